This design comes from an exercise in tuning for small area, a short achievable clock period and few clock cycles per item on the open sky130 flow, not from production work. Where RTL was checked, it was by simulation tests only, not by an equivalence proof against the original. Runs are listed by start time; runs that overlapped did not see each other's results, and the first one shown may already differ from the original design. Some runs may be left out. An edit can pass the tests and still lose a function that they never use. Only the layout flow was run in runs 1 to 10, 13 and 30; the RTL was not checked for function there. Power is estimated from default activity; no workload was simulated.

[flow/run.sh]
#!/bin/bash
# synth_recipe.tcl (not shown) runs the flow's synth.tcl, then flattens the netlist and writes it again
# the make line also repeats each setting of config.mk as NAME=value (left out here)
make -C /OpenROAD-flow-scripts/flow DESIGN_CONFIG=/design/flow/config.mk WORK_HOME=/design/flow/orfs CLKGATE_MAP_FILE= SYNTH_SCRIPT=/design/flow/synth_recipe.tcl finish
[flow/config.mk]
export PLATFORM = sky130hd
export DESIGN_NAME = stream_filter
export DESIGN_NICKNAME = stream_filter
export VERILOG_FILES = /design/flow/design.v
export SDC_FILE = /design/flow/constraint.sdc
export NUM_CORES = 4
export LEC_CHECK = 0
export CAP_MARGIN = 20
export CORE_MARGIN = 2
export CORE_UTILIZATION = 40
export PLACE_DENSITY = 0.6
export SLEW_MARGIN = 20
[flow/constraint.sdc]
create_clock -name core_clock -period 120.0 [get_ports {clk}]
set_input_delay 24.0000 -clock core_clock [delete_from_list [all_inputs] [get_ports {clk}]]
set_output_delay 24.0000 -clock core_clock [all_outputs]
set_load 0.01 [all_outputs]
[flow/design.v]
module stream_filter (
    input  wire        clk,
    input  wire        rst,          
    input  wire        cfg_we,
    input  wire [31:0] cfg_wdata,
    output wire [31:0] cfg_rdata,
    output reg         cfg_err,
    input  wire        in_valid,
    input  wire [31:0] in_data,
    output wire        in_ready,
    output reg         out_valid,
    output reg  [31:0] out_val,
    output reg         out_emit
);
    localparam [2:0] F_NONE = 3'd0,
                     F_AVG  = 3'd1,
                     F_MED3 = 3'd2,
                     F_IIR  = 3'd3;
    localparam NST = 4;
    function integer nsteps(input integer s);
        case (s)
            0: nsteps = 6;
            1: nsteps = 8;
            2: nsteps = 8;
            3: nsteps = 8;
            default: nsteps = 2;
        endcase
    endfunction
    reg [2:0] filter;
    reg [6:0] param;
    reg [7:0] decim;
    reg       bat_en;
    reg       policy;
    assign cfg_rdata = {6'd0, policy, bat_en, decim, 1'b0, param, 5'd0, filter};
    wire [2:0] w_filter = cfg_wdata[2:0];
    wire [6:0] w_param  = cfg_wdata[14:8];
    wire [7:0] w_decim  = cfg_wdata[23:16];
    reg w_ok;
    always @(*) begin
        case (w_filter)
            F_NONE:  w_ok = (w_param == 7'd0);
            F_AVG:   w_ok = (w_param >= 7'd2) && (w_param <= 7'd64);
            F_MED3:  w_ok = (w_param == 7'd0);
            F_IIR:   w_ok = (w_param >= 7'd1) && (w_param <= 7'd15);
            default: w_ok = 1'b0;
        endcase
        if (w_decim == 8'd0)
            w_ok = 1'b0;
    end
    wire cfg_take = cfg_we && w_ok;
    always @(posedge clk) begin
        if (rst) begin
            filter  <= F_NONE;
            param   <= 7'd0;
            decim   <= 8'd1;
            bat_en  <= 1'b0;
            policy  <= 1'b0;
            cfg_err <= 1'b0;
        end else begin
            cfg_err <= cfg_we && !w_ok;
            if (cfg_take) begin
                filter <= w_filter;
                param  <= w_param;
                decim  <= w_decim;
                bat_en <= cfg_wdata[24];
                policy <= cfg_wdata[25];
            end
        end
    end
    wire is_avg = (filter == F_AVG);
    wire is_med = (filter == F_MED3);
    wire is_iir = (filter == F_IIR);
    wire [5:0] ring_m = is_avg ? param[5:0] - 6'd1 : is_med ? 6'd3 : 6'd0;
    reg  [5:0] rot;                  
    reg        rdy;
    assign in_ready = rdy;
    wire take = in_valid && rdy;     
    reg  [31:0] r0;
    reg  [31:0] s1  [0:0];
    reg  [31:0] s2  [0:1];
    reg  [31:0] s4  [0:3];
    reg  [31:0] s8  [0:7];
    reg  [31:0] s16 [0:15];
    reg  [31:0] s32 [0:31];
    wire [31:0] o1 = ring_m[0] ? s1[0]   : r0;
    wire [31:0] o2 = ring_m[1] ? s2[1]   : o1;
    wire [31:0] o3 = ring_m[2] ? s4[3]   : o2;
    wire [31:0] o4 = ring_m[3] ? s8[7]   : o3;
    wire [31:0] o5 = ring_m[4] ? s16[15] : o4;
    wire [31:0] o6 = ring_m[5] ? s32[31] : o5;    
    integer i;
    always @(posedge clk) begin
        r0     <= take ? in_data : o6;
        s1[0]  <= r0;
        s2[0]  <= o1;
        s4[0]  <= o2;
        s8[0]  <= o3;
        s16[0] <= o4;
        s32[0] <= o5;
        s2[1]  <= s2[0];
        for (i = 1; i < 4;  i = i + 1) s4[i]  <= s4[i-1];
        for (i = 1; i < 8;  i = i + 1) s8[i]  <= s8[i-1];
        for (i = 1; i < 16; i = i + 1) s16[i] <= s16[i-1];
        for (i = 1; i < 32; i = i + 1) s32[i] <= s32[i-1];
    end
    wire [5:0] rot_inc = (rot == ring_m) ? 6'd0 : rot + 6'd1;
    wire [5:0] rot_nxt = take ? 6'd0 : rot_inc;
    always @(posedge clk) begin
        if (rst || cfg_take) begin
            rot <= 6'd0;
            rdy <= 1'b1;
        end else begin
            rot <= rot_nxt;
            rdy <= (rot_nxt == 6'd0);
        end
    end
    reg                v1;           
    reg                clr;          
    reg  [6:0]         count;        
    reg  signed [37:0] part;         
    reg  signed [31:0] iir_y;
    reg  [7:0]         dcnt;         
    reg                bc;           
    always @(posedge clk) begin
        if (rst)
            v1 <= 1'b0;
        else
            v1 <= take;
        clr <= rst || cfg_take;
    end
    wire signed [31:0] x = r0;
    wire [6:0]         cnt1     = count + 7'd1;
    wire               full     = (cnt1 >= param);
    wire [6:0]         n_new    = full ? param : cnt1;
    wire signed [37:0] sum_new  = part + x;
    wire signed [37:0] part_new = sum_new - (full ? $signed(o6) : 32'sd0);
    wire signed [31:0] a = x;
    wire signed [31:0] b = s1[0];
    wire signed [31:0] c = s2[0];
    wire ab = a >= b;
    wire ac = a >= c;
    reg  signed [31:0] med;
    always @(*) begin
        if (count < 7'd2)
            med = x;
        else if (ab == ac)           
            med = (bc == ab) ? b : c;
        else
            med = a;
    end
    wire signed [32:0] diff    = x - iir_y;
    wire signed [32:0] step    = diff >>> param[3:0];
    wire signed [31:0] iir_new = (count == 7'd0) ? x : iir_y + step[31:0];
    reg signed [31:0] y;
    always @(*) begin
        case (filter)
            F_MED3:  y = med;
            F_IIR:   y = iir_new;
            default: y = x;
        endcase
    end
    wire signed [37:0] num = is_avg ? sum_new : {{6{y[31]}}, y};
    wire [6:0]         den = is_avg ? n_new : 7'd1;
    wire               neg = num[37];
    wire [37:0]        mag = num ^ {38{neg}};
    wire emit_now = (dcnt + 8'd1 == decim);
    always @(posedge clk) begin
        if (clr) begin
            count <= 7'd0;
            part  <= 38'sd0;
            iir_y <= 32'sd0;
            dcnt  <= 8'd0;
        end else if (v1) begin
            if (count != 7'd64)
                count <= cnt1;
            part  <= part_new;
            iir_y <= iir_new;
            dcnt  <= emit_now ? 8'd0 : dcnt + 8'd1;
        end
        if (v1)
            bc <= ab;
    end
    function [37:0] steps;           
        input [5:0]  rem;
        input [31:0] w;              
        input [6:0]  nb;             
        input integer k;
        reg   [6:0]  t, d;
        reg   [7:0]  cy;
        integer j, i;
        begin
            for (j = 0; j < k; j = j + 1) begin
                t     = {rem, w[31]};
                cy[0] = 1'b1;
                for (i = 0; i < 7; i = i + 1) begin
                    d[i]    = t[i] ^ nb[i] ^ cy[i];
                    cy[i+1] = (t[i] & nb[i]) | (t[i] & cy[i]) | (nb[i] & cy[i]);
                end
                w   = {w[30:0], cy[7]};
                rem = cy[7] ? d[5:0] : t[5:0];
            end
            steps = {rem, w};
        end
    endfunction
    reg        dv [1:NST];
    reg  [5:0] dr [1:NST];
    reg [31:0] dw [1:NST];
    reg  [6:0] dn [1:NST];
    reg        dg [1:NST];           
    reg        de [1:NST];           
    wire [37:0] s0 = steps(mag[37:32], mag[31:0], ~den, nsteps(0));
    always @(posedge clk) begin
        if (rst)
            dv[1] <= 1'b0;
        else
            dv[1] <= v1;
        {dr[1], dw[1]} <= s0;
        dn[1] <= ~den;
        dg[1] <= neg;
        de[1] <= emit_now && bat_en;
    end
    genvar g;
    generate
        for (g = 2; g <= NST; g = g + 1) begin : stage
            wire [37:0] s = steps(dr[g-1], dw[g-1], dn[g-1], nsteps(g-1));
            always @(posedge clk) begin
                if (rst)
                    dv[g] <= 1'b0;
                else
                    dv[g] <= dv[g-1];
                {dr[g], dw[g]} <= s;
                dn[g] <= dn[g-1];
                dg[g] <= dg[g-1];
                de[g] <= de[g-1];
            end
        end
    endgenerate
    wire [37:0] sl  = steps(dr[NST], dw[NST], dn[NST], nsteps(NST));
    wire [31:0] q   = sl[31:0];
    wire        c1  = ({1'b0, sl[37:32]} + 7'd1 == ~dn[NST]);   
    wire [31:0] res = (q ^ {32{dg[NST]}}) + {31'd0, dg[NST] & !c1};
    always @(posedge clk) begin
        if (rst) begin
            out_valid <= 1'b0;
            out_val   <= 32'd0;
            out_emit  <= 1'b0;
        end else begin
            out_valid <= dv[NST];
            out_emit  <= dv[NST] && de[NST];
            if (dv[NST])
                out_val <= res;
        end
    end
endmodule
==> results.json, run 1 <==
{
  "max_stage_delay_ns": 0.84,
  "grt_pass1_wl_mm": 236,
  "tightest_slew_ns": 1.16,
  "hold_viol_final": 0,
  "die_y_um": 435,
  "grt_overflow": 0,
  "place_ws_ns": 92.97,
  "critPathCaptureType": "primary output",
  "timing.final.ws_setup_ns": 93.67,
  "ir_drop_v": 0.0000144,
  "instances_no_fill": 8840,
  "cp.arrival_ns": 2.33,
  "powerDensity_nw_per_um2": 26.9,
  "setup_tns_ns": 0,
  "leakagePower_nw": 36.4,
  "synth_edf_count": 1,
  "layout_common_cells": "dfxtp_1, nor2_1, inv_1, a21oi_1, nand2_1",
  "worstHoldPathType": "reg -> reg",
  "pin_count": 136,
  "path_delay_family": "flip-flops",
  "cts_hold_buf": 0,
  "root_buffer": "clkbuf_16",
  "seq_area_frac_synth_pct": 64.5,
  "cts_tree": "done",
  "antenna_found_initial": 8,
  "skew_ns": 0.0891,
  "cts_buffer_depth": 3,
  "postLayoutCoreUtil_pct": 46.6,
  "drt_iter0_markers": 2485,
  "layout_commonest_cell": "dfxtp_1",
  "htreeDepth": 4,
  "synth_ff_type": "dfxtp_1",
  "crit_chain": "clkdlybuf4s50_1",
  "synth-seq-cells": 2390,
  "area_delta_synth_final_pct": 16.1,
  "die-area_um2": 189000,
  "clk_pin_slew_ns": 0.06,
  "fp.dieW_um": 435,
  "drtPass1Iterations": 5,
  "async_flop_share_pct": 0,
  "setup.worst_path.start_class": "flip-flop",
  "clock_latency_ns": 0.87,
  "netlist_area_um2": 74200,
  "ant_nets": 0,
  "grt_max_degree": 67,
  "ys_warn_count": 13,
  "syn_inst": 5963,
  "slew_viol_final": 0,
  "post-route-min-period_ns": 26.33,
  "crit_type": "reg -> out",
  "viasPerCell": 4.71,
  "synth_cell_type_count": 101,
  "fin_nets": 6647,
  "fin_crit_sh_pct": 21.9,
  "syn_area_per_cell_um2": 12.5,
  "layout-drive-gt1-share_pct": 11.8,
  "initial_core_util_pct": 40.2,
  "status": "complete, no violations",
  "avgRoutedWirePerCell_um": 17.0,
  "critPathBufInv": 1,
  "place_inst": 8428,
  "worstPathMaxFanout": 9,
  "drc_errors": 0,
  "rsz0062_at_grt": "no",
  "numCtsBuffers": 217,
  "finalSetupViolations": 0,
  "crit_slowest_cell": "dfxtp_1",
  "globalplace.congestion": 0.926,
  "grt_pass1_vias": 41500,
  "slew_headroom_pct": 22.0,
  "hpwl_mm": 105,
  "critPathRequiredTime_ns": 96.00,
  "cts_setup_buffers": 0,
  "dr_total_vias": 41700,
  "clock_sinks": 2390,
  "cap_violations": 0,
  "port-buffer-count": 111,
  "grt_usage_pct": 15.8,
  "rows": 158,
  "core-area_um2": 185000,
  "wirelength_mm": 150,
  "fmax_ghz": 0.0380,
  "cts_resized": 0
}
-- state kept, by name, indices dropped and copies added, names as in the netlist, 7 cells and up --
signal,cells
dcnt,8
r0,32
decim,8
s2,64
count,7
dr,24
iir_y,32
dw,128
s4,128
part,38
s16,512
param,7
out_val,32
s1,32
s8,256
s32,1024
dn,28
-- Yosys cell counts (all sizes together) (11+ instances only) --
master  number  share of area, %
fa         161               4.3
dfxtp     2389                64
o21ai      236               1.6
xor2        80              0.95
mux2       249               3.8
and3        31              0.26
o31ai       13              0.17
o211ai      12              0.13
a21oi      271               1.8
nand2      258               1.3
a21o        83              0.84
xnor2      144               1.7
nor4        12              0.10
nor2b       37              0.31
a31oi       22              0.19
buf         55              0.40
o21a        43              0.43
o221ai      12              0.16
a311oi      19              0.22
ha         251               4.2
inv        284               1.4
mux2i      207               2.8
a22oi       13              0.13
nor3b       11              0.11
nor3        51              0.34
o21bai      12              0.12
o22ai       18              0.15
and2        20              0.17
or2         12              0.10
a221oi      15              0.18
nand3       61              0.41
clkbuf     132              0.67
nand4       26              0.22
a211oi      80              0.82
nor2       392               2.0
or3         32              0.28
nand2b      72              0.61
-- cells by family after synthesis --
kind of cell	synth area share, %
AOI/OAI and AO/OA	8.21
xor gates and xnor gates	2.68
adders and majority gates	8.72
buffers and inverters	2.51
DFF	64.5
muxes	6.80
other	0.00505
and+or+nand+nor	6.61
-- metal layers --
layer / routed length, um / global-route usage, % / share of wire (%)
met5: 0 / 0 / 0
met4: 4630 / 5.74 / 3.1
met3: 7340 / 3.14 / 4.9
met2: 65900 / 24.7 / 44
met1: 72400 / 21.7 / 48
-- per-stage QoR --
| step | power (mW) | hold slack (ns) | cell area (um2) |
|---|---|---|---|
| detailed placement | 1.59 | 0.312 | 78100 |
| floorplan | 1.45 | 0.310 | 74300 |
| global placement | 1.57 | 0.310 | 78100 |
| CTS | 2.34 | 0.234 | 86200 |
| finish | 2.32 | 0.242 | 86200 |
| global route | 2.46 | 0.245 | 86200 |
-- where the power goes --
group | internal (mW) | switching, mW
Sequential | 0.960 | 0.0504
Clock | 0.439 | 0.303
Combinational | 0.243 | 0.322
Total | 1.64 | 0.676
-- final timing paths --
path / start / endpoint / slack (ns) / cells after the start
min reg2reg: s32[14][30]$_DFF_P_ / s32[15][30]$_DFF_P_ / 0.24 / 0
max: filter[2]$_SDFFE_PP0P_ / cfg_rdata[2] / 93.67 / 1
max reg2reg: dn[3][1]$_DFF_P_ / dr[4][0]$_DFF_P_ / 96.15 / 73
min: s32[14][30]$_DFF_P_ / s32[15][30]$_DFF_P_ / 0.24 / 0
-- cell type report --
cell class | count | area, um2
Antenna cell | 4 | 10.0
Clock buffer | 283 | 6100
Clock inverter | 125 | 1950
Fill cell | 16400 | 98600
Inverter | 284 | 1070
Multi-Input combinational cell | 3113 | 24600
Sequential cell | 2390 | 47900
Tap cell | 2480 | 3100
Timing Repair Buffer | 161 | 1480
==> run 2, diff against run 1 <==
==> flow/design.v (replaced) <==
module stream_filter (
    input  wire        clk,
    input  wire        rst,          
    input  wire        cfg_we,
    input  wire [31:0] cfg_wdata,
    output wire [31:0] cfg_rdata,
    output reg         cfg_err,
    input  wire        in_valid,
    input  wire [31:0] in_data,
    output wire        in_ready,
    output reg         out_valid,
    output reg  [31:0] out_val,
    output reg         out_emit
);
    localparam [2:0] F_NONE = 3'd0,
                     F_AVG  = 3'd1,
                     F_MED3 = 3'd2,
                     F_IIR  = 3'd3;
    localparam NST = 4;
    function integer nsteps(input integer s);
        nsteps = 8;
    endfunction
    function [37:0] add38(input [37:0] a, input [37:0] b, input ci);
        reg c;
        integer i;
        begin
            c = ci;
            for (i = 0; i < 38; i = i + 1) begin
                add38[i] = a[i] ^ b[i] ^ c;
                c = (a[i] & b[i]) | (a[i] & c) | (b[i] & c);
            end
        end
    endfunction
    function ge32(input [31:0] a, input [31:0] b);
        reg [31:0] p, q;
        reg c;
        integer i;
        begin
            p = a ^ 32'h8000_0000;
            q = ~(b ^ 32'h8000_0000);
            c = 1'b1;
            for (i = 0; i < 32; i = i + 1)
                c = (p[i] & q[i]) | (p[i] & c) | (q[i] & c);
            ge32 = c;
        end
    endfunction
    reg [2:0] filter;
    reg [6:0] param;
    reg [7:0] decim;
    reg       bat_en;
    reg       policy;
    assign cfg_rdata = {6'd0, policy, bat_en, decim, 1'b0, param, 5'd0, filter};
    wire [2:0] w_filter = cfg_wdata[2:0];
    wire [6:0] w_param  = cfg_wdata[14:8];
    wire [7:0] w_decim  = cfg_wdata[23:16];
    wire p_zero  = (w_param == 7'd0);
    wire p_avg   = w_param[6] ? (w_param[5:0] == 6'd0) : (w_param[5:1] != 5'd0);
    wire p_iir   = (w_param[6:4] == 3'd0) && !p_zero;
    wire w_ok    = (w_decim != 8'd0) && !w_filter[2] &&
                   (w_filter[0] ? (w_filter[1] ? p_iir : p_avg) : p_zero);
    wire cfg_take = cfg_we && w_ok;
    always @(posedge clk) begin
        if (rst) begin
            filter  <= F_NONE;
            param   <= 7'd0;
            decim   <= 8'd1;
            bat_en  <= 1'b0;
            policy  <= 1'b0;
            cfg_err <= 1'b0;
        end else begin
            cfg_err <= cfg_we && !w_ok;
            if (cfg_take) begin
                filter <= w_filter;
                param  <= w_param;
                decim  <= w_decim;
                bat_en <= cfg_wdata[24];
                policy <= cfg_wdata[25];
            end
        end
    end
    reg       f_avg, f_med, f_iir;
    reg [5:0] ring_m;                
    reg [6:0] cap;                   
    reg [3:0] kk;                    
    reg [7:0] dm1;                   
    always @(posedge clk) begin
        f_avg  <= (filter == F_AVG);
        f_med  <= (filter == F_MED3);
        f_iir  <= (filter == F_IIR);
        ring_m <= (filter == F_AVG) ? param[5:0] - 6'd1 : (filter == F_MED3) ? 6'd3 : 6'd0;
        cap    <= (filter == F_AVG) ? param : 7'd3;
        kk     <= param[3:0];
        dm1    <= decim - 8'd1;
    end
    reg  [5:0] rot;                  
    reg        nrdy;                 
    reg        rdy_o;                
    assign in_ready = rdy_o;
    wire take = in_valid && !nrdy;   
    reg  [31:0] r0;
    reg  [31:0] s1  [0:0];
    reg  [31:0] s2  [0:1];
    reg  [31:0] s4  [0:3];
    reg  [31:0] s8  [0:7];
    reg  [31:0] s16 [0:15];
    reg  [31:0] s32 [0:31];
    wire [31:0] o1 = ring_m[0] ? s1[0]   : r0;
    wire [31:0] o2 = ring_m[1] ? s2[1]   : o1;
    wire [31:0] o3 = ring_m[2] ? s4[3]   : o2;
    wire [31:0] o4 = ring_m[3] ? s8[7]   : o3;
    wire [31:0] o5 = ring_m[4] ? s16[15] : o4;
    wire [31:0] o6 = ring_m[5] ? s32[31] : o5;    
    integer i;
    always @(posedge clk) begin
        r0     <= take ? in_data : o6;
        s1[0]  <= r0;
        s2[0]  <= o1;
        s4[0]  <= o2;
        s8[0]  <= o3;
        s16[0] <= o4;
        s32[0] <= o5;
        s2[1]  <= s2[0];
        for (i = 1; i < 4;  i = i + 1) s4[i]  <= s4[i-1];
        for (i = 1; i < 8;  i = i + 1) s8[i]  <= s8[i-1];
        for (i = 1; i < 16; i = i + 1) s16[i] <= s16[i-1];
        for (i = 1; i < 32; i = i + 1) s32[i] <= s32[i-1];
    end
    reg clr;                         
    wire [5:0] rot_nxt = (take || rot >= ring_m) ? 6'd0 : rot + 6'd1;
    wire       rdy_nxt = (rot_nxt == 6'd0);
    always @(posedge clk) begin
        if (rst || cfg_take || clr) begin
            rot   <= 6'd0;
            nrdy  <= 1'b0;
            rdy_o <= 1'b1;
        end else begin
            rot   <= rot_nxt;
            nrdy  <= !rdy_nxt;
            rdy_o <= rdy_nxt;
        end
    end
    reg                v1;           
    reg  [6:0]         ncnt;         
    reg  [37:0]        acc;          
    reg  [7:0]         dcnt;         
    reg                bc;           
    always @(posedge clk) begin
        if (rst)
            v1 <= 1'b0;
        else
            v1 <= take;
        clr <= rst || cfg_take;
    end
    wire [31:0] x     = r0;
    wire [37:0] x38   = {{6{x[31]}}, x};
    wire        full  = (ncnt == cap);
    wire        first = (ncnt == 7'd1);
    wire [37:0] sum   = add38(x38, acc ^ {38{f_iir}}, f_iir);
    wire [31:0] drop  = full ? o6 : 32'd0;
    wire [37:0] part  = add38(sum, ~{{6{drop[31]}}, drop}, 1'b1);
    wire [3:0]  sh    = first ? 4'd0 : kk;
    wire [32:0] st0   = sum[32:0];
    wire [32:0] st1   = sh[0] ? {st0[32],      st0[32:1]} : st0;
    wire [32:0] st2   = sh[1] ? {{2{st1[32]}}, st1[32:2]} : st1;
    wire [32:0] st3   = sh[2] ? {{4{st2[32]}}, st2[32:4]} : st2;
    wire [32:0] st4   = sh[3] ? {{8{st3[32]}}, st3[32:8]} : st3;
    wire [37:0] iir   = add38(acc, {{5{st4[32]}}, st4}, 1'b0);
    wire [31:0] b  = s1[0];
    wire [31:0] c  = s2[0];
    wire        ab = ge32(x, b);
    wire        ac = ge32(x, c);
    wire        lt2 = (ncnt[6:2] == 5'd0) && !(ncnt[1] && ncnt[0]);    
    wire [31:0] med = (!f_med || lt2 || ab != ac) ? x : (bc == ab) ? b : c;
    wire [37:0] num = f_avg ? sum : f_iir ? {{6{iir[31]}}, iir[31:0]} : {{6{med[31]}}, med};
    wire [6:0]  den = f_avg ? ncnt : 7'd1;
    wire emit_now = (dcnt == dm1);
    always @(posedge clk) begin
        if (clr) begin
            ncnt <= 7'd1;
            acc  <= 38'd0;
            dcnt <= 8'd0;
        end else if (v1) begin
            if (!full)
                ncnt <= ncnt + 7'd1;
            acc  <= f_iir ? iir : part;
            dcnt <= emit_now ? 8'd0 : dcnt + 8'd1;
        end
        if (v1)
            bc <= ab;
    end
    function [37:0] steps;           
        input [5:0]  rem;
        input [31:0] w;              
        input [6:0]  nb;             
        input integer k;
        reg   [6:0]  t, d;
        reg   [7:0]  cy;
        integer j, i;
        begin
            for (j = 0; j < k; j = j + 1) begin
                t     = {rem, w[31]};
                cy[0] = 1'b1;
                for (i = 0; i < 7; i = i + 1) begin
                    d[i]    = t[i] ^ nb[i] ^ cy[i];
                    cy[i+1] = (t[i] & nb[i]) | (t[i] & cy[i]) | (nb[i] & cy[i]);
                end
                w   = {w[30:0], cy[7]};
                rem = cy[7] ? d[5:0] : t[5:0];
            end
            steps = {rem, w};
        end
    endfunction
    reg        dv [1:NST];
    reg  [5:0] dr [1:NST];
    reg [31:0] dw [1:NST];
    reg  [6:0] dn [1:NST];
    reg        dg [1:NST];           
    reg        de [1:NST];           
    always @(posedge clk) begin
        if (rst)
            dv[1] <= 1'b0;
        else
            dv[1] <= v1;
        {dr[1], dw[1]} <= num ^ {38{num[37]}};
        dn[1] <= ~den;
        dg[1] <= num[37];
        de[1] <= emit_now && bat_en;
    end
    genvar g;
    generate
        for (g = 2; g <= NST; g = g + 1) begin : stage
            wire [37:0] s = steps(dr[g-1], dw[g-1], dn[g-1], nsteps(g-1));
            always @(posedge clk) begin
                if (rst)
                    dv[g] <= 1'b0;
                else
                    dv[g] <= dv[g-1];
                {dr[g], dw[g]} <= s;
                dn[g] <= dn[g-1];
                dg[g] <= dg[g-1];
                de[g] <= de[g-1];
            end
        end
    endgenerate
    wire [37:0] sl  = steps(dr[NST], dw[NST], dn[NST], nsteps(NST));
    wire [31:0] q   = sl[31:0];
    wire        c1  = ({1'b0, sl[37:32]} + 7'd1 == ~dn[NST]);    
    wire        inc = dg[NST] && !c1;
    wire [31:0] qx  = q ^ {32{dg[NST]}};
    reg  [31:0] pre;                 
    reg  [31:0] pt [0:5];
    integer lv, k;
    always @(*) begin
        pt[0] = {qx[30:0], 1'b1};
        for (lv = 0; lv < 5; lv = lv + 1)
            for (k = 0; k < 32; k = k + 1)
                pt[lv+1][k] = (k >= (1 << lv)) ? pt[lv][k] & pt[lv][k - (1 << lv)] : pt[lv][k];
        pre = pt[5];
    end
    wire [31:0] res = qx ^ (pre & {32{inc}});
    always @(posedge clk) begin
        if (rst) begin
            out_valid <= 1'b0;
            out_val   <= 32'd0;
            out_emit  <= 1'b0;
        end else begin
            out_valid <= dv[NST];
            out_emit  <= dv[NST] && de[NST];
            if (dv[NST])
                out_val <= res;
        end
    end
endmodule
--- a/flow/config.mk
+++ b/flow/config.mk
@@ -7,6 +7,9 @@
 export LEC_CHECK = 0
 export CAP_MARGIN = 20
 export CORE_MARGIN = 2
-export CORE_UTILIZATION = 40
-export PLACE_DENSITY = 0.6
+export CORE_UTILIZATION = 60
+export CTS_BUF_LIST = sky130_fd_sc_hd__clkbuf_16
+export CTS_CLUSTER_DIAMETER = 60
+export CTS_CLUSTER_SIZE = 24
+export PLACE_DENSITY = 0.75
 export SLEW_MARGIN = 20
==> results.json, run 2 <==
{
  "clock_sinks": 2386,
  "ys_warn_count": 14,
  "min_from": "s32[7][11]$_DFF_P_",
  "rows": 124,
  "critPathCaptureType": "flip-flop",
  "cts_resized": 0,
  "finalSetupViolations": 0,
  "fmax_ghz": 0.0328,
  "leakagePower_nw": 31.5,
  "layout_commonest_cell": "dfxtp_1",
  "grt_pass1_wl_mm": 188,
  "async_flop_share_pct": 0,
  "grt_max_degree": 82,
  "worst_r2r_startpoint": "dn[4][1]$_DFF_P_",
  "grt_pass1_vias": 34600,
  "crit_type": "reg -> reg",
  "synthTopCellsByCount": "dfxtp_1, nand2_1, fa_1",
  "ir_drop_v": 0.0000174,
  "layout_common_cells": "dfxtp_1, nand2_1, fa_1, nor2_1, mux2i_1",
  "layout-drive-gt1-share_pct": 9.85,
  "n_fill_cell": 8093,
  "pin_count": 136,
  "synth_cell_type_count": 99,
  "synth_area_leader_cell": "dfxtp_1",
  "largest_reg_flops": 1024,
  "cts_tree": "done",
  "die-area_um2": 118000,
  "synth_most_common_cell": "dfxtp_1",
  "drtPass1Iterations": 5,
  "drc_errors": 0,
  "avgRoutedWirePerCell_um": 17.5,
  "setup_tns_ns": 0,
  "setup.worst_path.start_class": "flip-flop",
  "ant_nets": 0,
  "syn_area_per_cell_um2": 13.6,
  "viasPerCell": 5.07,
  "status": "complete, no violations",
  "drt_iter0_markers": 1989,
  "antenna_found_initial": 3,
  "synth_top_area_share_pct": 69.1,
  "slew_viol_final": 0,
  "top_register": "s32",
  "powerDensity_nw_per_um2": 25.9,
  "grt_overflow": 0,
  "clk_pin_slew_ns": 0.08,
  "fin_crit_sh_pct": 25.4,
  "synth_edf_count": 1,
  "post-route-min-period_ns": 30.44,
  "die_y_um": 343,
  "worstHoldPathType": "reg -> reg",
  "htreeDepth": 4,
  "fp.dieW_um": 343,
  "netlist_area_um2": 69100,
  "hpwl_mm": 79.5,
  "clock_latency_ns": 0.78,
  "critPathRequiredTime_ns": 120.66,
  "area_delta_synth_final_pct": 9.85,
  "max_stage_delay_ns": 0.74,
  "hold_viol_final": 0,
  "tightest_slew_ns": 1.07,
  "root_buffer": "clkbuf_16",
  "seq_area_frac_synth_pct": 69.1,
  "rsz0062_at_grt": "no",
  "numCtsBuffers": 134,
  "dr_total_vias": 34300,
  "synth_area_leaders": "dfxtp_1, fa_1, mux2_2",
  "cap_violations": 0,
  "port-buffer-count": 111,
  "grt_usage_pct": 20.3,
  "hold_ws_ns": 0.305,
  "core-area_um2": 114000,
  "rrSetupSlack_ns": 89.56,
  "reg_top3": "s32 (1024), s16 (512), s8 (256)",
  "cts_buffer_depth": 3,
  "crit_slowest_cell": "dfxtp_1",
  "worstPathMaxFanout": 17,
  "synth_ff_type": "dfxtp_1",
  "crit_top_cell": "fa_1",
  "startpoint": "dn[4][1]$_DFF_P_",
  "slew_headroom_pct": 28.7,
  "cts_hold_buf": 0,
  "fin_nets": 5573,
  "wirelength_mm": 119,
  "skew_ns": 0.0334,
  "cts_setup_buffers": 0,
  "synth-seq-cells": 2386,
  "initial_core_util_pct": 60.5,
  "syn_inst": 5065,
  "globalplace.congestion": 0.884,
  "cp.arrival_ns": 31.10
}
-- run 2: changes by cell type after synthesis, moves of 73 or more --
cell | before | now
fa_1 | 161 | 263
o21ai_0 | 232 | 135
ha_1 | 251 | 53
a21oi_1 | 269 | 73
nor2_1 | 392 | 218
a21o_1 | 83 | 10
inv_1 | 284 | 207
-- run 2: final cells by class --
type	instances	area, um2	area share [%]
flip-flops and latches	2386	47800	62.9
clock inverters	51	797	1.05
inverters	213	800	1.05
diodes	7	17.5	0.0231
repair buffers	140	1340	1.77
multi-input cells	2314	20000	26.3
well taps	1512	1890	2.49
clock buffers	134	3350	4.42
-- run 2: path summary, 6_finish.rpt --
path / to / cells past startpoint
setup reg to reg: out_val[18]$_SDFFE_PP0P_ / 91
hold reg to reg: s32[8][11]$_DFF_P_ / 0
hold / removal: s32[8][11]$_DFF_P_ / 0
setup / recovery: out_val[18]$_SDFFE_PP0P_ / 91
-- run 2: report_power, final --
group | internal (mW) | switching (mW) | total (mW)
Sequential | 0.977 | 0.0591 | 1.04
Combinational | 0.201 | 0.253 | 0.454
Clock | 0.217 | 0.262 | 0.479
Total | 1.39 | 0.574 | 1.97
-- run 2: cells by family after synthesis --
| family | count (synthesis) | share of synthesized area [%] |
|---|---|---|
| flops | 2386 | 69.1 |
| simple gates | 847 | 5.75 |
| compound gates | 504 | 5.05 |
| mux | 429 | 6.64 |
| buf+inv | 376 | 2.17 |
| fa+ha+maj | 353 | 9.14 |
| xor+xnor | 169 | 2.14 |
| other cells | 1 | 0.00542 |
-- run 2: metal layers --
| layer | vias up | GRT usage (%) | wire length (um) | part of all wire [%] |
|---|---|---|---|---|
| met5 | - | 0 | 0 | 0 |
| met4 | 0 | 6.52 | 2950 | 2.5 |
| met3 | 180 | 3.21 | 4720 | 4.0 |
| met2 | 646 | 32.2 | 54100 | 46 |
| met1 | 16600 | 28.8 | 56800 | 48 |
| li1 | 16900 | - | - | - |
-- run 2: through the flow --
step / utilization, % / cells / cell area, um2 / setup WS [ns] / power [mW]
floorplan: - / 5076 / 69200 / 92.35 / 1.38
global placement: 62.7 / 6564 / 71700 / 89.93 / 1.48
detailed placement: 62.7 / 6564 / 71700 / 89.77 / 1.51
CTS: 66.4 / 6749 / 75900 / 89.51 / 1.99
global route: 66.4 / 6750 / 75900 / 88.08 / 2.09
finish: 66.4 / 6757 / 75900 / 89.56 / 1.97
-- run 2: worst max-delay path: cells and delay by family, from the launching register on --
family                   cells  cell delay [ns]
flip-flops                   1             0.74
multiplexers                 2             0.33
buffers and inverters        3             0.45
AND/OR/NAND/NOR             15             4.28
AO/OA/AOI/OAI               30             7.29
adder cells (fa/ha/maj)     41            17.15
==> run 3, diff against run 2 <==
--- a/flow/config.mk
+++ b/flow/config.mk
@@ -8,8 +8,8 @@
 export CAP_MARGIN = 20
 export CORE_MARGIN = 2
 export CORE_UTILIZATION = 60
-export CTS_BUF_LIST = sky130_fd_sc_hd__clkbuf_16
-export CTS_CLUSTER_DIAMETER = 60
-export CTS_CLUSTER_SIZE = 24
+export CTS_BUF_LIST = sky130_fd_sc_hd__clkbuf_8
+export CTS_CLUSTER_DIAMETER = 50
+export CTS_CLUSTER_SIZE = 16
 export PLACE_DENSITY = 0.75
 export SLEW_MARGIN = 20
==> results.json, run 3 <==
{
  "synth_area_leaders": "dfxtp_1, fa_1, mux2_2",
  "top_register": "s32",
  "grt_usage_pct": 19.8,
  "synth_edf_count": 1,
  "cts_tree": "done",
  "hold_viol_final": 0,
  "post-route-min-period_ns": 30.42,
  "grt_overflow": 0,
  "finalSetupViolations": 0,
  "crit_top_cell": "fa_1",
  "instances_no_fill": 6818,
  "timing.final.ws_setup_ns": 89.58,
  "fin_crit_sh_pct": 25.3,
  "fin_nets": 5625,
  "die-area_um2": 118000,
  "globalplace.congestion": 0.884,
  "worstPathMaxFanout": 17,
  "hold_end": "s32[8][25]$_DFF_P_",
  "netlist_area_um2": 69100,
  "area_delta_synth_final_pct": 8.59,
  "slew_viol_final": 0,
  "cap_violations": 0,
  "setup.worst_path.start_class": "flip-flop",
  "power_mw": 1.89,
  "clock_sinks": 2386,
  "reg2reg_depth": 91,
  "crit_type": "reg -> reg",
  "layout_commonest_cell": "dfxtp_1",
  "rrSetupSlack_ns": 89.58,
  "dr_total_vias": 34400,
  "status": "complete, no violations",
  "synth_cell_type_count": 99,
  "grt_use_met3_pct": 3.24,
  "use_met1_pct": 28.3,
  "layout-drive-gt1-share_pct": 10.9,
  "cts_buffer_depth": 3,
  "cp.arrival_ns": 31.17,
  "ys_warn_count": 14,
  "hold_ws_ns": 0.296,
  "max_stage_delay_ns": 0.74,
  "syn_area_per_cell_um2": 13.6,
  "clk_pin_slew_ns": 0.09,
  "critPathRequiredTime_ns": 120.76,
  "rsz0062_at_grt": "no",
  "htreeDepth": 4,
  "pin_count": 136,
  "synth_most_common_cell": "dfxtp_1",
  "powerDensity_nw_per_um2": 25.2,
  "grt_max_degree": 82,
  "use_met2_pct": 31.0,
  "drt_iter0_markers": 2043,
  "reg_top3": "s32 (1024), s16 (512), s8 (256)",
  "port-buffer-count": 111,
  "clock_latency_ns": 0.88,
  "r2r_end": "out_val[18]$_SDFFE_PP0P_",
  "fmax_ghz": 0.0329,
  "async_flop_share_pct": 0,
  "core-area_um2": 114000,
  "wirelength_mm": 115,
  "rows": 124,
  "cts_hold_buf": 0,
  "grt_pass1_wl_mm": 184,
  "cts_resized": 0,
  "tightest_slew_ns": 1.10,
  "slew_headroom_pct": 26.9,
  "crit_slowest_cell": "dfxtp_1",
  "seq_area_frac_synth_pct": 69.1,
  "ir_drop_v": 0.0000148,
  "viasPerCell": 5.04,
  "synthTopCellsByCount": "dfxtp_1, nand2_1, fa_1",
  "ant_nets": 0,
  "avgRoutedWirePerCell_um": 16.9,
  "grt-busiest-layer": "met2",
  "die_y_um": 343,
  "grt_pass1_vias": 34500,
  "layout_common_cells": "dfxtp_1, nand2_1, fa_1, nor2_1, mux2i_1",
  "fp.dieW_um": 343,
  "hpwl_mm": 79.5,
  "drc_errors": 0,
  "largest_reg_flops": 1024,
  "synth_top_area_share_pct": 69.1,
  "cts_setup_buffers": 0,
  "setup_tns_ns": 0,
  "antenna_found_initial": 6,
  "worstHoldPathType": "reg -> reg",
  "place_ws_ns": 89.77,
  "skew_ns": 0.0430,
  "synth_ff_type": "dfxtp_1",
  "synth_area_leader_cell": "dfxtp_1",
  "root_buffer": "clkbuf_8",
  "numCtsBuffers": 186,
  "min_from": "s32[7][25]$_DFF_P_",
  "syn_inst": 5065,
  "initial_core_util_pct": 60.5,
  "synth-seq-cells": 2386,
  "place_inst": 6564,
  "critPathCaptureType": "flip-flop",
  "worst_r2r_startpoint": "dn[4][1]$_DFF_P_",
  "leakagePower_nw": 31.2,
  "min_path_cells": 0,
  "drtPass1Iterations": 7
}
==> run 3: power by group <==
| group | total, mW | internal, mW | leakage, nW | switching, mW |
|---|---|---|---|---|
| combinational | 0.454 | 0.201 | 9.50 | 0.253 |
| sequential | 1.03 | 0.976 | 20.0 | 0.0566 |
| clock | 0.402 | 0.156 | 1.68 | 0.247 |
| total | 1.89 | 1.33 | 31.2 | 0.556 |
==> run 3: logic make-up after synthesis <==
logic type | Yosys count | synth area share (%)
adder cells (fa/ha/maj) | 353 | 9.14
AO/OA/AOI/OAI | 504 | 5.05
XOR/XNOR | 169 | 2.14
other | 1 | 0.00542
flip-flops | 2386 | 69.1
buffers and inverters | 376 | 2.17
AND/OR/NAND/NOR | 847 | 5.75
multiplexers | 429 | 6.64
==> run 3: worst max-delay path by stage <==
stage	endpoint	slack (ns)	startpoint
after floorplan	out_val[18]$_SDFFE_PP0P_	92.35	dn[4][1]$_DFF_P_
after global placement	out_val[18]$_SDFFE_PP0P_	89.93	dn[4][1]$_DFF_P_
after detailed placement	out_val[18]$_SDFFE_PP0P_	89.77	dn[4][1]$_DFF_P_
after CTS	out_val[18]$_SDFFE_PP0P_	89.54	dn[4][1]$_DFF_P_
after global routing	out_val[18]$_SDFFE_PP0P_	88.11	dn[4][1]$_DFF_P_
final	out_val[18]$_SDFFE_PP0P_	89.58	dn[4][1]$_DFF_P_
==> run 3: critical path: cells and delay by family, from the launching register on <==
family                   cells  cell delay (ns)
AO/OA/AOI/OAI               30             7.32
adder cells (fa/ha/maj)     41            17.18
buffers and inverters        3             0.45
flip-flops                   1             0.74
multiplexers                 2             0.33
AND/OR/NAND/NOR             15             4.26
==> run 3: area by class of cell <==
| cell class | count | area (um2) |
|---|---|---|
| diodes | 8 | 20.0 |
| clock buffers | 192 | 2640 |
| clock inverters | 53 | 633 |
| fillers | 8191 | 39300 |
| inverters | 213 | 800 |
| multi-input cells | 2314 | 20000 |
| flip-flops and latches | 2386 | 47800 |
| well taps | 1512 | 1890 |
| repair buffers | 140 | 1340 |
==> run 3: layer usage <==
metal,routed length (um),vias to the layer above
met2,52000,639
met1,56000,16600
met4,2650,0
met3,4820,176
li1,-,17000
met5,0,-
==> run 3: per-stage QoR <==
step / util, % / cell area, um2
after floorplan: - / 69200
after global placement: 62.7 / 71700
after detailed placement: 62.7 / 71700
after CTS: 65.6 / 75000
after global routing: 65.6 / 75100
final: 65.6 / 75100
==> run 4, diff against run 3 <==
--- a/flow/design.v
+++ b/flow/design.v
@@ -16,9 +16,9 @@
                      F_AVG  = 3'd1,
                      F_MED3 = 3'd2,
                      F_IIR  = 3'd3;
-    localparam NST = 4;
+    localparam NST = 5;
     function integer nsteps(input integer s);
-        nsteps = 8;
+        nsteps = (s == NST) ? 4 : 7;
     endfunction
     function [37:0] add38(input [37:0] a, input [37:0] b, input ci);
         reg c;
@@ -155,7 +155,7 @@
     wire [37:0] x38   = {{6{x[31]}}, x};
     wire        full  = (ncnt == cap);
     wire        first = (ncnt == 7'd1);
-    wire [37:0] sum   = add38(x38, acc ^ {38{f_iir}}, f_iir);
+    wire [37:0] sum   = add38(x38, acc, f_iir);
     wire [31:0] drop  = full ? o6 : 32'd0;
     wire [37:0] part  = add38(sum, ~{{6{drop[31]}}, drop}, 1'b1);
     wire [3:0]  sh    = first ? 4'd0 : kk;
@@ -164,14 +164,14 @@
     wire [32:0] st2   = sh[1] ? {{2{st1[32]}}, st1[32:2]} : st1;
     wire [32:0] st3   = sh[2] ? {{4{st2[32]}}, st2[32:4]} : st2;
     wire [32:0] st4   = sh[3] ? {{8{st3[32]}}, st3[32:8]} : st3;
-    wire [37:0] iir   = add38(acc, {{5{st4[32]}}, st4}, 1'b0);
+    wire [37:0] iir   = add38(acc, ~{{5{st4[32]}}, st4}, 1'b1);
     wire [31:0] b  = s1[0];
     wire [31:0] c  = s2[0];
     wire        ab = ge32(x, b);
     wire        ac = ge32(x, c);
     wire        lt2 = (ncnt[6:2] == 5'd0) && !(ncnt[1] && ncnt[0]);    
     wire [31:0] med = (!f_med || lt2 || ab != ac) ? x : (bc == ab) ? b : c;
-    wire [37:0] num = f_avg ? sum : f_iir ? {{6{iir[31]}}, iir[31:0]} : {{6{med[31]}}, med};
+    wire [37:0] num = f_avg ? sum : f_iir ? ~{{6{iir[31]}}, iir[31:0]} : {{6{med[31]}}, med};
     wire [6:0]  den = f_avg ? ncnt : 7'd1;
     wire emit_now = (dcnt == dm1);
     always @(posedge clk) begin
@@ -221,15 +221,17 @@
             dv[1] <= 1'b0;
         else
             dv[1] <= v1;
-        {dr[1], dw[1]} <= num ^ {38{num[37]}};
+        {dr[1], dw[1]} <= num;
         dn[1] <= ~den;
         dg[1] <= num[37];
         de[1] <= emit_now && bat_en;
     end
+    wire [37:0] mag1 = {dr[1], dw[1]} ^ {38{dg[1]}};
     genvar g;
     generate
         for (g = 2; g <= NST; g = g + 1) begin : stage
-            wire [37:0] s = steps(dr[g-1], dw[g-1], dn[g-1], nsteps(g-1));
+            wire [37:0] s = (g == 2) ? steps(mag1[37:32], mag1[31:0], dn[1], nsteps(1))
+                                     : steps(dr[g-1], dw[g-1], dn[g-1], nsteps(g-1));
             always @(posedge clk) begin
                 if (rst)
                     dv[g] <= 1'b0;
==> results.json, run 4 <==
{
  "status": "complete, no violations",
  "min_path_cells": 0,
  "crit_slowest_cell": "clkdlybuf4s50_1",
  "globalplace.congestion": 0.898,
  "critPathCaptureType": "primary output",
  "root_buffer": "clkbuf_8",
  "hold_end": "s4[2][14]$_DFF_P_",
  "clock_latency_ns": 0.90,
  "cp.arrival_ns": 1.99,
  "cts_tree": "done",
  "cts_hold_buf": 0,
  "setup.worst_path.start_class": "flip-flop",
  "drtPass1Iterations": 5,
  "fp.dieW_um": 346,
  "n_fill_cell": 8258,
  "synth_area_leaders": "dfxtp_1, fa_1, mux2i_1",
  "r2r_end": "dr[3][1]$_DFF_P_",
  "hold_viol_final": 0,
  "critPathBufInv": 1,
  "die_y_um": 346,
  "rows": 125,
  "rrSetupSlack_ns": 98.21,
  "setup_tns_ns": 0,
  "synth_area_leader_cell": "dfxtp_1",
  "grt_usage_pct": 20.2,
  "seq_area_frac_synth_pct": 69.5,
  "fin_crit_sh_pct": 21.7,
  "cts_setup_buffers": 0,
  "crit_type": "reg -> out",
  "ant_nets": 0,
  "layout_commonest_cell": "dfxtp_1",
  "syn_area_per_cell_um2": 13.6,
  "worst_r2r_startpoint": "dn[2][1]$_DFF_P_",
  "worstPathMaxFanout": 7,
  "area_delta_synth_final_pct": 8.47,
  "grt_overflow": 0,
  "wirelength_mm": 119,
  "drt_iter0_markers": 1987,
  "synth_most_common_cell": "dfxtp_1",
  "reg_top3": "s32 (1024), s16 (512), s8 (256)",
  "grt_max_degree": 66,
  "tightest_slew_ns": 1.07,
  "synthTopCellsByCount": "dfxtp_1, nor2_1, inv_1",
  "layout_common_cells": "dfxtp_1, inv_1, nor2_1, fa_1, nand2_1",
  "top_register": "s32",
  "drc_errors": 0,
  "leakagePower_nw": 31.7,
  "finalSetupViolations": 0,
  "skew_ns": 0.0374,
  "cap_violations": 0,
  "port-buffer-count": 111,
  "min_from": "s4[1][14]$_DFF_P_",
  "powerDensity_nw_per_um2": 24.3,
  "syn_inst": 5140,
  "instances_no_fill": 6911,
  "grt_pass1_vias": 35800,
  "reg2reg_depth": 67,
  "post-route-min-period_ns": 25.99,
  "netlist_area_um2": 70100,
  "worstHoldPathType": "reg -> reg",
  "layout-drive-gt1-share_pct": 10.3,
  "cts_buffer_depth": 3,
  "fmax_ghz": 0.0385,
  "dr_total_vias": 35100,
  "clk_pin_slew_ns": 0.10,
  "crit_chain": "clkdlybuf4s50_1",
  "path_delay_family": "buffers and inverters",
  "numCtsBuffers": 188,
  "clock_sinks": 2434,
  "place_inst": 6658,
  "initial_core_util_pct": 60.4,
  "synth_cell_type_count": 109,
  "synth-seq-cells": 2434,
  "slew_headroom_pct": 28.0,
  "grt_pass1_wl_mm": 192,
  "synth_ff_type": "dfxtp_1",
  "viasPerCell": 5.08,
  "ir_drop_v": 0.0000171,
  "hpwl_mm": 81.3,
  "pin_count": 136,
  "ys_warn_count": 14,
  "avgRoutedWirePerCell_um": 17.3,
  "core-area_um2": 116000,
  "cts_resized": 0,
  "slew_viol_final": 0,
  "largest_reg_flops": 1024,
  "fin_nets": 5710,
  "async_flop_share_pct": 0,
  "critPathRequiredTime_ns": 96.00,
  "die-area_um2": 120000,
  "max_stage_delay_ns": 0.60,
  "synth_edf_count": 1,
  "synth_top_area_share_pct": 69.5,
  "htreeDepth": 4,
  "rsz0062_at_grt": "no",
  "antenna_found_initial": 6
}
-- run 4: changes by cell type after synthesis, sizes merged, moves of 34 or more --
cell	before	now
a21oi	78	112
xnor2	86	43
dfxtp	2385	2433
inv	208	285
nor2	219	286
nand2	309	239
-- run 4: metrics by stage --
stage               hold slack, ns  setup WS, ns  power (mW)  instance area [um2]  util [%]
floorplan                    0.310         94.07        1.34                70100         -
global placement             0.310         93.28        1.43                72700      62.7
detailed placement           0.312         93.24        1.46                72700      62.7
CTS                          0.292         93.91        1.86                76000      65.5
global route                 0.308         93.91        1.96                76000      65.5
finish                       0.302         94.01        1.85                76000      65.5
-- run 4: metal layers --
metal | up-vias | wire (um) | GRT usage [%]
met5 | - | 0 | 0
met4 | 0 | 3790 | 7.66
met3 | 229 | 4780 | 3.18
met2 | 733 | 56100 | 32.9
met1 | 17000 | 54700 | 27.2
li1 | 17200 | - | -
-- run 4: layout make-up --
type / instances / area, um2 / area share (%)
tap: 1524 / 1910 / 2.51
inverter: 289 / 1080 / 1.43
sequential: 2434 / 48700 / 64.1
clock buffer: 195 / 2680 / 3.53
multi-input combinational: 2269 / 19600 / 25.8
clock inverter: 52 / 602 / 0.792
antenna: 5 / 12.5 / 0.0165
timing repair buffer: 143 / 1350 / 1.78
-- run 4: worst max path at each step --
stage                                start                  endpoint  slack, ns  cells after the start
global placement                       rst  out_val[14]$_SDFFE_PP0P_      93.28                      8
finish               param[2]$_SDFFE_PP0P_             cfg_rdata[10]      94.01                      1
floorplan                     cfg_wdata[8]     decim[1]$_SDFFE_PP0P_      94.07                      9
global route        filter[0]$_SDFFE_PP0P_              cfg_rdata[0]      93.91                      1
CTS                  param[2]$_SDFFE_PP0P_             cfg_rdata[10]      93.91                      1
detailed placement                     rst  out_val[14]$_SDFFE_PP0P_      93.24                      8
-- run 4: worst register-to-register path, delay by kind of cell (launching register included) --
kind                     cells  cell delay [ns]
AND/OR/NAND/NOR              9             2.54
flip-flops                   1             0.47
buffers and inverters        7             0.58
multiplexers                 3             0.79
adder cells (fa/ha/maj)     36            14.51
AO/OA/AOI/OAI               12             2.80
-- run 4: report_power, final --
group / internal, mW / total (mW) / switching (mW)
sequential: 0.990 / 1.05 / 0.0569
combinational: 0.170 / 0.392 / 0.222
clock: 0.159 / 0.409 / 0.250
-- run 4: cell families (layout without fill, tap and decap cells) --
logic type,after synthesis,after routing,share of synthesized area (%)
flops,2434,2434,69.5
simple gates,800,800,5.29
compound gates,570,570,5.72
buf+inv,448,679,2.54
mux,440,440,6.68
fa+ha+maj,341,341,8.89
xor+xnor,106,106,1.34
other cells,1,17,0.00535
==> run 5, diff against run 4 <==
--- a/flow/design.v
+++ b/flow/design.v
@@ -78,20 +78,12 @@
             end
         end
     end
-    reg       f_avg, f_med, f_iir;
-    reg [5:0] ring_m;                
-    reg [6:0] cap;                   
-    reg [3:0] kk;                    
-    reg [7:0] dm1;                   
-    always @(posedge clk) begin
-        f_avg  <= (filter == F_AVG);
-        f_med  <= (filter == F_MED3);
-        f_iir  <= (filter == F_IIR);
-        ring_m <= (filter == F_AVG) ? param[5:0] - 6'd1 : (filter == F_MED3) ? 6'd3 : 6'd0;
-        cap    <= (filter == F_AVG) ? param : 7'd3;
-        kk     <= param[3:0];
-        dm1    <= decim - 8'd1;
-    end
+    wire       f_avg  = (filter == F_AVG);
+    wire       f_med  = (filter == F_MED3);
+    wire       f_iir  = (filter == F_IIR);
+    wire [5:0] ring_m = f_avg ? param[5:0] - 6'd1 : f_med ? 6'd3 : 6'd0;    
+    wire [6:0] cap    = f_avg ? param : 7'd3;    
+    wire [3:0] kk     = param[3:0];              
     reg  [5:0] rot;                  
     reg        nrdy;                 
     reg        rdy_o;                
@@ -173,7 +165,7 @@
     wire [31:0] med = (!f_med || lt2 || ab != ac) ? x : (bc == ab) ? b : c;
     wire [37:0] num = f_avg ? sum : f_iir ? ~{{6{iir[31]}}, iir[31:0]} : {{6{med[31]}}, med};
     wire [6:0]  den = f_avg ? ncnt : 7'd1;
-    wire emit_now = (dcnt == dm1);
+    wire emit_now = (dcnt + 8'd1 == decim);
     always @(posedge clk) begin
         if (clr) begin
             ncnt <= 7'd1;
@@ -193,17 +185,18 @@
         input [31:0] w;              
         input [6:0]  nb;             
         input integer k;
-        reg   [6:0]  t, d;
+        reg   [6:0]  t, d, gn, pr;
         reg   [7:0]  cy;
         integer j, i;
         begin
             for (j = 0; j < k; j = j + 1) begin
                 t     = {rem, w[31]};
+                gn    = t & nb;
+                pr    = t ^ nb;
                 cy[0] = 1'b1;
-                for (i = 0; i < 7; i = i + 1) begin
-                    d[i]    = t[i] ^ nb[i] ^ cy[i];
-                    cy[i+1] = (t[i] & nb[i]) | (t[i] & cy[i]) | (nb[i] & cy[i]);
-                end
+                for (i = 0; i < 7; i = i + 1)
+                    cy[i+1] = gn[i] | (pr[i] & cy[i]);
+                d = pr ^ cy[6:0];
                 w   = {w[30:0], cy[7]};
                 rem = cy[7] ? d[5:0] : t[5:0];
             end
==> results.json, run 5 <==
{
  "slew_viol_final": 0,
  "largest_reg_flops": 1024,
  "layout-drive-gt1-share_pct": 9.14,
  "seq_area_frac_synth_pct": 69.7,
  "synth_mux_area_share_pct": 5.99,
  "worstPathMaxFanout": 22,
  "ys_warn_count": 14,
  "tightest_slew_ns": 0.982,
  "grt_usage_pct": 20.5,
  "critPathCaptureType": "flip-flop",
  "clk_pin_slew_ns": 0.09,
  "skew_ns": 0.0547,
  "syn_area_per_cell_um2": 13.4,
  "crit_type": "in -> reg",
  "setup.worst_path.start_class": "primary input",
  "synth_ff_type": "dfxtp_1",
  "layout_common_cells": "dfxtp_1, nand2_1, inv_1, fa_1, nor2_1",
  "rows": 124,
  "async_flop_share_pct": 0,
  "cts_setup_buffers": 0,
  "synthTopCellsByCount": "dfxtp_1, nand2_1, inv_1",
  "synth-compound-area-share_pct": 5.43,
  "top_register": "s32",
  "synth-seq-cells": 2406,
  "grt_overflow": 0,
  "htreeDepth": 4,
  "fp.dieW_um": 343,
  "area_delta_synth_final_pct": 8.59,
  "core-area_um2": 114000,
  "post-route-min-period_ns": 26.51,
  "netlist_area_um2": 69100,
  "grt_max_degree": 89,
  "layout_commonest_cell": "dfxtp_1",
  "hold_viol_final": 0,
  "syn_inst": 5176,
  "grt_pass1_wl_mm": 189,
  "pin_count": 136,
  "viasPerCell": 5.08,
  "hpwl_mm": 82.7,
  "dr_total_vias": 35200,
  "cap_violations": 0,
  "fin_crit_sh_pct": 22.1,
  "status": "complete, no violations",
  "ant_nets": 0,
  "initial_core_util_pct": 60.5,
  "fmax_ghz": 0.0377,
  "die-area_um2": 118000,
  "clock_sinks": 2406,
  "rsz0062_at_grt": "no",
  "grt_pass1_vias": 35100,
  "synth_area_leaders": "dfxtp_1, fa_1, mux2i_1",
  "synth_comb_area_leader": "adder cells",
  "cts_resized": 0,
  "finalSetupViolations": 0,
  "cts_hold_buf": 0,
  "fin_nets": 5774,
  "synthXorXnorAreaFrac_pct": 1.06,
  "cp.arrival_ns": 27.34,
  "reg_top3": "s32 (1024), s16 (512), s8 (256)",
  "synth_area_leader_cell": "dfxtp_1",
  "avgRoutedWirePerCell_um": 17.2,
  "drc_errors": 0,
  "antenna_found_initial": 12,
  "cts_tree": "done",
  "drt_iter0_markers": 1956,
  "cts_buffer_depth": 3,
  "die_y_um": 343,
  "setup_tns_ns": 0,
  "port-buffer-count": 111,
  "slew_headroom_pct": 32.9,
  "globalplace.congestion": 0.903,
  "clock_latency_ns": 0.90,
  "synth_edf_count": 1,
  "wirelength_mm": 119,
  "synth_top_area_share_pct": 69.6,
  "synth_most_common_cell": "dfxtp_1",
  "numCtsBuffers": 186,
  "worstHoldPathType": "reg -> reg",
  "root_buffer": "clkbuf_8",
  "synth_cell_type_count": 93,
  "drtPass1Iterations": 9,
  "yosys.area_share.adder_pct": 9.32,
  "yosys.area_share.simple_pct": 5.72,
  "critPathRequiredTime_ns": 120.83,
  "n_fill_cell": 8234
}
==> run 5: cell types whose count changed in the layout (fill, tap and decap cells not counted), sizes merged, moves of 19 or more <==
cell / previous run / this run
inv: 309 / 354
a221o: 20 / 1
a21oi: 112 / 148
o221ai: 9 / 39
ha: 48 / 78
nand2: 239 / 360
mux2i: 236 / 210
mux2: 204 / 181
a311oi: 4 / 24
nor2: 286 / 257
dfxtp: 2433 / 2405
==> run 5: kinds of logic (layout without fill, tap and decap cells) <==
group                      after synthesis  count (layout)
DFF                                   2406            2406
and+or+nand+nor                        884             884
AOI/OAI and AO/OA                      564             564
buffers and inverters                  491             719
muxes                                  391             391
adders and majority gates              355             355
xor gates and xnor gates                84              84
other                                    1              15
==> run 5: final timing paths <==
path,start,end,depth (start not counted),slack [ns]
max,cfg_wdata[9],rdy_o$_SDFF_PP1_,11,93.49
max reg2reg,filter[0]$_SDFFE_PP0P_,acc[37]$_SDFFE_PP0P_,71,97.86
min reg2reg,s8[3][10]$_DFF_P_,s8[4][10]$_DFF_P_,0,0.29
min,s8[3][10]$_DFF_P_,s8[4][10]$_DFF_P_,0,0.29
==> run 5: stage by stage <==
stage	worst slack [ns]	hold slack [ns]	utilization (%)	area (um2)	instances
finish	93.49	0.294	65.6	75100	6930
global route	93.34	0.303	65.6	75100	6928
CTS	93.52	0.277	65.6	75100	6927
detailed placement	92.57	0.312	62.8	71800	6683
global placement	92.57	0.310	62.8	71800	6683
floorplan	93.53	0.310	-	69200	5187
==> run 5: final cells by class <==
class	count	area, um2	area share [%]
sequential	2406	48200	64.2
multi-input combinational	2290	19100	25.5
clock buffer	192	2640	3.52
tap	1512	1890	2.52
timing repair buffer	144	1350	1.80
inverter	331	1240	1.66
clock inverter	52	626	0.833
antenna	3	7.51	0.0100
==> run 5: critical path: stages <==
cell and delay, ns:
clkdlybuf4s50_1 0.53, or3_1 0.51, nor3_1 0.21, mux2i_1 0.20, o21ai_0 0.09, a2111oi_0 0.53
and2_1 0.20, buf_4 0.37, nor2_1 0.20, nand3_1 0.30, a31o_2 0.17
==> run 5: metal layers <==
metal | part of all wire, % | vias to the layer above | track usage (%)
met2 | 46 | 762 | 32.7
met4 | 3.4 | 2 | 8.30
li1 | - | 17200 | -
met5 | 0.010 | - | 0
met3 | 4.5 | 248 | 3.50
met1 | 46 | 17000 | 28.1
Power of run 5 is not shown: the default activity estimate is doubtful for this run.
==> run 6, diff against run 5 <==
--- a/flow/design.v
+++ b/flow/design.v
@@ -16,9 +16,9 @@
                      F_AVG  = 3'd1,
                      F_MED3 = 3'd2,
                      F_IIR  = 3'd3;
-    localparam NST = 5;
+    localparam NST = 4;
     function integer nsteps(input integer s);
-        nsteps = (s == NST) ? 4 : 7;
+        nsteps = 8;
     endfunction
     function [37:0] add38(input [37:0] a, input [37:0] b, input ci);
         reg c;
==> results.json, run 6 <==
{
  "cts_buffer_depth": 3,
  "fmax_ghz": 0.0374,
  "clock_latency_ns": 0.90,
  "slew_headroom_pct": 25.9,
  "fp.dieW_um": 340,
  "ant_nets": 0,
  "hpwl_mm": 77.8,
  "grt_max_degree": 72,
  "reg2reg_depth": 72,
  "core-area_um2": 112000,
  "crit_slowest_cell": "nor2_1",
  "syn_area_per_cell_um2": 13.5,
  "crit_chain": "clkdlybuf4s50_1, or3_1, nor3_1, o21ai_0, o21ai_0, a2111oi_0, and2_1, buf_4, nor2_1, nand3_1, a41oi_1, inv_1",
  "min_from": "s32[6][21]$_DFF_P_",
  "synth-seq-cells": 2358,
  "fin_crit_sh_pct": 22.3,
  "status": "complete, no violations",
  "numCtsBuffers": 186,
  "skew_ns": 0.0517,
  "tightest_slew_ns": 1.11,
  "viasPerCell": 5.04,
  "die_y_um": 340,
  "pin_count": 136,
  "synth_area_leader_cell": "dfxtp_1",
  "synth_most_common_cell": "dfxtp_1",
  "rsz0062_at_grt": "no",
  "globalplace.congestion": 0.904,
  "cap_violations": 0,
  "area_delta_synth_final_pct": 8.85,
  "cts_tree": "done",
  "initial_core_util_pct": 60.3,
  "seq_area_frac_synth_pct": 69.6,
  "path_depth": 12,
  "antenna_found_initial": 6,
  "post-route-min-period_ns": 26.75,
  "syn_inst": 5006,
  "die-area_um2": 116000,
  "synth_ff_type": "dfxtp_1",
  "dr_total_vias": 34100,
  "cts_setup_buffers": 0,
  "avgRoutedWirePerCell_um": 17.0,
  "ys_warn_count": 14,
  "cp.arrival_ns": 27.53,
  "synth_top_area_share_pct": 69.6,
  "wirelength_mm": 115,
  "rows": 123,
  "critPathRequiredTime_ns": 120.78,
  "layout-drive-gt1-share_pct": 9.60,
  "synth_area_leaders": "dfxtp_1, fa_1, mux2i_1",
  "drt_iter0_markers": 2219,
  "layout_commonest_cell": "dfxtp_1",
  "wl_met1_mm": 53.8,
  "critPathCaptureType": "flip-flop",
  "crit_top_cell": "o21ai_0",
  "hold_end": "s32[7][21]$_DFF_P_",
  "n_fill_cell": 8065,
  "r2r_end": "out_val[1]$_SDFFE_PP0P_",
  "netlist_area_um2": 67800,
  "path_delay_family": "simple AND/OR/NAND/NOR gates",
  "layout_common_cells": "dfxtp_1, nand2_1, inv_1, fa_1, nor2_1",
  "rrSetupSlack_ns": 94.76,
  "top_register": "s32",
  "top_layer": "met4",
  "synthTopCellsByCount": "dfxtp_1, nand2_1, inv_1",
  "grt_pass1_wl_mm": 184,
  "drtPass1Iterations": 6,
  "largest_reg_flops": 1024,
  "finalSetupViolations": 0,
  "setup_tns_ns": 0,
  "hold_viol_final": 0,
  "setup.worst_path.start_class": "primary input",
  "worstPathMaxFanout": 12,
  "port-buffer-count": 111,
  "synth_cell_type_count": 90,
  "htreeDepth": 4,
  "route.met3.wl_mm": 5.95,
  "min_path_cells": 0,
  "reg_top3": "s32 (1024), s16 (512), s8 (256)",
  "fin_nets": 5614,
  "clock_sinks": 2358,
  "synth_edf_count": 1,
  "slew_viol_final": 0,
  "grt_usage_pct": 20.1,
  "worstHoldPathType": "reg -> reg",
  "worst_r2r_startpoint": "dn[4][1]$_DFF_P_",
  "critPathBufInv": 3,
  "cts_hold_buf": 0,
  "grt_overflow": 0,
  "max_stage_delay_ns": 0.51,
  "root_buffer": "clkbuf_8",
  "async_flop_share_pct": 0,
  "drc_errors": 0,
  "grt_pass1_vias": 34500,
  "cts_resized": 0,
  "clk_pin_slew_ns": 0.09,
  "routed-wl-met2_mm": 51.4,
  "crit_type": "in -> reg"
}
-- run 6: cell types whose count changed after synthesis, moves of 16 or more --
cell / change
dfxtp_1: -48
nand2_1: -39
inv_1: -36
o211ai_1: -26
o21ai_0: +19
a32oi_1: +16
and3_1: -16
or2_1: +16
-- run 6: metal layers --
metal  GRT usage, %  vias up
met2           31.5      829
met3           3.61      238
met4           7.65        0
met5              0        -
met1           28.0    16400
li1               -    16600
-- run 6: kinds of logic after synthesis --
kind of cell             after synthesis  share of synthesized area, %
flip-flops                          2358                          69.6
AND/OR/NAND/NOR                      821                          5.44
AO/OA/AOI/OAI                        513                          4.95
buffers and inverters                440                          2.57
multiplexers                         414                          6.47
adder cells (fa/ha/maj)              367                          9.68
XOR/XNOR                              92                          1.24
other                                  1                       0.00553
-- run 6: worst max path at each step --
| stage | to | startpoint |
|---|---|---|
| 2_1_floorplan | decim[3]$_SDFFE_PP0P_ | cfg_wdata[9] |
| 3_3_place_gp | rdy_o$_SDFF_PP1_ | cfg_wdata[9] |
| 3_5_place_dp | rdy_o$_SDFF_PP1_ | cfg_wdata[9] |
| 4_1_cts | rdy_o$_SDFF_PP1_ | cfg_wdata[9] |
| 5_1_grt | nrdy$_SDFF_PP0_ | cfg_wdata[9] |
| 6_report | rdy_o$_SDFF_PP1_ | cfg_wdata[9] |
-- run 6: final cells by class --
cell class	instances	area (um2)	share of cell area [%]
inverter	291	1090	1.48
sequential	2358	47200	64.0
timing repair buffer	143	1350	1.82
clock inverter	54	653	0.885
clock buffer	194	2670	3.62
multi-input combinational	2219	18900	25.6
antenna	6	15.0	0.0203
tap	1500	1880	2.54
-- run 6: metrics by stage --
stage	util, %	area (um2)	std cells	worst slack (ns)	hold WS [ns]
2_1_floorplan	-	67800	5017	93.67	0.310
3_3_place_gp	62.7	70400	6511	92.50	0.310
3_5_place_dp	62.7	70400	6511	92.38	0.312
4_1_cts	65.7	73800	6759	93.37	0.300
5_1_grt	65.7	73800	6760	93.15	0.299
6_report	65.7	73800	6765	93.25	0.305
Power of run 6 is not shown: default switching activity piles up to over one toggle a cycle in this logic, so the estimate is an artifact.
==> run 7, diff against run 6 <==
--- a/flow/design.v
+++ b/flow/design.v
@@ -120,16 +120,11 @@
     reg clr;                         
     wire [5:0] rot_nxt = (take || rot >= ring_m) ? 6'd0 : rot + 6'd1;
     wire       rdy_nxt = (rot_nxt == 6'd0);
-    always @(posedge clk) begin
-        if (rst || cfg_take || clr) begin
-            rot   <= 6'd0;
-            nrdy  <= 1'b0;
-            rdy_o <= 1'b1;
-        end else begin
-            rot   <= rot_nxt;
-            nrdy  <= !rdy_nxt;
-            rdy_o <= rdy_nxt;
-        end
+    wire       rdy_d   = rdy_nxt || rst || clr;
+    always @(posedge clk) begin
+        rot   <= (rst || clr) ? 6'd0 : rot_nxt;
+        nrdy  <= !(rdy_d || cfg_take);
+        rdy_o <= rdy_d || cfg_take;
     end
     reg                v1;           
     reg  [6:0]         ncnt;         
@@ -148,22 +143,22 @@
     wire        full  = (ncnt == cap);
     wire        first = (ncnt == 7'd1);
     wire [37:0] sum   = add38(x38, acc, f_iir);
-    wire [31:0] drop  = full ? o6 : 32'd0;
-    wire [37:0] part  = add38(sum, ~{{6{drop[31]}}, drop}, 1'b1);
     wire [3:0]  sh    = first ? 4'd0 : kk;
     wire [32:0] st0   = sum[32:0];
     wire [32:0] st1   = sh[0] ? {st0[32],      st0[32:1]} : st0;
     wire [32:0] st2   = sh[1] ? {{2{st1[32]}}, st1[32:2]} : st1;
     wire [32:0] st3   = sh[2] ? {{4{st2[32]}}, st2[32:4]} : st2;
     wire [32:0] st4   = sh[3] ? {{8{st3[32]}}, st3[32:8]} : st3;
-    wire [37:0] iir   = add38(acc, ~{{5{st4[32]}}, st4}, 1'b1);
+    wire [37:0] minu  = f_iir ? acc : sum;
+    wire [37:0] subt  = f_iir ? {{5{st4[32]}}, st4} : (full ? {{6{o6[31]}}, o6} : 38'd0);
+    wire [37:0] nacc  = add38(minu, ~subt, 1'b1);
     wire [31:0] b  = s1[0];
     wire [31:0] c  = s2[0];
     wire        ab = ge32(x, b);
     wire        ac = ge32(x, c);
     wire        lt2 = (ncnt[6:2] == 5'd0) && !(ncnt[1] && ncnt[0]);    
     wire [31:0] med = (!f_med || lt2 || ab != ac) ? x : (bc == ab) ? b : c;
-    wire [37:0] num = f_avg ? sum : f_iir ? ~{{6{iir[31]}}, iir[31:0]} : {{6{med[31]}}, med};
+    wire [37:0] num = f_avg ? sum : f_iir ? ~{{6{nacc[31]}}, nacc[31:0]} : {{6{med[31]}}, med};
     wire [6:0]  den = f_avg ? ncnt : 7'd1;
     wire emit_now = (dcnt + 8'd1 == decim);
     always @(posedge clk) begin
@@ -174,7 +169,7 @@
         end else if (v1) begin
             if (!full)
                 ncnt <= ncnt + 7'd1;
-            acc  <= f_iir ? iir : part;
+            acc  <= nacc;
             dcnt <= emit_now ? 8'd0 : dcnt + 8'd1;
         end
         if (v1)
--- a/flow/config.mk
+++ b/flow/config.mk
@@ -12,4 +12,4 @@
 export CTS_CLUSTER_DIAMETER = 50
 export CTS_CLUSTER_SIZE = 16
 export PLACE_DENSITY = 0.75
-export SLEW_MARGIN = 20
+export SLEW_MARGIN = 70
==> results.json, run 7 <==
{
  "synth_area_leaders": "dfxtp_1, fa_1, mux2_2",
  "seq_area_frac_synth_pct": 70.0,
  "clk_pin_slew_ns": 0.09,
  "layout_common_cells": "dfxtp_1, mux2_2, nand2_1, nor2_1, fa_1",
  "hpwl_mm": 84.3,
  "slew_viol_final": 0,
  "setup.worst_path.start_class": "flip-flop",
  "reg_top3": "s32 (1024), s16 (512), s8 (256)",
  "final-seq-area_um2": 47300,
  "layout-drive-gt1-share_pct": 13.7,
  "crit_type": "reg -> out",
  "antenna_found_initial": 8,
  "grt_pass1_vias": 34400,
  "skew_ns": 0.0471,
  "synth_edf_count": 1,
  "dr_total_vias": 34000,
  "multi_input_area_um2": 19200,
  "drt_iter0_markers": 2089,
  "synth_ff_type": "dfxtp_1",
  "wirelength_mm": 121,
  "cts_resized": 0,
  "grt_usage_pct": 21.2,
  "synth_area_leader_cell": "dfxtp_1",
  "clock_latency_ns": 0.91,
  "grt_max_degree": 54,
  "drtPass1Iterations": 8,
  "initial_core_util_pct": 60.7,
  "viasPerCell": 5.14,
  "htreeDepth": 4,
  "globalplace.congestion": 0.916,
  "critPathCaptureType": "primary output",
  "avgRoutedWirePerCell_um": 18.3,
  "grt_pass1_wl_mm": 191,
  "netlist_area_um2": 67400,
  "die-area_um2": 115000,
  "cap_violations": 0,
  "hold_viol_final": 0,
  "fin_nets": 5454,
  "synth_top_area_share_pct": 70.0,
  "cts_hold_buf": 0,
  "syn_area_per_cell_um2": 13.8,
  "synth-seq-cells": 2358,
  "cts_tree": "done",
  "syn_inst": 4883,
  "setup_tns_ns": 0,
  "grt_overflow": 0,
  "status": "complete, no violations",
  "worstPathMaxFanout": 36,
  "cts_setup_buffers": 0,
  "cts_buffer_depth": 3,
  "top_register": "s32",
  "n_fill_cell": 7911,
  "ys_warn_count": 14,
  "layout_commonest_cell": "dfxtp_1",
  "rsz0062_at_grt": "no",
  "synth_cell_type_count": 88,
  "async_flop_share_pct": 0,
  "die_y_um": 339,
  "worstHoldPathType": "reg -> reg",
  "numCtsBuffers": 185,
  "drc_errors": 0,
  "synth_most_common_cell": "dfxtp_1",
  "finalSetupViolations": 0,
  "clock_sinks": 2358,
  "postLayoutCoreUtil_pct": 66.6,
  "synthTopCellsByCount": "dfxtp_1, mux2_2, nand2_1",
  "area_delta_synth_final_pct": 9.84,
  "largest_reg_flops": 1024,
  "rows": 122,
  "core-area_um2": 111000,
  "cp.arrival_ns": 2.24,
  "post-route-min-period_ns": 26.24,
  "pin_count": 136,
  "critPathRequiredTime_ns": 96.00,
  "fin_crit_sh_pct": 21.9,
  "fp.dieW_um": 339,
  "ant_nets": 0,
  "fmax_ghz": 0.0381,
  "port-buffer-count": 111,
  "root_buffer": "clkbuf_8"
}
## run 7: cell types whose count changed in the layout (fill, tap and decap cells not counted), sizes merged, moves of 16 or more
cell	delta
o221ai	-16
or2	-17
nand2	-59
a2111oi	+37
a221o	+31
mux2	+95
fa	-36
inv	-64
o21ai	-77
and3	+19
mux2i	-31
## run 7: logic make-up (layout without fill, tap and decap cells)
group	after synthesis	count (layout)	share of synthesized area, %
AO/OA/AOI/OAI	513	513	5.35
flip-flops	2358	2358	70.0
adder cells (fa/ha/maj)	331	331	8.66
buffers and inverters	387	624	2.28
XOR/XNOR	84	84	1.11
multiplexers	478	478	7.67
other	1	15	0.00556
AND/OR/NAND/NOR	731	731	4.87
## run 7: layout make-up
class	instances	area share, %
antenna	3	0.0101
multi-input combinational	2149	26.0
sequential	2358	63.8
timing repair buffer	156	2.10
clock inverter	47	0.793
inverter	225	1.15
clock buffer	196	3.64
tap	1488	2.51
## run 7: worst max-delay path, cell delays in order, from the launching register on
cell	delay, ns
dfxtp_2	0.34
buf_8	0.33
clkdlybuf4s50_1	0.65
## run 7: metrics by stage
| stage | setup slack [ns] | std cells | instance area (um2) | hold slack [ns] |
|---|---|---|---|---|
| 3_5_place_dp | 93.15 | 6375 | 70600 | 0.312 |
| 3_3_place_gp | 92.11 | 6366 | 70000 | 0.310 |
| 5_1_grt | 93.21 | 6622 | 74000 | 0.294 |
| 6_report | 93.76 | 6622 | 74000 | 0.291 |
| 4_1_cts | 93.67 | 6618 | 73900 | 0.294 |
| 2_1_floorplan | 93.49 | 4894 | 67400 | 0.310 |
## run 7: final timing paths
kind                                from                       to  slack (ns)  depth (start not counted)
setup / recovery  filter[1]$_SDFFE_PP0P_             cfg_rdata[1]       93.76                          2
hold / removal        s32[7][13]$_DFF_P_       s32[8][13]$_DFF_P_        0.29                          0
setup reg to reg        dn[4][0]$_DFF_P_  out_val[1]$_SDFFE_PP0P_       94.45                         77
hold reg to reg       s32[7][13]$_DFF_P_       s32[8][13]$_DFF_P_        0.29                          0
## run 7: per-layer routing
metal	vias up	part of all wire [%]	track usage (%)
met5	-	0	0
li1	16500	-	-
met4	0	4.0	9.13
met1	16500	46	29.0
met2	697	46	33.8
met3	250	4.2	3.36
Power of run 7 is left out for the same reason.
==> run 8, diff against run 7 <==
--- a/flow/config.mk
+++ b/flow/config.mk
@@ -12,4 +12,4 @@
 export CTS_CLUSTER_DIAMETER = 50
 export CTS_CLUSTER_SIZE = 16
 export PLACE_DENSITY = 0.75
-export SLEW_MARGIN = 70
+export SLEW_MARGIN = 20
==> results.json, run 8 <==
{
  "slew_viol_final": 0,
  "pin_count": 136,
  "ys_warn_count": 14,
  "crit_type": "in -> reg",
  "synth_top_area_share_pct": 70.0,
  "synth_most_common_cell": "dfxtp_1",
  "initial_core_util_pct": 60.7,
  "placed_area_um2": 70000,
  "synth_ff_type": "dfxtp_1",
  "clock_sinks": 2358,
  "drt_iter0_markers": 2020,
  "synth_area_leaders": "dfxtp_1, fa_1, mux2_2",
  "status": "complete, no violations",
  "post-route-min-period_ns": 26.53,
  "layout_common_cells": "dfxtp_1, mux2_2, nand2_1, nor2_1, fa_1",
  "critPathBufInv": 2,
  "layout_commonest_cell": "dfxtp_1",
  "rsz0062_at_grt": "no",
  "cts_resized": 0,
  "syn_area_per_cell_um2": 13.8,
  "cts_buffer_depth": 3,
  "fmax_ghz": 0.0377,
  "cts_tree": "done",
  "grt_pass1_vias": 34100,
  "globalplace.congestion": 0.916,
  "rows": 122,
  "postLayoutCoreUtil_pct": 65.9,
  "largest_reg_flops": 1024,
  "clk_pin_slew_ns": 0.09,
  "drtPass1Iterations": 6,
  "die-area_um2": 115000,
  "skew_ns": 0.0388,
  "n_fill_cell": 8074,
  "crit_chain": "clkdlybuf4s50_1, or3_1, nor3_1, mux2i_1, o21ai_0, a2111oi_0, and2_2, nor2_1, inv_1, nor2_1",
  "wirelength_mm": 120,
  "setup.worst_path.start_class": "primary input",
  "synth_edf_count": 1,
  "tightest_slew_ns": 1.15,
  "cts_setup_buffers": 0,
  "fin_nets": 5442,
  "syn_inst": 4883,
  "setup_tns_ns": 0,
  "seq_area_frac_synth_pct": 70.0,
  "port-buffer-count": 111,
  "htreeDepth": 4,
  "grt_usage_pct": 20.9,
  "clock_latency_ns": 0.89,
  "fin_crit_sh_pct": 22.1,
  "hpwl_mm": 83.4,
  "antenna_found_initial": 5,
  "cap_violations": 0,
  "synth_area_leader_cell": "dfxtp_1",
  "worstPathMaxFanout": 23,
  "worst_r2r_startpoint": "dn[4][1]$_DFF_P_",
  "slew_headroom_pct": 21.1,
  "crit_slowest_cell": "and2_2",
  "root_buffer": "clkbuf_8",
  "critPathCaptureType": "flip-flop",
  "ant_nets": 0,
  "critPathRequiredTime_ns": 120.77,
  "layout-drive-gt1-share_pct": 11.5,
  "async_flop_share_pct": 0,
  "synth-seq-cells": 2358,
  "core-area_um2": 111000,
  "cts_hold_buf": 0,
  "max_stage_delay_ns": 0.72,
  "drc_errors": 0,
  "netlist_area_um2": 67400,
  "area_delta_synth_final_pct": 8.68,
  "grt_max_degree": 65,
  "reg_top3": "s32 (1024), s16 (512), s8 (256)",
  "crit_top_cell": "nor2_1",
  "worstHoldPathType": "reg -> reg",
  "numCtsBuffers": 183,
  "fp.dieW_um": 339,
  "dr_total_vias": 33900,
  "synthTopCellsByCount": "dfxtp_1, mux2_2, nand2_1",
  "top_register": "s32",
  "grt_pass1_wl_mm": 189,
  "avgRoutedWirePerCell_um": 18.1,
  "synth_cell_type_count": 88,
  "finalSetupViolations": 0,
  "grt_overflow": 0,
  "hold_ws_ns": 0.301,
  "fin_area_um2": 73300,
  "hold_viol_final": 0,
  "viasPerCell": 5.13,
  "path_delay_family": "simple AND/OR/NAND/NOR gates",
  "die_y_um": 339,
  "min_from": "s16[11][16]$_DFF_P_",
  "cp.arrival_ns": 27.31,
  "startpoint": "cfg_wdata[9]"
}
-- run 8: through the flow --
step	cells	setup WS, ns
2_1_floorplan	4894	93.49
3_3_place_gp	6366	92.11
3_5_place_dp	6366	92.56
4_1_cts	6610	93.49
5_1_grt	6611	92.38
6_report	6613	93.47
-- run 8: cells by family after synthesis --
kind of cell	share of synthesized area (%)
XOR/XNOR	1.11
AND/OR/NAND/NOR	4.87
other	0.00556
AO/OA/AOI/OAI	5.35
multiplexers	7.67
adder cells (fa/ha/maj)	8.66
buffers and inverters	2.28
flip-flops	70.0
-- run 8: routing by layer --
layer,part of all wire [%],track usage [%],up-vias
met5,0,0,-
met4,4.0,9.14,0
met2,46,33.2,745
met3,4.1,3.29,247
met1,46,28.7,16400
li1,-,-,16500
-- run 8: final timing paths --
path	to	slack (ns)	depth (start not counted)
worst max-delay path	filter[2]$_SDFFE_PP0P_	93.47	10
worst min-delay path	s16[12][16]$_DFF_P_	0.30	0
worst max register to register	out_val[1]$_SDFFE_PP0P_	93.77	76
worst min register to register	s16[12][16]$_DFF_P_	0.30	0
-- run 8: final cells by class --
type / instances / area (um2) / share of cell area, %
diodes: 3 / 7.51 / 0.0102
clock buffers: 189 / 2600 / 3.55
clock inverters: 55 / 616 / 0.840
inverters: 225 / 845 / 1.15
multi-input cells: 2149 / 18700 / 25.6
flip-flops and latches: 2358 / 47200 / 64.5
well taps: 1488 / 1860 / 2.54
repair buffers: 146 / 1370 / 1.87
Power of run 8 is left out for the same reason.
==> run 9, diff against run 8 <==
--- a/flow/design.v
+++ b/flow/design.v
@@ -18,7 +18,7 @@
                      F_IIR  = 3'd3;
     localparam NST = 4;
     function integer nsteps(input integer s);
-        nsteps = 8;
+        nsteps = (s == 1) ? 7 : 8;
     endfunction
     function [37:0] add38(input [37:0] a, input [37:0] b, input ci);
         reg c;
@@ -142,7 +142,10 @@
     wire [37:0] x38   = {{6{x[31]}}, x};
     wire        full  = (ncnt == cap);
     wire        first = (ncnt == 7'd1);
-    wire [37:0] sum   = add38(x38, acc, f_iir);
+    reg         ci_iir;          
+    always @(posedge clk)
+        ci_iir <= (filter == F_IIR);
+    wire [37:0] sum   = add38(x38, acc, ci_iir);
     wire [3:0]  sh    = first ? 4'd0 : kk;
     wire [32:0] st0   = sum[32:0];
     wire [32:0] st1   = sh[0] ? {st0[32],      st0[32:1]} : st0;
@@ -158,8 +161,10 @@
     wire        ac = ge32(x, c);
     wire        lt2 = (ncnt[6:2] == 5'd0) && !(ncnt[1] && ncnt[0]);    
     wire [31:0] med = (!f_med || lt2 || ab != ac) ? x : (bc == ab) ? b : c;
-    wire [37:0] num = f_avg ? sum : f_iir ? ~{{6{nacc[31]}}, nacc[31:0]} : {{6{med[31]}}, med};
-    wire [6:0]  den = f_avg ? ncnt : 7'd1;
+    wire [37:0] sumr  = add38(sum, {31'd0, ncnt - 7'd1}, 1'b0);
+    wire [31:0] y     = f_iir ? ~nacc[31:0] : med;
+    wire [37:0] w     = f_avg ? (sum[37] ? sumr : sum) : {{6{y[31]}}, y};
+    wire [6:0]  den   = f_avg ? ncnt : 7'd1;
     wire emit_now = (dcnt + 8'd1 == decim);
     always @(posedge clk) begin
         if (clr) begin
@@ -175,24 +180,25 @@
         if (v1)
             bc <= ab;
     end
-    function [37:0] steps;           
+    function [36:0] steps;           
         input [5:0]  rem;
-        input [31:0] w;              
+        input [30:0] w;              
         input [6:0]  nb;             
+        input        ng;             
         input integer k;
         reg   [6:0]  t, d, gn, pr;
         reg   [7:0]  cy;
         integer j, i;
         begin
             for (j = 0; j < k; j = j + 1) begin
-                t     = {rem, w[31]};
+                t     = {rem, w[30]};
                 gn    = t & nb;
                 pr    = t ^ nb;
                 cy[0] = 1'b1;
                 for (i = 0; i < 7; i = i + 1)
                     cy[i+1] = gn[i] | (pr[i] & cy[i]);
                 d = pr ^ cy[6:0];
-                w   = {w[30:0], cy[7]};
+                w   = {w[29:0], cy[7] ^ ng};
                 rem = cy[7] ? d[5:0] : t[5:0];
             end
             steps = {rem, w};
@@ -200,7 +206,7 @@
     endfunction
     reg        dv [1:NST];
     reg  [5:0] dr [1:NST];
-    reg [31:0] dw [1:NST];
+    reg [30:0] dw [1:NST];
     reg  [6:0] dn [1:NST];
     reg        dg [1:NST];           
     reg        de [1:NST];           
@@ -209,17 +215,16 @@
             dv[1] <= 1'b0;
         else
             dv[1] <= v1;
-        {dr[1], dw[1]} <= num;
+        {dr[1], dw[1]} <= w[36:0];
         dn[1] <= ~den;
-        dg[1] <= num[37];
+        dg[1] <= w[37];
         de[1] <= emit_now && bat_en;
     end
-    wire [37:0] mag1 = {dr[1], dw[1]} ^ {38{dg[1]}};
     genvar g;
     generate
         for (g = 2; g <= NST; g = g + 1) begin : stage
-            wire [37:0] s = (g == 2) ? steps(mag1[37:32], mag1[31:0], dn[1], nsteps(1))
-                                     : steps(dr[g-1], dw[g-1], dn[g-1], nsteps(g-1));
+            wire [36:0] s = (g == 2) ? steps(dr[1] ^ {6{dg[1]}}, dw[1] ^ {31{dg[1]}}, dn[1], dg[1], nsteps(1))
+                                     : steps(dr[g-1], dw[g-1], dn[g-1], dg[g-1], nsteps(g-1));
             always @(posedge clk) begin
                 if (rst)
                     dv[g] <= 1'b0;
@@ -232,22 +237,8 @@
             end
         end
     endgenerate
-    wire [37:0] sl  = steps(dr[NST], dw[NST], dn[NST], nsteps(NST));
-    wire [31:0] q   = sl[31:0];
-    wire        c1  = ({1'b0, sl[37:32]} + 7'd1 == ~dn[NST]);    
-    wire        inc = dg[NST] && !c1;
-    wire [31:0] qx  = q ^ {32{dg[NST]}};
-    reg  [31:0] pre;                 
-    reg  [31:0] pt [0:5];
-    integer lv, k;
-    always @(*) begin
-        pt[0] = {qx[30:0], 1'b1};
-        for (lv = 0; lv < 5; lv = lv + 1)
-            for (k = 0; k < 32; k = k + 1)
-                pt[lv+1][k] = (k >= (1 << lv)) ? pt[lv][k] & pt[lv][k - (1 << lv)] : pt[lv][k];
-        pre = pt[5];
-    end
-    wire [31:0] res = qx ^ (pre & {32{inc}});
+    wire [36:0] sl  = steps(dr[NST], dw[NST], dn[NST], dg[NST], nsteps(NST));
+    wire [31:0] res = {dg[NST], sl[30:0]};
     always @(posedge clk) begin
         if (rst) begin
             out_valid <= 1'b0;
--- a/flow/config.mk
+++ b/flow/config.mk
@@ -12,4 +12,4 @@
 export CTS_CLUSTER_DIAMETER = 50
 export CTS_CLUSTER_SIZE = 16
 export PLACE_DENSITY = 0.75
-export SLEW_MARGIN = 20
+export SLEW_MARGIN = 70
==> results.json, run 9 <==
{
  "status": "complete, no violations",
  "cp.arrival_ns": 27.02,
  "cts_setup_buffers": 0,
  "drt_iter0_markers": 1883,
  "grt_pass1_wl_mm": 184,
  "antenna_found_initial": 2,
  "globalplace.congestion": 0.905,
  "reg_top3": "s32 (1024), s16 (512), s8 (256)",
  "area_delta_synth_final_pct": 9.90,
  "pin_count": 136,
  "seq_area_frac_synth_pct": 70.2,
  "skew_ns": 0.0494,
  "grt_usage_pct": 20.4,
  "synth_top_area_share_pct": 70.2,
  "synth_area_leader_cell": "dfxtp_1",
  "path_delay_family": "simple AND/OR/NAND/NOR gates",
  "netlist_area_um2": 67200,
  "fin_crit_sh_pct": 21.9,
  "die_y_um": 339,
  "critPathCaptureType": "flip-flop",
  "layout_commonest_cell": "dfxtp_1",
  "layout_common_cells": "dfxtp_1, nor2_1, mux2i_1, inv_1, fa_1",
  "setup.worst_path.start_class": "primary input",
  "synth_area_leaders": "dfxtp_1, fa_1, mux2i_1",
  "grt_pass1_vias": 33600,
  "clock_latency_ns": 0.90,
  "rsz0062_at_grt": "no",
  "syn_area_per_cell_um2": 13.7,
  "grt_overflow": 0,
  "synth_edf_count": 1,
  "htreeDepth": 4,
  "slew_viol_final": 0,
  "cts_resized": 0,
  "clk_pin_slew_ns": 0.09,
  "fin_nets": 5502,
  "worstHoldPathType": "reg -> reg",
  "grt_max_degree": 63,
  "rows": 122,
  "drc_errors": 0,
  "cts_buffer_depth": 3,
  "synth_ff_type": "dfxtp_1",
  "ant_nets": 0,
  "synth-seq-cells": 2356,
  "layout-drive-gt1-share_pct": 12.0,
  "numCtsBuffers": 183,
  "wirelength_mm": 116,
  "worstPathMaxFanout": 13,
  "critPathBufInv": 3,
  "synth_most_common_cell": "dfxtp_1",
  "hold_viol_final": 0,
  "finalSetupViolations": 0,
  "syn_inst": 4901,
  "crit_chain": "clkdlybuf4s50_1, or3_1, nor3_1, mux2i_1, o21ai_1, a2111oi_2, buf_4, and2_2, buf_4, mux2i_1, nor2_1",
  "dr_total_vias": 33200,
  "setup_tns_ns": 0,
  "fmax_ghz": 0.0381,
  "viasPerCell": 5.00,
  "cts_tree": "done",
  "avgRoutedWirePerCell_um": 17.5,
  "critPathRequiredTime_ns": 120.78,
  "ys_warn_count": 13,
  "cap_violations": 0,
  "core-area_um2": 111000,
  "async_flop_share_pct": 0,
  "max_stage_delay_ns": 0.44,
  "cts_hold_buf": 0,
  "top_register": "s32",
  "crit_slowest_cell": "clkdlybuf4s50_1",
  "fp.dieW_um": 339,
  "synth_cell_type_count": 90,
  "port-buffer-count": 111,
  "largest_reg_flops": 1024,
  "post-route-min-period_ns": 26.25,
  "synthTopCellsByCount": "dfxtp_1, nor2_1, mux2i_1",
  "crit_type": "in -> reg",
  "hpwl_mm": 80.1,
  "root_buffer": "clkbuf_8",
  "clock_sinks": 2356,
  "drtPass1Iterations": 5,
  "initial_core_util_pct": 60.6,
  "die-area_um2": 115000
}
[run 9: changes by cell type after synthesis, moves of 31 or more]
cell       delta
a22o_1       +31
a21oi_1      +45
a221o_1      -32
mux2_2      -106
ha_1         +32
a2111oi_0    -37
mux2i_1      +63
nor2_1      +109
nand2_1      -34
[run 9: metal layers]
layer | vias up | routed length (um) | GRT usage, % | share of wire, %
li1 | 16300 | - | - | -
met1 | 16000 | 55200 | 28.4 | 47
met2 | 739 | 51800 | 31.9 | 45
met3 | 228 | 5480 | 3.72 | 4.7
met4 | 0 | 3920 | 7.90 | 3.4
met5 | - | 0 | 0 | 0
[run 9: final timing paths]
check | from | slack (ns) | depth (start not counted) | endpoint
setup reg to reg | r0[0]$_DFF_P_ | 97.26 | 72 | acc[37]$_SDFFE_PP0P_
setup / recovery | cfg_wdata[9] | 93.75 | 11 | filter[1]$_SDFFE_PP0P_
hold reg to reg | s32[17][13]$_DFF_P_ | 0.31 | 0 | s32[18][13]$_DFF_P_
hold / removal | s32[17][13]$_DFF_P_ | 0.31 | 0 | s32[18][13]$_DFF_P_
[run 9: logic make-up after synthesis]
group / after synthesis / synth area share, %
flops: 2356 / 70.2
simple gates: 762 / 4.90
compound gates: 471 / 4.93
mux: 435 / 6.84
buf+inv: 416 / 2.58
fa+ha+maj: 352 / 9.07
xor+xnor: 108 / 1.44
other cells: 1 / 0.00558
[run 9: area by class of cell]
class | instances | area (um2)
Inverter | 251 | 945
Tap cell | 1488 | 1860
Fill cell | 7838 | 37000
Multi-Input combinational cell | 2140 | 18800
Sequential cell | 2356 | 47200
Clock inverter | 60 | 649
Timing Repair Buffer | 163 | 1770
Clock buffer | 185 | 2550
Antenna cell | 1 | 2.50
[run 9: metrics by stage]
step	setup slack (ns)	utilization (%)	cells	cell area [um2]	hold WS, ns
floorplan	93.62	-	4912	67200	0.310
global placement	92.50	62.9	6379	69700	0.310
detailed placement	92.63	63.5	6390	70400	0.312
CTS	93.59	66.4	6635	73600	0.302
global route	93.54	66.6	6644	73800	0.319
finish	93.75	66.6	6644	73800	0.313
Power of run 9 is left out for the same reason.
==> run 10, diff against run 9 <==
--- a/flow/config.mk
+++ b/flow/config.mk
@@ -12,4 +12,4 @@
 export CTS_CLUSTER_DIAMETER = 50
 export CTS_CLUSTER_SIZE = 16
 export PLACE_DENSITY = 0.75
-export SLEW_MARGIN = 70
+export SLEW_MARGIN = 20
==> results.json, run 10 <==
{
  "rsz0062_at_grt": "no",
  "async_flop_share_pct": 0,
  "globalplace.congestion": 0.905,
  "root_buffer": "clkbuf_8",
  "crit_path_end": "filter[1]$_SDFFE_PP0P_",
  "avgRoutedWirePerCell_um": 17.3,
  "drt_iter0_markers": 2147,
  "critPathRequiredTime_ns": 120.75,
  "synth_cell_type_count": 90,
  "synth-seq-cells": 2356,
  "synth_most_common_cell": "dfxtp_1",
  "fp.dieW_um": 339,
  "path_delay_family": "simple AND/OR/NAND/NOR gates",
  "largest_reg_flops": 1024,
  "die_y_um": 339,
  "cts_buffer_depth": 3,
  "hold_viol_final": 0,
  "hpwl_mm": 78.9,
  "area_delta_synth_final_pct": 8.63,
  "rows": 122,
  "port-buffer-count": 111,
  "path_depth": 11,
  "top_register": "s32",
  "grt_pass1_wl_mm": 181,
  "core-area_um2": 111000,
  "dr_total_vias": 33000,
  "antenna_found_initial": 4,
  "synth_edf_count": 1,
  "fin_crit_sh_pct": 22.1,
  "reg_top3": "s32 (1024), s16 (512), s8 (256)",
  "grt_pass1_vias": 33000,
  "syn_inst": 4901,
  "hold_ws_ns": 0.304,
  "clock_sinks": 2356,
  "grt_max_degree": 66,
  "cp.arrival_ns": 27.31,
  "layout_common_cells": "dfxtp_1, nor2_1, mux2i_1, inv_1, fa_1",
  "skew_ns": 0.0633,
  "synth_ff_type": "dfxtp_1",
  "r2r_end": "dr[3][1]$_DFF_P_",
  "postLayoutCoreUtil_pct": 65.8,
  "grt_overflow": 0,
  "slew_headroom_pct": 32.0,
  "tightest_slew_ns": 1.02,
  "syn_area_per_cell_um2": 13.7,
  "finalSetupViolations": 0,
  "wirelength_mm": 115,
  "synth_top_area_share_pct": 70.2,
  "clk_pin_slew_ns": 0.09,
  "worstPathMaxFanout": 13,
  "critPathCaptureType": "flip-flop",
  "drtPass1Iterations": 5,
  "synthXorXnorAreaFrac_pct": 1.44,
  "synth_comb_area_leader": "adder cells",
  "ys_warn_count": 13,
  "grt_usage_pct": 20.1,
  "cts_resized": 0,
  "die-area_um2": 115000,
  "slew_viol_final": 0,
  "setup.worst_path.start_class": "primary input",
  "synth-compound-area-share_pct": 4.93,
  "reg2reg_depth": 67,
  "layout-drive-gt1-share_pct": 9.94,
  "fin_nets": 5482,
  "startpoint": "cfg_wdata[9]",
  "synth_area_leaders": "dfxtp_1, fa_1, mux2i_1",
  "critPathBufInv": 3,
  "htreeDepth": 4,
  "max_stage_delay_ns": 0.54,
  "netlist_area_um2": 67200,
  "pin_count": 136,
  "ant_nets": 0,
  "synthTopCellsByCount": "dfxtp_1, nor2_1, mux2i_1",
  "drc_errors": 0,
  "clock_latency_ns": 0.92,
  "rrSetupSlack_ns": 96.75,
  "status": "complete, no violations",
  "fmax_ghz": 0.0376,
  "min_path_cells": 0,
  "cts_setup_buffers": 0,
  "numCtsBuffers": 182,
  "seq_area_frac_synth_pct": 70.2,
  "layout_commonest_cell": "dfxtp_1",
  "viasPerCell": 4.98,
  "cts_hold_buf": 0,
  "crit_type": "in -> reg",
  "yosys.area_share.simple_pct": 4.90,
  "yosys.area_share.adder_pct": 9.07,
  "crit_chain": "clkdlybuf4s50_1, or3_1, nor3_1, mux2i_1, o21ai_0, a2111oi_0, buf_4, and2_1, buf_4, mux2i_1, nor2_1",
  "initial_core_util_pct": 60.6,
  "worst_r2r_startpoint": "dn[2][1]$_DFF_P_",
  "post-route-min-period_ns": 26.56,
  "worstHoldPathType": "reg -> reg",
  "setup_tns_ns": 0,
  "crit_slowest_cell": "and2_1",
  "synth_area_leader_cell": "dfxtp_1",
  "cap_violations": 0,
  "cts_tree": "done",
  "synth_mux_area_share_pct": 6.84
}
[run 10: cell counts after synthesis]
Identical to the previous run, type by type.
[run 10: layout make-up]
class / count / area (um2)
clock buffer: 183 / 2520
sequential: 2356 / 47200
inverter: 251 / 942
multi-input combinational: 2140 / 18400
clock inverter: 57 / 746
fill: 7963 / 37900
tap: 1488 / 1860
timing repair buffer: 144 / 1350
antenna: 3 / 7.51
[run 10: worst reg2reg max path, delay by kind of cell (launching register included)]
family          cells  cell delay (ns)
fa+ha+maj          40            15.70
compound gates     11             4.43
mux                 5             1.54
buf+inv            10             0.86
flops               1             0.52
simple gates        1             0.12
[run 10: layer usage]
layer	GRT usage, %	vias to the layer above	share of wire, %
li1	-	16200	-
met1	28.4	15800	48
met2	31.2	747	44
met3	3.49	200	4.9
met4	7.73	0	3.0
met5	0	-	0
[run 10: worst min-delay path by stage]
stage | start | to | slack, ns
after floorplan | de[1]$_DFF_P_ | de[2]$_DFF_P_ | 0.31
after global placement | s16[13][13]$_DFF_P_ | s16[14][13]$_DFF_P_ | 0.31
after detailed placement | s32[25][1]$_DFF_P_ | s32[26][1]$_DFF_P_ | 0.31
after CTS | s32[28][28]$_DFF_P_ | s32[29][28]$_DFF_P_ | 0.28
after global routing | s32[28][28]$_DFF_P_ | s32[29][28]$_DFF_P_ | 0.30
final | s32[28][28]$_DFF_P_ | s32[29][28]$_DFF_P_ | 0.30
[run 10: logic make-up after synthesis]
logic type / after synthesis
xor gates and xnor gates: 108
adders and majority gates: 352
DFF: 2356
buffers and inverters: 416
and+or+nand+nor: 762
muxes: 435
AOI/OAI and AO/OA: 471
other: 1
[run 10: through the flow]
| stage | cell area [um2] | setup WS, ns | instances |
|---|---|---|---|
| after floorplan | 67200 | 93.62 | 4912 |
| after global routing | 73000 | 93.19 | 6620 |
| after global placement | 69700 | 92.50 | 6379 |
| after CTS | 73000 | 93.48 | 6619 |
| after detailed placement | 69700 | 92.49 | 6379 |
| final | 73000 | 93.44 | 6622 |
Power of run 10 is left out for the same reason.
==> run 11, diff against run 10 <==
--- a/flow/design.v
+++ b/flow/design.v
@@ -78,12 +78,20 @@
             end
         end
     end
-    wire       f_avg  = (filter == F_AVG);
-    wire       f_med  = (filter == F_MED3);
-    wire       f_iir  = (filter == F_IIR);
-    wire [5:0] ring_m = f_avg ? param[5:0] - 6'd1 : f_med ? 6'd3 : 6'd0;    
-    wire [6:0] cap    = f_avg ? param : 7'd3;    
-    wire [3:0] kk     = param[3:0];              
+    reg  [2:0] c_filter;
+    reg  [6:0] c_param;
+    reg  [7:0] c_decim;
+    always @(posedge clk) begin
+        c_filter <= filter;
+        c_param  <= param;
+        c_decim  <= decim;
+    end
+    wire       f_avg  = (c_filter == F_AVG);
+    wire       f_med  = (c_filter == F_MED3);
+    wire       f_iir  = (c_filter == F_IIR);
+    wire [5:0] ring_m = f_avg ? c_param[5:0] - 6'd1 : f_med ? 6'd3 : 6'd0;    
+    wire [6:0] cap    = f_avg ? c_param : 7'd3;  
+    wire [3:0] kk     = c_param[3:0];            
     reg  [5:0] rot;                  
     reg        nrdy;                 
     reg        rdy_o;                
@@ -165,7 +173,7 @@
     wire [31:0] y     = f_iir ? ~nacc[31:0] : med;
     wire [37:0] w     = f_avg ? (sum[37] ? sumr : sum) : {{6{y[31]}}, y};
     wire [6:0]  den   = f_avg ? ncnt : 7'd1;
-    wire emit_now = (dcnt + 8'd1 == decim);
+    wire emit_now = (dcnt + 8'd1 == c_decim);
     always @(posedge clk) begin
         if (clr) begin
             ncnt <= 7'd1;
--- a/flow/config.mk
+++ b/flow/config.mk
@@ -5,6 +5,7 @@
 export SDC_FILE = /design/flow/constraint.sdc
 export NUM_CORES = 4
 export LEC_CHECK = 0
+export ABC_AREA = 1
 export CAP_MARGIN = 20
 export CORE_MARGIN = 2
 export CORE_UTILIZATION = 60
@@ -12,4 +13,4 @@
 export CTS_CLUSTER_DIAMETER = 50
 export CTS_CLUSTER_SIZE = 16
 export PLACE_DENSITY = 0.75
-export SLEW_MARGIN = 20
+export SLEW_MARGIN = 70
==> results.json, run 11 <==
{
  "status": "complete, no violations",
  "instances_no_fill": 7182,
  "timing.final.ws_setup_ns": 94.05,
  "synth_ff_type": "dfxtp_1",
  "place_inst": 6932,
  "cts_setup_buffers": 0,
  "slew_viol_final": 0,
  "setup.worst_path.start_class": "flip-flop",
  "finalSetupViolations": 0,
  "crit_type": "reg -> out",
  "initial_core_util_pct": 60.5,
  "grt_max_degree": 77,
  "hpwl_mm": 79.4,
  "critPathBufInv": 1,
  "cp.arrival_ns": 1.95,
  "globalplace.congestion": 0.897,
  "numCtsBuffers": 185,
  "clock_latency_ns": 0.88,
  "ant_nets": 0,
  "rows": 122,
  "grt_pass1_wl_mm": 185,
  "layout_common_cells": "dfxtp_1, nand2_1, inv_1, o21ai_0, nor2_1",
  "crit_chain": "clkdlybuf4s50_1",
  "cts_tree": "done",
  "wirelength_mm": 114,
  "root_buffer": "clkbuf_8",
  "async_flop_share_pct": 0,
  "n_fill_cell": 7951,
  "avgRoutedWirePerCell_um": 15.9,
  "fmax_ghz": 0.0385,
  "setup_tns_ns": 0,
  "synth-seq-cells": 2374,
  "seq_area_frac_synth_pct": 71.1,
  "netlist_area_um2": 66800,
  "die-area_um2": 114000,
  "cts_hold_buf": 0,
  "viasPerCell": 4.90,
  "cts_buffer_depth": 3,
  "top_register": "s32",
  "hold_viol_final": 0,
  "critPathCaptureType": "primary output",
  "synth_most_common_cell": "dfxtp_1",
  "worstHoldPathType": "reg -> reg",
  "post-route-min-period_ns": 25.95,
  "fin_nets": 6040,
  "clock_sinks": 2374,
  "syn_area_per_cell_um2": 12.3,
  "cap_violations": 0,
  "pin_count": 136,
  "largest_reg_flops": 1024,
  "grt_pass1_vias": 34900,
  "rsz0062_at_grt": "no",
  "critPathRequiredTime_ns": 96.00,
  "dr_total_vias": 35200,
  "layout-drive-gt1-share_pct": 8.15,
  "place_ws_ns": 93.20,
  "fp.dieW_um": 338,
  "drt_iter0_markers": 2073,
  "max_stage_delay_ns": 0.67,
  "syn_inst": 5448,
  "skew_ns": 0.0527,
  "ys_warn_count": 13,
  "grt_usage_pct": 20.7,
  "synth_area_leaders": "dfxtp_1, fa_1, nand2_1",
  "drtPass1Iterations": 5,
  "fin_crit_sh_pct": 21.6,
  "reg_top3": "s32 (1024), s16 (512), s8 (256)",
  "htreeDepth": 4,
  "cts_resized": 0,
  "hold_ws_ns": 0.299,
  "antenna_found_initial": 10,
  "synth_top_area_share_pct": 71.1,
  "layout_commonest_cell": "dfxtp_1",
  "drc_errors": 0,
  "grt_overflow": 0,
  "die_y_um": 338,
  "worstPathMaxFanout": 3,
  "synth_area_leader_cell": "dfxtp_1",
  "clk_pin_slew_ns": 0.08,
  "core-area_um2": 111000,
  "crit_slowest_cell": "clkdlybuf4s50_1",
  "synth_cell_type_count": 52,
  "synth_edf_count": 1,
  "area_delta_synth_final_pct": 9.65,
  "synthTopCellsByCount": "dfxtp_1, nand2_1, inv_1",
  "path_delay_family": "buffers and inverters",
  "port-buffer-count": 111
}
==> run 11: worst register-to-register path, delay by kind of cell, from the launching register on <==
family / cells / cell delay, ns
adders and majority gates: 40 / 16.51
muxes: 1 / 0.21
buffers and inverters: 12 / 1.52
and+or+nand+nor: 1 / 0.07
DFF: 1 / 0.52
AOI/OAI and AO/OA: 15 / 3.99
==> run 11: layer usage <==
layer / track usage, % / vias up / wire length [um]
li1: - / 17600 / -
met2: 32.2 / 805 / 51400
met3: 3.41 / 197 / 5210
met4: 6.86 / 0 / 2820
met5: 0 / - / 0
met1: 29.6 / 16600 / 55000
==> run 11: area by class of cell <==
type / count / area [um2] / share of cell area (%)
flip-flops and latches: 2374 / 47600 / 64.9
multi-input cells: 2532 / 17500 / 23.9
clock buffers: 191 / 2630 / 3.59
well taps: 1488 / 1860 / 2.54
repair buffers: 159 / 1630 / 2.22
inverters: 381 / 1440 / 1.96
clock inverters: 54 / 633 / 0.864
diodes: 3 / 7.51 / 0.0102
==> run 11: path summary, 6_finish.rpt <==
check | from | slack (ns) | depth (start not counted) | endpoint
max reg2reg | dn[3][1]$_DFF_P_ | 97.10 | 69 | dr[4][4]$_DFF_P_
min reg2reg | dw[2][13]$_DFF_P_ | 0.30 | 0 | dw[3][21]$_DFF_P_
max | param[2]$_SDFFE_PP0P_ | 94.05 | 1 | cfg_rdata[10]
min | dw[2][13]$_DFF_P_ | 0.30 | 0 | dw[3][21]$_DFF_P_
==> run 11: kinds of logic (layout without fill, tap and decap cells) <==
logic type / Yosys count / after routing / share of synthesized area, %
XOR/XNOR: 90 / 90 / 1.18
multiplexers: 131 / 131 / 2.08
AND/OR/NAND/NOR: 1287 / 1287 / 7.65
flip-flops: 2374 / 2374 / 71.1
AO/OA/AOI/OAI: 673 / 673 / 5.77
buffers and inverters: 553 / 785 / 3.27
other: 1 / 15 / 0.00561
adder cells (fa/ha/maj): 339 / 339 / 8.92
==> run 11: per-stage QoR <==
stage | instance area, um2 | utilization (%)
6_report | 73300 | 66.3
5_1_grt | 73300 | 66.3
4_1_cts | 73200 | 66.2
3_5_place_dp | 69900 | 63.2
3_3_place_gp | 69400 | 62.8
2_1_floorplan | 66900 | -
Testbench counts for the RTL of run 11, summed over its fixed seeds: cycles 17,431, items 17,303.
Power of run 11 is left out for the same reason.
==> run 12, diff against run 11 <==
--- a/flow/config.mk
+++ b/flow/config.mk
@@ -13,4 +13,4 @@
 export CTS_CLUSTER_DIAMETER = 50
 export CTS_CLUSTER_SIZE = 16
 export PLACE_DENSITY = 0.75
-export SLEW_MARGIN = 70
+export SLEW_MARGIN = 20
==> results.json, run 12 <==
{
  "fp.dieW_um": 338,
  "die_y_um": 338,
  "ys_warn_count": 13,
  "hold_viol_final": 0,
  "finalSetupViolations": 0,
  "hpwl_mm": 79.0,
  "critPathBufInv": 2,
  "globalplace.congestion": 0.897,
  "grt_pass1_wl_mm": 186,
  "grt_usage_pct": 20.8,
  "cts_tree": "done",
  "critPathCaptureType": "flip-flop",
  "synthXorXnorAreaFrac_pct": 1.18,
  "cts_setup_buffers": 0,
  "clock_latency_ns": 0.87,
  "netlist_area_um2": 66800,
  "fin_nets": 6030,
  "post-route-min-period_ns": 26.76,
  "setup_tns_ns": 0,
  "drtPass1Iterations": 5,
  "cap_violations": 0,
  "cts_resized": 0,
  "wirelength_mm": 115,
  "antenna_found_initial": 12,
  "core-area_um2": 111000,
  "slew_headroom_pct": 34.0,
  "worstPathMaxFanout": 24,
  "clk_pin_slew_ns": 0.09,
  "synth_area_leader_cell": "dfxtp_1",
  "rsz0062_at_grt": "no",
  "path_delay_family": "simple AND/OR/NAND/NOR gates",
  "syn_inst": 5448,
  "synth_most_common_cell": "dfxtp_1",
  "setup.worst_path.start_class": "primary input",
  "skew_ns": 0.0467,
  "fin_crit_sh_pct": 22.3,
  "crit_slowest_cell": "nor2_1",
  "syn_area_per_cell_um2": 12.3,
  "layout-drive-gt1-share_pct": 6.67,
  "port-buffer-count": 111,
  "grt_pass1_vias": 35100,
  "fmax_ghz": 0.0374,
  "grt_max_degree": 84,
  "cp.arrival_ns": 27.49,
  "drc_errors": 0,
  "n_fill_cell": 8014,
  "synth_mux_area_share_pct": 2.08,
  "drt_iter0_markers": 2097,
  "crit_chain": "clkdlybuf4s50_1, nor4_1, or3b_2, a221oi_1, o211ai_1, nor2_1, inv_1, o21ai_0, a21oi_1",
  "critPathRequiredTime_ns": 120.73,
  "yosys.area_share.adder_pct": 8.92,
  "crit_type": "in -> reg",
  "top_register": "s32",
  "synth-seq-cells": 2374,
  "synth_area_leaders": "dfxtp_1, fa_1, nand2_1",
  "synth_cell_type_count": 52,
  "synthTopCellsByCount": "dfxtp_1, nand2_1, inv_1",
  "htreeDepth": 4,
  "status": "complete, no violations",
  "cts_buffer_depth": 3,
  "ant_nets": 0,
  "max_stage_delay_ns": 0.74,
  "yosys.area_share.simple_pct": 7.65,
  "largest_reg_flops": 1024,
  "async_flop_share_pct": 0,
  "layout_commonest_cell": "dfxtp_1",
  "seq_area_frac_synth_pct": 71.1,
  "slew_viol_final": 0,
  "synth_top_area_share_pct": 71.1,
  "synth-compound-area-share_pct": 5.77,
  "rows": 122,
  "die-area_um2": 114000,
  "reg_top3": "s32 (1024), s16 (512), s8 (256)",
  "pin_count": 136,
  "layout_common_cells": "dfxtp_1, nand2_1, inv_1, o21ai_0, nor2_1",
  "area_delta_synth_final_pct": 8.80,
  "tightest_slew_ns": 0.990,
  "root_buffer": "clkbuf_8",
  "synth_ff_type": "dfxtp_1",
  "worstHoldPathType": "reg -> reg",
  "numCtsBuffers": 185,
  "synth_comb_area_leader": "adder cells",
  "cts_hold_buf": 0,
  "synth_edf_count": 1,
  "initial_core_util_pct": 60.5,
  "grt_overflow": 0,
  "dr_total_vias": 35200,
  "viasPerCell": 4.91,
  "clock_sinks": 2374,
  "avgRoutedWirePerCell_um": 16.1
}
run 12: changes by cell type in the layout (fill, tap and decap cells not counted), moves of 7 or more:
cell,before,now
a21oi_1,107,126
a21oi_2,10,0
a21oi_4,9,0
buf_4,28,38
buf_6,8,0
buf_8,7,0
dfxtp_1,2350,2372
dfxtp_2,23,1
mux2i_1,43,66
mux2i_2,23,0
run 12: path summary, 6_finish.rpt:
| kind | end | slack, ns | startpoint | depth (start not counted) |
|---|---|---|---|---|
| setup / recovery | filter[0]$_SDFFE_PP0P_ | 93.24 | cfg_wdata[9] | 9 |
| hold / removal | s32[29][26]$_DFF_P_ | 0.30 | s32[28][26]$_DFF_P_ | 0 |
| setup reg to reg | dr[4][5]$_DFF_P_ | 95.25 | dn[3][1]$_DFF_P_ | 69 |
| hold reg to reg | s32[29][26]$_DFF_P_ | 0.30 | s32[28][26]$_DFF_P_ | 0 |
run 12: per-stage QoR:
stage	area [um2]	setup WS [ns]	cells	utilization (%)	hold slack, ns
6_report	72700	93.24	7173	65.8	0.304
5_1_grt	72700	92.93	7172	65.8	0.308
4_1_cts	72700	93.32	7171	65.8	0.295
3_5_place_dp	69400	92.35	6924	62.8	0.312
3_3_place_gp	69400	92.44	6924	62.8	0.310
2_1_floorplan	66900	93.99	5459	-	0.310
run 12: layer usage:
| layer | track usage (%) | up-vias | share of wire [%] |
|---|---|---|---|
| li1 | - | 17600 | - |
| met1 | 29.5 | 16600 | 48 |
| met2 | 32.4 | 793 | 45 |
| met3 | 3.30 | 216 | 4.6 |
| met4 | 7.92 | 0 | 3.0 |
| met5 | 0 | - | 0 |
run 12: kinds of logic (layout without fill, tap and decap cells):
logic type / count (synthesis) / count (layout)
flip-flops: 2374 / 2374
AND/OR/NAND/NOR: 1287 / 1287
AO/OA/AOI/OAI: 673 / 673
buffers and inverters: 553 / 777
adder cells (fa/ha/maj): 339 / 339
multiplexers: 131 / 131
XOR/XNOR: 90 / 90
other: 1 / 14
run 12: layout make-up:
| type | count | area (um2) | area share (%) |
|---|---|---|---|
| Sequential cell | 2374 | 47500 | 65.4 |
| Multi-Input combinational cell | 2532 | 17200 | 23.7 |
| Clock buffer | 191 | 2630 | 3.62 |
| Tap cell | 1488 | 1860 | 2.56 |
| Inverter | 381 | 1430 | 1.97 |
| Timing Repair Buffer | 149 | 1400 | 1.92 |
| Clock inverter | 56 | 642 | 0.883 |
| Antenna cell | 2 | 5.00 | 0.00688 |
Power of run 12 is left out for the same reason.
==> run 13, diff against run 12 <==
--- a/flow/design.v
+++ b/flow/design.v
@@ -169,10 +169,11 @@
     wire        ac = ge32(x, c);
     wire        lt2 = (ncnt[6:2] == 5'd0) && !(ncnt[1] && ncnt[0]);    
     wire [31:0] med = (!f_med || lt2 || ab != ac) ? x : (bc == ab) ? b : c;
-    wire [37:0] sumr  = add38(sum, {31'd0, ncnt - 7'd1}, 1'b0);
+    wire [5:0]  nm1   = ncnt[5:0] - 6'd1;        
+    wire [37:0] sumr  = add38(sum, {32'd0, nm1}, 1'b0);
     wire [31:0] y     = f_iir ? ~nacc[31:0] : med;
     wire [37:0] w     = f_avg ? (sum[37] ? sumr : sum) : {{6{y[31]}}, y};
-    wire [6:0]  den   = f_avg ? ncnt : 7'd1;
+    wire [5:0]  dm1   = f_avg ? nm1 : 6'd0;      
     wire emit_now = (dcnt + 8'd1 == c_decim);
     always @(posedge clk) begin
         if (clr) begin
@@ -191,18 +192,19 @@
     function [36:0] steps;           
         input [5:0]  rem;
         input [30:0] w;              
-        input [6:0]  nb;             
+        input [5:0]  nm;             
         input        ng;             
         input integer k;
-        reg   [6:0]  t, d, gn, pr;
+        reg   [6:0]  t, d, gn, pr, nb;
         reg   [7:0]  cy;
         integer j, i;
         begin
             for (j = 0; j < k; j = j + 1) begin
                 t     = {rem, w[30]};
+                nb    = {1'b1, nm};
                 gn    = t & nb;
                 pr    = t ^ nb;
-                cy[0] = 1'b1;
+                cy[0] = 1'b0;
                 for (i = 0; i < 7; i = i + 1)
                     cy[i+1] = gn[i] | (pr[i] & cy[i]);
                 d = pr ^ cy[6:0];
@@ -215,7 +217,7 @@
     reg        dv [1:NST];
     reg  [5:0] dr [1:NST];
     reg [30:0] dw [1:NST];
-    reg  [6:0] dn [1:NST];
+    reg  [5:0] dn [1:NST];
     reg        dg [1:NST];           
     reg        de [1:NST];           
     always @(posedge clk) begin
@@ -224,7 +226,7 @@
         else
             dv[1] <= v1;
         {dr[1], dw[1]} <= w[36:0];
-        dn[1] <= ~den;
+        dn[1] <= ~dm1;
         dg[1] <= w[37];
         de[1] <= emit_now && bat_en;
     end
--- a/flow/config.mk
+++ b/flow/config.mk
@@ -13,4 +13,4 @@
 export CTS_CLUSTER_DIAMETER = 50
 export CTS_CLUSTER_SIZE = 16
 export PLACE_DENSITY = 0.75
-export SLEW_MARGIN = 20
+export SLEW_MARGIN = 70
==> results.json, run 13 <==
{
  "top_register": "s32",
  "reg2reg_depth": 73,
  "min_path_cells": 0,
  "crit_type": "reg -> out",
  "synth_cell_type_count": 56,
  "post-route-min-period_ns": 25.86,
  "critPathBufInv": 1,
  "fmax_ghz": 0.0387,
  "critPathRequiredTime_ns": 96.00,
  "worstPathMaxFanout": 3,
  "fp.dieW_um": 337,
  "slew_viol_final": 0,
  "n_fill_cell": 8129,
  "core-area_um2": 111000,
  "rrSetupSlack_ns": 97.51,
  "grt_max_degree": 66,
  "cts_buffer_depth": 3,
  "layout_common_cells": "dfxtp_1, nand2_1, inv_1, o21ai_0, fa_1",
  "grt_pass1_vias": 34200,
  "viasPerCell": 4.89,
  "clk_pin_slew_ns": 0.10,
  "root_buffer": "clkbuf_8",
  "max_stage_delay_ns": 0.56,
  "cts_setup_buffers": 0,
  "fin_crit_sh_pct": 21.6,
  "initial_core_util_pct": 60.3,
  "cp.arrival_ns": 1.86,
  "cts_resized": 0,
  "crit_slowest_cell": "clkdlybuf4s50_1",
  "netlist_area_um2": 66700,
  "synth_area_leader_cell": "dfxtp_1",
  "async_flop_share_pct": 0,
  "rows": 122,
  "hold_end": "s32[4][15]$_DFF_P_",
  "pwr-share-comb_pct": 22.4,
  "fin_nets": 5895,
  "synthTopCellsByCount": "dfxtp_1, nand2_1, inv_1",
  "hold_viol_final": 0,
  "htreeDepth": 4,
  "die_y_um": 337,
  "cap_violations": 0,
  "min_from": "s32[3][15]$_DFF_P_",
  "p_int_mw": 1.35,
  "drtPass1Iterations": 6,
  "clock_latency_ns": 0.90,
  "worst_r2r_startpoint": "ci_iir$_DFF_P_",
  "skew_ns": 0.0474,
  "area_delta_synth_final_pct": 9.78,
  "r2r_end": "acc[37]$_SDFFE_PP0P_",
  "grt_pass1_wl_mm": 184,
  "dr_total_vias": 34600,
  "die-area_um2": 114000,
  "syn_area_per_cell_um2": 12.5,
  "antenna_found_initial": 15,
  "setup.worst_path.start_class": "flip-flop",
  "seq_area_frac_synth_pct": 71.2,
  "hpwl_mm": 81.1,
  "pin_count": 136,
  "setup_tns_ns": 0,
  "synth_area_leaders": "dfxtp_1, fa_1, nand2_1",
  "ant_nets": 0,
  "cts_hold_buf": 0,
  "synth_top_area_share_pct": 71.1,
  "reg_top3": "s32 (1024), s16 (512), s8 (256)",
  "avgRoutedWirePerCell_um": 16.4,
  "worstHoldPathType": "reg -> reg",
  "powerDensity_nw_per_um2": 26.3,
  "port-buffer-count": 111,
  "grt_usage_pct": 20.8,
  "synth_ff_type": "dfxtp_1",
  "grt_overflow": 0,
  "p_sw_share_pct": 29.8,
  "rsz0062_at_grt": "no",
  "clock_sinks": 2370,
  "synth-seq-cells": 2370,
  "wirelength_mm": 116,
  "layout-drive-gt1-share_pct": 10.1,
  "crit_chain": "clkdlybuf4s50_1",
  "status": "complete, no violations",
  "p_clk_share_pct": 20.8,
  "numCtsBuffers": 183,
  "synth_edf_count": 1,
  "leakagePower_nw": 32.0,
  "cts_tree": "done",
  "ir_drop_v": 0.0000183,
  "syn_inst": 5323,
  "synth_most_common_cell": "dfxtp_1",
  "p_switching_mw": 0.573,
  "postLayoutCoreUtil_pct": 66.3,
  "finalSetupViolations": 0,
  "critPathCaptureType": "primary output",
  "layout_commonest_cell": "dfxtp_1",
  "largest_reg_flops": 1024,
  "path_delay_family": "buffers and inverters",
  "power_frac_seq_pct": 56.8,
  "drc_errors": 0,
  "ys_warn_count": 13,
  "globalplace.congestion": 0.944,
  "drt_iter0_markers": 1969
}
run 13: power groups by stage:
stage	Clock, mW	Sequential [mW]	Combinational, mW
2_1_floorplan	0	1.08	0.332
3_3_place_gp	0	1.10	0.407
3_5_place_dp	0	1.11	0.433
4_1_cts	0.413	1.10	0.432
5_1_grt	0.442	1.12	0.501
6_report	0.401	1.09	0.431
run 13: metrics by stage:
step	area, um2	std cells	setup slack [ns]	total power, mW	hold WS (ns)
4_1_cts	73100	7058	94.03	1.94	0.292
6_report	73200	7070	94.14	1.92	0.304
5_1_grt	73200	7065	94.04	2.06	0.298
2_1_floorplan	66700	5334	93.99	1.41	0.310
3_5_place_dp	69800	6817	93.49	1.54	0.312
3_3_place_gp	69300	6806	93.27	1.51	0.310
run 13: cell type report:
class                      count  area (um2)  share of cell area [%]
sequential                  2370       47500                    64.8
multi-input combinational   2389       17400                    23.7
clock buffer                 189        2600                    3.55
tap                         1488        1860                    2.54
timing repair buffer         161        1680                    2.30
inverter                     414        1560                    2.13
clock inverter                52         649                   0.887
antenna                        7        17.5                  0.0239
run 13: metal layers:
layer / routed length, um / vias up / GRT usage, %
met4: 3610 / 4 / 8.34
met5: 31 / - / 0
li1: - / 17200 / -
met3: 7330 / 226 / 4.04
met2: 50400 / 893 / 31.8
met1: 54600 / 16300 / 29.4
run 13: worst max path at each step:
stage | end | cells past startpoint | startpoint | slack, ns
6_report | cfg_rdata[23] | 1 | decim[7]$_SDFFE_PP0P_ | 94.14
5_1_grt | cfg_rdata[2] | 1 | filter[2]$_SDFFE_PP0P_ | 94.04
4_1_cts | cfg_rdata[2] | 1 | filter[2]$_SDFFE_PP0P_ | 94.03
3_5_place_dp | filter[1]$_SDFFE_PP0P_ | 9 | cfg_wdata[8] | 93.49
3_3_place_gp | filter[1]$_SDFFE_PP0P_ | 9 | cfg_wdata[9] | 93.27
2_1_floorplan | decim[1]$_SDFFE_PP0P_ | 9 | cfg_wdata[8] | 93.99
run 13: cell families (layout without fill, tap and decap cells):
logic type,count (synthesis),after routing,share of synthesized area (%)
AOI/OAI and AO/OA,572,572,4.92
xor gates and xnor gates,86,86,1.14
adders and majority gates,308,308,8.34
buffers and inverters,575,816,3.41
DFF,2370,2370,71.2
muxes,226,226,3.65
other,1,19,0.00562
and+or+nand+nor,1185,1185,7.37
==> run 14, diff against run 13 <==
--- a/flow/design.v
+++ b/flow/design.v
@@ -16,9 +16,9 @@
                      F_AVG  = 3'd1,
                      F_MED3 = 3'd2,
                      F_IIR  = 3'd3;
-    localparam NST = 4;
+    localparam NST = 3;
     function integer nsteps(input integer s);
-        nsteps = (s == 1) ? 7 : 8;
+        nsteps = (s == 3) ? 11 : 10;
     endfunction
     function [37:0] add38(input [37:0] a, input [37:0] b, input ci);
         reg c;
==> results.json, run 14 <==
{
  "status": "complete, no violations",
  "root_buffer": "clkbuf_8",
  "finalSetupViolations": 0,
  "cts_resized": 0,
  "globalplace.congestion": 0.908,
  "worstHoldPathType": "reg -> reg",
  "synth_top_area_share_pct": 70.6,
  "power_frac_seq_pct": 55.3,
  "grt_pass1_wl_mm": 183,
  "antenna_found_initial": 10,
  "n_fill_cell": 7780,
  "cp.arrival_ns": 1.87,
  "area_delta_synth_final_pct": 9.33,
  "fp.dieW_um": 335,
  "synth_area_leaders": "dfxtp_1, fa_1, nand2_1",
  "p_clk_share_pct": 20.3,
  "p_sw_share_pct": 30.8,
  "fin_crit_sh_pct": 21.6,
  "instances_no_fill": 7059,
  "synth_cell_type_count": 62,
  "layout_commonest_cell": "dfxtp_1",
  "cts_setup_buffers": 0,
  "postLayoutCoreUtil_pct": 66.2,
  "powerDensity_nw_per_um2": 26.8,
  "drt_iter0_markers": 2007,
  "worstPathMaxFanout": 4,
  "critPathBufInv": 1,
  "pwr-share-comb_pct": 24.4,
  "setup.worst_path.start_class": "flip-flop",
  "seq_area_frac_synth_pct": 70.6,
  "hpwl_mm": 78.8,
  "async_flop_share_pct": 0,
  "cts_tree": "done",
  "setup_tns_ns": 0,
  "clk_pin_slew_ns": 0.09,
  "clock_latency_ns": 0.92,
  "hold_ws_ns": 0.296,
  "synth_ff_type": "dfxtp_1",
  "final-seq-area_um2": 46600,
  "die-area_um2": 112000,
  "p_int_mw": 1.34,
  "ys_warn_count": 13,
  "avgRoutedWirePerCell_um": 16.2,
  "fin_nets": 5963,
  "synth_edf_count": 1,
  "synthTopCellsByCount": "dfxtp_1, nand2_1, inv_1",
  "syn_area_per_cell_um2": 12.2,
  "critPathRequiredTime_ns": 96.00,
  "grt_overflow": 0,
  "core-area_um2": 109000,
  "post-route-min-period_ns": 25.87,
  "hold_viol_final": 0,
  "synth_most_common_cell": "dfxtp_1",
  "reg_top3": "s32 (1024), s16 (512), s8 (256)",
  "rsz0062_at_grt": "no",
  "cap_violations": 0,
  "largest_reg_flops": 1024,
  "viasPerCell": 4.93,
  "clock_sinks": 2324,
  "numCtsBuffers": 178,
  "slew_viol_final": 0,
  "cts_buffer_depth": 3,
  "crit_chain": "clkdlybuf4s50_1",
  "ir_drop_v": 0.0000199,
  "leakagePower_nw": 31.7,
  "die_y_um": 335,
  "crit_type": "reg -> out",
  "syn_inst": 5400,
  "rows": 121,
  "crit_slowest_cell": "clkdlybuf4s50_1",
  "initial_core_util_pct": 60.5,
  "grt_usage_pct": 20.7,
  "pin_count": 136,
  "grt_pass1_vias": 34100,
  "ant_nets": 0,
  "drc_errors": 0,
  "top_register": "s32",
  "cts_hold_buf": 0,
  "skew_ns": 0.0502,
  "critPathCaptureType": "primary output",
  "grt_max_degree": 67,
  "dr_total_vias": 34800,
  "multi_input_area_um2": 17300,
  "place_inst": 6820,
  "drtPass1Iterations": 7,
  "layout-drive-gt1-share_pct": 8.94,
  "layout_common_cells": "dfxtp_1, nand2_1, inv_1, o21ai_0, fa_1",
  "port-buffer-count": 111,
  "p_switching_mw": 0.594,
  "wirelength_mm": 114,
  "netlist_area_um2": 65900,
  "path_delay_family": "buffers and inverters",
  "fmax_ghz": 0.0387,
  "synth-seq-cells": 2324,
  "max_stage_delay_ns": 0.59,
  "synth_area_leader_cell": "dfxtp_1",
  "htreeDepth": 4
}
## run 14: cell count changes in the layout (fill, tap and decap cells not counted), moves of 10 or more
cell,previous run,this run
a21oi_1,66,90
nand2_2,21,36
dfxtp_2,16,6
a31oi_1,1,32
inv_1,381,406
mux2i_1,74,61
mux2_2,127,68
inv_2,37,19
nor2_1,167,202
nand2_1,793,872
dfxtp_1,2352,2312
## run 14: area by class of cell
type                       instances  area share (%)
antenna                            6          0.0208
clock buffer                     183            3.50
clock inverter                    49           0.900
inverter                         435            2.32
multi-input combinational       2492            24.0
sequential                      2324            64.6
tap                             1414            2.46
timing repair buffer             156            2.18
## run 14: cells by family (layout without fill, tap and decap cells)
family,Yosys count,count (layout),synth area share (%)
AO/OA/AOI/OAI,619,619,5.46
multiplexers,151,151,2.44
flip-flops,2324,2324,70.6
other,1,18,0.00569
adder cells (fa/ha/maj),308,308,8.45
buffers and inverters,595,823,3.56
XOR/XNOR,86,86,1.15
AND/OR/NAND/NOR,1316,1316,8.29
## run 14: per-stage QoR
stage          cell area (um2)  worst slack, ns  total power [mW]
2_1_floorplan            65900            93.99              1.42
3_3_place_gp             68500            92.49              1.52
3_5_place_dp             68800            93.15              1.56
4_1_cts                  71900            94.03              1.95
5_1_grt                  72000            93.91              2.06
6_report                 72000            94.13              1.93
## run 14: final timing paths
| kind | from | to | slack (ns) | cells after the start |
|---|---|---|---|---|
| hold / removal | s32[7][28]$_DFF_P_ | s32[8][28]$_DFF_P_ | 0.30 | 0 |
| setup reg to reg | dn[3][0]$_DFF_P_ | out_val[0]$_SDFFE_PP0P_ | 95.48 | 108 |
| setup / recovery | filter[2]$_SDFFE_PP0P_ | cfg_rdata[2] | 94.13 | 1 |
| hold reg to reg | s32[7][28]$_DFF_P_ | s32[8][28]$_DFF_P_ | 0.30 | 0 |
## run 14: metal layers
layer	vias up	routed length (um)	track usage [%]
met1	16400	55500	29.6
met4	4	3120	6.92
li1	17300	-	-
met3	204	5330	3.64
met5	-	23	0
met2	790	50300	31.9
## run 14: power groups by stage
stage                     clock, mW  combinational [mW]  sequential (mW)
after floorplan                   0               0.369             1.06
after global placement            0               0.448             1.07
after detailed placement          0               0.472             1.09
after CTS                     0.405               0.472             1.07
after global routing          0.432               0.541             1.09
final                         0.392               0.471             1.07
Testbench counts for the RTL of run 14, summed over its fixed seeds: cycles 17,423, items 17,303.
==> run 15, diff against run 14 <==
==> flow/flow/run.sh (new file) <==
#!/bin/bash
# Layout: the standard flow (standard.sh), with the port buffers that
# ORFS's placement step adds made sky130_fd_sc_hd__buf_2 cells. Everything
# else, synthesis included, is the standard flow unchanged.
set -euo pipefail
export BUFFER_PORTS_ARGS="-buffer_cell sky130_fd_sc_hd__buf_2"
bash standard.sh finish > standard_flow.log 2>&1
==> flow/standard.sh (new file) <==
#!/bin/bash
# synth_recipe.tcl (not shown) runs the flow's synth.tcl, then flattens the netlist and writes it again
# the make line also repeats each setting of config.mk as NAME=value (left out here)
make -C /OpenROAD-flow-scripts/flow DESIGN_CONFIG=/design/flow/config.mk WORK_HOME=/design/flow/orfs CLKGATE_MAP_FILE= SYNTH_SCRIPT=/design/flow/synth_recipe.tcl "${@:-finish}"
removed: flow/run.sh
==> results.json, run 15 <==
{
  "pin_count": 136,
  "worstHoldPathType": "reg -> reg",
  "async_flop_share_pct": 0,
  "critPathRequiredTime_ns": 120.76,
  "place_ws_ns": 93.49,
  "powerDensity_nw_per_um2": 26.9,
  "die_y_um": 335,
  "leakagePower_nw": 31.7,
  "skew_ns": 0.0660,
  "synthTopCellsByCount": "dfxtp_1, nand2_1, inv_1",
  "cts_resized": 0,
  "drc_errors": 0,
  "synth-seq-cells": 2324,
  "cts_hold_buf": 0,
  "postLayoutCoreUtil_pct": 65.5,
  "critPathBufInv": 2,
  "fmax_ghz": 0.0392,
  "grt_max_degree": 69,
  "synth_edf_count": 1,
  "p_int_mw": 1.33,
  "crit_type": "in -> reg",
  "slew_viol_final": 0,
  "layout-drive-gt1-share_pct": 10.9,
  "timing.final.ws_setup_ns": 94.48,
  "viasPerCell": 4.93,
  "hold_ws_ns": 0.297,
  "reg_top3": "s32 (1024), s16 (512), s8 (256)",
  "worstPathMaxFanout": 24,
  "p_clk_share_pct": 19.9,
  "setup_tns_ns": 0,
  "critPathCaptureType": "flip-flop",
  "rows": 121,
  "power_mw": 1.92,
  "numCtsBuffers": 176,
  "area_delta_synth_final_pct": 8.28,
  "antenna_found_initial": 8,
  "largest_reg_flops": 1024,
  "power_frac_seq_pct": 55.6,
  "fin_area_um2": 71300,
  "grt_pass1_wl_mm": 184,
  "root_buffer": "clkbuf_8",
  "layout_commonest_cell": "dfxtp_1",
  "cts_setup_buffers": 0,
  "core-area_um2": 109000,
  "n_fill_cell": 7891,
  "crit_chain": "buf_2, nor4_2, or3b_2, a221oi_1, o211ai_1, nor2_4, inv_2, o21ai_0, a21oi_1",
  "avgRoutedWirePerCell_um": 16.2,
  "cp.arrival_ns": 26.28,
  "ir_drop_v": 0.0000181,
  "layout_common_cells": "dfxtp_1, nand2_1, inv_1, o21ai_0, fa_1",
  "die-area_um2": 112000,
  "hpwl_mm": 79.6,
  "synth_area_leader_cell": "dfxtp_1",
  "drt_iter0_markers": 2098,
  "p_sw_share_pct": 30.7,
  "setup.worst_path.start_class": "primary input",
  "fp.dieW_um": 335,
  "ys_warn_count": 13,
  "seq_area_frac_synth_pct": 70.6,
  "netlist_area_um2": 65900,
  "wirelength_mm": 114,
  "instances_no_fill": 7050,
  "cts_tree": "done",
  "grt_pass1_vias": 34600,
  "p_switching_mw": 0.591,
  "placed_area_um2": 68200,
  "syn_area_per_cell_um2": 12.2,
  "clock_latency_ns": 0.91,
  "port-buffer-count": 111,
  "hold_viol_final": 0,
  "path_delay_family": "simple AND/OR/NAND/NOR gates",
  "synth_ff_type": "dfxtp_1",
  "fin_nets": 5960,
  "cts_buffer_depth": 3,
  "grt_usage_pct": 20.7,
  "dr_total_vias": 34800,
  "synth_cell_type_count": 62,
  "clock_sinks": 2324,
  "fin_crit_sh_pct": 21.3,
  "cap_violations": 0,
  "initial_core_util_pct": 60.5,
  "htreeDepth": 4,
  "grt_overflow": 0,
  "max_stage_delay_ns": 0.48,
  "rsz0062_at_grt": "no",
  "top_register": "s32",
  "crit_slowest_cell": "or3b_2",
  "finalSetupViolations": 0,
  "syn_inst": 5400,
  "place_inst": 6820,
  "synth_area_leaders": "dfxtp_1, fa_1, nand2_1",
  "ant_nets": 0,
  "clk_pin_slew_ns": 0.09,
  "synth_most_common_cell": "dfxtp_1",
  "synth_top_area_share_pct": 70.6,
  "post-route-min-period_ns": 25.52,
  "pwr-share-comb_pct": 24.5,
  "status": "complete, no violations",
  "drtPass1Iterations": 5,
  "globalplace.congestion": 0.918
}
run 15: path summary, 6_finish.rpt:
kind | startpoint | cells past startpoint | slack [ns] | to
max | cfg_wdata[9] | 9 | 94.48 | filter[1]$_SDFFE_PP0P_
min | s32[11][13]$_DFF_P_ | 0 | 0.30 | s32[12][13]$_DFF_P_
max reg2reg | dn[3][0]$_DFF_P_ | 108 | 95.46 | out_val[0]$_SDFFE_PP0P_
min reg2reg | s32[11][13]$_DFF_P_ | 0 | 0.30 | s32[12][13]$_DFF_P_
run 15: kinds of logic (layout without fill, tap and decap cells):
kind of cell	count (synthesis)	count (layout)	synth area share, %
flops	2324	2324	70.6
simple gates	1316	1316	8.29
compound gates	619	619	5.46
buf+inv	595	815	3.56
fa+ha+maj	308	308	8.45
mux	151	151	2.44
xor+xnor	86	86	1.15
other cells	1	17	0.00569
run 15: power by group through the flow:
stage          Clock (mW)  Sequential, mW  Combinational [mW]
2_1_floorplan           0            1.06               0.369
3_3_place_gp            0            1.07               0.446
3_5_place_dp            0            1.09               0.472
4_1_cts             0.394            1.07               0.472
5_1_grt             0.422            1.09               0.544
6_report            0.382            1.07               0.471
run 15: layer usage:
layer / global-route usage, % / vias to the layer above / wire [um]
met5: 0 / - / 0
met4: 6.60 / 0 / 2630
met3: 3.74 / 200 / 5670
met2: 31.8 / 782 / 50300
met1: 30.0 / 16400 / 55500
li1: - / 17300 / -
run 15: final cells by class:
class                   count  area [um2]  area share, %
clock inverters            43         497          0.696
inverters                 435        1670           2.34
diodes                      5        12.5         0.0175
clock buffers             182        2500           3.51
multi-input cells        2492       17300           24.3
well taps                1414        1770           2.48
repair buffers            155        1000           1.41
flip-flops and latches   2324       46600           65.3
run 15: worst register-to-register path: cells and delay by family (launching register included):
family	cells	cell delay (ns)
fa+ha+maj	52	17.27
buf+inv	24	1.88
mux	7	1.76
simple gates	16	1.71
compound gates	9	1.35
flops	1	0.46
==> run 16, diff against run 15 <==
--- a/flow/design.v
+++ b/flow/design.v
@@ -53,11 +53,14 @@
     wire [2:0] w_filter = cfg_wdata[2:0];
     wire [6:0] w_param  = cfg_wdata[14:8];
     wire [7:0] w_decim  = cfg_wdata[23:16];
-    wire p_zero  = (w_param == 7'd0);
-    wire p_avg   = w_param[6] ? (w_param[5:0] == 6'd0) : (w_param[5:1] != 5'd0);
-    wire p_iir   = (w_param[6:4] == 3'd0) && !p_zero;
-    wire w_ok    = (w_decim != 8'd0) && !w_filter[2] &&
-                   (w_filter[0] ? (w_filter[1] ? p_iir : p_avg) : p_zero);
+    wire pz_lo   = ~|w_param[3:0];
+    wire pz_hi   = ~|w_param[6:4];
+    wire p_zero  = pz_lo & pz_hi;
+    wire p_iir   = pz_hi & ~pz_lo;
+    wire p_avg   = (w_param[6] & ~|w_param[5:0]) | (~w_param[6] & |w_param[5:1]);
+    wire w_ok    = |w_decim & ~w_filter[2] &
+                   ((~w_filter[0] & p_zero) | (w_filter[0] & ~w_filter[1] & p_avg) |
+                    (w_filter[0] & w_filter[1] & p_iir));
     wire cfg_take = cfg_we && w_ok;
     always @(posedge clk) begin
         if (rst) begin
@@ -80,11 +83,9 @@
     end
     reg  [2:0] c_filter;
     reg  [6:0] c_param;
-    reg  [7:0] c_decim;
     always @(posedge clk) begin
         c_filter <= filter;
         c_param  <= param;
-        c_decim  <= decim;
     end
     wire       f_avg  = (c_filter == F_AVG);
     wire       f_med  = (c_filter == F_MED3);
@@ -174,7 +175,7 @@
     wire [31:0] y     = f_iir ? ~nacc[31:0] : med;
     wire [37:0] w     = f_avg ? (sum[37] ? sumr : sum) : {{6{y[31]}}, y};
     wire [5:0]  dm1   = f_avg ? nm1 : 6'd0;      
-    wire emit_now = (dcnt + 8'd1 == c_decim);
+    wire emit_now = (dcnt + 8'd1 == decim);
     always @(posedge clk) begin
         if (clr) begin
             ncnt <= 7'd1;
==> results.json, run 16 <==
{
  "p_sw_share_pct": 29.6,
  "layout_commonest_cell": "dfxtp_1",
  "grt_usage_pct": 21.1,
  "cts_tree": "done",
  "ys_warn_count": 13,
  "synth_area_leader_cell": "dfxtp_1",
  "hold_viol_final": 0,
  "critPathBufInv": 1,
  "max_stage_delay_ns": 0.40,
  "use_met1_pct": 29.9,
  "reg_top3": "s32 (1024), s16 (512), s8 (256)",
  "clk_pin_slew_ns": 0.09,
  "fin_crit_sh_pct": 21.2,
  "cts_resized": 0,
  "synth_area_leaders": "dfxtp_1, fa_1, nand2_1",
  "cp.arrival_ns": 1.45,
  "initial_core_util_pct": 60.5,
  "fmax_ghz": 0.0393,
  "top_register": "s32",
  "skew_ns": 0.0565,
  "drt_iter0_markers": 2331,
  "synth_most_common_cell": "dfxtp_1",
  "crit_type": "reg -> out",
  "finalSetupViolations": 0,
  "avgRoutedWirePerCell_um": 16.4,
  "tightest_slew_ns": 0.462,
  "cts_buffer_depth": 3,
  "port-buffer-count": 111,
  "slew_headroom_pct": 68.3,
  "p_clk_share_pct": 22.5,
  "syn_inst": 5402,
  "grt_pass1_vias": 35100,
  "grt_overflow": 0,
  "pwr-share-comb_pct": 21.0,
  "p_switching_mw": 0.521,
  "clock_latency_ns": 0.91,
  "drtPass1Iterations": 6,
  "post-route-min-period_ns": 25.45,
  "slew_viol_final": 0,
  "fin_nets": 5971,
  "die-area_um2": 112000,
  "netlist_area_um2": 65800,
  "cts_hold_buf": 0,
  "die_y_um": 335,
  "antenna_found_initial": 11,
  "critPathCaptureType": "primary output",
  "pin_count": 136,
  "synth-seq-cells": 2316,
  "async_flop_share_pct": 0,
  "ir_drop_v": 0.0000172,
  "setup_tns_ns": 0,
  "ant_nets": 0,
  "cap_violations": 0,
  "dr_total_vias": 35000,
  "grt_pass1_wl_mm": 186,
  "largest_reg_flops": 1024,
  "grt_max_degree": 66,
  "core-area_um2": 109000,
  "cts_setup_buffers": 0,
  "rsz0062_at_grt": "no",
  "area_delta_synth_final_pct": 8.82,
  "drc_errors": 0,
  "globalplace.congestion": 0.931,
  "seq_area_frac_synth_pct": 70.4,
  "synth_ff_type": "dfxtp_1",
  "syn_area_per_cell_um2": 12.2,
  "worstPathMaxFanout": 4,
  "powerDensity_nw_per_um2": 24.6,
  "grt-busiest-layer": "met2",
  "crit_slowest_cell": "dfxtp_1",
  "path_delay_family": "flip-flops",
  "power_mw": 1.76,
  "status": "complete, no violations",
  "crit_chain": "buf_2",
  "root_buffer": "clkbuf_8",
  "worstHoldPathType": "reg -> reg",
  "layout_common_cells": "dfxtp_1, nand2_1, inv_1, o21ai_0, fa_1",
  "layout-drive-gt1-share_pct": 11.3,
  "critPathRequiredTime_ns": 96.00,
  "power_frac_seq_pct": 56.5,
  "rows": 121,
  "postLayoutCoreUtil_pct": 65.8,
  "p_int_mw": 1.24,
  "synth_top_area_share_pct": 70.4,
  "synthTopCellsByCount": "dfxtp_1, nand2_1, inv_1",
  "synth_cell_type_count": 63,
  "htreeDepth": 4,
  "leakagePower_nw": 31.9,
  "clock_sinks": 2316,
  "synth_edf_count": 1,
  "hpwl_mm": 80.0,
  "use_met2_pct": 32.8,
  "grt_use_met3_pct": 3.53,
  "viasPerCell": 4.96,
  "wirelength_mm": 116,
  "numCtsBuffers": 181,
  "fp.dieW_um": 335,
  "setup.worst_path.start_class": "flip-flop"
}
run 16: cell types whose count changed after synthesis, sizes merged, moves of 3 or more:
cell and delta:
dfxtp -8, inv +7, o21ai -7, nor2 -13, or2 +3, o211ai +3
nand3 +9, nor3 +3, o221ai -5, xnor2 -3, nand2 -3, o22ai +3
a21oi +5
run 16: final cells by class:
type	instances	area (um2)
Clock buffer	184	2530
Fill cell	7816	37200
Multi-Input combinational cell	2491	17400
Tap cell	1414	1770
Inverter	443	1720
Timing Repair Buffer	162	1170
Clock inverter	57	697
Antenna cell	2	5.00
Sequential cell	2316	46400
run 16: metrics by stage:
step,hold slack [ns],setup slack (ns),std cells,area [um2]
floorplan,0.310,94.45,5413,65900
global placement,0.310,93.99,6809,67900
detailed placement,0.312,94.11,6824,68300
CTS,0.298,94.44,7065,71600
global route,0.305,93.57,7068,71600
finish,0.302,94.55,7069,71600
run 16: metal layers:
layer  wire [um]  vias to the layer above
li1            -                    17400
met1       54900                    16700
met2       52400                      784
met3        5760                      198
met4        3000                        0
met5           0                        -
run 16: logic make-up (layout without fill, tap and decap cells):
logic type | count (synthesis) | in the layout | synth area share [%]
multiplexers | 148 | 148 | 2.39
flip-flops | 2316 | 2316 | 70.4
XOR/XNOR | 83 | 83 | 1.12
other | 1 | 14 | 0.00570
AO/OA/AOI/OAI | 625 | 625 | 5.56
buffers and inverters | 606 | 846 | 3.65
adder cells (fa/ha/maj) | 308 | 308 | 8.45
AND/OR/NAND/NOR | 1315 | 1315 | 8.38
run 16: path summary, 6_finish.rpt:
path / start / endpoint / slack (ns) / cells past startpoint
setup reg to reg: dn[3][0]$_DFF_P_ / out_val[0]$_SDFFE_PP0P_ / 95.14 / 110
hold / removal: s16[13][2]$_DFF_P_ / s16[14][2]$_DFF_P_ / 0.30 / 0
setup / recovery: filter[2]$_SDFFE_PP0P_ / cfg_rdata[2] / 94.55 / 1
hold reg to reg: s16[13][2]$_DFF_P_ / s16[14][2]$_DFF_P_ / 0.30 / 0
run 16: power groups by stage:
stage / clock network, mW / logic (mW) / registers (mW)
floorplan: 0 / 0.288 / 0.989
global placement: 0 / 0.348 / 1.00
detailed placement: 0 / 0.371 / 1.01
CTS: 0.407 / 0.372 / 0.999
global route: 0.436 / 0.425 / 1.01
finish: 0.396 / 0.370 / 0.996
Testbench counts for the RTL of run 16, summed over its fixed seeds: cycles 17,423, items 17,303.
==> run 17, diff against run 16 <==
--- a/flow/config.mk
+++ b/flow/config.mk
@@ -13,4 +13,4 @@
 export CTS_CLUSTER_DIAMETER = 50
 export CTS_CLUSTER_SIZE = 16
 export PLACE_DENSITY = 0.75
-export SLEW_MARGIN = 70
+export SLEW_MARGIN = 40
==> results.json, run 17 <==
{
  "clock_sinks": 2316,
  "power_mw": 1.76,
  "rrSetupSlack_ns": 95.00,
  "antenna_found_initial": 6,
  "power_frac_seq_pct": 56.7,
  "cp.arrival_ns": 1.46,
  "pwr-share-comb_pct": 20.8,
  "p_switching_mw": 0.516,
  "synth_top_area_share_pct": 70.4,
  "area_delta_synth_final_pct": 8.02,
  "initial_core_util_pct": 60.5,
  "fmax_ghz": 0.0393,
  "numCtsBuffers": 180,
  "critPathCaptureType": "primary output",
  "grt_pass1_vias": 35200,
  "top_layer": "met5",
  "hold_viol_final": 0,
  "tightest_slew_ns": 0.775,
  "wl_met1_mm": 54.5,
  "core-area_um2": 109000,
  "cts_tree": "done",
  "grt_usage_pct": 21.1,
  "layout_common_cells": "dfxtp_1, nand2_1, inv_1, o21ai_0, fa_1",
  "p_clk_share_pct": 22.5,
  "layout-drive-gt1-share_pct": 10.3,
  "ant_nets": 0,
  "grt_pass1_wl_mm": 186,
  "routed-wl-met2_mm": 53.4,
  "pin_count": 136,
  "cap_violations": 0,
  "p_int_mw": 1.24,
  "status": "complete, no violations",
  "critPathBufInv": 1,
  "synth_most_common_cell": "dfxtp_1",
  "hold_end": "s32[12][10]$_DFF_P_",
  "viasPerCell": 4.97,
  "drtPass1Iterations": 8,
  "fp.dieW_um": 335,
  "dr_total_vias": 35000,
  "reg_top3": "s32 (1024), s16 (512), s8 (256)",
  "critPathRequiredTime_ns": 96.00,
  "grt_overflow": 0,
  "powerDensity_nw_per_um2": 24.7,
  "setup.worst_path.start_class": "flip-flop",
  "post-route-min-period_ns": 25.46,
  "async_flop_share_pct": 0,
  "layout_commonest_cell": "dfxtp_1",
  "rows": 121,
  "drt_iter0_markers": 2047,
  "wirelength_mm": 117,
  "skew_ns": 0.0444,
  "min_from": "s32[11][10]$_DFF_P_",
  "drc_errors": 0,
  "crit_chain": "buf_2",
  "p_sw_share_pct": 29.4,
  "synth_area_leaders": "dfxtp_1, fa_1, nand2_1",
  "synth_cell_type_count": 63,
  "worstPathMaxFanout": 4,
  "htreeDepth": 4,
  "cts_buffer_depth": 3,
  "globalplace.congestion": 0.931,
  "reg2reg_depth": 110,
  "worstHoldPathType": "reg -> reg",
  "clk_pin_slew_ns": 0.09,
  "multi_input_area_um2": 17200,
  "crit_slowest_cell": "dfxtp_1",
  "final-seq-area_um2": 46400,
  "synth-seq-cells": 2316,
  "fin_crit_sh_pct": 21.2,
  "root_buffer": "clkbuf_8",
  "synth_edf_count": 1,
  "seq_area_frac_synth_pct": 70.4,
  "die-area_um2": 112000,
  "ys_warn_count": 13,
  "finalSetupViolations": 0,
  "slew_headroom_pct": 48.3,
  "route.met3.wl_mm": 6.05,
  "ir_drop_v": 0.0000189,
  "die_y_um": 335,
  "r2r_end": "out_val[0]$_SDFFE_PP0P_",
  "cts_hold_buf": 0,
  "top_register": "s32",
  "setup_tns_ns": 0,
  "netlist_area_um2": 65800,
  "n_fill_cell": 7886,
  "grt_max_degree": 88,
  "worst_r2r_startpoint": "dn[3][0]$_DFF_P_",
  "path_delay_family": "flip-flops",
  "synth_ff_type": "dfxtp_1",
  "slew_viol_final": 0,
  "placed_area_um2": 67900,
  "max_stage_delay_ns": 0.40,
  "cts_setup_buffers": 0,
  "syn_inst": 5402,
  "syn_area_per_cell_um2": 12.2,
  "synth_area_leader_cell": "dfxtp_1",
  "hpwl_mm": 79.1,
  "leakagePower_nw": 31.7,
  "min_path_cells": 0,
  "avgRoutedWirePerCell_um": 16.6,
  "fin_nets": 5954,
  "crit_type": "reg -> out",
  "rsz0062_at_grt": "no",
  "port-buffer-count": 111,
  "cts_resized": 0,
  "clock_latency_ns": 0.90,
  "synthTopCellsByCount": "dfxtp_1, nand2_1, inv_1",
  "largest_reg_flops": 1024,
  "fin_area_um2": 71100
}
-- run 17: cell counts after synthesis --
No cell type changed its count.
-- run 17: worst reg2reg max path: cells and delay by family (launching register included) --
family	cells	cell delay, ns
DFF	1	0.47
buffers and inverters	26	1.98
AOI/OAI and AO/OA	11	1.64
adders and majority gates	52	17.28
and+or+nand+nor	15	1.84
muxes	6	1.64
-- run 17: how the worst max path moves through the flow --
stage / from / endpoint / slack (ns) / cells after the start
2_1_floorplan: cfg_wdata[14] / decim[1]$_SDFFE_PP0P_ / 94.45 / 9
3_3_place_gp: cfg_wdata[14] / filter[0]$_SDFFE_PP0P_ / 93.99 / 10
3_5_place_dp: cfg_wdata[14] / filter[0]$_SDFFE_PP0P_ / 93.91 / 10
4_1_cts: param[2]$_SDFFE_PP0P_ / cfg_rdata[10] / 94.45 / 1
5_1_grt: dn[3][0]$_DFF_P_ / out_val[0]$_SDFFE_PP0P_ / 93.35 / 110
6_report: filter[2]$_SDFFE_PP0P_ / cfg_rdata[2] / 94.54 / 1
-- run 17: power by group through the flow --
stage               sequential, mW  clock (mW)  combinational, mW
floorplan                    0.989           0              0.288
global placement              1.00           0              0.348
detailed placement            1.01           0              0.368
CTS                          0.999       0.407              0.368
global route                  1.01       0.434              0.420
finish                       0.996       0.395              0.365
-- run 17: cells by family after synthesis --
group           after synthesis  share of synthesized area [%]
xor+xnor                     83                           1.12
other cells                   1                        0.00570
simple gates               1315                           8.38
mux                         148                           2.39
buf+inv                     606                           3.65
flops                      2316                           70.4
compound gates              625                           5.56
fa+ha+maj                   308                           8.45
-- run 17: stage by stage --
stage	hold WS [ns]	instances	worst slack [ns]	util, %
after CTS	0.303	7040	94.45	65.3
final	0.316	7042	94.54	65.3
after global placement	0.310	6809	93.99	62.3
after global routing	0.302	7042	93.35	65.3
after floorplan	0.310	5413	94.45	-
after detailed placement	0.312	6810	93.91	62.4
-- run 17: cell type report --
cell class | instances | area share [%]
flip-flops and latches | 2316 | 65.2
multi-input cells | 2491 | 24.2
clock buffers | 186 | 3.60
well taps | 1414 | 2.49
inverters | 443 | 2.40
repair buffers | 146 | 1.18
clock inverters | 44 | 0.883
diodes | 2 | 0.00704
-- run 17: per-layer routing --
metal,vias up,global-route usage [%]
met5,-,0
met4,2,7.02
met3,193,3.60
met2,773,33.6
met1,16700,29.4
li1,17300,-
==> run 18, diff against run 17 <==
--- a/flow/config.mk
+++ b/flow/config.mk
@@ -9,8 +9,8 @@
 export CAP_MARGIN = 20
 export CORE_MARGIN = 2
 export CORE_UTILIZATION = 60
-export CTS_BUF_LIST = sky130_fd_sc_hd__clkbuf_8
-export CTS_CLUSTER_DIAMETER = 50
-export CTS_CLUSTER_SIZE = 16
+export CTS_BUF_LIST = sky130_fd_sc_hd__clkbuf_16
+export CTS_CLUSTER_DIAMETER = 60
+export CTS_CLUSTER_SIZE = 28
 export PLACE_DENSITY = 0.75
 export SLEW_MARGIN = 40
==> results.json, run 18 <==
{
  "cts_resized": 0,
  "r2r_end": "out_val[0]$_SDFFE_PP0P_",
  "fin_crit_sh_pct": 21.1,
  "rows": 121,
  "post-route-min-period_ns": 25.36,
  "layout_common_cells": "dfxtp_1, nand2_1, inv_1, o21ai_0, fa_1",
  "critPathRequiredTime_ns": 120.60,
  "startpoint": "cfg_wdata[14]",
  "synth_area_leaders": "dfxtp_1, fa_1, nand2_1",
  "path_delay_family": "compound AO/OA/AOI/OAI gates",
  "critPathBufInv": 3,
  "timing.final.ws_setup_ns": 94.64,
  "instances_no_fill": 6981,
  "status": "complete, no violations",
  "drtPass1Iterations": 8,
  "cap_violations": 0,
  "dr_total_vias": 35000,
  "worstPathMaxFanout": 21,
  "hpwl_mm": 79.1,
  "postLayoutCoreUtil_pct": 65.9,
  "hold_viol_final": 0,
  "grt_pass1_wl_mm": 189,
  "hold_end": "s32[23][20]$_DFF_P_",
  "p_switching_mw": 0.534,
  "final-seq-area_um2": 46400,
  "clk_pin_slew_ns": 0.10,
  "power_frac_seq_pct": 55.2,
  "synth_area_leader_cell": "dfxtp_1",
  "clock_sinks": 2316,
  "wirelength_mm": 119,
  "syn_area_per_cell_um2": 12.2,
  "rsz0062_at_grt": "no",
  "root_buffer": "clkbuf_16",
  "cts_setup_buffers": 0,
  "max_stage_delay_ns": 0.38,
  "port-buffer-count": 111,
  "fin_nets": 5889,
  "min_from": "s32[22][20]$_DFF_P_",
  "synth_most_common_cell": "dfxtp_1",
  "synthTopCellsByCount": "dfxtp_1, nand2_1, inv_1",
  "initial_core_util_pct": 60.5,
  "p_int_mw": 1.27,
  "numCtsBuffers": 115,
  "ys_warn_count": 13,
  "grt_usage_pct": 21.4,
  "place_inst": 6810,
  "core-area_um2": 109000,
  "place_ws_ns": 93.91,
  "synth_ff_type": "dfxtp_1",
  "synth-seq-cells": 2316,
  "grt_pass1_vias": 35100,
  "synth_top_area_share_pct": 70.4,
  "pwr-share-comb_pct": 20.3,
  "crit_type": "in -> reg",
  "pin_count": 136,
  "setup.worst_path.start_class": "primary input",
  "syn_inst": 5402,
  "finalSetupViolations": 0,
  "layout-drive-gt1-share_pct": 9.23,
  "ir_drop_v": 0.0000219,
  "viasPerCell": 5.01,
  "top_register": "s32",
  "worstHoldPathType": "reg -> reg",
  "largest_reg_flops": 1024,
  "crit_chain": "buf_2, nor3_1, nand4_1, o311ai_0, nand2_1, nor2_1, buf_4, inv_1, o21ai_0, a21oi_1",
  "cts_buffer_depth": 3,
  "slew_viol_final": 0,
  "layout_commonest_cell": "dfxtp_1",
  "avgRoutedWirePerCell_um": 17.1,
  "seq_area_frac_synth_pct": 70.4,
  "hold_ws_ns": 0.305,
  "setup_tns_ns": 0,
  "p_clk_share_pct": 24.4,
  "drt_iter0_markers": 2030,
  "synth_edf_count": 1,
  "leakagePower_nw": 31.8,
  "drc_errors": 0,
  "antenna_found_initial": 10,
  "skew_ns": 0.0356,
  "area_delta_synth_final_pct": 8.89,
  "htreeDepth": 3,
  "slew_headroom_pct": 47.9,
  "synth_cell_type_count": 63,
  "die_y_um": 335,
  "p_sw_share_pct": 29.6,
  "grt_max_degree": 88,
  "die-area_um2": 112000,
  "reg2reg_depth": 110,
  "globalplace.congestion": 0.931,
  "powerDensity_nw_per_um2": 25.2,
  "multi_input_area_um2": 17200,
  "grt_overflow": 0,
  "min_path_cells": 0,
  "crit_slowest_cell": "o311ai_0",
  "cts_tree": "done",
  "n_fill_cell": 7809,
  "clock_latency_ns": 0.75,
  "worst_r2r_startpoint": "dn[3][0]$_DFF_P_",
  "tightest_slew_ns": 0.781,
  "fp.dieW_um": 335,
  "fmax_ghz": 0.0394,
  "cts_hold_buf": 0,
  "ant_nets": 0,
  "cp.arrival_ns": 25.95,
  "critPathCaptureType": "flip-flop",
  "netlist_area_um2": 65800,
  "rrSetupSlack_ns": 94.87,
  "async_flop_share_pct": 0,
  "reg_top3": "s32 (1024), s16 (512), s8 (256)"
}
[run 18: logic make-up after synthesis]
group / share of synthesized area, %
DFF: 70.4
and+or+nand+nor: 8.38
adders and majority gates: 8.45
xor gates and xnor gates: 1.12
muxes: 2.39
buffers and inverters: 3.65
AOI/OAI and AO/OA: 5.56
other: 0.00570
[run 18: power by group through the flow]
stage	Sequential [mW]	Combinational [mW]	Clock (mW)
3_3_place_gp	1.00	0.348	0
3_5_place_dp	1.01	0.368	0
6_report	0.998	0.367	0.442
2_1_floorplan	0.989	0.288	0
4_1_cts	1.00	0.369	0.452
5_1_grt	1.01	0.421	0.479
[run 18: layout make-up]
type                       count  area share, %
sequential                  2316           64.7
inverter                     443           2.39
clock inverter                54           1.20
tap                         1414           2.47
antenna                        1        0.00349
clock buffer                 116           4.05
timing repair buffer         146           1.17
multi-input combinational   2491           24.0
[run 18: per-stage QoR]
stage          power, mW  instance area, um2
6_report            1.81               71700
3_5_place_dp        1.38               67900
3_3_place_gp        1.35               67900
2_1_floorplan       1.28               65900
4_1_cts             1.82               71700
5_1_grt             1.91               71700
[run 18: how the worst max path moves through the flow]
stage                                    to  slack [ns]  cells past startpoint
finish                  bat_en$_SDFFE_PP0P_       94.64                     10
global route        out_val[0]$_SDFFE_PP0P_       93.32                    110
CTS                           cfg_rdata[10]       94.66                      1
detailed placement   filter[0]$_SDFFE_PP0P_       93.91                     10
global placement     filter[0]$_SDFFE_PP0P_       93.99                     10
floorplan             decim[1]$_SDFFE_PP0P_       94.45                      9
[run 18: routing by layer]
layer	vias to the layer above	track usage (%)	part of all wire [%]
li1	17200	-	-
met1	16800	29.9	46
met2	727	35.0	47
met3	210	3.25	4.6
met4	4	6.10	2.6
met5	-	0	0.022
==> run 19, diff against run 18 <==
==> flow/flow/run.sh (replaced) <==
#!/bin/bash
# Layout: the standard flow (standard.sh), with the port buffers that
# ORFS's placement step adds made sky130_fd_sc_hd__buf_2 cells. Everything
# else, synthesis included, is the standard flow unchanged.
set -euo pipefail
export BUFFER_PORTS_ARGS="-buffer_cell sky130_fd_sc_hd__buf_1"
bash standard.sh finish > standard_flow.log 2>&1
--- a/flow/config.mk
+++ b/flow/config.mk
@@ -9,8 +9,8 @@
 export CAP_MARGIN = 20
 export CORE_MARGIN = 2
 export CORE_UTILIZATION = 60
-export CTS_BUF_LIST = sky130_fd_sc_hd__clkbuf_16
-export CTS_CLUSTER_DIAMETER = 60
-export CTS_CLUSTER_SIZE = 28
+export CTS_BUF_LIST = sky130_fd_sc_hd__clkbuf_8
+export CTS_CLUSTER_DIAMETER = 50
+export CTS_CLUSTER_SIZE = 16
 export PLACE_DENSITY = 0.75
-export SLEW_MARGIN = 40
+export SLEW_MARGIN = 20
==> results.json, run 19 <==
{
  "status": "complete, no violations",
  "die-area_um2": 112000,
  "fin_crit_sh_pct": 21.2,
  "min_path_cells": 0,
  "fin_area_um2": 70900,
  "cts_buffer_depth": 3,
  "skew_ns": 0.0515,
  "async_flop_share_pct": 0,
  "layout_commonest_cell": "dfxtp_1",
  "reg_top3": "s32 (1024), s16 (512), s8 (256)",
  "powerDensity_nw_per_um2": 24.7,
  "n_fill_cell": 7960,
  "post-route-min-period_ns": 25.48,
  "top_register": "s32",
  "die_y_um": 335,
  "synth_area_leader_cell": "dfxtp_1",
  "port-buffer-count": 111,
  "largest_reg_flops": 1024,
  "synth-seq-cells": 2316,
  "r2r_end": "out_val[0]$_SDFFE_PP0P_",
  "grt_overflow": 0,
  "synth_most_common_cell": "dfxtp_1",
  "reg2reg_depth": 110,
  "cts_tree": "done",
  "numCtsBuffers": 181,
  "drt_iter0_markers": 2425,
  "place_ws_ns": 93.89,
  "dr_total_vias": 34900,
  "worst_r2r_startpoint": "dn[3][0]$_DFF_P_",
  "netlist_area_um2": 65800,
  "syn_inst": 5402,
  "crit_type": "reg -> out",
  "seq_area_frac_synth_pct": 70.4,
  "critPathBufInv": 1,
  "area_delta_synth_final_pct": 7.71,
  "synth_area_leaders": "dfxtp_1, fa_1, nand2_1",
  "leakagePower_nw": 31.3,
  "startpoint": "decim[1]$_SDFFE_PP0P_",
  "worstPathMaxFanout": 3,
  "rsz0062_at_grt": "no",
  "cts_hold_buf": 0,
  "htreeDepth": 4,
  "instances_no_fill": 7054,
  "rrSetupSlack_ns": 94.88,
  "syn_area_per_cell_um2": 12.2,
  "crit_slowest_cell": "dfxtp_1",
  "max_stage_delay_ns": 0.40,
  "ir_drop_v": 0.0000173,
  "hold_viol_final": 0,
  "hold_end": "s16[12][9]$_DFF_P_",
  "fin_nets": 5958,
  "setup.worst_path.start_class": "flip-flop",
  "tightest_slew_ns": 1.04,
  "path_delay_family": "flip-flops",
  "critPathCaptureType": "primary output",
  "fp.dieW_um": 335,
  "cap_violations": 0,
  "ant_nets": 0,
  "min_from": "s16[11][9]$_DFF_P_",
  "root_buffer": "clkbuf_8",
  "avgRoutedWirePerCell_um": 16.5,
  "slew_viol_final": 0,
  "hold_ws_ns": 0.298,
  "worstHoldPathType": "reg -> reg",
  "critPathRequiredTime_ns": 96.00,
  "layout_common_cells": "dfxtp_1, nand2_1, inv_1, o21ai_0, fa_1",
  "setup_tns_ns": 0,
  "layout-drive-gt1-share_pct": 8.31,
  "clock_latency_ns": 0.93,
  "grt_max_degree": 98,
  "crit_chain": "buf_1",
  "synth_cell_type_count": 63,
  "finalSetupViolations": 0,
  "cp.arrival_ns": 1.48,
  "viasPerCell": 4.94,
  "synth_edf_count": 1,
  "antenna_found_initial": 8,
  "initial_core_util_pct": 60.5,
  "core-area_um2": 109000,
  "rows": 121,
  "placed_area_um2": 67700,
  "cts_resized": 0,
  "grt_pass1_vias": 34600,
  "timing.final.ws_setup_ns": 94.52,
  "pin_count": 136,
  "hpwl_mm": 78.6,
  "slew_headroom_pct": 30.5,
  "fmax_ghz": 0.0392,
  "synth_ff_type": "dfxtp_1",
  "globalplace.congestion": 0.941,
  "synth_top_area_share_pct": 70.4,
  "grt_pass1_wl_mm": 186,
  "clock_sinks": 2316,
  "drtPass1Iterations": 7,
  "ys_warn_count": 13,
  "drc_errors": 0,
  "clk_pin_slew_ns": 0.09,
  "grt_usage_pct": 21.1,
  "synthTopCellsByCount": "dfxtp_1, nand2_1, inv_1",
  "cts_setup_buffers": 0,
  "place_inst": 6813,
  "wirelength_mm": 117
}
run 19: metrics by stage:
step	utilization, %	power (mW)
2_1_floorplan	-	1.28
3_3_place_gp	62.2	1.35
3_5_place_dp	62.2	1.38
4_1_cts	65.1	1.77
5_1_grt	65.1	1.86
6_report	65.1	1.75
run 19: logic make-up (layout without fill, tap and decap cells):
kind of cell	after synthesis	after routing	share of synthesized area (%)
fa+ha+maj	308	308	8.45
flops	2316	2316	70.4
simple gates	1315	1315	8.38
compound gates	625	625	5.56
buf+inv	606	828	3.65
xor+xnor	83	83	1.12
mux	148	148	2.39
other cells	1	17	0.00570
run 19: layout make-up:
type | instances | area, um2 | area share, %
antenna | 5 | 12.5 | 0.0176
clock buffer | 188 | 2590 | 3.65
clock inverter | 48 | 567 | 0.799
inverter | 443 | 1710 | 2.41
multi-input combinational | 2491 | 17200 | 24.2
sequential | 2316 | 46400 | 65.4
tap | 1414 | 1770 | 2.49
timing repair buffer | 149 | 702 | 0.990
run 19: worst max-delay path by stage:
stage	end	slack (ns)	cells after the start
global placement	nrdy$_DFF_P_	93.99	10
floorplan	decim[1]$_SDFFE_PP0P_	94.45	9
detailed placement	bat_en$_SDFFE_PP0P_	93.89	10
CTS	cfg_rdata[2]	94.42	1
finish	cfg_rdata[17]	94.52	1
global route	out_val[0]$_SDFFE_PP0P_	93.21	110
run 19: per-layer routing:
metal	vias to the layer above	track usage (%)	share of wire, %
li1	17400	-	-
met4	0	7.71	2.8
met5	-	0	0
met3	244	3.60	4.8
met2	763	32.6	45
met1	16500	30.1	48
run 19: where the power goes:
group	internal (mW)	switching, mW	leakage, nW
registers	0.943	0.0526	19.4
logic	0.140	0.225	10.2
clock network	0.150	0.241	1.62
==> run 20, diff against run 19 <==
==> flow/flow/run.sh (replaced) <==
#!/bin/bash
# Layout: the standard flow (standard.sh), with the port buffers that
# ORFS's placement step adds made sky130_fd_sc_hd__buf_2 cells. Everything
# else, synthesis included, is the standard flow unchanged.
set -euo pipefail
export BUFFER_PORTS_ARGS="-buffer_cell sky130_fd_sc_hd__buf_2"
bash standard.sh finish > standard_flow.log 2>&1
--- a/flow/config.mk
+++ b/flow/config.mk
@@ -9,8 +9,8 @@
 export CAP_MARGIN = 20
 export CORE_MARGIN = 2
 export CORE_UTILIZATION = 60
-export CTS_BUF_LIST = sky130_fd_sc_hd__clkbuf_8
-export CTS_CLUSTER_DIAMETER = 50
-export CTS_CLUSTER_SIZE = 16
+export CTS_BUF_LIST = sky130_fd_sc_hd__clkbuf_4
+export CTS_CLUSTER_DIAMETER = 40
+export CTS_CLUSTER_SIZE = 10
 export PLACE_DENSITY = 0.75
 export SLEW_MARGIN = 20
==> results.json, run 20 <==
{
  "fin_area_um2": 70600,
  "critPathRequiredTime_ns": 96.00,
  "die-area_um2": 112000,
  "postLayoutCoreUtil_pct": 64.9,
  "layout_commonest_cell": "dfxtp_1",
  "n_fill_cell": 8065,
  "slew_viol_final": 0,
  "area_delta_synth_final_pct": 7.29,
  "path_delay_family": "flip-flops",
  "worst_r2r_startpoint": "dn[3][0]$_DFF_P_",
  "fmax_ghz": 0.0389,
  "clk_pin_slew_ns": 0.10,
  "fin_crit_sh_pct": 21.4,
  "synth_top_area_share_pct": 70.4,
  "reg_top3": "s32 (1024), s16 (512), s8 (256)",
  "critPathBufInv": 1,
  "initial_core_util_pct": 60.5,
  "die_y_um": 335,
  "netlist_area_um2": 65800,
  "cts_setup_buffers": 0,
  "synth_area_leaders": "dfxtp_1, fa_1, nand2_1",
  "grt_max_degree": 88,
  "instances_no_fill": 7170,
  "min_path_cells": 0,
  "ys_warn_count": 13,
  "r2r_end": "out_val[0]$_SDFFE_PP0P_",
  "max_stage_delay_ns": 0.40,
  "root_buffer": "clkbuf_4",
  "antenna_found_initial": 9,
  "cts_hold_buf": 0,
  "grt_pass1_vias": 35800,
  "fp.dieW_um": 335,
  "hold_viol_final": 0,
  "grt_usage_pct": 20.9,
  "critPathCaptureType": "primary output",
  "cp.arrival_ns": 1.73,
  "drt_iter0_markers": 2018,
  "avgRoutedWirePerCell_um": 16.1,
  "status": "complete, no violations",
  "largest_reg_flops": 1024,
  "pin_count": 136,
  "rows": 121,
  "hold_ws_ns": 0.263,
  "cap_violations": 0,
  "rsz0062_at_grt": "no",
  "rrSetupSlack_ns": 95.04,
  "tightest_slew_ns": 1.04,
  "cts_resized": 0,
  "htreeDepth": 5,
  "layout_common_cells": "dfxtp_1, nand2_1, inv_1, o21ai_0, clkbuf_4",
  "top_register": "s32",
  "powerDensity_nw_per_um2": 24.4,
  "hpwl_mm": 78.8,
  "post-route-min-period_ns": 25.73,
  "crit_slowest_cell": "dfxtp_1",
  "drtPass1Iterations": 6,
  "synth_area_leader_cell": "dfxtp_1",
  "min_from": "s32[3][1]$_DFF_P_",
  "reg2reg_depth": 110,
  "multi_input_area_um2": 17200,
  "synth_cell_type_count": 63,
  "synth-seq-cells": 2316,
  "worstHoldPathType": "reg -> reg",
  "grt_pass1_wl_mm": 185,
  "syn_area_per_cell_um2": 12.2,
  "dr_total_vias": 35600,
  "viasPerCell": 4.97,
  "ir_drop_v": 0.0000167,
  "grt_overflow": 0,
  "seq_area_frac_synth_pct": 70.4,
  "clock_latency_ns": 1.20,
  "slew_headroom_pct": 30.4,
  "cts_tree": "done",
  "hold_end": "s32[4][1]$_DFF_P_",
  "port-buffer-count": 111,
  "clock_sinks": 2316,
  "placed_area_um2": 67900,
  "finalSetupViolations": 0,
  "wirelength_mm": 115,
  "place_inst": 6809,
  "layout-drive-gt1-share_pct": 12.0,
  "core-area_um2": 109000,
  "synth_ff_type": "dfxtp_1",
  "synth_most_common_cell": "dfxtp_1",
  "numCtsBuffers": 298,
  "crit_chain": "buf_2",
  "worstPathMaxFanout": 3,
  "cts_buffer_depth": 4,
  "syn_inst": 5402,
  "skew_ns": 0.0994,
  "setup_tns_ns": 0,
  "globalplace.congestion": 0.931,
  "setup.worst_path.start_class": "flip-flop",
  "fin_nets": 6072,
  "synth_edf_count": 1,
  "crit_type": "reg -> out",
  "drc_errors": 0,
  "final-seq-area_um2": 46400,
  "leakagePower_nw": 31.6,
  "synthTopCellsByCount": "dfxtp_1, nand2_1, inv_1",
  "ant_nets": 0,
  "async_flop_share_pct": 0
}
==> run 20: per-stage QoR <==
| stage | power, mW | worst slack, ns |
|---|---|---|
| 6_report | 1.72 | 94.27 |
| 5_1_grt | 1.84 | 93.48 |
| 4_1_cts | 1.74 | 94.11 |
| 3_5_place_dp | 1.38 | 93.93 |
| 3_3_place_gp | 1.35 | 93.99 |
| 2_1_floorplan | 1.28 | 94.45 |
==> run 20: cell families (layout without fill, tap and decap cells) <==
kind of cell               Yosys count  in the layout  synth area share (%)
DFF                               2316           2316                  70.4
buffers and inverters              606            941                  3.65
adders and majority gates          308            308                  8.45
and+or+nand+nor                   1315           1315                  8.38
xor gates and xnor gates            83             83                  1.12
other                                1             20               0.00570
muxes                              148            148                  2.39
AOI/OAI and AO/OA                  625            625                  5.56
==> run 20: power breakdown <==
part           internal, mW  switching (mW)  total [mW]  leakage, nW
Sequential            0.943          0.0510       0.994         19.4
Clock                 0.135           0.229       0.364         1.60
Combinational         0.140           0.225       0.365         10.6
Total                  1.22           0.505        1.72         31.6
==> run 20: cell type report <==
type                            count  area share [%]
Antenna cell                        8          0.0283
Clock buffer                      307            3.26
Clock inverter                     45           0.616
Inverter                          443            2.42
Multi-Input combinational cell   2491            24.3
Sequential cell                  2316            65.6
Tap cell                         1414            2.50
Timing Repair Buffer              146            1.17
==> run 20: metal layers <==
| metal | share of wire [%] | GRT usage [%] | up-vias |
|---|---|---|---|
| met3 | 5.3 | 4.27 | 206 |
| met5 | 0 | 0 | - |
| met4 | 2.3 | 7.61 | 0 |
| met1 | 47 | 29.1 | 16900 |
| met2 | 45 | 32.4 | 831 |
| li1 | - | - | 17700 |
==> run 20: how the worst max path moves through the flow <==
stage | start | cells past startpoint | end
2_1_floorplan | cfg_wdata[14] | 9 | decim[1]$_SDFFE_PP0P_
3_3_place_gp | cfg_wdata[14] | 10 | filter[0]$_SDFFE_PP0P_
3_5_place_dp | cfg_wdata[14] | 10 | filter[0]$_SDFFE_PP0P_
4_1_cts | decim[1]$_SDFFE_PP0P_ | 1 | cfg_rdata[17]
5_1_grt | dn[3][0]$_DFF_P_ | 110 | out_val[0]$_SDFFE_PP0P_
6_report | decim[1]$_SDFFE_PP0P_ | 1 | cfg_rdata[17]
==> run 21, diff against run 20 <==
--- a/flow/config.mk
+++ b/flow/config.mk
@@ -9,8 +9,8 @@
 export CAP_MARGIN = 20
 export CORE_MARGIN = 2
 export CORE_UTILIZATION = 60
-export CTS_BUF_LIST = sky130_fd_sc_hd__clkbuf_4
-export CTS_CLUSTER_DIAMETER = 40
-export CTS_CLUSTER_SIZE = 10
+export CTS_BUF_LIST = sky130_fd_sc_hd__clkbuf_8
+export CTS_CLUSTER_DIAMETER = 50
+export CTS_CLUSTER_SIZE = 16
 export PLACE_DENSITY = 0.75
 export SLEW_MARGIN = 20
==> results.json, run 21 <==
{
  "status": "complete, no violations",
  "fin_crit_sh_pct": 21.2,
  "max_stage_delay_ns": 0.39,
  "crit_type": "reg -> out",
  "reg2reg_depth": 110,
  "cap_violations": 0,
  "hold_viol_final": 0,
  "clk_pin_slew_ns": 0.09,
  "cp.arrival_ns": 1.41,
  "layout-drive-gt1-share_pct": 10.1,
  "worstHoldPathType": "reg -> reg",
  "cts_resized": 0,
  "synth_area_leaders": "dfxtp_1, fa_1, nand2_1",
  "ir_drop_v": 0.0000172,
  "grt_max_degree": 88,
  "area_delta_synth_final_pct": 7.77,
  "syn_area_per_cell_um2": 12.2,
  "port-buffer-count": 111,
  "clock_sinks": 2316,
  "synth_area_leader_cell": "dfxtp_1",
  "core-area_um2": 109000,
  "setup.worst_path.start_class": "flip-flop",
  "finalSetupViolations": 0,
  "multi_input_area_um2": 17200,
  "dr_total_vias": 34800,
  "seq_area_frac_synth_pct": 70.4,
  "crit_chain": "buf_2",
  "path_delay_family": "flip-flops",
  "drt_iter0_markers": 2135,
  "layout_commonest_cell": "dfxtp_1",
  "grt_overflow": 0,
  "htreeDepth": 4,
  "fmax_ghz": 0.0393,
  "postLayoutCoreUtil_pct": 65.2,
  "grt_usage_pct": 20.9,
  "die_y_um": 335,
  "rrSetupSlack_ns": 95.04,
  "power_mw": 1.75,
  "rsz0062_at_grt": "no",
  "r2r_end": "out_val[0]$_SDFFE_PP0P_",
  "critPathBufInv": 1,
  "synth-seq-cells": 2316,
  "grt_pass1_wl_mm": 185,
  "final-seq-area_um2": 46400,
  "syn_inst": 5402,
  "slew_headroom_pct": 29.7,
  "fp.dieW_um": 335,
  "largest_reg_flops": 1024,
  "synth_ff_type": "dfxtp_1",
  "worstPathMaxFanout": 4,
  "cts_tree": "done",
  "synth_top_area_share_pct": 70.4,
  "antenna_found_initial": 10,
  "fin_nets": 5952,
  "netlist_area_um2": 65800,
  "cts_setup_buffers": 0,
  "tightest_slew_ns": 1.05,
  "clock_latency_ns": 0.87,
  "synth_most_common_cell": "dfxtp_1",
  "setup_tns_ns": 0,
  "avgRoutedWirePerCell_um": 16.4,
  "powerDensity_nw_per_um2": 24.6,
  "hpwl_mm": 78.8,
  "grt_pass1_vias": 34800,
  "crit_slowest_cell": "dfxtp_1",
  "synth_edf_count": 1,
  "synth_cell_type_count": 63,
  "critPathRequiredTime_ns": 96.00,
  "numCtsBuffers": 178,
  "startpoint": "filter[2]$_SDFFE_PP0P_",
  "synthTopCellsByCount": "dfxtp_1, nand2_1, inv_1",
  "pin_count": 136,
  "rows": 121,
  "async_flop_share_pct": 0,
  "post-route-min-period_ns": 25.41,
  "critPathCaptureType": "primary output",
  "skew_ns": 0.0466,
  "reg_top3": "s32 (1024), s16 (512), s8 (256)",
  "wirelength_mm": 116,
  "top_register": "s32",
  "n_fill_cell": 7941,
  "cts_buffer_depth": 3,
  "die-area_um2": 112000,
  "viasPerCell": 4.94,
  "slew_viol_final": 0,
  "ant_nets": 0,
  "crit_path_end": "cfg_rdata[2]",
  "worst_r2r_startpoint": "dn[3][0]$_DFF_P_",
  "ys_warn_count": 13,
  "layout_common_cells": "dfxtp_1, nand2_1, inv_1, o21ai_0, fa_1",
  "path_depth": 1,
  "initial_core_util_pct": 60.5,
  "root_buffer": "clkbuf_8",
  "drtPass1Iterations": 6,
  "globalplace.congestion": 0.931,
  "leakagePower_nw": 31.6,
  "cts_hold_buf": 0,
  "drc_errors": 0
}
-- run 21: cell counts after synthesis --
No cell type changed its count.
-- run 21: power by group --
part	total (mW)	internal [mW]	switching, mW
clock	0.387	0.150	0.237
combinational	0.366	0.140	0.226
sequential	0.995	0.943	0.0519
total	1.75	1.23	0.514
-- run 21: worst min-delay path by stage --
| stage | from | to | slack [ns] | cells after the start |
|---|---|---|---|---|
| global placement | s16[4][8]$_DFF_P_ | s16[5][8]$_DFF_P_ | 0.31 | 0 |
| CTS | s8[2][27]$_DFF_P_ | s8[3][27]$_DFF_P_ | 0.30 | 0 |
| global route | s32[22][20]$_DFF_P_ | s32[23][20]$_DFF_P_ | 0.31 | 0 |
| detailed placement | s32[0][26]$_DFF_P_ | s32[1][26]$_DFF_P_ | 0.31 | 0 |
| finish | s32[29][19]$_DFF_P_ | s32[30][19]$_DFF_P_ | 0.31 | 0 |
| floorplan | de[1]$_DFF_P_ | de[2]$_DFF_P_ | 0.31 | 0 |
-- run 21: cell type report --
class                      count  share of cell area [%]
multi-input combinational   2491                    24.2
clock inverter                47                   0.772
timing repair buffer         146                    1.16
clock buffer                 183                    3.55
tap                         1414                    2.49
inverter                     443                    2.41
sequential                  2316                    65.4
antenna                        3                  0.0106
-- run 21: stage by stage --
stage	std cells	setup slack, ns	hold slack (ns)	instance area, um2
final	7043	94.59	0.310	71000
after floorplan	5413	94.45	0.310	65900
after global placement	6809	93.99	0.310	67900
after global routing	7042	93.49	0.311	71000
after CTS	7039	94.50	0.303	70900
after detailed placement	6809	93.93	0.312	67900
-- run 21: metal layers --
metal | wire length, um | part of all wire [%] | track usage (%) | vias up
met5 | 0 | 0 | 0 | -
met3 | 5630 | 4.9 | 3.42 | 181
met1 | 55400 | 48 | 29.8 | 16500
met2 | 52300 | 45 | 32.9 | 759
li1 | - | - | - | 17300
met4 | 2490 | 2.2 | 6.56 | 0
-- run 21: kinds of logic (layout without fill, tap and decap cells) --
kind of cell               Yosys count  after routing  synth area share (%)
DFF                               2316           2316                  70.4
and+or+nand+nor                   1315           1315                  8.38
AOI/OAI and AO/OA                  625            625                  5.56
buffers and inverters              606            819                  3.65
adders and majority gates          308            308                  8.45
muxes                              148            148                  2.39
xor gates and xnor gates            83             83                  1.12
other                                1             15               0.00570
==> run 22, diff against run 21 <==
--- a/flow/config.mk
+++ b/flow/config.mk
@@ -6,11 +6,11 @@
 export NUM_CORES = 4
 export LEC_CHECK = 0
 export ABC_AREA = 1
-export CAP_MARGIN = 20
+export CAP_MARGIN = 0
 export CORE_MARGIN = 2
 export CORE_UTILIZATION = 60
 export CTS_BUF_LIST = sky130_fd_sc_hd__clkbuf_8
 export CTS_CLUSTER_DIAMETER = 50
 export CTS_CLUSTER_SIZE = 16
 export PLACE_DENSITY = 0.75
-export SLEW_MARGIN = 20
+export SLEW_MARGIN = 0
==> results.json, run 22 <==
{
  "cts_hold_buf": 0,
  "die-area_um2": 112000,
  "synth_edf_count": 1,
  "viasPerCell": 4.96,
  "min_from": "s32[29][19]$_DFF_P_",
  "finalSetupViolations": 0,
  "synth_cell_type_count": 63,
  "tightest_slew_ns": 1.27,
  "grt_usage_pct": 20.9,
  "setup_tns_ns": 0,
  "drt_iter0_markers": 2064,
  "pwr-share-comb_pct": 20.9,
  "rsz0062_at_grt": "no",
  "worstHoldPathType": "reg -> reg",
  "rrSetupSlack_ns": 95.02,
  "r2r_end": "out_val[0]$_SDFFE_PP0P_",
  "cts_tree": "done",
  "layout_common_cells": "dfxtp_1, nand2_1, inv_1, o21ai_0, fa_1",
  "synth_most_common_cell": "dfxtp_1",
  "p_switching_mw": 0.514,
  "fp.dieW_um": 335,
  "reg_top3": "s32 (1024), s16 (512), s8 (256)",
  "max_stage_delay_ns": 0.39,
  "hold_viol_final": 0,
  "netlist_area_um2": 65800,
  "status": "complete, no violations",
  "grt_pass1_vias": 34800,
  "crit_type": "reg -> out",
  "worstPathMaxFanout": 4,
  "synth_area_leader_cell": "dfxtp_1",
  "p_clk_share_pct": 22.1,
  "avgRoutedWirePerCell_um": 16.5,
  "port-buffer-count": 111,
  "p_int_mw": 1.23,
  "leakagePower_nw": 31.6,
  "cts_setup_buffers": 0,
  "root_buffer": "clkbuf_8",
  "fmax_ghz": 0.0394,
  "critPathCaptureType": "primary output",
  "syn_inst": 5402,
  "ir_drop_v": 0.0000174,
  "wirelength_mm": 116,
  "critPathBufInv": 1,
  "cts_resized": 0,
  "p_sw_share_pct": 29.4,
  "core-area_um2": 109000,
  "layout-drive-gt1-share_pct": 10.1,
  "ant_nets": 0,
  "area_delta_synth_final_pct": 7.73,
  "cap_violations": 0,
  "synthTopCellsByCount": "dfxtp_1, nand2_1, inv_1",
  "clock_sinks": 2316,
  "die_y_um": 335,
  "power_frac_seq_pct": 57.0,
  "initial_core_util_pct": 60.5,
  "grt_max_degree": 88,
  "layout_commonest_cell": "dfxtp_1",
  "async_flop_share_pct": 0,
  "pin_count": 136,
  "globalplace.congestion": 0.931,
  "slew_viol_final": 0,
  "skew_ns": 0.0476,
  "synth_area_leaders": "dfxtp_1, fa_1, nand2_1",
  "place_ws_ns": 93.93,
  "critPathRequiredTime_ns": 96.00,
  "dr_total_vias": 34900,
  "timing.final.ws_setup_ns": 94.59,
  "powerDensity_nw_per_um2": 24.6,
  "seq_area_frac_synth_pct": 70.4,
  "drc_errors": 0,
  "post-route-min-period_ns": 25.41,
  "largest_reg_flops": 1024,
  "worst_r2r_startpoint": "dn[3][0]$_DFF_P_",
  "reg2reg_depth": 110,
  "synth_top_area_share_pct": 70.4,
  "cp.arrival_ns": 1.41,
  "synth_ff_type": "dfxtp_1",
  "drtPass1Iterations": 6,
  "setup.worst_path.start_class": "flip-flop",
  "crit_chain": "buf_2",
  "rows": 121,
  "crit_slowest_cell": "dfxtp_1",
  "grt_pass1_wl_mm": 185,
  "grt_overflow": 0,
  "clock_latency_ns": 0.87,
  "min_path_cells": 0,
  "cts_buffer_depth": 3,
  "clk_pin_slew_ns": 0.09,
  "htreeDepth": 4,
  "slew_headroom_pct": 14.8,
  "antenna_found_initial": 10,
  "hold_end": "s32[30][19]$_DFF_P_",
  "top_register": "s32",
  "path_delay_family": "flip-flops",
  "fin_crit_sh_pct": 21.2,
  "fin_nets": 5951,
  "synth-seq-cells": 2316,
  "ys_warn_count": 13,
  "hpwl_mm": 78.8,
  "numCtsBuffers": 178,
  "syn_area_per_cell_um2": 12.2
}
[run 22: cell counts after synthesis]
No cell type changed its count.
[run 22: worst max-delay path by stage]
stage	cells after the start	start	endpoint	slack [ns]
finish	1	filter[2]$_SDFFE_PP0P_	cfg_rdata[2]	94.59
global route	110	dn[3][0]$_DFF_P_	out_val[0]$_SDFFE_PP0P_	93.49
CTS	1	param[2]$_SDFFE_PP0P_	cfg_rdata[10]	94.50
detailed placement	10	cfg_wdata[14]	filter[0]$_SDFFE_PP0P_	93.93
global placement	10	cfg_wdata[14]	filter[0]$_SDFFE_PP0P_	93.99
floorplan	9	cfg_wdata[14]	decim[1]$_SDFFE_PP0P_	94.45
[run 22: cell type report]
type,count,area (um2)
diodes,3,7.51
clock buffers,183,2520
clock inverters,47,548
fillers,7946,37900
inverters,443,1710
multi-input cells,2491,17200
flip-flops and latches,2316,46400
well taps,1414,1770
repair buffers,145,811
[run 22: kinds of logic after synthesis]
family / share of synthesized area, %
buf+inv: 3.65
flops: 70.4
mux: 2.39
compound gates: 5.56
simple gates: 8.38
xor+xnor: 1.12
other cells: 0.00570
fa+ha+maj: 8.45
[run 22: through the flow]
stage / power [mW] / utilization (%) / hold WS (ns) / cell area, um2 / cells
floorplan: 1.28 / - / 0.310 / 65900 / 5413
global placement: 1.35 / 62.3 / 0.310 / 67900 / 6809
detailed placement: 1.38 / 62.3 / 0.312 / 67900 / 6809
CTS: 1.76 / 65.2 / 0.303 / 70900 / 7039
global route: 1.86 / 65.2 / 0.311 / 70900 / 7041
finish: 1.75 / 65.2 / 0.310 / 70900 / 7042
[run 22: routing by layer]
metal,vias to the layer above,GRT usage [%],share of wire [%],wire length (um)
met2,787,32.9,45,52300
met5,-,0,0,0
met3,189,3.42,4.7,5500
li1,17300,-,-,-
met4,0,6.56,2.2,2550
met1,16600,29.8,48,55500
[run 22: power by group through the flow]
stage | clock (mW) | combinational (mW) | sequential (mW)
6_report | 0.386 | 0.366 | 0.995
5_1_grt | 0.426 | 0.420 | 1.01
4_1_cts | 0.397 | 0.367 | 0.998
3_5_place_dp | 0 | 0.367 | 1.01
3_3_place_gp | 0 | 0.348 | 1.00
2_1_floorplan | 0 | 0.288 | 0.989
[run 22: worst register-to-register path: cells and delay by family, from the launching register on]
kind	cells	cell delay, ns
AO/OA/AOI/OAI	11	1.66
multiplexers	6	1.65
flip-flops	1	0.47
buffers and inverters	26	2.01
AND/OR/NAND/NOR	15	1.87
adder cells (fa/ha/maj)	52	17.21
==> run 23, diff against run 22 <==
--- a/flow/config.mk
+++ b/flow/config.mk
@@ -9,7 +9,7 @@
 export CAP_MARGIN = 0
 export CORE_MARGIN = 2
 export CORE_UTILIZATION = 60
-export CTS_BUF_LIST = sky130_fd_sc_hd__clkbuf_8
+export CTS_BUF_LIST = sky130_fd_sc_hd__clkbuf_4 sky130_fd_sc_hd__clkbuf_8 sky130_fd_sc_hd__clkbuf_16
 export CTS_CLUSTER_DIAMETER = 50
 export CTS_CLUSTER_SIZE = 16
 export PLACE_DENSITY = 0.75
==> results.json, run 23 <==
{
  "cts_resized": 0,
  "place_ws_ns": 93.93,
  "fmax_ghz": 0.0395,
  "grt_pass1_vias": 36000,
  "cts_setup_buffers": 0,
  "min_from": "s32[10][25]$_DFF_P_",
  "grt_overflow": 0,
  "cp.arrival_ns": 1.34,
  "fin_area_um2": 73100,
  "synth_top_area_share_pct": 70.4,
  "seq_area_frac_synth_pct": 70.4,
  "cap_violations": 0,
  "timing.final.ws_setup_ns": 94.66,
  "drtPass1Iterations": 8,
  "path_delay_family": "flip-flops",
  "placed_area_um2": 67900,
  "skew_ns": 0.0483,
  "synth_cell_type_count": 63,
  "post-route-min-period_ns": 25.34,
  "layout_common_cells": "dfxtp_1, nand2_1, inv_1, o21ai_0, fa_1",
  "crit_slowest_cell": "dfxtp_1",
  "cts_tree": "done",
  "path_depth": 1,
  "cts_buffer_depth": 3,
  "top_register": "s32",
  "clock_sinks": 2316,
  "drc_errors": 0,
  "pin_count": 136,
  "wirelength_mm": 123,
  "setup_tns_ns": 0,
  "layout_commonest_cell": "dfxtp_1",
  "synth_ff_type": "dfxtp_1",
  "ys_warn_count": 13,
  "die_y_um": 335,
  "largest_reg_flops": 1024,
  "core-area_um2": 109000,
  "crit_chain": "buf_2",
  "dr_total_vias": 35400,
  "critPathCaptureType": "primary output",
  "instances_no_fill": 7040,
  "rsz0062_at_grt": "no",
  "syn_area_per_cell_um2": 12.2,
  "root_buffer": "clkbuf_16",
  "fin_nets": 5951,
  "min_path_cells": 0,
  "cts_hold_buf": 0,
  "synth-seq-cells": 2316,
  "area_delta_synth_final_pct": 11.0,
  "grt_usage_pct": 22.2,
  "avgRoutedWirePerCell_um": 17.5,
  "setup.worst_path.start_class": "flip-flop",
  "postLayoutCoreUtil_pct": 67.1,
  "synth_edf_count": 1,
  "ir_drop_v": 0.0000210,
  "crit_type": "reg -> out",
  "slew_viol_final": 0,
  "port-buffer-count": 111,
  "status": "complete, no violations",
  "synth_area_leader_cell": "dfxtp_1",
  "synth_area_leaders": "dfxtp_1, fa_1, nand2_1",
  "n_fill_cell": 7578,
  "rrSetupSlack_ns": 94.99,
  "clock_latency_ns": 0.79,
  "powerDensity_nw_per_um2": 26.2,
  "clk_pin_slew_ns": 0.07,
  "worst_r2r_startpoint": "dn[3][0]$_DFF_P_",
  "hpwl_mm": 78.8,
  "power_mw": 1.91,
  "antenna_found_initial": 16,
  "synthTopCellsByCount": "dfxtp_1, nand2_1, inv_1",
  "netlist_area_um2": 65800,
  "tightest_slew_ns": 1.26,
  "worstPathMaxFanout": 4,
  "initial_core_util_pct": 60.5,
  "grt_max_degree": 88,
  "rows": 121,
  "synth_most_common_cell": "dfxtp_1",
  "fp.dieW_um": 335,
  "reg2reg_depth": 110,
  "leakagePower_nw": 32.6,
  "drt_iter0_markers": 2264,
  "async_flop_share_pct": 0,
  "globalplace.congestion": 0.931,
  "numCtsBuffers": 178,
  "worstHoldPathType": "reg -> reg",
  "place_inst": 6809,
  "hold_ws_ns": 0.309,
  "reg_top3": "s32 (1024), s16 (512), s8 (256)",
  "hold_end": "s32[11][25]$_DFF_P_",
  "critPathRequiredTime_ns": 96.00,
  "hold_viol_final": 0,
  "max_stage_delay_ns": 0.39,
  "slew_headroom_pct": 15.8,
  "finalSetupViolations": 0,
  "ant_nets": 0,
  "fin_crit_sh_pct": 21.1,
  "htreeDepth": 4,
  "grt_pass1_wl_mm": 195,
  "syn_inst": 5402,
  "die-area_um2": 112000,
  "layout-drive-gt1-share_pct": 10.2,
  "r2r_end": "out_val[0]$_SDFFE_PP0P_",
  "viasPerCell": 5.03,
  "critPathBufInv": 1
}
run 23: cell families after synthesis:
family / share of synthesized area (%)
compound gates: 5.56
fa+ha+maj: 8.45
mux: 2.39
flops: 70.4
other cells: 0.00570
xor+xnor: 1.12
buf+inv: 3.65
simple gates: 8.38
run 23: worst max-delay path by stage:
stage / slack (ns) / endpoint / from
floorplan: 94.45 / decim[1]$_SDFFE_PP0P_ / cfg_wdata[14]
global placement: 93.99 / filter[0]$_SDFFE_PP0P_ / cfg_wdata[14]
detailed placement: 93.93 / filter[0]$_SDFFE_PP0P_ / cfg_wdata[14]
CTS: 94.62 / cfg_rdata[2] / filter[2]$_SDFFE_PP0P_
global route: 93.50 / out_val[0]$_SDFFE_PP0P_ / dn[3][0]$_DFF_P_
finish: 94.66 / cfg_rdata[2] / filter[2]$_SDFFE_PP0P_
run 23: layout make-up:
type                            instances  area [um2]  area share [%]
Sequential cell                      2316       46400            63.5
Inverter                              443        1710            2.34
Antenna cell                            1        2.50         0.00342
Multi-Input combinational cell       2491       17200            23.5
Clock inverter                         44         661           0.904
Timing Repair Buffer                  145         811            1.11
Tap cell                             1414        1770            2.42
Clock buffer                          186        4570            6.25
run 23: where the power goes:
group | internal, mW | switching (mW)
Combinational | 0.140 | 0.227
Sequential | 0.945 | 0.0561
Clock | 0.282 | 0.265
run 23: per-layer routing:
layer	global-route usage, %	vias up	part of all wire [%]
met3	3.58	216	4.8
li1	-	17400	-
met5	0	-	0
met2	36.6	830	47
met1	30.4	17000	45
met4	6.69	0	2.3
==> run 24, diff against run 23 <==
--- a/flow/config.mk
+++ b/flow/config.mk
@@ -8,9 +8,9 @@
 export ABC_AREA = 1
 export CAP_MARGIN = 0
 export CORE_MARGIN = 2
-export CORE_UTILIZATION = 60
-export CTS_BUF_LIST = sky130_fd_sc_hd__clkbuf_4 sky130_fd_sc_hd__clkbuf_8 sky130_fd_sc_hd__clkbuf_16
+export CORE_UTILIZATION = 67
+export CTS_BUF_LIST = sky130_fd_sc_hd__clkbuf_8
 export CTS_CLUSTER_DIAMETER = 50
 export CTS_CLUSTER_SIZE = 16
-export PLACE_DENSITY = 0.75
+export PLACE_DENSITY = 0.8
 export SLEW_MARGIN = 0
==> results.json, run 24 <==
{
  "async_flop_share_pct": 0,
  "grt_use_met3_pct": 3.70,
  "drc_errors": 0,
  "ant_nets": 0,
  "drt_iter0_markers": 2305,
  "synthXorXnorAreaFrac_pct": 1.12,
  "largest_reg_flops": 1024,
  "initial_core_util_pct": 67.9,
  "crit_type": "in -> reg",
  "cp.arrival_ns": 26.77,
  "dr_total_vias": 35400,
  "layout-drive-gt1-share_pct": 9.98,
  "port-buffer-count": 111,
  "cts_resized": 0,
  "fin_nets": 5947,
  "clock_sinks": 2316,
  "die-area_um2": 101000,
  "hold_viol_final": 0,
  "grt_overflow": 0,
  "power_mw": 1.75,
  "hpwl_mm": 82.4,
  "critPathRequiredTime_ns": 120.77,
  "worstHoldPathType": "reg -> reg",
  "ys_warn_count": 13,
  "grt_max_degree": 88,
  "syn_area_per_cell_um2": 12.2,
  "synthTopCellsByCount": "dfxtp_1, nand2_1, inv_1",
  "numCtsBuffers": 173,
  "netlist_area_um2": 65800,
  "antenna_found_initial": 8,
  "root_buffer": "clkbuf_8",
  "use_met2_pct": 38.8,
  "core-area_um2": 97000,
  "cts_tree": "done",
  "synth_area_leaders": "dfxtp_1, fa_1, nand2_1",
  "worstPathMaxFanout": 21,
  "setup.worst_path.start_class": "primary input",
  "wirelength_mm": 119,
  "grt_usage_pct": 23.8,
  "grt_pass1_wl_mm": 189,
  "htreeDepth": 4,
  "cts_buffer_depth": 3,
  "tightest_slew_ns": 1.05,
  "skew_ns": 0.0577,
  "powerDensity_nw_per_um2": 24.7,
  "top_register": "s32",
  "clock_latency_ns": 0.91,
  "timing.final.ws_setup_ns": 94.00,
  "fp.dieW_um": 317,
  "critPathCaptureType": "flip-flop",
  "synth_top_area_share_pct": 70.4,
  "area_delta_synth_final_pct": 7.29,
  "layout_commonest_cell": "dfxtp_1",
  "use_met1_pct": 32.7,
  "post-route-min-period_ns": 26.00,
  "place_ws_ns": 93.13,
  "synth_mux_area_share_pct": 2.39,
  "fmax_ghz": 0.0385,
  "rsz0062_at_grt": "no",
  "setup_tns_ns": 0,
  "synth_edf_count": 1,
  "yosys.area_share.adder_pct": 8.45,
  "pin_count": 136,
  "grt-busiest-layer": "met2",
  "leakagePower_nw": 31.5,
  "status": "complete, no violations",
  "die_y_um": 317,
  "ir_drop_v": 0.0000178,
  "yosys.area_share.simple_pct": 8.38,
  "postLayoutCoreUtil_pct": 72.8,
  "synth-compound-area-share_pct": 5.56,
  "finalSetupViolations": 0,
  "grt_pass1_vias": 36000,
  "seq_area_frac_synth_pct": 70.4,
  "syn_inst": 5402,
  "fin_crit_sh_pct": 21.7,
  "clk_pin_slew_ns": 0.09,
  "cap_violations": 0,
  "synth_most_common_cell": "dfxtp_1",
  "slew_viol_final": 0,
  "synth_cell_type_count": 63,
  "synth_area_leader_cell": "dfxtp_1",
  "rows": 114,
  "globalplace.congestion": 0.946,
  "synth_ff_type": "dfxtp_1",
  "reg_top3": "s32 (1024), s16 (512), s8 (256)",
  "synth_comb_area_leader": "adder cells",
  "cts_setup_buffers": 0,
  "viasPerCell": 5.14,
  "drtPass1Iterations": 6,
  "layout_common_cells": "dfxtp_1, nand2_1, inv_1, o21ai_0, fa_1",
  "cts_hold_buf": 0,
  "slew_headroom_pct": 29.6,
  "synth-seq-cells": 2316,
  "avgRoutedWirePerCell_um": 17.2
}
## run 24: cell counts after synthesis
Identical to the previous run, type by type.
## run 24: final timing paths
path                                  end  slack [ns]  cells after the start                start
hold reg to reg       s32[11][17]$_DFF_P_        0.31                      0  s32[10][17]$_DFF_P_
hold / removal        s32[11][17]$_DFF_P_        0.31                      0  s32[10][17]$_DFF_P_
setup / recovery    decim[4]$_SDFFE_PP0P_       94.00                      9        cfg_wdata[14]
setup reg to reg  out_val[0]$_SDFFE_PP0P_       95.04                    110     dn[3][0]$_DFF_P_
## run 24: cells by family (layout without fill, tap and decap cells)
kind of cell / after synthesis / count (layout)
flip-flops: 2316 / 2316
AND/OR/NAND/NOR: 1315 / 1315
AO/OA/AOI/OAI: 625 / 625
buffers and inverters: 606 / 807
adder cells (fa/ha/maj): 308 / 308
multiplexers: 148 / 148
XOR/XNOR: 83 / 83
other: 1 / 17
## run 24: report_power, final
part | total [mW] | internal [mW] | switching [mW]
Combinational | 0.369 | 0.141 | 0.229
Clock | 0.377 | 0.145 | 0.232
Sequential | 0.999 | 0.944 | 0.0552
Total | 1.75 | 1.23 | 0.516
## run 24: through the flow
step | hold WS [ns] | area, um2 | cells
floorplan | 0.310 | 65900 | 5413
CTS | 0.307 | 70600 | 6890
global route | 0.309 | 70600 | 6894
detailed placement | 0.312 | 67700 | 6672
global placement | 0.309 | 67700 | 6672
finish | 0.307 | 70600 | 6895
## run 24: final cells by class
type | count | area (um2)
well taps | 1276 | 1600
clock buffers | 178 | 2450
fillers | 6236 | 26400
clock inverters | 40 | 487
inverters | 443 | 1710
flip-flops and latches | 2316 | 46400
repair buffers | 146 | 818
multi-input cells | 2491 | 17200
diodes | 5 | 12.5
## run 24: critical path, cell delays in order
cell	delay, ns
buf_2	0.11
nor3_1	0.24
nand4_1	0.13
o311ai_0	0.38
nand2_1	0.13
nor2_1	0.80
inv_1	0.59
o21ai_0	0.32
a21oi_1	0.06
## run 24: metal layers
layer | vias to the layer above | share of wire (%)
li1 | 17300 | -
met3 | 201 | 5.2
met4 | 0 | 2.5
met2 | 915 | 47
met1 | 17000 | 45
met5 | - | 0
==> run 25, diff against run 24 <==
--- a/flow/config.mk
+++ b/flow/config.mk
@@ -8,9 +8,11 @@
 export ABC_AREA = 1
 export CAP_MARGIN = 0
 export CORE_MARGIN = 2
-export CORE_UTILIZATION = 67
+export CORE_UTILIZATION = 60
 export CTS_BUF_LIST = sky130_fd_sc_hd__clkbuf_8
 export CTS_CLUSTER_DIAMETER = 50
 export CTS_CLUSTER_SIZE = 16
-export PLACE_DENSITY = 0.8
+export GPL_ROUTABILITY_DRIVEN = 0
+export GPL_TIMING_DRIVEN = 0
+export PLACE_DENSITY = 0.75
 export SLEW_MARGIN = 0
==> results.json, run 25 <==
{
  "status": "complete, no violations",
  "wirelength_mm": 123,
  "drtPass1Iterations": 8,
  "viasPerCell": 5.06,
  "top_register": "s32",
  "hold_viol_final": 0,
  "yosys.area_share.adder_pct": 8.45,
  "rsz0062_at_grt": "no",
  "power_mw": 1.76,
  "synth-compound-area-share_pct": 5.56,
  "critPathCaptureType": "primary output",
  "cts_hold_buf": 0,
  "drc_errors": 0,
  "fp.dieW_um": 335,
  "worstPathMaxFanout": 3,
  "postLayoutCoreUtil_pct": 65.6,
  "reg2reg_depth": 111,
  "layout_common_cells": "dfxtp_1, nand2_1, inv_1, o21ai_0, fa_1",
  "layout-drive-gt1-share_pct": 9.35,
  "pin_count": 136,
  "yosys.area_share.simple_pct": 8.38,
  "grt_overflow": 0,
  "path_delay_family": "flip-flops",
  "slew_headroom_pct": 24.2,
  "reg_top3": "s32 (1024), s16 (512), s8 (256)",
  "min_path_cells": 0,
  "root_buffer": "clkbuf_8",
  "syn_area_per_cell_um2": 12.2,
  "leakagePower_nw": 31.8,
  "worst_r2r_startpoint": "dn[3][0]$_DFF_P_",
  "numCtsBuffers": 181,
  "synth_most_common_cell": "dfxtp_1",
  "crit_slowest_cell": "dfxtp_1",
  "synth_comb_area_leader": "adder cells",
  "avgRoutedWirePerCell_um": 17.2,
  "cts_resized": 0,
  "post-route-min-period_ns": 25.49,
  "crit_type": "reg -> out",
  "grt_pass1_vias": 35800,
  "timing.final.ws_setup_ns": 94.51,
  "clock_latency_ns": 0.91,
  "ir_drop_v": 0.0000185,
  "synth_top_area_share_pct": 70.4,
  "netlist_area_um2": 65800,
  "fmax_ghz": 0.0392,
  "critPathRequiredTime_ns": 96.00,
  "max_stage_delay_ns": 0.42,
  "clk_pin_slew_ns": 0.10,
  "synth-seq-cells": 2316,
  "synthXorXnorAreaFrac_pct": 1.12,
  "clock_sinks": 2316,
  "drt_iter0_markers": 3159,
  "initial_core_util_pct": 60.5,
  "tightest_slew_ns": 1.14,
  "min_from": "s32[5][20]$_DFF_P_",
  "worstHoldPathType": "reg -> reg",
  "seq_area_frac_synth_pct": 70.4,
  "critPathBufInv": 1,
  "die-area_um2": 112000,
  "synth_area_leader_cell": "dfxtp_1",
  "layout_commonest_cell": "dfxtp_1",
  "powerDensity_nw_per_um2": 24.7,
  "cts_buffer_depth": 3,
  "synth_area_leaders": "dfxtp_1, fa_1, nand2_1",
  "place_ws_ns": 93.86,
  "setup_tns_ns": 0,
  "synth_cell_type_count": 63,
  "cap_violations": 0,
  "antenna_found_initial": 9,
  "ant_nets": 0,
  "grt_usage_pct": 22.2,
  "grt_pass1_wl_mm": 193,
  "largest_reg_flops": 1024,
  "cts_setup_buffers": 0,
  "hpwl_mm": 89.3,
  "htreeDepth": 4,
  "slew_viol_final": 0,
  "fin_crit_sh_pct": 21.2,
  "area_delta_synth_final_pct": 8.47,
  "dr_total_vias": 36300,
  "grt_max_degree": 17,
  "r2r_end": "out_val[0]$_SDFFE_PP0P_",
  "rows": 121,
  "synth_mux_area_share_pct": 2.39,
  "setup.worst_path.start_class": "flip-flop",
  "synth_ff_type": "dfxtp_1",
  "skew_ns": 0.0465,
  "die_y_um": 335,
  "finalSetupViolations": 0,
  "cts_tree": "done",
  "fin_nets": 6082,
  "cp.arrival_ns": 1.49,
  "syn_inst": 5402,
  "rrSetupSlack_ns": 95.10,
  "port-buffer-count": 110,
  "synthTopCellsByCount": "dfxtp_1, nand2_1, inv_1",
  "hold_end": "s32[6][20]$_DFF_P_",
  "synth_edf_count": 1,
  "crit_chain": "buf_2",
  "core-area_um2": 109000,
  "async_flop_share_pct": 0,
  "ys_warn_count": 13
}
-- run 25: cell counts after synthesis --
No cell type changed its count.
-- run 25: final cells by class --
type                       instances  area [um2]
multi-input combinational       2491       17100
inverter                         443        1710
buffer                           163         696
clock buffer                     183        2520
timing repair buffer             110         551
fill                            7804       37400
tap                             1414        1770
clock inverter                    51         673
antenna                            9        22.5
sequential                      2316       46400
-- run 25: stage by stage --
| step | area [um2] | hold slack [ns] | std cells |
|---|---|---|---|
| after floorplan | 65900 | 0.310 | 5413 |
| after detailed placement | 68200 | 0.312 | 6937 |
| final | 71400 | 0.312 | 7180 |
| after global routing | 71400 | 0.312 | 7173 |
| after CTS | 71400 | 0.297 | 7171 |
| after global placement | 68200 | 0.310 | 6937 |
-- run 25: per-layer routing --
metal,global-route usage [%],up-vias,share of wire [%]
met5,0,-,0.035
met4,10.9,6,4.8
met3,5.04,389,7.3
met2,34.0,1265,44
met1,29.9,17000,44
li1,-,17600,-
-- run 25: worst max-delay path by stage --
stage                                       from                 endpoint  cells past startpoint
after floorplan                    cfg_wdata[14]    decim[1]$_SDFFE_PP0P_                      9
after global placement             cfg_wdata[14]    param[5]$_SDFFE_PP0P_                     10
after detailed placement           cfg_wdata[14]    decim[3]$_SDFFE_PP0P_                     10
after CTS                 filter[0]$_SDFFE_PP0P_             cfg_rdata[0]                      1
after global routing            dn[3][0]$_DFF_P_  out_val[0]$_SDFFE_PP0P_                    111
final                     filter[0]$_SDFFE_PP0P_             cfg_rdata[0]                      1
-- run 25: cells by family after synthesis --
kind of cell / count (synthesis)
mux: 148
other cells: 1
simple gates: 1315
compound gates: 625
fa+ha+maj: 308
flops: 2316
xor+xnor: 83
buf+inv: 606
-- run 25: power by group --
group / internal, mW / switching, mW / leakage (nW) / total [mW]
registers: 0.943 / 0.0508 / 19.4 / 0.994
logic: 0.141 / 0.233 / 10.7 / 0.374
clock network: 0.157 / 0.237 / 1.64 / 0.394
total: 1.24 / 0.521 / 31.8 / 1.76
==> run 26, diff against run 25 <==
--- a/flow/config.mk
+++ b/flow/config.mk
@@ -10,9 +10,7 @@
 export CORE_MARGIN = 2
 export CORE_UTILIZATION = 60
 export CTS_BUF_LIST = sky130_fd_sc_hd__clkbuf_8
-export CTS_CLUSTER_DIAMETER = 50
-export CTS_CLUSTER_SIZE = 16
-export GPL_ROUTABILITY_DRIVEN = 0
-export GPL_TIMING_DRIVEN = 0
+export CTS_CLUSTER_DIAMETER = 45
+export CTS_CLUSTER_SIZE = 20
 export PLACE_DENSITY = 0.75
 export SLEW_MARGIN = 0
==> results.json, run 26 <==
{
  "status": "complete, no violations",
  "fin_nets": 5939,
  "numCtsBuffers": 166,
  "cts_buffer_depth": 3,
  "crit_type": "reg -> out",
  "cts_setup_buffers": 0,
  "largest_reg_flops": 1024,
  "antenna_found_initial": 9,
  "clock_latency_ns": 0.90,
  "max_stage_delay_ns": 0.40,
  "leakagePower_nw": 31.8,
  "slew_headroom_pct": 15.5,
  "place_ws_ns": 93.93,
  "grt_usage_pct": 20.9,
  "synth_top_area_share_pct": 70.4,
  "avgRoutedWirePerCell_um": 16.4,
  "die-area_um2": 112000,
  "post-route-min-period_ns": 25.45,
  "grt_pass1_vias": 34800,
  "synth_most_common_cell": "dfxtp_1",
  "worstHoldPathType": "reg -> reg",
  "ant_nets": 0,
  "synth_ff_type": "dfxtp_1",
  "layout_common_cells": "dfxtp_1, nand2_1, inv_1, o21ai_0, fa_1",
  "cap_violations": 0,
  "setup_tns_ns": 0,
  "layout_commonest_cell": "dfxtp_1",
  "grt_pass1_wl_mm": 184,
  "synth_area_leader_cell": "dfxtp_1",
  "skew_ns": 0.0669,
  "synth_cell_type_count": 63,
  "port-buffer-count": 111,
  "grt_max_degree": 88,
  "top_register": "s32",
  "async_flop_share_pct": 0,
  "fin_crit_sh_pct": 21.2,
  "pin_count": 136,
  "syn_inst": 5402,
  "synth_area_leaders": "dfxtp_1, fa_1, nand2_1",
  "area_delta_synth_final_pct": 8.37,
  "synth-seq-cells": 2316,
  "timing.final.ws_setup_ns": 94.55,
  "finalSetupViolations": 0,
  "layout-drive-gt1-share_pct": 10.5,
  "initial_core_util_pct": 60.5,
  "critPathRequiredTime_ns": 96.00,
  "worstPathMaxFanout": 4,
  "setup.worst_path.start_class": "flip-flop",
  "instances_no_fill": 7073,
  "path_delay_family": "flip-flops",
  "dr_total_vias": 34900,
  "critPathBufInv": 1,
  "fmax_ghz": 0.0393,
  "place_inst": 6809,
  "root_buffer": "clkbuf_8",
  "crit_slowest_cell": "dfxtp_1",
  "ys_warn_count": 13,
  "seq_area_frac_synth_pct": 70.4,
  "cts_tree": "done",
  "clock_sinks": 2316,
  "tightest_slew_ns": 1.26,
  "hold_viol_final": 0,
  "netlist_area_um2": 65800,
  "ir_drop_v": 0.0000195,
  "die_y_um": 335,
  "crit_chain": "buf_2",
  "hpwl_mm": 78.8,
  "rows": 121,
  "powerDensity_nw_per_um2": 24.8,
  "wirelength_mm": 116,
  "cp.arrival_ns": 1.45,
  "clk_pin_slew_ns": 0.10,
  "synth_edf_count": 1,
  "grt_overflow": 0,
  "globalplace.congestion": 0.931,
  "drt_iter0_markers": 2230,
  "fp.dieW_um": 335,
  "rsz0062_at_grt": "no",
  "slew_viol_final": 0,
  "drtPass1Iterations": 8,
  "core-area_um2": 109000,
  "cts_hold_buf": 0,
  "synthTopCellsByCount": "dfxtp_1, nand2_1, inv_1",
  "drc_errors": 0,
  "viasPerCell": 4.94,
  "reg_top3": "s32 (1024), s16 (512), s8 (256)",
  "cts_resized": 0,
  "critPathCaptureType": "primary output",
  "htreeDepth": 4,
  "syn_area_per_cell_um2": 12.2
}
==> run 26: cell counts after synthesis <==
Identical to the previous run, type by type.
==> run 26: cell type report <==
cell class,count,area [um2]
Inverter,443,1710
Tap cell,1414,1770
Clock inverter,81,997
Timing Repair Buffer,145,811
Sequential cell,2316,46400
Clock buffer,181,2490
Antenna cell,2,5.00
Multi-Input combinational cell,2491,17200
Fill cell,7941,37500
==> run 26: final timing paths <==
check | startpoint | end | slack, ns | cells past startpoint
setup / recovery | filter[2]$_SDFFE_PP0P_ | cfg_rdata[2] | 94.55 | 1
hold reg to reg | s32[4][28]$_DFF_P_ | s32[5][28]$_DFF_P_ | 0.30 | 0
hold / removal | s32[4][28]$_DFF_P_ | s32[5][28]$_DFF_P_ | 0.30 | 0
setup reg to reg | dn[3][0]$_DFF_P_ | out_val[0]$_SDFFE_PP0P_ | 94.95 | 110
==> run 26: cells by family (layout without fill, tap and decap cells) <==
logic type / after synthesis / count (layout) / share of synthesized area [%]
simple gates: 1315 / 1315 / 8.38
buf+inv: 606 / 850 / 3.65
xor+xnor: 83 / 83 / 1.12
compound gates: 625 / 625 / 5.56
flops: 2316 / 2316 / 70.4
fa+ha+maj: 308 / 308 / 8.45
mux: 148 / 148 / 2.39
other cells: 1 / 14 / 0.00570
==> run 26: metrics by stage <==
stage                     total power, mW  hold WS, ns  util (%)  area (um2)
after floorplan                      1.28        0.310         -       65900
after global placement               1.35        0.310      62.3       67900
after detailed placement             1.38        0.312      62.3       67900
after CTS                            1.79        0.282      65.5       71300
after global routing                 1.88        0.295      65.5       71300
final                                1.77        0.297      65.5       71300
==> run 26: power breakdown <==
part	switching (mW)	internal [mW]
Sequential	0.0517	0.943
Clock	0.253	0.159
Combinational	0.225	0.140
Total	0.530	1.24
==> run 26: per-layer routing <==
layer  track usage, %  vias up  routed length, um
met4             6.99        0               2770
li1                 -    17400                  -
met2             32.8      751              52100
met3             3.55      186               5810
met5                0        -                  0
met1             29.5    16600              55000
==> run 27, diff against run 26 <==
--- a/flow/config.mk
+++ b/flow/config.mk
@@ -10,7 +10,7 @@
 export CORE_MARGIN = 2
 export CORE_UTILIZATION = 60
 export CTS_BUF_LIST = sky130_fd_sc_hd__clkbuf_8
-export CTS_CLUSTER_DIAMETER = 45
-export CTS_CLUSTER_SIZE = 20
+export CTS_CLUSTER_DIAMETER = 40
+export CTS_CLUSTER_SIZE = 18
 export PLACE_DENSITY = 0.75
 export SLEW_MARGIN = 0
==> results.json, run 27 <==
{
  "clk_pin_slew_ns": 0.10,
  "critPathBufInv": 1,
  "cp.arrival_ns": 1.45,
  "crit_chain": "buf_2",
  "grt_overflow": 0,
  "syn_inst": 5402,
  "path_depth": 1,
  "initial_core_util_pct": 60.5,
  "synthTopCellsByCount": "dfxtp_1, nand2_1, inv_1",
  "reg2reg_depth": 110,
  "min_path_cells": 0,
  "finalSetupViolations": 0,
  "synth_most_common_cell": "dfxtp_1",
  "fin_nets": 5954,
  "status": "complete, no violations",
  "seq_area_frac_synth_pct": 70.4,
  "critPathRequiredTime_ns": 96.00,
  "fin_crit_sh_pct": 21.2,
  "die_y_um": 335,
  "rsz0062_at_grt": "no",
  "crit_type": "reg -> out",
  "port-buffer-count": 111,
  "drc_errors": 0,
  "cts_setup_buffers": 0,
  "hpwl_mm": 78.8,
  "synth_ff_type": "dfxtp_1",
  "post-route-min-period_ns": 25.45,
  "reg_top3": "s32 (1024), s16 (512), s8 (256)",
  "max_stage_delay_ns": 0.40,
  "instances_no_fill": 7100,
  "path_delay_family": "flip-flops",
  "fp.dieW_um": 335,
  "fin_area_um2": 71600,
  "cts_hold_buf": 0,
  "synth_top_area_share_pct": 70.4,
  "tightest_slew_ns": 1.26,
  "netlist_area_um2": 65800,
  "worstPathMaxFanout": 4,
  "cap_violations": 0,
  "htreeDepth": 4,
  "cts_tree": "done",
  "placed_area_um2": 67900,
  "ys_warn_count": 13,
  "synth_cell_type_count": 63,
  "rows": 121,
  "grt_pass1_vias": 34900,
  "synth-seq-cells": 2316,
  "synth_area_leaders": "dfxtp_1, fa_1, nand2_1",
  "slew_headroom_pct": 15.8,
  "numCtsBuffers": 181,
  "hold_viol_final": 0,
  "postLayoutCoreUtil_pct": 65.8,
  "clock_sinks": 2316,
  "grt_usage_pct": 20.8,
  "layout-drive-gt1-share_pct": 10.8,
  "synth_area_leader_cell": "dfxtp_1",
  "leakagePower_nw": 31.9,
  "core-area_um2": 109000,
  "setup.worst_path.start_class": "flip-flop",
  "async_flop_share_pct": 0,
  "globalplace.congestion": 0.931,
  "place_inst": 6809,
  "fmax_ghz": 0.0393,
  "ir_drop_v": 0.0000179,
  "cts_buffer_depth": 3,
  "ant_nets": 0,
  "drt_iter0_markers": 1959,
  "dr_total_vias": 34900,
  "skew_ns": 0.0534,
  "top_register": "s32",
  "antenna_found_initial": 9,
  "critPathCaptureType": "primary output",
  "powerDensity_nw_per_um2": 24.9,
  "viasPerCell": 4.92,
  "syn_area_per_cell_um2": 12.2,
  "slew_viol_final": 0,
  "largest_reg_flops": 1024,
  "grt_pass1_wl_mm": 184,
  "power_mw": 1.78,
  "layout_common_cells": "dfxtp_1, nand2_1, inv_1, o21ai_0, fa_1",
  "die-area_um2": 112000,
  "grt_max_degree": 88,
  "synth_edf_count": 1,
  "crit_slowest_cell": "dfxtp_1",
  "wirelength_mm": 115,
  "worstHoldPathType": "reg -> reg",
  "area_delta_synth_final_pct": 8.72,
  "cts_resized": 0,
  "setup_tns_ns": 0,
  "root_buffer": "clkbuf_8",
  "avgRoutedWirePerCell_um": 16.2,
  "clock_latency_ns": 0.90,
  "pin_count": 136,
  "layout_commonest_cell": "dfxtp_1",
  "drtPass1Iterations": 8
}
-- run 27: cell types whose count changed in the layout (fill, tap and decap cells not counted) --
cell        before  now
clkinv_4         6    8
clkinvlp_4       6    9
clkinv_8        19   14
inv_12          10   13
inv_6           10   12
inv_1          431  436
clkbuf_8       181  193
clkinv_2         7   10
inv_8            9   10
diode_2          2    5
bufinv_16        3    6
inv_16           6    1
-- run 27: report_power, final --
part           switching [mW]  leakage (nW)  internal, mW
sequential             0.0516          19.4         0.943
clock                   0.253          1.92         0.173
combinational           0.225          10.6         0.140
-- run 27: kinds of logic after synthesis --
group,count (synthesis),synth area share (%)
flip-flops,2316,70.4
AND/OR/NAND/NOR,1315,8.38
XOR/XNOR,83,1.12
AO/OA/AOI/OAI,625,5.56
other,1,0.00570
adder cells (fa/ha/maj),308,8.45
buffers and inverters,606,3.65
multiplexers,148,2.39
-- run 27: routing by layer --
metal	global-route usage (%)	part of all wire, %
met5	0	0
met4	7.16	2.4
met3	3.51	4.8
met2	32.7	45
met1	29.4	48
-- run 27: path summary, 6_finish.rpt --
check	end	start	slack (ns)
setup / recovery	cfg_rdata[2]	filter[2]$_SDFFE_PP0P_	94.55
hold / removal	s32[14][8]$_DFF_P_	s32[13][8]$_DFF_P_	0.31
setup reg to reg	out_val[0]$_SDFFE_PP0P_	dn[3][0]$_DFF_P_	95.05
hold reg to reg	s32[14][8]$_DFF_P_	s32[13][8]$_DFF_P_	0.31
-- run 27: final cells by class --
cell class / instances / area (um2)
Sequential cell: 2316 / 46400
Clock inverter: 93 / 1060
Timing Repair Buffer: 145 / 811
Antenna cell: 5 / 12.5
Fill cell: 7846 / 37300
Inverter: 443 / 1710
Clock buffer: 193 / 2660
Multi-Input combinational cell: 2491 / 17200
Tap cell: 1414 / 1770
-- run 27: through the flow --
stage / setup WS, ns / hold WS [ns]
6_report: 94.55 / 0.309
5_1_grt: 93.51 / 0.301
2_1_floorplan: 94.45 / 0.310
4_1_cts: 94.45 / 0.288
3_5_place_dp: 93.93 / 0.312
3_3_place_gp: 93.99 / 0.310
==> run 28, diff against run 27 <==
--- a/flow/design.v
+++ b/flow/design.v
@@ -196,21 +196,21 @@
         input [5:0]  nm;             
         input        ng;             
         input integer k;
-        reg   [6:0]  t, d, gn, pr, nb;
-        reg   [7:0]  cy;
+        reg   [6:0]  t, cy;
+        reg   [5:0]  e;
+        reg          q;
         integer j, i;
         begin
             for (j = 0; j < k; j = j + 1) begin
                 t     = {rem, w[30]};
-                nb    = {1'b1, nm};
-                gn    = t & nb;
-                pr    = t ^ nb;
                 cy[0] = 1'b0;
-                for (i = 0; i < 7; i = i + 1)
-                    cy[i+1] = gn[i] | (pr[i] & cy[i]);
-                d = pr ^ cy[6:0];
-                w   = {w[29:0], cy[7] ^ ng};
-                rem = cy[7] ? d[5:0] : t[5:0];
+                for (i = 0; i < 6; i = i + 1) begin
+                    e[i]    = nm[i] ^ cy[i];
+                    cy[i+1] = (t[i] & nm[i]) | (t[i] & cy[i]) | (nm[i] & cy[i]);
+                end
+                q   = t[6] | cy[6];
+                w   = {w[29:0], q ^ ng};
+                rem = q ? (t[5:0] ^ e) : t[5:0];
             end
             steps = {rem, w};
         end
--- a/flow/config.mk
+++ b/flow/config.mk
@@ -10,7 +10,7 @@
 export CORE_MARGIN = 2
 export CORE_UTILIZATION = 60
 export CTS_BUF_LIST = sky130_fd_sc_hd__clkbuf_8
-export CTS_CLUSTER_DIAMETER = 40
-export CTS_CLUSTER_SIZE = 18
+export CTS_CLUSTER_DIAMETER = 50
+export CTS_CLUSTER_SIZE = 16
 export PLACE_DENSITY = 0.75
 export SLEW_MARGIN = 0
==> results.json, run 28 <==
{
  "fin_crit_sh_pct": 21.3,
  "startpoint": "param[3]$_SDFFE_PP0P_",
  "placed_area_um2": 67700,
  "rsz0062_at_grt": "no",
  "die_y_um": 335,
  "port-buffer-count": 111,
  "r2r_end": "dr[3][0]$_DFF_P_",
  "setup.worst_path.start_class": "flip-flop",
  "viasPerCell": 4.94,
  "core-area_um2": 109000,
  "clock_latency_ns": 0.88,
  "drtPass1Iterations": 7,
  "hold_viol_final": 0,
  "reg2reg_depth": 91,
  "layout_common_cells": "dfxtp_1, nand2_1, inv_1, o21ai_0, nor2_1",
  "cp.arrival_ns": 1.55,
  "slew_viol_final": 0,
  "synth_area_leader_cell": "dfxtp_1",
  "cts_tree": "done",
  "critPathBufInv": 1,
  "setup_tns_ns": 0,
  "dr_total_vias": 34900,
  "worstPathMaxFanout": 3,
  "cts_hold_buf": 0,
  "largest_reg_flops": 1024,
  "worstHoldPathType": "reg -> reg",
  "synth_edf_count": 1,
  "hold_ws_ns": 0.297,
  "netlist_area_um2": 65700,
  "avgRoutedWirePerCell_um": 15.9,
  "synth_area_leaders": "dfxtp_1, fa_1, nand2_1",
  "grt_pass1_vias": 34600,
  "die-area_um2": 112000,
  "fp.dieW_um": 335,
  "syn_area_per_cell_um2": 12.1,
  "worst_r2r_startpoint": "dn[2][2]$_DFF_P_",
  "layout_commonest_cell": "dfxtp_1",
  "synth_cell_type_count": 53,
  "htreeDepth": 4,
  "root_buffer": "clkbuf_8",
  "globalplace.congestion": 0.889,
  "grt_pass1_wl_mm": 182,
  "synth_ff_type": "dfxtp_1",
  "synth_top_area_share_pct": 70.5,
  "ys_warn_count": 13,
  "cts_resized": 0,
  "wirelength_mm": 112,
  "power_mw": 1.74,
  "fin_nets": 5962,
  "cts_setup_buffers": 0,
  "tightest_slew_ns": 1.22,
  "place_ws_ns": 94.11,
  "rrSetupSlack_ns": 95.35,
  "rows": 121,
  "post-route-min-period_ns": 25.55,
  "top_register": "s32",
  "clk_pin_slew_ns": 0.10,
  "clock_sinks": 2316,
  "drc_errors": 0,
  "fin_area_um2": 70800,
  "syn_inst": 5428,
  "initial_core_util_pct": 60.5,
  "hpwl_mm": 75.7,
  "path_delay_family": "flip-flops",
  "area_delta_synth_final_pct": 7.71,
  "critPathRequiredTime_ns": 96.00,
  "synth_most_common_cell": "dfxtp_1",
  "synthTopCellsByCount": "dfxtp_1, nand2_1, inv_1",
  "status": "complete, no violations",
  "powerDensity_nw_per_um2": 24.5,
  "max_stage_delay_ns": 0.44,
  "min_from": "s32[21][28]$_DFF_P_",
  "grt_max_degree": 92,
  "fmax_ghz": 0.0391,
  "leakagePower_nw": 31.5,
  "ir_drop_v": 0.0000185,
  "slew_headroom_pct": 18.6,
  "synth-seq-cells": 2316,
  "antenna_found_initial": 10,
  "crit_slowest_cell": "dfxtp_1",
  "grt_overflow": 0,
  "cts_buffer_depth": 3,
  "numCtsBuffers": 180,
  "seq_area_frac_synth_pct": 70.5,
  "ant_nets": 0,
  "crit_path_end": "cfg_rdata[11]",
  "pin_count": 136,
  "drt_iter0_markers": 2452,
  "async_flop_share_pct": 0,
  "path_depth": 1,
  "critPathCaptureType": "primary output",
  "skew_ns": 0.0415,
  "n_fill_cell": 7926,
  "layout-drive-gt1-share_pct": 9.20,
  "crit_type": "reg -> out",
  "crit_chain": "buf_2",
  "finalSetupViolations": 0,
  "reg_top3": "s32 (1024), s16 (512), s8 (256)",
  "grt_usage_pct": 20.5,
  "cap_violations": 0,
  "timing.final.ws_setup_ns": 94.45
}
run 28: changes by cell type after synthesis, sizes merged, moves of 6 or more:
cell    delta
a21oi      -9
xor2      +11
inv        -8
mux2i     +12
o21ai     -13
nor2      +48
a211oi     +8
nand3      +6
o22ai     +12
nand2     -28
fa         -8
run 28: layout make-up:
class,count,area (um2),share of cell area [%]
clock buffers,186,2560,3.62
diodes,4,10.0,0.0141
multi-input cells,2522,17100,24.2
inverters,435,1650,2.32
flip-flops and latches,2316,46400,65.5
repair buffers,136,743,1.05
well taps,1414,1770,2.50
clock inverters,49,563,0.795
run 28: kinds of logic after synthesis:
logic type,count (synthesis),share of synthesized area [%]
flops,2316,70.5
other cells,1,0.00570
simple gates,1340,8.29
mux,162,2.62
xor+xnor,93,1.24
compound gates,612,5.42
buf+inv,601,3.59
fa+ha+maj,303,8.28
run 28: layer usage:
metal	part of all wire (%)	global-route usage, %	vias to the layer above
li1	-	-	17400
met1	47	28.9	16400
met2	44	31.7	851
met3	4.9	3.48	213
met4	3.4	8.38	0
met5	0	0	-
run 28: power breakdown:
group	internal (mW)	switching, mW	leakage (nW)
logic	0.133	0.221	10.4
registers	0.943	0.0506	19.4
clock network	0.150	0.239	1.60
run 28: per-stage QoR:
stage,std cells,util (%)
2_1_floorplan,5439,-
3_3_place_gp,6823,62.3
3_5_place_dp,6823,62.3
4_1_cts,7058,65.1
5_1_grt,7060,65.1
6_report,7062,65.1
run 28: worst min path at each step:
stage / to / slack (ns) / depth (start not counted)
after floorplan: de[2]$_DFF_P_ / 0.31 / 0
after global placement: s16[6][3]$_DFF_P_ / 0.31 / 0
after detailed placement: s32[31][1]$_DFF_P_ / 0.31 / 0
after CTS: s4[2][1]$_DFF_P_ / 0.28 / 0
after global routing: s4[2][1]$_DFF_P_ / 0.28 / 0
final: s32[22][28]$_DFF_P_ / 0.30 / 0
Testbench counts for the RTL of run 28, summed over its fixed seeds: cycles 17,423, items 17,303.
==> run 29, diff against run 28 <==
--- a/flow/config.mk
+++ b/flow/config.mk
@@ -12,5 +12,5 @@
 export CTS_BUF_LIST = sky130_fd_sc_hd__clkbuf_8
 export CTS_CLUSTER_DIAMETER = 50
 export CTS_CLUSTER_SIZE = 16
-export PLACE_DENSITY = 0.75
+export PLACE_DENSITY = 0.85
 export SLEW_MARGIN = 0
==> results.json, run 29 <==
{
  "status": "complete, no violations",
  "critPathCaptureType": "primary output",
  "post-route-min-period_ns": 25.55,
  "synthTopCellsByCount": "dfxtp_1, nand2_1, inv_1",
  "p_int_mw": 1.22,
  "synth_cell_type_count": 53,
  "slew_viol_final": 0,
  "hold_viol_final": 0,
  "pin_count": 136,
  "htreeDepth": 4,
  "p_clk_share_pct": 22.0,
  "rrSetupSlack_ns": 95.12,
  "core-area_um2": 109000,
  "layout-drive-gt1-share_pct": 9.08,
  "async_flop_share_pct": 0,
  "grt_max_degree": 89,
  "avgRoutedWirePerCell_um": 17.3,
  "dr_total_vias": 35800,
  "place_ws_ns": 94.05,
  "numCtsBuffers": 177,
  "crit_type": "reg -> out",
  "min_from": "s32[17][31]$_DFF_P_",
  "cts_tree": "done",
  "synth-seq-cells": 2316,
  "antenna_found_initial": 6,
  "syn_area_per_cell_um2": 12.1,
  "cp.arrival_ns": 1.55,
  "netlist_area_um2": 65700,
  "grt_usage_pct": 22.0,
  "synth_top_area_share_pct": 70.5,
  "top_register": "s32",
  "root_buffer": "clkbuf_8",
  "cts_resized": 0,
  "drt_iter0_markers": 2735,
  "ir_drop_v": 0.0000163,
  "fp.dieW_um": 335,
  "r2r_end": "acc[37]$_SDFFE_PP0P_",
  "leakagePower_nw": 31.4,
  "skew_ns": 0.0759,
  "placed_area_um2": 67700,
  "max_stage_delay_ns": 0.45,
  "grt_pass1_wl_mm": 193,
  "cap_violations": 0,
  "die_y_um": 335,
  "seq_area_frac_synth_pct": 70.5,
  "p_sw_share_pct": 29.8,
  "cts_buffer_depth": 3,
  "critPathBufInv": 1,
  "p_switching_mw": 0.520,
  "synth_most_common_cell": "dfxtp_1",
  "fin_crit_sh_pct": 21.3,
  "rows": 121,
  "largest_reg_flops": 1024,
  "clock_latency_ns": 0.90,
  "drtPass1Iterations": 7,
  "slew_headroom_pct": 23.3,
  "tightest_slew_ns": 1.15,
  "hpwl_mm": 83.0,
  "fin_area_um2": 70700,
  "clk_pin_slew_ns": 0.09,
  "die-area_um2": 112000,
  "path_delay_family": "flip-flops",
  "synth_edf_count": 1,
  "viasPerCell": 5.08,
  "clock_sinks": 2316,
  "setup.worst_path.start_class": "flip-flop",
  "syn_inst": 5428,
  "drc_errors": 0,
  "worstHoldPathType": "reg -> reg",
  "reg2reg_depth": 67,
  "layout_common_cells": "dfxtp_1, nand2_1, inv_1, o21ai_0, nor2_1",
  "cts_hold_buf": 0,
  "finalSetupViolations": 0,
  "min_path_cells": 0,
  "worstPathMaxFanout": 3,
  "crit_chain": "buf_2",
  "powerDensity_nw_per_um2": 24.7,
  "port-buffer-count": 111,
  "synth_area_leaders": "dfxtp_1, fa_1, nand2_1",
  "globalplace.congestion": 0.923,
  "reg_top3": "s32 (1024), s16 (512), s8 (256)",
  "synth_area_leader_cell": "dfxtp_1",
  "fmax_ghz": 0.0391,
  "grt_pass1_vias": 36200,
  "postLayoutCoreUtil_pct": 65.1,
  "critPathRequiredTime_ns": 96.00,
  "ys_warn_count": 13,
  "wirelength_mm": 122,
  "grt_overflow": 0,
  "rsz0062_at_grt": "no",
  "pwr-share-comb_pct": 20.7,
  "worst_r2r_startpoint": "r0[0]$_DFF_P_",
  "fin_nets": 5958,
  "area_delta_synth_final_pct": 7.58,
  "initial_core_util_pct": 60.5,
  "power_frac_seq_pct": 57.3,
  "synth_ff_type": "dfxtp_1",
  "timing.final.ws_setup_ns": 94.45,
  "ant_nets": 0,
  "setup_tns_ns": 0,
  "n_fill_cell": 7482,
  "cts_setup_buffers": 0,
  "hold_end": "s32[18][31]$_DFF_P_",
  "crit_slowest_cell": "dfxtp_1",
  "layout_commonest_cell": "dfxtp_1"
}
## run 29: logic make-up after synthesis
| logic type | share of synthesized area (%) |
|---|---|
| adders and majority gates | 8.28 |
| DFF | 70.5 |
| muxes | 2.62 |
| other | 0.00570 |
| buffers and inverters | 3.59 |
| xor gates and xnor gates | 1.24 |
| and+or+nand+nor | 8.29 |
| AOI/OAI and AO/OA | 5.42 |
## run 29: metal layers
layer | GRT usage (%) | up-vias | share of wire, %
li1 | - | 17400 | -
met1 | 29.1 | 17100 | 44
met2 | 36.1 | 1102 | 47
met3 | 3.75 | 265 | 6.2
met4 | 8.83 | 2 | 3.2
met5 | 0 | - | 0.0057
## run 29: cell type report
type	count	area (um2)	share of cell area, %
clock buffers	183	2520	3.56
flip-flops and latches	2316	46400	65.6
diodes	5	12.5	0.0177
clock inverters	45	518	0.733
inverters	435	1650	2.33
multi-input cells	2522	17100	24.2
well taps	1414	1770	2.50
repair buffers	135	736	1.04
## run 29: through the flow
stage | hold slack [ns] | total power [mW] | instances
after floorplan | 0.310 | 1.26 | 5439
after global placement | 0.310 | 1.34 | 6822
after detailed placement | 0.312 | 1.37 | 6822
after CTS | 0.283 | 1.76 | 7050
after global routing | 0.293 | 1.85 | 7052
final | 0.292 | 1.74 | 7055
## run 29: how the worst max path moves through the flow
stage	startpoint	endpoint	slack [ns]	depth (start not counted)
2_1_floorplan	cfg_wdata[12]	bat_en$_SDFFE_PP0P_	94.39	9
3_3_place_gp	in_valid	nrdy$_DFF_P_	94.17	12
3_5_place_dp	cfg_wdata[12]	decim[2]$_SDFFE_PP0P_	94.05	9
4_1_cts	param[3]$_SDFFE_PP0P_	cfg_rdata[11]	94.36	1
5_1_grt	dn[2][2]$_DFF_P_	dr[3][5]$_DFF_P_	93.86	91
6_report	param[3]$_SDFFE_PP0P_	cfg_rdata[11]	94.45	1
## run 29: power groups by stage
stage,combinational [mW],sequential (mW),clock (mW)
global placement,0.336,1.00,0
detailed placement,0.357,1.02,0
floorplan,0.276,0.988,0
CTS,0.360,1.00,0.393
finish,0.361,1.00,0.385
global route,0.414,1.02,0.420
==> run 30, diff against run 29 <==
--- a/flow/design.v
+++ b/flow/design.v
@@ -153,7 +153,10 @@
     wire        first = (ncnt == 7'd1);
     reg         ci_iir;          
     always @(posedge clk)
-        ci_iir <= (filter == F_IIR);
+        if (rst)
+            ci_iir <= 1'b0;
+        else if (cfg_take)
+            ci_iir <= (w_filter == F_IIR);
     wire [37:0] sum   = add38(x38, acc, ci_iir);
     wire [3:0]  sh    = first ? 4'd0 : kk;
     wire [32:0] st0   = sum[32:0];
@@ -196,21 +199,21 @@
         input [5:0]  nm;             
         input        ng;             
         input integer k;
-        reg   [6:0]  t, cy;
-        reg   [5:0]  e;
-        reg          q;
+        reg   [6:0]  t, d, gn, pr, nb;
+        reg   [7:0]  cy;
         integer j, i;
         begin
             for (j = 0; j < k; j = j + 1) begin
                 t     = {rem, w[30]};
+                nb    = {1'b1, nm};
+                gn    = t & nb;
+                pr    = t ^ nb;
                 cy[0] = 1'b0;
-                for (i = 0; i < 6; i = i + 1) begin
-                    e[i]    = nm[i] ^ cy[i];
-                    cy[i+1] = (t[i] & nm[i]) | (t[i] & cy[i]) | (nm[i] & cy[i]);
-                end
-                q   = t[6] | cy[6];
-                w   = {w[29:0], q ^ ng};
-                rem = q ? (t[5:0] ^ e) : t[5:0];
+                for (i = 0; i < 7; i = i + 1)
+                    cy[i+1] = gn[i] | (pr[i] & cy[i]);
+                d = pr ^ cy[6:0];
+                w   = {w[29:0], cy[7] ^ ng};
+                rem = cy[7] ? d[5:0] : t[5:0];
             end
             steps = {rem, w};
         end
--- a/flow/config.mk
+++ b/flow/config.mk
@@ -12,5 +12,5 @@
 export CTS_BUF_LIST = sky130_fd_sc_hd__clkbuf_8
 export CTS_CLUSTER_DIAMETER = 50
 export CTS_CLUSTER_SIZE = 16
-export PLACE_DENSITY = 0.85
+export PLACE_DENSITY = 0.75
 export SLEW_MARGIN = 0
==> results.json, run 30 <==
{
  "netlist_area_um2": 65900,
  "drc_errors": 0,
  "synth_cell_type_count": 69,
  "seq_area_frac_synth_pct": 70.4,
  "cp.arrival_ns": 27.14,
  "clk_pin_slew_ns": 0.09,
  "synthTopCellsByCount": "dfxtp_1, nand2_1, inv_1",
  "syn_area_per_cell_um2": 12.2,
  "synth_top_area_share_pct": 70.4,
  "cts_setup_buffers": 0,
  "drtPass1Iterations": 8,
  "ir_drop_v": 0.0000163,
  "wirelength_mm": 113,
  "initial_core_util_pct": 60.5,
  "crit_type": "in -> reg",
  "worstPathMaxFanout": 24,
  "antenna_found_initial": 7,
  "synth_most_common_cell": "dfxtp_1",
  "critPathCaptureType": "flip-flop",
  "critPathRequiredTime_ns": 120.76,
  "layout-drive-gt1-share_pct": 10.1,
  "cap_violations": 0,
  "final-seq-area_um2": 46400,
  "crit_slowest_cell": "nor2_1",
  "cts_buffer_depth": 3,
  "root_buffer": "clkbuf_8",
  "ant_nets": 0,
  "multi_input_area_um2": 17200,
  "worstHoldPathType": "reg -> reg",
  "grt_usage_pct": 20.4,
  "core-area_um2": 109000,
  "htreeDepth": 4,
  "post-route-min-period_ns": 26.38,
  "cts_tree": "done",
  "viasPerCell": 4.95,
  "layout_commonest_cell": "dfxtp_1",
  "synth_ff_type": "dfxtp_1",
  "crit_top_cell": "inv_1",
  "ys_warn_count": 13,
  "cts_resized": 0,
  "skew_ns": 0.0396,
  "synth_area_leader_cell": "dfxtp_1",
  "grt_overflow": 0,
  "pin_count": 136,
  "avgRoutedWirePerCell_um": 16.0,
  "crit_chain": "buf_2, nor3_1, nand4_1, o311ai_0, nand2_1, nor2_1, inv_1, nand3_1, inv_1",
  "status": "complete, no violations",
  "fmax_ghz": 0.0379,
  "hold_ws_ns": 0.294,
  "synth-seq-cells": 2316,
  "hold_viol_final": 0,
  "die-area_um2": 112000,
  "dr_total_vias": 34900,
  "fin_crit_sh_pct": 22.0,
  "reg_top3": "s32 (1024), s16 (512), s8 (256)",
  "fp.dieW_um": 335,
  "synth_area_leaders": "dfxtp_1, fa_1, nand2_1",
  "slew_headroom_pct": 16.9,
  "grt_pass1_wl_mm": 182,
  "n_fill_cell": 7879,
  "clock_latency_ns": 0.87,
  "critPathBufInv": 3,
  "async_flop_share_pct": 0,
  "numCtsBuffers": 180,
  "powerDensity_nw_per_um2": 24.5,
  "fin_nets": 5944,
  "max_stage_delay_ns": 0.94,
  "grt_pass1_vias": 34700,
  "largest_reg_flops": 1024,
  "clock_sinks": 2316,
  "die_y_um": 335,
  "top_register": "s32",
  "path_delay_family": "simple AND/OR/NAND/NOR gates",
  "synth_edf_count": 1,
  "layout_common_cells": "dfxtp_1, nand2_1, inv_1, o21ai_0, fa_1",
  "globalplace.congestion": 0.915,
  "setup.worst_path.start_class": "primary input",
  "drt_iter0_markers": 2387,
  "rsz0062_at_grt": "no",
  "leakagePower_nw": 31.6,
  "setup_tns_ns": 0,
  "syn_inst": 5397,
  "area_delta_synth_final_pct": 7.85,
  "tightest_slew_ns": 1.24,
  "grt_max_degree": 86,
  "port-buffer-count": 111,
  "slew_viol_final": 0,
  "finalSetupViolations": 0,
  "cts_hold_buf": 0,
  "hpwl_mm": 75.9,
  "rows": 121
}
[run 30: cell count changes in the layout (fill, tap and decap cells not counted), sizes merged, moves of 7 or more]
cell,previous run,this run
nor2,244,192
nand2,898,925
o22ai,54,39
o21ai,330,344
mux2i,91,79
xor2,84,74
fa,220,228
o211ai,44,52
a211oi,9,2
a21oi,87,94
clkbuf,183,190
[run 30: routing by layer]
metal | up-vias | GRT usage (%) | routed length, um
met4 | 0 | 7.63 | 3140
met3 | 228 | 3.44 | 5030
li1 | 17400 | - | -
met5 | - | 0 | 0
met2 | 730 | 32.0 | 50500
met1 | 16600 | 28.7 | 53900
[run 30: path summary, 6_finish.rpt]
check,end,slack [ns],cells after the start,startpoint
hold reg to reg,s32[8][29]$_DFF_P_,0.29,0,s32[7][29]$_DFF_P_
setup reg to reg,out_val[0]$_SDFFE_PP0P_,94.94,110,dn[3][0]$_DFF_P_
setup / recovery,nrdy$_DFF_P_,93.62,9,cfg_wdata[14]
hold / removal,s32[8][29]$_DFF_P_,0.29,0,s32[7][29]$_DFF_P_
[run 30: worst register-to-register path, delay by kind of cell, from the launching register on]
family,cells,cell delay (ns)
AO/OA/AOI/OAI,11,1.69
buffers and inverters,26,2.02
AND/OR/NAND/NOR,15,1.90
multiplexers,6,1.63
flip-flops,1,0.47
adder cells (fa/ha/maj),52,17.22
[run 30: per-stage QoR]
| step | area (um2) | power, mW | utilization [%] | worst slack, ns | cells |
|---|---|---|---|---|---|
| floorplan | 65900 | 1.27 | - | 94.34 | 5408 |
| global placement | 67800 | 1.34 | 62.3 | 92.81 | 6800 |
| detailed placement | 67800 | 1.37 | 62.3 | 92.75 | 6800 |
| CTS | 71000 | 1.76 | 65.2 | 93.74 | 7042 |
| global route | 71000 | 1.85 | 65.2 | 93.19 | 7043 |
| finish | 71000 | 1.74 | 65.2 | 93.62 | 7046 |
[run 30: cell families after synthesis]
family | synth area share, %
compound gates | 5.60
flops | 70.4
simple gates | 8.35
xor+xnor | 1.12
other cells | 0.00569
buf+inv | 3.66
mux | 2.40
fa+ha+maj | 8.45
[run 30: layout make-up]
class	count	share of cell area (%)
sequential	2316	65.3
multi-input combinational	2489	24.2
clock buffer	190	3.68
tap	1414	2.49
inverter	441	2.39
timing repair buffer	140	1.09
clock inverter	52	0.826
antenna	4	0.0141
[run 30: report_power, final]
group          leakage, nW  internal [mW]  switching (mW)  total (mW)
clock network         1.65          0.156           0.237       0.393
registers             19.4          0.943          0.0504       0.993
logic                 10.5          0.136           0.219       0.354
==> run 31, diff against run 30 <==
--- a/flow/design.v
+++ b/flow/design.v
@@ -153,10 +153,7 @@
     wire        first = (ncnt == 7'd1);
     reg         ci_iir;          
     always @(posedge clk)
-        if (rst)
-            ci_iir <= 1'b0;
-        else if (cfg_take)
-            ci_iir <= (w_filter == F_IIR);
+        ci_iir <= (filter == F_IIR);
     wire [37:0] sum   = add38(x38, acc, ci_iir);
     wire [3:0]  sh    = first ? 4'd0 : kk;
     wire [32:0] st0   = sum[32:0];
--- a/flow/config.mk
+++ b/flow/config.mk
@@ -10,7 +10,7 @@
 export CORE_MARGIN = 2
 export CORE_UTILIZATION = 60
 export CTS_BUF_LIST = sky130_fd_sc_hd__clkbuf_8
-export CTS_CLUSTER_DIAMETER = 50
+export CTS_CLUSTER_DIAMETER = 80
 export CTS_CLUSTER_SIZE = 16
 export PLACE_DENSITY = 0.75
 export SLEW_MARGIN = 0
==> results.json, run 31 <==
{
  "status": "complete, no violations",
  "rsz0062_at_grt": "no",
  "clock_sinks": 2316,
  "cap_violations": 0,
  "post-route-min-period_ns": 25.43,
  "powerDensity_nw_per_um2": 24.4,
  "fin_nets": 5938,
  "seq_area_frac_synth_pct": 70.4,
  "ant_nets": 0,
  "rrSetupSlack_ns": 95.05,
  "slew_viol_final": 0,
  "crit_slowest_cell": "dfxtp_1",
  "setup.worst_path.start_class": "flip-flop",
  "netlist_area_um2": 65800,
  "clock_latency_ns": 0.88,
  "ir_drop_v": 0.0000180,
  "cts_buffer_depth": 3,
  "crit_chain": "buf_2",
  "synth_edf_count": 1,
  "grt_usage_pct": 20.9,
  "reg_top3": "s32 (1024), s16 (512), s8 (256)",
  "final-seq-area_um2": 46400,
  "synth-seq-cells": 2316,
  "pin_count": 136,
  "max_stage_delay_ns": 0.40,
  "area_delta_synth_final_pct": 7.05,
  "fin_crit_sh_pct": 21.2,
  "htreeDepth": 4,
  "ys_warn_count": 13,
  "finalSetupViolations": 0,
  "root_buffer": "clkbuf_8",
  "drtPass1Iterations": 7,
  "synth_top_area_share_pct": 70.4,
  "crit_type": "reg -> out",
  "avgRoutedWirePerCell_um": 16.6,
  "cp.arrival_ns": 1.43,
  "slew_headroom_pct": 16.6,
  "tightest_slew_ns": 1.24,
  "layout-drive-gt1-share_pct": 9.49,
  "top_register": "s32",
  "numCtsBuffers": 165,
  "skew_ns": 0.0416,
  "fmax_ghz": 0.0393,
  "syn_inst": 5402,
  "die_y_um": 335,
  "synth_most_common_cell": "dfxtp_1",
  "grt_pass1_vias": 34700,
  "critPathRequiredTime_ns": 96.00,
  "synth_area_leader_cell": "dfxtp_1",
  "setup_tns_ns": 0,
  "drc_errors": 0,
  "critPathBufInv": 1,
  "die-area_um2": 112000,
  "cts_hold_buf": 0,
  "synthTopCellsByCount": "dfxtp_1, nand2_1, inv_1",
  "grt_max_degree": 88,
  "synth_cell_type_count": 63,
  "cts_setup_buffers": 0,
  "hold_viol_final": 0,
  "drt_iter0_markers": 2106,
  "synth_area_leaders": "dfxtp_1, fa_1, nand2_1",
  "largest_reg_flops": 1024,
  "fp.dieW_um": 335,
  "globalplace.congestion": 0.931,
  "rows": 121,
  "leakagePower_nw": 31.4,
  "cts_tree": "done",
  "antenna_found_initial": 8,
  "async_flop_share_pct": 0,
  "postLayoutCoreUtil_pct": 64.8,
  "multi_input_area_um2": 17200,
  "clk_pin_slew_ns": 0.09,
  "worstHoldPathType": "reg -> reg",
  "cts_resized": 0,
  "viasPerCell": 4.95,
  "port-buffer-count": 111,
  "hpwl_mm": 78.8,
  "grt_pass1_wl_mm": 185,
  "worstPathMaxFanout": 4,
  "layout_common_cells": "dfxtp_1, nand2_1, inv_1, o21ai_0, fa_1",
  "grt_overflow": 0,
  "synth_ff_type": "dfxtp_1",
  "wirelength_mm": 116,
  "initial_core_util_pct": 60.5,
  "dr_total_vias": 34700,
  "path_delay_family": "flip-flops",
  "critPathCaptureType": "primary output",
  "syn_area_per_cell_um2": 12.2,
  "n_fill_cell": 7970,
  "layout_commonest_cell": "dfxtp_1",
  "core-area_um2": 109000
}
[run 31: cell count changes after synthesis, moves of 4 or more]
| cell | before | now |
|---|---|---|
| nand2_2 | 32 | 40 |
| o211ai_1 | 52 | 46 |
| nand2_1 | 869 | 864 |
| nor2_1 | 190 | 194 |
[run 31: where the power goes]
part           switching (mW)  internal (mW)  leakage, nW
Clock                   0.225          0.136         1.34
Sequential             0.0521          0.943         19.4
Combinational           0.225          0.140         10.6
Total                   0.502           1.22         31.4
[run 31: metrics by stage]
stage | power (mW) | instances | area [um2] | worst slack, ns | hold WS, ns
3_5_place_dp | 1.38 | 6809 | 67900 | 93.93 | 0.312
4_1_cts | 1.74 | 6999 | 70500 | 94.49 | 0.277
2_1_floorplan | 1.28 | 5413 | 65900 | 94.45 | 0.310
6_report | 1.72 | 7002 | 70500 | 94.57 | 0.303
5_1_grt | 1.83 | 7001 | 70500 | 93.50 | 0.291
3_3_place_gp | 1.35 | 6809 | 67900 | 93.99 | 0.310
[run 31: metal layers]
layer | wire [um] | GRT usage (%)
met1 | 55600 | 29.8
met2 | 52500 | 32.9
met3 | 5480 | 3.44
met4 | 2490 | 6.71
met5 | 0 | 0
[run 31: cell families (layout without fill, tap and decap cells)]
group | after synthesis | in the layout | synth area share (%)
multiplexers | 148 | 148 | 2.39
flip-flops | 2316 | 2316 | 70.4
AO/OA/AOI/OAI | 625 | 625 | 5.56
adder cells (fa/ha/maj) | 308 | 308 | 8.45
other | 1 | 15 | 0.00570
AND/OR/NAND/NOR | 1315 | 1315 | 8.38
buffers and inverters | 606 | 778 | 3.65
XOR/XNOR | 83 | 83 | 1.12
[run 31: cell type report]
type	count	area share [%]
flip-flops and latches	2316	65.8
multi-input cells	2491	24.4
clock buffers	167	3.26
well taps	1414	2.51
inverters	443	2.43
repair buffers	145	1.15
clock inverters	23	0.456
diodes	3	0.0107
[run 31: final timing paths]
| check | endpoint | depth (start not counted) | start |
|---|---|---|---|
| worst max-delay path | cfg_rdata[2] | 1 | filter[2]$_SDFFE_PP0P_ |
| worst max register to register | out_val[0]$_SDFFE_PP0P_ | 110 | dn[3][0]$_DFF_P_ |
| worst min-delay path | dw[3][21]$_DFF_P_ | 0 | dw[2][11]$_DFF_P_ |
| worst min register to register | dw[3][21]$_DFF_P_ | 0 | dw[2][11]$_DFF_P_ |
Testbench counts for the RTL of run 31, summed over its fixed seeds: cycles 17,423, items 17,303.
==> run 32, diff against run 31 <==
==> flow/flow/run.sh (replaced) <==
#!/bin/bash
# Layout: the standard flow (standard.sh) with two changes to how the
# layout is made: the port buffers that ORFS's placement step adds are
# sky130_fd_sc_hd__buf_2 cells, and clock tree synthesis adds no dummy
# loads (its other settings are config.mk's). Everything else, synthesis
# included, is the standard flow unchanged. The full output goes to
# standard_flow.log here and to ORFS's own logs under orfs/logs.
set -euo pipefail
export BUFFER_PORTS_ARGS="-buffer_cell sky130_fd_sc_hd__buf_2"
export CTS_ARGS="-sink_clustering_enable -repair_clock_nets -sink_clustering_size 16 -sink_clustering_max_diameter 50 -buf_list sky130_fd_sc_hd__clkbuf_8 -dont_use_dummy_load"
bash standard.sh finish > standard_flow.log 2>&1
--- a/flow/config.mk
+++ b/flow/config.mk
@@ -10,7 +10,7 @@
 export CORE_MARGIN = 2
 export CORE_UTILIZATION = 60
 export CTS_BUF_LIST = sky130_fd_sc_hd__clkbuf_8
-export CTS_CLUSTER_DIAMETER = 80
+export CTS_CLUSTER_DIAMETER = 50
 export CTS_CLUSTER_SIZE = 16
 export PLACE_DENSITY = 0.75
 export SLEW_MARGIN = 0
==> results.json, run 32 <==
{
  "fin_crit_sh_pct": 21.1,
  "fmax_ghz": 0.0394,
  "crit_type": "reg -> out",
  "multi_input_area_um2": 17200,
  "synth_top_area_share_pct": 70.4,
  "core-area_um2": 109000,
  "powerDensity_nw_per_um2": 24.3,
  "drtPass1Iterations": 6,
  "post-route-min-period_ns": 25.38,
  "path_depth": 1,
  "die_y_um": 335,
  "clk_pin_slew_ns": 0.08,
  "rows": 121,
  "synth_area_leaders": "dfxtp_1, fa_1, nand2_1",
  "fin_area_um2": 70300,
  "die-area_um2": 112000,
  "pin_count": 136,
  "htreeDepth": 4,
  "n_fill_cell": 7993,
  "layout-drive-gt1-share_pct": 9.33,
  "place_inst": 6809,
  "reg_top3": "s32 (1024), s16 (512), s8 (256)",
  "status": "complete, no violations",
  "finalSetupViolations": 0,
  "hpwl_mm": 78.8,
  "setup.worst_path.start_class": "flip-flop",
  "initial_core_util_pct": 60.5,
  "clock_latency_ns": 0.88,
  "slew_headroom_pct": 15.1,
  "skew_ns": 0.113,
  "crit_slowest_cell": "dfxtp_1",
  "netlist_area_um2": 65800,
  "place_ws_ns": 93.93,
  "hold_ws_ns": 0.275,
  "clock_sinks": 2316,
  "grt_usage_pct": 20.8,
  "timing.final.ws_setup_ns": 94.62,
  "numCtsBuffers": 178,
  "max_stage_delay_ns": 0.39,
  "area_delta_synth_final_pct": 6.80,
  "hold_viol_final": 0,
  "min_path_cells": 0,
  "critPathBufInv": 1,
  "tightest_slew_ns": 1.27,
  "avgRoutedWirePerCell_um": 16.5,
  "grt_pass1_vias": 34700,
  "synthTopCellsByCount": "dfxtp_1, nand2_1, inv_1",
  "drt_iter0_markers": 2099,
  "rsz0062_at_grt": "no",
  "reg2reg_depth": 110,
  "placed_area_um2": 67900,
  "top_register": "s32",
  "setup_tns_ns": 0,
  "syn_inst": 5402,
  "syn_area_per_cell_um2": 12.2,
  "async_flop_share_pct": 0,
  "worstPathMaxFanout": 4,
  "critPathCaptureType": "primary output",
  "rrSetupSlack_ns": 94.99,
  "ir_drop_v": 0.0000172,
  "largest_reg_flops": 1024,
  "grt_pass1_wl_mm": 184,
  "critPathRequiredTime_ns": 96.00,
  "fp.dieW_um": 335,
  "globalplace.congestion": 0.931,
  "cts_hold_buf": 0,
  "cts_setup_buffers": 0,
  "slew_viol_final": 0,
  "worstHoldPathType": "reg -> reg",
  "viasPerCell": 4.98,
  "cts_buffer_depth": 3,
  "ant_nets": 0,
  "port-buffer-count": 111,
  "path_delay_family": "flip-flops",
  "cts_tree": "done",
  "ys_warn_count": 13,
  "final-seq-area_um2": 46400,
  "synth-seq-cells": 2316,
  "synth_edf_count": 1,
  "leakagePower_nw": 31.3,
  "synth_most_common_cell": "dfxtp_1",
  "cp.arrival_ns": 1.38,
  "grt_max_degree": 88,
  "fin_nets": 5951,
  "instances_no_fill": 6991,
  "cts_resized": 0,
  "postLayoutCoreUtil_pct": 64.6,
  "grt_overflow": 0,
  "synth_cell_type_count": 63,
  "root_buffer": "clkbuf_8",
  "seq_area_frac_synth_pct": 70.4,
  "antenna_found_initial": 9,
  "drc_errors": 0,
  "synth_area_leader_cell": "dfxtp_1",
  "layout_common_cells": "dfxtp_1, nand2_1, inv_1, o21ai_0, fa_1",
  "wirelength_mm": 115,
  "power_mw": 1.71,
  "crit_chain": "buf_2",
  "synth_ff_type": "dfxtp_1",
  "dr_total_vias": 34800,
  "cap_violations": 0,
  "layout_commonest_cell": "dfxtp_1"
}
==> run 32: cell counts after synthesis <==
Identical to the previous run, type by type.
==> run 32: final cells by class <==
| cell class | instances | share of cell area, % |
|---|---|---|
| clock buffers | 178 | 3.48 |
| repair buffers | 145 | 1.15 |
| multi-input cells | 2491 | 24.4 |
| diodes | 4 | 0.0142 |
| flip-flops and latches | 2316 | 66.0 |
| well taps | 1414 | 2.52 |
| inverters | 443 | 2.43 |
==> run 32: final timing paths <==
path | to | start
worst min-delay path | s32[26][20]$_DFF_P_ | s32[25][20]$_DFF_P_
worst min register to register | s32[26][20]$_DFF_P_ | s32[25][20]$_DFF_P_
worst max register to register | out_val[0]$_SDFFE_PP0P_ | dn[3][0]$_DFF_P_
worst max-delay path | cfg_rdata[2] | filter[2]$_SDFFE_PP0P_
==> run 32: routing by layer <==
layer	up-vias	GRT usage, %	part of all wire (%)
li1	17300	-	-
met1	16600	29.5	48
met2	753	32.8	45
met3	205	3.44	5.0
met4	0	6.89	2.5
met5	-	0	0
==> run 32: logic make-up after synthesis <==
| kind of cell | synth area share [%] |
|---|---|
| other | 0.00570 |
| adders and majority gates | 8.45 |
| muxes | 2.39 |
| AOI/OAI and AO/OA | 5.56 |
| DFF | 70.4 |
| xor gates and xnor gates | 1.12 |
| buffers and inverters | 3.65 |
| and+or+nand+nor | 8.38 |
==> run 32: report_power, final <==
group          internal [mW]  total (mW)  switching (mW)
sequential             0.943       0.995          0.0515
clock                  0.132       0.348           0.216
combinational          0.140       0.364           0.225
total                   1.22        1.71           0.492
==> run 33, diff against run 32 <==
--- a/flow/flow/run.sh
+++ b/flow/flow/run.sh
@@ -7,5 +7,5 @@
 # standard_flow.log here and to ORFS's own logs under orfs/logs.
 set -euo pipefail
 export BUFFER_PORTS_ARGS="-buffer_cell sky130_fd_sc_hd__buf_2"
-export CTS_ARGS="-sink_clustering_enable -repair_clock_nets -sink_clustering_size 16 -sink_clustering_max_diameter 50 -buf_list sky130_fd_sc_hd__clkbuf_8 -dont_use_dummy_load"
+export CTS_ARGS="-sink_clustering_enable -repair_clock_nets -sink_clustering_size 16 -sink_clustering_max_diameter 120 -buf_list sky130_fd_sc_hd__clkbuf_8 -dont_use_dummy_load"
 bash standard.sh finish > standard_flow.log 2>&1
--- a/flow/config.mk
+++ b/flow/config.mk
@@ -10,7 +10,7 @@
 export CORE_MARGIN = 2
 export CORE_UTILIZATION = 60
 export CTS_BUF_LIST = sky130_fd_sc_hd__clkbuf_8
-export CTS_CLUSTER_DIAMETER = 50
+export CTS_CLUSTER_DIAMETER = 120
 export CTS_CLUSTER_SIZE = 16
 export PLACE_DENSITY = 0.75
 export SLEW_MARGIN = 0
==> results.json, run 33 <==
{
  "initial_core_util_pct": 60.5,
  "globalplace.congestion": 0.931,
  "rsz0062_at_grt": "no",
  "die_y_um": 335,
  "setup_tns_ns": 0,
  "synthTopCellsByCount": "dfxtp_1, nand2_1, inv_1",
  "grt_use_met3_pct": 3.53,
  "pin_count": 136,
  "worstHoldPathType": "reg -> reg",
  "antenna_found_initial": 8,
  "drtPass1Iterations": 6,
  "use_met2_pct": 32.2,
  "synth-seq-cells": 2316,
  "reg2reg_depth": 110,
  "setup.worst_path.start_class": "flip-flop",
  "synth_edf_count": 1,
  "grt-busiest-layer": "met2",
  "yosys.area_share.simple_pct": 8.38,
  "avgRoutedWirePerCell_um": 16.4,
  "powerDensity_nw_per_um2": 24.2,
  "clk_pin_slew_ns": 0.09,
  "cts_buffer_depth": 3,
  "startpoint": "filter[2]$_SDFFE_PP0P_",
  "layout-drive-gt1-share_pct": 9.07,
  "top_register": "s32",
  "grt_pass1_vias": 34400,
  "cap_violations": 0,
  "layout_common_cells": "dfxtp_1, nand2_1, inv_1, o21ai_0, fa_1",
  "crit_chain": "buf_2",
  "hold_viol_final": 0,
  "drt_iter0_markers": 2031,
  "synth_area_leaders": "dfxtp_1, fa_1, nand2_1",
  "viasPerCell": 4.95,
  "use_met1_pct": 29.4,
  "die-area_um2": 112000,
  "syn_area_per_cell_um2": 12.2,
  "synthXorXnorAreaFrac_pct": 1.12,
  "finalSetupViolations": 0,
  "critPathCaptureType": "primary output",
  "rows": 121,
  "crit_slowest_cell": "dfxtp_1",
  "leakagePower_nw": 31.2,
  "worstPathMaxFanout": 4,
  "synth_top_area_share_pct": 70.4,
  "grt_usage_pct": 20.6,
  "cts_hold_buf": 0,
  "cp.arrival_ns": 1.37,
  "path_depth": 1,
  "cts_setup_buffers": 0,
  "synth_area_leader_cell": "dfxtp_1",
  "cts_resized": 0,
  "grt_pass1_wl_mm": 182,
  "drc_errors": 0,
  "synth_most_common_cell": "dfxtp_1",
  "critPathBufInv": 1,
  "synth-compound-area-share_pct": 5.56,
  "layout_commonest_cell": "dfxtp_1",
  "crit_type": "reg -> out",
  "fin_area_um2": 70100,
  "slew_headroom_pct": 17.8,
  "slew_viol_final": 0,
  "grt_max_degree": 88,
  "tightest_slew_ns": 1.23,
  "port-buffer-count": 111,
  "yosys.area_share.adder_pct": 8.45,
  "grt_overflow": 0,
  "min_path_cells": 0,
  "htreeDepth": 4,
  "critPathRequiredTime_ns": 96.00,
  "clock_latency_ns": 0.87,
  "post-route-min-period_ns": 25.37,
  "largest_reg_flops": 1024,
  "postLayoutCoreUtil_pct": 64.4,
  "fmax_ghz": 0.0394,
  "cts_tree": "done",
  "fin_crit_sh_pct": 21.1,
  "max_stage_delay_ns": 0.40,
  "numCtsBuffers": 162,
  "fp.dieW_um": 335,
  "placed_area_um2": 67900,
  "synth_cell_type_count": 63,
  "synth_mux_area_share_pct": 2.39,
  "hpwl_mm": 78.8,
  "synth_ff_type": "dfxtp_1",
  "path_delay_family": "flip-flops",
  "wirelength_mm": 114,
  "status": "complete, no violations",
  "ys_warn_count": 13,
  "ant_nets": 0,
  "netlist_area_um2": 65800,
  "fin_nets": 5935,
  "worst_r2r_startpoint": "dn[3][0]$_DFF_P_",
  "skew_ns": 0.0915,
  "r2r_end": "out_val[0]$_SDFFE_PP0P_",
  "rrSetupSlack_ns": 95.04,
  "syn_inst": 5402,
  "root_buffer": "clkbuf_8",
  "async_flop_share_pct": 0,
  "area_delta_synth_final_pct": 6.46,
  "clock_sinks": 2316,
  "core-area_um2": 109000,
  "synth_comb_area_leader": "adder cells",
  "dr_total_vias": 34500,
  "crit_path_end": "cfg_rdata[2]",
  "n_fill_cell": 8004,
  "ir_drop_v": 0.0000181,
  "min_from": "s16[7][18]$_DFF_P_",
  "seq_area_frac_synth_pct": 70.4,
  "reg_top3": "s32 (1024), s16 (512), s8 (256)"
}
-- run 33: cells by family after synthesis --
family          after synthesis
compound gates              625
xor+xnor                     83
fa+ha+maj                   308
buf+inv                     606
flops                      2316
mux                         148
other cells                   1
simple gates               1315
-- run 33: per-stage QoR --
stage / setup slack, ns / hold slack, ns / std cells / total power [mW]
2_1_floorplan: 94.45 / 0.310 / 5413 / 1.28
3_3_place_gp: 93.99 / 0.310 / 6809 / 1.35
3_5_place_dp: 93.93 / 0.312 / 6809 / 1.38
4_1_cts: 94.54 / 0.263 / 6971 / 1.71
5_1_grt: 93.49 / 0.281 / 6973 / 1.80
6_report: 94.63 / 0.272 / 6975 / 1.69
-- run 33: cell type report --
| type | instances | area (um2) | share of cell area (%) |
|---|---|---|---|
| sequential | 2316 | 46400 | 66.2 |
| tap | 1414 | 1770 | 2.52 |
| clock buffer | 162 | 2230 | 3.18 |
| inverter | 443 | 1710 | 2.44 |
| timing repair buffer | 145 | 811 | 1.16 |
| multi-input combinational | 2491 | 17200 | 24.5 |
| antenna | 4 | 10.0 | 0.0143 |
-- run 33: how the worst min path moves through the flow --
stage,endpoint
after global placement,s16[5][8]$_DFF_P_
after detailed placement,s32[1][26]$_DFF_P_
after global routing,s32[9][18]$_DFF_P_
after CTS,s16[8][18]$_DFF_P_
final,s16[8][18]$_DFF_P_
after floorplan,de[2]$_DFF_P_
-- run 33: layer usage --
| layer | part of all wire [%] | wire (um) |
|---|---|---|
| met1 | 48 | 55400 |
| met2 | 45 | 50900 |
| met3 | 4.9 | 5540 |
| met4 | 2.1 | 2400 |
| met5 | 0 | 0 |
-- run 33: report_power, final --
group | switching [mW] | internal, mW
Clock | 0.213 | 0.121
Combinational | 0.225 | 0.140
Sequential | 0.0511 | 0.943
Total | 0.489 | 1.20
==> run 34, diff against run 33 <==
--- a/flow/flow/run.sh
+++ b/flow/flow/run.sh
@@ -7,5 +7,5 @@
 # standard_flow.log here and to ORFS's own logs under orfs/logs.
 set -euo pipefail
 export BUFFER_PORTS_ARGS="-buffer_cell sky130_fd_sc_hd__buf_2"
-export CTS_ARGS="-sink_clustering_enable -repair_clock_nets -sink_clustering_size 16 -sink_clustering_max_diameter 120 -buf_list sky130_fd_sc_hd__clkbuf_8 -dont_use_dummy_load"
+export CTS_ARGS="-sink_clustering_enable -repair_clock_nets -sink_clustering_size 16 -sink_clustering_max_diameter 80 -buf_list sky130_fd_sc_hd__clkbuf_8 -dont_use_dummy_load"
 bash standard.sh finish > standard_flow.log 2>&1
--- a/flow/config.mk
+++ b/flow/config.mk
@@ -10,7 +10,7 @@
 export CORE_MARGIN = 2
 export CORE_UTILIZATION = 60
 export CTS_BUF_LIST = sky130_fd_sc_hd__clkbuf_8
-export CTS_CLUSTER_DIAMETER = 120
+export CTS_CLUSTER_DIAMETER = 80
 export CTS_CLUSTER_SIZE = 16
 export PLACE_DENSITY = 0.75
 export SLEW_MARGIN = 0
==> results.json, run 34 <==
{
  "drc_errors": 0,
  "p_int_mw": 1.21,
  "fin_nets": 5938,
  "clock_latency_ns": 0.84,
  "core-area_um2": 109000,
  "netlist_area_um2": 65800,
  "path_delay_family": "flip-flops",
  "grt_pass1_wl_mm": 184,
  "port-buffer-count": 111,
  "grt_max_degree": 88,
  "fin_area_um2": 70100,
  "p_switching_mw": 0.491,
  "rows": 121,
  "worst_r2r_startpoint": "dn[3][0]$_DFF_P_",
  "synth_area_leaders": "dfxtp_1, fa_1, nand2_1",
  "min_path_cells": 0,
  "drt_iter0_markers": 2030,
  "pwr-share-comb_pct": 21.5,
  "layout_common_cells": "dfxtp_1, nand2_1, inv_1, o21ai_0, fa_1",
  "wl_met1_mm": 55.3,
  "numCtsBuffers": 165,
  "p_sw_share_pct": 28.9,
  "multi_input_area_um2": 17200,
  "async_flop_share_pct": 0,
  "cts_hold_buf": 0,
  "hold_end": "s32[27][14]$_DFF_P_",
  "layout-drive-gt1-share_pct": 9.12,
  "area_delta_synth_final_pct": 6.53,
  "syn_area_per_cell_um2": 12.2,
  "final-seq-area_um2": 46400,
  "status": "complete, no violations",
  "reg2reg_depth": 110,
  "antenna_found_initial": 8,
  "postLayoutCoreUtil_pct": 64.4,
  "cap_violations": 0,
  "synth_ff_type": "dfxtp_1",
  "layout_commonest_cell": "dfxtp_1",
  "place_ws_ns": 93.93,
  "reg_top3": "s32 (1024), s16 (512), s8 (256)",
  "largest_reg_flops": 1024,
  "fp.dieW_um": 335,
  "worstPathMaxFanout": 4,
  "critPathCaptureType": "primary output",
  "fin_crit_sh_pct": 21.2,
  "synth_area_leader_cell": "dfxtp_1",
  "synth_edf_count": 1,
  "crit_slowest_cell": "dfxtp_1",
  "pin_count": 136,
  "rrSetupSlack_ns": 95.04,
  "instances_no_fill": 6979,
  "root_buffer": "clkbuf_8",
  "slew_headroom_pct": 16.0,
  "fmax_ghz": 0.0394,
  "grt_overflow": 0,
  "initial_core_util_pct": 60.5,
  "worstHoldPathType": "reg -> reg",
  "critPathBufInv": 1,
  "seq_area_frac_synth_pct": 70.4,
  "clk_pin_slew_ns": 0.10,
  "htreeDepth": 4,
  "synth-seq-cells": 2316,
  "min_from": "s32[26][14]$_DFF_P_",
  "ys_warn_count": 13,
  "place_inst": 6809,
  "cts_buffer_depth": 3,
  "power_mw": 1.70,
  "synth_most_common_cell": "dfxtp_1",
  "drtPass1Iterations": 8,
  "hpwl_mm": 78.8,
  "skew_ns": 0.0955,
  "p_clk_share_pct": 19.9,
  "rsz0062_at_grt": "no",
  "route.met3.wl_mm": 5.19,
  "finalSetupViolations": 0,
  "hold_ws_ns": 0.295,
  "tightest_slew_ns": 1.25,
  "n_fill_cell": 8014,
  "crit_type": "reg -> out",
  "max_stage_delay_ns": 0.40,
  "hold_viol_final": 0,
  "avgRoutedWirePerCell_um": 16.5,
  "cp.arrival_ns": 1.39,
  "top_layer": "met5",
  "syn_inst": 5402,
  "grt_usage_pct": 20.8,
  "clock_sinks": 2316,
  "cts_resized": 0,
  "cts_setup_buffers": 0,
  "setup_tns_ns": 0,
  "critPathRequiredTime_ns": 96.00,
  "routed-wl-met2_mm": 51.6,
  "power_frac_seq_pct": 58.6,
  "powerDensity_nw_per_um2": 24.2,
  "leakagePower_nw": 31.2,
  "crit_chain": "buf_2",
  "placed_area_um2": 67900,
  "setup.worst_path.start_class": "flip-flop",
  "die-area_um2": 112000,
  "synthTopCellsByCount": "dfxtp_1, nand2_1, inv_1",
  "viasPerCell": 4.97,
  "post-route-min-period_ns": 25.39,
  "ir_drop_v": 0.0000185,
  "ant_nets": 0,
  "cts_tree": "done",
  "synth_cell_type_count": 63,
  "top_register": "s32",
  "wirelength_mm": 115,
  "globalplace.congestion": 0.931,
  "r2r_end": "out_val[0]$_SDFFE_PP0P_",
  "slew_viol_final": 0,
  "die_y_um": 335,
  "dr_total_vias": 34700,
  "timing.final.ws_setup_ns": 94.61,
  "synth_top_area_share_pct": 70.4,
  "grt_pass1_vias": 34500
}
## run 34: cell counts after synthesis
No cell type changed its count.
## run 34: cell type report
| cell class | count | share of cell area, % |
|---|---|---|
| inverters | 443 | 2.44 |
| well taps | 1414 | 2.52 |
| multi-input cells | 2491 | 24.5 |
| flip-flops and latches | 2316 | 66.1 |
| clock buffers | 165 | 3.24 |
| repair buffers | 145 | 1.16 |
| diodes | 5 | 0.0178 |
## run 34: worst max-delay path by stage
| stage | start | depth (start not counted) | end | slack (ns) |
|---|---|---|---|---|
| floorplan | cfg_wdata[14] | 9 | decim[1]$_SDFFE_PP0P_ | 94.45 |
| global placement | cfg_wdata[14] | 10 | filter[0]$_SDFFE_PP0P_ | 93.99 |
| detailed placement | cfg_wdata[14] | 10 | filter[0]$_SDFFE_PP0P_ | 93.93 |
| CTS | filter[2]$_SDFFE_PP0P_ | 1 | cfg_rdata[2] | 94.52 |
| global route | dn[3][0]$_DFF_P_ | 110 | out_val[0]$_SDFFE_PP0P_ | 93.50 |
| finish | filter[2]$_SDFFE_PP0P_ | 1 | cfg_rdata[2] | 94.61 |
## run 34: power groups by stage
stage	Combinational [mW]	Sequential, mW	Clock, mW
after detailed placement	0.367	1.01	0
after floorplan	0.288	0.989	0
after global placement	0.348	1.00	0
final	0.365	0.995	0.337
after global routing	0.419	1.01	0.375
after CTS	0.367	0.998	0.348
## run 34: worst reg2reg max path: cells and delay by family, from the launching register on
kind / cells / cell delay, ns
fa+ha+maj: 52 / 17.22
buf+inv: 26 / 2.02
simple gates: 15 / 1.88
mux: 6 / 1.65
compound gates: 11 / 1.65
flops: 1 / 0.47
## run 34: kinds of logic (layout without fill, tap and decap cells)
group / Yosys count / in the layout / share of synthesized area [%]
AO/OA/AOI/OAI: 625 / 625 / 5.56
XOR/XNOR: 83 / 83 / 1.12
multiplexers: 148 / 148 / 2.39
adder cells (fa/ha/maj): 308 / 308 / 8.45
AND/OR/NAND/NOR: 1315 / 1315 / 8.38
flip-flops: 2316 / 2316 / 70.4
other: 1 / 17 / 0.00570
buffers and inverters: 606 / 753 / 3.65
## run 34: per-layer routing
layer | track usage, % | vias to the layer above
li1 | - | 17300
met1 | 29.7 | 16500
met2 | 32.7 | 747
met3 | 3.36 | 195
met4 | 6.60 | 2
met5 | 0 | -
==> run 35, diff against run 34 <==
--- a/flow/flow/run.sh
+++ b/flow/flow/run.sh
@@ -7,5 +7,5 @@
 # standard_flow.log here and to ORFS's own logs under orfs/logs.
 set -euo pipefail
 export BUFFER_PORTS_ARGS="-buffer_cell sky130_fd_sc_hd__buf_2"
-export CTS_ARGS="-sink_clustering_enable -repair_clock_nets -sink_clustering_size 16 -sink_clustering_max_diameter 80 -buf_list sky130_fd_sc_hd__clkbuf_8 -dont_use_dummy_load"
+export CTS_ARGS="-sink_clustering_enable -repair_clock_nets -sink_clustering_size 20 -sink_clustering_max_diameter 80 -buf_list sky130_fd_sc_hd__clkbuf_8 -dont_use_dummy_load"
 bash standard.sh finish > standard_flow.log 2>&1
--- a/flow/config.mk
+++ b/flow/config.mk
@@ -11,6 +11,6 @@
 export CORE_UTILIZATION = 60
 export CTS_BUF_LIST = sky130_fd_sc_hd__clkbuf_8
 export CTS_CLUSTER_DIAMETER = 80
-export CTS_CLUSTER_SIZE = 16
+export CTS_CLUSTER_SIZE = 20
 export PLACE_DENSITY = 0.75
 export SLEW_MARGIN = 0
==> results.json, run 35 <==
{
  "synth_cell_type_count": 63,
  "critPathCaptureType": "primary output",
  "syn_area_per_cell_um2": 12.2,
  "port-buffer-count": 111,
  "synth-seq-cells": 2316,
  "placed_area_um2": 67900,
  "globalplace.congestion": 0.931,
  "skew_ns": 0.0840,
  "rows": 121,
  "synth_area_leader_cell": "dfxtp_1",
  "wirelength_mm": 114,
  "synth_most_common_cell": "dfxtp_1",
  "clock_latency_ns": 0.85,
  "yosys.area_share.simple_pct": 8.38,
  "cts_tree": "done",
  "reg_top3": "s32 (1024), s16 (512), s8 (256)",
  "die_y_um": 335,
  "p_clk_share_pct": 18.6,
  "post-route-min-period_ns": 25.41,
  "synthXorXnorAreaFrac_pct": 1.12,
  "min_from": "s32[20][18]$_DFF_P_",
  "die-area_um2": 112000,
  "max_stage_delay_ns": 0.41,
  "area_delta_synth_final_pct": 5.94,
  "setup_tns_ns": 0,
  "p_int_mw": 1.19,
  "seq_area_frac_synth_pct": 70.4,
  "cp.arrival_ns": 1.41,
  "layout-drive-gt1-share_pct": 8.66,
  "syn_inst": 5402,
  "instances_no_fill": 6950,
  "layout_commonest_cell": "dfxtp_1",
  "worst_r2r_startpoint": "dn[3][0]$_DFF_P_",
  "grt_pass1_wl_mm": 181,
  "core-area_um2": 109000,
  "crit_chain": "buf_2",
  "synthTopCellsByCount": "dfxtp_1, nand2_1, inv_1",
  "p_sw_share_pct": 29.0,
  "synth_mux_area_share_pct": 2.39,
  "synth_top_area_share_pct": 70.4,
  "ant_nets": 0,
  "path_delay_family": "flip-flops",
  "drc_errors": 0,
  "place_inst": 6809,
  "fin_nets": 5910,
  "status": "complete, no violations",
  "grt_pass1_vias": 34100,
  "ir_drop_v": 0.0000181,
  "synth_area_leaders": "dfxtp_1, fa_1, nand2_1",
  "netlist_area_um2": 65800,
  "slew_headroom_pct": 17.0,
  "synth_comb_area_leader": "adder cells",
  "numCtsBuffers": 137,
  "synth_edf_count": 1,
  "yosys.area_share.adder_pct": 8.45,
  "multi_input_area_um2": 17200,
  "grt_usage_pct": 20.6,
  "rsz0062_at_grt": "no",
  "power_frac_seq_pct": 59.5,
  "worstPathMaxFanout": 4,
  "powerDensity_nw_per_um2": 23.9,
  "hold_viol_final": 0,
  "postLayoutCoreUtil_pct": 64.1,
  "async_flop_share_pct": 0,
  "p_switching_mw": 0.483,
  "avgRoutedWirePerCell_um": 16.4,
  "synth-compound-area-share_pct": 5.56,
  "initial_core_util_pct": 60.5,
  "cts_setup_buffers": 0,
  "tightest_slew_ns": 1.24,
  "grt_overflow": 0,
  "clock_sinks": 2316,
  "slew_viol_final": 0,
  "n_fill_cell": 8077,
  "finalSetupViolations": 0,
  "cts_hold_buf": 0,
  "cts_buffer_depth": 3,
  "drt_iter0_markers": 2292,
  "worstHoldPathType": "reg -> reg",
  "fin_area_um2": 69800,
  "pin_count": 136,
  "cap_violations": 0,
  "fmax_ghz": 0.0394,
  "crit_slowest_cell": "dfxtp_1",
  "critPathBufInv": 1,
  "largest_reg_flops": 1024,
  "grt_max_degree": 88,
  "hpwl_mm": 78.8,
  "layout_common_cells": "dfxtp_1, nand2_1, inv_1, o21ai_0, fa_1",
  "viasPerCell": 4.96,
  "fp.dieW_um": 335,
  "leakagePower_nw": 31.0,
  "cts_resized": 0,
  "htreeDepth": 4,
  "clk_pin_slew_ns": 0.11,
  "dr_total_vias": 34500,
  "top_register": "s32",
  "setup.worst_path.start_class": "flip-flop",
  "ys_warn_count": 13,
  "final-seq-area_um2": 46400,
  "antenna_found_initial": 9,
  "synth_ff_type": "dfxtp_1",
  "drtPass1Iterations": 6,
  "pwr-share-comb_pct": 21.8,
  "root_buffer": "clkbuf_8",
  "critPathRequiredTime_ns": 96.00,
  "crit_type": "reg -> out",
  "fin_crit_sh_pct": 21.2,
  "startpoint": "filter[2]$_SDFFE_PP0P_"
}
[run 35: cell counts after synthesis]
Identical to the previous run, type by type.
[run 35: final timing paths]
check                            endpoint  slack, ns  depth (start not counted)
hold reg to reg       s32[21][18]$_DFF_P_       0.29                          0
hold / removal        s32[21][18]$_DFF_P_       0.29                          0
setup / recovery             cfg_rdata[2]      94.59                          1
setup reg to reg  out_val[0]$_SDFFE_PP0P_      95.04                        110
[run 35: area by class of cell]
| class | count | share of cell area [%] |
|---|---|---|
| Tap cell | 1414 | 2.54 |
| Multi-Input combinational cell | 2491 | 24.6 |
| Inverter | 443 | 2.45 |
| Sequential cell | 2316 | 66.5 |
| Timing Repair Buffer | 145 | 1.16 |
| Clock buffer | 137 | 2.70 |
| Antenna cell | 4 | 0.0144 |
[run 35: power by group through the flow]
stage / Combinational, mW / Sequential, mW / Clock (mW)
final: 0.364 / 0.994 / 0.311
after global routing: 0.419 / 1.01 / 0.348
after CTS: 0.366 / 0.998 / 0.322
after detailed placement: 0.367 / 1.01 / 0
after global placement: 0.348 / 1.00 / 0
after floorplan: 0.288 / 0.989 / 0
[run 35: logic make-up after synthesis]
group | count (synthesis)
AO/OA/AOI/OAI | 625
XOR/XNOR | 83
adder cells (fa/ha/maj) | 308
buffers and inverters | 606
flip-flops | 2316
multiplexers | 148
other | 1
AND/OR/NAND/NOR | 1315
[run 35: stage by stage]
stage / setup WS, ns / total power, mW / hold slack [ns]
6_report: 94.59 / 1.67 / 0.287
5_1_grt: 93.48 / 1.78 / 0.286
4_1_cts: 94.50 / 1.69 / 0.280
3_5_place_dp: 93.93 / 1.38 / 0.312
3_3_place_gp: 93.99 / 1.35 / 0.310
2_1_floorplan: 94.45 / 1.28 / 0.310
[run 35: routing by layer]
layer,vias up,track usage [%],wire (um)
met5,-,0,0
met4,0,6.33,2640
met3,179,3.35,5500
met2,745,32.4,51100
met1,16400,29.4,54600
li1,17200,-,-
==> run 36, diff against run 35 <==
--- a/flow/flow/run.sh
+++ b/flow/flow/run.sh
@@ -7,5 +7,5 @@
 # standard_flow.log here and to ORFS's own logs under orfs/logs.
 set -euo pipefail
 export BUFFER_PORTS_ARGS="-buffer_cell sky130_fd_sc_hd__buf_2"
-export CTS_ARGS="-sink_clustering_enable -repair_clock_nets -sink_clustering_size 20 -sink_clustering_max_diameter 80 -buf_list sky130_fd_sc_hd__clkbuf_8 -dont_use_dummy_load"
+export CTS_ARGS="-sink_clustering_enable -repair_clock_nets -sink_clustering_size 18 -sink_clustering_max_diameter 80 -buf_list sky130_fd_sc_hd__clkbuf_8 -dont_use_dummy_load"
 bash standard.sh finish > standard_flow.log 2>&1
--- a/flow/config.mk
+++ b/flow/config.mk
@@ -11,6 +11,6 @@
 export CORE_UTILIZATION = 60
 export CTS_BUF_LIST = sky130_fd_sc_hd__clkbuf_8
 export CTS_CLUSTER_DIAMETER = 80
-export CTS_CLUSTER_SIZE = 20
+export CTS_CLUSTER_SIZE = 18
 export PLACE_DENSITY = 0.75
 export SLEW_MARGIN = 0
==> results.json, run 36 <==
{
  "status": "complete, no violations",
  "leakagePower_nw": 31.1,
  "viasPerCell": 4.98,
  "seq_area_frac_synth_pct": 70.4,
  "drt_iter0_markers": 2213,
  "cp.arrival_ns": 1.43,
  "min_path_cells": 0,
  "grt_pass1_vias": 34200,
  "synth-seq-cells": 2316,
  "largest_reg_flops": 1024,
  "instances_no_fill": 6962,
  "top_register": "s32",
  "postLayoutCoreUtil_pct": 64.2,
  "grt_overflow": 0,
  "grt_usage_pct": 20.6,
  "post-route-min-period_ns": 25.43,
  "cts_buffer_depth": 3,
  "tightest_slew_ns": 1.24,
  "root_buffer": "clkbuf_8",
  "drtPass1Iterations": 7,
  "crit_type": "reg -> out",
  "fin_crit_sh_pct": 21.2,
  "fp.dieW_um": 335,
  "critPathRequiredTime_ns": 96.00,
  "grt_pass1_wl_mm": 182,
  "synth_area_leader_cell": "dfxtp_1",
  "startpoint": "filter[2]$_SDFFE_PP0P_",
  "synth_area_leaders": "dfxtp_1, fa_1, nand2_1",
  "grt_max_degree": 88,
  "port-buffer-count": 111,
  "setup.worst_path.start_class": "flip-flop",
  "placed_area_um2": 67900,
  "rsz0062_at_grt": "no",
  "crit_chain": "buf_2",
  "hold_end": "s32[27][20]$_DFF_P_",
  "rows": 121,
  "synth_cell_type_count": 63,
  "ant_nets": 0,
  "avgRoutedWirePerCell_um": 16.4,
  "layout-drive-gt1-share_pct": 8.87,
  "synth_edf_count": 1,
  "area_delta_synth_final_pct": 6.21,
  "crit_slowest_cell": "dfxtp_1",
  "async_flop_share_pct": 0,
  "hpwl_mm": 78.8,
  "pin_count": 136,
  "globalplace.congestion": 0.931,
  "ys_warn_count": 13,
  "power_mw": 1.68,
  "fmax_ghz": 0.0393,
  "min_from": "s32[26][20]$_DFF_P_",
  "timing.final.ws_setup_ns": 94.57,
  "worst_r2r_startpoint": "dn[3][0]$_DFF_P_",
  "max_stage_delay_ns": 0.41,
  "reg2reg_depth": 110,
  "synth_ff_type": "dfxtp_1",
  "cap_violations": 0,
  "synth_top_area_share_pct": 70.4,
  "worstHoldPathType": "reg -> reg",
  "fin_area_um2": 69900,
  "ir_drop_v": 0.0000164,
  "reg_top3": "s32 (1024), s16 (512), s8 (256)",
  "netlist_area_um2": 65800,
  "skew_ns": 0.100,
  "setup_tns_ns": 0,
  "drc_errors": 0,
  "syn_inst": 5402,
  "cts_setup_buffers": 0,
  "layout_commonest_cell": "dfxtp_1",
  "hold_viol_final": 0,
  "clock_sinks": 2316,
  "powerDensity_nw_per_um2": 24.1,
  "layout_common_cells": "dfxtp_1, nand2_1, inv_1, o21ai_0, fa_1",
  "clk_pin_slew_ns": 0.10,
  "finalSetupViolations": 0,
  "clock_latency_ns": 0.86,
  "rrSetupSlack_ns": 95.07,
  "place_inst": 6809,
  "place_ws_ns": 93.93,
  "critPathBufInv": 1,
  "initial_core_util_pct": 60.5,
  "fin_nets": 5923,
  "wirelength_mm": 114,
  "slew_headroom_pct": 17.1,
  "critPathCaptureType": "primary output",
  "cts_hold_buf": 0,
  "path_delay_family": "flip-flops",
  "cts_tree": "done",
  "dr_total_vias": 34700,
  "slew_viol_final": 0,
  "die_y_um": 335,
  "r2r_end": "out_val[0]$_SDFFE_PP0P_",
  "worstPathMaxFanout": 4,
  "synthTopCellsByCount": "dfxtp_1, nand2_1, inv_1",
  "syn_area_per_cell_um2": 12.2,
  "die-area_um2": 112000,
  "cts_resized": 0,
  "synth_most_common_cell": "dfxtp_1",
  "antenna_found_initial": 10,
  "core-area_um2": 109000,
  "numCtsBuffers": 150,
  "htreeDepth": 4,
  "hold_ws_ns": 0.289
}
[run 36: area by class of cell]
type | instances | area (um2)
tap | 1414 | 1770
inverter | 443 | 1710
antenna | 3 | 7.51
multi-input combinational | 2491 | 17200
sequential | 2316 | 46400
fill | 8059 | 38900
timing repair buffer | 145 | 811
clock buffer | 150 | 2060
[run 36: power breakdown]
group / switching [mW] / internal [mW]
clock network: 0.211 / 0.113
registers: 0.0511 / 0.943
logic: 0.225 / 0.140
total: 0.487 / 1.20
[run 36: logic make-up after synthesis]
| family | after synthesis | share of synthesized area, % |
|---|---|---|
| adder cells (fa/ha/maj) | 308 | 8.45 |
| other | 1 | 0.00570 |
| buffers and inverters | 606 | 3.65 |
| multiplexers | 148 | 2.39 |
| XOR/XNOR | 83 | 1.12 |
| AND/OR/NAND/NOR | 1315 | 8.38 |
| flip-flops | 2316 | 70.4 |
| AO/OA/AOI/OAI | 625 | 5.56 |
[run 36: how the worst max path moves through the flow]
stage	endpoint	slack [ns]	cells after the start
global placement	filter[0]$_SDFFE_PP0P_	93.99	10
finish	cfg_rdata[2]	94.57	1
global route	out_val[0]$_SDFFE_PP0P_	93.53	110
detailed placement	filter[0]$_SDFFE_PP0P_	93.93	10
floorplan	decim[1]$_SDFFE_PP0P_	94.45	9
CTS	cfg_rdata[2]	94.50	1
[run 36: metal layers]
layer	global-route usage [%]	share of wire, %
met5	0	0
met4	6.57	2.4
met2	32.3	45
met1	29.5	48
met3	3.36	4.8
==> run 37, diff against run 36 <==
--- a/flow/flow/run.sh
+++ b/flow/flow/run.sh
@@ -7,5 +7,5 @@
 # standard_flow.log here and to ORFS's own logs under orfs/logs.
 set -euo pipefail
 export BUFFER_PORTS_ARGS="-buffer_cell sky130_fd_sc_hd__buf_2"
-export CTS_ARGS="-sink_clustering_enable -repair_clock_nets -sink_clustering_size 18 -sink_clustering_max_diameter 80 -buf_list sky130_fd_sc_hd__clkbuf_8 -dont_use_dummy_load"
+export CTS_ARGS="-sink_clustering_enable -repair_clock_nets -sink_clustering_size 28 -sink_clustering_buffer sky130_fd_sc_hd__clkbuf_16 -sink_clustering_max_diameter 80 -buf_list sky130_fd_sc_hd__clkbuf_8 -dont_use_dummy_load"
 bash standard.sh finish > standard_flow.log 2>&1
--- a/flow/config.mk
+++ b/flow/config.mk
@@ -11,6 +11,6 @@
 export CORE_UTILIZATION = 60
 export CTS_BUF_LIST = sky130_fd_sc_hd__clkbuf_8
 export CTS_CLUSTER_DIAMETER = 80
-export CTS_CLUSTER_SIZE = 18
+export CTS_CLUSTER_SIZE = 28
 export PLACE_DENSITY = 0.75
 export SLEW_MARGIN = 0
==> results.json, run 37 <==
{
  "status": "complete, no violations",
  "netlist_area_um2": 65800,
  "p_switching_mw": 0.492,
  "wirelength_mm": 117,
  "worstHoldPathType": "reg -> reg",
  "ys_warn_count": 13,
  "grt_usage_pct": 21.0,
  "fin_nets": 5869,
  "skew_ns": 0.152,
  "fin_crit_sh_pct": 21.2,
  "synth_edf_count": 1,
  "hold_viol_final": 0,
  "synth_top_area_share_pct": 70.4,
  "area_delta_synth_final_pct": 6.57,
  "port-buffer-count": 111,
  "root_buffer": "clkbuf_8",
  "clock_sinks": 2316,
  "fmax_ghz": 0.0394,
  "tightest_slew_ns": 1.24,
  "cts_buffer_depth": 3,
  "critPathBufInv": 1,
  "pwr-share-comb_pct": 21.4,
  "setup_tns_ns": 0,
  "leakagePower_nw": 31.2,
  "crit_type": "reg -> out",
  "layout-drive-gt1-share_pct": 7.98,
  "cap_violations": 0,
  "clock_latency_ns": 0.90,
  "async_flop_share_pct": 0,
  "powerDensity_nw_per_um2": 24.4,
  "setup.worst_path.start_class": "flip-flop",
  "ir_drop_v": 0.0000172,
  "placed_area_um2": 67900,
  "cp.arrival_ns": 1.40,
  "critPathCaptureType": "primary output",
  "ant_nets": 0,
  "reg_top3": "s32 (1024), s16 (512), s8 (256)",
  "htreeDepth": 3,
  "globalplace.congestion": 0.931,
  "crit_chain": "buf_2",
  "syn_inst": 5402,
  "p_int_mw": 1.22,
  "drt_iter0_markers": 2132,
  "cts_resized": 0,
  "cts_hold_buf": 0,
  "drc_errors": 0,
  "synth-seq-cells": 2316,
  "synth_cell_type_count": 63,
  "worstPathMaxFanout": 4,
  "p_clk_share_pct": 20.3,
  "crit_slowest_cell": "dfxtp_1",
  "p_sw_share_pct": 28.8,
  "seq_area_frac_synth_pct": 70.4,
  "synth_most_common_cell": "dfxtp_1",
  "synth_ff_type": "dfxtp_1",
  "slew_headroom_pct": 16.6,
  "synthTopCellsByCount": "dfxtp_1, nand2_1, inv_1",
  "hpwl_mm": 78.8,
  "dr_total_vias": 34500,
  "postLayoutCoreUtil_pct": 64.5,
  "die_y_um": 335,
  "finalSetupViolations": 0,
  "power_frac_seq_pct": 58.3,
  "grt_overflow": 0,
  "pin_count": 136,
  "die-area_um2": 112000,
  "cts_tree": "done",
  "top_register": "s32",
  "synth_area_leader_cell": "dfxtp_1",
  "critPathRequiredTime_ns": 96.00,
  "numCtsBuffers": 96,
  "core-area_um2": 109000,
  "cts_setup_buffers": 0,
  "drtPass1Iterations": 6,
  "layout_commonest_cell": "dfxtp_1",
  "grt_pass1_wl_mm": 185,
  "rsz0062_at_grt": "no",
  "largest_reg_flops": 1024,
  "fin_area_um2": 70200,
  "grt_max_degree": 88,
  "syn_area_per_cell_um2": 12.2,
  "antenna_found_initial": 14,
  "path_delay_family": "flip-flops",
  "max_stage_delay_ns": 0.40,
  "clk_pin_slew_ns": 0.10,
  "initial_core_util_pct": 60.5,
  "grt_pass1_vias": 34300,
  "fp.dieW_um": 335,
  "rows": 121,
  "avgRoutedWirePerCell_um": 16.9,
  "synth_area_leaders": "dfxtp_1, fa_1, nand2_1",
  "post-route-min-period_ns": 25.40,
  "viasPerCell": 4.99,
  "slew_viol_final": 0,
  "layout_common_cells": "dfxtp_1, nand2_1, inv_1, o21ai_0, fa_1"
}
==> run 37: power by group through the flow <==
stage               clock, mW  combinational, mW  sequential (mW)
floorplan                   0              0.288            0.989
global placement            0              0.348             1.00
detailed placement          0              0.367             1.01
CTS                     0.357              0.368             1.00
global route            0.382              0.420             1.01
finish                  0.348              0.366            0.997
==> run 37: cell type report <==
class	count	area, um2
flip-flops and latches	2316	46400
fillers	7986	38700
multi-input cells	2491	17200
clock buffers	96	2300
well taps	1414	1770
inverters	443	1710
repair buffers	145	811
diodes	4	10.0
==> run 37: metrics by stage <==
stage | hold slack (ns) | total power [mW] | worst slack [ns] | instances
final | 0.265 | 1.71 | 94.60 | 6909
after global routing | 0.282 | 1.82 | 93.45 | 6907
after CTS | 0.263 | 1.72 | 94.51 | 6905
after detailed placement | 0.312 | 1.38 | 93.93 | 6809
after global placement | 0.310 | 1.35 | 93.99 | 6809
after floorplan | 0.310 | 1.28 | 94.45 | 5413
==> run 37: cell families after synthesis <==
logic type / share of synthesized area, %
flops: 70.4
simple gates: 8.38
compound gates: 5.56
buf+inv: 3.65
fa+ha+maj: 8.45
mux: 2.39
xor+xnor: 1.12
other cells: 0.00570
==> run 37: worst paths after layout <==
| path | startpoint | end | slack, ns | cells past startpoint |
|---|---|---|---|---|
| setup / recovery | filter[2]$_SDFFE_PP0P_ | cfg_rdata[2] | 94.60 | 1 |
| hold / removal | s16[4][22]$_DFF_P_ | s16[5][22]$_DFF_P_ | 0.26 | 0 |
| setup reg to reg | dn[3][0]$_DFF_P_ | out_val[0]$_SDFFE_PP0P_ | 94.99 | 110 |
| hold reg to reg | s16[4][22]$_DFF_P_ | s16[5][22]$_DFF_P_ | 0.26 | 0 |
==> run 37: routing by layer <==
metal	vias to the layer above	GRT usage [%]	share of wire, %
met1	16400	29.9	47
met5	-	0	0
met4	0	5.72	2.3
li1	17200	-	-
met3	177	2.75	4.6
met2	719	34.0	46
==> run 38, diff against run 37 <==
--- a/flow/flow/run.sh
+++ b/flow/flow/run.sh
@@ -7,5 +7,5 @@
 # standard_flow.log here and to ORFS's own logs under orfs/logs.
 set -euo pipefail
 export BUFFER_PORTS_ARGS="-buffer_cell sky130_fd_sc_hd__buf_2"
-export CTS_ARGS="-sink_clustering_enable -repair_clock_nets -sink_clustering_size 28 -sink_clustering_buffer sky130_fd_sc_hd__clkbuf_16 -sink_clustering_max_diameter 80 -buf_list sky130_fd_sc_hd__clkbuf_8 -dont_use_dummy_load"
+export CTS_ARGS="-sink_clustering_enable -repair_clock_nets -sink_clustering_size 22 -sink_clustering_buffer sky130_fd_sc_hd__clkbuf_16 -sink_clustering_max_diameter 80 -buf_list sky130_fd_sc_hd__clkbuf_8 -dont_use_dummy_load"
 bash standard.sh finish > standard_flow.log 2>&1
--- a/flow/config.mk
+++ b/flow/config.mk
@@ -11,6 +11,6 @@
 export CORE_UTILIZATION = 60
 export CTS_BUF_LIST = sky130_fd_sc_hd__clkbuf_8
 export CTS_CLUSTER_DIAMETER = 80
-export CTS_CLUSTER_SIZE = 28
+export CTS_CLUSTER_SIZE = 22
 export PLACE_DENSITY = 0.75
 export SLEW_MARGIN = 0
==> results.json, run 38 <==
{
  "ys_warn_count": 13,
  "netlist_area_um2": 65800,
  "slew_viol_final": 0,
  "largest_reg_flops": 1024,
  "seq_area_frac_synth_pct": 70.4,
  "cap_violations": 0,
  "wirelength_mm": 119,
  "path_delay_family": "flip-flops",
  "viasPerCell": 4.99,
  "critPathBufInv": 1,
  "skew_ns": 0.139,
  "place_inst": 6809,
  "synth_cell_type_count": 63,
  "hold_ws_ns": 0.229,
  "grt_pass1_wl_mm": 189,
  "dr_total_vias": 34600,
  "instances_no_fill": 6929,
  "cp.arrival_ns": 1.43,
  "powerDensity_nw_per_um2": 24.7,
  "layout_common_cells": "dfxtp_1, nand2_1, inv_1, o21ai_0, fa_1",
  "timing.final.ws_setup_ns": 94.57,
  "critPathCaptureType": "primary output",
  "area_delta_synth_final_pct": 7.40,
  "fmax_ghz": 0.0393,
  "cts_tree": "done",
  "synth_area_leader_cell": "dfxtp_1",
  "initial_core_util_pct": 60.5,
  "avgRoutedWirePerCell_um": 17.2,
  "rows": 121,
  "ir_drop_v": 0.0000184,
  "setup.worst_path.start_class": "flip-flop",
  "n_fill_cell": 7923,
  "hpwl_mm": 78.8,
  "worst_r2r_startpoint": "dn[3][0]$_DFF_P_",
  "drt_iter0_markers": 2077,
  "synth_most_common_cell": "dfxtp_1",
  "crit_type": "reg -> out",
  "layout_commonest_cell": "dfxtp_1",
  "clock_sinks": 2316,
  "clk_pin_slew_ns": 0.10,
  "synth_area_leaders": "dfxtp_1, fa_1, nand2_1",
  "setup_tns_ns": 0,
  "synth_edf_count": 1,
  "grt_overflow": 0,
  "htreeDepth": 3,
  "clock_latency_ns": 0.92,
  "syn_area_per_cell_um2": 12.2,
  "fin_crit_sh_pct": 21.2,
  "ant_nets": 0,
  "cts_buffer_depth": 3,
  "final-seq-area_um2": 46400,
  "worstHoldPathType": "reg -> reg",
  "grt_max_degree": 88,
  "grt_pass1_vias": 34700,
  "syn_inst": 5402,
  "post-route-min-period_ns": 25.43,
  "crit_chain": "buf_2",
  "drtPass1Iterations": 5,
  "hold_viol_final": 0,
  "critPathRequiredTime_ns": 96.00,
  "top_register": "s32",
  "synth_top_area_share_pct": 70.4,
  "min_from": "s4[0][1]$_DFF_P_",
  "die_y_um": 335,
  "place_ws_ns": 93.93,
  "core-area_um2": 109000,
  "pin_count": 136,
  "cts_hold_buf": 0,
  "fin_nets": 5891,
  "synthTopCellsByCount": "dfxtp_1, nand2_1, inv_1",
  "slew_headroom_pct": 16.5,
  "drc_errors": 0,
  "grt_usage_pct": 21.4,
  "cts_setup_buffers": 0,
  "placed_area_um2": 67900,
  "startpoint": "filter[2]$_SDFFE_PP0P_",
  "synth_ff_type": "dfxtp_1",
  "layout-drive-gt1-share_pct": 8.34,
  "postLayoutCoreUtil_pct": 65.0,
  "numCtsBuffers": 118,
  "cts_resized": 0,
  "multi_input_area_um2": 17200,
  "crit_slowest_cell": "dfxtp_1",
  "status": "complete, no violations",
  "worstPathMaxFanout": 4,
  "fp.dieW_um": 335,
  "max_stage_delay_ns": 0.40,
  "fin_area_um2": 70700,
  "reg_top3": "s32 (1024), s16 (512), s8 (256)",
  "globalplace.congestion": 0.931,
  "rsz0062_at_grt": "no",
  "finalSetupViolations": 0,
  "antenna_found_initial": 12,
  "port-buffer-count": 111,
  "leakagePower_nw": 31.4,
  "synth-seq-cells": 2316,
  "power_mw": 1.75,
  "async_flop_share_pct": 0,
  "root_buffer": "clkbuf_8",
  "die-area_um2": 112000,
  "tightest_slew_ns": 1.25
}
==> run 38: cell counts after synthesis <==
No cell type changed its count.
==> run 38: cell families (layout without fill, tap and decap cells) <==
family	Yosys count	after routing	share of synthesized area, %
DFF	2316	2316	70.4
and+or+nand+nor	1315	1315	8.38
AOI/OAI and AO/OA	625	625	5.56
buffers and inverters	606	706	3.65
adders and majority gates	308	308	8.45
muxes	148	148	2.39
xor gates and xnor gates	83	83	1.12
other	1	14	0.00570
==> run 38: layout make-up <==
class	count	area share (%)
multi-input cells	2491	24.3
flip-flops and latches	2316	65.6
diodes	2	0.00708
repair buffers	145	1.15
clock buffers	118	4.03
well taps	1414	2.50
inverters	443	2.42
==> run 38: where the power goes <==
group	total (mW)	internal, mW	switching, mW
logic	0.366	0.140	0.226
registers	0.998	0.944	0.0545
clock network	0.386	0.166	0.220
==> run 38: worst paths after layout <==
kind | endpoint | slack, ns | cells after the start
worst max-delay path | cfg_rdata[2] | 94.57 | 1
worst min-delay path | s4[1][1]$_DFF_P_ | 0.23 | 0
worst max register to register | out_val[0]$_SDFFE_PP0P_ | 95.00 | 110
worst min register to register | s4[1][1]$_DFF_P_ | 0.23 | 0
==> run 38: layer usage <==
| layer | global-route usage [%] | vias to the layer above | part of all wire, % |
|---|---|---|---|
| li1 | - | 17200 | - |
| met1 | 30.2 | 16500 | 47 |
| met2 | 35.0 | 722 | 46 |
| met3 | 2.71 | 160 | 4.4 |
| met4 | 5.72 | 0 | 2.0 |
| met5 | 0 | - | 0 |

[static timing again, ports no longer ideal]
In the flow no input, the clock included, has a driving cell. The finished layouts below were timed again as built, in two steps. Step 1 sets driving cells, clkbuf_16 on the clock port and buf_2 on the other inputs (assumed; they add their load-dependent delay and slew). Step 2 times the ports against the registers' clock, not the clock port: input delays grow and output delays shrink by t, the midpoint of the rising clock arrivals with the driver on. a / b / c = ideal ports / drivers / drivers and shift; a / b = the first two.
| run | t (ns) | setup WS [ns] | hold slack, ns | latest minus earliest clock arrival (ns) | cell pins on the clock port's net |
|---|---|---|---|---|---|
| run 1 | 0.906 | 93.674 / 93.593 / 93.006 | 0.242 / 0.242 / 0.242 | 0.091 / 0.091 | 1 |
| run 2 | 0.829 | 89.555 / 89.555 / 89.555 | 0.305 / 0.305 / 0.305 | 0.041 / 0.041 | 1 |
| run 3 | 0.933 | 89.584 / 89.584 / 89.584 | 0.296 / 0.296 / 0.296 | 0.057 / 0.056 | 1 |
| run 4 | 0.948 | 94.012 / 93.940 / 93.183 | 0.302 / 0.302 / 0.302 | 0.049 / 0.050 | 1 |
| run 5 | 0.944 | 93.492 / 93.485 / 92.580 | 0.294 / 0.294 / 0.294 | 0.057 / 0.057 | 1 |
| run 6 | 0.935 | 93.251 / 93.292 / 92.356 | 0.305 / 0.305 / 0.305 | 0.059 / 0.059 | 1 |
| run 7 | 0.956 | 93.763 / 93.693 / 93.175 | 0.291 / 0.291 / 0.291 | 0.053 / 0.052 | 1 |
| run 8 | 0.940 | 93.466 / 93.508 / 92.569 | 0.301 / 0.301 / 0.301 | 0.041 / 0.041 | 1 |
| run 9 | 0.940 | 93.751 / 93.796 / 92.856 | 0.313 / 0.313 / 0.313 | 0.052 / 0.052 | 1 |
| run 10 | 0.949 | 93.439 / 93.482 / 92.533 | 0.304 / 0.304 / 0.304 | 0.065 / 0.064 | 1 |
| run 11 | 0.922 | 94.046 / 93.975 / 93.244 | 0.299 / 0.299 / 0.299 | 0.053 / 0.053 | 1 |
| run 12 | 0.922 | 93.239 / 93.282 / 92.360 | 0.304 / 0.304 / 0.304 | 0.051 / 0.052 | 1 |
| run 13 | 0.942 | 94.138 / 94.071 / 93.506 | 0.304 / 0.304 / 0.304 | 0.063 / 0.063 | 1 |
| run 14 | 0.970 | 94.134 / 94.060 / 93.210 | 0.296 / 0.296 / 0.296 | 0.057 / 0.057 | 1 |
| run 15 | 0.943 | 94.479 / 94.504 / 93.582 | 0.297 / 0.297 / 0.297 | 0.075 / 0.075 | 1 |
| run 16 | 0.950 | 94.546 / 94.472 / 94.104 | 0.302 / 0.302 / 0.302 | 0.072 / 0.073 | 1 |
| run 17 | 0.940 | 94.544 / 94.476 / 93.902 | 0.316 / 0.316 / 0.316 | 0.049 / 0.049 | 1 |
| run 18 | 0.795 | 94.645 / 94.641 / 93.900 | 0.305 / 0.305 / 0.305 | 0.048 / 0.048 | 1 |
| run 19 | 0.963 | 94.522 / 94.455 / 93.880 | 0.298 / 0.298 / 0.298 | 0.064 / 0.064 | 1 |
| run 20 | 1.212 | 94.269 / 94.202 / 93.948 | 0.263 / 0.263 / 0.263 | 0.104 / 0.105 | 1 |
| run 21 | 0.909 | 94.586 / 94.520 / 93.939 | 0.310 / 0.310 / 0.310 | 0.070 / 0.070 | 1 |
| run 22 | 0.908 | 94.587 / 94.520 / 93.946 | 0.310 / 0.310 / 0.310 | 0.069 / 0.069 | 1 |
| run 23 | 0.839 | 94.663 / 94.591 / 93.897 | 0.309 / 0.309 / 0.309 | 0.059 / 0.059 | 1 |
| run 24 | 0.955 | 94.000 / 94.047 / 93.093 | 0.307 / 0.307 / 0.307 | 0.060 / 0.059 | 1 |
| run 25 | 0.953 | 94.509 / 94.441 / 93.835 | 0.312 / 0.312 / 0.312 | 0.050 / 0.050 | 1 |
| run 26 | 0.944 | 94.546 / 94.477 / 93.957 | 0.297 / 0.297 / 0.297 | 0.081 / 0.081 | 1 |
| run 27 | 0.933 | 94.551 / 94.483 / 93.933 | 0.309 / 0.309 / 0.309 | 0.062 / 0.063 | 1 |
| run 28 | 0.931 | 94.452 / 94.384 / 94.087 | 0.297 / 0.297 / 0.297 | 0.056 / 0.056 | 1 |
| run 29 | 0.923 | 94.453 / 94.385 / 94.084 | 0.292 / 0.292 / 0.292 | 0.084 / 0.084 | 1 |
| run 30 | 0.922 | 93.623 / 93.669 / 92.747 | 0.294 / 0.294 / 0.294 | 0.048 / 0.048 | 1 |
| run 31 | 0.929 | 94.565 / 94.497 / 93.940 | 0.303 / 0.303 / 0.303 | 0.049 / 0.050 | 1 |
| run 32 | 0.883 | 94.621 / 94.554 / 93.954 | 0.275 / 0.275 / 0.275 | 0.143 / 0.143 | 1 |
| run 33 | 0.882 | 94.629 / 94.562 / 93.938 | 0.272 / 0.272 / 0.272 | 0.107 / 0.106 | 1 |
| run 34 | 0.865 | 94.614 / 94.549 / 93.953 | 0.295 / 0.295 / 0.295 | 0.117 / 0.117 | 1 |
| run 35 | 0.881 | 94.589 / 94.521 / 93.964 | 0.287 / 0.287 / 0.287 | 0.088 / 0.087 | 1 |
| run 36 | 0.877 | 94.573 / 94.505 / 93.964 | 0.289 / 0.289 / 0.289 | 0.107 / 0.107 | 1 |
| run 37 | 0.891 | 94.598 / 94.530 / 93.940 | 0.265 / 0.265 / 0.265 | 0.153 / 0.153 | 1 |
| run 38 | 0.920 | 94.566 / 94.497 / 93.932 | 0.229 / 0.229 / 0.229 | 0.139 / 0.140 | 1 |
After both steps every run listed still meets setup and hold. The setup slack of run 14, which loses most, moves by -0.074 ns with the drivers and by -0.924 ns with both steps.
